From an optimization exercise on the open Yosys and OpenROAD flow, aimed at small area and a short achievable clock period; shortcuts taken in it are not production practice.
Where RTL was checked, it was by simulation tests only, not by an equivalence proof against the original.
Runs are listed by start time; runs that overlapped did not see each other's results, and the first one shown may already differ from the original design.
Some runs may be left out. An edit can pass the tests and still lose a function that they never use.
For run 1, only the layout was checked, not whether the RTL still works.
No activity file was given, so power comes from the tool's default toggle rates.

[flow/run.sh]
#!/bin/bash
# synth_recipe.tcl (not shown) runs the flow's synth.tcl, then flattens the netlist and writes it again
# the make line also repeats each setting of config.mk as NAME=value (left out here)
make -C /OpenROAD-flow-scripts/flow DESIGN_CONFIG=/design/flow/config.mk WORK_HOME=/design/flow/orfs CLKGATE_MAP_FILE= SYNTH_SCRIPT=/design/flow/synth_recipe.tcl finish
[flow/config.mk]
export PLATFORM = sky130hd
export DESIGN_NAME = noc_flit_rx
export DESIGN_NICKNAME = noc_flit_rx
export VERILOG_FILES = /design/flow/design.v
export SDC_FILE = /design/flow/constraint.sdc
export NUM_CORES = 4
export LEC_CHECK = 0
export ABC_CLOCK_PERIOD_IN_PS = 7000
export CAP_MARGIN = 20
export CORE_MARGIN = 2
export CORE_UTILIZATION = 30
export SETUP_SLACK_MARGIN = 0.2
export SLEW_MARGIN = 20
[flow/constraint.sdc]
create_clock -name core_clock -period 9.0 [get_ports {clk}]
set_input_delay 1.8000 -clock core_clock [delete_from_list [all_inputs] [get_ports {clk}]]
set_output_delay 1.8000 -clock core_clock [all_outputs]
set_load 0.01 [all_outputs]
[flow/design.v]
module noc_flit_rx (
    input  wire         clk,
    input  wire         rst,           
    input  wire         in_valid,
    input  wire         in_head,       
    input  wire [255:0] in_flit,
    input  wire [9:0]   in_chk,
    output reg          out_valid,
    output reg          out_head,
    output reg  [255:0] out_flit,
    output reg  [9:0]   out_chk,
    output reg          out_poison,
    output reg  [31:0]  err_ce,        
    output reg  [31:0]  err_ue         
);
    localparam [2559:0] HCOL = 2560'h8ce2e8b62b89e1e8761b85e0f7c1e8791e2785d8751d2745cc729c9719c570db86d1b26c5ac6a9a9699a568d9c669996599564d8e6358b61d785d1725c56c5a9695996558d5c569595595554d4e5354b51d3c4e9394d9354cd2e4b52b49d1e4751b45d0f3e0f43c8f13b0ea3a4e6394e3370da364d6354d3338cd32cc72f0ba2e4b62d4b32b8ad2aca72789d26c9723c7c1e8791d8751cc6e1b46b19c5e1745b15c4f0f83d0ec370bc1fe0340c8310c2304c0b01b02a0a4288a1282a06609424891242906308a22488a218621484a118320a8260681603701a06418861182605605414851142505304a1244892146114449114310a4250641503380d0320c4308c12c0a8290a228498250922448c228892188520c701a0641886116054148511304a12446114430e0340c8310b02a0a426094230701a06416054130380d02c07;
    function [9:0] secded_encode(input [255:0] d);
        integer j;
        begin
            secded_encode = 10'd0;
            for (j = 0; j < 256; j = j + 1)
                secded_encode = secded_encode ^ ({10{d[j]}} & HCOL[10*j +: 10]);
        end
    endfunction
    wire [9:0] syndrome = secded_encode(in_flit) ^ in_chk;
    reg [265:0] flip;
    integer k;
    always @* begin
        for (k = 0; k < 256; k = k + 1)
            flip[k] = (syndrome == HCOL[10*k +: 10]);
        for (k = 0; k < 10; k = k + 1)
            flip[256 + k] = (syndrome == (10'd1 << k));
    end
    wire correctable   = |flip;
    wire uncorrectable = (syndrome != 10'd0) && !correctable;
    wire [255:0] corr_flit = in_flit ^ flip[255:0];
    reg discarding;
    wire drop = in_valid && (in_head ? uncorrectable : discarding);
    always @(posedge clk) begin
        if (rst) begin
            discarding <= 1'b0;
            out_valid  <= 1'b0;
            err_ce     <= 32'd0;
            err_ue     <= 32'd0;
        end else begin
            if (in_valid && in_head)
                discarding <= uncorrectable;
            out_valid <= in_valid && !drop;
            if (in_valid && !drop && correctable)
                err_ce <= err_ce + 32'd1;
            if (in_valid && in_head && uncorrectable)
                err_ue <= err_ue + 32'd1;
        end
    end
    always @(posedge clk) begin
        out_head   <= in_head;
        out_flit   <= corr_flit;
        out_chk    <= secded_encode(corr_flit);
        out_poison <= !in_head && uncorrectable;
    end
endmodule
==> results of run 1 <==
-- worst max-delay path by stage --
stage                         endpoint  slack [ns]  depth (start not counted)
3_5_place_dp        out_chk[2]$_DFF_P_       -0.04                         20
2_1_floorplan  err_ue[31]$_SDFFE_PP0P_        1.90                         18
4_1_cts             out_chk[2]$_DFF_P_        0.54                         20
3_3_place_gp        out_chk[2]$_DFF_P_       -0.22                         20
5_1_grt             out_chk[2]$_DFF_P_        0.28                         20
6_report            out_chk[4]$_DFF_P_        0.18                         18
-- Yosys cell counts (3+ instances only) --
master / instances / share of area (%)
nand3_1: 43 / 0.80
o31ai_1: 62 / 1.7
and4_1: 5 / 0.16
nor2_1: 76 / 1.1
and3_1: 4 / 0.093
xor3_1: 13 / 1.2
a22oi_1: 4 / 0.11
o21ai_0: 31 / 0.58
and2_1: 5 / 0.12
dfxtp_1: 334 / 25
o32ai_1: 6 / 0.20
a32oi_1: 6 / 0.20
nand2_1: 89 / 1.2
a211oi_1: 9 / 0.25
a21oi_1: 80 / 1.5
xnor3_1: 146 / 12
inv_1: 210 / 2.9
a21o_1: 3 / 0.084
mux2i_1: 5 / 0.19
nand4_1: 58 / 1.4
nor4_1: 68 / 1.6
xnor2_1: 941 / 31
buf_2: 16 / 0.30
o22ai_1: 12 / 0.28
or3_1: 6 / 0.14
o21a_1: 3 / 0.084
or4_1: 64 / 1.8
o32a_1: 3 / 0.11
a31oi_1: 8 / 0.19
xor2_1: 178 / 5.8
a32o_1: 3 / 0.11
nand2b_1: 4 / 0.093
buf_1: 26 / 0.36
nor3_1: 204 / 3.8
buf_6: 4 / 0.17
clkbuf_1: 110 / 1.5
-- cell type report --
cell class                 instances  share of cell area (%)
antenna                            5                  0.0286
clock buffer                      55                    2.58
clock inverter                    12                   0.329
inverter                         210                    1.80
multi-input combinational       2182                    42.8
sequential                       334                    15.3
tap                             1165                    3.33
timing repair buffer            1683                    33.8
-- flip-flops by register name, indices dropped and copies added, names as in the netlist --
signal / count
discarding: 1
err_ce: 32
err_ue: 32
out_chk: 10
out_flit: 256
out_head: 1
out_poison: 1
out_valid: 1
-- worst register-to-register path: stages (launching register included) --
cell     delay, ns
dfxtp_1       0.48
and4_1        0.27
and3_1        0.19
nand3_1       0.13
nor2_1        0.18
and3_1        0.28
nand4_1       0.20
nor2_1        0.22
and3_1        0.23
nand3_1       0.12
nor2_1        0.22
nand4_1       0.19
nor2_1        0.25
nand4_1       0.17
or4_1         0.41
a21oi_1       0.14
-- per-layer routing --
layer | wire (um) | GRT usage (%)
met3 | 24000 | 11.8
met1 | 78200 | 54.9
met5 | 35 | 0
met4 | 12900 | 22.4
met2 | 82400 | 61.4
-- through the flow --
stage / TNS [ns] / setup WS, ns / std cells / hold slack [ns] / util (%)
after floorplan: 0 / 1.90 / 2882 / 0.479 / -
after global placement: -0.376 / -0.216 / 5573 / 0.482 / 48.0
after detailed placement: -0.0639 / -0.0362 / 5573 / 0.478 / 48.0
after CTS: 0 / 0.536 / 5640 / 0.496 / 49.5
after global routing: 0 / 0.279 / 5643 / 0.520 / 49.5
final: 0 / 0.184 / 5646 / 0.496 / 49.5
-- cells by family (layout without fill, tap and decap cells) --
| kind of cell | count (synthesis) | after routing | share of synthesized area [%] |
|---|---|---|---|
| flops | 334 | 334 | 25.0 |
| fa+ha+maj | 2 | 2 | 0.0935 |
| mux | 7 | 7 | 0.271 |
| xor+xnor | 1280 | 1280 | 50.3 |
| buf+inv | 366 | 1960 | 5.32 |
| compound gates | 253 | 253 | 6.27 |
| simple gates | 640 | 640 | 12.8 |
| other cells | 0 | 5 | 0 |
-- layout by cell type, fill, tap and decap left out, types with 6 or more instances in the layout --
cell / Yosys / routed
clkdlybuf4s50_1: 0 / 601
a31oi_1: 8 / 8
nor4_1: 68 / 64
dfxtp_1: 334 / 334
buf_4: 0 / 1027
a21oi_1: 80 / 80
a211oi_1: 9 / 9
xor3_1: 13 / 13
or3_1: 6 / 6
or4_1: 64 / 63
o32ai_1: 6 / 6
nor2_1: 76 / 76
nand2_1: 89 / 86
nor3_1: 204 / 204
o21ai_0: 31 / 30
buf_12: 0 / 53
xnor2_1: 941 / 937
nand4_1: 58 / 58
xor2_1: 178 / 175
clkbuf_1: 110 / 8
inv_1: 210 / 210
clkbuf_8: 0 / 7
o22ai_1: 12 / 12
nand3_1: 43 / 43
xnor3_1: 146 / 146
o31ai_1: 62 / 62
clkbuf_16: 0 / 40
a32oi_1: 6 / 6
==> out/metrics.yaml, run 1 <==
timing:
  period_share_pct: 98.0
  worst_slew_pin_slew_ns: 1.16
  rsz0062_at_grt: "no"
  maxSlewViolCount: 0
  finalClockSkew_ns: 0.00769
  maxSlewHeadroom_pct: 21.7
  period_needed_ns: 8.82
  clock.fmax_ghz: 0.113
  final-hold-violation-count: 0
  finalSetupViolCount: 0
logic_synthesis:
  synth_nets: 3154
  ys_ff_latch: 334
  synth.cell_area_um2: 26800
  netlist_instances: 2882
  avgSynthCellArea_um2: 9.29
  yosys_warnings: 1
  synth_cell_types: 70
  yosysSeqAreaShare_pct: 25.0
  synth-main-ff-cell: "dfxtp_1"
  synth_async_sr_flop_share_pct: 0
  synth_edf_count: 0
clocking:
  path_clk_slew_ns: 0.06
  cts-resized-gates: 0
  worstSkewPairLatency_ns: 0.57
  clockBufferDepth: 3
  cts_max_level: 2
  numCtsBuffers: 39
  cts_tree: "built"
  ctsHoldBuffers: 0
  cts_root_buf: "clkbuf_16"
  cts_setup_buffers: 0
  cts_sinks: 334
status:
  status: "complete, no violations"
floorplan:
  chipHeight_um: 303
  start_util_pct: 30.3
  core_um2: 88400
  pin_count: 603
  rows: 109
  die_x_um: 303
  die-area_um2: 91600
setup_path:
  r2r-start: "err_ce[3]$_SDFFE_PP0P_"
  slowest_stage: "clkdlybuf4s50_1"
  crit_family: "XOR/XNOR gates"
  crit_fanout: 10
  cp.required_ns: 9.47
  crit_buf_inv: 3
  cp_common_cell: "xnor3_1"
  end_kind: "flop"
  critPathLaunchType: "input pin"
  criticalPathCategory: "in -> reg"
  worst_ep_arrival_time_ns: 9.28
  startpoint: "in_flit[215]"
  r2r-end: "err_ce[31]$_SDFFE_PP0P_"
  crit_chain: "clkdlybuf4s50_1, xor2_1, buf_4, xnor3_1, xnor3_1, xnor3_1, xor3_2, xor2_4, nand2_1, buf_4, or4_1, xnor2_1, xor3_1, xnor2_1, xnor2_1, xnor3_1, xor2_1, xnor3_1"
  crit_path_max_incr_delay_ns: 0.89
  reg2reg_depth: 15
  r2r_slack_ns: 5.24
hold_path:
  min_to: "err_ue[11]$_SDFFE_PP0P_"
  min_from: "err_ue[11]$_SDFFE_PP0P_"
  hold_class: "reg -> reg"
  whs_path_depth: 2
placement:
  dpl_cell_area_um2: 42500
  gp_congestion: 1.12
  dp_hpwl_um: 172000
  port_buffers: 602
finish:
  nets: 4722
  areaGrowthSynthToFinish_pct: 63.6
  drive_above_1_share_pct: 26.2
  multi_input_area_um2: 18700
  n_fill_cell: 8563
  regArea_um2: 6690
  final_area_um2: 43800
global_route:
  antenna_found_initial: 9
  gr-usage-all-layers_pct: 41.7
  grt_start_max_net_pins: 67
  grt_pass1_vias: 28900
  grt_pass1_wl_um: 255000
  overflow: 0
routing:
  drtPass1Iterations: 7
  ant_nets: 0
  drt_iter0_markers: 4410
  vias_per_cell: 5.38
  wirelength_um: 198000
  drc: 0
  vias: 30400
  routedWlPerCell_um: 35.0
run:
  maxCapViolCount: 0
Power of run 1 is not shown: default switching activity piles up to over one toggle a cycle in this logic, so the estimate is an artifact.
==> run 2, diff against run 1 <==
==> flow/design.v (replaced) <==
module noc_flit_rx (
    input  wire         clk,
    input  wire         rst,           
    input  wire         in_valid,
    input  wire         in_head,       
    input  wire [255:0] in_flit,
    input  wire [9:0]   in_chk,
    output wire         out_valid,
    output wire         out_head,
    output wire [255:0] out_flit,
    output wire [9:0]   out_chk,
    output wire         out_poison,
    output reg  [31:0]  err_ce,        
    output reg  [31:0]  err_ue         
);
    reg         v_r;           
    reg         h_r;
    reg [255:0] d_r;           
    reg [9:0]   e_r;           
    reg [9:0]   c_r;           
    reg         discarding;    
    reg         ce_inc, ue_inc;
    wire [9:0] syn = e_r ^ c_r;
    reg [31:0] sl, sh;
    integer k;
    always @* begin
        for (k = 0; k < 32; k = k + 1) begin
            sl[k] = (syn[4:0] == k);
            sh[k] = (syn[9:5] == k);
        end
    end
    wire [255:0] flip;
    wire [3:0] wt = syn[0] + syn[1] + syn[2] + syn[3] + syn[4]
                  + syn[5] + syn[6] + syn[7] + syn[8] + syn[9];
    wire data_corr = (wt == 4'd3) || (wt == 4'd5 && syn <= 10'b1000110011);
    wire chk_corr  = (wt == 4'd1);
    wire correctable   = data_corr || chk_corr;
    wire uncorrectable = (wt != 4'd0) && !correctable;
    wire drop = h_r ? uncorrectable : discarding;
    assign out_valid  = v_r && !drop;
    assign out_head   = h_r;
    assign out_flit   = d_r ^ flip;
    assign out_chk    = data_corr ? c_r : e_r;
    assign out_poison = !h_r && uncorrectable;
    wire [9:0] enc_in;
    wire x1 = in_flit[30] ^ in_flit[45];
    wire x2 = in_flit[50] ^ in_flit[66];
    wire x3 = in_flit[71] ^ in_flit[77];
    wire x4 = in_flit[94] ^ in_flit[99];
    wire x5 = in_flit[105] ^ in_flit[112];
    wire x6 = in_flit[241] ^ x1;
    wire x7 = x2 ^ x3;
    wire x8 = x4 ^ x5;
    wire x9 = x6 ^ x7;
    wire x10 = x8 ^ x9;
    wire x11 = in_flit[31] ^ in_flit[46];
    wire x12 = in_flit[51] ^ in_flit[67];
    wire x13 = in_flit[72] ^ in_flit[78];
    wire x14 = in_flit[95] ^ in_flit[100];
    wire x15 = in_flit[106] ^ in_flit[113];
    wire x16 = in_flit[242] ^ x11;
    wire x17 = x12 ^ x13;
    wire x18 = x14 ^ x15;
    wire x19 = x16 ^ x17;
    wire x20 = x18 ^ x19;
    wire x21 = in_flit[10] ^ in_flit[20];
    wire x22 = in_flit[35] ^ in_flit[56];
    wire x23 = in_flit[84] ^ in_flit[166];
    wire x24 = in_flit[201] ^ in_flit[221];
    wire x25 = in_flit[231] ^ x21;
    wire x26 = x22 ^ x23;
    wire x27 = x24 ^ x25;
    wire x28 = x26 ^ x27;
    wire x29 = in_flit[32] ^ in_flit[47];
    wire x30 = in_flit[52] ^ in_flit[68];
    wire x31 = in_flit[73] ^ in_flit[79];
    wire x32 = in_flit[96] ^ in_flit[101];
    wire x33 = in_flit[107] ^ in_flit[114];
    wire x34 = in_flit[243] ^ x29;
    wire x35 = x30 ^ x31;
    wire x36 = x32 ^ x33;
    wire x37 = x34 ^ x35;
    wire x38 = x36 ^ x37;
    wire x39 = in_flit[11] ^ in_flit[21];
    wire x40 = in_flit[36] ^ in_flit[57];
    wire x41 = in_flit[85] ^ in_flit[167];
    wire x42 = in_flit[202] ^ in_flit[222];
    wire x43 = in_flit[232] ^ x39;
    wire x44 = x40 ^ x41;
    wire x45 = x42 ^ x43;
    wire x46 = x44 ^ x45;
    wire x47 = in_flit[12] ^ in_flit[22];
    wire x48 = in_flit[37] ^ in_flit[58];
    wire x49 = in_flit[86] ^ in_flit[168];
    wire x50 = in_flit[203] ^ in_flit[223];
    wire x51 = in_flit[233] ^ x47;
    wire x52 = x48 ^ x49;
    wire x53 = x50 ^ x51;
    wire x54 = x52 ^ x53;
    wire x55 = in_flit[0] ^ in_flit[131];
    wire x56 = in_flit[146] ^ in_flit[156];
    wire x57 = in_flit[181] ^ in_flit[191];
    wire x58 = in_flit[211] ^ in_flit[251];
    wire x59 = x55 ^ x56;
    wire x60 = x57 ^ x58;
    wire x61 = x59 ^ x60;
    wire x62 = in_flit[33] ^ in_flit[48];
    wire x63 = in_flit[53] ^ in_flit[69];
    wire x64 = in_flit[74] ^ in_flit[80];
    wire x65 = in_flit[97] ^ in_flit[102];
    wire x66 = in_flit[108] ^ in_flit[115];
    wire x67 = in_flit[244] ^ x62;
    wire x68 = x63 ^ x64;
    wire x69 = x65 ^ x66;
    wire x70 = x67 ^ x68;
    wire x71 = x69 ^ x70;
    wire x72 = in_flit[13] ^ in_flit[23];
    wire x73 = in_flit[38] ^ in_flit[59];
    wire x74 = in_flit[87] ^ in_flit[169];
    wire x75 = in_flit[204] ^ in_flit[224];
    wire x76 = in_flit[234] ^ x72;
    wire x77 = x73 ^ x74;
    wire x78 = x75 ^ x76;
    wire x79 = x77 ^ x78;
    wire x80 = in_flit[14] ^ in_flit[24];
    wire x81 = in_flit[39] ^ in_flit[60];
    wire x82 = in_flit[88] ^ in_flit[170];
    wire x83 = in_flit[205] ^ in_flit[225];
    wire x84 = in_flit[235] ^ x80;
    wire x85 = x81 ^ x82;
    wire x86 = x83 ^ x84;
    wire x87 = x85 ^ x86;
    wire x88 = in_flit[1] ^ in_flit[132];
    wire x89 = in_flit[147] ^ in_flit[157];
    wire x90 = in_flit[182] ^ in_flit[192];
    wire x91 = in_flit[212] ^ in_flit[252];
    wire x92 = x88 ^ x89;
    wire x93 = x90 ^ x91;
    wire x94 = x92 ^ x93;
    wire x95 = in_flit[15] ^ in_flit[25];
    wire x96 = in_flit[40] ^ in_flit[61];
    wire x97 = in_flit[89] ^ in_flit[171];
    wire x98 = in_flit[206] ^ in_flit[226];
    wire x99 = in_flit[236] ^ x95;
    wire x100 = x96 ^ x97;
    wire x101 = x98 ^ x99;
    wire x102 = x100 ^ x101;
    wire x103 = in_flit[2] ^ in_flit[133];
    wire x104 = in_flit[148] ^ in_flit[158];
    wire x105 = in_flit[183] ^ in_flit[193];
    wire x106 = in_flit[213] ^ in_flit[253];
    wire x107 = x103 ^ x104;
    wire x108 = x105 ^ x106;
    wire x109 = x107 ^ x108;
    wire x110 = in_flit[3] ^ in_flit[134];
    wire x111 = in_flit[149] ^ in_flit[159];
    wire x112 = in_flit[184] ^ in_flit[194];
    wire x113 = in_flit[214] ^ in_flit[254];
    wire x114 = x110 ^ x111;
    wire x115 = x112 ^ x113;
    wire x116 = x114 ^ x115;
    wire x117 = in_flit[121] ^ in_flit[126];
    wire x118 = in_flit[141] ^ in_flit[176];
    wire x119 = in_flit[246] ^ x117;
    wire x120 = x118 ^ x119;
    wire x121 = in_flit[34] ^ in_flit[49];
    wire x122 = in_flit[54] ^ in_flit[70];
    wire x123 = in_flit[75] ^ in_flit[81];
    wire x124 = in_flit[98] ^ in_flit[103];
    wire x125 = in_flit[109] ^ in_flit[116];
    wire x126 = in_flit[245] ^ x121;
    wire x127 = x122 ^ x123;
    wire x128 = x124 ^ x125;
    wire x129 = x126 ^ x127;
    wire x130 = x128 ^ x129;
    wire x131 = in_flit[16] ^ in_flit[26];
    wire x132 = in_flit[41] ^ in_flit[62];
    wire x133 = in_flit[90] ^ in_flit[172];
    wire x134 = in_flit[207] ^ in_flit[227];
    wire x135 = in_flit[237] ^ x131;
    wire x136 = x132 ^ x133;
    wire x137 = x134 ^ x135;
    wire x138 = x136 ^ x137;
    wire x139 = in_flit[17] ^ in_flit[27];
    wire x140 = in_flit[42] ^ in_flit[63];
    wire x141 = in_flit[91] ^ in_flit[173];
    wire x142 = in_flit[208] ^ in_flit[228];
    wire x143 = in_flit[238] ^ x139;
    wire x144 = x140 ^ x141;
    wire x145 = x142 ^ x143;
    wire x146 = x144 ^ x145;
    wire x147 = in_flit[4] ^ in_flit[135];
    wire x148 = in_flit[150] ^ in_flit[160];
    wire x149 = in_flit[185] ^ in_flit[195];
    wire x150 = in_flit[215] ^ in_flit[255];
    wire x151 = x147 ^ x148;
    wire x152 = x149 ^ x150;
    wire x153 = x151 ^ x152;
    wire x154 = in_flit[18] ^ in_flit[28];
    wire x155 = in_flit[43] ^ in_flit[64];
    wire x156 = in_flit[92] ^ in_flit[174];
    wire x157 = in_flit[209] ^ in_flit[229];
    wire x158 = in_flit[239] ^ x154;
    wire x159 = x155 ^ x156;
    wire x160 = x157 ^ x158;
    wire x161 = x159 ^ x160;
    wire x162 = in_flit[5] ^ in_flit[136];
    wire x163 = in_flit[151] ^ in_flit[161];
    wire x164 = in_flit[186] ^ in_flit[196];
    wire x165 = in_flit[216] ^ x162;
    wire x166 = x163 ^ x164;
    wire x167 = x165 ^ x166;
    wire x168 = in_flit[6] ^ in_flit[137];
    wire x169 = in_flit[152] ^ in_flit[162];
    wire x170 = in_flit[187] ^ in_flit[197];
    wire x171 = in_flit[217] ^ x168;
    wire x172 = x169 ^ x170;
    wire x173 = x171 ^ x172;
    wire x174 = in_flit[122] ^ in_flit[127];
    wire x175 = in_flit[142] ^ in_flit[177];
    wire x176 = in_flit[247] ^ x174;
    wire x177 = x175 ^ x176;
    wire x178 = in_flit[19] ^ in_flit[29];
    wire x179 = in_flit[44] ^ in_flit[65];
    wire x180 = in_flit[93] ^ in_flit[175];
    wire x181 = in_flit[210] ^ in_flit[230];
    wire x182 = in_flit[240] ^ x178;
    wire x183 = x179 ^ x180;
    wire x184 = x181 ^ x182;
    wire x185 = x183 ^ x184;
    wire x186 = in_flit[7] ^ in_flit[138];
    wire x187 = in_flit[153] ^ in_flit[163];
    wire x188 = in_flit[188] ^ in_flit[198];
    wire x189 = in_flit[218] ^ x186;
    wire x190 = x187 ^ x188;
    wire x191 = x189 ^ x190;
    wire x192 = in_flit[8] ^ in_flit[139];
    wire x193 = in_flit[154] ^ in_flit[164];
    wire x194 = in_flit[189] ^ in_flit[199];
    wire x195 = in_flit[219] ^ x192;
    wire x196 = x193 ^ x194;
    wire x197 = x195 ^ x196;
    wire x198 = in_flit[123] ^ in_flit[128];
    wire x199 = in_flit[143] ^ in_flit[178];
    wire x200 = in_flit[248] ^ x198;
    wire x201 = x199 ^ x200;
    wire x202 = in_flit[9] ^ in_flit[140];
    wire x203 = in_flit[155] ^ in_flit[165];
    wire x204 = in_flit[190] ^ in_flit[200];
    wire x205 = in_flit[220] ^ x202;
    wire x206 = x203 ^ x204;
    wire x207 = x205 ^ x206;
    wire x208 = in_flit[124] ^ in_flit[129];
    wire x209 = in_flit[144] ^ in_flit[179];
    wire x210 = in_flit[249] ^ x208;
    wire x211 = x209 ^ x210;
    wire x212 = in_flit[125] ^ in_flit[130];
    wire x213 = in_flit[145] ^ in_flit[180];
    wire x214 = in_flit[250] ^ x212;
    wire x215 = x213 ^ x214;
    wire x216 = x120 ^ in_flit[120];
    wire x217 = x61 ^ x177;
    wire x218 = x94 ^ x201;
    wire x219 = x109 ^ x211;
    wire x220 = x216 ^ x217;
    wire x221 = x116 ^ x215;
    wire x222 = x28 ^ x153;
    wire x223 = x46 ^ x167;
    wire x224 = x79 ^ x191;
    wire x225 = x218 ^ x219;
    wire x226 = x220 ^ x222;
    wire x227 = x224 ^ x225;
    wire x228 = x54 ^ x173;
    wire x229 = x87 ^ x197;
    wire x230 = x221 ^ x228;
    wire x231 = x102 ^ x207;
    wire x232 = x10 ^ x138;
    wire x233 = x223 ^ x232;
    wire x234 = x226 ^ x227;
    wire x235 = x233 ^ x234;
    wire x236 = x20 ^ x146;
    wire x237 = x218 ^ x229;
    wire x238 = x236 ^ x226;
    wire x239 = x230 ^ x237;
    wire x240 = x238 ^ x239;
    wire x241 = x38 ^ x161;
    wire x242 = x219 ^ x220;
    wire x243 = x223 ^ x231;
    wire x244 = x241 ^ x230;
    wire x245 = x242 ^ x243;
    wire x246 = x244 ^ x245;
    wire x247 = x71 ^ x185;
    wire x248 = x216 ^ x221;
    wire x249 = x229 ^ x231;
    wire x250 = x247 ^ x248;
    wire x251 = x227 ^ x249;
    wire x252 = x250 ^ x251;
    wire x253 = in_flit[120] ^ x153;
    wire x254 = x167 ^ x173;
    wire x255 = x177 ^ x191;
    wire x256 = x197 ^ x201;
    wire x257 = x207 ^ x211;
    wire x258 = x215 ^ x130;
    wire x259 = x138 ^ x146;
    wire x260 = x161 ^ x185;
    wire x261 = x253 ^ x254;
    wire x262 = x255 ^ x256;
    wire x263 = x257 ^ x258;
    wire x264 = x259 ^ x260;
    wire x265 = x261 ^ x262;
    wire x266 = x263 ^ x264;
    wire x267 = x265 ^ x266;
    wire x268 = in_flit[10] ^ in_flit[11];
    wire x269 = in_flit[12] ^ in_flit[13];
    wire x270 = in_flit[14] ^ in_flit[15];
    wire x271 = in_flit[16] ^ in_flit[17];
    wire x272 = in_flit[18] ^ in_flit[19];
    wire x273 = in_flit[121] ^ in_flit[122];
    wire x274 = in_flit[123] ^ in_flit[124];
    wire x275 = in_flit[125] ^ x268;
    wire x276 = x269 ^ x270;
    wire x277 = x271 ^ x272;
    wire x278 = x273 ^ x274;
    wire x279 = x275 ^ x276;
    wire x280 = x277 ^ x278;
    wire x281 = x279 ^ x280;
    wire x282 = in_flit[20] ^ in_flit[21];
    wire x283 = in_flit[22] ^ in_flit[23];
    wire x284 = in_flit[24] ^ in_flit[25];
    wire x285 = in_flit[26] ^ in_flit[27];
    wire x286 = in_flit[28] ^ in_flit[29];
    wire x287 = in_flit[126] ^ in_flit[127];
    wire x288 = in_flit[128] ^ in_flit[129];
    wire x289 = in_flit[130] ^ x282;
    wire x290 = x283 ^ x284;
    wire x291 = x285 ^ x286;
    wire x292 = x287 ^ x288;
    wire x293 = x289 ^ x290;
    wire x294 = x291 ^ x292;
    wire x295 = x293 ^ x294;
    wire x296 = in_flit[30] ^ in_flit[31];
    wire x297 = in_flit[32] ^ in_flit[33];
    wire x298 = in_flit[34] ^ in_flit[131];
    wire x299 = in_flit[132] ^ in_flit[133];
    wire x300 = in_flit[134] ^ in_flit[135];
    wire x301 = in_flit[136] ^ in_flit[137];
    wire x302 = in_flit[138] ^ in_flit[139];
    wire x303 = in_flit[140] ^ x296;
    wire x304 = x297 ^ x298;
    wire x305 = x299 ^ x300;
    wire x306 = x301 ^ x302;
    wire x307 = x303 ^ x304;
    wire x308 = x305 ^ x306;
    wire x309 = x307 ^ x308;
    wire x310 = in_flit[35] ^ in_flit[36];
    wire x311 = in_flit[37] ^ in_flit[38];
    wire x312 = in_flit[39] ^ in_flit[40];
    wire x313 = in_flit[41] ^ in_flit[42];
    wire x314 = in_flit[43] ^ in_flit[44];
    wire x315 = in_flit[141] ^ in_flit[142];
    wire x316 = in_flit[143] ^ in_flit[144];
    wire x317 = in_flit[145] ^ x310;
    wire x318 = x311 ^ x312;
    wire x319 = x313 ^ x314;
    wire x320 = x315 ^ x316;
    wire x321 = x317 ^ x318;
    wire x322 = x319 ^ x320;
    wire x323 = x321 ^ x322;
    wire x324 = in_flit[45] ^ in_flit[46];
    wire x325 = in_flit[47] ^ in_flit[48];
    wire x326 = in_flit[49] ^ in_flit[146];
    wire x327 = in_flit[147] ^ in_flit[148];
    wire x328 = in_flit[149] ^ in_flit[150];
    wire x329 = in_flit[151] ^ in_flit[152];
    wire x330 = in_flit[153] ^ in_flit[154];
    wire x331 = in_flit[155] ^ x324;
    wire x332 = x325 ^ x326;
    wire x333 = x327 ^ x328;
    wire x334 = x329 ^ x330;
    wire x335 = x331 ^ x332;
    wire x336 = x333 ^ x334;
    wire x337 = x335 ^ x336;
    wire x338 = in_flit[50] ^ in_flit[51];
    wire x339 = in_flit[52] ^ in_flit[53];
    wire x340 = in_flit[54] ^ in_flit[156];
    wire x341 = in_flit[157] ^ in_flit[158];
    wire x342 = in_flit[159] ^ in_flit[160];
    wire x343 = in_flit[161] ^ in_flit[162];
    wire x344 = in_flit[163] ^ in_flit[164];
    wire x345 = in_flit[165] ^ x338;
    wire x346 = x339 ^ x340;
    wire x347 = x341 ^ x342;
    wire x348 = x343 ^ x344;
    wire x349 = x345 ^ x346;
    wire x350 = x347 ^ x348;
    wire x351 = x349 ^ x350;
    wire x352 = in_flit[55] ^ in_flit[166];
    wire x353 = in_flit[167] ^ in_flit[168];
    wire x354 = in_flit[169] ^ in_flit[170];
    wire x355 = in_flit[171] ^ in_flit[172];
    wire x356 = in_flit[173] ^ in_flit[174];
    wire x357 = in_flit[175] ^ x352;
    wire x358 = x353 ^ x354;
    wire x359 = x355 ^ x356;
    wire x360 = x357 ^ x358;
    wire x361 = x359 ^ x360;
    wire x362 = in_flit[56] ^ in_flit[57];
    wire x363 = in_flit[58] ^ in_flit[59];
    wire x364 = in_flit[60] ^ in_flit[61];
    wire x365 = in_flit[62] ^ in_flit[63];
    wire x366 = in_flit[64] ^ in_flit[65];
    wire x367 = in_flit[176] ^ in_flit[177];
    wire x368 = in_flit[178] ^ in_flit[179];
    wire x369 = in_flit[180] ^ x362;
    wire x370 = x363 ^ x364;
    wire x371 = x365 ^ x366;
    wire x372 = x367 ^ x368;
    wire x373 = x369 ^ x370;
    wire x374 = x371 ^ x372;
    wire x375 = x373 ^ x374;
    wire x376 = in_flit[66] ^ in_flit[67];
    wire x377 = in_flit[68] ^ in_flit[69];
    wire x378 = in_flit[70] ^ in_flit[181];
    wire x379 = in_flit[182] ^ in_flit[183];
    wire x380 = in_flit[184] ^ in_flit[185];
    wire x381 = in_flit[186] ^ in_flit[187];
    wire x382 = in_flit[188] ^ in_flit[189];
    wire x383 = in_flit[190] ^ x376;
    wire x384 = x377 ^ x378;
    wire x385 = x379 ^ x380;
    wire x386 = x381 ^ x382;
    wire x387 = x383 ^ x384;
    wire x388 = x385 ^ x386;
    wire x389 = x387 ^ x388;
    wire x390 = in_flit[71] ^ in_flit[72];
    wire x391 = in_flit[73] ^ in_flit[74];
    wire x392 = in_flit[75] ^ in_flit[191];
    wire x393 = in_flit[192] ^ in_flit[193];
    wire x394 = in_flit[194] ^ in_flit[195];
    wire x395 = in_flit[196] ^ in_flit[197];
    wire x396 = in_flit[198] ^ in_flit[199];
    wire x397 = in_flit[200] ^ x390;
    wire x398 = x391 ^ x392;
    wire x399 = x393 ^ x394;
    wire x400 = x395 ^ x396;
    wire x401 = x397 ^ x398;
    wire x402 = x399 ^ x400;
    wire x403 = x401 ^ x402;
    wire x404 = in_flit[76] ^ in_flit[201];
    wire x405 = in_flit[202] ^ in_flit[203];
    wire x406 = in_flit[204] ^ in_flit[205];
    wire x407 = in_flit[206] ^ in_flit[207];
    wire x408 = in_flit[208] ^ in_flit[209];
    wire x409 = in_flit[210] ^ x404;
    wire x410 = x405 ^ x406;
    wire x411 = x407 ^ x408;
    wire x412 = x409 ^ x410;
    wire x413 = x411 ^ x412;
    wire x414 = in_flit[77] ^ in_flit[78];
    wire x415 = in_flit[79] ^ in_flit[80];
    wire x416 = in_flit[81] ^ in_flit[211];
    wire x417 = in_flit[212] ^ in_flit[213];
    wire x418 = in_flit[214] ^ in_flit[215];
    wire x419 = in_flit[216] ^ in_flit[217];
    wire x420 = in_flit[218] ^ in_flit[219];
    wire x421 = in_flit[220] ^ x414;
    wire x422 = x415 ^ x416;
    wire x423 = x417 ^ x418;
    wire x424 = x419 ^ x420;
    wire x425 = x421 ^ x422;
    wire x426 = x423 ^ x424;
    wire x427 = x425 ^ x426;
    wire x428 = in_flit[82] ^ in_flit[221];
    wire x429 = in_flit[222] ^ in_flit[223];
    wire x430 = in_flit[224] ^ in_flit[225];
    wire x431 = in_flit[226] ^ in_flit[227];
    wire x432 = in_flit[228] ^ in_flit[229];
    wire x433 = in_flit[230] ^ x428;
    wire x434 = x429 ^ x430;
    wire x435 = x431 ^ x432;
    wire x436 = x433 ^ x434;
    wire x437 = x435 ^ x436;
    wire x438 = in_flit[83] ^ in_flit[231];
    wire x439 = in_flit[232] ^ in_flit[233];
    wire x440 = in_flit[234] ^ in_flit[235];
    wire x441 = in_flit[236] ^ in_flit[237];
    wire x442 = in_flit[238] ^ in_flit[239];
    wire x443 = in_flit[240] ^ x438;
    wire x444 = x439 ^ x440;
    wire x445 = x441 ^ x442;
    wire x446 = x443 ^ x444;
    wire x447 = x445 ^ x446;
    wire x448 = in_flit[241] ^ in_flit[242];
    wire x449 = in_flit[243] ^ in_flit[244];
    wire x450 = in_flit[245] ^ x448;
    wire x451 = x449 ^ x450;
    wire x452 = in_flit[84] ^ in_flit[85];
    wire x453 = in_flit[86] ^ in_flit[87];
    wire x454 = in_flit[88] ^ in_flit[89];
    wire x455 = in_flit[90] ^ in_flit[91];
    wire x456 = in_flit[92] ^ in_flit[93];
    wire x457 = in_flit[246] ^ in_flit[247];
    wire x458 = in_flit[248] ^ in_flit[249];
    wire x459 = in_flit[250] ^ x452;
    wire x460 = x453 ^ x454;
    wire x461 = x455 ^ x456;
    wire x462 = x457 ^ x458;
    wire x463 = x459 ^ x460;
    wire x464 = x461 ^ x462;
    wire x465 = x463 ^ x464;
    wire x466 = in_flit[94] ^ in_flit[95];
    wire x467 = in_flit[96] ^ in_flit[97];
    wire x468 = in_flit[98] ^ in_flit[251];
    wire x469 = in_flit[252] ^ in_flit[253];
    wire x470 = in_flit[254] ^ in_flit[255];
    wire x471 = x466 ^ x467;
    wire x472 = x468 ^ x469;
    wire x473 = x470 ^ x471;
    wire x474 = x472 ^ x473;
    wire x475 = in_flit[99] ^ in_flit[100];
    wire x476 = in_flit[101] ^ in_flit[102];
    wire x477 = in_flit[103] ^ x475;
    wire x478 = x476 ^ x477;
    wire x479 = in_flit[105] ^ in_flit[106];
    wire x480 = in_flit[107] ^ in_flit[108];
    wire x481 = in_flit[109] ^ x479;
    wire x482 = x480 ^ x481;
    wire x483 = in_flit[112] ^ in_flit[113];
    wire x484 = in_flit[114] ^ in_flit[115];
    wire x485 = in_flit[116] ^ x483;
    wire x486 = x484 ^ x485;
    wire x487 = x361 ^ x451;
    wire x488 = x309 ^ x413;
    wire x489 = x337 ^ x437;
    wire x490 = x389 ^ in_flit[117];
    wire x491 = x474 ^ in_flit[104];
    wire x492 = in_flit[110] ^ x487;
    wire x493 = x489 ^ x492;
    wire x494 = x351 ^ x447;
    wire x495 = x403 ^ in_flit[118];
    wire x496 = x478 ^ in_flit[111];
    wire x497 = x427 ^ in_flit[119];
    wire x498 = x281 ^ x488;
    wire x499 = x490 ^ x491;
    wire x500 = x498 ^ x499;
    wire x501 = x493 ^ x500;
    wire x502 = in_flit[104] ^ x295;
    wire x503 = x496 ^ x494;
    wire x504 = x495 ^ x487;
    wire x505 = x488 ^ x502;
    wire x506 = x503 ^ x504;
    wire x507 = x505 ^ x506;
    wire x508 = in_flit[111] ^ x482;
    wire x509 = x323 ^ x508;
    wire x510 = x494 ^ x497;
    wire x511 = x509 ^ x510;
    wire x512 = x493 ^ x511;
    wire x513 = x451 ^ x486;
    wire x514 = x375 ^ x413;
    wire x515 = x437 ^ x447;
    wire x516 = x513 ^ x495;
    wire x517 = x497 ^ x490;
    wire x518 = x514 ^ x515;
    wire x519 = x516 ^ x517;
    wire x520 = x518 ^ x519;
    wire x521 = in_flit[110] ^ in_flit[117];
    wire x522 = in_flit[118] ^ in_flit[119];
    wire x523 = x521 ^ x522;
    wire x524 = x523 ^ x482;
    wire x525 = x486 ^ x496;
    wire x526 = x465 ^ x524;
    wire x527 = x491 ^ x525;
    wire x528 = x526 ^ x527;
    assign enc_in[0] = x235;
    assign enc_in[1] = x240;
    assign enc_in[2] = x246;
    assign enc_in[3] = x252;
    assign enc_in[4] = x267;
    assign enc_in[5] = x501;
    assign enc_in[6] = x507;
    assign enc_in[7] = x512;
    assign enc_in[8] = x520;
    assign enc_in[9] = x528;
    assign flip[0] = sl[7] & sh[0];
    assign flip[1] = sl[11] & sh[0];
    assign flip[2] = sl[13] & sh[0];
    assign flip[3] = sl[14] & sh[0];
    assign flip[4] = sl[19] & sh[0];
    assign flip[5] = sl[21] & sh[0];
    assign flip[6] = sl[22] & sh[0];
    assign flip[7] = sl[25] & sh[0];
    assign flip[8] = sl[26] & sh[0];
    assign flip[9] = sl[28] & sh[0];
    assign flip[10] = sl[3] & sh[1];
    assign flip[11] = sl[5] & sh[1];
    assign flip[12] = sl[6] & sh[1];
    assign flip[13] = sl[9] & sh[1];
    assign flip[14] = sl[10] & sh[1];
    assign flip[15] = sl[12] & sh[1];
    assign flip[16] = sl[17] & sh[1];
    assign flip[17] = sl[18] & sh[1];
    assign flip[18] = sl[20] & sh[1];
    assign flip[19] = sl[24] & sh[1];
    assign flip[20] = sl[3] & sh[2];
    assign flip[21] = sl[5] & sh[2];
    assign flip[22] = sl[6] & sh[2];
    assign flip[23] = sl[9] & sh[2];
    assign flip[24] = sl[10] & sh[2];
    assign flip[25] = sl[12] & sh[2];
    assign flip[26] = sl[17] & sh[2];
    assign flip[27] = sl[18] & sh[2];
    assign flip[28] = sl[20] & sh[2];
    assign flip[29] = sl[24] & sh[2];
    assign flip[30] = sl[1] & sh[3];
    assign flip[31] = sl[2] & sh[3];
    assign flip[32] = sl[4] & sh[3];
    assign flip[33] = sl[8] & sh[3];
    assign flip[34] = sl[16] & sh[3];
    assign flip[35] = sl[3] & sh[4];
    assign flip[36] = sl[5] & sh[4];
    assign flip[37] = sl[6] & sh[4];
    assign flip[38] = sl[9] & sh[4];
    assign flip[39] = sl[10] & sh[4];
    assign flip[40] = sl[12] & sh[4];
    assign flip[41] = sl[17] & sh[4];
    assign flip[42] = sl[18] & sh[4];
    assign flip[43] = sl[20] & sh[4];
    assign flip[44] = sl[24] & sh[4];
    assign flip[45] = sl[1] & sh[5];
    assign flip[46] = sl[2] & sh[5];
    assign flip[47] = sl[4] & sh[5];
    assign flip[48] = sl[8] & sh[5];
    assign flip[49] = sl[16] & sh[5];
    assign flip[50] = sl[1] & sh[6];
    assign flip[51] = sl[2] & sh[6];
    assign flip[52] = sl[4] & sh[6];
    assign flip[53] = sl[8] & sh[6];
    assign flip[54] = sl[16] & sh[6];
    assign flip[55] = sl[0] & sh[7];
    assign flip[56] = sl[3] & sh[8];
    assign flip[57] = sl[5] & sh[8];
    assign flip[58] = sl[6] & sh[8];
    assign flip[59] = sl[9] & sh[8];
    assign flip[60] = sl[10] & sh[8];
    assign flip[61] = sl[12] & sh[8];
    assign flip[62] = sl[17] & sh[8];
    assign flip[63] = sl[18] & sh[8];
    assign flip[64] = sl[20] & sh[8];
    assign flip[65] = sl[24] & sh[8];
    assign flip[66] = sl[1] & sh[9];
    assign flip[67] = sl[2] & sh[9];
    assign flip[68] = sl[4] & sh[9];
    assign flip[69] = sl[8] & sh[9];
    assign flip[70] = sl[16] & sh[9];
    assign flip[71] = sl[1] & sh[10];
    assign flip[72] = sl[2] & sh[10];
    assign flip[73] = sl[4] & sh[10];
    assign flip[74] = sl[8] & sh[10];
    assign flip[75] = sl[16] & sh[10];
    assign flip[76] = sl[0] & sh[11];
    assign flip[77] = sl[1] & sh[12];
    assign flip[78] = sl[2] & sh[12];
    assign flip[79] = sl[4] & sh[12];
    assign flip[80] = sl[8] & sh[12];
    assign flip[81] = sl[16] & sh[12];
    assign flip[82] = sl[0] & sh[13];
    assign flip[83] = sl[0] & sh[14];
    assign flip[84] = sl[3] & sh[16];
    assign flip[85] = sl[5] & sh[16];
    assign flip[86] = sl[6] & sh[16];
    assign flip[87] = sl[9] & sh[16];
    assign flip[88] = sl[10] & sh[16];
    assign flip[89] = sl[12] & sh[16];
    assign flip[90] = sl[17] & sh[16];
    assign flip[91] = sl[18] & sh[16];
    assign flip[92] = sl[20] & sh[16];
    assign flip[93] = sl[24] & sh[16];
    assign flip[94] = sl[1] & sh[17];
    assign flip[95] = sl[2] & sh[17];
    assign flip[96] = sl[4] & sh[17];
    assign flip[97] = sl[8] & sh[17];
    assign flip[98] = sl[16] & sh[17];
    assign flip[99] = sl[1] & sh[18];
    assign flip[100] = sl[2] & sh[18];
    assign flip[101] = sl[4] & sh[18];
    assign flip[102] = sl[8] & sh[18];
    assign flip[103] = sl[16] & sh[18];
    assign flip[104] = sl[0] & sh[19];
    assign flip[105] = sl[1] & sh[20];
    assign flip[106] = sl[2] & sh[20];
    assign flip[107] = sl[4] & sh[20];
    assign flip[108] = sl[8] & sh[20];
    assign flip[109] = sl[16] & sh[20];
    assign flip[110] = sl[0] & sh[21];
    assign flip[111] = sl[0] & sh[22];
    assign flip[112] = sl[1] & sh[24];
    assign flip[113] = sl[2] & sh[24];
    assign flip[114] = sl[4] & sh[24];
    assign flip[115] = sl[8] & sh[24];
    assign flip[116] = sl[16] & sh[24];
    assign flip[117] = sl[0] & sh[25];
    assign flip[118] = sl[0] & sh[26];
    assign flip[119] = sl[0] & sh[28];
    assign flip[120] = sl[31] & sh[0];
    assign flip[121] = sl[15] & sh[1];
    assign flip[122] = sl[23] & sh[1];
    assign flip[123] = sl[27] & sh[1];
    assign flip[124] = sl[29] & sh[1];
    assign flip[125] = sl[30] & sh[1];
    assign flip[126] = sl[15] & sh[2];
    assign flip[127] = sl[23] & sh[2];
    assign flip[128] = sl[27] & sh[2];
    assign flip[129] = sl[29] & sh[2];
    assign flip[130] = sl[30] & sh[2];
    assign flip[131] = sl[7] & sh[3];
    assign flip[132] = sl[11] & sh[3];
    assign flip[133] = sl[13] & sh[3];
    assign flip[134] = sl[14] & sh[3];
    assign flip[135] = sl[19] & sh[3];
    assign flip[136] = sl[21] & sh[3];
    assign flip[137] = sl[22] & sh[3];
    assign flip[138] = sl[25] & sh[3];
    assign flip[139] = sl[26] & sh[3];
    assign flip[140] = sl[28] & sh[3];
    assign flip[141] = sl[15] & sh[4];
    assign flip[142] = sl[23] & sh[4];
    assign flip[143] = sl[27] & sh[4];
    assign flip[144] = sl[29] & sh[4];
    assign flip[145] = sl[30] & sh[4];
    assign flip[146] = sl[7] & sh[5];
    assign flip[147] = sl[11] & sh[5];
    assign flip[148] = sl[13] & sh[5];
    assign flip[149] = sl[14] & sh[5];
    assign flip[150] = sl[19] & sh[5];
    assign flip[151] = sl[21] & sh[5];
    assign flip[152] = sl[22] & sh[5];
    assign flip[153] = sl[25] & sh[5];
    assign flip[154] = sl[26] & sh[5];
    assign flip[155] = sl[28] & sh[5];
    assign flip[156] = sl[7] & sh[6];
    assign flip[157] = sl[11] & sh[6];
    assign flip[158] = sl[13] & sh[6];
    assign flip[159] = sl[14] & sh[6];
    assign flip[160] = sl[19] & sh[6];
    assign flip[161] = sl[21] & sh[6];
    assign flip[162] = sl[22] & sh[6];
    assign flip[163] = sl[25] & sh[6];
    assign flip[164] = sl[26] & sh[6];
    assign flip[165] = sl[28] & sh[6];
    assign flip[166] = sl[3] & sh[7];
    assign flip[167] = sl[5] & sh[7];
    assign flip[168] = sl[6] & sh[7];
    assign flip[169] = sl[9] & sh[7];
    assign flip[170] = sl[10] & sh[7];
    assign flip[171] = sl[12] & sh[7];
    assign flip[172] = sl[17] & sh[7];
    assign flip[173] = sl[18] & sh[7];
    assign flip[174] = sl[20] & sh[7];
    assign flip[175] = sl[24] & sh[7];
    assign flip[176] = sl[15] & sh[8];
    assign flip[177] = sl[23] & sh[8];
    assign flip[178] = sl[27] & sh[8];
    assign flip[179] = sl[29] & sh[8];
    assign flip[180] = sl[30] & sh[8];
    assign flip[181] = sl[7] & sh[9];
    assign flip[182] = sl[11] & sh[9];
    assign flip[183] = sl[13] & sh[9];
    assign flip[184] = sl[14] & sh[9];
    assign flip[185] = sl[19] & sh[9];
    assign flip[186] = sl[21] & sh[9];
    assign flip[187] = sl[22] & sh[9];
    assign flip[188] = sl[25] & sh[9];
    assign flip[189] = sl[26] & sh[9];
    assign flip[190] = sl[28] & sh[9];
    assign flip[191] = sl[7] & sh[10];
    assign flip[192] = sl[11] & sh[10];
    assign flip[193] = sl[13] & sh[10];
    assign flip[194] = sl[14] & sh[10];
    assign flip[195] = sl[19] & sh[10];
    assign flip[196] = sl[21] & sh[10];
    assign flip[197] = sl[22] & sh[10];
    assign flip[198] = sl[25] & sh[10];
    assign flip[199] = sl[26] & sh[10];
    assign flip[200] = sl[28] & sh[10];
    assign flip[201] = sl[3] & sh[11];
    assign flip[202] = sl[5] & sh[11];
    assign flip[203] = sl[6] & sh[11];
    assign flip[204] = sl[9] & sh[11];
    assign flip[205] = sl[10] & sh[11];
    assign flip[206] = sl[12] & sh[11];
    assign flip[207] = sl[17] & sh[11];
    assign flip[208] = sl[18] & sh[11];
    assign flip[209] = sl[20] & sh[11];
    assign flip[210] = sl[24] & sh[11];
    assign flip[211] = sl[7] & sh[12];
    assign flip[212] = sl[11] & sh[12];
    assign flip[213] = sl[13] & sh[12];
    assign flip[214] = sl[14] & sh[12];
    assign flip[215] = sl[19] & sh[12];
    assign flip[216] = sl[21] & sh[12];
    assign flip[217] = sl[22] & sh[12];
    assign flip[218] = sl[25] & sh[12];
    assign flip[219] = sl[26] & sh[12];
    assign flip[220] = sl[28] & sh[12];
    assign flip[221] = sl[3] & sh[13];
    assign flip[222] = sl[5] & sh[13];
    assign flip[223] = sl[6] & sh[13];
    assign flip[224] = sl[9] & sh[13];
    assign flip[225] = sl[10] & sh[13];
    assign flip[226] = sl[12] & sh[13];
    assign flip[227] = sl[17] & sh[13];
    assign flip[228] = sl[18] & sh[13];
    assign flip[229] = sl[20] & sh[13];
    assign flip[230] = sl[24] & sh[13];
    assign flip[231] = sl[3] & sh[14];
    assign flip[232] = sl[5] & sh[14];
    assign flip[233] = sl[6] & sh[14];
    assign flip[234] = sl[9] & sh[14];
    assign flip[235] = sl[10] & sh[14];
    assign flip[236] = sl[12] & sh[14];
    assign flip[237] = sl[17] & sh[14];
    assign flip[238] = sl[18] & sh[14];
    assign flip[239] = sl[20] & sh[14];
    assign flip[240] = sl[24] & sh[14];
    assign flip[241] = sl[1] & sh[15];
    assign flip[242] = sl[2] & sh[15];
    assign flip[243] = sl[4] & sh[15];
    assign flip[244] = sl[8] & sh[15];
    assign flip[245] = sl[16] & sh[15];
    assign flip[246] = sl[15] & sh[16];
    assign flip[247] = sl[23] & sh[16];
    assign flip[248] = sl[27] & sh[16];
    assign flip[249] = sl[29] & sh[16];
    assign flip[250] = sl[30] & sh[16];
    assign flip[251] = sl[7] & sh[17];
    assign flip[252] = sl[11] & sh[17];
    assign flip[253] = sl[13] & sh[17];
    assign flip[254] = sl[14] & sh[17];
    assign flip[255] = sl[19] & sh[17];
    always @(posedge clk) begin
        if (rst) begin
            v_r        <= 1'b0;
            discarding <= 1'b0;
            ce_inc     <= 1'b0;
            ue_inc     <= 1'b0;
            err_ce     <= 32'd0;
            err_ue     <= 32'd0;
        end else begin
            v_r <= in_valid;
            if (v_r && h_r)
                discarding <= uncorrectable;
            ce_inc <= v_r && !drop && correctable;
            ue_inc <= v_r && h_r && uncorrectable;
            err_ce <= err_ce + ce_inc;
            err_ue <= err_ue + ue_inc;
        end
    end
    always @(posedge clk) begin
        h_r <= in_head;
        d_r <= in_flit;
        e_r <= enc_in;
        c_r <= in_chk;
    end
endmodule
==> run 2 against run 1 <==
Compared with the run above: still clean on timing, DRC and antenna; clock skew up 0.0037 ns; fmax rose by 14%; first-iteration DRC count is 83% lower; count of clock-buffer cells in the layout is 14 higher; utilization fell by 4.8 points; setup slack better by 1.1 ns; routed wire length is 62% lower; sequential share of layout area up 11 points; design area is 41% lower; via count shrank 53%; non-clock buffer count is 1077 lower; critical path type is now reg -> out; largest cell class unchanged.
==> out/metrics.yaml, run 2 <==
setup_path:
  criticalPathCategory: "reg -> out"
  crit_fanout: 10  # unchanged
  worst_ep_arrival_time_ns: 5.95  # -3.33 ns
  cp.required_ns: 7.20  # -2.27 ns
  end_kind: "primary output"
  critPathLaunchType: "flop"
timing:
  finalSetupViolCount: 0  # unchanged
  period_needed_ns: 7.75  # -1.06 ns
  worst_slew_pin_slew_ns: 1.16  # -0.00632 ns
  tns_ns: 0  # unchanged
  maxSlewViolCount: 0  # unchanged
  period_share_pct: 86.1  # -12 points
  clock.fmax_ghz: 0.129  # +14%
  finalClockSkew_ns: 0.0114  # +0.00374 ns
  maxSlewHeadroom_pct: 22.6  # +0.88 points
  rsz0062_at_grt: "no"
  final-hold-violation-count: 0  # unchanged
clocking:
  cts_max_level: 2  # unchanged
  ctsHoldBuffers: 0  # unchanged
  cts-resized-gates: 0  # unchanged
  cts_root_buf: "clkbuf_16"
  numCtsBuffers: 42  # +7.7%
  clockBufferDepth: 3  # unchanged
  cts_sinks: 345  # +3.3%
  cts_setup_buffers: 0  # unchanged
  cts_tree: "built"
  path_clk_slew_ns: 0.06  # about the same
  worstSkewPairLatency_ns: 0.56  # about the same
logic_synthesis:
  avgSynthCellArea_um2: 9.99  # +7.6%
  synthTopCellsByArea: "dfxtp_1 39%, xnor2_1 19%, xor2_1 17%, nor2_1 6.8%, xnor3_1 6.7%"
  yosys.area.top_type: "dfxtp_1"
  netlist_instances: 1758  # -39%
  synth_common_cells: "381 x xnor2_1, 349 x xor2_1, 345 x dfxtp_1"
  synth_nets: 2044  # -35%
  synth-main-ff-cell: "dfxtp_1"
  synth.cell_area_um2: 17600  # -34%
  synth_cell_types: 42  # -40%
  synth_async_sr_flop_share_pct: 0  # unchanged
  synth_edf_count: 0  # unchanged
  yosys_warnings: 1  # unchanged
  synth_most_common_cell: "xnor2_1"
  yosysSeqAreaShare_pct: 39.3  # +14 points
  ys_ff_latch: 345  # +3.3%
  synth_top_area_share_pct: 39.3  # +8.5 points
power_and_ir_drop:
  power_density_nw_per_um2: 293
  power_w: 0.00759
  ir_worst_vdd_mv: 0.288
  swShare_pct: 38.6
  combPwrFrac_pct: 54.8
  p_sw_w: 0.00293
  p_leak_nw: 10.1
  clkPwrFrac_pct: 23.0
  p_int_w: 0.00466
  pwr-share-seq_pct: 22.3
placement:
  placed_cells: 3089  # -45%
  port_buffers: 602  # unchanged
  dp_hpwl_um: 60700  # -65%
  gp_congestion: 0.920  # -18%
routing:
  vias_per_cell: 4.50  # -16%
  route.met3.wl_um: 4620  # -81%
  wl_met2_um: 37300  # -55%
  met1_length_um: 31400  # -60%
  drc: 0  # unchanged
  wirelength_um: 75000  # -62%
  vias: 14300  # -53%
  drtPass1Iterations: 5  # -2
  top_layer: "met5"
  ant_nets: 0  # unchanged
  drt_iter0_markers: 760  # -83%
  routedWlPerCell_um: 23.7  # -32%
floorplan:
  start_util_pct: 30.4  # +0.10 points
  die-area_um2: 60500  # -34%
  pin_count: 603  # unchanged
  chipHeight_um: 246  # -19%
  die_x_um: 246  # -19%
  rows: 88  # -19%
  core_um2: 57800  # -35%
finish:
  layout_common_cells: "601 x clkdlybuf4s50_1, 381 x xnor2_1, 348 x xor2_1, 345 x dfxtp_1, 316 x nor2_1"
  areaGrowthSynthToFinish_pct: 47.3
  largest_reg_flops: 256  # unchanged
  final_common_cell: "clkdlybuf4s50_1"
  fin_cells: 3172  # -44%
  nets: 2654  # -44%
  largest_registers: "d_r (256), err_ce (32), err_ue (32)"
  drive_above_1_share_pct: 3.54  # -23 points
  top_register: "d_r"
global_route:
  gr-usage-all-layers_pct: 24.1  # -18 points
  antenna_found_initial: 8  # -1
  grt_pass1_wl_um: 104000  # -59%
  grt_start_max_net_pins: 40  # -40%
  overflow: 0  # unchanged
  grt_pass1_vias: 14800  # -49%
run:
  maxCapViolCount: 0  # unchanged
status:
  status: "complete, no violations"
hold_path:
  hold_class: "reg -> reg"
## run 2: cell types whose count changed in the layout (fill, tap and decap cells not counted), sizes merged, moves of 171 or more
cell and change:
nor2 +240, inv -190, nor3 -192, xnor2 -555, buf -1077, xor2 +171
## run 2: routing by layer
layer | up-vias | global-route usage (%)
li1 | 6769 | -
met2 | 517 | 42.3
met3 | 89 | 5.11
met5 | - | 0
met4 | 2 | 7.08
met1 | 6882 | 29.3
## run 2: path summary, 6_finish.rpt
| check | from | end | slack [ns] | cells after the start |
|---|---|---|---|---|
| setup / recovery | c_r[1]$_DFF_P_ | out_chk[0] | 1.25 | 16 |
| hold / removal | err_ue[31]$_SDFF_PP0_ | err_ue[31]$_SDFF_PP0_ | 0.50 | 2 |
| setup reg to reg | c_r[1]$_DFF_P_ | discarding$_SDFFE_PP0P_ | 4.70 | 15 |
| hold reg to reg | err_ue[31]$_SDFF_PP0_ | err_ue[31]$_SDFF_PP0_ | 0.50 | 2 |
## run 2: cell families after synthesis
family | Yosys count | synth area share [%]
buf+inv | 64 | 1.37
flops | 345 | 39.3
simple gates | 500 | 12.2
fa+ha+maj | 16 | 1.40
compound gates | 30 | 0.955
mux | 12 | 0.762
xor+xnor | 791 | 44.0
## run 2: power by group through the flow
| stage | Clock [W] | Combinational, W | Sequential (W) |
|---|---|---|---|
| floorplan | 0 | 0.00249 | 0.00171 |
| global placement | 0 | 0.00413 | 0.00172 |
| detailed placement | 0 | 0.00415 | 0.00172 |
| CTS | 0.00178 | 0.00418 | 0.00169 |
| global route | 0.00184 | 0.00443 | 0.00170 |
| finish | 0.00174 | 0.00416 | 0.00169 |
## run 2: worst max-delay path, stage by stage, from the launching register on
cell             delay, ns
dfxtp_1               0.31
xnor2_1               0.40
inv_1                 0.18
fa_1                  0.56
inv_1                 0.08
fa_1                  0.51
fa_1                  0.48
inv_1                 0.07
ha_1                  0.16
inv_1                 0.06
fa_1                  0.54
o21ai_0               0.11
a21o_1                0.17
o22ai_1               0.14
and2_1                0.61
mux2_1                0.40
clkdlybuf4s50_1       0.57
## run 2: area by class of cell
class                           count  area [um2]
Antenna cell                        7        17.5
Clock buffer                       69        1360
Clock inverter                      7        62.6
Fill cell                        5514       31900
Inverter                           24        90.1
Multi-Input combinational cell   1349       10400
Sequential cell                   345        6910
Tap cell                          765         957
Timing Repair Buffer              606        6060
## run 2: metrics by stage
stage / utilization [%] / area [um2] / setup slack [ns] / hold WS [ns]
floorplan: - / 17600 / 2.91 / 0.468
finish: 44.8 / 25900 / 1.25 / 0.503
global route: 44.8 / 25900 / 0.933 / 0.538
global placement: 42.2 / 24400 / 1.91 / 0.466
detailed placement: 42.3 / 24400 / 1.85 / 0.493
CTS: 44.7 / 25900 / 1.23 / 0.500
==> run 3, diff against run 2 <==
==> flow/design.v (replaced) <==
module noc_flit_rx (
    input  wire         clk,
    input  wire         rst,           
    input  wire         in_valid,
    input  wire         in_head,       
    input  wire [255:0] in_flit,
    input  wire [9:0]   in_chk,
    output wire         out_valid,
    output wire         out_head,
    output wire [255:0] out_flit,
    output wire [9:0]   out_chk,
    output wire         out_poison,
    output reg  [31:0]  err_ce,        
    output reg  [31:0]  err_ue         
);
    reg         v_r;           
    reg         h_r;
    reg [255:0] d_r;           
    reg [9:0]   s_r;           
    reg [9:0]   c_r;           
    reg         discarding;    
    reg         ce_inc, ue_inc;
    reg [31:0] sl, sh;
    reg [5:0]  wl, wh;
    integer k;
    always @* begin
        wl = 6'd0;
        wh = 6'd0;
        for (k = 0; k < 32; k = k + 1) begin
            sl[k] = (s_r[4:0] == k);
            sh[k] = (s_r[9:5] == k);
            wl[(k&1)+(k>>1&1)+(k>>2&1)+(k>>3&1)+(k>>4&1)] = wl[(k&1)+(k>>1&1)+(k>>2&1)+(k>>3&1)+(k>>4&1)] | sl[k];
            wh[(k&1)+(k>>1&1)+(k>>2&1)+(k>>3&1)+(k>>4&1)] = wh[(k&1)+(k>>1&1)+(k>>2&1)+(k>>3&1)+(k>>4&1)] | sh[k];
        end
    end
    wire w3 = (wl[0] & wh[3]) | (wl[1] & wh[2]) | (wl[2] & wh[1]) | (wl[3] & wh[0]);
    wire w5 = (wl[0] & wh[5]) | (wl[1] & wh[4]) | (wl[2] & wh[3])
            | (wl[3] & wh[2]) | (wl[4] & wh[1]) | (wl[5] & wh[0]);
    wire le_last = (s_r[9:5] < 5'd17) || (s_r[9:5] == 5'd17 && s_r[4:0] <= 5'd19);
    wire data_corr     = w3 | (w5 & le_last);
    wire chk_corr      = (wl[1] & wh[0]) | (wl[0] & wh[1]);
    wire clean         = wl[0] & wh[0];
    wire correctable   = data_corr | chk_corr;
    wire uncorrectable = !clean & !correctable;
    wire [255:0] flip;
    wire drop = h_r ? uncorrectable : discarding;
    assign out_valid  = v_r && !drop;
    assign out_head   = h_r;
    assign out_flit   = d_r ^ flip;
    assign out_chk    = data_corr ? c_r : (s_r ^ c_r);
    assign out_poison = !h_r && uncorrectable;
    wire [9:0] syn_in;
    wire x1 = in_flit[30] ^ in_flit[45];
    wire x2 = in_flit[50] ^ in_flit[66];
    wire x3 = in_flit[71] ^ in_flit[77];
    wire x4 = in_flit[94] ^ in_flit[99];
    wire x5 = in_flit[105] ^ in_flit[112];
    wire x6 = in_flit[241] ^ in_chk[0];
    wire x7 = x1 ^ x2;
    wire x8 = x3 ^ x4;
    wire x9 = x5 ^ x6;
    wire x10 = x7 ^ x8;
    wire x11 = x9 ^ x10;
    wire x12 = in_flit[31] ^ in_flit[46];
    wire x13 = in_flit[51] ^ in_flit[67];
    wire x14 = in_flit[72] ^ in_flit[78];
    wire x15 = in_flit[95] ^ in_flit[100];
    wire x16 = in_flit[106] ^ in_flit[113];
    wire x17 = in_flit[242] ^ in_chk[1];
    wire x18 = x12 ^ x13;
    wire x19 = x14 ^ x15;
    wire x20 = x16 ^ x17;
    wire x21 = x18 ^ x19;
    wire x22 = x20 ^ x21;
    wire x23 = in_flit[10] ^ in_flit[20];
    wire x24 = in_flit[35] ^ in_flit[56];
    wire x25 = in_flit[84] ^ in_flit[166];
    wire x26 = in_flit[201] ^ in_flit[221];
    wire x27 = in_flit[231] ^ x23;
    wire x28 = x24 ^ x25;
    wire x29 = x26 ^ x27;
    wire x30 = x28 ^ x29;
    wire x31 = in_flit[32] ^ in_flit[47];
    wire x32 = in_flit[52] ^ in_flit[68];
    wire x33 = in_flit[73] ^ in_flit[79];
    wire x34 = in_flit[96] ^ in_flit[101];
    wire x35 = in_flit[107] ^ in_flit[114];
    wire x36 = in_flit[243] ^ in_chk[2];
    wire x37 = x31 ^ x32;
    wire x38 = x33 ^ x34;
    wire x39 = x35 ^ x36;
    wire x40 = x37 ^ x38;
    wire x41 = x39 ^ x40;
    wire x42 = in_flit[11] ^ in_flit[21];
    wire x43 = in_flit[36] ^ in_flit[57];
    wire x44 = in_flit[85] ^ in_flit[167];
    wire x45 = in_flit[202] ^ in_flit[222];
    wire x46 = in_flit[232] ^ x42;
    wire x47 = x43 ^ x44;
    wire x48 = x45 ^ x46;
    wire x49 = x47 ^ x48;
    wire x50 = in_flit[12] ^ in_flit[22];
    wire x51 = in_flit[37] ^ in_flit[58];
    wire x52 = in_flit[86] ^ in_flit[168];
    wire x53 = in_flit[203] ^ in_flit[223];
    wire x54 = in_flit[233] ^ x50;
    wire x55 = x51 ^ x52;
    wire x56 = x53 ^ x54;
    wire x57 = x55 ^ x56;
    wire x58 = in_flit[0] ^ in_flit[131];
    wire x59 = in_flit[146] ^ in_flit[156];
    wire x60 = in_flit[181] ^ in_flit[191];
    wire x61 = in_flit[211] ^ in_flit[251];
    wire x62 = x58 ^ x59;
    wire x63 = x60 ^ x61;
    wire x64 = x62 ^ x63;
    wire x65 = in_flit[33] ^ in_flit[48];
    wire x66 = in_flit[53] ^ in_flit[69];
    wire x67 = in_flit[74] ^ in_flit[80];
    wire x68 = in_flit[97] ^ in_flit[102];
    wire x69 = in_flit[108] ^ in_flit[115];
    wire x70 = in_flit[244] ^ in_chk[3];
    wire x71 = x65 ^ x66;
    wire x72 = x67 ^ x68;
    wire x73 = x69 ^ x70;
    wire x74 = x71 ^ x72;
    wire x75 = x73 ^ x74;
    wire x76 = in_flit[13] ^ in_flit[23];
    wire x77 = in_flit[38] ^ in_flit[59];
    wire x78 = in_flit[87] ^ in_flit[169];
    wire x79 = in_flit[204] ^ in_flit[224];
    wire x80 = in_flit[234] ^ x76;
    wire x81 = x77 ^ x78;
    wire x82 = x79 ^ x80;
    wire x83 = x81 ^ x82;
    wire x84 = in_flit[14] ^ in_flit[24];
    wire x85 = in_flit[39] ^ in_flit[60];
    wire x86 = in_flit[88] ^ in_flit[170];
    wire x87 = in_flit[205] ^ in_flit[225];
    wire x88 = in_flit[235] ^ x84;
    wire x89 = x85 ^ x86;
    wire x90 = x87 ^ x88;
    wire x91 = x89 ^ x90;
    wire x92 = in_flit[1] ^ in_flit[132];
    wire x93 = in_flit[147] ^ in_flit[157];
    wire x94 = in_flit[182] ^ in_flit[192];
    wire x95 = in_flit[212] ^ in_flit[252];
    wire x96 = x92 ^ x93;
    wire x97 = x94 ^ x95;
    wire x98 = x96 ^ x97;
    wire x99 = in_flit[15] ^ in_flit[25];
    wire x100 = in_flit[40] ^ in_flit[61];
    wire x101 = in_flit[89] ^ in_flit[171];
    wire x102 = in_flit[206] ^ in_flit[226];
    wire x103 = in_flit[236] ^ x99;
    wire x104 = x100 ^ x101;
    wire x105 = x102 ^ x103;
    wire x106 = x104 ^ x105;
    wire x107 = in_flit[2] ^ in_flit[133];
    wire x108 = in_flit[148] ^ in_flit[158];
    wire x109 = in_flit[183] ^ in_flit[193];
    wire x110 = in_flit[213] ^ in_flit[253];
    wire x111 = x107 ^ x108;
    wire x112 = x109 ^ x110;
    wire x113 = x111 ^ x112;
    wire x114 = in_flit[3] ^ in_flit[134];
    wire x115 = in_flit[149] ^ in_flit[159];
    wire x116 = in_flit[184] ^ in_flit[194];
    wire x117 = in_flit[214] ^ in_flit[254];
    wire x118 = x114 ^ x115;
    wire x119 = x116 ^ x117;
    wire x120 = x118 ^ x119;
    wire x121 = in_flit[121] ^ in_flit[126];
    wire x122 = in_flit[141] ^ in_flit[176];
    wire x123 = in_flit[246] ^ x121;
    wire x124 = x122 ^ x123;
    wire x125 = in_flit[34] ^ in_flit[49];
    wire x126 = in_flit[54] ^ in_flit[70];
    wire x127 = in_flit[75] ^ in_flit[81];
    wire x128 = in_flit[98] ^ in_flit[103];
    wire x129 = in_flit[109] ^ in_flit[116];
    wire x130 = in_flit[245] ^ in_chk[4];
    wire x131 = x125 ^ x126;
    wire x132 = x127 ^ x128;
    wire x133 = x129 ^ x130;
    wire x134 = x131 ^ x132;
    wire x135 = x133 ^ x134;
    wire x136 = in_flit[16] ^ in_flit[26];
    wire x137 = in_flit[41] ^ in_flit[62];
    wire x138 = in_flit[90] ^ in_flit[172];
    wire x139 = in_flit[207] ^ in_flit[227];
    wire x140 = in_flit[237] ^ x136;
    wire x141 = x137 ^ x138;
    wire x142 = x139 ^ x140;
    wire x143 = x141 ^ x142;
    wire x144 = in_flit[17] ^ in_flit[27];
    wire x145 = in_flit[42] ^ in_flit[63];
    wire x146 = in_flit[91] ^ in_flit[173];
    wire x147 = in_flit[208] ^ in_flit[228];
    wire x148 = in_flit[238] ^ x144;
    wire x149 = x145 ^ x146;
    wire x150 = x147 ^ x148;
    wire x151 = x149 ^ x150;
    wire x152 = in_flit[4] ^ in_flit[135];
    wire x153 = in_flit[150] ^ in_flit[160];
    wire x154 = in_flit[185] ^ in_flit[195];
    wire x155 = in_flit[215] ^ in_flit[255];
    wire x156 = x152 ^ x153;
    wire x157 = x154 ^ x155;
    wire x158 = x156 ^ x157;
    wire x159 = in_flit[18] ^ in_flit[28];
    wire x160 = in_flit[43] ^ in_flit[64];
    wire x161 = in_flit[92] ^ in_flit[174];
    wire x162 = in_flit[209] ^ in_flit[229];
    wire x163 = in_flit[239] ^ x159;
    wire x164 = x160 ^ x161;
    wire x165 = x162 ^ x163;
    wire x166 = x164 ^ x165;
    wire x167 = in_flit[5] ^ in_flit[136];
    wire x168 = in_flit[151] ^ in_flit[161];
    wire x169 = in_flit[186] ^ in_flit[196];
    wire x170 = in_flit[216] ^ x167;
    wire x171 = x168 ^ x169;
    wire x172 = x170 ^ x171;
    wire x173 = in_flit[6] ^ in_flit[137];
    wire x174 = in_flit[152] ^ in_flit[162];
    wire x175 = in_flit[187] ^ in_flit[197];
    wire x176 = in_flit[217] ^ x173;
    wire x177 = x174 ^ x175;
    wire x178 = x176 ^ x177;
    wire x179 = in_flit[122] ^ in_flit[127];
    wire x180 = in_flit[142] ^ in_flit[177];
    wire x181 = in_flit[247] ^ x179;
    wire x182 = x180 ^ x181;
    wire x183 = in_flit[19] ^ in_flit[29];
    wire x184 = in_flit[44] ^ in_flit[65];
    wire x185 = in_flit[93] ^ in_flit[175];
    wire x186 = in_flit[210] ^ in_flit[230];
    wire x187 = in_flit[240] ^ x183;
    wire x188 = x184 ^ x185;
    wire x189 = x186 ^ x187;
    wire x190 = x188 ^ x189;
    wire x191 = in_flit[7] ^ in_flit[138];
    wire x192 = in_flit[153] ^ in_flit[163];
    wire x193 = in_flit[188] ^ in_flit[198];
    wire x194 = in_flit[218] ^ x191;
    wire x195 = x192 ^ x193;
    wire x196 = x194 ^ x195;
    wire x197 = in_flit[8] ^ in_flit[139];
    wire x198 = in_flit[154] ^ in_flit[164];
    wire x199 = in_flit[189] ^ in_flit[199];
    wire x200 = in_flit[219] ^ x197;
    wire x201 = x198 ^ x199;
    wire x202 = x200 ^ x201;
    wire x203 = in_flit[123] ^ in_flit[128];
    wire x204 = in_flit[143] ^ in_flit[178];
    wire x205 = in_flit[248] ^ x203;
    wire x206 = x204 ^ x205;
    wire x207 = in_flit[9] ^ in_flit[140];
    wire x208 = in_flit[155] ^ in_flit[165];
    wire x209 = in_flit[190] ^ in_flit[200];
    wire x210 = in_flit[220] ^ x207;
    wire x211 = x208 ^ x209;
    wire x212 = x210 ^ x211;
    wire x213 = in_flit[124] ^ in_flit[129];
    wire x214 = in_flit[144] ^ in_flit[179];
    wire x215 = in_flit[249] ^ x213;
    wire x216 = x214 ^ x215;
    wire x217 = in_flit[125] ^ in_flit[130];
    wire x218 = in_flit[145] ^ in_flit[180];
    wire x219 = in_flit[250] ^ x217;
    wire x220 = x218 ^ x219;
    wire x221 = x124 ^ in_flit[120];
    wire x222 = x64 ^ x182;
    wire x223 = x98 ^ x206;
    wire x224 = x113 ^ x216;
    wire x225 = x221 ^ x222;
    wire x226 = x120 ^ x220;
    wire x227 = x30 ^ x158;
    wire x228 = x49 ^ x172;
    wire x229 = x83 ^ x196;
    wire x230 = x223 ^ x224;
    wire x231 = x225 ^ x227;
    wire x232 = x229 ^ x230;
    wire x233 = x57 ^ x178;
    wire x234 = x91 ^ x202;
    wire x235 = x226 ^ x233;
    wire x236 = x106 ^ x212;
    wire x237 = x11 ^ x143;
    wire x238 = x228 ^ x237;
    wire x239 = x231 ^ x232;
    wire x240 = x238 ^ x239;
    wire x241 = x22 ^ x151;
    wire x242 = x223 ^ x234;
    wire x243 = x241 ^ x231;
    wire x244 = x235 ^ x242;
    wire x245 = x243 ^ x244;
    wire x246 = x41 ^ x166;
    wire x247 = x224 ^ x225;
    wire x248 = x228 ^ x236;
    wire x249 = x246 ^ x235;
    wire x250 = x247 ^ x248;
    wire x251 = x249 ^ x250;
    wire x252 = x75 ^ x190;
    wire x253 = x221 ^ x226;
    wire x254 = x234 ^ x236;
    wire x255 = x252 ^ x253;
    wire x256 = x232 ^ x254;
    wire x257 = x255 ^ x256;
    wire x258 = in_flit[120] ^ x158;
    wire x259 = x172 ^ x178;
    wire x260 = x182 ^ x196;
    wire x261 = x202 ^ x206;
    wire x262 = x212 ^ x216;
    wire x263 = x220 ^ x135;
    wire x264 = x143 ^ x151;
    wire x265 = x166 ^ x190;
    wire x266 = x258 ^ x259;
    wire x267 = x260 ^ x261;
    wire x268 = x262 ^ x263;
    wire x269 = x264 ^ x265;
    wire x270 = x266 ^ x267;
    wire x271 = x268 ^ x269;
    wire x272 = x270 ^ x271;
    wire x273 = in_flit[10] ^ in_flit[11];
    wire x274 = in_flit[12] ^ in_flit[13];
    wire x275 = in_flit[14] ^ in_flit[15];
    wire x276 = in_flit[16] ^ in_flit[17];
    wire x277 = in_flit[18] ^ in_flit[19];
    wire x278 = in_flit[121] ^ in_flit[122];
    wire x279 = in_flit[123] ^ in_flit[124];
    wire x280 = in_flit[125] ^ in_chk[5];
    wire x281 = x273 ^ x274;
    wire x282 = x275 ^ x276;
    wire x283 = x277 ^ x278;
    wire x284 = x279 ^ x280;
    wire x285 = x281 ^ x282;
    wire x286 = x283 ^ x284;
    wire x287 = x285 ^ x286;
    wire x288 = in_flit[20] ^ in_flit[21];
    wire x289 = in_flit[22] ^ in_flit[23];
    wire x290 = in_flit[24] ^ in_flit[25];
    wire x291 = in_flit[26] ^ in_flit[27];
    wire x292 = in_flit[28] ^ in_flit[29];
    wire x293 = in_flit[126] ^ in_flit[127];
    wire x294 = in_flit[128] ^ in_flit[129];
    wire x295 = in_flit[130] ^ in_chk[6];
    wire x296 = x288 ^ x289;
    wire x297 = x290 ^ x291;
    wire x298 = x292 ^ x293;
    wire x299 = x294 ^ x295;
    wire x300 = x296 ^ x297;
    wire x301 = x298 ^ x299;
    wire x302 = x300 ^ x301;
    wire x303 = in_flit[30] ^ in_flit[31];
    wire x304 = in_flit[32] ^ in_flit[33];
    wire x305 = in_flit[34] ^ in_flit[131];
    wire x306 = in_flit[132] ^ in_flit[133];
    wire x307 = in_flit[134] ^ in_flit[135];
    wire x308 = in_flit[136] ^ in_flit[137];
    wire x309 = in_flit[138] ^ in_flit[139];
    wire x310 = in_flit[140] ^ x303;
    wire x311 = x304 ^ x305;
    wire x312 = x306 ^ x307;
    wire x313 = x308 ^ x309;
    wire x314 = x310 ^ x311;
    wire x315 = x312 ^ x313;
    wire x316 = x314 ^ x315;
    wire x317 = in_flit[35] ^ in_flit[36];
    wire x318 = in_flit[37] ^ in_flit[38];
    wire x319 = in_flit[39] ^ in_flit[40];
    wire x320 = in_flit[41] ^ in_flit[42];
    wire x321 = in_flit[43] ^ in_flit[44];
    wire x322 = in_flit[141] ^ in_flit[142];
    wire x323 = in_flit[143] ^ in_flit[144];
    wire x324 = in_flit[145] ^ in_chk[7];
    wire x325 = x317 ^ x318;
    wire x326 = x319 ^ x320;
    wire x327 = x321 ^ x322;
    wire x328 = x323 ^ x324;
    wire x329 = x325 ^ x326;
    wire x330 = x327 ^ x328;
    wire x331 = x329 ^ x330;
    wire x332 = in_flit[45] ^ in_flit[46];
    wire x333 = in_flit[47] ^ in_flit[48];
    wire x334 = in_flit[49] ^ in_flit[146];
    wire x335 = in_flit[147] ^ in_flit[148];
    wire x336 = in_flit[149] ^ in_flit[150];
    wire x337 = in_flit[151] ^ in_flit[152];
    wire x338 = in_flit[153] ^ in_flit[154];
    wire x339 = in_flit[155] ^ x332;
    wire x340 = x333 ^ x334;
    wire x341 = x335 ^ x336;
    wire x342 = x337 ^ x338;
    wire x343 = x339 ^ x340;
    wire x344 = x341 ^ x342;
    wire x345 = x343 ^ x344;
    wire x346 = in_flit[50] ^ in_flit[51];
    wire x347 = in_flit[52] ^ in_flit[53];
    wire x348 = in_flit[54] ^ in_flit[156];
    wire x349 = in_flit[157] ^ in_flit[158];
    wire x350 = in_flit[159] ^ in_flit[160];
    wire x351 = in_flit[161] ^ in_flit[162];
    wire x352 = in_flit[163] ^ in_flit[164];
    wire x353 = in_flit[165] ^ x346;
    wire x354 = x347 ^ x348;
    wire x355 = x349 ^ x350;
    wire x356 = x351 ^ x352;
    wire x357 = x353 ^ x354;
    wire x358 = x355 ^ x356;
    wire x359 = x357 ^ x358;
    wire x360 = in_flit[55] ^ in_flit[166];
    wire x361 = in_flit[167] ^ in_flit[168];
    wire x362 = in_flit[169] ^ in_flit[170];
    wire x363 = in_flit[171] ^ in_flit[172];
    wire x364 = in_flit[173] ^ in_flit[174];
    wire x365 = in_flit[175] ^ x360;
    wire x366 = x361 ^ x362;
    wire x367 = x363 ^ x364;
    wire x368 = x365 ^ x366;
    wire x369 = x367 ^ x368;
    wire x370 = in_flit[56] ^ in_flit[57];
    wire x371 = in_flit[58] ^ in_flit[59];
    wire x372 = in_flit[60] ^ in_flit[61];
    wire x373 = in_flit[62] ^ in_flit[63];
    wire x374 = in_flit[64] ^ in_flit[65];
    wire x375 = in_flit[176] ^ in_flit[177];
    wire x376 = in_flit[178] ^ in_flit[179];
    wire x377 = in_flit[180] ^ in_chk[8];
    wire x378 = x370 ^ x371;
    wire x379 = x372 ^ x373;
    wire x380 = x374 ^ x375;
    wire x381 = x376 ^ x377;
    wire x382 = x378 ^ x379;
    wire x383 = x380 ^ x381;
    wire x384 = x382 ^ x383;
    wire x385 = in_flit[66] ^ in_flit[67];
    wire x386 = in_flit[68] ^ in_flit[69];
    wire x387 = in_flit[70] ^ in_flit[181];
    wire x388 = in_flit[182] ^ in_flit[183];
    wire x389 = in_flit[184] ^ in_flit[185];
    wire x390 = in_flit[186] ^ in_flit[187];
    wire x391 = in_flit[188] ^ in_flit[189];
    wire x392 = in_flit[190] ^ x385;
    wire x393 = x386 ^ x387;
    wire x394 = x388 ^ x389;
    wire x395 = x390 ^ x391;
    wire x396 = x392 ^ x393;
    wire x397 = x394 ^ x395;
    wire x398 = x396 ^ x397;
    wire x399 = in_flit[71] ^ in_flit[72];
    wire x400 = in_flit[73] ^ in_flit[74];
    wire x401 = in_flit[75] ^ in_flit[191];
    wire x402 = in_flit[192] ^ in_flit[193];
    wire x403 = in_flit[194] ^ in_flit[195];
    wire x404 = in_flit[196] ^ in_flit[197];
    wire x405 = in_flit[198] ^ in_flit[199];
    wire x406 = in_flit[200] ^ x399;
    wire x407 = x400 ^ x401;
    wire x408 = x402 ^ x403;
    wire x409 = x404 ^ x405;
    wire x410 = x406 ^ x407;
    wire x411 = x408 ^ x409;
    wire x412 = x410 ^ x411;
    wire x413 = in_flit[76] ^ in_flit[201];
    wire x414 = in_flit[202] ^ in_flit[203];
    wire x415 = in_flit[204] ^ in_flit[205];
    wire x416 = in_flit[206] ^ in_flit[207];
    wire x417 = in_flit[208] ^ in_flit[209];
    wire x418 = in_flit[210] ^ x413;
    wire x419 = x414 ^ x415;
    wire x420 = x416 ^ x417;
    wire x421 = x418 ^ x419;
    wire x422 = x420 ^ x421;
    wire x423 = in_flit[77] ^ in_flit[78];
    wire x424 = in_flit[79] ^ in_flit[80];
    wire x425 = in_flit[81] ^ in_flit[211];
    wire x426 = in_flit[212] ^ in_flit[213];
    wire x427 = in_flit[214] ^ in_flit[215];
    wire x428 = in_flit[216] ^ in_flit[217];
    wire x429 = in_flit[218] ^ in_flit[219];
    wire x430 = in_flit[220] ^ x423;
    wire x431 = x424 ^ x425;
    wire x432 = x426 ^ x427;
    wire x433 = x428 ^ x429;
    wire x434 = x430 ^ x431;
    wire x435 = x432 ^ x433;
    wire x436 = x434 ^ x435;
    wire x437 = in_flit[82] ^ in_flit[221];
    wire x438 = in_flit[222] ^ in_flit[223];
    wire x439 = in_flit[224] ^ in_flit[225];
    wire x440 = in_flit[226] ^ in_flit[227];
    wire x441 = in_flit[228] ^ in_flit[229];
    wire x442 = in_flit[230] ^ x437;
    wire x443 = x438 ^ x439;
    wire x444 = x440 ^ x441;
    wire x445 = x442 ^ x443;
    wire x446 = x444 ^ x445;
    wire x447 = in_flit[83] ^ in_flit[231];
    wire x448 = in_flit[232] ^ in_flit[233];
    wire x449 = in_flit[234] ^ in_flit[235];
    wire x450 = in_flit[236] ^ in_flit[237];
    wire x451 = in_flit[238] ^ in_flit[239];
    wire x452 = in_flit[240] ^ x447;
    wire x453 = x448 ^ x449;
    wire x454 = x450 ^ x451;
    wire x455 = x452 ^ x453;
    wire x456 = x454 ^ x455;
    wire x457 = in_flit[241] ^ in_flit[242];
    wire x458 = in_flit[243] ^ in_flit[244];
    wire x459 = in_flit[245] ^ x457;
    wire x460 = x458 ^ x459;
    wire x461 = in_flit[84] ^ in_flit[85];
    wire x462 = in_flit[86] ^ in_flit[87];
    wire x463 = in_flit[88] ^ in_flit[89];
    wire x464 = in_flit[90] ^ in_flit[91];
    wire x465 = in_flit[92] ^ in_flit[93];
    wire x466 = in_flit[246] ^ in_flit[247];
    wire x467 = in_flit[248] ^ in_flit[249];
    wire x468 = in_flit[250] ^ in_chk[9];
    wire x469 = x461 ^ x462;
    wire x470 = x463 ^ x464;
    wire x471 = x465 ^ x466;
    wire x472 = x467 ^ x468;
    wire x473 = x469 ^ x470;
    wire x474 = x471 ^ x472;
    wire x475 = x473 ^ x474;
    wire x476 = in_flit[94] ^ in_flit[95];
    wire x477 = in_flit[96] ^ in_flit[97];
    wire x478 = in_flit[98] ^ in_flit[251];
    wire x479 = in_flit[252] ^ in_flit[253];
    wire x480 = in_flit[254] ^ in_flit[255];
    wire x481 = x476 ^ x477;
    wire x482 = x478 ^ x479;
    wire x483 = x480 ^ x481;
    wire x484 = x482 ^ x483;
    wire x485 = in_flit[99] ^ in_flit[100];
    wire x486 = in_flit[101] ^ in_flit[102];
    wire x487 = in_flit[103] ^ x485;
    wire x488 = x486 ^ x487;
    wire x489 = in_flit[105] ^ in_flit[106];
    wire x490 = in_flit[107] ^ in_flit[108];
    wire x491 = in_flit[109] ^ x489;
    wire x492 = x490 ^ x491;
    wire x493 = in_flit[112] ^ in_flit[113];
    wire x494 = in_flit[114] ^ in_flit[115];
    wire x495 = in_flit[116] ^ x493;
    wire x496 = x494 ^ x495;
    wire x497 = x369 ^ x460;
    wire x498 = x316 ^ x422;
    wire x499 = x345 ^ x446;
    wire x500 = x398 ^ in_flit[117];
    wire x501 = x484 ^ in_flit[104];
    wire x502 = in_flit[110] ^ x497;
    wire x503 = x499 ^ x502;
    wire x504 = x359 ^ x456;
    wire x505 = x412 ^ in_flit[118];
    wire x506 = x488 ^ in_flit[111];
    wire x507 = x436 ^ in_flit[119];
    wire x508 = x287 ^ x498;
    wire x509 = x500 ^ x501;
    wire x510 = x508 ^ x509;
    wire x511 = x503 ^ x510;
    wire x512 = in_flit[104] ^ x302;
    wire x513 = x506 ^ x504;
    wire x514 = x505 ^ x497;
    wire x515 = x498 ^ x512;
    wire x516 = x513 ^ x514;
    wire x517 = x515 ^ x516;
    wire x518 = in_flit[111] ^ x492;
    wire x519 = x331 ^ x518;
    wire x520 = x504 ^ x507;
    wire x521 = x519 ^ x520;
    wire x522 = x503 ^ x521;
    wire x523 = x460 ^ x496;
    wire x524 = x384 ^ x422;
    wire x525 = x446 ^ x456;
    wire x526 = x523 ^ x505;
    wire x527 = x507 ^ x500;
    wire x528 = x524 ^ x525;
    wire x529 = x526 ^ x527;
    wire x530 = x528 ^ x529;
    wire x531 = in_flit[110] ^ in_flit[117];
    wire x532 = in_flit[118] ^ in_flit[119];
    wire x533 = x531 ^ x532;
    wire x534 = x533 ^ x492;
    wire x535 = x496 ^ x506;
    wire x536 = x475 ^ x534;
    wire x537 = x501 ^ x535;
    wire x538 = x536 ^ x537;
    assign syn_in[0] = x240;
    assign syn_in[1] = x245;
    assign syn_in[2] = x251;
    assign syn_in[3] = x257;
    assign syn_in[4] = x272;
    assign syn_in[5] = x511;
    assign syn_in[6] = x517;
    assign syn_in[7] = x522;
    assign syn_in[8] = x530;
    assign syn_in[9] = x538;
    assign flip[0] = sl[7] & sh[0];
    assign flip[1] = sl[11] & sh[0];
    assign flip[2] = sl[13] & sh[0];
    assign flip[3] = sl[14] & sh[0];
    assign flip[4] = sl[19] & sh[0];
    assign flip[5] = sl[21] & sh[0];
    assign flip[6] = sl[22] & sh[0];
    assign flip[7] = sl[25] & sh[0];
    assign flip[8] = sl[26] & sh[0];
    assign flip[9] = sl[28] & sh[0];
    assign flip[10] = sl[3] & sh[1];
    assign flip[11] = sl[5] & sh[1];
    assign flip[12] = sl[6] & sh[1];
    assign flip[13] = sl[9] & sh[1];
    assign flip[14] = sl[10] & sh[1];
    assign flip[15] = sl[12] & sh[1];
    assign flip[16] = sl[17] & sh[1];
    assign flip[17] = sl[18] & sh[1];
    assign flip[18] = sl[20] & sh[1];
    assign flip[19] = sl[24] & sh[1];
    assign flip[20] = sl[3] & sh[2];
    assign flip[21] = sl[5] & sh[2];
    assign flip[22] = sl[6] & sh[2];
    assign flip[23] = sl[9] & sh[2];
    assign flip[24] = sl[10] & sh[2];
    assign flip[25] = sl[12] & sh[2];
    assign flip[26] = sl[17] & sh[2];
    assign flip[27] = sl[18] & sh[2];
    assign flip[28] = sl[20] & sh[2];
    assign flip[29] = sl[24] & sh[2];
    assign flip[30] = sl[1] & sh[3];
    assign flip[31] = sl[2] & sh[3];
    assign flip[32] = sl[4] & sh[3];
    assign flip[33] = sl[8] & sh[3];
    assign flip[34] = sl[16] & sh[3];
    assign flip[35] = sl[3] & sh[4];
    assign flip[36] = sl[5] & sh[4];
    assign flip[37] = sl[6] & sh[4];
    assign flip[38] = sl[9] & sh[4];
    assign flip[39] = sl[10] & sh[4];
    assign flip[40] = sl[12] & sh[4];
    assign flip[41] = sl[17] & sh[4];
    assign flip[42] = sl[18] & sh[4];
    assign flip[43] = sl[20] & sh[4];
    assign flip[44] = sl[24] & sh[4];
    assign flip[45] = sl[1] & sh[5];
    assign flip[46] = sl[2] & sh[5];
    assign flip[47] = sl[4] & sh[5];
    assign flip[48] = sl[8] & sh[5];
    assign flip[49] = sl[16] & sh[5];
    assign flip[50] = sl[1] & sh[6];
    assign flip[51] = sl[2] & sh[6];
    assign flip[52] = sl[4] & sh[6];
    assign flip[53] = sl[8] & sh[6];
    assign flip[54] = sl[16] & sh[6];
    assign flip[55] = sl[0] & sh[7];
    assign flip[56] = sl[3] & sh[8];
    assign flip[57] = sl[5] & sh[8];
    assign flip[58] = sl[6] & sh[8];
    assign flip[59] = sl[9] & sh[8];
    assign flip[60] = sl[10] & sh[8];
    assign flip[61] = sl[12] & sh[8];
    assign flip[62] = sl[17] & sh[8];
    assign flip[63] = sl[18] & sh[8];
    assign flip[64] = sl[20] & sh[8];
    assign flip[65] = sl[24] & sh[8];
    assign flip[66] = sl[1] & sh[9];
    assign flip[67] = sl[2] & sh[9];
    assign flip[68] = sl[4] & sh[9];
    assign flip[69] = sl[8] & sh[9];
    assign flip[70] = sl[16] & sh[9];
    assign flip[71] = sl[1] & sh[10];
    assign flip[72] = sl[2] & sh[10];
    assign flip[73] = sl[4] & sh[10];
    assign flip[74] = sl[8] & sh[10];
    assign flip[75] = sl[16] & sh[10];
    assign flip[76] = sl[0] & sh[11];
    assign flip[77] = sl[1] & sh[12];
    assign flip[78] = sl[2] & sh[12];
    assign flip[79] = sl[4] & sh[12];
    assign flip[80] = sl[8] & sh[12];
    assign flip[81] = sl[16] & sh[12];
    assign flip[82] = sl[0] & sh[13];
    assign flip[83] = sl[0] & sh[14];
    assign flip[84] = sl[3] & sh[16];
    assign flip[85] = sl[5] & sh[16];
    assign flip[86] = sl[6] & sh[16];
    assign flip[87] = sl[9] & sh[16];
    assign flip[88] = sl[10] & sh[16];
    assign flip[89] = sl[12] & sh[16];
    assign flip[90] = sl[17] & sh[16];
    assign flip[91] = sl[18] & sh[16];
    assign flip[92] = sl[20] & sh[16];
    assign flip[93] = sl[24] & sh[16];
    assign flip[94] = sl[1] & sh[17];
    assign flip[95] = sl[2] & sh[17];
    assign flip[96] = sl[4] & sh[17];
    assign flip[97] = sl[8] & sh[17];
    assign flip[98] = sl[16] & sh[17];
    assign flip[99] = sl[1] & sh[18];
    assign flip[100] = sl[2] & sh[18];
    assign flip[101] = sl[4] & sh[18];
    assign flip[102] = sl[8] & sh[18];
    assign flip[103] = sl[16] & sh[18];
    assign flip[104] = sl[0] & sh[19];
    assign flip[105] = sl[1] & sh[20];
    assign flip[106] = sl[2] & sh[20];
    assign flip[107] = sl[4] & sh[20];
    assign flip[108] = sl[8] & sh[20];
    assign flip[109] = sl[16] & sh[20];
    assign flip[110] = sl[0] & sh[21];
    assign flip[111] = sl[0] & sh[22];
    assign flip[112] = sl[1] & sh[24];
    assign flip[113] = sl[2] & sh[24];
    assign flip[114] = sl[4] & sh[24];
    assign flip[115] = sl[8] & sh[24];
    assign flip[116] = sl[16] & sh[24];
    assign flip[117] = sl[0] & sh[25];
    assign flip[118] = sl[0] & sh[26];
    assign flip[119] = sl[0] & sh[28];
    assign flip[120] = sl[31] & sh[0];
    assign flip[121] = sl[15] & sh[1];
    assign flip[122] = sl[23] & sh[1];
    assign flip[123] = sl[27] & sh[1];
    assign flip[124] = sl[29] & sh[1];
    assign flip[125] = sl[30] & sh[1];
    assign flip[126] = sl[15] & sh[2];
    assign flip[127] = sl[23] & sh[2];
    assign flip[128] = sl[27] & sh[2];
    assign flip[129] = sl[29] & sh[2];
    assign flip[130] = sl[30] & sh[2];
    assign flip[131] = sl[7] & sh[3];
    assign flip[132] = sl[11] & sh[3];
    assign flip[133] = sl[13] & sh[3];
    assign flip[134] = sl[14] & sh[3];
    assign flip[135] = sl[19] & sh[3];
    assign flip[136] = sl[21] & sh[3];
    assign flip[137] = sl[22] & sh[3];
    assign flip[138] = sl[25] & sh[3];
    assign flip[139] = sl[26] & sh[3];
    assign flip[140] = sl[28] & sh[3];
    assign flip[141] = sl[15] & sh[4];
    assign flip[142] = sl[23] & sh[4];
    assign flip[143] = sl[27] & sh[4];
    assign flip[144] = sl[29] & sh[4];
    assign flip[145] = sl[30] & sh[4];
    assign flip[146] = sl[7] & sh[5];
    assign flip[147] = sl[11] & sh[5];
    assign flip[148] = sl[13] & sh[5];
    assign flip[149] = sl[14] & sh[5];
    assign flip[150] = sl[19] & sh[5];
    assign flip[151] = sl[21] & sh[5];
    assign flip[152] = sl[22] & sh[5];
    assign flip[153] = sl[25] & sh[5];
    assign flip[154] = sl[26] & sh[5];
    assign flip[155] = sl[28] & sh[5];
    assign flip[156] = sl[7] & sh[6];
    assign flip[157] = sl[11] & sh[6];
    assign flip[158] = sl[13] & sh[6];
    assign flip[159] = sl[14] & sh[6];
    assign flip[160] = sl[19] & sh[6];
    assign flip[161] = sl[21] & sh[6];
    assign flip[162] = sl[22] & sh[6];
    assign flip[163] = sl[25] & sh[6];
    assign flip[164] = sl[26] & sh[6];
    assign flip[165] = sl[28] & sh[6];
    assign flip[166] = sl[3] & sh[7];
    assign flip[167] = sl[5] & sh[7];
    assign flip[168] = sl[6] & sh[7];
    assign flip[169] = sl[9] & sh[7];
    assign flip[170] = sl[10] & sh[7];
    assign flip[171] = sl[12] & sh[7];
    assign flip[172] = sl[17] & sh[7];
    assign flip[173] = sl[18] & sh[7];
    assign flip[174] = sl[20] & sh[7];
    assign flip[175] = sl[24] & sh[7];
    assign flip[176] = sl[15] & sh[8];
    assign flip[177] = sl[23] & sh[8];
    assign flip[178] = sl[27] & sh[8];
    assign flip[179] = sl[29] & sh[8];
    assign flip[180] = sl[30] & sh[8];
    assign flip[181] = sl[7] & sh[9];
    assign flip[182] = sl[11] & sh[9];
    assign flip[183] = sl[13] & sh[9];
    assign flip[184] = sl[14] & sh[9];
    assign flip[185] = sl[19] & sh[9];
    assign flip[186] = sl[21] & sh[9];
    assign flip[187] = sl[22] & sh[9];
    assign flip[188] = sl[25] & sh[9];
    assign flip[189] = sl[26] & sh[9];
    assign flip[190] = sl[28] & sh[9];
    assign flip[191] = sl[7] & sh[10];
    assign flip[192] = sl[11] & sh[10];
    assign flip[193] = sl[13] & sh[10];
    assign flip[194] = sl[14] & sh[10];
    assign flip[195] = sl[19] & sh[10];
    assign flip[196] = sl[21] & sh[10];
    assign flip[197] = sl[22] & sh[10];
    assign flip[198] = sl[25] & sh[10];
    assign flip[199] = sl[26] & sh[10];
    assign flip[200] = sl[28] & sh[10];
    assign flip[201] = sl[3] & sh[11];
    assign flip[202] = sl[5] & sh[11];
    assign flip[203] = sl[6] & sh[11];
    assign flip[204] = sl[9] & sh[11];
    assign flip[205] = sl[10] & sh[11];
    assign flip[206] = sl[12] & sh[11];
    assign flip[207] = sl[17] & sh[11];
    assign flip[208] = sl[18] & sh[11];
    assign flip[209] = sl[20] & sh[11];
    assign flip[210] = sl[24] & sh[11];
    assign flip[211] = sl[7] & sh[12];
    assign flip[212] = sl[11] & sh[12];
    assign flip[213] = sl[13] & sh[12];
    assign flip[214] = sl[14] & sh[12];
    assign flip[215] = sl[19] & sh[12];
    assign flip[216] = sl[21] & sh[12];
    assign flip[217] = sl[22] & sh[12];
    assign flip[218] = sl[25] & sh[12];
    assign flip[219] = sl[26] & sh[12];
    assign flip[220] = sl[28] & sh[12];
    assign flip[221] = sl[3] & sh[13];
    assign flip[222] = sl[5] & sh[13];
    assign flip[223] = sl[6] & sh[13];
    assign flip[224] = sl[9] & sh[13];
    assign flip[225] = sl[10] & sh[13];
    assign flip[226] = sl[12] & sh[13];
    assign flip[227] = sl[17] & sh[13];
    assign flip[228] = sl[18] & sh[13];
    assign flip[229] = sl[20] & sh[13];
    assign flip[230] = sl[24] & sh[13];
    assign flip[231] = sl[3] & sh[14];
    assign flip[232] = sl[5] & sh[14];
    assign flip[233] = sl[6] & sh[14];
    assign flip[234] = sl[9] & sh[14];
    assign flip[235] = sl[10] & sh[14];
    assign flip[236] = sl[12] & sh[14];
    assign flip[237] = sl[17] & sh[14];
    assign flip[238] = sl[18] & sh[14];
    assign flip[239] = sl[20] & sh[14];
    assign flip[240] = sl[24] & sh[14];
    assign flip[241] = sl[1] & sh[15];
    assign flip[242] = sl[2] & sh[15];
    assign flip[243] = sl[4] & sh[15];
    assign flip[244] = sl[8] & sh[15];
    assign flip[245] = sl[16] & sh[15];
    assign flip[246] = sl[15] & sh[16];
    assign flip[247] = sl[23] & sh[16];
    assign flip[248] = sl[27] & sh[16];
    assign flip[249] = sl[29] & sh[16];
    assign flip[250] = sl[30] & sh[16];
    assign flip[251] = sl[7] & sh[17];
    assign flip[252] = sl[11] & sh[17];
    assign flip[253] = sl[13] & sh[17];
    assign flip[254] = sl[14] & sh[17];
    assign flip[255] = sl[19] & sh[17];
    always @(posedge clk) begin
        if (rst) begin
            v_r        <= 1'b0;
            discarding <= 1'b0;
            ce_inc     <= 1'b0;
            ue_inc     <= 1'b0;
            err_ce     <= 32'd0;
            err_ue     <= 32'd0;
        end else begin
            v_r <= in_valid;
            if (v_r && h_r)
                discarding <= uncorrectable;
            ce_inc <= v_r && !drop && correctable;
            ue_inc <= v_r && h_r && uncorrectable;
            err_ce <= err_ce + ce_inc;
            err_ue <= err_ue + ue_inc;
        end
    end
    always @(posedge clk) begin
        h_r <= in_head;
        d_r <= in_flit;
        s_r <= syn_in;
        c_r <= in_chk;
    end
endmodule
==> flow/flow/run.sh (new file) <==
#!/bin/bash
# Standard layout, except that the port buffers are the smallest buffer cell
# (buf_1) instead of the one buffer_ports picks by default.
set -euo pipefail
bash standard.sh BUFFER_PORTS_ARGS="-buffer_cell sky130_fd_sc_hd__buf_1" finish > standard.log 2>&1
==> flow/standard.sh (new file) <==
#!/bin/bash
# synth_recipe.tcl (not shown) runs the flow's synth.tcl, then flattens the netlist and writes it again
# the make line also repeats each setting of config.mk as NAME=value (left out here)
make -C /OpenROAD-flow-scripts/flow DESIGN_CONFIG=/design/flow/config.mk WORK_HOME=/design/flow/orfs CLKGATE_MAP_FILE= SYNTH_SCRIPT=/design/flow/synth_recipe.tcl "${@:-finish}"
removed: flow/run.sh
==> run 3 against run 2 <==
Compared with the run above: sequential power rose by 5%; routed wire length fell by 4.1%; die area fell by 0.33%; setup slack improved by 2.1 ns; still clean; critical endpoint is now out_valid; non-clock buffer count rose by 14; via count rose by 2.1%; synthesized cell count rose by 4.3%; clock skew rose by 0.012 ns.
==> out/metrics.yaml, run 3 <==
clocking:
  cts_tree: "built"
  ctsHoldBuffers: 0  # unchanged
  cts_sinks: 345  # unchanged
  numCtsBuffers: 43  # +2.4%
  clockBufferDepth: 3  # unchanged
  cts_root_buf: "clkbuf_16"
  path_clk_slew_ns: 0.06  # about the same
  cts-resized-gates: 0  # unchanged
  cts_setup_buffers: 0  # unchanged
  cts_max_level: 2  # unchanged
  worstSkewPairLatency_ns: 0.57  # about the same
status:
  status: "complete, no violations"
timing:
  finalClockSkew_ns: 0.0232  # +0.0118 ns
  period_share_pct: 62.3  # -24 points
  clock.fmax_ghz: 0.178  # +38%
  finalSetupViolCount: 0  # unchanged
  worst_slew_pin_slew_ns: 1.07  # -0.0919 ns
  tns_ns: 0  # unchanged
  rsz0062_at_grt: "no"
  maxSlewViolCount: 0  # unchanged
  maxSlewHeadroom_pct: 28.7  # +6.1 points
  final-hold-violation-count: 0  # unchanged
  period_needed_ns: 5.61  # -2.14 ns
routing:
  routedWlPerCell_um: 22.2  # -6.1%
  wirelength_um: 72000  # -4.1%
  vias_per_cell: 4.50  # about the same
  top_layer: "met4"
  drt_iter0_markers: 900  # +18%
  drtPass1Iterations: 5  # unchanged
  wl_met2_um: 34200  # -8.4%
  route.met3.wl_um: 5100  # +10%
  met1_length_um: 30000  # -4.4%
  ant_nets: 0  # unchanged
  vias: 14600  # +2.1%
  drc: 0  # unchanged
global_route:
  gr-usage-all-layers_pct: 23.3  # -0.81 points
  grt_start_max_net_pins: 69  # +73%
  overflow: 0  # unchanged
  antenna_found_initial: 0  # -8
  grt_pass1_wl_um: 99900  # -4.0%
  grt_pass1_vias: 14400  # -2.4%
run:
  maxCapViolCount: 0  # unchanged
floorplan:
  pin_count: 603  # unchanged
  chipHeight_um: 246  # -0.16%
  start_util_pct: 30.3  # -0.042 points
  die_x_um: 246  # -0.16%
  rows: 88  # unchanged
  core_um2: 57700  # -0.19%
  die-area_um2: 60300  # -0.33%
power_and_ir_drop:
  ir_worst_vdd_mv: 0.171  # -40%
  power_density_nw_per_um2: 277  # -5.4%
  power_w: 0.00613  # -19%
  p_leak_nw: 7.43  # -26%
logic_synthesis:
  synth_async_sr_flop_share_pct: 0  # unchanged
  synth_common_cells: "694 x xnor2_1, 345 x dfxtp_1, 274 x nand2_1"
  synth_top_area_share_pct: 39.5  # +0.13 points
  yosys.area.top_type: "dfxtp_1"
  ys_ff_latch: 345  # unchanged
  synthTopCellsByArea: "dfxtp_1 39%, xnor2_1 35%, xor2_1 6.6%, nand2_1 5.9%, nor2_1 2.3%"
  netlist_instances: 1834  # +4.3%
  synth_most_common_cell: "xnor2_1"
  synth.cell_area_um2: 17500  # -0.33%
  synth_cell_types: 55  # +31%
  synth_nets: 2108  # +3.1%
  yosysSeqAreaShare_pct: 39.5  # +0.13 points
  avgSynthCellArea_um2: 9.54  # -4.5%
  synth-main-ff-cell: "dfxtp_1"
  yosys_warnings: 1  # unchanged
  synth_edf_count: 0  # unchanged
setup_path:
  crit_family: "compound AO/OA/AOI/OAI gates"
  criticalPathCategory: "reg -> out"
  end_kind: "primary output"
  slowest_stage: "dfxtp_1"
  cp.required_ns: 7.20  # about the same
  crit_chain: "or3_1, nor2_1, buf_4, or3_4, a222oi_1, a21boi_2, nand3_2, o311a_1, buf_1"
  startpoint: "s_r[6]$_DFF_P_"
  worst_ep_arrival_time_ns: 3.81  # -2.14 ns
  r2r-start: "s_r[6]$_DFF_P_"
  critPathLaunchType: "flop"
  crit_path_max_incr_delay_ns: 0.82  # +0.21 ns
  crit_buf_inv: 2  # -3
  crit_fanout: 22  # +12
finish:
  largest_registers: "d_r (256), err_ce (32), err_ue (32)"
  layout_common_cells: "694 x xnor2_1, 601 x buf_1, 345 x dfxtp_1, 274 x nand2_1, 131 x xor2_1"
  nets: 2720  # +2.5%
  areaGrowthSynthToFinish_pct: 26.2
  n_antenna_cell: 0  # -7
  drive_above_1_share_pct: 4.24  # +0.70 points
  n_fill_cell: 6007  # +8.9%
  largest_reg_flops: 256  # unchanged
  top_register: "d_r"
  final_common_cell: "xnor2_1"
hold_path:
  min_from: "err_ce[28]$_SDFF_PP0_"
  hold_class: "reg -> reg"
placement:
  port_buffers: 602  # unchanged
  dp_hpwl_um: 58700  # -3.3%
  gp_congestion: 0.868  # -5.6%
==> run 3: metrics by stage <==
| step | worst slack, ns | cell area, um2 | util, % | std cells | hold slack, ns |
|---|---|---|---|---|---|
| floorplan | 5.14 | 17500 | - | 1834 | 0.454 |
| global route | 3.13 | 22100 | 38.3 | 3239 | 0.526 |
| CTS | 3.36 | 22100 | 38.3 | 3239 | 0.498 |
| finish | 3.39 | 22100 | 38.3 | 3239 | 0.501 |
| detailed placement | 3.98 | 20700 | 35.8 | 3166 | 0.487 |
| global placement | 4.05 | 20700 | 35.8 | 3166 | 0.485 |
==> run 3: cells by family (layout without fill, tap and decap cells) <==
logic type	count (synthesis)	in the layout	synth area share, %
xor gates and xnor gates	843	843	43.5
AOI/OAI and AO/OA	53	53	2.00
DFF	345	345	39.5
and+or+nand+nor	529	529	13.3
buffers and inverters	60	700	1.42
adders and majority gates	4	4	0.286
==> run 3: worst paths after layout <==
check                          end  slack [ns]  depth (start not counted)
min reg2reg  err_ce[28]$_SDFF_PP0_        0.50                          2
min          err_ce[28]$_SDFF_PP0_        0.50                          2
max reg2reg      ce_inc$_SDFF_PP0_        5.89                          8
max                      out_valid        3.39                          9
==> run 3: worst min-delay path, stage by stage (launching register included) <==
cell and delay, ns:
dfxtp_1 0.33, o21ai_0 0.07, a21oi_1 0.06
==> run 3: metal layers <==
| metal | global-route usage [%] | vias to the layer above |
|---|---|---|
| li1 | - | 6977 |
| met5 | 0 | - |
| met4 | 9.14 | 0 |
| met3 | 5.25 | 118 |
| met1 | 28.8 | 6842 |
| met2 | 39.0 | 624 |
==> run 3: cell type report <==
cell class	count	area, um2	share of cell area (%)
clock buffer	56	1210	5.46
clock inverter	17	216	0.980
inverter	7	26.3	0.119
multi-input combinational	1429	10400	47.0
sequential	345	6910	31.3
tap	765	957	4.33
timing repair buffer	620	2400	10.9
==> run 3: where the power goes <==
part           total [W]  switching, W  leakage [nW]  internal, W
sequential       0.00178      0.000131          2.89      0.00165
combinational    0.00258       0.00146          3.85      0.00112
clock            0.00177      0.000708         0.697      0.00106
total            0.00613       0.00230          7.43      0.00382
==> run 4, diff against run 3 <==
--- a/flow/design.v
+++ b/flow/design.v
@@ -13,33 +13,47 @@
     output reg  [31:0]  err_ce,        
     output reg  [31:0]  err_ue         
 );
+    wire [9:0]  syn_in;        
     reg         v_r;           
     reg         h_r;
     reg [255:0] d_r;           
     reg [9:0]   s_r;           
     reg [9:0]   c_r;           
+    reg [5:0]   wl_r;          
+    reg         wh0_r, wh1_r;  
+    reg [5:0]   dc_r;          
     reg         discarding;    
     reg         ce_inc, ue_inc;
-    reg [31:0] sl, sh;
-    reg [5:0]  wl, wh;
+    reg [5:0] wl_in, wh_in;
     integer k;
     always @* begin
-        wl = 6'd0;
-        wh = 6'd0;
+        wl_in = 6'd0;
+        wh_in = 6'd0;
+        for (k = 0; k < 32; k = k + 1) begin
+            wl_in[(k&1)+(k>>1&1)+(k>>2&1)+(k>>3&1)+(k>>4&1)] =
+                wl_in[(k&1)+(k>>1&1)+(k>>2&1)+(k>>3&1)+(k>>4&1)] | (syn_in[4:0] == k);
+            wh_in[(k&1)+(k>>1&1)+(k>>2&1)+(k>>3&1)+(k>>4&1)] =
+                wh_in[(k&1)+(k>>1&1)+(k>>2&1)+(k>>3&1)+(k>>4&1)] | (syn_in[9:5] == k);
+        end
+    end
+    wire le_last = (syn_in[9:5] < 5'd17) || (syn_in[9:5] == 5'd17 && syn_in[4:0] <= 5'd19);
+    wire [5:0] dc_in;
+    assign dc_in[0] = wh_in[3] | (wh_in[5] & le_last);
+    assign dc_in[1] = wh_in[2] | (wh_in[4] & le_last);
+    assign dc_in[2] = wh_in[1] | (wh_in[3] & le_last);
+    assign dc_in[3] = wh_in[0] | (wh_in[2] & le_last);
+    assign dc_in[4] = wh_in[1] & le_last;
+    assign dc_in[5] = wh_in[0] & le_last;
+    reg [31:0] sl, sh;
+    always @* begin
         for (k = 0; k < 32; k = k + 1) begin
             sl[k] = (s_r[4:0] == k);
             sh[k] = (s_r[9:5] == k);
-            wl[(k&1)+(k>>1&1)+(k>>2&1)+(k>>3&1)+(k>>4&1)] = wl[(k&1)+(k>>1&1)+(k>>2&1)+(k>>3&1)+(k>>4&1)] | sl[k];
-            wh[(k&1)+(k>>1&1)+(k>>2&1)+(k>>3&1)+(k>>4&1)] = wh[(k&1)+(k>>1&1)+(k>>2&1)+(k>>3&1)+(k>>4&1)] | sh[k];
         end
     end
-    wire w3 = (wl[0] & wh[3]) | (wl[1] & wh[2]) | (wl[2] & wh[1]) | (wl[3] & wh[0]);
-    wire w5 = (wl[0] & wh[5]) | (wl[1] & wh[4]) | (wl[2] & wh[3])
-            | (wl[3] & wh[2]) | (wl[4] & wh[1]) | (wl[5] & wh[0]);
-    wire le_last = (s_r[9:5] < 5'd17) || (s_r[9:5] == 5'd17 && s_r[4:0] <= 5'd19);
-    wire data_corr     = w3 | (w5 & le_last);
-    wire chk_corr      = (wl[1] & wh[0]) | (wl[0] & wh[1]);
-    wire clean         = wl[0] & wh[0];
+    wire data_corr     = |(wl_r & dc_r);
+    wire chk_corr      = (wl_r[1] & wh0_r) | (wl_r[0] & wh1_r);
+    wire clean         = wl_r[0] & wh0_r;
     wire correctable   = data_corr | chk_corr;
     wire uncorrectable = !clean & !correctable;
     wire [255:0] flip;
@@ -49,7 +63,6 @@
     assign out_flit   = d_r ^ flip;
     assign out_chk    = data_corr ? c_r : (s_r ^ c_r);
     assign out_poison = !h_r && uncorrectable;
-    wire [9:0] syn_in;
     wire x1 = in_flit[30] ^ in_flit[45];
     wire x2 = in_flit[50] ^ in_flit[66];
     wire x3 = in_flit[71] ^ in_flit[77];
@@ -876,6 +889,10 @@
         h_r <= in_head;
         d_r <= in_flit;
         s_r <= syn_in;
+        wl_r <= wl_in;
+        wh0_r <= wh_in[0];
+        wh1_r <= wh_in[1];
+        dc_r <= dc_in;
         c_r <= in_chk;
     end
 endmodule
==> flow/flow/run.sh (replaced) <==
#!/bin/bash
# The standard layout (standard.sh), with two changes:
#  - the port buffers are the smallest buffer cell (buf_1) instead of the
#    slow clkdlybuf4s50_1 that buffer_ports picks by default;
#  - the 3-input XOR cells are added to the don't-use list, so the syndrome
#    tree maps to 2-input XORs, which are faster here.
set -euo pipefail
DU="$(make -s -C "$FLOW_HOME" DESIGN_CONFIG="$PWD/config.mk" WORK_HOME="$PWD/orfs" print-DONT_USE_CELLS 2> print.log | sed -n 's/^DONT_USE_CELLS: //p')"
echo "platform don't-use list: $DU" > run.log
for c in xor3_1 xor3_2 xor3_4 xnor3_1 xnor3_2 xnor3_4; do DU="$DU sky130_fd_sc_hd__$c"; done
bash standard.sh DONT_USE_CELLS="$DU" BUFFER_PORTS_ARGS="-buffer_cell sky130_fd_sc_hd__buf_1" finish > standard.log 2>&1
==> run 4 against run 3 <==
Compared with the run above: still clean; global-route usage is 0.92 points lower; sequential power is 5% higher; critical path type is now in -> reg; highest routed layer is now met5; synthesized cell count is 4.0% higher; sequential share of layout area is 0.68 points higher; fmax is 9.8% higher.
==> out/metrics.yaml, run 4 <==
finish:
  areaGrowthSynthToFinish_pct: 25.5
  drive_above_1_share_pct: 4.81  # +0.57 points
  final_core_util_pct: 38.1  # -0.17 points
  final_common_cell: "xnor2_1"
  largest_registers: "d_r (256), err_ce (32), err_ue (32)"
  nets: 2801  # +3.0%
  top_register: "d_r"
  n_fill_cell: 6115  # +1.8%
  layout_common_cells: "734 x xnor2_1, 601 x buf_1, 359 x dfxtp_1, 283 x nand2_1, 139 x nor2_1"
  largest_reg_flops: 256  # unchanged
logic_synthesis:
  yosysSeqAreaShare_pct: 40.1  # +0.66 points
  ys_ff_latch: 359  # +4.1%
  synth.area.mux_share_pct: 0.328  # +0.33 points
  synth_edf_count: 0  # unchanged
  avgSynthCellArea_um2: 9.39  # -1.6%
  synth_top_area_share_pct: 40.1  # +0.66 points
  yosys.area_share.simple_pct: 13.3  # -0.068 points
  synth_nets: 2181  # +3.5%
  synth_common_cells: "734 x xnor2_1, 359 x dfxtp_1, 283 x nand2_1"
  synth-main-ff-cell: "dfxtp_1"
  synth.cell_area_um2: 17900  # +2.3%
  synth_most_common_cell: "xnor2_1"
  yosys.area.top_type: "dfxtp_1"
  synth_async_sr_flop_share_pct: 0  # unchanged
  synth-compound-area-share_pct: 2.20  # +0.20 points
  synth_xor_area_share_pct: 42.3  # -1.2 points
  netlist_instances: 1907  # +4.0%
  synth_comb_area_leader: "XOR/XNOR gates"
  synth_fa_ha_area_share_pct: 0.279  # -0.0065 points
  synth_cell_types: 52  # -5.5%
  synthTopCellsByArea: "dfxtp_1 40%, xnor2_1 36%, nand2_1 5.9%, xor2_1 5.1%, nor2_1 3.0%"
  yosys_warnings: 1  # unchanged
clocking:
  path_clk_slew_ns: 0.06  # about the same
  worstSkewPairLatency_ns: 0.59  # +0.02 ns
  cts_sinks: 359  # +4.1%
  cts_root_buf: "clkbuf_16"
  cts-resized-gates: 0  # unchanged
  cts_tree: "built"
  numCtsBuffers: 42  # -2.3%
  ctsHoldBuffers: 0  # unchanged
  cts_max_level: 2  # unchanged
  clockBufferDepth: 3  # unchanged
  cts_setup_buffers: 0  # unchanged
timing:
  rsz0062_at_grt: "no"
  final-hold-violation-count: 0  # unchanged
  fin_worst_hold_slack_ns: 0.498  # -0.00323 ns
  tns_ns: 0  # unchanged
  maxSlewHeadroom_pct: 19.0  # -9.7 points
  finalClockSkew_ns: 0.0297  # +0.00652 ns
  worst_slew_pin_slew_ns: 1.21  # +0.145 ns
  finalSetupViolCount: 0  # unchanged
  clock.fmax_ghz: 0.196  # +9.8%
  maxSlewViolCount: 0  # unchanged
  period_share_pct: 56.8  # -5.6 points
  period_needed_ns: 5.11  # -0.503 ns
setup_path:
  worst_ep_arrival_time_ns: 5.58  # +1.77 ns
  cp.required_ns: 9.47  # +2.27 ns
  critPathLaunchType: "input pin"
  crit_fanout: 13  # -41%
  end_kind: "flop"
  criticalPathCategory: "in -> reg"
floorplan:
  die-area_um2: 61700  # +2.3%
  start_util_pct: 30.4  # about the same
  core_um2: 59000  # +2.3%
  pin_count: 603  # unchanged
  rows: 89  # +1.1%
  die_x_um: 248  # +1.1%
  chipHeight_um: 248  # +1.1%
global_route:
  overflow: 0  # unchanged
  antenna_found_initial: 4  # +4
  grt_start_max_net_pins: 69  # unchanged
  grt_pass1_vias: 14400  # -0.21%
  grt_pass1_wl_um: 98000  # -1.8%
  gr-usage-all-layers_pct: 22.3  # -0.92 points
power_and_ir_drop:
  power_density_nw_per_um2: 382  # +38%
  ir_worst_vdd_mv: 0.435  # +150%
  p_leak_nw: 7.44  # +0.10%
placement:
  gp_congestion: 0.910  # +4.9%
  port_buffers: 602  # unchanged
  dp_hpwl_um: 58900  # +0.28%
routing:
  wirelength_um: 72100  # +0.14%
  drc: 0  # unchanged
  vias_per_cell: 4.45  # -1.1%
  drt_iter0_markers: 691  # -23%
  routedWlPerCell_um: 21.6  # -2.6%
  ant_nets: 0  # unchanged
  vias: 14800  # +1.7%
  drtPass1Iterations: 5  # unchanged
run:
  maxCapViolCount: 0  # unchanged
hold_path:
  hold_class: "reg -> reg"
status:
  status: "complete, no violations"
[run 4: changes by cell type after synthesis, moves of 6 or more]
| cell | delta |
|---|---|
| xnor2_1 | +40 |
| nor2_1 | +34 |
| xor2_1 | -26 |
| nor3_1 | -22 |
| dfxtp_1 | +14 |
| xnor3_1 | -13 |
| inv_1 | +11 |
| nand2_1 | +9 |
| xnor2_2 | +9 |
| nand3_1 | +8 |
| buf_2 | -7 |
| o21ai_0 | +6 |
[run 4: critical path, cell delays in order]
cell	delay (ns)
buf_1	0.28
xor2_1	0.21
xnor2_1	0.14
xnor2_1	0.63
xnor2_1	0.19
xnor2_1	0.40
xnor2_1	0.20
xnor2_1	0.11
xnor2_1	0.75
xor2_1	0.23
o21ai_1	0.25
nor2_1	0.07
a311o_1	0.32
[run 4: final cells by class]
| type | count | area (um2) | share of cell area [%] |
|---|---|---|---|
| multi-input cells | 1481 | 10500 | 46.5 |
| flip-flops and latches | 359 | 7190 | 32.0 |
| repair buffers | 623 | 2420 | 10.8 |
| clock buffers | 58 | 1200 | 5.35 |
| well taps | 773 | 967 | 4.30 |
| clock inverters | 14 | 169 | 0.751 |
| inverters | 20 | 75.1 | 0.334 |
| diodes | 1 | 2.50 | 0.0111 |
[run 4: cells by family after synthesis]
group / count (synthesis)
and+or+nand+nor: 555
adders and majority gates: 4
AOI/OAI and AO/OA: 64
DFF: 359
muxes: 5
xor gates and xnor gates: 853
buffers and inverters: 67
[run 4: worst paths after layout]
path | startpoint | endpoint | slack [ns] | cells after the start
worst max-delay path | in_flit[189] | wl_r[2]$_DFF_P_ | 3.89 | 13
worst min-delay path | v_r$_SDFF_PP0_ | ue_inc$_SDFF_PP0_ | 0.50 | 2
worst max register to register | err_ce[3]$_SDFF_PP0_ | err_ce[31]$_SDFF_PP0_ | 6.27 | 8
worst min register to register | v_r$_SDFF_PP0_ | ue_inc$_SDFF_PP0_ | 0.50 | 2
[run 4: metrics by stage]
stage | area, um2 | instances | worst slack (ns) | total power [W]
floorplan | 17900 | 1907 | 4.84 | 0.00580
global placement | 21100 | 3255 | 3.30 | 0.00687
detailed placement | 21100 | 3255 | 3.36 | 0.00684
CTS | 22500 | 3327 | 3.85 | 0.00859
global route | 22500 | 3329 | 3.67 | 0.00914
finish | 22500 | 3329 | 3.89 | 0.00860
[run 4: power by group]
| part | switching [W] | internal, W | total [W] |
|---|---|---|---|
| registers | 0.0000897 | 0.00178 | 0.00187 |
| clock network | 0.000722 | 0.000996 | 0.00172 |
| logic | 0.00306 | 0.00195 | 0.00501 |
[run 4: routing by layer]
| layer | vias up | track usage [%] | wire length, um |
|---|---|---|---|
| li1 | 7172 | - | - |
| met1 | 6876 | 26.8 | 28300 |
| met2 | 626 | 38.3 | 35400 |
| met3 | 131 | 4.98 | 5370 |
| met4 | 2 | 9.56 | 2940 |
| met5 | - | 0 | 13 |
==> run 5, diff against run 4 <==
--- a/flow/config.mk
+++ b/flow/config.mk
@@ -9,5 +9,5 @@
 export CAP_MARGIN = 20
 export CORE_MARGIN = 2
 export CORE_UTILIZATION = 30
-export SETUP_SLACK_MARGIN = 0.2
+export SETUP_SLACK_MARGIN = 4.5
 export SLEW_MARGIN = 20
==> run 5 against run 4 <==
Compared with the run above: still clean; routed wire length rose by 0.27%; critical path depth did not move; sequential share of layout area fell by 0.55 points; sequential power barely moved; first-iteration DRC count rose by 7.5%; global-route usage barely moved; setup slack improved by 0.61 ns; final cell count rose by 0.21%; via count rose by 0.70%; largest power group unchanged; highest routed layer unchanged.
==> out/metrics.yaml, run 5 <==
logic_synthesis:
  avgSynthCellArea_um2: 9.39  # unchanged
  yosys_warnings: 1  # unchanged
  netlist_instances: 1907  # unchanged
  synth.cell_area_um2: 17900  # unchanged
  synth_xor_area_share_pct: 42.3  # unchanged
  yosys.area.top_type: "dfxtp_1"
  synth-main-ff-cell: "dfxtp_1"
  synth_edf_count: 0  # unchanged
  synth_nets: 2181  # unchanged
  synth-compound-area-share_pct: 2.20  # unchanged
  yosysSeqAreaShare_pct: 40.1  # unchanged
  synthTopCellsByArea: "dfxtp_1 40%, xnor2_1 36%, nand2_1 5.9%, xor2_1 5.1%, nor2_1 3.0%"
  synth_cell_types: 52  # unchanged
  ys_ff_latch: 359  # unchanged
  synth.area.mux_share_pct: 0.328  # unchanged
  synth_fa_ha_area_share_pct: 0.279  # unchanged
  synth_common_cells: "734 x xnor2_1, 359 x dfxtp_1, 283 x nand2_1"
  yosys.area_share.simple_pct: 13.3  # unchanged
  synth_top_area_share_pct: 40.1  # unchanged
  synth_most_common_cell: "xnor2_1"
  synth_async_sr_flop_share_pct: 0  # unchanged
  synth_comb_area_leader: "XOR/XNOR gates"
floorplan:
  start_util_pct: 30.4  # unchanged
  die_x_um: 248  # unchanged
  rows: 89  # unchanged
  die-area_um2: 61700  # unchanged
  chipHeight_um: 248  # unchanged
  pin_count: 603  # unchanged
  core_um2: 59000  # unchanged
timing:
  maxSlewHeadroom_pct: 47.2  # +28 points
  tns_ns: 0  # unchanged
  period_share_pct: 50.0  # -6.8 points
  rsz0062_at_grt: "yes"
  finalSetupViolCount: 0  # unchanged
  worst_slew_pin_slew_ns: 0.792  # -0.419 ns
  final-hold-violation-count: 0  # unchanged
  period_needed_ns: 4.50  # -0.611 ns
  clock.fmax_ghz: 0.222  # +14%
  finalClockSkew_ns: 0.0323  # +0.00261 ns
  maxSlewViolCount: 0  # unchanged
  fin_worst_hold_slack_ns: 0.497  # -0.00109 ns
clocking:
  worstSkewPairLatency_ns: 0.59  # about the same
  clockBufferDepth: 3  # unchanged
  cts_tree: "built"
  cts_root_buf: "clkbuf_16"
  path_clk_slew_ns: 0.05  # about the same
  cts_max_level: 2  # unchanged
  cts_sinks: 359  # unchanged
  numCtsBuffers: 42  # unchanged
global_route:
  gr-usage-all-layers_pct: 22.4  # +0.026 points
  overflow: 0  # unchanged
  grt_pass1_vias: 14500  # +0.67%
  grt_start_max_net_pins: 69  # unchanged
  grt_pass1_wl_um: 98300  # +0.22%
  antenna_found_initial: 4  # unchanged
finish:
  final_core_util_pct: 38.8  # +0.69 points
  top_register: "d_r"
  final_common_cell: "xnor2_1"
  final_area_um2: 22900  # +1.8%
  layout_common_cells: "717 x xnor2_1, 601 x buf_1, 356 x dfxtp_1, 283 x nand2_1, 115 x nor2_1"
  areaGrowthSynthToFinish_pct: 27.8
  largest_registers: "d_r (256), err_ce (32), err_ue (32)"
  nets: 2807  # +0.21%
  drive_above_1_share_pct: 6.83  # +2.0 points
  largest_reg_flops: 256  # unchanged
setup_path:
  critPathLaunchType: "input pin"
  startpoint: "in_flit[189]"
  worst_ep_arrival_time_ns: 4.97  # -0.61 ns
  end_kind: "flop"
  cp.required_ns: 9.47  # about the same
  crit_fanout: 13  # unchanged
  criticalPathCategory: "in -> reg"
  r2r-start: "err_ce[3]$_SDFF_PP0_"
hold_path:
  min_from: "discarding$_SDFFE_PP0P_"
  hold_class: "reg -> reg"
routing:
  vias: 14900  # +0.70%
  vias_per_cell: 4.47  # +0.49%
  ant_nets: 0  # unchanged
  routedWlPerCell_um: 21.7  # about the same
  drt_iter0_markers: 743  # +7.5%
  drc: 0  # unchanged
  wirelength_um: 72300  # +0.27%
  drtPass1Iterations: 5  # unchanged
power_and_ir_drop:
  power_density_nw_per_um2: 386  # +1.0%
  power_w: 0.00884  # +2.8%
  ir_worst_vdd_mv: 0.446  # +2.6%
  p_leak_nw: 7.58  # +1.9%
placement:
  gp_congestion: 0.910  # unchanged
  port_buffers: 602  # unchanged
  dpl_cell_area_um2: 21100  # unchanged
  dp_hpwl_um: 58900  # unchanged
run:
  maxCapViolCount: 0  # unchanged
status:
  status: "complete, no violations"
run 5: kinds of logic (layout without fill, tap and decap cells):
family / count (synthesis) / in the layout
adder cells (fa/ha/maj): 4 / 4
AND/OR/NAND/NOR: 555 / 555
multiplexers: 5 / 5
XOR/XNOR: 853 / 853
AO/OA/AOI/OAI: 64 / 64
flip-flops: 359 / 359
buffers and inverters: 67 / 721
other: 0 / 2
run 5: where the power goes:
part / total [W] / internal, W / leakage, nW / switching, W
Clock: 0.00172 / 0.000996 / 0.671 / 0.000726
Combinational: 0.00525 / 0.00208 / 3.91 / 0.00317
Sequential: 0.00187 / 0.00178 / 3.00 / 0.0000936
run 5: per-stage QoR:
step | setup slack, ns | instances
floorplan | 4.84 | 1907
global placement | 3.30 | 3255
detailed placement | 3.36 | 3255
CTS | 4.46 | 3331
global route | 4.32 | 3335
finish | 4.50 | 3336
run 5: final timing paths:
path                              to  slack, ns  cells after the start
min          discarding$_SDFFE_PP0P_       0.50                      2
min reg2reg  discarding$_SDFFE_PP0P_       0.50                      2
max reg2reg    err_ce[31]$_SDFF_PP0_       6.27                      8
max                  wl_r[2]$_DFF_P_       4.50                     13
run 5: layer usage:
metal / vias to the layer above / wire, um / track usage (%) / part of all wire, %
met5: - / 13 / 0 / 0.018
met4: 2 / 2990 / 10.0 / 4.1
met3: 130 / 5190 / 4.79 / 7.2
met2: 608 / 35600 / 38.4 / 49
met1: 6978 / 28500 / 26.7 / 39
li1: 7193 / - / - / -
run 5: final cells by class:
| class | instances | area [um2] |
|---|---|---|
| Fill cell | 6067 | 36100 |
| Multi-Input combinational cell | 1481 | 10800 |
| Sequential cell | 359 | 7190 |
| Timing Repair Buffer | 629 | 2500 |
| Clock buffer | 58 | 1200 |
| Tap cell | 773 | 967 |
| Clock inverter | 14 | 169 |
| Inverter | 20 | 75.1 |
| Antenna cell | 2 | 5.00 |
run 5: worst max-delay path, stage by stage:
cell and delay (ns):
buf_1 0.27, xor2_1 0.21, xnor2_1 0.16, xnor2_2 0.43, xnor2_1 0.16, xnor2_1 0.38, xnor2_1 0.15, xnor2_1 0.38
xnor2_4 0.24, xor2_1 0.19, o21ai_1 0.22, nor2_1 0.06, a311o_1 0.32
run 5: what timing repair did:
action                     4_1_cts  5_1_grt
setup buffers                    4        3
hold endpoints to repair         0        0
resized for setup               40       32
hold buffers                     0        0
pin swaps                        2        3
setup endpoints to repair      161      109
==> run 6, diff against run 5 <==
--- a/flow/design.v
+++ b/flow/design.v
@@ -17,7 +17,8 @@
     reg         v_r;           
     reg         h_r;
     reg [255:0] d_r;           
-    reg [9:0]   s_r;           
+    reg [3:0]   pl_r, ph_r;    
+    reg [7:0]   tl_r, th_r;    
     reg [9:0]   c_r;           
     reg [5:0]   wl_r;          
     reg         wh0_r, wh1_r;  
@@ -44,13 +45,29 @@
     assign dc_in[3] = wh_in[0] | (wh_in[2] & le_last);
     assign dc_in[4] = wh_in[1] & le_last;
     assign dc_in[5] = wh_in[0] & le_last;
-    reg [31:0] sl, sh;
+    reg [3:0] pl_in, ph_in;
+    reg [7:0] tl_in, th_in;
     always @* begin
-        for (k = 0; k < 32; k = k + 1) begin
-            sl[k] = (s_r[4:0] == k);
-            sh[k] = (s_r[9:5] == k);
+        for (k = 0; k < 4; k = k + 1) begin
+            pl_in[k] = (syn_in[1:0] == k);
+            ph_in[k] = (syn_in[6:5] == k);
+        end
+        for (k = 0; k < 8; k = k + 1) begin
+            tl_in[k] = (syn_in[4:2] == k);
+            th_in[k] = (syn_in[9:7] == k);
         end
     end
+    wire [9:0] s_r;
+    assign s_r[0] = pl_r[1] | pl_r[3];
+    assign s_r[1] = pl_r[2] | pl_r[3];
+    assign s_r[2] = tl_r[1] | tl_r[3] | tl_r[5] | tl_r[7];
+    assign s_r[3] = tl_r[2] | tl_r[3] | tl_r[6] | tl_r[7];
+    assign s_r[4] = tl_r[4] | tl_r[5] | tl_r[6] | tl_r[7];
+    assign s_r[5] = ph_r[1] | ph_r[3];
+    assign s_r[6] = ph_r[2] | ph_r[3];
+    assign s_r[7] = th_r[1] | th_r[3] | th_r[5] | th_r[7];
+    assign s_r[8] = th_r[2] | th_r[3] | th_r[6] | th_r[7];
+    assign s_r[9] = th_r[4] | th_r[5] | th_r[6] | th_r[7];
     wire data_corr     = |(wl_r & dc_r);
     wire chk_corr      = (wl_r[1] & wh0_r) | (wl_r[0] & wh1_r);
     wire clean         = wl_r[0] & wh0_r;
@@ -611,262 +628,262 @@
     assign syn_in[7] = x522;
     assign syn_in[8] = x530;
     assign syn_in[9] = x538;
-    assign flip[0] = sl[7] & sh[0];
-    assign flip[1] = sl[11] & sh[0];
-    assign flip[2] = sl[13] & sh[0];
-    assign flip[3] = sl[14] & sh[0];
-    assign flip[4] = sl[19] & sh[0];
-    assign flip[5] = sl[21] & sh[0];
-    assign flip[6] = sl[22] & sh[0];
-    assign flip[7] = sl[25] & sh[0];
-    assign flip[8] = sl[26] & sh[0];
-    assign flip[9] = sl[28] & sh[0];
-    assign flip[10] = sl[3] & sh[1];
-    assign flip[11] = sl[5] & sh[1];
-    assign flip[12] = sl[6] & sh[1];
-    assign flip[13] = sl[9] & sh[1];
-    assign flip[14] = sl[10] & sh[1];
-    assign flip[15] = sl[12] & sh[1];
-    assign flip[16] = sl[17] & sh[1];
-    assign flip[17] = sl[18] & sh[1];
-    assign flip[18] = sl[20] & sh[1];
-    assign flip[19] = sl[24] & sh[1];
-    assign flip[20] = sl[3] & sh[2];
-    assign flip[21] = sl[5] & sh[2];
-    assign flip[22] = sl[6] & sh[2];
-    assign flip[23] = sl[9] & sh[2];
-    assign flip[24] = sl[10] & sh[2];
-    assign flip[25] = sl[12] & sh[2];
-    assign flip[26] = sl[17] & sh[2];
-    assign flip[27] = sl[18] & sh[2];
-    assign flip[28] = sl[20] & sh[2];
-    assign flip[29] = sl[24] & sh[2];
-    assign flip[30] = sl[1] & sh[3];
-    assign flip[31] = sl[2] & sh[3];
-    assign flip[32] = sl[4] & sh[3];
-    assign flip[33] = sl[8] & sh[3];
-    assign flip[34] = sl[16] & sh[3];
-    assign flip[35] = sl[3] & sh[4];
-    assign flip[36] = sl[5] & sh[4];
-    assign flip[37] = sl[6] & sh[4];
-    assign flip[38] = sl[9] & sh[4];
-    assign flip[39] = sl[10] & sh[4];
-    assign flip[40] = sl[12] & sh[4];
-    assign flip[41] = sl[17] & sh[4];
-    assign flip[42] = sl[18] & sh[4];
-    assign flip[43] = sl[20] & sh[4];
-    assign flip[44] = sl[24] & sh[4];
-    assign flip[45] = sl[1] & sh[5];
-    assign flip[46] = sl[2] & sh[5];
-    assign flip[47] = sl[4] & sh[5];
-    assign flip[48] = sl[8] & sh[5];
-    assign flip[49] = sl[16] & sh[5];
-    assign flip[50] = sl[1] & sh[6];
-    assign flip[51] = sl[2] & sh[6];
-    assign flip[52] = sl[4] & sh[6];
-    assign flip[53] = sl[8] & sh[6];
-    assign flip[54] = sl[16] & sh[6];
-    assign flip[55] = sl[0] & sh[7];
-    assign flip[56] = sl[3] & sh[8];
-    assign flip[57] = sl[5] & sh[8];
-    assign flip[58] = sl[6] & sh[8];
-    assign flip[59] = sl[9] & sh[8];
-    assign flip[60] = sl[10] & sh[8];
-    assign flip[61] = sl[12] & sh[8];
-    assign flip[62] = sl[17] & sh[8];
-    assign flip[63] = sl[18] & sh[8];
-    assign flip[64] = sl[20] & sh[8];
-    assign flip[65] = sl[24] & sh[8];
-    assign flip[66] = sl[1] & sh[9];
-    assign flip[67] = sl[2] & sh[9];
-    assign flip[68] = sl[4] & sh[9];
-    assign flip[69] = sl[8] & sh[9];
-    assign flip[70] = sl[16] & sh[9];
-    assign flip[71] = sl[1] & sh[10];
-    assign flip[72] = sl[2] & sh[10];
-    assign flip[73] = sl[4] & sh[10];
-    assign flip[74] = sl[8] & sh[10];
-    assign flip[75] = sl[16] & sh[10];
-    assign flip[76] = sl[0] & sh[11];
-    assign flip[77] = sl[1] & sh[12];
-    assign flip[78] = sl[2] & sh[12];
-    assign flip[79] = sl[4] & sh[12];
-    assign flip[80] = sl[8] & sh[12];
-    assign flip[81] = sl[16] & sh[12];
-    assign flip[82] = sl[0] & sh[13];
-    assign flip[83] = sl[0] & sh[14];
-    assign flip[84] = sl[3] & sh[16];
-    assign flip[85] = sl[5] & sh[16];
-    assign flip[86] = sl[6] & sh[16];
-    assign flip[87] = sl[9] & sh[16];
-    assign flip[88] = sl[10] & sh[16];
-    assign flip[89] = sl[12] & sh[16];
-    assign flip[90] = sl[17] & sh[16];
-    assign flip[91] = sl[18] & sh[16];
-    assign flip[92] = sl[20] & sh[16];
-    assign flip[93] = sl[24] & sh[16];
-    assign flip[94] = sl[1] & sh[17];
-    assign flip[95] = sl[2] & sh[17];
-    assign flip[96] = sl[4] & sh[17];
-    assign flip[97] = sl[8] & sh[17];
-    assign flip[98] = sl[16] & sh[17];
-    assign flip[99] = sl[1] & sh[18];
-    assign flip[100] = sl[2] & sh[18];
-    assign flip[101] = sl[4] & sh[18];
-    assign flip[102] = sl[8] & sh[18];
-    assign flip[103] = sl[16] & sh[18];
-    assign flip[104] = sl[0] & sh[19];
-    assign flip[105] = sl[1] & sh[20];
-    assign flip[106] = sl[2] & sh[20];
-    assign flip[107] = sl[4] & sh[20];
-    assign flip[108] = sl[8] & sh[20];
-    assign flip[109] = sl[16] & sh[20];
-    assign flip[110] = sl[0] & sh[21];
-    assign flip[111] = sl[0] & sh[22];
-    assign flip[112] = sl[1] & sh[24];
-    assign flip[113] = sl[2] & sh[24];
-    assign flip[114] = sl[4] & sh[24];
-    assign flip[115] = sl[8] & sh[24];
-    assign flip[116] = sl[16] & sh[24];
-    assign flip[117] = sl[0] & sh[25];
-    assign flip[118] = sl[0] & sh[26];
-    assign flip[119] = sl[0] & sh[28];
-    assign flip[120] = sl[31] & sh[0];
-    assign flip[121] = sl[15] & sh[1];
-    assign flip[122] = sl[23] & sh[1];
-    assign flip[123] = sl[27] & sh[1];
-    assign flip[124] = sl[29] & sh[1];
-    assign flip[125] = sl[30] & sh[1];
-    assign flip[126] = sl[15] & sh[2];
-    assign flip[127] = sl[23] & sh[2];
-    assign flip[128] = sl[27] & sh[2];
-    assign flip[129] = sl[29] & sh[2];
-    assign flip[130] = sl[30] & sh[2];
-    assign flip[131] = sl[7] & sh[3];
-    assign flip[132] = sl[11] & sh[3];
-    assign flip[133] = sl[13] & sh[3];
-    assign flip[134] = sl[14] & sh[3];
-    assign flip[135] = sl[19] & sh[3];
-    assign flip[136] = sl[21] & sh[3];
-    assign flip[137] = sl[22] & sh[3];
-    assign flip[138] = sl[25] & sh[3];
-    assign flip[139] = sl[26] & sh[3];
-    assign flip[140] = sl[28] & sh[3];
-    assign flip[141] = sl[15] & sh[4];
-    assign flip[142] = sl[23] & sh[4];
-    assign flip[143] = sl[27] & sh[4];
-    assign flip[144] = sl[29] & sh[4];
-    assign flip[145] = sl[30] & sh[4];
-    assign flip[146] = sl[7] & sh[5];
-    assign flip[147] = sl[11] & sh[5];
-    assign flip[148] = sl[13] & sh[5];
-    assign flip[149] = sl[14] & sh[5];
-    assign flip[150] = sl[19] & sh[5];
-    assign flip[151] = sl[21] & sh[5];
-    assign flip[152] = sl[22] & sh[5];
-    assign flip[153] = sl[25] & sh[5];
-    assign flip[154] = sl[26] & sh[5];
-    assign flip[155] = sl[28] & sh[5];
-    assign flip[156] = sl[7] & sh[6];
-    assign flip[157] = sl[11] & sh[6];
-    assign flip[158] = sl[13] & sh[6];
-    assign flip[159] = sl[14] & sh[6];
-    assign flip[160] = sl[19] & sh[6];
-    assign flip[161] = sl[21] & sh[6];
-    assign flip[162] = sl[22] & sh[6];
-    assign flip[163] = sl[25] & sh[6];
-    assign flip[164] = sl[26] & sh[6];
-    assign flip[165] = sl[28] & sh[6];
-    assign flip[166] = sl[3] & sh[7];
-    assign flip[167] = sl[5] & sh[7];
-    assign flip[168] = sl[6] & sh[7];
-    assign flip[169] = sl[9] & sh[7];
-    assign flip[170] = sl[10] & sh[7];
-    assign flip[171] = sl[12] & sh[7];
-    assign flip[172] = sl[17] & sh[7];
-    assign flip[173] = sl[18] & sh[7];
-    assign flip[174] = sl[20] & sh[7];
-    assign flip[175] = sl[24] & sh[7];
-    assign flip[176] = sl[15] & sh[8];
-    assign flip[177] = sl[23] & sh[8];
-    assign flip[178] = sl[27] & sh[8];
-    assign flip[179] = sl[29] & sh[8];
-    assign flip[180] = sl[30] & sh[8];
-    assign flip[181] = sl[7] & sh[9];
-    assign flip[182] = sl[11] & sh[9];
-    assign flip[183] = sl[13] & sh[9];
-    assign flip[184] = sl[14] & sh[9];
-    assign flip[185] = sl[19] & sh[9];
-    assign flip[186] = sl[21] & sh[9];
-    assign flip[187] = sl[22] & sh[9];
-    assign flip[188] = sl[25] & sh[9];
-    assign flip[189] = sl[26] & sh[9];
-    assign flip[190] = sl[28] & sh[9];
-    assign flip[191] = sl[7] & sh[10];
-    assign flip[192] = sl[11] & sh[10];
-    assign flip[193] = sl[13] & sh[10];
-    assign flip[194] = sl[14] & sh[10];
-    assign flip[195] = sl[19] & sh[10];
-    assign flip[196] = sl[21] & sh[10];
-    assign flip[197] = sl[22] & sh[10];
-    assign flip[198] = sl[25] & sh[10];
-    assign flip[199] = sl[26] & sh[10];
-    assign flip[200] = sl[28] & sh[10];
-    assign flip[201] = sl[3] & sh[11];
-    assign flip[202] = sl[5] & sh[11];
-    assign flip[203] = sl[6] & sh[11];
-    assign flip[204] = sl[9] & sh[11];
-    assign flip[205] = sl[10] & sh[11];
-    assign flip[206] = sl[12] & sh[11];
-    assign flip[207] = sl[17] & sh[11];
-    assign flip[208] = sl[18] & sh[11];
-    assign flip[209] = sl[20] & sh[11];
-    assign flip[210] = sl[24] & sh[11];
-    assign flip[211] = sl[7] & sh[12];
-    assign flip[212] = sl[11] & sh[12];
-    assign flip[213] = sl[13] & sh[12];
-    assign flip[214] = sl[14] & sh[12];
-    assign flip[215] = sl[19] & sh[12];
-    assign flip[216] = sl[21] & sh[12];
-    assign flip[217] = sl[22] & sh[12];
-    assign flip[218] = sl[25] & sh[12];
-    assign flip[219] = sl[26] & sh[12];
-    assign flip[220] = sl[28] & sh[12];
-    assign flip[221] = sl[3] & sh[13];
-    assign flip[222] = sl[5] & sh[13];
-    assign flip[223] = sl[6] & sh[13];
-    assign flip[224] = sl[9] & sh[13];
-    assign flip[225] = sl[10] & sh[13];
-    assign flip[226] = sl[12] & sh[13];
-    assign flip[227] = sl[17] & sh[13];
-    assign flip[228] = sl[18] & sh[13];
-    assign flip[229] = sl[20] & sh[13];
-    assign flip[230] = sl[24] & sh[13];
-    assign flip[231] = sl[3] & sh[14];
-    assign flip[232] = sl[5] & sh[14];
-    assign flip[233] = sl[6] & sh[14];
-    assign flip[234] = sl[9] & sh[14];
-    assign flip[235] = sl[10] & sh[14];
-    assign flip[236] = sl[12] & sh[14];
-    assign flip[237] = sl[17] & sh[14];
-    assign flip[238] = sl[18] & sh[14];
-    assign flip[239] = sl[20] & sh[14];
-    assign flip[240] = sl[24] & sh[14];
-    assign flip[241] = sl[1] & sh[15];
-    assign flip[242] = sl[2] & sh[15];
-    assign flip[243] = sl[4] & sh[15];
-    assign flip[244] = sl[8] & sh[15];
-    assign flip[245] = sl[16] & sh[15];
-    assign flip[246] = sl[15] & sh[16];
-    assign flip[247] = sl[23] & sh[16];
-    assign flip[248] = sl[27] & sh[16];
-    assign flip[249] = sl[29] & sh[16];
-    assign flip[250] = sl[30] & sh[16];
-    assign flip[251] = sl[7] & sh[17];
-    assign flip[252] = sl[11] & sh[17];
-    assign flip[253] = sl[13] & sh[17];
-    assign flip[254] = sl[14] & sh[17];
-    assign flip[255] = sl[19] & sh[17];
+    assign flip[0] = pl_r[3] & tl_r[1] & ph_r[0] & th_r[0];
+    assign flip[1] = pl_r[3] & tl_r[2] & ph_r[0] & th_r[0];
+    assign flip[2] = pl_r[1] & tl_r[3] & ph_r[0] & th_r[0];
+    assign flip[3] = pl_r[2] & tl_r[3] & ph_r[0] & th_r[0];
+    assign flip[4] = pl_r[3] & tl_r[4] & ph_r[0] & th_r[0];
+    assign flip[5] = pl_r[1] & tl_r[5] & ph_r[0] & th_r[0];
+    assign flip[6] = pl_r[2] & tl_r[5] & ph_r[0] & th_r[0];
+    assign flip[7] = pl_r[1] & tl_r[6] & ph_r[0] & th_r[0];
+    assign flip[8] = pl_r[2] & tl_r[6] & ph_r[0] & th_r[0];
+    assign flip[9] = pl_r[0] & tl_r[7] & ph_r[0] & th_r[0];
+    assign flip[10] = pl_r[3] & tl_r[0] & ph_r[1] & th_r[0];
+    assign flip[11] = pl_r[1] & tl_r[1] & ph_r[1] & th_r[0];
+    assign flip[12] = pl_r[2] & tl_r[1] & ph_r[1] & th_r[0];
+    assign flip[13] = pl_r[1] & tl_r[2] & ph_r[1] & th_r[0];
+    assign flip[14] = pl_r[2] & tl_r[2] & ph_r[1] & th_r[0];
+    assign flip[15] = pl_r[0] & tl_r[3] & ph_r[1] & th_r[0];
+    assign flip[16] = pl_r[1] & tl_r[4] & ph_r[1] & th_r[0];
+    assign flip[17] = pl_r[2] & tl_r[4] & ph_r[1] & th_r[0];
+    assign flip[18] = pl_r[0] & tl_r[5] & ph_r[1] & th_r[0];
+    assign flip[19] = pl_r[0] & tl_r[6] & ph_r[1] & th_r[0];
+    assign flip[20] = pl_r[3] & tl_r[0] & ph_r[2] & th_r[0];
+    assign flip[21] = pl_r[1] & tl_r[1] & ph_r[2] & th_r[0];
+    assign flip[22] = pl_r[2] & tl_r[1] & ph_r[2] & th_r[0];
+    assign flip[23] = pl_r[1] & tl_r[2] & ph_r[2] & th_r[0];
+    assign flip[24] = pl_r[2] & tl_r[2] & ph_r[2] & th_r[0];
+    assign flip[25] = pl_r[0] & tl_r[3] & ph_r[2] & th_r[0];
+    assign flip[26] = pl_r[1] & tl_r[4] & ph_r[2] & th_r[0];
+    assign flip[27] = pl_r[2] & tl_r[4] & ph_r[2] & th_r[0];
+    assign flip[28] = pl_r[0] & tl_r[5] & ph_r[2] & th_r[0];
+    assign flip[29] = pl_r[0] & tl_r[6] & ph_r[2] & th_r[0];
+    assign flip[30] = pl_r[1] & tl_r[0] & ph_r[3] & th_r[0];
+    assign flip[31] = pl_r[2] & tl_r[0] & ph_r[3] & th_r[0];
+    assign flip[32] = pl_r[0] & tl_r[1] & ph_r[3] & th_r[0];
+    assign flip[33] = pl_r[0] & tl_r[2] & ph_r[3] & th_r[0];
+    assign flip[34] = pl_r[0] & tl_r[4] & ph_r[3] & th_r[0];
+    assign flip[35] = pl_r[3] & tl_r[0] & ph_r[0] & th_r[1];
+    assign flip[36] = pl_r[1] & tl_r[1] & ph_r[0] & th_r[1];
+    assign flip[37] = pl_r[2] & tl_r[1] & ph_r[0] & th_r[1];
+    assign flip[38] = pl_r[1] & tl_r[2] & ph_r[0] & th_r[1];
+    assign flip[39] = pl_r[2] & tl_r[2] & ph_r[0] & th_r[1];
+    assign flip[40] = pl_r[0] & tl_r[3] & ph_r[0] & th_r[1];
+    assign flip[41] = pl_r[1] & tl_r[4] & ph_r[0] & th_r[1];
+    assign flip[42] = pl_r[2] & tl_r[4] & ph_r[0] & th_r[1];
+    assign flip[43] = pl_r[0] & tl_r[5] & ph_r[0] & th_r[1];
+    assign flip[44] = pl_r[0] & tl_r[6] & ph_r[0] & th_r[1];
+    assign flip[45] = pl_r[1] & tl_r[0] & ph_r[1] & th_r[1];
+    assign flip[46] = pl_r[2] & tl_r[0] & ph_r[1] & th_r[1];
+    assign flip[47] = pl_r[0] & tl_r[1] & ph_r[1] & th_r[1];
+    assign flip[48] = pl_r[0] & tl_r[2] & ph_r[1] & th_r[1];
+    assign flip[49] = pl_r[0] & tl_r[4] & ph_r[1] & th_r[1];
+    assign flip[50] = pl_r[1] & tl_r[0] & ph_r[2] & th_r[1];
+    assign flip[51] = pl_r[2] & tl_r[0] & ph_r[2] & th_r[1];
+    assign flip[52] = pl_r[0] & tl_r[1] & ph_r[2] & th_r[1];
+    assign flip[53] = pl_r[0] & tl_r[2] & ph_r[2] & th_r[1];
+    assign flip[54] = pl_r[0] & tl_r[4] & ph_r[2] & th_r[1];
+    assign flip[55] = pl_r[0] & tl_r[0] & ph_r[3] & th_r[1];
+    assign flip[56] = pl_r[3] & tl_r[0] & ph_r[0] & th_r[2];
+    assign flip[57] = pl_r[1] & tl_r[1] & ph_r[0] & th_r[2];
+    assign flip[58] = pl_r[2] & tl_r[1] & ph_r[0] & th_r[2];
+    assign flip[59] = pl_r[1] & tl_r[2] & ph_r[0] & th_r[2];
+    assign flip[60] = pl_r[2] & tl_r[2] & ph_r[0] & th_r[2];
+    assign flip[61] = pl_r[0] & tl_r[3] & ph_r[0] & th_r[2];
+    assign flip[62] = pl_r[1] & tl_r[4] & ph_r[0] & th_r[2];
+    assign flip[63] = pl_r[2] & tl_r[4] & ph_r[0] & th_r[2];
+    assign flip[64] = pl_r[0] & tl_r[5] & ph_r[0] & th_r[2];
+    assign flip[65] = pl_r[0] & tl_r[6] & ph_r[0] & th_r[2];
+    assign flip[66] = pl_r[1] & tl_r[0] & ph_r[1] & th_r[2];
+    assign flip[67] = pl_r[2] & tl_r[0] & ph_r[1] & th_r[2];
+    assign flip[68] = pl_r[0] & tl_r[1] & ph_r[1] & th_r[2];
+    assign flip[69] = pl_r[0] & tl_r[2] & ph_r[1] & th_r[2];
+    assign flip[70] = pl_r[0] & tl_r[4] & ph_r[1] & th_r[2];
+    assign flip[71] = pl_r[1] & tl_r[0] & ph_r[2] & th_r[2];
+    assign flip[72] = pl_r[2] & tl_r[0] & ph_r[2] & th_r[2];
+    assign flip[73] = pl_r[0] & tl_r[1] & ph_r[2] & th_r[2];
+    assign flip[74] = pl_r[0] & tl_r[2] & ph_r[2] & th_r[2];
+    assign flip[75] = pl_r[0] & tl_r[4] & ph_r[2] & th_r[2];
+    assign flip[76] = pl_r[0] & tl_r[0] & ph_r[3] & th_r[2];
+    assign flip[77] = pl_r[1] & tl_r[0] & ph_r[0] & th_r[3];
+    assign flip[78] = pl_r[2] & tl_r[0] & ph_r[0] & th_r[3];
+    assign flip[79] = pl_r[0] & tl_r[1] & ph_r[0] & th_r[3];
+    assign flip[80] = pl_r[0] & tl_r[2] & ph_r[0] & th_r[3];
+    assign flip[81] = pl_r[0] & tl_r[4] & ph_r[0] & th_r[3];
+    assign flip[82] = pl_r[0] & tl_r[0] & ph_r[1] & th_r[3];
+    assign flip[83] = pl_r[0] & tl_r[0] & ph_r[2] & th_r[3];
+    assign flip[84] = pl_r[3] & tl_r[0] & ph_r[0] & th_r[4];
+    assign flip[85] = pl_r[1] & tl_r[1] & ph_r[0] & th_r[4];
+    assign flip[86] = pl_r[2] & tl_r[1] & ph_r[0] & th_r[4];
+    assign flip[87] = pl_r[1] & tl_r[2] & ph_r[0] & th_r[4];
+    assign flip[88] = pl_r[2] & tl_r[2] & ph_r[0] & th_r[4];
+    assign flip[89] = pl_r[0] & tl_r[3] & ph_r[0] & th_r[4];
+    assign flip[90] = pl_r[1] & tl_r[4] & ph_r[0] & th_r[4];
+    assign flip[91] = pl_r[2] & tl_r[4] & ph_r[0] & th_r[4];
+    assign flip[92] = pl_r[0] & tl_r[5] & ph_r[0] & th_r[4];
+    assign flip[93] = pl_r[0] & tl_r[6] & ph_r[0] & th_r[4];
+    assign flip[94] = pl_r[1] & tl_r[0] & ph_r[1] & th_r[4];
+    assign flip[95] = pl_r[2] & tl_r[0] & ph_r[1] & th_r[4];
+    assign flip[96] = pl_r[0] & tl_r[1] & ph_r[1] & th_r[4];
+    assign flip[97] = pl_r[0] & tl_r[2] & ph_r[1] & th_r[4];
+    assign flip[98] = pl_r[0] & tl_r[4] & ph_r[1] & th_r[4];
+    assign flip[99] = pl_r[1] & tl_r[0] & ph_r[2] & th_r[4];
+    assign flip[100] = pl_r[2] & tl_r[0] & ph_r[2] & th_r[4];
+    assign flip[101] = pl_r[0] & tl_r[1] & ph_r[2] & th_r[4];
+    assign flip[102] = pl_r[0] & tl_r[2] & ph_r[2] & th_r[4];
+    assign flip[103] = pl_r[0] & tl_r[4] & ph_r[2] & th_r[4];
+    assign flip[104] = pl_r[0] & tl_r[0] & ph_r[3] & th_r[4];
+    assign flip[105] = pl_r[1] & tl_r[0] & ph_r[0] & th_r[5];
+    assign flip[106] = pl_r[2] & tl_r[0] & ph_r[0] & th_r[5];
+    assign flip[107] = pl_r[0] & tl_r[1] & ph_r[0] & th_r[5];
+    assign flip[108] = pl_r[0] & tl_r[2] & ph_r[0] & th_r[5];
+    assign flip[109] = pl_r[0] & tl_r[4] & ph_r[0] & th_r[5];
+    assign flip[110] = pl_r[0] & tl_r[0] & ph_r[1] & th_r[5];
+    assign flip[111] = pl_r[0] & tl_r[0] & ph_r[2] & th_r[5];
+    assign flip[112] = pl_r[1] & tl_r[0] & ph_r[0] & th_r[6];
+    assign flip[113] = pl_r[2] & tl_r[0] & ph_r[0] & th_r[6];
+    assign flip[114] = pl_r[0] & tl_r[1] & ph_r[0] & th_r[6];
+    assign flip[115] = pl_r[0] & tl_r[2] & ph_r[0] & th_r[6];
+    assign flip[116] = pl_r[0] & tl_r[4] & ph_r[0] & th_r[6];
+    assign flip[117] = pl_r[0] & tl_r[0] & ph_r[1] & th_r[6];
+    assign flip[118] = pl_r[0] & tl_r[0] & ph_r[2] & th_r[6];
+    assign flip[119] = pl_r[0] & tl_r[0] & ph_r[0] & th_r[7];
+    assign flip[120] = pl_r[3] & tl_r[7] & ph_r[0] & th_r[0];
+    assign flip[121] = pl_r[3] & tl_r[3] & ph_r[1] & th_r[0];
+    assign flip[122] = pl_r[3] & tl_r[5] & ph_r[1] & th_r[0];
+    assign flip[123] = pl_r[3] & tl_r[6] & ph_r[1] & th_r[0];
+    assign flip[124] = pl_r[1] & tl_r[7] & ph_r[1] & th_r[0];
+    assign flip[125] = pl_r[2] & tl_r[7] & ph_r[1] & th_r[0];
+    assign flip[126] = pl_r[3] & tl_r[3] & ph_r[2] & th_r[0];
+    assign flip[127] = pl_r[3] & tl_r[5] & ph_r[2] & th_r[0];
+    assign flip[128] = pl_r[3] & tl_r[6] & ph_r[2] & th_r[0];
+    assign flip[129] = pl_r[1] & tl_r[7] & ph_r[2] & th_r[0];
+    assign flip[130] = pl_r[2] & tl_r[7] & ph_r[2] & th_r[0];
+    assign flip[131] = pl_r[3] & tl_r[1] & ph_r[3] & th_r[0];
+    assign flip[132] = pl_r[3] & tl_r[2] & ph_r[3] & th_r[0];
+    assign flip[133] = pl_r[1] & tl_r[3] & ph_r[3] & th_r[0];
+    assign flip[134] = pl_r[2] & tl_r[3] & ph_r[3] & th_r[0];
+    assign flip[135] = pl_r[3] & tl_r[4] & ph_r[3] & th_r[0];
+    assign flip[136] = pl_r[1] & tl_r[5] & ph_r[3] & th_r[0];
+    assign flip[137] = pl_r[2] & tl_r[5] & ph_r[3] & th_r[0];
+    assign flip[138] = pl_r[1] & tl_r[6] & ph_r[3] & th_r[0];
+    assign flip[139] = pl_r[2] & tl_r[6] & ph_r[3] & th_r[0];
+    assign flip[140] = pl_r[0] & tl_r[7] & ph_r[3] & th_r[0];
+    assign flip[141] = pl_r[3] & tl_r[3] & ph_r[0] & th_r[1];
+    assign flip[142] = pl_r[3] & tl_r[5] & ph_r[0] & th_r[1];
+    assign flip[143] = pl_r[3] & tl_r[6] & ph_r[0] & th_r[1];
+    assign flip[144] = pl_r[1] & tl_r[7] & ph_r[0] & th_r[1];
+    assign flip[145] = pl_r[2] & tl_r[7] & ph_r[0] & th_r[1];
+    assign flip[146] = pl_r[3] & tl_r[1] & ph_r[1] & th_r[1];
+    assign flip[147] = pl_r[3] & tl_r[2] & ph_r[1] & th_r[1];
+    assign flip[148] = pl_r[1] & tl_r[3] & ph_r[1] & th_r[1];
+    assign flip[149] = pl_r[2] & tl_r[3] & ph_r[1] & th_r[1];
+    assign flip[150] = pl_r[3] & tl_r[4] & ph_r[1] & th_r[1];
+    assign flip[151] = pl_r[1] & tl_r[5] & ph_r[1] & th_r[1];
+    assign flip[152] = pl_r[2] & tl_r[5] & ph_r[1] & th_r[1];
+    assign flip[153] = pl_r[1] & tl_r[6] & ph_r[1] & th_r[1];
+    assign flip[154] = pl_r[2] & tl_r[6] & ph_r[1] & th_r[1];
+    assign flip[155] = pl_r[0] & tl_r[7] & ph_r[1] & th_r[1];
+    assign flip[156] = pl_r[3] & tl_r[1] & ph_r[2] & th_r[1];
+    assign flip[157] = pl_r[3] & tl_r[2] & ph_r[2] & th_r[1];
+    assign flip[158] = pl_r[1] & tl_r[3] & ph_r[2] & th_r[1];
+    assign flip[159] = pl_r[2] & tl_r[3] & ph_r[2] & th_r[1];
+    assign flip[160] = pl_r[3] & tl_r[4] & ph_r[2] & th_r[1];
+    assign flip[161] = pl_r[1] & tl_r[5] & ph_r[2] & th_r[1];
+    assign flip[162] = pl_r[2] & tl_r[5] & ph_r[2] & th_r[1];
+    assign flip[163] = pl_r[1] & tl_r[6] & ph_r[2] & th_r[1];
+    assign flip[164] = pl_r[2] & tl_r[6] & ph_r[2] & th_r[1];
+    assign flip[165] = pl_r[0] & tl_r[7] & ph_r[2] & th_r[1];
+    assign flip[166] = pl_r[3] & tl_r[0] & ph_r[3] & th_r[1];
+    assign flip[167] = pl_r[1] & tl_r[1] & ph_r[3] & th_r[1];
+    assign flip[168] = pl_r[2] & tl_r[1] & ph_r[3] & th_r[1];
+    assign flip[169] = pl_r[1] & tl_r[2] & ph_r[3] & th_r[1];
+    assign flip[170] = pl_r[2] & tl_r[2] & ph_r[3] & th_r[1];
+    assign flip[171] = pl_r[0] & tl_r[3] & ph_r[3] & th_r[1];
+    assign flip[172] = pl_r[1] & tl_r[4] & ph_r[3] & th_r[1];
+    assign flip[173] = pl_r[2] & tl_r[4] & ph_r[3] & th_r[1];
+    assign flip[174] = pl_r[0] & tl_r[5] & ph_r[3] & th_r[1];
+    assign flip[175] = pl_r[0] & tl_r[6] & ph_r[3] & th_r[1];
+    assign flip[176] = pl_r[3] & tl_r[3] & ph_r[0] & th_r[2];
+    assign flip[177] = pl_r[3] & tl_r[5] & ph_r[0] & th_r[2];
+    assign flip[178] = pl_r[3] & tl_r[6] & ph_r[0] & th_r[2];
+    assign flip[179] = pl_r[1] & tl_r[7] & ph_r[0] & th_r[2];
+    assign flip[180] = pl_r[2] & tl_r[7] & ph_r[0] & th_r[2];
+    assign flip[181] = pl_r[3] & tl_r[1] & ph_r[1] & th_r[2];
+    assign flip[182] = pl_r[3] & tl_r[2] & ph_r[1] & th_r[2];
+    assign flip[183] = pl_r[1] & tl_r[3] & ph_r[1] & th_r[2];
+    assign flip[184] = pl_r[2] & tl_r[3] & ph_r[1] & th_r[2];
+    assign flip[185] = pl_r[3] & tl_r[4] & ph_r[1] & th_r[2];
+    assign flip[186] = pl_r[1] & tl_r[5] & ph_r[1] & th_r[2];
+    assign flip[187] = pl_r[2] & tl_r[5] & ph_r[1] & th_r[2];
+    assign flip[188] = pl_r[1] & tl_r[6] & ph_r[1] & th_r[2];
+    assign flip[189] = pl_r[2] & tl_r[6] & ph_r[1] & th_r[2];
+    assign flip[190] = pl_r[0] & tl_r[7] & ph_r[1] & th_r[2];
+    assign flip[191] = pl_r[3] & tl_r[1] & ph_r[2] & th_r[2];
+    assign flip[192] = pl_r[3] & tl_r[2] & ph_r[2] & th_r[2];
+    assign flip[193] = pl_r[1] & tl_r[3] & ph_r[2] & th_r[2];
+    assign flip[194] = pl_r[2] & tl_r[3] & ph_r[2] & th_r[2];
+    assign flip[195] = pl_r[3] & tl_r[4] & ph_r[2] & th_r[2];
+    assign flip[196] = pl_r[1] & tl_r[5] & ph_r[2] & th_r[2];
+    assign flip[197] = pl_r[2] & tl_r[5] & ph_r[2] & th_r[2];
+    assign flip[198] = pl_r[1] & tl_r[6] & ph_r[2] & th_r[2];
+    assign flip[199] = pl_r[2] & tl_r[6] & ph_r[2] & th_r[2];
+    assign flip[200] = pl_r[0] & tl_r[7] & ph_r[2] & th_r[2];
+    assign flip[201] = pl_r[3] & tl_r[0] & ph_r[3] & th_r[2];
+    assign flip[202] = pl_r[1] & tl_r[1] & ph_r[3] & th_r[2];
+    assign flip[203] = pl_r[2] & tl_r[1] & ph_r[3] & th_r[2];
+    assign flip[204] = pl_r[1] & tl_r[2] & ph_r[3] & th_r[2];
+    assign flip[205] = pl_r[2] & tl_r[2] & ph_r[3] & th_r[2];
+    assign flip[206] = pl_r[0] & tl_r[3] & ph_r[3] & th_r[2];
+    assign flip[207] = pl_r[1] & tl_r[4] & ph_r[3] & th_r[2];
+    assign flip[208] = pl_r[2] & tl_r[4] & ph_r[3] & th_r[2];
+    assign flip[209] = pl_r[0] & tl_r[5] & ph_r[3] & th_r[2];
+    assign flip[210] = pl_r[0] & tl_r[6] & ph_r[3] & th_r[2];
+    assign flip[211] = pl_r[3] & tl_r[1] & ph_r[0] & th_r[3];
+    assign flip[212] = pl_r[3] & tl_r[2] & ph_r[0] & th_r[3];
+    assign flip[213] = pl_r[1] & tl_r[3] & ph_r[0] & th_r[3];
+    assign flip[214] = pl_r[2] & tl_r[3] & ph_r[0] & th_r[3];
+    assign flip[215] = pl_r[3] & tl_r[4] & ph_r[0] & th_r[3];
+    assign flip[216] = pl_r[1] & tl_r[5] & ph_r[0] & th_r[3];
+    assign flip[217] = pl_r[2] & tl_r[5] & ph_r[0] & th_r[3];
+    assign flip[218] = pl_r[1] & tl_r[6] & ph_r[0] & th_r[3];
+    assign flip[219] = pl_r[2] & tl_r[6] & ph_r[0] & th_r[3];
+    assign flip[220] = pl_r[0] & tl_r[7] & ph_r[0] & th_r[3];
+    assign flip[221] = pl_r[3] & tl_r[0] & ph_r[1] & th_r[3];
+    assign flip[222] = pl_r[1] & tl_r[1] & ph_r[1] & th_r[3];
+    assign flip[223] = pl_r[2] & tl_r[1] & ph_r[1] & th_r[3];
+    assign flip[224] = pl_r[1] & tl_r[2] & ph_r[1] & th_r[3];
+    assign flip[225] = pl_r[2] & tl_r[2] & ph_r[1] & th_r[3];
+    assign flip[226] = pl_r[0] & tl_r[3] & ph_r[1] & th_r[3];
+    assign flip[227] = pl_r[1] & tl_r[4] & ph_r[1] & th_r[3];
+    assign flip[228] = pl_r[2] & tl_r[4] & ph_r[1] & th_r[3];
+    assign flip[229] = pl_r[0] & tl_r[5] & ph_r[1] & th_r[3];
+    assign flip[230] = pl_r[0] & tl_r[6] & ph_r[1] & th_r[3];
+    assign flip[231] = pl_r[3] & tl_r[0] & ph_r[2] & th_r[3];
+    assign flip[232] = pl_r[1] & tl_r[1] & ph_r[2] & th_r[3];
+    assign flip[233] = pl_r[2] & tl_r[1] & ph_r[2] & th_r[3];
+    assign flip[234] = pl_r[1] & tl_r[2] & ph_r[2] & th_r[3];
+    assign flip[235] = pl_r[2] & tl_r[2] & ph_r[2] & th_r[3];
+    assign flip[236] = pl_r[0] & tl_r[3] & ph_r[2] & th_r[3];
+    assign flip[237] = pl_r[1] & tl_r[4] & ph_r[2] & th_r[3];
+    assign flip[238] = pl_r[2] & tl_r[4] & ph_r[2] & th_r[3];
+    assign flip[239] = pl_r[0] & tl_r[5] & ph_r[2] & th_r[3];
+    assign flip[240] = pl_r[0] & tl_r[6] & ph_r[2] & th_r[3];
+    assign flip[241] = pl_r[1] & tl_r[0] & ph_r[3] & th_r[3];
+    assign flip[242] = pl_r[2] & tl_r[0] & ph_r[3] & th_r[3];
+    assign flip[243] = pl_r[0] & tl_r[1] & ph_r[3] & th_r[3];
+    assign flip[244] = pl_r[0] & tl_r[2] & ph_r[3] & th_r[3];
+    assign flip[245] = pl_r[0] & tl_r[4] & ph_r[3] & th_r[3];
+    assign flip[246] = pl_r[3] & tl_r[3] & ph_r[0] & th_r[4];
+    assign flip[247] = pl_r[3] & tl_r[5] & ph_r[0] & th_r[4];
+    assign flip[248] = pl_r[3] & tl_r[6] & ph_r[0] & th_r[4];
+    assign flip[249] = pl_r[1] & tl_r[7] & ph_r[0] & th_r[4];
+    assign flip[250] = pl_r[2] & tl_r[7] & ph_r[0] & th_r[4];
+    assign flip[251] = pl_r[3] & tl_r[1] & ph_r[1] & th_r[4];
+    assign flip[252] = pl_r[3] & tl_r[2] & ph_r[1] & th_r[4];
+    assign flip[253] = pl_r[1] & tl_r[3] & ph_r[1] & th_r[4];
+    assign flip[254] = pl_r[2] & tl_r[3] & ph_r[1] & th_r[4];
+    assign flip[255] = pl_r[3] & tl_r[4] & ph_r[1] & th_r[4];
     always @(posedge clk) begin
         if (rst) begin
             v_r        <= 1'b0;
@@ -888,7 +905,10 @@
     always @(posedge clk) begin
         h_r <= in_head;
         d_r <= in_flit;
-        s_r <= syn_in;
+        pl_r <= pl_in;
+        tl_r <= tl_in;
+        ph_r <= ph_in;
+        th_r <= th_in;
         wl_r <= wl_in;
         wh0_r <= wh_in[0];
         wh1_r <= wh_in[1];
--- a/flow/config.mk
+++ b/flow/config.mk
@@ -8,6 +8,8 @@
 export ABC_CLOCK_PERIOD_IN_PS = 7000
 export CAP_MARGIN = 20
 export CORE_MARGIN = 2
-export CORE_UTILIZATION = 30
-export SETUP_SLACK_MARGIN = 4.5
+export CORE_UTILIZATION = 60
+export CTS_BUF_LIST = sky130_fd_sc_hd__clkbuf_8
+export CTS_CLUSTER_SIZE = 30
+export SETUP_SLACK_MARGIN = 5
 export SLEW_MARGIN = 20
==> run 6 against run 5 <==
Compared with the run above: sequential cell count grew 14; setup slack gained 0.46 ns; critical path type unchanged; total power grew 12%; routed wire length shrank 6.5%; count of clock-buffer cells in the layout grew 22; largest power group unchanged; still clean; critical endpoint unchanged; clock skew shrank 0.0035 ns; highest routed layer unchanged; largest cell class unchanged.
==> out/metrics.yaml, run 6 <==
status:
  status: "complete, no violations"
routing:
  drt_iter0_markers: 900  # +21%
  drc: 0  # unchanged
  wirelength_um: 67500  # -6.5%
  vias: 16100  # +8.2%
  routedWlPerCell_um: 22.6  # +4.4%
  vias_per_cell: 5.40  # +21%
  drtPass1Iterations: 5  # unchanged
  ant_nets: 0  # unchanged
floorplan:
  die_x_um: 179  # -28%
  chipHeight_um: 179  # -28%
  rows: 64  # -28%
  die-area_um2: 32100  # -48%
  start_util_pct: 60.6  # +30 points
  pin_count: 603  # unchanged
  core_um2: 30400  # -48%
global_route:
  grt-busiest-layer: "met2"
  overflow: 0  # unchanged
  grt_start_max_net_pins: 69  # unchanged
  gr-usage-all-layers_pct: 40.0  # +18 points
  grt_use_met2_pct: 65.6  # +27 points
  grt_pass1_wl_um: 93700  # -4.7%
  antenna_found_initial: 2  # -2
  grt_pass1_vias: 15600  # +7.7%
  grtUsageMet3_pct: 11.5  # +6.7 points
  met1_usage_pct: 46.8  # +20 points
setup_path:
  worst_ep_arrival_time_ns: 4.53  # -0.44 ns
  reg2reg_depth: 10  # +2
  critPathLaunchType: "input pin"
  cp.required_ns: 9.50  # +0.03 ns
  crit_fanout: 8  # -5
  criticalPathCategory: "in -> reg"
  end_kind: "flop"
hold_path:
  whs_path_depth: 2  # unchanged
  hold_class: "reg -> reg"
clocking:
  ctsHoldBuffers: 0  # unchanged
  cts_max_level: 2  # unchanged
  path_clk_slew_ns: 0.06  # about the same
  numCtsBuffers: 61  # +45%
  cts_tree: "built"
  cts_root_buf: "clkbuf_8"
  clockBufferDepth: 3  # unchanged
  worstSkewPairLatency_ns: 0.63  # +0.04 ns
  cts_sinks: 373  # +3.9%
timing:
  period_share_pct: 44.9  # -5.1 points
  rsz0062_at_grt: "yes"
  worst_slew_pin_slew_ns: 0.682  # -0.109 ns
  maxSlewHeadroom_pct: 54.5  # +7.3 points
  finalClockSkew_ns: 0.0288  # -0.00352 ns
  maxSlewViolCount: 0  # unchanged
  finalSetupViolCount: 0  # unchanged
  period_needed_ns: 4.04  # -0.460 ns
  clock.fmax_ghz: 0.248  # +11%
  final-hold-violation-count: 0  # unchanged
  tns_ns: 0  # unchanged
run:
  maxCapViolCount: 0  # unchanged
logic_synthesis:
  yosys_warnings: 1  # unchanged
  avgSynthCellArea_um2: 9.56  # +1.8%
  yosys.area.top_type: "dfxtp_1"
  synth_edf_count: 0  # unchanged
  synth_top_area_share_pct: 40.5  # +0.40 points
  synth_cell_types: 45  # -13%
  synth_nets: 2201  # +0.92%
  synthTopCellsByArea: "dfxtp_1 41%, xnor2_1 35%, xor2_1 5.0%, nand2_1 4.3%, nand3_1 2.2%"
  synth.cell_area_um2: 18400  # +2.9%
  synth-main-ff-cell: "dfxtp_1"
  synth_common_cells: "735 x xnor2_1, 373 x dfxtp_1, 213 x nand2_1"
  yosysSeqAreaShare_pct: 40.5  # +0.40 points
  netlist_instances: 1927  # +1.0%
  synth_most_common_cell: "xnor2_1"
  synth_async_sr_flop_share_pct: 0  # unchanged
  ys_ff_latch: 373  # +3.9%
finish:
  drive_above_1_share_pct: 11.5  # +4.6 points
  n_fill_cell: 2332  # -62%
  regArea_um2: 7500  # +4.3%
  final_common_cell: "xnor2_1"
  top_register: "d_r"
  areaGrowthSynthToFinish_pct: 25.9
  largest_reg_flops: 256  # unchanged
  nets: 2813  # +0.21%
  largest_registers: "d_r (256), err_ce (32), err_ue (32)"
  multi_input_area_um2: 11200  # +3.5%
  final_core_util_pct: 76.3  # +37 points
  layout_common_cells: "683 x xnor2_1, 578 x buf_1, 353 x dfxtp_1, 212 x nand2_1, 100 x xor2_1"
placement:
  gp_congestion: 0.969  # +6.5%
  port_buffers: 602  # unchanged
  dp_hpwl_um: 52300  # -11%
power_and_ir_drop:
  p_leak_nw: 8.25  # +8.8%
  power_density_nw_per_um2: 427  # +11%
  ir_worst_vdd_mv: 0.712  # +60%
## run 6: cell count changes in the layout (fill, tap and decap cells not counted), moves of 29 or more
| cell | before | now |
|---|---|---|
| nand2_1 | 283 | 212 |
| nand3_1 | 36 | 82 |
| nor2_1 | 115 | 73 |
| xnor2_1 | 717 | 683 |
| xnor2_2 | 28 | 66 |
| clkbuf_8 | 7 | 80 |
| clkbuf_16 | 43 | 0 |
| nand4_1 | 11 | 40 |
## run 6: what timing repair did
action                     in CTS  in global routing
pin swaps                       6                 25
setup endpoints to repair     211                106
setup buffers                  14                  9
resized for setup              89                 88
## run 6: worst paths after layout
path | end | slack [ns] | startpoint
worst min register to register | ue_inc$_SDFF_PP0_ | 0.48 | v_r$_SDFF_PP0_
worst max register to register | err_ce[29]$_SDFF_PP0_ | 6.40 | err_ce[3]$_SDFF_PP0_
worst min-delay path | ue_inc$_SDFF_PP0_ | 0.48 | v_r$_SDFF_PP0_
worst max-delay path | wl_r[2]$_DFF_P_ | 4.96 | in_flit[58]
## run 6: cell type report
| type | instances | share of cell area [%] |
|---|---|---|
| clock buffers | 80 | 4.74 |
| flip-flops and latches | 373 | 32.3 |
| multi-input cells | 1452 | 48.1 |
| well taps | 396 | 2.14 |
| diodes | 1 | 0.0108 |
| inverters | 13 | 0.210 |
| repair buffers | 638 | 11.3 |
| clock inverters | 33 | 1.19 |
## run 6: critical path, stage by stage
cell     delay [ns]
buf_1          0.14
xnor2_1        0.33
xnor2_2        0.19
xnor2_2        0.29
xnor2_1        0.15
xnor2_2        0.28
xnor2_1        0.19
xnor2_1        0.13
xnor2_2        0.36
nor2_1         0.13
nand3_1        0.11
o21ai_1        0.07
a221o_1        0.35
## run 6: per-layer routing
| layer | share of wire (%) | wire, um |
|---|---|---|
| met4 | 6.3 | 4280 |
| met2 | 47 | 31900 |
| met5 | 0.019 | 13 |
| met3 | 9.3 | 6310 |
| met1 | 37 | 25100 |
## run 6: cell families (layout without fill, tap and decap cells)
kind of cell,count (synthesis),after routing,share of synthesized area (%)
buf+inv,102,764,2.08
xor+xnor,857,857,41.5
fa+ha+maj,4,4,0.272
other cells,0,1,0
compound gates,68,68,2.23
simple gates,521,521,13.3
flops,373,373,40.5
mux,2,2,0.115
## run 6: metrics by stage
| stage | instances | hold WS (ns) | worst slack (ns) | cell area (um2) | power (W) |
|---|---|---|---|---|---|
| final | 2986 | 0.480 | 4.96 | 23200 | 0.00991 |
| after global routing | 2986 | 0.530 | 4.86 | 23200 | 0.0104 |
| after CTS | 2976 | 0.482 | 4.90 | 22800 | 0.00929 |
| after detailed placement | 2849 | 0.478 | 4.10 | 21000 | 0.00731 |
| after global placement | 2849 | 0.470 | 4.12 | 21000 | 0.00733 |
| after floorplan | 1927 | 0.455 | 4.99 | 18500 | 0.00607 |
## run 6: where the power goes
part,switching [W],internal (W)
clock,0.000708,0.000937
sequential,0.000161,0.00188
combinational,0.00347,0.00276
==> run 7, diff against run 6 <==
--- a/flow/design.v
+++ b/flow/design.v
@@ -21,8 +21,8 @@
     reg [7:0]   tl_r, th_r;    
     reg [9:0]   c_r;           
     reg [5:0]   wl_r;          
-    reg         wh0_r, wh1_r;  
-    reg [5:0]   dc_r;          
+    reg [5:0]   wh_r;          
+    reg         le_r;          
     reg         discarding;    
     reg         ce_inc, ue_inc;
     reg [5:0] wl_in, wh_in;
@@ -38,13 +38,6 @@
         end
     end
     wire le_last = (syn_in[9:5] < 5'd17) || (syn_in[9:5] == 5'd17 && syn_in[4:0] <= 5'd19);
-    wire [5:0] dc_in;
-    assign dc_in[0] = wh_in[3] | (wh_in[5] & le_last);
-    assign dc_in[1] = wh_in[2] | (wh_in[4] & le_last);
-    assign dc_in[2] = wh_in[1] | (wh_in[3] & le_last);
-    assign dc_in[3] = wh_in[0] | (wh_in[2] & le_last);
-    assign dc_in[4] = wh_in[1] & le_last;
-    assign dc_in[5] = wh_in[0] & le_last;
     reg [3:0] pl_in, ph_in;
     reg [7:0] tl_in, th_in;
     always @* begin
@@ -68,9 +61,16 @@
     assign s_r[7] = th_r[1] | th_r[3] | th_r[5] | th_r[7];
     assign s_r[8] = th_r[2] | th_r[3] | th_r[6] | th_r[7];
     assign s_r[9] = th_r[4] | th_r[5] | th_r[6] | th_r[7];
-    wire data_corr     = |(wl_r & dc_r);
-    wire chk_corr      = (wl_r[1] & wh0_r) | (wl_r[0] & wh1_r);
-    wire clean         = wl_r[0] & wh0_r;
+    wire [5:0] dc;
+    assign dc[0] = wh_r[3] | (wh_r[5] & le_r);
+    assign dc[1] = wh_r[2] | (wh_r[4] & le_r);
+    assign dc[2] = wh_r[1] | (wh_r[3] & le_r);
+    assign dc[3] = wh_r[0] | (wh_r[2] & le_r);
+    assign dc[4] = wh_r[1] & le_r;
+    assign dc[5] = wh_r[0] & le_r;
+    wire data_corr     = |(wl_r & dc);
+    wire chk_corr      = (wl_r[1] & wh_r[0]) | (wl_r[0] & wh_r[1]);
+    wire clean         = wl_r[0] & wh_r[0];
     wire correctable   = data_corr | chk_corr;
     wire uncorrectable = !clean & !correctable;
     wire [255:0] flip;
@@ -910,9 +910,8 @@
         ph_r <= ph_in;
         th_r <= th_in;
         wl_r <= wl_in;
-        wh0_r <= wh_in[0];
-        wh1_r <= wh_in[1];
-        dc_r <= dc_in;
+        wh_r <= wh_in;
+        le_r <= le_last;
         c_r <= in_chk;
     end
 endmodule
==> run 7 against run 6 <==
Compared with the run above: global-route usage down 0.95 points; utilization shrank 0.31 points; total power shrank 10%; critical path depth fell by 4; final cell count rose by 0.47%; register-to-register slack worse by 1.7 ns; sequential share of layout area increased by 0.055 points; clock skew is 0.0047 ns higher; hold slack improved by 0.021 ns; via count fell by 0.75%; setup slack got worse by 0.25 ns; critical path type is now reg -> out; clock power down 13%.
==> out/metrics.yaml, run 7 <==
placement:
  port_buffers: 602  # unchanged
  dp_hpwl_um: 52100  # -0.47%
  gp_congestion: 0.938  # -3.2%
finish:
  final_common_cell: "xnor2_1"
  n_fill_cell: 2248  # -3.6%
  nets: 2829  # +0.57%
  layout_common_cells: "699 x xnor2_1, 579 x buf_1, 356 x dfxtp_1, 209 x nand2_1, 90 x xor2_1"
  top_register: "d_r"
  largest_registers: "d_r (256), err_ce (32), err_ue (32)"
  largest_reg_flops: 256  # unchanged
  drive_above_1_share_pct: 10.9  # -0.56 points
  areaGrowthSynthToFinish_pct: 25.4
clocking:
  path_clk_slew_ns: 0.06  # about the same
  cts_root_buf: "clkbuf_8"
  numCtsBuffers: 60  # -1.6%
  clockBufferDepth: 3  # unchanged
  worstSkewPairLatency_ns: 0.61  # -0.02 ns
  cts_tree: "built"
  cts_max_level: 2  # unchanged
  ctsHoldBuffers: 0  # unchanged
  cts_sinks: 372  # -0.27%
routing:
  vias_per_cell: 5.34  # -1.2%
  routedWlPerCell_um: 22.2  # -1.6%
  drtPass1Iterations: 5  # unchanged
  ant_nets: 0  # unchanged
  drc: 0  # unchanged
  drt_iter0_markers: 1108  # +23%
  wirelength_um: 66700  # -1.2%
  vias: 16000  # -0.75%
floorplan:
  pin_count: 603  # unchanged
  rows: 64  # unchanged
  die-area_um2: 32100  # about the same
  die_x_um: 179  # about the same
  core_um2: 30400  # unchanged
  start_util_pct: 60.6  # about the same
  chipHeight_um: 179  # about the same
setup_path:
  cp.required_ns: 7.20  # -2.30 ns
  crit_fanout: 5  # -3
  reg2reg_depth: 28  # +18
  critPathLaunchType: "flop"
  criticalPathCategory: "reg -> out"
  end_kind: "primary output"
  r2r_slack_ns: 4.72  # -1.68 ns
  startpoint: "wl_r[1]$_DFF_P_"
  worst_ep_arrival_time_ns: 2.48  # -2.05 ns
  r2r-start: "wl_r[1]$_DFF_P_"
  crit_path_end: "out_chk[9]"
  r2r-end: "ce_inc$_SDFF_PP0_"
timing:
  finalClockSkew_ns: 0.0335  # +0.00469 ns
  clock.fmax_ghz: 0.233  # -5.8%
  finalSetupViolCount: 0  # unchanged
  worst_slew_pin_slew_ns: 0.768  # +0.0856 ns
  maxSlewViolCount: 0  # unchanged
  maxSlewHeadroom_pct: 48.1  # -6.4 points
  period_share_pct: 47.6  # +2.7 points
  final-hold-violation-count: 0  # unchanged
  tns_ns: 0  # unchanged
  fin_worst_hold_slack_ns: 0.500  # +0.0207 ns
  rsz0062_at_grt: "yes"
  period_needed_ns: 4.28  # +0.247 ns
power_and_ir_drop:
  power_density_nw_per_um2: 385  # -9.8%
  p_leak_nw: 8.17  # -0.92%
  ir_worst_vdd_mv: 0.474  # -33%
global_route:
  grt_pass1_wl_um: 91800  # -2.0%
  antenna_found_initial: 0  # -2
  overflow: 0  # unchanged
  grt_start_max_net_pins: 69  # unchanged
  gr-usage-all-layers_pct: 39.0  # -0.95 points
  grt_pass1_vias: 15200  # -2.7%
logic_synthesis:
  synth_most_common_cell: "xnor2_1"
  yosys_warnings: 1  # unchanged
  yosysSeqAreaShare_pct: 40.4  # -0.10 points
  yosys.area.top_type: "dfxtp_1"
  synth_async_sr_flop_share_pct: 0  # unchanged
  synth_cell_types: 46  # +2.2%
  synth_edf_count: 0  # unchanged
  synth.cell_area_um2: 18400  # about the same
  synthTopCellsByArea: "dfxtp_1 40%, xnor2_1 36%, xor2_1 4.5%, nand2_1 4.3%, nand3_1 2.1%"
  netlist_instances: 1930  # +0.16%
  avgSynthCellArea_um2: 9.55  # -0.17%
  synth-main-ff-cell: "dfxtp_1"
  synth_common_cells: "747 x xnor2_1, 372 x dfxtp_1, 210 x nand2_1"
  ys_ff_latch: 372  # -0.27%
  synth_top_area_share_pct: 40.4  # -0.10 points
  synth_nets: 2204  # +0.14%
hold_path:
  hold_class: "reg -> reg"
run:
  maxCapViolCount: 0  # unchanged
status:
  status: "complete, no violations"
[run 7: layout make-up]
type,count,area (um2),share of cell area (%)
antenna,1,2.50,0.0108
clock buffer,73,1000,4.35
clock inverter,37,176,0.763
inverter,13,48.8,0.211
multi-input combinational,1458,11200,48.4
sequential,372,7480,32.4
tap,396,495,2.14
timing repair buffer,650,2710,11.7
[run 7: timing repair]
item	4_1_cts	5_1_grt
pin swaps	9	19
setup endpoints to repair	253	93
gates cloned	0	1
setup buffers	24	11
resized for setup	92	80
[run 7: power by group]
group,leakage [nW],switching (W),total [W],internal [W]
Combinational,4.34,0.00321,0.00545,0.00224
Sequential,3.11,0.000163,0.00202,0.00186
Clock,0.716,0.000681,0.00144,0.000756
Total,8.17,0.00406,0.00891,0.00485
[run 7: cells by family after synthesis]
logic type,share of synthesized area (%)
AOI/OAI and AO/OA,2.23
xor gates and xnor gates,41.6
adders and majority gates,0.272
buffers and inverters,2.08
DFF,40.4
muxes,0.0543
and+or+nand+nor,13.3
[run 7: critical path, cell delays in order, from the launching register on]
cell and delay [ns]:
dfxtp_4 0.35, a222oi_1 0.33, nor2b_1 0.12, a2111oi_4 0.24, buf_4 0.20, buf_6 0.10
buf_8 0.11, o41ai_4 0.07, xnor2_1 0.18, buf_2 0.18
[run 7: routing by layer]
layer / share of wire, % / GRT usage, % / vias to the layer above
met2: 47 / 64.7 / 829
met3: 8.9 / 9.10 / 198
li1: - / - / 7343
met4: 5.3 / 18.5 / 0
met1: 38 / 47.7 / 7636
met5: 0 / 0 / -
[run 7: stage by stage]
step | setup slack, ns | power [W] | utilization, % | instance area, um2 | cells
after floorplan | 5.04 | 0.00560 | - | 18400 | 1930
after global placement | 4.17 | 0.00675 | 68.9 | 21000 | 2853
after detailed placement | 4.13 | 0.00670 | 68.9 | 21000 | 2853
after CTS | 4.70 | 0.00833 | 74.3 | 22600 | 2987
after global routing | 4.59 | 0.00933 | 75.9 | 23100 | 2999
final | 4.72 | 0.00891 | 76.0 | 23100 | 3000
[run 7: how the worst min path moves through the flow]
| stage | depth (start not counted) | from | to | slack, ns |
|---|---|---|---|---|
| floorplan | 2 | discarding$_SDFFE_PP0P_ | discarding$_SDFFE_PP0P_ | 0.46 |
| detailed placement | 2 | discarding$_SDFFE_PP0P_ | discarding$_SDFFE_PP0P_ | 0.49 |
| global route | 2 | err_ue[7]$_SDFF_PP0_ | err_ue[7]$_SDFF_PP0_ | 0.54 |
| finish | 2 | discarding$_SDFFE_PP0P_ | discarding$_SDFFE_PP0P_ | 0.50 |
| global placement | 2 | discarding$_SDFFE_PP0P_ | discarding$_SDFFE_PP0P_ | 0.47 |
| CTS | 2 | discarding$_SDFFE_PP0P_ | discarding$_SDFFE_PP0P_ | 0.50 |
==> run 8, diff against run 7 <==
--- a/flow/design.v
+++ b/flow/design.v
@@ -21,8 +21,8 @@
     reg [7:0]   tl_r, th_r;    
     reg [9:0]   c_r;           
     reg [5:0]   wl_r;          
-    reg [5:0]   wh_r;          
-    reg         le_r;          
+    reg         wh0_r, wh1_r;  
+    reg [5:0]   dc_r;          
     reg         discarding;    
     reg         ce_inc, ue_inc;
     reg [5:0] wl_in, wh_in;
@@ -38,6 +38,13 @@
         end
     end
     wire le_last = (syn_in[9:5] < 5'd17) || (syn_in[9:5] == 5'd17 && syn_in[4:0] <= 5'd19);
+    wire [5:0] dc_in;
+    assign dc_in[0] = wh_in[3] | (wh_in[5] & le_last);
+    assign dc_in[1] = wh_in[2] | (wh_in[4] & le_last);
+    assign dc_in[2] = wh_in[1] | (wh_in[3] & le_last);
+    assign dc_in[3] = wh_in[0] | (wh_in[2] & le_last);
+    assign dc_in[4] = wh_in[1] & le_last;
+    assign dc_in[5] = wh_in[0] & le_last;
     reg [3:0] pl_in, ph_in;
     reg [7:0] tl_in, th_in;
     always @* begin
@@ -61,16 +68,9 @@
     assign s_r[7] = th_r[1] | th_r[3] | th_r[5] | th_r[7];
     assign s_r[8] = th_r[2] | th_r[3] | th_r[6] | th_r[7];
     assign s_r[9] = th_r[4] | th_r[5] | th_r[6] | th_r[7];
-    wire [5:0] dc;
-    assign dc[0] = wh_r[3] | (wh_r[5] & le_r);
-    assign dc[1] = wh_r[2] | (wh_r[4] & le_r);
-    assign dc[2] = wh_r[1] | (wh_r[3] & le_r);
-    assign dc[3] = wh_r[0] | (wh_r[2] & le_r);
-    assign dc[4] = wh_r[1] & le_r;
-    assign dc[5] = wh_r[0] & le_r;
-    wire data_corr     = |(wl_r & dc);
-    wire chk_corr      = (wl_r[1] & wh_r[0]) | (wl_r[0] & wh_r[1]);
-    wire clean         = wl_r[0] & wh_r[0];
+    wire data_corr     = |(wl_r & dc_r);
+    wire chk_corr      = (wl_r[1] & wh0_r) | (wl_r[0] & wh1_r);
+    wire clean         = wl_r[0] & wh0_r;
     wire correctable   = data_corr | chk_corr;
     wire uncorrectable = !clean & !correctable;
     wire [255:0] flip;
@@ -910,8 +910,9 @@
         ph_r <= ph_in;
         th_r <= th_in;
         wl_r <= wl_in;
-        wh_r <= wh_in;
-        le_r <= le_last;
+        wh0_r <= wh_in[0];
+        wh1_r <= wh_in[1];
+        dc_r <= dc_in;
         c_r <= in_chk;
     end
 endmodule
--- a/flow/config.mk
+++ b/flow/config.mk
@@ -9,7 +9,8 @@
 export CAP_MARGIN = 20
 export CORE_MARGIN = 2
 export CORE_UTILIZATION = 60
-export CTS_BUF_LIST = sky130_fd_sc_hd__clkbuf_8
+export CTS_BUF_LIST = sky130_fd_sc_hd__clkbuf_16
+export CTS_CLUSTER_DIAMETER = 80
 export CTS_CLUSTER_SIZE = 30
 export SETUP_SLACK_MARGIN = 5
 export SLEW_MARGIN = 20
==> run 8 against run 7 <==
Compared with the run above: total power rose by 9.1%; hold slack worse by 0.0032 ns; die area about the same; routed wire length increased by 0.47%; critical path depth is 4 higher; setup slack better by 0.21 ns; largest power group unchanged.
==> out/metrics.yaml, run 8 <==
timing:
  clock.fmax_ghz: 0.246  # +5.2%
  maxSlewHeadroom_pct: 50.5  # +2.4 points
  period_share_pct: 45.2  # -2.4 points
  tns_ns: 0  # unchanged
  finalClockSkew_ns: 0.0177  # -0.0158 ns
  rsz0062_at_grt: "yes"
  finalSetupViolCount: 0  # unchanged
  period_needed_ns: 4.07  # -0.213 ns
  final-hold-violation-count: 0  # unchanged
  worst_slew_pin_slew_ns: 0.733  # -0.0349 ns
  maxSlewViolCount: 0  # unchanged
logic_synthesis:
  synth_most_common_cell: "xnor2_1"
  synth_top_area_share_pct: 40.5  # +0.10 points
  synth_common_cells: "735 x xnor2_1, 373 x dfxtp_1, 213 x nand2_1"
  synth_nets: 2201  # -0.14%
  synth_cell_types: 45  # -2.2%
  yosys.area.top_type: "dfxtp_1"
  synthTopCellsByArea: "dfxtp_1 41%, xnor2_1 35%, xor2_1 5.0%, nand2_1 4.3%, nand3_1 2.2%"
  yosys_warnings: 1  # unchanged
  netlist_instances: 1927  # -0.16%
  synth_async_sr_flop_share_pct: 0  # unchanged
  avgSynthCellArea_um2: 9.56  # +0.17%
  synth-main-ff-cell: "dfxtp_1"
  ys_ff_latch: 373  # +0.27%
  synth_edf_count: 0  # unchanged
  yosysSeqAreaShare_pct: 40.5  # +0.10 points
  synth.cell_area_um2: 18400  # about the same
placement:
  gp_congestion: 0.969  # +3.3%
  dp_hpwl_um: 52300  # +0.48%
  port_buffers: 602  # unchanged
  dpl_cell_area_um2: 21000  # +0.26%
clocking:
  cts_root_buf: "clkbuf_16"
  cts_sinks: 373  # +0.27%
  cts_max_level: 1  # -1
  ctsHoldBuffers: 0  # unchanged
  path_clk_slew_ns: 0.11  # +0.05 ns
  clockBufferDepth: 3  # unchanged
  numCtsBuffers: 18  # -70%
  worstSkewPairLatency_ns: 0.55  # -0.06 ns
  cts_tree: "built"
routing:
  routedWlPerCell_um: 23.1  # +3.8%
  drc: 0  # unchanged
  vias: 15900  # -0.90%
  vias_per_cell: 5.46  # +2.4%
  ant_nets: 0  # unchanged
  drt_iter0_markers: 1025  # -7.5%
  wirelength_um: 67100  # +0.47%
  drtPass1Iterations: 5  # unchanged
global_route:
  grt_pass1_vias: 15100  # -0.053%
  overflow: 0  # unchanged
  grt_start_max_net_pins: 69  # unchanged
  antenna_found_initial: 1  # +1
  grt_pass1_wl_um: 92100  # +0.33%
  gr-usage-all-layers_pct: 39.3  # +0.29 points
setup_path:
  crit_fanout: 6  # +1
  crit_family: "XOR/XNOR gates"
  cp.required_ns: 9.43  # +2.23 ns
  r2r-start: "err_ce[3]$_SDFF_PP0_"
  crit_chain: "buf_1, xnor2_1, xnor2_2, xnor2_2, xnor2_2, xnor2_2, xnor2_1, xnor2_1, xnor2_2, xnor2_1, a21o_1, a22o_1, a21o_1"
  criticalPathCategory: "in -> reg"
  r2r_slack_ns: 6.37  # +1.65 ns
  r2r-end: "err_ce[29]$_SDFF_PP0_"
  slowest_stage: "xnor2_2"
  reg2reg_depth: 10  # -64%
  cp_common_cell: "xnor2_2"
  critPathLaunchType: "input pin"
  crit_path_max_incr_delay_ns: 0.33  # -0.02 ns
  worst_ep_arrival_time_ns: 4.50  # +2.02 ns
  end_kind: "flop"
  crit_buf_inv: 1  # -3
hold_path:
  hold_class: "reg -> reg"
  min_from: "v_r$_SDFF_PP0_"
  whs_path_depth: 2  # unchanged
  min_to: "ue_inc$_SDFF_PP0_"
finish:
  largest_reg_flops: 256  # unchanged
  nets: 2770  # -2.1%
  layout_common_cells: "667 x xnor2_1, 572 x buf_1, 358 x dfxtp_1, 213 x nand2_1, 99 x xor2_1"
  areaGrowthSynthToFinish_pct: 22.5
  final_common_cell: "xnor2_1"
  final_area_um2: 22600  # -2.4%
  drive_above_1_share_pct: 9.46  # -1.5 points
  final_core_util_pct: 74.2  # -1.8 points
  largest_registers: "d_r (256), err_ce (32), err_ue (32)"
  n_fill_cell: 2393  # +6.5%
  top_register: "d_r"
floorplan:
  pin_count: 603  # unchanged
  rows: 64  # unchanged
  core_um2: 30400  # unchanged
  die-area_um2: 32100  # about the same
  die_x_um: 179  # about the same
  chipHeight_um: 179  # about the same
  start_util_pct: 60.6  # about the same
power_and_ir_drop:
  ir_worst_vdd_mv: 0.608  # +28%
  p_leak_nw: 7.90  # -3.4%
  power_density_nw_per_um2: 431  # +12%
run:
  maxCapViolCount: 0  # unchanged
status:
  status: "complete, no violations"
## run 8: timing repair
action,CTS,global route
setup buffers,17,5
pin swaps,10,30
setup endpoints to repair,198,85
cloned,0,1
resized for setup,83,92
## run 8: logic make-up (layout without fill, tap and decap cells)
family	count (synthesis)	in the layout	share of synthesized area, %
XOR/XNOR	857	858	41.5
AND/OR/NAND/NOR	521	521	13.3
flip-flops	373	373	40.5
buffers and inverters	102	680	2.08
AO/OA/AOI/OAI	68	68	2.23
adder cells (fa/ha/maj)	4	4	0.272
multiplexers	2	2	0.115
other	0	1	0
## run 8: per-stage QoR
stage	hold WS, ns	power [W]	setup slack, ns	std cells
floorplan	0.455	0.00607	4.99	1927
global placement	0.470	0.00733	4.12	2849
detailed placement	0.478	0.00731	4.10	2849
CTS	0.495	0.00913	4.95	2896
global route	0.548	0.0102	4.83	2903
finish	0.497	0.00972	4.93	2903
## run 8: how the worst max path moves through the flow
| stage | start | to | slack, ns | cells past startpoint |
|---|---|---|---|---|
| global placement | in_flit[120] | wl_r[2]$_DFF_P_ | 4.12 | 13 |
| floorplan | in_flit[177] | wl_r[3]$_DFF_P_ | 4.99 | 12 |
| finish | in_flit[239] | wl_r[3]$_DFF_P_ | 4.93 | 13 |
| CTS | th_r[4]$_DFF_P_ | out_flit[248] | 4.95 | 4 |
| global route | in_flit[239] | wl_r[2]$_DFF_P_ | 4.83 | 13 |
| detailed placement | in_flit[120] | wl_r[2]$_DFF_P_ | 4.10 | 13 |
## run 8: cell type report
cell class | count | area (um2) | area share (%)
timing repair buffer | 637 | 2600 | 11.5
sequential | 373 | 7490 | 33.2
tap | 396 | 495 | 2.20
clock buffer | 19 | 475 | 2.11
multi-input combinational | 1453 | 11300 | 49.9
antenna | 1 | 2.50 | 0.0111
clock inverter | 11 | 179 | 0.793
inverter | 13 | 48.8 | 0.216
## run 8: routing by layer
layer | vias up | share of wire [%] | track usage (%)
met5 | - | 0 | 0
met4 | 0 | 6.6 | 22.0
met3 | 220 | 9.7 | 9.69
met2 | 885 | 47 | 64.8
met1 | 7569 | 37 | 46.7
li1 | 7188 | - | -
## run 8: tightest hold or removal path, delay by kind of cell (launching register included)
| kind | cells | cell delay, ns |
|---|---|---|
| simple gates | 2 | 0.14 |
| flops | 1 | 0.33 |
## run 8: report_power, final
part	internal, W	total (W)	switching [W]
logic	0.00295	0.00661	0.00365
clock network	0.000491	0.00109	0.000595
registers	0.00187	0.00203	0.000156
total	0.00532	0.00972	0.00440
==> run 9, diff against run 8 <==
--- a/flow/config.mk
+++ b/flow/config.mk
@@ -10,7 +10,7 @@
 export CORE_MARGIN = 2
 export CORE_UTILIZATION = 60
 export CTS_BUF_LIST = sky130_fd_sc_hd__clkbuf_16
-export CTS_CLUSTER_DIAMETER = 80
-export CTS_CLUSTER_SIZE = 30
+export CTS_CLUSTER_DIAMETER = 65
+export CTS_CLUSTER_SIZE = 24
 export SETUP_SLACK_MARGIN = 5
 export SLEW_MARGIN = 20
==> run 9 against run 8 <==
Compared with the run above: still clean; critical path depth unchanged; count of clock-buffer cells in the layout grew 11; die area unchanged; sequential cell count is the same; fmax is essentially flat; first-iteration DRC count decreased by 1.8%; area after synthesis stayed put; clock power grew 33%; total power grew 0.41%; setup slack better by 0.00059 ns; via count grew 0.85%; highest routed layer unchanged.
==> out/metrics.yaml, run 9 <==
logic_synthesis:
  yosys_warnings: 1  # unchanged
  yosys.area.top_type: "dfxtp_1"
  synth_edf_count: 0  # unchanged
  synth-compound-area-share_pct: 2.23  # unchanged
  netlist_instances: 1927  # unchanged
  synth_async_sr_flop_share_pct: 0  # unchanged
  ys_ff_latch: 373  # unchanged
  synth-main-ff-cell: "dfxtp_1"
  synth_comb_area_leader: "XOR/XNOR gates"
  synth.area.mux_share_pct: 0.115  # unchanged
  synthTopCellsByArea: "dfxtp_1 41%, xnor2_1 35%, xor2_1 5.0%, nand2_1 4.3%, nand3_1 2.2%"
  synth_top_area_share_pct: 40.5  # unchanged
  synth_xor_area_share_pct: 41.5  # unchanged
  synth_cell_types: 45  # unchanged
  synth_nets: 2201  # unchanged
  synth.cell_area_um2: 18400  # unchanged
  synth_common_cells: "735 x xnor2_1, 373 x dfxtp_1, 213 x nand2_1"
  synth_fa_ha_area_share_pct: 0.272  # unchanged
  avgSynthCellArea_um2: 9.56  # unchanged
  yosys.area_share.simple_pct: 13.3  # unchanged
  synth_most_common_cell: "xnor2_1"
  yosysSeqAreaShare_pct: 40.5  # unchanged
floorplan:
  die-area_um2: 32100  # unchanged
  start_util_pct: 60.6  # unchanged
  pin_count: 603  # unchanged
  rows: 64  # unchanged
  core_um2: 30400  # unchanged
  chipHeight_um: 179  # unchanged
  die_x_um: 179  # unchanged
clocking:
  worstSkewPairLatency_ns: 0.60  # +0.05 ns
  cts_tree: "built"
  cts_root_buf: "clkbuf_16"
  clockBufferDepth: 3  # unchanged
  cts_sinks: 373  # unchanged
  ctsHoldBuffers: 0  # unchanged
  numCtsBuffers: 30  # +12
  cts_max_level: 1  # unchanged
  path_clk_slew_ns: 0.09  # -0.02 ns
routing:
  drt_iter0_markers: 1007  # -1.8%
  vias_per_cell: 5.46  # -0.11%
  ant_nets: 0  # unchanged
  drtPass1Iterations: 7  # +2
  routedWlPerCell_um: 22.9  # -0.91%
  vias: 16000  # +0.85%
  wirelength_um: 67100  # about the same
  drc: 0  # unchanged
global_route:
  grt_pass1_vias: 15300  # +0.92%
  grt_start_max_net_pins: 69  # unchanged
  grt_pass1_wl_um: 93000  # +1.0%
  overflow: 0  # unchanged
  antenna_found_initial: 2  # +1
  gr-usage-all-layers_pct: 39.6  # +0.34 points
placement:
  dp_slack_ns: 4.10  # unchanged
  gp_congestion: 0.969  # unchanged
  dp_hpwl_um: 52300  # unchanged
  placed_cells: 2849  # unchanged
  port_buffers: 602  # unchanged
setup_path:
  reg2reg_depth: 10  # unchanged
  worst_ep_arrival_time_ns: 4.55  # +0.05 ns
  critPathLaunchType: "input pin"
  crit_fanout: 6  # unchanged
  r2r-end: "err_ce[29]$_SDFF_PP0_"
  criticalPathCategory: "in -> reg"
  cp.required_ns: 9.48  # +0.05 ns
  r2r-start: "err_ce[3]$_SDFF_PP0_"
  crit_path_end: "wl_r[3]$_DFF_P_"
  r2r_slack_ns: 6.32  # -0.05 ns
  startpoint: "in_flit[94]"
  end_kind: "flop"
timing:
  period_needed_ns: 4.07  # -0.000590 ns
  worst_slew_pin_slew_ns: 0.689  # -0.0436 ns
  final-hold-violation-count: 0  # unchanged
  finalClockSkew_ns: 0.0138  # -0.00398 ns
  tns_ns: 0  # unchanged
  clock.fmax_ghz: 0.246  # about the same
  fin_ws_ns: 4.93  # +0.000590 ns
  maxSlewHeadroom_pct: 54.0  # +3.5 points
  period_share_pct: 45.2  # about the same
  finalSetupViolCount: 0  # unchanged
  rsz0062_at_grt: "yes"
  fin_worst_hold_slack_ns: 0.484  # -0.0131 ns
  maxSlewViolCount: 0  # unchanged
finish:
  n_fill_cell: 2361  # -1.3%
  drive_above_1_share_pct: 9.95  # +0.49 points
  nets: 2783  # +0.47%
  largest_reg_flops: 256  # unchanged
  fin_cells: 2931  # +0.96%
  largest_registers: "d_r (256), err_ce (32), err_ue (32)"
  top_register: "d_r"
  areaGrowthSynthToFinish_pct: 24.4
  final_common_cell: "xnor2_1"
  layout_common_cells: "685 x xnor2_1, 578 x buf_1, 353 x dfxtp_1, 212 x nand2_1, 101 x xor2_1"
power_and_ir_drop:
  ir_worst_vdd_mv: 0.681  # +12%
  power_density_nw_per_um2: 426  # -1.2%
  p_leak_nw: 8.00  # +1.4%
run:
  maxCapViolCount: 0  # unchanged
hold_path:
  hold_class: "reg -> reg"
status:
  status: "complete, no violations"
[run 9: cell counts after synthesis]
No cell type changed its count.
[run 9: how the worst min path moves through the flow]
stage                                  from                 endpoint  slack [ns]  depth (start not counted)
floorplan           discarding$_SDFFE_PP0P_  discarding$_SDFFE_PP0P_        0.46                          2
global placement    discarding$_SDFFE_PP0P_  discarding$_SDFFE_PP0P_        0.47                          2
detailed placement           v_r$_SDFF_PP0_        ue_inc$_SDFF_PP0_        0.48                          2
CTS                          v_r$_SDFF_PP0_        ue_inc$_SDFF_PP0_        0.49                          2
global route                 v_r$_SDFF_PP0_        ue_inc$_SDFF_PP0_        0.54                          2
finish                       v_r$_SDFF_PP0_        ue_inc$_SDFF_PP0_        0.48                          2
[run 9: per-stage QoR]
step	power [W]	area, um2	utilization (%)
after CTS	0.00904	22500	73.8
after detailed placement	0.00731	21000	69.0
after global placement	0.00733	21000	69.0
after global routing	0.0103	22900	75.4
final	0.00976	22900	75.4
after floorplan	0.00607	18500	-
[run 9: cells by family (layout without fill, tap and decap cells)]
group | after synthesis | after routing
AO/OA/AOI/OAI | 68 | 68
XOR/XNOR | 857 | 858
adder cells (fa/ha/maj) | 4 | 4
buffers and inverters | 102 | 707
flip-flops | 373 | 373
multiplexers | 2 | 2
other | 0 | 2
AND/OR/NAND/NOR | 521 | 521
[run 9: critical path, stage by stage]
cell and delay [ns]:
buf_1 0.27, xor2_1 0.33, xnor2_1 0.18, xnor2_1 0.12, xnor2_1 0.35, xnor2_1 0.13
xnor2_1 0.15, xnor2_1 0.30, xnor2_2 0.19, buf_4 0.19, a21o_1 0.20, a22o_1 0.18
a21o_1 0.16
[run 9: where the power goes]
part           switching [W]  internal, W  total (W)
combinational        0.00352      0.00276    0.00627
sequential          0.000162      0.00187    0.00204
clock               0.000772     0.000679    0.00145
total                0.00445      0.00531    0.00976
[run 9: final cells by class]
class                           count  area [um2]  share of cell area (%)
Multi-Input combinational cell   1453       11200                    48.6
Sequential cell                   373        7500                    32.7
Timing Repair Buffer              638        2630                    11.5
Clock buffer                       30         751                    3.27
Tap cell                          396         495                    2.16
Clock inverter                     26         348                    1.52
Inverter                           13        48.8                   0.213
Antenna cell                        2        5.00                  0.0218
[run 9: per-layer routing]
layer / wire length [um] / global-route usage (%)
met1: 24800 / 47.1
met2: 31500 / 64.8
met3: 6110 / 10.2
met4: 4670 / 22.9
met5: 0 / 0
[run 9: what timing repair did]
item                                   4_1_cts  5_1_grt
pin swaps                                   10       27
setup buffers                                8       15
cloned                                       0        1
gates resized for setup                     88       84
endpoints found under the hold margin        0        0
setup endpoints to repair                  208       90
==> run 10, diff against run 9 <==
--- a/flow/config.mk
+++ b/flow/config.mk
@@ -10,7 +10,8 @@
 export CORE_MARGIN = 2
 export CORE_UTILIZATION = 60
 export CTS_BUF_LIST = sky130_fd_sc_hd__clkbuf_16
-export CTS_CLUSTER_DIAMETER = 65
-export CTS_CLUSTER_SIZE = 24
+export CTS_CLUSTER_DIAMETER = 80
+export CTS_CLUSTER_SIZE = 30
 export SETUP_SLACK_MARGIN = 5
 export SLEW_MARGIN = 20
+export TNS_END_PERCENT = 10
==> run 10 against run 9 <==
Compared with the run above: setup slack worse by 0.0089 ns; non-clock buffer count increased by 1; critical path depth is 9 lower; final cell count shrank 0.82%; global-route usage decreased by 0.98 points; register-to-register slack barely moved.
==> out/metrics.yaml, run 10 <==
status:
  status: "complete, no violations"
hold_path:
  whs_path_depth: 2  # unchanged
  hold_class: "reg -> reg"
  min_to: "err_ue[31]$_SDFF_PP0_"
  min_from: "err_ue[31]$_SDFF_PP0_"
power_and_ir_drop:
  ir_worst_vdd_mv: 0.799  # +17%
  p_leak_nw: 7.94  # -0.80%
  power_density_nw_per_um2: 436  # +2.5%
global_route:
  grt_start_max_net_pins: 69  # unchanged
  grt_pass1_wl_um: 90700  # -2.5%
  gr-usage-all-layers_pct: 38.7  # -0.98 points
  overflow: 0  # unchanged
  antenna_found_initial: 2  # unchanged
  grt_pass1_vias: 14900  # -2.5%
clocking:
  numCtsBuffers: 17  # -43%
  path_clk_slew_ns: 0.11  # +0.02 ns
  worstSkewPairLatency_ns: 0.53  # -0.07 ns
  ctsHoldBuffers: 0  # unchanged
  clockBufferDepth: 3  # unchanged
  cts_root_buf: "clkbuf_16"
  cts_max_level: 1  # unchanged
  cts_sinks: 373  # unchanged
  cts_tree: "built"
logic_synthesis:
  synth_async_sr_flop_share_pct: 0  # unchanged
  synth_nets: 2201  # unchanged
  yosys_warnings: 1  # unchanged
  synth-main-ff-cell: "dfxtp_1"
  synthTopCellsByArea: "dfxtp_1 41%, xnor2_1 35%, xor2_1 5.0%, nand2_1 4.3%, nand3_1 2.2%"
  synth_common_cells: "735 x xnor2_1, 373 x dfxtp_1, 213 x nand2_1"
  yosysSeqAreaShare_pct: 40.5  # unchanged
  netlist_instances: 1927  # unchanged
  synth_edf_count: 0  # unchanged
  synth_cell_types: 45  # unchanged
  synth_top_area_share_pct: 40.5  # unchanged
  synth_most_common_cell: "xnor2_1"
  yosys.area.top_type: "dfxtp_1"
  ys_ff_latch: 373  # unchanged
  synth.cell_area_um2: 18400  # unchanged
  avgSynthCellArea_um2: 9.56  # unchanged
floorplan:
  core_um2: 30400  # unchanged
  pin_count: 603  # unchanged
  die-area_um2: 32100  # unchanged
  chipHeight_um: 179  # unchanged
  rows: 64  # unchanged
  start_util_pct: 60.6  # unchanged
  die_x_um: 179  # unchanged
timing:
  clock.fmax_ghz: 0.245  # -0.22%
  period_needed_ns: 4.08  # +0.00886 ns
  final-hold-violation-count: 0  # unchanged
  rsz0062_at_grt: "yes"
  finalSetupViolCount: 0  # unchanged
  maxSlewViolCount: 0  # unchanged
  finalClockSkew_ns: 0.0158  # +0.00202 ns
  tns_ns: 0  # unchanged
  maxSlewHeadroom_pct: 52.6  # -1.5 points
  fin_ws_ns: 4.92  # -0.00886 ns
  period_share_pct: 45.3  # +0.098 points
  worst_slew_pin_slew_ns: 0.711  # +0.0220 ns
setup_path:
  crit_fanout: 17  # +11
  r2r_slack_ns: 6.33  # about the same
  critPathLaunchType: "flop"
  criticalPathCategory: "reg -> out"
  slowest_stage: "dfxtp_2"
  worst_ep_arrival_time_ns: 2.28  # -2.27 ns
  crit_buf_inv: 1  # -1
  end_kind: "primary output"
  cp.required_ns: 7.20  # -2.28 ns
  crit_family: "flip-flops"
  r2r-start: "err_ce[3]$_SDFF_PP0_"
  reg2reg_depth: 10  # unchanged
  r2r-end: "err_ce[27]$_SDFF_PP0_"
  crit_chain: "and2_2, nand2_1, xnor2_1, buf_1"
  crit_path_max_incr_delay_ns: 0.67  # +0.32 ns
finish:
  largest_reg_flops: 256  # unchanged
  fin_cells: 2907  # -0.82%
  multi_input_area_um2: 11300  # +1.4%
  drive_above_1_share_pct: 9.93  # -0.020 points
  regArea_um2: 7510  # about the same
  n_fill_cell: 2431  # +3.0%
  final_core_util_pct: 74.2  # -1.1 points
  final_common_cell: "xnor2_1"
  layout_common_cells: "659 x xnor2_1, 562 x buf_1, 358 x dfxtp_1, 211 x nand2_1, 99 x xor2_1"
  areaGrowthSynthToFinish_pct: 22.6
  top_register: "d_r"
  nets: 2772  # -0.40%
  largest_registers: "d_r (256), err_ce (32), err_ue (32)"
run:
  maxCapViolCount: 0  # unchanged
routing:
  routedWlPerCell_um: 22.9  # +0.17%
  vias_per_cell: 5.45  # -0.22%
  drt_iter0_markers: 1061  # +5.4%
  wirelength_um: 66600  # -0.65%
  vias: 15800  # -1.0%
  ant_nets: 0  # unchanged
  drc: 0  # unchanged
  drtPass1Iterations: 5  # -2
placement:
  dp_hpwl_um: 52100  # -0.32%
  placed_cells: 2846  # -0.11%
  gp_congestion: 0.972  # +0.29%
  dp_slack_ns: 4.20  # +0.105 ns
  port_buffers: 602  # unchanged
-- run 10: cell count changes in the layout (fill, tap and decap cells not counted), sizes merged --
| cell | delta |
|---|---|
| buf | -25 |
| clkbuf | +13 |
| clkinv | -10 |
| inv | -8 |
| bufinv | +4 |
| and2 | +1 |
| diode | +1 |
-- run 10: per-stage QoR --
stage,power (W),hold slack (ns),area [um2]
2_1_floorplan,0.00605,0.455,18400
5_1_grt,0.0103,0.512,22600
4_1_cts,0.00836,0.498,21600
6_report,0.00986,0.501,22600
3_5_place_dp,0.00722,0.480,20900
3_3_place_gp,0.00719,0.468,20900
-- run 10: cell families after synthesis --
group	count (synthesis)	synth area share, %
buffers and inverters	102	2.08
xor gates and xnor gates	857	41.5
AOI/OAI and AO/OA	68	2.23
adders and majority gates	4	0.272
and+or+nand+nor	521	13.3
muxes	2	0.115
DFF	373	40.5
-- run 10: worst max path at each step --
stage	startpoint	cells after the start	endpoint	slack (ns)
after global placement	in_flit[142]	13	wl_r[3]$_DFF_P_	4.26
after global routing	in_flit[133]	14	wl_r[2]$_DFF_P_	4.82
final	tl_r[3]$_DFF_P_	4	out_flit[206]	4.92
after CTS	in_flit[233]	12	wl_r[2]$_DFF_P_	4.82
after floorplan	in_flit[177]	12	wl_r[3]$_DFF_P_	4.98
after detailed placement	in_flit[142]	13	wl_r[3]$_DFF_P_	4.20
-- run 10: power breakdown --
group / leakage [nW] / switching [W] / internal, W
combinational: 4.51 / 0.00363 / 0.00314
sequential: 3.12 / 0.000175 / 0.00187
clock: 0.305 / 0.000563 / 0.000473
-- run 10: layer usage --
layer	vias up	track usage (%)	wire, um
met3	210	8.21	5860
met1	7579	47.5	25200
met2	845	63.5	31700
li1	7195	-	-
met5	-	0	13
met4	2	20.4	3830
-- run 10: timing repair --
item                                   in CTS  in global routing
setup endpoints to repair                 238                136
cloned                                      0                  2
endpoints found under the hold margin       0                  0
setup buffers                               3                 24
gates resized for setup                    38                149
pin swaps                                   1                 57
-- run 10: final cells by class --
class,count,area share [%]
tap,396,2.19
timing repair buffer,639,11.6
sequential,373,33.2
clock inverter,12,0.748
antenna,3,0.0332
multi-input combinational,1454,50.1
inverter,13,0.216
clock buffer,17,1.88
-- run 10: worst reg2reg max path, stage by stage (launching register included) --
cell and delay (ns):
dfxtp_1 0.45, and3_1 0.23, and3_1 0.21, and3_1 0.20, and3_1 0.26, nand3_1 0.14
or3_1 0.36, inv_1 0.11, nand2_1 0.15, or3_1 0.35, a21oi_1 0.15
==> run 11, diff against run 10 <==
--- a/flow/config.mk
+++ b/flow/config.mk
@@ -10,8 +10,8 @@
 export CORE_MARGIN = 2
 export CORE_UTILIZATION = 60
 export CTS_BUF_LIST = sky130_fd_sc_hd__clkbuf_16
-export CTS_CLUSTER_DIAMETER = 80
-export CTS_CLUSTER_SIZE = 30
+export CTS_CLUSTER_DIAMETER = 65
+export CTS_CLUSTER_SIZE = 24
 export SETUP_SLACK_MARGIN = 5
 export SLEW_MARGIN = 20
 export TNS_END_PERCENT = 10
==> run 11 against run 10 <==
Compared with the run above: still clean; sequential cell count unchanged; count of clock-buffer cells in the layout increased by 14; die area did not move; sequential power about the same; design area increased by 1.8%; setup slack improved by 0.014 ns; critical path type unchanged; largest cell class unchanged.
==> out/metrics.yaml, run 11 <==
status:
  status: "complete, no violations"
power_and_ir_drop:
  ir_worst_vdd_mv: 0.678  # -15%
  swShare_pct: 45.4  # +1.0 points
  clkPwrFrac_pct: 15.1  # +4.6 points
  combPwrFrac_pct: 64.3  # -4.4 points
  power_density_nw_per_um2: 432  # -0.88%
  power_w: 0.00995  # +0.93%
  p_sw_w: 0.00451  # +3.3%
  pwr-share-seq_pct: 20.6  # -0.2 points
  p_int_w: 0.00543  # -0.94%
  p_leak_nw: 8.04  # +1.2%
timing:
  worst_slew_pin_slew_ns: 0.717  # +0.00596 ns
  period_needed_ns: 4.06  # -0.0144 ns
  maxSlewHeadroom_pct: 52.2  # -0.40 points
  maxSlewViolCount: 0  # unchanged
  fin_ws_ns: 4.94  # +0.0144 ns
  finalClockSkew_ns: 0.0112  # -0.00453 ns
  period_share_pct: 45.2  # -0.16 points
  clock.fmax_ghz: 0.246  # +0.35%
  rsz0062_at_grt: "yes"
  final-hold-violation-count: 0  # unchanged
  tns_ns: 0  # unchanged
  finalSetupViolCount: 0  # unchanged
logic_synthesis:
  synth-main-ff-cell: "dfxtp_1"
  ys_ff_latch: 373  # unchanged
  yosys_warnings: 1  # unchanged
  yosys.area.top_type: "dfxtp_1"
  synth_async_sr_flop_share_pct: 0  # unchanged
  avgSynthCellArea_um2: 9.56  # unchanged
  synthTopCellsByArea: "dfxtp_1 41%, xnor2_1 35%, xor2_1 5.0%, nand2_1 4.3%, nand3_1 2.2%"
  synth_top_area_share_pct: 40.5  # unchanged
  yosysSeqAreaShare_pct: 40.5  # unchanged
  synth_common_cells: "735 x xnor2_1, 373 x dfxtp_1, 213 x nand2_1"
  netlist_instances: 1927  # unchanged
  synth_cell_types: 45  # unchanged
  synth_most_common_cell: "xnor2_1"
  synth.cell_area_um2: 18400  # unchanged
  synth_edf_count: 0  # unchanged
  synth_nets: 2201  # unchanged
clocking:
  path_clk_slew_ns: 0.09  # -0.02 ns
  worstSkewPairLatency_ns: 0.59  # +0.06 ns
  cts_sinks: 373  # unchanged
  numCtsBuffers: 31  # +14
  ctsHoldBuffers: 0  # unchanged
  cts_tree: "built"
  cts_root_buf: "clkbuf_16"
  clockBufferDepth: 3  # unchanged
  cts_max_level: 1  # unchanged
hold_path:
  min_from: "v_r$_SDFF_PP0_"
  hold_class: "reg -> reg"
setup_path:
  end_kind: "primary output"
  critPathLaunchType: "flop"
  cp.required_ns: 7.20  # about the same
  startpoint: "dc_r[2]$_DFF_P_"
  r2r-start: "err_ce[3]$_SDFF_PP0_"
  criticalPathCategory: "reg -> out"
  worst_ep_arrival_time_ns: 2.26  # -0.02 ns
  crit_fanout: 3  # -14
placement:
  dp_slack_ns: 4.20  # unchanged
  dp_hpwl_um: 52100  # unchanged
  gp_congestion: 0.972  # unchanged
  placed_cells: 2846  # unchanged
  port_buffers: 602  # unchanged
routing:
  ant_nets: 0  # unchanged
  wirelength_um: 67300  # +1.0%
  drtPass1Iterations: 5  # unchanged
  drc: 0  # unchanged
  vias: 15900  # +0.40%
  drt_iter0_markers: 1007  # -5.1%
  vias_per_cell: 5.43  # -0.35%
  routedWlPerCell_um: 23.0  # +0.28%
global_route:
  grt_start_max_net_pins: 69  # unchanged
  antenna_found_initial: 1  # -1
  gr-usage-all-layers_pct: 39.2  # +0.57 points
  grt_pass1_vias: 15100  # +1.2%
  overflow: 0  # unchanged
  grt_pass1_wl_um: 92200  # +1.7%
finish:
  final_core_util_pct: 75.6  # +1.4 points
  top_register: "d_r"
  largest_registers: "d_r (256), err_ce (32), err_ue (32)"
  largest_reg_flops: 256  # unchanged
  areaGrowthSynthToFinish_pct: 24.8
  layout_common_cells: "678 x xnor2_1, 570 x buf_1, 358 x dfxtp_1, 211 x nand2_1, 102 x xor2_1"
  drive_above_1_share_pct: 10.0  # +0.11 points
  final_common_cell: "xnor2_1"
  fin_cells: 2929  # +0.76%
  nets: 2779  # +0.25%
floorplan:
  die_x_um: 179  # unchanged
  pin_count: 603  # unchanged
  rows: 64  # unchanged
  chipHeight_um: 179  # unchanged
  die-area_um2: 32100  # unchanged
  core_um2: 30400  # unchanged
  start_util_pct: 60.6  # unchanged
run:
  maxCapViolCount: 0  # unchanged
## run 11: cell counts after synthesis
No cell type changed its count.
## run 11: worst paths after layout
| check | cells past startpoint | slack [ns] | end |
|---|---|---|---|
| max | 7 | 4.94 | out_chk[5] |
| min | 2 | 0.49 | ue_inc$_SDFF_PP0_ |
| max reg2reg | 10 | 6.31 | err_ce[27]$_SDFF_PP0_ |
| min reg2reg | 2 | 0.49 | ue_inc$_SDFF_PP0_ |
## run 11: through the flow
step	hold WS [ns]	area, um2
floorplan	0.455	18400
global placement	0.468	20900
detailed placement	0.480	20900
CTS	0.493	22200
global route	0.507	23000
finish	0.493	23000
## run 11: power by group through the flow
stage / combinational [W] / sequential [W] / clock [W]
floorplan: 0.00410 / 0.00195 / 0
global placement: 0.00513 / 0.00206 / 0
detailed placement: 0.00515 / 0.00206 / 0
CTS: 0.00519 / 0.00203 / 0.00151
global route: 0.00677 / 0.00206 / 0.00157
finish: 0.00639 / 0.00205 / 0.00150
## run 11: kinds of logic (layout without fill, tap and decap cells)
logic type	Yosys count	count (layout)	synth area share [%]
AO/OA/AOI/OAI	68	68	2.23
other	0	3	0
adder cells (fa/ha/maj)	4	4	0.272
multiplexers	2	2	0.115
flip-flops	373	373	40.5
XOR/XNOR	857	858	41.5
AND/OR/NAND/NOR	521	522	13.3
buffers and inverters	102	703	2.08
## run 11: metal layers
layer | track usage [%] | wire (um) | vias to the layer above
li1 | - | - | 7233
met1 | 48.4 | 25800 | 7625
met2 | 65.0 | 32300 | 832
met3 | 8.50 | 5780 | 205
met4 | 18.8 | 3520 | 0
met5 | 0 | 0 | -
## run 11: final cells by class
class	count	area, um2
clock buffers	31	776
multi-input cells	1454	11200
diodes	3	7.51
fillers	2374	7430
repair buffers	632	2540
well taps	396	495
clock inverters	27	383
inverters	13	48.8
flip-flops and latches	373	7510
## run 11: worst max-delay path, cell delays in order, from the launching register on
cell      delay (ns)
dfxtp_1         0.32
a22oi_2         0.19
nand2_2         0.09
a221oi_4        0.23
buf_4           0.17
o21ai_0         0.24
xnor2_1         0.24
clkbuf_2        0.19
## run 11: repair_timing
action / CTS / global route
endpoints found under the setup margin: 243 / 144
setup buffers: 0 / 20
gates resized for setup: 43 / 134
pin swaps: 0 / 42
cloned: 0 / 2
==> run 12, diff against run 11 <==
--- a/flow/config.mk
+++ b/flow/config.mk
@@ -8,10 +8,9 @@
 export ABC_CLOCK_PERIOD_IN_PS = 7000
 export CAP_MARGIN = 20
 export CORE_MARGIN = 2
-export CORE_UTILIZATION = 60
+export CORE_UTILIZATION = 64
 export CTS_BUF_LIST = sky130_fd_sc_hd__clkbuf_16
-export CTS_CLUSTER_DIAMETER = 65
-export CTS_CLUSTER_SIZE = 24
+export CTS_CLUSTER_DIAMETER = 80
+export CTS_CLUSTER_SIZE = 30
 export SETUP_SLACK_MARGIN = 5
 export SLEW_MARGIN = 20
-export TNS_END_PERCENT = 10
==> run 12 against run 11 <==
Compared with the run above: final cell count shrank 1.3%; sequential share of layout area grew 0.45 points; sequential cell count is the same; via count grew 1.2%; non-clock buffer count grew 9; clock power shrank 37%; synthesized cell count is the same; routed wire length shrank 1.0%; register-to-register slack gained 0.05 ns; largest power group unchanged; largest cell class unchanged; critical path depth shrank 3; area after synthesis is the same; still clean on timing, DRC and antenna.
==> out/metrics.yaml, run 12 <==
global_route:
  grt_pass1_vias: 15300  # +1.2%
  grt_start_max_net_pins: 69  # unchanged
  overflow: 0  # unchanged
  met1_usage_pct: 51.0  # +2.6 points
  grt_pass1_wl_um: 93700  # +1.6%
  grtUsageMet3_pct: 8.36  # -0.15 points
  gr-usage-all-layers_pct: 41.3  # +2.0 points
  grt_use_met2_pct: 69.7  # +4.8 points
  grt-busiest-layer: "met2"
  antenna_found_initial: 2  # +1
clocking:
  ctsHoldBuffers: 0  # unchanged
  clockBufferDepth: 3  # unchanged
  path_clk_slew_ns: 0.11  # +0.02 ns
  worstSkewPairLatency_ns: 0.54  # -0.05 ns
  cts_sinks: 373  # unchanged
  cts_tree: "built"
  numCtsBuffers: 17  # -45%
  cts_max_level: 1  # unchanged
  cts_root_buf: "clkbuf_16"
logic_synthesis:
  synth.cell_area_um2: 18400  # unchanged
  yosys_warnings: 1  # unchanged
  netlist_instances: 1927  # unchanged
  ys_ff_latch: 373  # unchanged
  yosys.area.top_type: "dfxtp_1"
  synth.area.mux_share_pct: 0.115  # unchanged
  avgSynthCellArea_um2: 9.56  # unchanged
  yosysSeqAreaShare_pct: 40.5  # unchanged
  synth_xor_area_share_pct: 41.5  # unchanged
  synth_top_area_share_pct: 40.5  # unchanged
  synth_async_sr_flop_share_pct: 0  # unchanged
  synth_comb_area_leader: "XOR/XNOR gates"
  synth-main-ff-cell: "dfxtp_1"
  synth_nets: 2201  # unchanged
  synth-compound-area-share_pct: 2.23  # unchanged
  synthTopCellsByArea: "dfxtp_1 41%, xnor2_1 35%, xor2_1 5.0%, nand2_1 4.3%, nand3_1 2.2%"
  synth_edf_count: 0  # unchanged
  yosys.area_share.simple_pct: 13.3  # unchanged
  synth_fa_ha_area_share_pct: 0.272  # unchanged
  synth_common_cells: "735 x xnor2_1, 373 x dfxtp_1, 213 x nand2_1"
  synth_cell_types: 45  # unchanged
  synth_most_common_cell: "xnor2_1"
finish:
  final_common_cell: "xnor2_1"
  nets: 2773  # -0.22%
  largest_reg_flops: 256  # unchanged
  areaGrowthSynthToFinish_pct: 23.2
  top_register: "d_r"
  largest_registers: "d_r (256), err_ce (32), err_ue (32)"
  drive_above_1_share_pct: 11.9  # +1.8 points
  layout_common_cells: "642 x xnor2_1, 541 x buf_1, 354 x dfxtp_1, 212 x nand2_1, 102 x xor2_1"
setup_path:
  r2r_slack_ns: 6.36  # +0.05 ns
  crit_fanout: 15  # +12
  slowest_stage: "dfxtp_1"
  r2r-end: "err_ue[31]$_SDFF_PP0_"
  criticalPathCategory: "reg -> out"
  crit_chain: "and2_2, nand3_1, xnor2_1, buf_1"
  r2r-start: "err_ue[3]$_SDFF_PP0_"
  crit_buf_inv: 1  # -1
  crit_path_max_incr_delay_ns: 0.59  # +0.27 ns
  crit_family: "simple AND/OR/NAND/NOR gates"
  end_kind: "primary output"
  worst_ep_arrival_time_ns: 2.23  # -0.03 ns
  cp.required_ns: 7.20  # about the same
  reg2reg_depth: 8  # -2
  critPathLaunchType: "flop"
floorplan:
  rows: 62  # -3.1%
  start_util_pct: 64.6  # +4.0 points
  die_x_um: 174  # -3.1%
  pin_count: 603  # unchanged
  die-area_um2: 30200  # -6.1%
  chipHeight_um: 174  # -3.1%
  core_um2: 28500  # -6.2%
status:
  status: "complete, no violations"
power_and_ir_drop:
  p_sw_w: 0.00435  # -3.6%
  ir_worst_vdd_mv: 0.649  # -4.2%
  combPwrFrac_pct: 68.5  # +4.2 points
  swShare_pct: 45.3  # about the same
  clkPwrFrac_pct: 9.9  # -5.2 points
  p_int_w: 0.00524  # -3.5%
  power_density_nw_per_um2: 422  # -2.3%
  p_leak_nw: 8.08  # +0.51%
  pwr-share-seq_pct: 21.6  # +1.0 points
  power_w: 0.00959  # -3.5%
timing:
  period_needed_ns: 4.03  # -0.0334 ns
  period_share_pct: 44.8  # -0.37 points
  clock.fmax_ghz: 0.248  # +0.83%
  rsz0062_at_grt: "yes"
  finalSetupViolCount: 0  # unchanged
  final-hold-violation-count: 0  # unchanged
  worst_slew_pin_slew_ns: 0.701  # -0.0161 ns
  finalClockSkew_ns: 0.0176  # +0.00639 ns
  maxSlewViolCount: 0  # unchanged
  maxSlewHeadroom_pct: 53.3  # +1.1 points
  tns_ns: 0  # unchanged
routing:
  drtPass1Iterations: 5  # unchanged
  wirelength_um: 66700  # -1.0%
  ant_nets: 0  # unchanged
  drc: 0  # unchanged
  routedWlPerCell_um: 23.1  # +0.34%
  vias_per_cell: 5.57  # +2.6%
  vias: 16100  # +1.2%
  drt_iter0_markers: 1448  # +44%
hold_path:
  min_to: "err_ue[6]$_SDFF_PP0_"
  min_from: "err_ue[6]$_SDFF_PP0_"
  hold_class: "reg -> reg"
  whs_path_depth: 2  # unchanged
placement:
  port_buffers: 602  # unchanged
  gp_congestion: 0.999  # +2.8%
  dp_hpwl_um: 51600  # -1.0%
run:
  maxCapViolCount: 0  # unchanged
-- run 12: cell counts after synthesis --
No cell type changed its count.
-- run 12: layout make-up --
cell class                      instances  area, um2
Clock inverter                          8       88.8
Fill cell                            2024       5840
Sequential cell                       373       7510
Inverter                               13       48.8
Tap cell                              384        480
Clock buffer                           17        425
Timing Repair Buffer                  641       2670
Antenna cell                            1       2.50
Multi-Input combinational cell       1453      11500
-- run 12: cell families (layout without fill, tap and decap cells) --
group / count (synthesis) / count (layout)
compound gates: 68 / 68
xor+xnor: 857 / 857
fa+ha+maj: 4 / 4
buf+inv: 102 / 679
flops: 373 / 373
mux: 2 / 2
other cells: 0 / 1
simple gates: 521 / 522
-- run 12: worst reg2reg max path, delay by kind of cell, from the launching register on --
| kind | cells | cell delay, ns |
|---|---|---|
| simple gates | 7 | 1.99 |
| flops | 1 | 0.43 |
| compound gates | 1 | 0.15 |
-- run 12: repair_timing --
action / in CTS / in global routing
pin swaps: 9 / 74
gates resized for setup: 77 / 181
setup buffers: 17 / 12
endpoints found under the hold margin: 0 / 0
gates cloned: 0 / 1
setup endpoints to repair: 239 / 116
-- run 12: through the flow --
| step | std cells | setup slack, ns | hold slack (ns) | instance area (um2) | util (%) |
|---|---|---|---|---|---|
| finish | 2890 | 4.97 | 0.506 | 22700 | 79.6 |
| global route | 2889 | 4.91 | 0.529 | 22700 | 79.5 |
| CTS | 2876 | 4.90 | 0.500 | 21900 | 76.6 |
| detailed placement | 2834 | 4.22 | 0.484 | 21000 | 73.4 |
| global placement | 2834 | 4.28 | 0.470 | 21000 | 73.4 |
| floorplan | 1927 | 4.99 | 0.455 | 18500 | - |
-- run 12: how the worst max path moves through the flow --
stage	from	end	slack, ns	cells past startpoint
final	ph_r[3]$_DFF_P_	out_flit[31]	4.97	4
after CTS	tl_r[4]$_DFF_P_	out_flit[90]	4.90	4
after floorplan	in_flit[177]	wl_r[3]$_DFF_P_	4.99	12
after global placement	in_flit[105]	dc_r[1]$_DFF_P_	4.28	13
after global routing	wl_r[0]$_DFF_P_	out_valid	4.91	9
after detailed placement	in_flit[118]	dc_r[1]$_DFF_P_	4.22	12
-- run 12: power by group through the flow --
stage / clock [W] / combinational (W) / sequential (W)
final: 0.000951 / 0.00657 / 0.00207
after global routing: 0.00100 / 0.00693 / 0.00207
after CTS: 0.000946 / 0.00582 / 0.00205
after detailed placement: 0 / 0.00513 / 0.00208
after global placement: 0 / 0.00504 / 0.00207
after floorplan: 0 / 0.00412 / 0.00195
-- run 12: routing by layer --
layer | up-vias | routed length (um)
met5 | - | 30
met2 | 968 | 31800
met4 | 4 | 3460
met1 | 7704 | 24900
met3 | 206 | 6410
li1 | 7203 | -
==> run 13, diff against run 12 <==
--- a/flow/config.mk
+++ b/flow/config.mk
@@ -8,9 +8,9 @@
 export ABC_CLOCK_PERIOD_IN_PS = 7000
 export CAP_MARGIN = 20
 export CORE_MARGIN = 2
-export CORE_UTILIZATION = 64
+export CORE_UTILIZATION = 60
 export CTS_BUF_LIST = sky130_fd_sc_hd__clkbuf_16
-export CTS_CLUSTER_DIAMETER = 80
-export CTS_CLUSTER_SIZE = 30
+export CTS_CLUSTER_DIAMETER = 72
+export CTS_CLUSTER_SIZE = 27
 export SETUP_SLACK_MARGIN = 5
 export SLEW_MARGIN = 20
==> run 13 against run 12 <==
Compared with the run above: area after synthesis unchanged; hold slack worse by 0.012 ns; still clean; final cell count up 1.1%.
==> out/metrics.yaml, run 13 <==
hold_path:
  whs_path_depth: 2  # unchanged
  min_from: "v_r$_SDFF_PP0_"
  hold_class: "reg -> reg"
  min_to: "ue_inc$_SDFF_PP0_"
finish:
  top_register: "d_r"
  fin_cells: 2921  # +1.1%
  final_common_cell: "xnor2_1"
  layout_common_cells: "656 x xnor2_1, 567 x buf_1, 355 x dfxtp_1, 213 x nand2_1, 100 x xor2_1"
  regArea_um2: 7500  # -0.22%
  drive_above_1_share_pct: 10.8  # -1.1 points
  multi_input_area_um2: 11300  # -1.2%
  largest_reg_flops: 256  # unchanged
  largest_registers: "d_r (256), err_ce (32), err_ue (32)"
  n_fill_cell: 2340  # +16%
  areaGrowthSynthToFinish_pct: 24.2
  final_core_util_pct: 75.2  # -4.3 points
  nets: 2784  # +0.40%
timing:
  fin_worst_hold_slack_ns: 0.494  # -0.0119 ns
  period_share_pct: 45.1  # +0.29 points
  maxSlewHeadroom_pct: 53.9  # +0.63 points
  clock.fmax_ghz: 0.246  # -0.64%
  maxSlewViolCount: 0  # unchanged
  finalSetupViolCount: 0  # unchanged
  worst_slew_pin_slew_ns: 0.692  # -0.00944 ns
  period_needed_ns: 4.06  # +0.0259 ns
  rsz0062_at_grt: "yes"
  final-hold-violation-count: 0  # unchanged
  tns_ns: 0  # unchanged
  finalClockSkew_ns: 0.0178  # +0.000146 ns
logic_synthesis:
  synth_cell_types: 45  # unchanged
  yosysSeqAreaShare_pct: 40.5  # unchanged
  yosys.area.top_type: "dfxtp_1"
  synth_async_sr_flop_share_pct: 0  # unchanged
  netlist_instances: 1927  # unchanged
  avgSynthCellArea_um2: 9.56  # unchanged
  ys_ff_latch: 373  # unchanged
  synthTopCellsByArea: "dfxtp_1 41%, xnor2_1 35%, xor2_1 5.0%, nand2_1 4.3%, nand3_1 2.2%"
  synth-main-ff-cell: "dfxtp_1"
  synth_nets: 2201  # unchanged
  yosys_warnings: 1  # unchanged
  synth_top_area_share_pct: 40.5  # unchanged
  synth_edf_count: 0  # unchanged
  synth_common_cells: "735 x xnor2_1, 373 x dfxtp_1, 213 x nand2_1"
  synth.cell_area_um2: 18400  # unchanged
  synth_most_common_cell: "xnor2_1"
setup_path:
  criticalPathCategory: "reg -> out"
  crit_family: "buffers and inverters"
  crit_path_max_incr_delay_ns: 0.49  # -0.10 ns
  r2r-end: "err_ce[29]$_SDFF_PP0_"
  critPathLaunchType: "flop"
  r2r_slack_ns: 6.33  # -0.03 ns
  cp.required_ns: 7.20  # about the same
  crit_chain: "buf_4, and2_4, buf_12, nand2_1, xnor2_1, buf_1"
  reg2reg_depth: 10  # +2
  end_kind: "primary output"
  worst_ep_arrival_time_ns: 2.26  # +0.03 ns
  crit_buf_inv: 3  # +2
  crit_fanout: 13  # -2
  r2r-start: "err_ce[3]$_SDFF_PP0_"
  slowest_stage: "dfxtp_2"
clocking:
  worstSkewPairLatency_ns: 0.55  # about the same
  cts_max_level: 1  # unchanged
  cts_tree: "built"
  clockBufferDepth: 3  # unchanged
  ctsHoldBuffers: 0  # unchanged
  path_clk_slew_ns: 0.10  # about the same
  cts_root_buf: "clkbuf_16"
  numCtsBuffers: 22  # +5
  cts_sinks: 373  # unchanged
global_route:
  grt_use_met2_pct: 65.1  # -4.6 points
  grt-busiest-layer: "met2"
  grt_start_max_net_pins: 69  # unchanged
  grtUsageMet3_pct: 9.88  # +1.5 points
  grt_pass1_vias: 15200  # -0.32%
  gr-usage-all-layers_pct: 39.6  # -1.6 points
  antenna_found_initial: 2  # unchanged
  overflow: 0  # unchanged
  grt_pass1_wl_um: 92800  # -0.90%
  met1_usage_pct: 47.4  # -3.6 points
floorplan:
  core_um2: 30400  # +6.6%
  die_x_um: 179  # +3.2%
  pin_count: 603  # unchanged
  die-area_um2: 32100  # +6.5%
  start_util_pct: 60.6  # -4.0 points
  chipHeight_um: 179  # +3.2%
  rows: 64  # +3.2%
placement:
  placed_cells: 2849  # +0.53%
  dp_hpwl_um: 52300  # +1.3%
  port_buffers: 602  # unchanged
  gp_congestion: 0.969  # -3.0%
power_and_ir_drop:
  power_w: 0.0101  # +5.6%
  p_leak_nw: 8.09  # +0.14%
  power_density_nw_per_um2: 442  # +4.7%
  ir_worst_vdd_mv: 0.635  # -2.3%
routing:
  drt_iter0_markers: 1176  # -19%
  drtPass1Iterations: 5  # unchanged
  routedWlPerCell_um: 23.1  # about the same
  ant_nets: 0  # unchanged
  vias_per_cell: 5.45  # -2.1%
  wirelength_um: 67400  # +1.1%
  drc: 0  # unchanged
  vias: 15900  # -1.1%
status:
  status: "complete, no violations"
run:
  maxCapViolCount: 0  # unchanged
-- run 13: cell counts after synthesis --
Identical to the previous run, type by type.
-- run 13: worst max-delay path by stage --
stage / startpoint / endpoint / slack, ns / depth (start not counted)
floorplan: in_flit[177] / wl_r[3]$_DFF_P_ / 4.99 / 12
global placement: in_flit[120] / wl_r[2]$_DFF_P_ / 4.12 / 13
detailed placement: in_flit[120] / wl_r[2]$_DFF_P_ / 4.10 / 13
CTS: th_r[4]$_DFF_P_ / out_flit[248] / 4.94 / 4
global route: in_flit[247] / dc_r[0]$_DFF_P_ / 4.84 / 13
finish: ph_r[0]$_DFF_P_ / out_flit[5] / 4.94 / 6
-- run 13: per-layer routing --
metal | share of wire, % | up-vias
met1 | 38 | 7625
met2 | 47 | 832
met3 | 8.7 | 228
met5 | 0.022 | -
met4 | 6.3 | 2
li1 | - | 7229
-- run 13: area by class of cell --
class                   count  area share [%]
flip-flops and latches    373            32.7
well taps                 396            2.16
multi-input cells        1452            49.6
clock buffers              23            2.51
inverters                  13           0.213
clock inverters            15           0.885
repair buffers            648            11.9
diodes                      1          0.0109
-- run 13: cell families (layout without fill, tap and decap cells) --
group           count (synthesis)  count (layout)  share of synthesized area, %
compound gates                 68              68                          2.23
simple gates                  521             521                          13.3
xor+xnor                      857             857                          41.5
flops                         373             373                          40.5
mux                             2               2                         0.115
buf+inv                       102             699                          2.08
other cells                     0               1                             0
fa+ha+maj                       4               4                         0.272
-- run 13: worst register-to-register path, stage by stage, from the launching register on --
cell     delay, ns
dfxtp_1       0.45
and3_1        0.23
and3_1        0.21
and3_1        0.20
and3_1        0.24
nand3_1       0.13
or3_1         0.35
inv_1         0.11
nand2_1       0.15
or3_1         0.33
a21oi_1       0.17
-- run 13: power by group --
group / switching (W) / internal [W] / leakage, nW
clock network: 0.000644 / 0.000532 / 0.381
registers: 0.000158 / 0.00187 / 3.12
logic: 0.00369 / 0.00323 / 4.58
total: 0.00450 / 0.00563 / 8.09
-- run 13: repair_timing --
action / in CTS / in global routing
setup buffers: 20 / 13
gates resized for setup: 91 / 104
pin swaps: 13 / 35
endpoints found under the setup margin: 200 / 99
-- run 13: stage by stage --
stage | cell area [um2] | setup slack, ns
after floorplan | 18500 | 4.99
after global placement | 21000 | 4.12
after detailed placement | 21000 | 4.10
after CTS | 22300 | 4.94
after global routing | 22900 | 4.84
final | 22900 | 4.94
==> run 14, diff against run 13 <==
--- a/flow/design.v
+++ b/flow/design.v
@@ -57,6 +57,13 @@
             th_in[k] = (syn_in[9:7] == k);
         end
     end
+    reg [31:0] sl, sh;
+    always @* begin
+        for (k = 0; k < 32; k = k + 1) begin
+            sl[k] = pl_r[k & 3] & tl_r[k >> 2];
+            sh[k] = ph_r[k & 3] & th_r[k >> 2];
+        end
+    end
     wire [9:0] s_r;
     assign s_r[0] = pl_r[1] | pl_r[3];
     assign s_r[1] = pl_r[2] | pl_r[3];
@@ -628,262 +635,262 @@
     assign syn_in[7] = x522;
     assign syn_in[8] = x530;
     assign syn_in[9] = x538;
-    assign flip[0] = pl_r[3] & tl_r[1] & ph_r[0] & th_r[0];
-    assign flip[1] = pl_r[3] & tl_r[2] & ph_r[0] & th_r[0];
-    assign flip[2] = pl_r[1] & tl_r[3] & ph_r[0] & th_r[0];
-    assign flip[3] = pl_r[2] & tl_r[3] & ph_r[0] & th_r[0];
-    assign flip[4] = pl_r[3] & tl_r[4] & ph_r[0] & th_r[0];
-    assign flip[5] = pl_r[1] & tl_r[5] & ph_r[0] & th_r[0];
-    assign flip[6] = pl_r[2] & tl_r[5] & ph_r[0] & th_r[0];
-    assign flip[7] = pl_r[1] & tl_r[6] & ph_r[0] & th_r[0];
-    assign flip[8] = pl_r[2] & tl_r[6] & ph_r[0] & th_r[0];
-    assign flip[9] = pl_r[0] & tl_r[7] & ph_r[0] & th_r[0];
-    assign flip[10] = pl_r[3] & tl_r[0] & ph_r[1] & th_r[0];
-    assign flip[11] = pl_r[1] & tl_r[1] & ph_r[1] & th_r[0];
-    assign flip[12] = pl_r[2] & tl_r[1] & ph_r[1] & th_r[0];
-    assign flip[13] = pl_r[1] & tl_r[2] & ph_r[1] & th_r[0];
-    assign flip[14] = pl_r[2] & tl_r[2] & ph_r[1] & th_r[0];
-    assign flip[15] = pl_r[0] & tl_r[3] & ph_r[1] & th_r[0];
-    assign flip[16] = pl_r[1] & tl_r[4] & ph_r[1] & th_r[0];
-    assign flip[17] = pl_r[2] & tl_r[4] & ph_r[1] & th_r[0];
-    assign flip[18] = pl_r[0] & tl_r[5] & ph_r[1] & th_r[0];
-    assign flip[19] = pl_r[0] & tl_r[6] & ph_r[1] & th_r[0];
-    assign flip[20] = pl_r[3] & tl_r[0] & ph_r[2] & th_r[0];
-    assign flip[21] = pl_r[1] & tl_r[1] & ph_r[2] & th_r[0];
-    assign flip[22] = pl_r[2] & tl_r[1] & ph_r[2] & th_r[0];
-    assign flip[23] = pl_r[1] & tl_r[2] & ph_r[2] & th_r[0];
-    assign flip[24] = pl_r[2] & tl_r[2] & ph_r[2] & th_r[0];
-    assign flip[25] = pl_r[0] & tl_r[3] & ph_r[2] & th_r[0];
-    assign flip[26] = pl_r[1] & tl_r[4] & ph_r[2] & th_r[0];
-    assign flip[27] = pl_r[2] & tl_r[4] & ph_r[2] & th_r[0];
-    assign flip[28] = pl_r[0] & tl_r[5] & ph_r[2] & th_r[0];
-    assign flip[29] = pl_r[0] & tl_r[6] & ph_r[2] & th_r[0];
-    assign flip[30] = pl_r[1] & tl_r[0] & ph_r[3] & th_r[0];
-    assign flip[31] = pl_r[2] & tl_r[0] & ph_r[3] & th_r[0];
-    assign flip[32] = pl_r[0] & tl_r[1] & ph_r[3] & th_r[0];
-    assign flip[33] = pl_r[0] & tl_r[2] & ph_r[3] & th_r[0];
-    assign flip[34] = pl_r[0] & tl_r[4] & ph_r[3] & th_r[0];
-    assign flip[35] = pl_r[3] & tl_r[0] & ph_r[0] & th_r[1];
-    assign flip[36] = pl_r[1] & tl_r[1] & ph_r[0] & th_r[1];
-    assign flip[37] = pl_r[2] & tl_r[1] & ph_r[0] & th_r[1];
-    assign flip[38] = pl_r[1] & tl_r[2] & ph_r[0] & th_r[1];
-    assign flip[39] = pl_r[2] & tl_r[2] & ph_r[0] & th_r[1];
-    assign flip[40] = pl_r[0] & tl_r[3] & ph_r[0] & th_r[1];
-    assign flip[41] = pl_r[1] & tl_r[4] & ph_r[0] & th_r[1];
-    assign flip[42] = pl_r[2] & tl_r[4] & ph_r[0] & th_r[1];
-    assign flip[43] = pl_r[0] & tl_r[5] & ph_r[0] & th_r[1];
-    assign flip[44] = pl_r[0] & tl_r[6] & ph_r[0] & th_r[1];
-    assign flip[45] = pl_r[1] & tl_r[0] & ph_r[1] & th_r[1];
-    assign flip[46] = pl_r[2] & tl_r[0] & ph_r[1] & th_r[1];
-    assign flip[47] = pl_r[0] & tl_r[1] & ph_r[1] & th_r[1];
-    assign flip[48] = pl_r[0] & tl_r[2] & ph_r[1] & th_r[1];
-    assign flip[49] = pl_r[0] & tl_r[4] & ph_r[1] & th_r[1];
-    assign flip[50] = pl_r[1] & tl_r[0] & ph_r[2] & th_r[1];
-    assign flip[51] = pl_r[2] & tl_r[0] & ph_r[2] & th_r[1];
-    assign flip[52] = pl_r[0] & tl_r[1] & ph_r[2] & th_r[1];
-    assign flip[53] = pl_r[0] & tl_r[2] & ph_r[2] & th_r[1];
-    assign flip[54] = pl_r[0] & tl_r[4] & ph_r[2] & th_r[1];
-    assign flip[55] = pl_r[0] & tl_r[0] & ph_r[3] & th_r[1];
-    assign flip[56] = pl_r[3] & tl_r[0] & ph_r[0] & th_r[2];
-    assign flip[57] = pl_r[1] & tl_r[1] & ph_r[0] & th_r[2];
-    assign flip[58] = pl_r[2] & tl_r[1] & ph_r[0] & th_r[2];
-    assign flip[59] = pl_r[1] & tl_r[2] & ph_r[0] & th_r[2];
-    assign flip[60] = pl_r[2] & tl_r[2] & ph_r[0] & th_r[2];
-    assign flip[61] = pl_r[0] & tl_r[3] & ph_r[0] & th_r[2];
-    assign flip[62] = pl_r[1] & tl_r[4] & ph_r[0] & th_r[2];
-    assign flip[63] = pl_r[2] & tl_r[4] & ph_r[0] & th_r[2];
-    assign flip[64] = pl_r[0] & tl_r[5] & ph_r[0] & th_r[2];
-    assign flip[65] = pl_r[0] & tl_r[6] & ph_r[0] & th_r[2];
-    assign flip[66] = pl_r[1] & tl_r[0] & ph_r[1] & th_r[2];
-    assign flip[67] = pl_r[2] & tl_r[0] & ph_r[1] & th_r[2];
-    assign flip[68] = pl_r[0] & tl_r[1] & ph_r[1] & th_r[2];
-    assign flip[69] = pl_r[0] & tl_r[2] & ph_r[1] & th_r[2];
-    assign flip[70] = pl_r[0] & tl_r[4] & ph_r[1] & th_r[2];
-    assign flip[71] = pl_r[1] & tl_r[0] & ph_r[2] & th_r[2];
-    assign flip[72] = pl_r[2] & tl_r[0] & ph_r[2] & th_r[2];
-    assign flip[73] = pl_r[0] & tl_r[1] & ph_r[2] & th_r[2];
-    assign flip[74] = pl_r[0] & tl_r[2] & ph_r[2] & th_r[2];
-    assign flip[75] = pl_r[0] & tl_r[4] & ph_r[2] & th_r[2];
-    assign flip[76] = pl_r[0] & tl_r[0] & ph_r[3] & th_r[2];
-    assign flip[77] = pl_r[1] & tl_r[0] & ph_r[0] & th_r[3];
-    assign flip[78] = pl_r[2] & tl_r[0] & ph_r[0] & th_r[3];
-    assign flip[79] = pl_r[0] & tl_r[1] & ph_r[0] & th_r[3];
-    assign flip[80] = pl_r[0] & tl_r[2] & ph_r[0] & th_r[3];
-    assign flip[81] = pl_r[0] & tl_r[4] & ph_r[0] & th_r[3];
-    assign flip[82] = pl_r[0] & tl_r[0] & ph_r[1] & th_r[3];
-    assign flip[83] = pl_r[0] & tl_r[0] & ph_r[2] & th_r[3];
-    assign flip[84] = pl_r[3] & tl_r[0] & ph_r[0] & th_r[4];
-    assign flip[85] = pl_r[1] & tl_r[1] & ph_r[0] & th_r[4];
-    assign flip[86] = pl_r[2] & tl_r[1] & ph_r[0] & th_r[4];
-    assign flip[87] = pl_r[1] & tl_r[2] & ph_r[0] & th_r[4];
-    assign flip[88] = pl_r[2] & tl_r[2] & ph_r[0] & th_r[4];
-    assign flip[89] = pl_r[0] & tl_r[3] & ph_r[0] & th_r[4];
-    assign flip[90] = pl_r[1] & tl_r[4] & ph_r[0] & th_r[4];
-    assign flip[91] = pl_r[2] & tl_r[4] & ph_r[0] & th_r[4];
-    assign flip[92] = pl_r[0] & tl_r[5] & ph_r[0] & th_r[4];
-    assign flip[93] = pl_r[0] & tl_r[6] & ph_r[0] & th_r[4];
-    assign flip[94] = pl_r[1] & tl_r[0] & ph_r[1] & th_r[4];
-    assign flip[95] = pl_r[2] & tl_r[0] & ph_r[1] & th_r[4];
-    assign flip[96] = pl_r[0] & tl_r[1] & ph_r[1] & th_r[4];
-    assign flip[97] = pl_r[0] & tl_r[2] & ph_r[1] & th_r[4];
-    assign flip[98] = pl_r[0] & tl_r[4] & ph_r[1] & th_r[4];
-    assign flip[99] = pl_r[1] & tl_r[0] & ph_r[2] & th_r[4];
-    assign flip[100] = pl_r[2] & tl_r[0] & ph_r[2] & th_r[4];
-    assign flip[101] = pl_r[0] & tl_r[1] & ph_r[2] & th_r[4];
-    assign flip[102] = pl_r[0] & tl_r[2] & ph_r[2] & th_r[4];
-    assign flip[103] = pl_r[0] & tl_r[4] & ph_r[2] & th_r[4];
-    assign flip[104] = pl_r[0] & tl_r[0] & ph_r[3] & th_r[4];
-    assign flip[105] = pl_r[1] & tl_r[0] & ph_r[0] & th_r[5];
-    assign flip[106] = pl_r[2] & tl_r[0] & ph_r[0] & th_r[5];
-    assign flip[107] = pl_r[0] & tl_r[1] & ph_r[0] & th_r[5];
-    assign flip[108] = pl_r[0] & tl_r[2] & ph_r[0] & th_r[5];
-    assign flip[109] = pl_r[0] & tl_r[4] & ph_r[0] & th_r[5];
-    assign flip[110] = pl_r[0] & tl_r[0] & ph_r[1] & th_r[5];
-    assign flip[111] = pl_r[0] & tl_r[0] & ph_r[2] & th_r[5];
-    assign flip[112] = pl_r[1] & tl_r[0] & ph_r[0] & th_r[6];
-    assign flip[113] = pl_r[2] & tl_r[0] & ph_r[0] & th_r[6];
-    assign flip[114] = pl_r[0] & tl_r[1] & ph_r[0] & th_r[6];
-    assign flip[115] = pl_r[0] & tl_r[2] & ph_r[0] & th_r[6];
-    assign flip[116] = pl_r[0] & tl_r[4] & ph_r[0] & th_r[6];
-    assign flip[117] = pl_r[0] & tl_r[0] & ph_r[1] & th_r[6];
-    assign flip[118] = pl_r[0] & tl_r[0] & ph_r[2] & th_r[6];
-    assign flip[119] = pl_r[0] & tl_r[0] & ph_r[0] & th_r[7];
-    assign flip[120] = pl_r[3] & tl_r[7] & ph_r[0] & th_r[0];
-    assign flip[121] = pl_r[3] & tl_r[3] & ph_r[1] & th_r[0];
-    assign flip[122] = pl_r[3] & tl_r[5] & ph_r[1] & th_r[0];
-    assign flip[123] = pl_r[3] & tl_r[6] & ph_r[1] & th_r[0];
-    assign flip[124] = pl_r[1] & tl_r[7] & ph_r[1] & th_r[0];
-    assign flip[125] = pl_r[2] & tl_r[7] & ph_r[1] & th_r[0];
-    assign flip[126] = pl_r[3] & tl_r[3] & ph_r[2] & th_r[0];
-    assign flip[127] = pl_r[3] & tl_r[5] & ph_r[2] & th_r[0];
-    assign flip[128] = pl_r[3] & tl_r[6] & ph_r[2] & th_r[0];
-    assign flip[129] = pl_r[1] & tl_r[7] & ph_r[2] & th_r[0];
-    assign flip[130] = pl_r[2] & tl_r[7] & ph_r[2] & th_r[0];
-    assign flip[131] = pl_r[3] & tl_r[1] & ph_r[3] & th_r[0];
-    assign flip[132] = pl_r[3] & tl_r[2] & ph_r[3] & th_r[0];
-    assign flip[133] = pl_r[1] & tl_r[3] & ph_r[3] & th_r[0];
-    assign flip[134] = pl_r[2] & tl_r[3] & ph_r[3] & th_r[0];
-    assign flip[135] = pl_r[3] & tl_r[4] & ph_r[3] & th_r[0];
-    assign flip[136] = pl_r[1] & tl_r[5] & ph_r[3] & th_r[0];
-    assign flip[137] = pl_r[2] & tl_r[5] & ph_r[3] & th_r[0];
-    assign flip[138] = pl_r[1] & tl_r[6] & ph_r[3] & th_r[0];
-    assign flip[139] = pl_r[2] & tl_r[6] & ph_r[3] & th_r[0];
-    assign flip[140] = pl_r[0] & tl_r[7] & ph_r[3] & th_r[0];
-    assign flip[141] = pl_r[3] & tl_r[3] & ph_r[0] & th_r[1];
-    assign flip[142] = pl_r[3] & tl_r[5] & ph_r[0] & th_r[1];
-    assign flip[143] = pl_r[3] & tl_r[6] & ph_r[0] & th_r[1];
-    assign flip[144] = pl_r[1] & tl_r[7] & ph_r[0] & th_r[1];
-    assign flip[145] = pl_r[2] & tl_r[7] & ph_r[0] & th_r[1];
-    assign flip[146] = pl_r[3] & tl_r[1] & ph_r[1] & th_r[1];
-    assign flip[147] = pl_r[3] & tl_r[2] & ph_r[1] & th_r[1];
-    assign flip[148] = pl_r[1] & tl_r[3] & ph_r[1] & th_r[1];
-    assign flip[149] = pl_r[2] & tl_r[3] & ph_r[1] & th_r[1];
-    assign flip[150] = pl_r[3] & tl_r[4] & ph_r[1] & th_r[1];
-    assign flip[151] = pl_r[1] & tl_r[5] & ph_r[1] & th_r[1];
-    assign flip[152] = pl_r[2] & tl_r[5] & ph_r[1] & th_r[1];
-    assign flip[153] = pl_r[1] & tl_r[6] & ph_r[1] & th_r[1];
-    assign flip[154] = pl_r[2] & tl_r[6] & ph_r[1] & th_r[1];
-    assign flip[155] = pl_r[0] & tl_r[7] & ph_r[1] & th_r[1];
-    assign flip[156] = pl_r[3] & tl_r[1] & ph_r[2] & th_r[1];
-    assign flip[157] = pl_r[3] & tl_r[2] & ph_r[2] & th_r[1];
-    assign flip[158] = pl_r[1] & tl_r[3] & ph_r[2] & th_r[1];
-    assign flip[159] = pl_r[2] & tl_r[3] & ph_r[2] & th_r[1];
-    assign flip[160] = pl_r[3] & tl_r[4] & ph_r[2] & th_r[1];
-    assign flip[161] = pl_r[1] & tl_r[5] & ph_r[2] & th_r[1];
-    assign flip[162] = pl_r[2] & tl_r[5] & ph_r[2] & th_r[1];
-    assign flip[163] = pl_r[1] & tl_r[6] & ph_r[2] & th_r[1];
-    assign flip[164] = pl_r[2] & tl_r[6] & ph_r[2] & th_r[1];
-    assign flip[165] = pl_r[0] & tl_r[7] & ph_r[2] & th_r[1];
-    assign flip[166] = pl_r[3] & tl_r[0] & ph_r[3] & th_r[1];
-    assign flip[167] = pl_r[1] & tl_r[1] & ph_r[3] & th_r[1];
-    assign flip[168] = pl_r[2] & tl_r[1] & ph_r[3] & th_r[1];
-    assign flip[169] = pl_r[1] & tl_r[2] & ph_r[3] & th_r[1];
-    assign flip[170] = pl_r[2] & tl_r[2] & ph_r[3] & th_r[1];
-    assign flip[171] = pl_r[0] & tl_r[3] & ph_r[3] & th_r[1];
-    assign flip[172] = pl_r[1] & tl_r[4] & ph_r[3] & th_r[1];
-    assign flip[173] = pl_r[2] & tl_r[4] & ph_r[3] & th_r[1];
-    assign flip[174] = pl_r[0] & tl_r[5] & ph_r[3] & th_r[1];
-    assign flip[175] = pl_r[0] & tl_r[6] & ph_r[3] & th_r[1];
-    assign flip[176] = pl_r[3] & tl_r[3] & ph_r[0] & th_r[2];
-    assign flip[177] = pl_r[3] & tl_r[5] & ph_r[0] & th_r[2];
-    assign flip[178] = pl_r[3] & tl_r[6] & ph_r[0] & th_r[2];
-    assign flip[179] = pl_r[1] & tl_r[7] & ph_r[0] & th_r[2];
-    assign flip[180] = pl_r[2] & tl_r[7] & ph_r[0] & th_r[2];
-    assign flip[181] = pl_r[3] & tl_r[1] & ph_r[1] & th_r[2];
-    assign flip[182] = pl_r[3] & tl_r[2] & ph_r[1] & th_r[2];
-    assign flip[183] = pl_r[1] & tl_r[3] & ph_r[1] & th_r[2];
-    assign flip[184] = pl_r[2] & tl_r[3] & ph_r[1] & th_r[2];
-    assign flip[185] = pl_r[3] & tl_r[4] & ph_r[1] & th_r[2];
-    assign flip[186] = pl_r[1] & tl_r[5] & ph_r[1] & th_r[2];
-    assign flip[187] = pl_r[2] & tl_r[5] & ph_r[1] & th_r[2];
-    assign flip[188] = pl_r[1] & tl_r[6] & ph_r[1] & th_r[2];
-    assign flip[189] = pl_r[2] & tl_r[6] & ph_r[1] & th_r[2];
-    assign flip[190] = pl_r[0] & tl_r[7] & ph_r[1] & th_r[2];
-    assign flip[191] = pl_r[3] & tl_r[1] & ph_r[2] & th_r[2];
-    assign flip[192] = pl_r[3] & tl_r[2] & ph_r[2] & th_r[2];
-    assign flip[193] = pl_r[1] & tl_r[3] & ph_r[2] & th_r[2];
-    assign flip[194] = pl_r[2] & tl_r[3] & ph_r[2] & th_r[2];
-    assign flip[195] = pl_r[3] & tl_r[4] & ph_r[2] & th_r[2];
-    assign flip[196] = pl_r[1] & tl_r[5] & ph_r[2] & th_r[2];
-    assign flip[197] = pl_r[2] & tl_r[5] & ph_r[2] & th_r[2];
-    assign flip[198] = pl_r[1] & tl_r[6] & ph_r[2] & th_r[2];
-    assign flip[199] = pl_r[2] & tl_r[6] & ph_r[2] & th_r[2];
-    assign flip[200] = pl_r[0] & tl_r[7] & ph_r[2] & th_r[2];
-    assign flip[201] = pl_r[3] & tl_r[0] & ph_r[3] & th_r[2];
-    assign flip[202] = pl_r[1] & tl_r[1] & ph_r[3] & th_r[2];
-    assign flip[203] = pl_r[2] & tl_r[1] & ph_r[3] & th_r[2];
-    assign flip[204] = pl_r[1] & tl_r[2] & ph_r[3] & th_r[2];
-    assign flip[205] = pl_r[2] & tl_r[2] & ph_r[3] & th_r[2];
-    assign flip[206] = pl_r[0] & tl_r[3] & ph_r[3] & th_r[2];
-    assign flip[207] = pl_r[1] & tl_r[4] & ph_r[3] & th_r[2];
-    assign flip[208] = pl_r[2] & tl_r[4] & ph_r[3] & th_r[2];
-    assign flip[209] = pl_r[0] & tl_r[5] & ph_r[3] & th_r[2];
-    assign flip[210] = pl_r[0] & tl_r[6] & ph_r[3] & th_r[2];
-    assign flip[211] = pl_r[3] & tl_r[1] & ph_r[0] & th_r[3];
-    assign flip[212] = pl_r[3] & tl_r[2] & ph_r[0] & th_r[3];
-    assign flip[213] = pl_r[1] & tl_r[3] & ph_r[0] & th_r[3];
-    assign flip[214] = pl_r[2] & tl_r[3] & ph_r[0] & th_r[3];
-    assign flip[215] = pl_r[3] & tl_r[4] & ph_r[0] & th_r[3];
-    assign flip[216] = pl_r[1] & tl_r[5] & ph_r[0] & th_r[3];
-    assign flip[217] = pl_r[2] & tl_r[5] & ph_r[0] & th_r[3];
-    assign flip[218] = pl_r[1] & tl_r[6] & ph_r[0] & th_r[3];
-    assign flip[219] = pl_r[2] & tl_r[6] & ph_r[0] & th_r[3];
-    assign flip[220] = pl_r[0] & tl_r[7] & ph_r[0] & th_r[3];
-    assign flip[221] = pl_r[3] & tl_r[0] & ph_r[1] & th_r[3];
-    assign flip[222] = pl_r[1] & tl_r[1] & ph_r[1] & th_r[3];
-    assign flip[223] = pl_r[2] & tl_r[1] & ph_r[1] & th_r[3];
-    assign flip[224] = pl_r[1] & tl_r[2] & ph_r[1] & th_r[3];
-    assign flip[225] = pl_r[2] & tl_r[2] & ph_r[1] & th_r[3];
-    assign flip[226] = pl_r[0] & tl_r[3] & ph_r[1] & th_r[3];
-    assign flip[227] = pl_r[1] & tl_r[4] & ph_r[1] & th_r[3];
-    assign flip[228] = pl_r[2] & tl_r[4] & ph_r[1] & th_r[3];
-    assign flip[229] = pl_r[0] & tl_r[5] & ph_r[1] & th_r[3];
-    assign flip[230] = pl_r[0] & tl_r[6] & ph_r[1] & th_r[3];
-    assign flip[231] = pl_r[3] & tl_r[0] & ph_r[2] & th_r[3];
-    assign flip[232] = pl_r[1] & tl_r[1] & ph_r[2] & th_r[3];
-    assign flip[233] = pl_r[2] & tl_r[1] & ph_r[2] & th_r[3];
-    assign flip[234] = pl_r[1] & tl_r[2] & ph_r[2] & th_r[3];
-    assign flip[235] = pl_r[2] & tl_r[2] & ph_r[2] & th_r[3];
-    assign flip[236] = pl_r[0] & tl_r[3] & ph_r[2] & th_r[3];
-    assign flip[237] = pl_r[1] & tl_r[4] & ph_r[2] & th_r[3];
-    assign flip[238] = pl_r[2] & tl_r[4] & ph_r[2] & th_r[3];
-    assign flip[239] = pl_r[0] & tl_r[5] & ph_r[2] & th_r[3];
-    assign flip[240] = pl_r[0] & tl_r[6] & ph_r[2] & th_r[3];
-    assign flip[241] = pl_r[1] & tl_r[0] & ph_r[3] & th_r[3];
-    assign flip[242] = pl_r[2] & tl_r[0] & ph_r[3] & th_r[3];
-    assign flip[243] = pl_r[0] & tl_r[1] & ph_r[3] & th_r[3];
-    assign flip[244] = pl_r[0] & tl_r[2] & ph_r[3] & th_r[3];
-    assign flip[245] = pl_r[0] & tl_r[4] & ph_r[3] & th_r[3];
-    assign flip[246] = pl_r[3] & tl_r[3] & ph_r[0] & th_r[4];
-    assign flip[247] = pl_r[3] & tl_r[5] & ph_r[0] & th_r[4];
-    assign flip[248] = pl_r[3] & tl_r[6] & ph_r[0] & th_r[4];
-    assign flip[249] = pl_r[1] & tl_r[7] & ph_r[0] & th_r[4];
-    assign flip[250] = pl_r[2] & tl_r[7] & ph_r[0] & th_r[4];
-    assign flip[251] = pl_r[3] & tl_r[1] & ph_r[1] & th_r[4];
-    assign flip[252] = pl_r[3] & tl_r[2] & ph_r[1] & th_r[4];
-    assign flip[253] = pl_r[1] & tl_r[3] & ph_r[1] & th_r[4];
-    assign flip[254] = pl_r[2] & tl_r[3] & ph_r[1] & th_r[4];
-    assign flip[255] = pl_r[3] & tl_r[4] & ph_r[1] & th_r[4];
+    assign flip[0] = sl[7] & sh[0];
+    assign flip[1] = sl[11] & sh[0];
+    assign flip[2] = sl[13] & sh[0];
+    assign flip[3] = sl[14] & sh[0];
+    assign flip[4] = sl[19] & sh[0];
+    assign flip[5] = sl[21] & sh[0];
+    assign flip[6] = sl[22] & sh[0];
+    assign flip[7] = sl[25] & sh[0];
+    assign flip[8] = sl[26] & sh[0];
+    assign flip[9] = sl[28] & sh[0];
+    assign flip[10] = sl[3] & sh[1];
+    assign flip[11] = sl[5] & sh[1];
+    assign flip[12] = sl[6] & sh[1];
+    assign flip[13] = sl[9] & sh[1];
+    assign flip[14] = sl[10] & sh[1];
+    assign flip[15] = sl[12] & sh[1];
+    assign flip[16] = sl[17] & sh[1];
+    assign flip[17] = sl[18] & sh[1];
+    assign flip[18] = sl[20] & sh[1];
+    assign flip[19] = sl[24] & sh[1];
+    assign flip[20] = sl[3] & sh[2];
+    assign flip[21] = sl[5] & sh[2];
+    assign flip[22] = sl[6] & sh[2];
+    assign flip[23] = sl[9] & sh[2];
+    assign flip[24] = sl[10] & sh[2];
+    assign flip[25] = sl[12] & sh[2];
+    assign flip[26] = sl[17] & sh[2];
+    assign flip[27] = sl[18] & sh[2];
+    assign flip[28] = sl[20] & sh[2];
+    assign flip[29] = sl[24] & sh[2];
+    assign flip[30] = sl[1] & sh[3];
+    assign flip[31] = sl[2] & sh[3];
+    assign flip[32] = sl[4] & sh[3];
+    assign flip[33] = sl[8] & sh[3];
+    assign flip[34] = sl[16] & sh[3];
+    assign flip[35] = sl[3] & sh[4];
+    assign flip[36] = sl[5] & sh[4];
+    assign flip[37] = sl[6] & sh[4];
+    assign flip[38] = sl[9] & sh[4];
+    assign flip[39] = sl[10] & sh[4];
+    assign flip[40] = sl[12] & sh[4];
+    assign flip[41] = sl[17] & sh[4];
+    assign flip[42] = sl[18] & sh[4];
+    assign flip[43] = sl[20] & sh[4];
+    assign flip[44] = sl[24] & sh[4];
+    assign flip[45] = sl[1] & sh[5];
+    assign flip[46] = sl[2] & sh[5];
+    assign flip[47] = sl[4] & sh[5];
+    assign flip[48] = sl[8] & sh[5];
+    assign flip[49] = sl[16] & sh[5];
+    assign flip[50] = sl[1] & sh[6];
+    assign flip[51] = sl[2] & sh[6];
+    assign flip[52] = sl[4] & sh[6];
+    assign flip[53] = sl[8] & sh[6];
+    assign flip[54] = sl[16] & sh[6];
+    assign flip[55] = sl[0] & sh[7];
+    assign flip[56] = sl[3] & sh[8];
+    assign flip[57] = sl[5] & sh[8];
+    assign flip[58] = sl[6] & sh[8];
+    assign flip[59] = sl[9] & sh[8];
+    assign flip[60] = sl[10] & sh[8];
+    assign flip[61] = sl[12] & sh[8];
+    assign flip[62] = sl[17] & sh[8];
+    assign flip[63] = sl[18] & sh[8];
+    assign flip[64] = sl[20] & sh[8];
+    assign flip[65] = sl[24] & sh[8];
+    assign flip[66] = sl[1] & sh[9];
+    assign flip[67] = sl[2] & sh[9];
+    assign flip[68] = sl[4] & sh[9];
+    assign flip[69] = sl[8] & sh[9];
+    assign flip[70] = sl[16] & sh[9];
+    assign flip[71] = sl[1] & sh[10];
+    assign flip[72] = sl[2] & sh[10];
+    assign flip[73] = sl[4] & sh[10];
+    assign flip[74] = sl[8] & sh[10];
+    assign flip[75] = sl[16] & sh[10];
+    assign flip[76] = sl[0] & sh[11];
+    assign flip[77] = sl[1] & sh[12];
+    assign flip[78] = sl[2] & sh[12];
+    assign flip[79] = sl[4] & sh[12];
+    assign flip[80] = sl[8] & sh[12];
+    assign flip[81] = sl[16] & sh[12];
+    assign flip[82] = sl[0] & sh[13];
+    assign flip[83] = sl[0] & sh[14];
+    assign flip[84] = sl[3] & sh[16];
+    assign flip[85] = sl[5] & sh[16];
+    assign flip[86] = sl[6] & sh[16];
+    assign flip[87] = sl[9] & sh[16];
+    assign flip[88] = sl[10] & sh[16];
+    assign flip[89] = sl[12] & sh[16];
+    assign flip[90] = sl[17] & sh[16];
+    assign flip[91] = sl[18] & sh[16];
+    assign flip[92] = sl[20] & sh[16];
+    assign flip[93] = sl[24] & sh[16];
+    assign flip[94] = sl[1] & sh[17];
+    assign flip[95] = sl[2] & sh[17];
+    assign flip[96] = sl[4] & sh[17];
+    assign flip[97] = sl[8] & sh[17];
+    assign flip[98] = sl[16] & sh[17];
+    assign flip[99] = sl[1] & sh[18];
+    assign flip[100] = sl[2] & sh[18];
+    assign flip[101] = sl[4] & sh[18];
+    assign flip[102] = sl[8] & sh[18];
+    assign flip[103] = sl[16] & sh[18];
+    assign flip[104] = sl[0] & sh[19];
+    assign flip[105] = sl[1] & sh[20];
+    assign flip[106] = sl[2] & sh[20];
+    assign flip[107] = sl[4] & sh[20];
+    assign flip[108] = sl[8] & sh[20];
+    assign flip[109] = sl[16] & sh[20];
+    assign flip[110] = sl[0] & sh[21];
+    assign flip[111] = sl[0] & sh[22];
+    assign flip[112] = sl[1] & sh[24];
+    assign flip[113] = sl[2] & sh[24];
+    assign flip[114] = sl[4] & sh[24];
+    assign flip[115] = sl[8] & sh[24];
+    assign flip[116] = sl[16] & sh[24];
+    assign flip[117] = sl[0] & sh[25];
+    assign flip[118] = sl[0] & sh[26];
+    assign flip[119] = sl[0] & sh[28];
+    assign flip[120] = sl[31] & sh[0];
+    assign flip[121] = sl[15] & sh[1];
+    assign flip[122] = sl[23] & sh[1];
+    assign flip[123] = sl[27] & sh[1];
+    assign flip[124] = sl[29] & sh[1];
+    assign flip[125] = sl[30] & sh[1];
+    assign flip[126] = sl[15] & sh[2];
+    assign flip[127] = sl[23] & sh[2];
+    assign flip[128] = sl[27] & sh[2];
+    assign flip[129] = sl[29] & sh[2];
+    assign flip[130] = sl[30] & sh[2];
+    assign flip[131] = sl[7] & sh[3];
+    assign flip[132] = sl[11] & sh[3];
+    assign flip[133] = sl[13] & sh[3];
+    assign flip[134] = sl[14] & sh[3];
+    assign flip[135] = sl[19] & sh[3];
+    assign flip[136] = sl[21] & sh[3];
+    assign flip[137] = sl[22] & sh[3];
+    assign flip[138] = sl[25] & sh[3];
+    assign flip[139] = sl[26] & sh[3];
+    assign flip[140] = sl[28] & sh[3];
+    assign flip[141] = sl[15] & sh[4];
+    assign flip[142] = sl[23] & sh[4];
+    assign flip[143] = sl[27] & sh[4];
+    assign flip[144] = sl[29] & sh[4];
+    assign flip[145] = sl[30] & sh[4];
+    assign flip[146] = sl[7] & sh[5];
+    assign flip[147] = sl[11] & sh[5];
+    assign flip[148] = sl[13] & sh[5];
+    assign flip[149] = sl[14] & sh[5];
+    assign flip[150] = sl[19] & sh[5];
+    assign flip[151] = sl[21] & sh[5];
+    assign flip[152] = sl[22] & sh[5];
+    assign flip[153] = sl[25] & sh[5];
+    assign flip[154] = sl[26] & sh[5];
+    assign flip[155] = sl[28] & sh[5];
+    assign flip[156] = sl[7] & sh[6];
+    assign flip[157] = sl[11] & sh[6];
+    assign flip[158] = sl[13] & sh[6];
+    assign flip[159] = sl[14] & sh[6];
+    assign flip[160] = sl[19] & sh[6];
+    assign flip[161] = sl[21] & sh[6];
+    assign flip[162] = sl[22] & sh[6];
+    assign flip[163] = sl[25] & sh[6];
+    assign flip[164] = sl[26] & sh[6];
+    assign flip[165] = sl[28] & sh[6];
+    assign flip[166] = sl[3] & sh[7];
+    assign flip[167] = sl[5] & sh[7];
+    assign flip[168] = sl[6] & sh[7];
+    assign flip[169] = sl[9] & sh[7];
+    assign flip[170] = sl[10] & sh[7];
+    assign flip[171] = sl[12] & sh[7];
+    assign flip[172] = sl[17] & sh[7];
+    assign flip[173] = sl[18] & sh[7];
+    assign flip[174] = sl[20] & sh[7];
+    assign flip[175] = sl[24] & sh[7];
+    assign flip[176] = sl[15] & sh[8];
+    assign flip[177] = sl[23] & sh[8];
+    assign flip[178] = sl[27] & sh[8];
+    assign flip[179] = sl[29] & sh[8];
+    assign flip[180] = sl[30] & sh[8];
+    assign flip[181] = sl[7] & sh[9];
+    assign flip[182] = sl[11] & sh[9];
+    assign flip[183] = sl[13] & sh[9];
+    assign flip[184] = sl[14] & sh[9];
+    assign flip[185] = sl[19] & sh[9];
+    assign flip[186] = sl[21] & sh[9];
+    assign flip[187] = sl[22] & sh[9];
+    assign flip[188] = sl[25] & sh[9];
+    assign flip[189] = sl[26] & sh[9];
+    assign flip[190] = sl[28] & sh[9];
+    assign flip[191] = sl[7] & sh[10];
+    assign flip[192] = sl[11] & sh[10];
+    assign flip[193] = sl[13] & sh[10];
+    assign flip[194] = sl[14] & sh[10];
+    assign flip[195] = sl[19] & sh[10];
+    assign flip[196] = sl[21] & sh[10];
+    assign flip[197] = sl[22] & sh[10];
+    assign flip[198] = sl[25] & sh[10];
+    assign flip[199] = sl[26] & sh[10];
+    assign flip[200] = sl[28] & sh[10];
+    assign flip[201] = sl[3] & sh[11];
+    assign flip[202] = sl[5] & sh[11];
+    assign flip[203] = sl[6] & sh[11];
+    assign flip[204] = sl[9] & sh[11];
+    assign flip[205] = sl[10] & sh[11];
+    assign flip[206] = sl[12] & sh[11];
+    assign flip[207] = sl[17] & sh[11];
+    assign flip[208] = sl[18] & sh[11];
+    assign flip[209] = sl[20] & sh[11];
+    assign flip[210] = sl[24] & sh[11];
+    assign flip[211] = sl[7] & sh[12];
+    assign flip[212] = sl[11] & sh[12];
+    assign flip[213] = sl[13] & sh[12];
+    assign flip[214] = sl[14] & sh[12];
+    assign flip[215] = sl[19] & sh[12];
+    assign flip[216] = sl[21] & sh[12];
+    assign flip[217] = sl[22] & sh[12];
+    assign flip[218] = sl[25] & sh[12];
+    assign flip[219] = sl[26] & sh[12];
+    assign flip[220] = sl[28] & sh[12];
+    assign flip[221] = sl[3] & sh[13];
+    assign flip[222] = sl[5] & sh[13];
+    assign flip[223] = sl[6] & sh[13];
+    assign flip[224] = sl[9] & sh[13];
+    assign flip[225] = sl[10] & sh[13];
+    assign flip[226] = sl[12] & sh[13];
+    assign flip[227] = sl[17] & sh[13];
+    assign flip[228] = sl[18] & sh[13];
+    assign flip[229] = sl[20] & sh[13];
+    assign flip[230] = sl[24] & sh[13];
+    assign flip[231] = sl[3] & sh[14];
+    assign flip[232] = sl[5] & sh[14];
+    assign flip[233] = sl[6] & sh[14];
+    assign flip[234] = sl[9] & sh[14];
+    assign flip[235] = sl[10] & sh[14];
+    assign flip[236] = sl[12] & sh[14];
+    assign flip[237] = sl[17] & sh[14];
+    assign flip[238] = sl[18] & sh[14];
+    assign flip[239] = sl[20] & sh[14];
+    assign flip[240] = sl[24] & sh[14];
+    assign flip[241] = sl[1] & sh[15];
+    assign flip[242] = sl[2] & sh[15];
+    assign flip[243] = sl[4] & sh[15];
+    assign flip[244] = sl[8] & sh[15];
+    assign flip[245] = sl[16] & sh[15];
+    assign flip[246] = sl[15] & sh[16];
+    assign flip[247] = sl[23] & sh[16];
+    assign flip[248] = sl[27] & sh[16];
+    assign flip[249] = sl[29] & sh[16];
+    assign flip[250] = sl[30] & sh[16];
+    assign flip[251] = sl[7] & sh[17];
+    assign flip[252] = sl[11] & sh[17];
+    assign flip[253] = sl[13] & sh[17];
+    assign flip[254] = sl[14] & sh[17];
+    assign flip[255] = sl[19] & sh[17];
     always @(posedge clk) begin
         if (rst) begin
             v_r        <= 1'b0;
--- a/flow/config.mk
+++ b/flow/config.mk
@@ -10,7 +10,7 @@
 export CORE_MARGIN = 2
 export CORE_UTILIZATION = 60
 export CTS_BUF_LIST = sky130_fd_sc_hd__clkbuf_16
-export CTS_CLUSTER_DIAMETER = 72
-export CTS_CLUSTER_SIZE = 27
+export CTS_CLUSTER_DIAMETER = 80
+export CTS_CLUSTER_SIZE = 30
 export SETUP_SLACK_MARGIN = 5
 export SLEW_MARGIN = 20
==> run 14 against run 13 <==
Compared with the run above: register-to-register slack worse by 0.14 ns; clock skew shrank 0.0084 ns; critical path depth grew 3; clock power down about 10%; critical path type unchanged; critical endpoint is now out_valid; highest routed layer unchanged.
==> out/metrics.yaml, run 14 <==
routing:
  wirelength_um: 65800  # -2.4%
  drc: 0  # unchanged
  drtPass1Iterations: 6  # +1
  vias: 15500  # -2.5%
  vias_per_cell: 5.31  # -2.5%
  ant_nets: 0  # unchanged
  drt_iter0_markers: 1039  # -12%
  routedWlPerCell_um: 22.5  # -2.4%
timing:
  period_share_pct: 44.7  # -0.41 points
  finalClockSkew_ns: 0.00937  # -0.00840 ns
  period_needed_ns: 4.02  # -0.0372 ns
  maxSlewHeadroom_pct: 52.3  # -1.6 points
  tns_ns: 0  # unchanged
  clock.fmax_ghz: 0.249  # +0.93%
  worst_slew_pin_slew_ns: 0.715  # +0.0237 ns
  rsz0062_at_grt: "yes"
  finalSetupViolCount: 0  # unchanged
  maxSlewViolCount: 0  # unchanged
  final-hold-violation-count: 0  # unchanged
logic_synthesis:
  synth-main-ff-cell: "dfxtp_1"
  netlist_instances: 1922  # -0.26%
  synth_edf_count: 0  # unchanged
  synthTopCellsByArea: "dfxtp_1 41%, xnor2_1 36%, nand2_1 5.0%, xor2_1 4.4%, nand3_1 2.2%"
  avgSynthCellArea_um2: 9.54  # -0.21%
  synth_async_sr_flop_share_pct: 0  # unchanged
  synth_most_common_cell: "xnor2_1"
  yosys.area.top_type: "dfxtp_1"
  synth_common_cells: "746 x xnor2_1, 373 x dfxtp_1, 245 x nand2_1"
  synth.cell_area_um2: 18300  # -0.47%
  yosysSeqAreaShare_pct: 40.7  # +0.19 points
  yosys_warnings: 1  # unchanged
  synth_top_area_share_pct: 40.7  # +0.19 points
  synth_cell_types: 42  # -6.7%
  synth_nets: 2196  # -0.23%
  ys_ff_latch: 373  # unchanged
global_route:
  gr-usage-all-layers_pct: 38.5  # -1.1 points
  grt_pass1_wl_um: 90900  # -2.1%
  grt_pass1_vias: 14600  # -3.8%
  antenna_found_initial: 5  # +3
  grt_start_max_net_pins: 69  # unchanged
  overflow: 0  # unchanged
placement:
  dp_hpwl_um: 51800  # -1.0%
  placed_cells: 2837  # -0.42%
  gp_congestion: 0.953  # -1.6%
  port_buffers: 602  # unchanged
floorplan:
  pin_count: 603  # unchanged
  die_x_um: 179  # -0.23%
  die-area_um2: 32000  # -0.46%
  chipHeight_um: 179  # -0.23%
  start_util_pct: 60.4  # -0.12 points
  rows: 64  # unchanged
  core_um2: 30300  # -0.26%
clocking:
  ctsHoldBuffers: 0  # unchanged
  path_clk_slew_ns: 0.11  # about the same
  numCtsBuffers: 18  # -18%
  cts_root_buf: "clkbuf_16"
  cts_max_level: 1  # unchanged
  cts_tree: "built"
  worstSkewPairLatency_ns: 0.55  # about the same
  clockBufferDepth: 3  # unchanged
  cts_sinks: 373  # unchanged
setup_path:
  r2r-start: "err_ce[3]$_SDFF_PP0_"
  crit_path_max_incr_delay_ns: 0.36  # -0.13 ns
  crit_family: "compound AO/OA/AOI/OAI gates"
  reg2reg_depth: 11  # +1
  r2r_slack_ns: 6.19  # -0.14 ns
  criticalPathCategory: "reg -> out"
  worst_ep_arrival_time_ns: 2.22  # -0.04 ns
  cp.required_ns: 7.20  # about the same
  crit_chain: "a22oi_1, nand2_1, a221oi_4, buf_6, nand2_2, a21o_1, a21oi_2, nor2b_2, buf_2"
  critPathLaunchType: "flop"
  r2r-end: "err_ce[30]$_SDFF_PP0_"
  end_kind: "primary output"
  crit_buf_inv: 2  # -1
  slowest_stage: "dfxtp_2"
  crit_fanout: 5  # -8
finish:
  areaGrowthSynthToFinish_pct: 24.8
  fin_cells: 2922  # +0.034%
  largest_reg_flops: 256  # unchanged
  layout_common_cells: "651 x xnor2_1, 543 x buf_1, 357 x dfxtp_1, 241 x nand2_1, 106 x xnor2_2"
  n_fill_cell: 2334  # -0.26%
  final_core_util_pct: 75.4  # +0.21 points
  largest_registers: "d_r (256), err_ce (32), err_ue (32)"
  drive_above_1_share_pct: 13.0  # +2.2 points
  nets: 2785  # +0.036%
  top_register: "d_r"
  final_common_cell: "xnor2_1"
power_and_ir_drop:
  p_sw_w: 0.00455  # +1.3%
  clkPwrFrac_pct: 10.2  # -1.4 points
  power_w: 0.0104  # +2.3%
  swShare_pct: 44.0  # -0.44 points
  power_density_nw_per_um2: 452  # +2.3%
  ir_worst_vdd_mv: 0.666  # +5.0%
  p_int_w: 0.00580  # +3.1%
  pwr-share-seq_pct: 19.7  # -0.4 points
  combPwrFrac_pct: 70.1  # +1.8 points
  p_leak_nw: 8.13  # +0.52%
run:
  maxCapViolCount: 0  # unchanged
hold_path:
  whs_path_depth: 2  # unchanged
  min_from: "v_r$_SDFF_PP0_"
  min_to: "ue_inc$_SDFF_PP0_"
  hold_class: "reg -> reg"
status:
  status: "complete, no violations"
## run 14: changes by cell type after synthesis, moves of 5 or more
cell | previous run | this run
nand4_1 | 40 | 3
nand2_1 | 213 | 245
and2_1 | 38 | 50
xor2_1 | 105 | 93
xnor2_1 | 735 | 746
nor2_1 | 73 | 81
and3_1 | 24 | 17
nor2b_1 | 9 | 14
## run 14: cell type report
| class | count | area (um2) | area share, % |
|---|---|---|---|
| Multi-Input combinational cell | 1456 | 11500 | 50.2 |
| Sequential cell | 373 | 7490 | 32.7 |
| Timing Repair Buffer | 654 | 2750 | 12.0 |
| Tap cell | 396 | 495 | 2.16 |
| Clock buffer | 19 | 475 | 2.08 |
| Clock inverter | 11 | 150 | 0.656 |
| Inverter | 8 | 30.0 | 0.131 |
| Antenna cell | 5 | 12.5 | 0.0546 |
## run 14: per-layer routing
metal	share of wire, %	up-vias	wire length [um]	GRT usage [%]
met5	0.035	-	23	0
met4	5.0	4	3260	16.6
met3	8.2	172	5430	7.21
met2	48	765	31300	64.2
met1	39	7447	25800	48.8
li1	-	7136	-	-
## run 14: worst reg2reg max path, cell delays in order, from the launching register on
cell and delay, ns:
dfxtp_1 0.43, and3_1 0.22, and3_1 0.21, nand3_1 0.12, nor2_1 0.15, and2_1 0.19, nand3_1 0.11, nor2_1 0.26
and4_1 0.30, nand3_1 0.24, or3_1 0.37, a21oi_1 0.15
## run 14: repair_timing
action / in CTS / in global routing
cloned: 0 / 0
pin swaps: 8 / 85
endpoints found under the setup margin: 270 / 86
gates resized for setup: 81 / 175
setup buffers: 11 / 39
## run 14: worst max-delay path by stage
| stage | from | end | slack (ns) | cells after the start |
|---|---|---|---|---|
| 2_1_floorplan | in_flit[215] | wl_r[3]$_DFF_P_ | 5.00 | 12 |
| 3_3_place_gp | in_flit[237] | dc_r[3]$_DFF_P_ | 3.87 | 13 |
| 3_5_place_dp | in_flit[237] | dc_r[3]$_DFF_P_ | 3.78 | 13 |
| 4_1_cts | ph_r[1]$_DFF_P_ | out_flit[125] | 4.97 | 4 |
| 5_1_grt | in_flit[127] | wl_r[3]$_DFF_P_ | 4.88 | 14 |
| 6_report | dc_r[1]$_DFF_P_ | out_valid | 4.98 | 9 |
## run 14: power by group through the flow
stage / sequential, W / combinational (W) / clock, W
after global routing: 0.00204 / 0.00776 / 0.00110
after floorplan: 0.00195 / 0.00409 / 0
after global placement: 0.00205 / 0.00500 / 0
final: 0.00204 / 0.00726 / 0.00106
after CTS: 0.00202 / 0.00564 / 0.00106
after detailed placement: 0.00205 / 0.00504 / 0
## run 14: metrics by stage
| stage | cell area (um2) | setup slack (ns) | hold slack, ns |
|---|---|---|---|
| floorplan | 18400 | 5.00 | 0.455 |
| CTS | 21800 | 4.97 | 0.497 |
| detailed placement | 20800 | 3.78 | 0.481 |
| global placement | 20800 | 3.87 | 0.468 |
| finish | 22900 | 4.98 | 0.504 |
| global route | 22900 | 4.88 | 0.532 |
## run 14: logic make-up after synthesis
kind of cell / share of synthesized area (%)
buffers and inverters: 1.92
muxes: 0.164
adders and majority gates: 0.273
AOI/OAI and AO/OA: 2.12
and+or+nand+nor: 13.0
xor gates and xnor gates: 41.8
DFF: 40.7
==> run 15, diff against run 14 <==
--- a/flow/config.mk
+++ b/flow/config.mk
@@ -8,9 +8,9 @@
 export ABC_CLOCK_PERIOD_IN_PS = 7000
 export CAP_MARGIN = 20
 export CORE_MARGIN = 2
-export CORE_UTILIZATION = 60
+export CORE_UTILIZATION = 64
 export CTS_BUF_LIST = sky130_fd_sc_hd__clkbuf_16
-export CTS_CLUSTER_DIAMETER = 80
-export CTS_CLUSTER_SIZE = 30
+export CTS_CLUSTER_DIAMETER = 65
+export CTS_CLUSTER_SIZE = 24
 export SETUP_SLACK_MARGIN = 5
 export SLEW_MARGIN = 20
==> run 15 against run 14 <==
Compared with the run above: non-clock buffer count down 11; setup slack lost 0.086 ns; synthesized cell count unchanged; critical endpoint unchanged; largest power group unchanged.
==> out/metrics.yaml, run 15 <==
status:
  status: "complete, no violations"
floorplan:
  rows: 61  # -4.7%
  start_util_pct: 65.5  # +5.0 points
  chipHeight_um: 173  # -3.1%
  die-area_um2: 30000  # -6.1%
  die_x_um: 173  # -3.1%
  core_um2: 28000  # -7.7%
  pin_count: 603  # unchanged
clocking:
  cts_root_buf: "clkbuf_16"
  path_clk_slew_ns: 0.09  # -0.02 ns
  ctsHoldBuffers: 0  # unchanged
  clockBufferDepth: 3  # unchanged
  cts_tree: "built"
  cts_max_level: 1  # unchanged
  numCtsBuffers: 26  # +8
  cts_sinks: 373  # unchanged
  worstSkewPairLatency_ns: 0.58  # +0.03 ns
logic_synthesis:
  synth_top_area_share_pct: 40.7  # unchanged
  synth.cell_area_um2: 18300  # unchanged
  synthTopCellsByArea: "dfxtp_1 41%, xnor2_1 36%, nand2_1 5.0%, xor2_1 4.4%, nand3_1 2.2%"
  yosys.area.top_type: "dfxtp_1"
  synth_async_sr_flop_share_pct: 0  # unchanged
  yosys_warnings: 1  # unchanged
  ys_ff_latch: 373  # unchanged
  yosysSeqAreaShare_pct: 40.7  # unchanged
  synth_common_cells: "746 x xnor2_1, 373 x dfxtp_1, 245 x nand2_1"
  synth_nets: 2196  # unchanged
  synth_cell_types: 42  # unchanged
  synth-main-ff-cell: "dfxtp_1"
  avgSynthCellArea_um2: 9.54  # unchanged
  netlist_instances: 1922  # unchanged
  synth_most_common_cell: "xnor2_1"
  synth_edf_count: 0  # unchanged
timing:
  tns_ns: 0  # unchanged
  maxSlewHeadroom_pct: 53.0  # +0.71 points
  finalSetupViolCount: 0  # unchanged
  maxSlewViolCount: 0  # unchanged
  worst_slew_pin_slew_ns: 0.705  # -0.0107 ns
  fin_ws_ns: 4.89  # -0.0862 ns
  period_needed_ns: 4.11  # +0.0862 ns
  clock.fmax_ghz: 0.244  # -2.1%
  period_share_pct: 45.6  # +0.96 points
  finalClockSkew_ns: 0.0208  # +0.0114 ns
  final-hold-violation-count: 0  # unchanged
  rsz0062_at_grt: "yes"
routing:
  drt_iter0_markers: 1395  # +34%
  vias_per_cell: 5.62  # +5.7%
  vias: 16300  # +5.1%
  routedWlPerCell_um: 23.6  # +5.0%
  drc: 0  # unchanged
  drtPass1Iterations: 5  # -1
  wirelength_um: 68700  # +4.4%
  ant_nets: 0  # unchanged
global_route:
  grtUsageMet3_pct: 11.3  # +4.1 points
  grt_start_max_net_pins: 69  # unchanged
  grt_use_met2_pct: 68.9  # +4.7 points
  antenna_found_initial: 2  # -3
  overflow: 0  # unchanged
  grt-busiest-layer: "met2"
  grt_pass1_vias: 15400  # +5.5%
  grt_pass1_wl_um: 95100  # +4.6%
  gr-usage-all-layers_pct: 42.1  # +3.5 points
  met1_usage_pct: 51.4  # +2.7 points
placement:
  gp_congestion: 0.989  # +3.8%
  dp_hpwl_um: 52600  # +1.6%
  port_buffers: 602  # unchanged
  dpl_cell_area_um2: 20800  # -0.11%
  dp_slack_ns: 3.80  # +0.0237 ns
setup_path:
  cp.required_ns: 7.20  # about the same
  critPathLaunchType: "flop"
  end_kind: "primary output"
  crit_fanout: 5  # unchanged
  criticalPathCategory: "reg -> out"
  crit_chain: "a22oi_2, nand2_1, a221oi_4, buf_6, nand2_4, a21o_1, a21oi_2, nor2b_2, buf_2"
  crit_path_max_incr_delay_ns: 0.35  # about the same
  worst_ep_arrival_time_ns: 2.31  # +0.09 ns
  slowest_stage: "dfxtp_2"
finish:
  nets: 2783  # -0.072%
  largest_registers: "d_r (256), err_ce (32), err_ue (32)"
  top_register: "d_r"
  final_common_cell: "xnor2_1"
  multi_input_area_um2: 11600  # +1.0%
  regArea_um2: 7490  # unchanged
  areaGrowthSynthToFinish_pct: 26.5
  largest_reg_flops: 256  # unchanged
  layout_common_cells: "642 x xnor2_1, 561 x buf_1, 357 x dfxtp_1, 243 x nand2_1, 113 x xnor2_2"
  n_fill_cell: 1766  # -24%
  drive_above_1_share_pct: 12.7  # -0.35 points
  final_area_um2: 23200  # +1.3%
run:
  maxCapViolCount: 0  # unchanged
power_and_ir_drop:
  p_leak_nw: 8.26  # +1.5%
  power_density_nw_per_um2: 450  # -0.58%
  power_w: 0.0104  # +0.73%
  ir_worst_vdd_mv: 0.690  # +3.5%
hold_path:
  hold_class: "reg -> reg"
run 15: cell count changes in the layout (fill, tap and decap cells not counted), moves of 7 or more:
| cell | before | now |
|---|---|---|
| buf_2 | 7 | 14 |
| clkbuf_16 | 19 | 26 |
| buf_4 | 50 | 36 |
| xnor2_2 | 106 | 113 |
| xor2_2 | 7 | 0 |
| buf_1 | 543 | 561 |
| clkbuf_2 | 50 | 26 |
| and2_2 | 21 | 14 |
| xor2_1 | 86 | 93 |
| xnor2_1 | 651 | 642 |
| and2_4 | 12 | 22 |
run 15: worst paths after layout:
kind | startpoint | to | slack [ns] | depth (start not counted)
min | discarding$_SDFFE_PP0P_ | discarding$_SDFFE_PP0P_ | 0.50 | 2
max | wl_r[1]$_DFF_P_ | out_valid | 4.89 | 9
min reg2reg | discarding$_SDFFE_PP0P_ | discarding$_SDFFE_PP0P_ | 0.50 | 2
max reg2reg | err_ce[3]$_SDFF_PP0_ | err_ce[26]$_SDFF_PP0_ | 6.20 | 11
run 15: what timing repair did:
item | 4_1_cts | 5_1_grt
hold endpoints to repair | 0 | 0
setup buffers | 15 | 24
gates resized for setup | 117 | 139
pin swaps | 15 | 55
endpoints found under the setup margin | 276 | 103
cloned | 0 | 1
run 15: cell type report:
| class | count | area share (%) |
|---|---|---|
| clock buffer | 26 | 2.80 |
| timing repair buffer | 643 | 11.5 |
| inverter | 8 | 0.129 |
| sequential | 373 | 32.3 |
| tap | 378 | 2.04 |
| antenna | 1 | 0.0108 |
| multi-input combinational | 1457 | 50.0 |
| clock inverter | 20 | 1.15 |
run 15: cells by family after synthesis:
logic type | count (synthesis) | share of synthesized area (%)
mux | 3 | 0.164
compound gates | 65 | 2.12
xor+xnor | 857 | 41.8
fa+ha+maj | 4 | 0.273
simple gates | 527 | 13.0
buf+inv | 93 | 1.92
flops | 373 | 40.7
run 15: metrics by stage:
stage	hold WS (ns)	instances	utilization (%)
2_1_floorplan	0.455	1922	-
6_report	0.496	2906	82.8
5_1_grt	0.521	2905	82.8
4_1_cts	0.492	2880	79.5
3_3_place_gp	0.464	2819	74.2
3_5_place_dp	0.476	2819	74.2
run 15: report_power, final:
part           internal, W  switching, W  leakage (nW)
Sequential         0.00187      0.000174          3.12
Clock             0.000605      0.000701         0.447
Combinational      0.00329       0.00379          4.69
Total              0.00577       0.00467          8.26
run 15: worst max-delay path, delay by kind of cell, from the launching register on:
family,cells,cell delay (ns)
compound gates,4,0.80
buf+inv,2,0.32
flops,1,0.35
simple gates,3,0.24
run 15: per-layer routing:
metal  wire, um  share of wire [%]
met3       7700                 11
met4       4240                6.2
met2      32000                 47
met1      24800                 36
met5          8              0.012
==> run 16, diff against run 15 <==
==> flow/design.v: back to that of run 6 <==
==> run 16 against run 15 <==
Compared with the run above: sequential power about the same; fmax increased by 2.2%; largest power group unchanged; critical endpoint is now out_flit[119]; clock skew increased by 0.0074 ns; still clean.
==> out/metrics.yaml, run 16 <==
setup_path:
  critPathLaunchType: "flop"
  reg2reg_depth: 8  # -3
  r2r-start: "err_ue[3]$_SDFF_PP0_"
  r2r-end: "err_ue[31]$_SDFF_PP0_"
  r2r_slack_ns: 6.37  # +0.17 ns
  crit_fanout: 24  # +19
  cp.required_ns: 7.20  # about the same
  worst_ep_arrival_time_ns: 2.22  # -0.09 ns
  end_kind: "primary output"
  startpoint: "pl_r[0]$_DFF_P_"
  criticalPathCategory: "reg -> out"
power_and_ir_drop:
  swShare_pct: 45.0  # +0.32 points
  clkPwrFrac_pct: 13.8  # +1.3 points
  power_density_nw_per_um2: 443  # -1.5%
  p_int_w: 0.00562  # -2.5%
  p_sw_w: 0.00461  # -1.3%
  combPwrFrac_pct: 65.9  # -2.0 points
  ir_worst_vdd_mv: 0.789  # +14%
  pwr-share-seq_pct: 20.3  # +0.7 points
  p_leak_nw: 8.20  # -0.67%
timing:
  period_needed_ns: 4.02  # -0.0901 ns
  finalSetupViolCount: 0  # unchanged
  worst_slew_pin_slew_ns: 0.686  # -0.0193 ns
  period_share_pct: 44.6  # -1.0 points
  rsz0062_at_grt: "yes"
  maxSlewViolCount: 0  # unchanged
  final-hold-violation-count: 0  # unchanged
  finalClockSkew_ns: 0.0282  # +0.00738 ns
  tns_ns: 0  # unchanged
  maxSlewHeadroom_pct: 54.3  # +1.3 points
  clock.fmax_ghz: 0.249  # +2.2%
placement:
  dp_hpwl_um: 51600  # -1.8%
  placed_cells: 2834  # +0.53%
  port_buffers: 602  # unchanged
  gp_congestion: 0.999  # +0.92%
finish:
  largest_registers: "d_r (256), err_ce (32), err_ue (32)"
  final_core_util_pct: 80.9  # -1.9 points
  areaGrowthSynthToFinish_pct: 25.3
  largest_reg_flops: 256  # unchanged
  fin_cells: 2925  # +0.65%
  layout_common_cells: "658 x xnor2_1, 559 x buf_1, 354 x dfxtp_1, 212 x nand2_1, 102 x xor2_1"
  final_common_cell: "xnor2_1"
  top_register: "d_r"
  n_fill_cell: 1936  # +9.6%
  drive_above_1_share_pct: 11.5  # -1.1 points
  regArea_um2: 7520  # +0.35%
  multi_input_area_um2: 11300  # -2.5%
  nets: 2789  # +0.22%
status:
  status: "complete, no violations"
routing:
  vias: 16200  # -0.47%
  wirelength_um: 67700  # -1.5%
  routedWlPerCell_um: 23.1  # -2.1%
  drc: 0  # unchanged
  drt_iter0_markers: 1256  # -10%
  drtPass1Iterations: 5  # unchanged
  vias_per_cell: 5.55  # -1.1%
  ant_nets: 0  # unchanged
clocking:
  cts_sinks: 373  # unchanged
  cts_max_level: 1  # unchanged
  cts_root_buf: "clkbuf_16"
  numCtsBuffers: 29  # +12%
  path_clk_slew_ns: 0.08  # about the same
  worstSkewPairLatency_ns: 0.60  # +0.02 ns
  clockBufferDepth: 3  # unchanged
  cts_tree: "built"
  ctsHoldBuffers: 0  # unchanged
global_route:
  grt-busiest-layer: "met2"
  grtUsageMet3_pct: 9.34  # -1.9 points
  grt_pass1_wl_um: 95300  # +0.24%
  met1_usage_pct: 51.2  # -0.21 points
  grt_use_met2_pct: 69.7  # +0.80 points
  overflow: 0  # unchanged
  grt_pass1_vias: 15500  # +0.41%
  grt_start_max_net_pins: 69  # unchanged
  antenna_found_initial: 1  # -1
  gr-usage-all-layers_pct: 42.1  # about the same
logic_synthesis:
  netlist_instances: 1927  # +0.26%
  yosys.area.top_type: "dfxtp_1"
  synthTopCellsByArea: "dfxtp_1 41%, xnor2_1 35%, xor2_1 5.0%, nand2_1 4.3%, nand3_1 2.2%"
  synth_edf_count: 0  # unchanged
  synth.cell_area_um2: 18400  # +0.47%
  synth_common_cells: "735 x xnor2_1, 373 x dfxtp_1, 213 x nand2_1"
  synth_top_area_share_pct: 40.5  # -0.19 points
  synth_nets: 2201  # +0.23%
  ys_ff_latch: 373  # unchanged
  yosys_warnings: 1  # unchanged
  yosysSeqAreaShare_pct: 40.5  # -0.19 points
  synth_async_sr_flop_share_pct: 0  # unchanged
  synth-main-ff-cell: "dfxtp_1"
  synth_most_common_cell: "xnor2_1"
  avgSynthCellArea_um2: 9.56  # +0.21%
  synth_cell_types: 45  # +7.1%
hold_path:
  min_to: "err_ue[6]$_SDFF_PP0_"
  min_from: "err_ue[6]$_SDFF_PP0_"
  whs_path_depth: 2  # unchanged
  hold_class: "reg -> reg"
run:
  maxCapViolCount: 0  # unchanged
floorplan:
  pin_count: 603  # unchanged
  rows: 62  # +1.6%
  start_util_pct: 64.6  # -0.93 points
  chipHeight_um: 174  # +0.23%
  core_um2: 28500  # +1.9%
  die_x_um: 174  # +0.23%
  die-area_um2: 30200  # +0.46%
run 16: changes by cell type after synthesis, moves of 4 or more:
cell,previous run,this run
nand4_1,3,40
nand2_1,245,213
and2_1,50,38
xor2_1,93,105
xnor2_1,746,735
nor2_1,81,73
and3_1,17,24
nor2b_1,14,9
and2_0,0,4
clkbuf_1,80,84
inv_1,8,12
run 16: logic make-up after synthesis:
kind of cell    Yosys count  share of synthesized area (%)
xor+xnor                857                           41.5
simple gates            521                           13.3
flops                   373                           40.5
buf+inv                 102                           2.08
compound gates           68                           2.23
fa+ha+maj                 4                          0.272
mux                       2                          0.115
run 16: metrics by stage:
stage / area (um2) / power, W / hold WS (ns) / setup slack, ns
final: 23100 / 0.0102 / 0.502 / 4.98
after global routing: 23100 / 0.0107 / 0.524 / 4.90
after CTS: 22500 / 0.00946 / 0.498 / 4.86
after detailed placement: 21000 / 0.00720 / 0.484 / 4.22
after global placement: 21000 / 0.00712 / 0.470 / 4.28
after floorplan: 18500 / 0.00607 / 0.455 / 4.99
run 16: critical path, cell delays in order (launching register included):
cell and delay [ns]:
dfxtp_4 0.47, buf_6 0.26, and2_4 0.30, nand3_1 0.19
xnor2_1 0.17, buf_1 0.23
run 16: worst max path at each step:
stage	to	cells after the start
global route	dc_r[3]$_DFF_P_	13
global placement	dc_r[1]$_DFF_P_	13
finish	out_flit[119]	5
floorplan	wl_r[3]$_DFF_P_	12
CTS	out_flit[90]	4
detailed placement	dc_r[1]$_DFF_P_	12
run 16: layout make-up:
| type | count | share of cell area (%) |
|---|---|---|
| antenna | 3 | 0.0325 |
| clock buffer | 29 | 3.14 |
| clock inverter | 25 | 1.31 |
| inverter | 13 | 0.211 |
| multi-input combinational | 1453 | 49.0 |
| sequential | 373 | 32.6 |
| tap | 384 | 2.08 |
| timing repair buffer | 645 | 11.6 |
run 16: timing repair:
action | in CTS | in global routing
resized for setup | 83 | 123
cloned | 0 | 1
setup endpoints to repair | 250 | 110
pin swaps | 10 | 54
setup buffers | 25 | 8
run 16: metal layers:
layer	vias up	share of wire [%]
met5	-	0
met4	0	6.7
met3	250	10
met2	1032	46
met1	7704	37
li1	7259	-
run 16: power groups by stage:
stage	Combinational [W]	Clock (W)	Sequential (W)
finish	0.00675	0.00141	0.00207
global route	0.00713	0.00146	0.00208
CTS	0.00601	0.00140	0.00205
detailed placement	0.00513	0	0.00208
global placement	0.00504	0	0.00207
floorplan	0.00412	0	0.00195

## static timing again, ports no longer ideal
No port has a modelled driver above. Below, the same layouts with a new extraction and two added sets of constraints.
Step 1: set_driving_cell puts a clkbuf_16 on clk and a buf_2 on each other input, an assumption about the parent block.
Step 2 also shifts input and output timing later by t, the mid clock arrival at the registers, as if the neighbouring blocks saw the same clock.
Three values: ideal, step 1, step 2; two values: the first two.
| run | t, ns | setup WS [ns] | slew at the worst register clock pin (ns) | worst slew at a driven data input, ns | cell pins on the clock port's net |
|---|---|---|---|---|---|
| run 1 | 0.649 | 0.184 / 0.217 / -0.433 | 0.08 / 0.08 | 0.12 | 1 |
| run 2 | 0.616 | 1.248 / 1.194 / 1.810 | 0.06 / 0.06 | 0.11 | 1 |
| run 3 | 0.621 | 3.389 / 3.326 / 3.947 | 0.06 / 0.06 | 0.12 | 1 |
| run 4 | 0.620 | 3.892 / 3.845 / 3.293 | 0.07 / 0.07 | 0.12 | 1 |
| run 5 | 0.620 | 4.503 / 4.525 / 3.905 | 0.07 / 0.07 | 0.12 | 1 |
| run 6 | 0.671 | 4.963 / 4.943 / 4.318 | 0.07 / 0.07 | 0.15 | 1 |
| run 7 | 0.647 | 4.716 / 4.665 / 4.327 | 0.07 / 0.07 | 0.11 | 1 |
| run 8 | 0.592 | 4.929 / 4.876 / 4.367 | 0.12 / 0.12 | 0.13 | 1 |
| run 9 | 0.641 | 4.930 / 4.899 / 4.291 | 0.09 / 0.09 | 0.13 | 1 |
| run 10 | 0.583 | 4.921 / 4.866 / 4.357 | 0.12 / 0.12 | 0.11 | 1 |
| run 11 | 0.639 | 4.935 / 4.881 / 4.323 | 0.09 / 0.09 | 0.12 | 1 |
| run 12 | 0.587 | 4.969 / 4.912 / 4.435 | 0.12 / 0.12 | 0.11 | 1 |
| run 13 | 0.598 | 4.943 / 4.890 / 4.385 | 0.11 / 0.11 | 0.14 | 1 |
| run 14 | 0.585 | 4.980 / 4.926 / 4.423 | 0.12 / 0.12 | 0.13 | 1 |
| run 15 | 0.617 | 4.894 / 4.841 / 4.344 | 0.10 / 0.10 | 0.11 | 1 |
| run 16 | 0.635 | 4.984 / 4.929 / 4.394 | 0.09 / 0.09 | 0.12 | 1 |
With both steps, setup timing fails in run 1, where it was met with ideal ports. The setup slack of run 6, which loses most, moves by -0.020 ns with the drivers and by -0.645 ns with both steps.
